This design comes from an exercise in tuning for small area, a short achievable clock period and few clock cycles on the open sky130 flow, not from production work. At most, simulation tests tie the RTL to the original design; equivalence was not proved. Runs are listed by start time; runs that overlapped did not see each other's results, and the first one shown may already differ from the original design. The series may have gaps, and a smaller design here may also do less where the tests do not look. Function not checked in runs 1 to 3, 6, 12 and 18: the RTL went through the layout flow alone. Power and IR drop assume default switching activity.

File: design/flow/run.sh
#!/bin/bash
# synth_recipe.tcl (not shown) runs the flow's synth.tcl, then flattens the netlist and writes it again
# the make line also repeats each setting of config.mk as NAME=value (left out here)
make -C /OpenROAD-flow-scripts/flow DESIGN_CONFIG=/design/flow/config.mk WORK_HOME=/design/flow/orfs CLKGATE_MAP_FILE= SYNTH_SCRIPT=/design/flow/synth_recipe.tcl finish
File: design/flow/config.mk
export PLATFORM = sky130hd
export DESIGN_NAME = reel_block_tx
export DESIGN_NICKNAME = reel_block_tx
export VERILOG_FILES = /design/flow/design.v
export SDC_FILE = /design/flow/constraint.sdc
export NUM_CORES = 4
export LEC_CHECK = 0
export CAP_MARGIN = 20
export CORE_MARGIN = 2
export CORE_UTILIZATION = 40
export SLEW_MARGIN = 20
File: design/flow/constraint.sdc
create_clock -name core_clock -period 7.5 [get_ports {clk}]
set_input_delay 1.5000 -clock core_clock [delete_from_list [all_inputs] [get_ports {clk}]]
set_output_delay 1.5000 -clock core_clock [all_outputs]
set_load 0.01 [all_outputs]
File: design/flow/design.v
module rs_enc2 (
  input  wire        clk,
  input  wire        en,       
  input  wire        first,    
  input  wire        enc,      
  input  wire [9:0]  d_hi,     
  input  wire [9:0]  d_lo,     
  output wire [9:0]  p_hi,     
  output wire [9:0]  p_lo      
);
  function [9:0] gf_mul(input [9:0] a, input [9:0] b);
    integer i;
    reg [9:0] r;
    begin
      r = 10'd0;
      for (i = 9; i >= 0; i = i - 1) begin
        r = {r[8:0], 1'b0} ^ (r[9] ? 10'h009 : 10'h000);
        if (b[i]) r = r ^ a;
      end
      gf_mul = r;
    end
  endfunction
  function [9:0] gcoef(input integer i);
    begin
      case (i)
        0: gcoef = 10'h2b0;  1: gcoef = 10'h1ee;  2: gcoef = 10'h298;  3: gcoef = 10'h1eb;
        4: gcoef = 10'h279;  5: gcoef = 10'h288;  6: gcoef = 10'h184;  7: gcoef = 10'h2e5;
        8: gcoef = 10'h26e;  9: gcoef = 10'h1b5; 10: gcoef = 10'h1a7; 11: gcoef = 10'h0bf;
       12: gcoef = 10'h2f0; 13: gcoef = 10'h0a7; 14: gcoef = 10'h15c; 15: gcoef = 10'h2f6;
       16: gcoef = 10'h1bb; 17: gcoef = 10'h362; 18: gcoef = 10'h163; 19: gcoef = 10'h135;
       20: gcoef = 10'h384; 21: gcoef = 10'h06c; 22: gcoef = 10'h0a8; 23: gcoef = 10'h066;
       24: gcoef = 10'h0a5; 25: gcoef = 10'h139; 26: gcoef = 10'h196; 27: gcoef = 10'h3e9;
       28: gcoef = 10'h379; 29: gcoef = 10'h2f5; 30: gcoef = 10'h186; 31: gcoef = 10'h338;
       32: gcoef = 10'h2ae; 33: gcoef = 10'h0e8; 34: gcoef = 10'h0f8; 35: gcoef = 10'h1d3;
       36: gcoef = 10'h362; 37: gcoef = 10'h2d0; 38: gcoef = 10'h157; 39: gcoef = 10'h066;
       40: gcoef = 10'h1e3; 41: gcoef = 10'h26b; 42: gcoef = 10'h172; 43: gcoef = 10'h19f;
       44: gcoef = 10'h1e8; 45: gcoef = 10'h075; 46: gcoef = 10'h02c; 47: gcoef = 10'h0c0;
       default: gcoef = 10'h000;
      endcase
    end
  endfunction
  reg [9:0] par [0:47];
  reg [9:0] base [0:47];
  reg [9:0] mid  [0:47];
  reg [9:0] nxt  [0:47];
  reg [9:0] fb0, fb1;
  integer i;
  always @* begin
    for (i = 0; i < 48; i = i + 1)
      base[i] = first ? 10'd0 : par[i];
    fb0 = d_hi ^ base[47];
    for (i = 0; i < 48; i = i + 1)
      mid[i] = (i == 0 ? 10'd0 : base[i-1]) ^ gf_mul(gcoef(i), fb0);
    fb1 = d_lo ^ mid[47];
    for (i = 0; i < 48; i = i + 1)
      nxt[i] = (i == 0 ? 10'd0 : mid[i-1]) ^ gf_mul(gcoef(i), fb1);
    if (!enc)
      for (i = 0; i < 48; i = i + 1)
        nxt[i] = (i < 2) ? 10'd0 : par[i-2];
  end
  always @(posedge clk) begin
    if (en)
      for (i = 0; i < 48; i = i + 1)
        par[i] <= nxt[i];
  end
  assign p_hi = par[47];
  assign p_lo = par[46];
endmodule
module reel_block_tx (
  input  wire        clk,
  input  wire        rst,
  input  wire [4:0]  blk_init,
  input  wire [7:0]  seq_init,
  input  wire [39:0] in_data,
  input  wire        in_valid,
  output wire        in_ready,
  output reg  [39:0] out_data,
  output reg         out_valid,
  output reg         out_sob,
  input  wire        out_ready
);
  localparam [47:0] CLAPPER  = 48'hF3A6_0C59_D21E;
  localparam [57:0] SCR_INIT = 58'h2C5_9A37_E1D0_64BB;
  function [15:0] crc16_64(input [63:0] bits);
    integer i;
    reg [15:0] c;
    reg        fb;
    begin
      c = 16'hFFFF;
      for (i = 63; i >= 0; i = i - 1) begin
        fb = c[15] ^ bits[i];
        c  = {c[14:0], 1'b0} ^ (fb ? 16'h1021 : 16'h0000);
      end
      crc16_64 = c;
    end
  endfunction
  function [97:0] scramble40(input [57:0] s_in);
    integer i;
    reg [57:0] s;
    reg [39:0] ks;
    reg        f;
    begin
      s = s_in;
      for (i = 39; i >= 0; i = i - 1) begin
        f     = s[57] ^ s[38];
        ks[i] = f;
        s     = {s[56:0], f};
      end
      scramble40 = {s, ks};
    end
  endfunction
  reg [8:0]  word;      
  reg [4:0]  blk;
  reg [7:0]  seq;
  reg [57:0] scr;
  wire is_hdr  = (word < 9'd2);
  wire is_data = (word >= 9'd2) && (word < 9'd424);
  wire is_par  = (word >= 9'd424);
  wire last    = (word == 9'd447);
  wire adv  = !out_valid || out_ready;
  wire step = adv && (!is_data || in_valid);
  assign in_ready = adv && is_data;
  wire [63:0] hdr_bits = {CLAPPER, 3'b000, blk, seq};
  wire [15:0] hdr_crc  = crc16_64(hdr_bits);
  wire [9:0] pa_hi, pa_lo, pb_hi, pb_lo;
  reg [39:0] plain;
  always @* begin
    if (word == 9'd0)
      plain = CLAPPER[47:8];
    else if (word == 9'd1)
      plain = {CLAPPER[7:0], 3'b000, blk, seq, hdr_crc};
    else if (is_data)
      plain = in_data;
    else
      plain = {pa_hi, pb_hi, pa_lo, pb_lo};
  end
  wire [57:0] scr_base = (word == 9'd2) ? SCR_INIT : scr;
  wire [97:0] scr_out  = scramble40(scr_base);
  wire [39:0] line     = is_hdr ? plain : (plain ^ scr_out[39:0]);
  rs_enc2 u_rs_a (
    .clk(clk), .en(step), .first(word == 9'd0), .enc(!is_par),
    .d_hi(plain[39:30]), .d_lo(plain[19:10]),
    .p_hi(pa_hi), .p_lo(pa_lo)
  );
  rs_enc2 u_rs_b (
    .clk(clk), .en(step), .first(word == 9'd0), .enc(!is_par),
    .d_hi(plain[29:20]), .d_lo(plain[9:0]),
    .p_hi(pb_hi), .p_lo(pb_lo)
  );
  always @(posedge clk) begin
    if (rst) begin
      word      <= 9'd0;
      blk       <= blk_init;
      seq       <= seq_init;
      out_valid <= 1'b0;
      out_sob   <= 1'b0;
    end else if (adv) begin
      out_valid <= step;
      if (step) begin
        out_data <= line;
        out_sob  <= (word == 9'd0);
        if (!is_hdr)
          scr <= scr_out[97:40];
        if (last) begin
          word <= 9'd0;
          blk  <= blk + 5'd1;
          if (blk == 5'd31)
            seq <= seq + 8'd1;
        end else begin
          word <= word + 9'd1;
        end
      end
    end
  end
endmodule
==> run summary, run 1 <==
- Once routing completed, OpenROAD measured the worst setup slack at 0.3666 ns.
- Clock-pin slew was measured on the worst setup and hold paths at 0.06 ns.
- Timing analysis after detailed placement gives a worst setup slack of 0.2534 ns.
- TritonCTS built the clock tree.
- The I/O pin total is 100.
- The highest attainable clock frequency is 140.2 MHz.
- The data arrival time at the worst-slack endpoint is 7.71 ns.
- The worst setup path is launched from a register.
- The number of iterations in the first detailed-routing pass is 6.
- The vertical die dimension is 453.0 um.
- The area fraction of the dominant cell type after synthesis is 0.3987.
- The clock sink count is 1082.
- The kind of end point of the critical path is a register.
- The most common cell in the synthesized netlist is xnor2_1.
- Counting instances, the worst hold path has a depth of 2.
- Buffers inserted to repair hold after CTS numbered 0.
- For this run, global-route usage on met2 was measured as 0.5610.
- After layout, the minimum clock period comes to 7.133 ns.
- The hold violation count in the final report came to 0.
- The via count of the first global-routing pass is 58110.
- After clock tree synthesis, the repair step resized 0 gates.
- The fraction of final layout cells sized beyond drive strength 1 is 0.1556.
- The post-route fraction of the period consumed by the critical path is 0.9511.
- The average instance in the mapped netlist occupies 11.08 sq um.
- The number of pins with negative max-slew slack in the final report is 0.
- The maximum count of clock buffers along a single path is 3.
- For this run, the register share of the synthesized area comes to 0.4015.
- The setup path with the least slack is of type register to register.
- Setup repair after global routing left no endpoint under its margin.
- After synthesis, the most frequently instantiated cells are xnor2_1, edfxtp_1, xor2_1, nand2_1, nor2_1.
- The detailed-route DRC error count is 0.
- In this run the post-CTS setup repair buffer count came out at 0.
- After synthesis, the share of flip-flops with an asynchronous set or reset is 0.
- The number of max-capacitance violations reported is 0.
- The count of antenna-violating nets left after detailed routing is 0.
- Across every metal layer, demand over resource in global routing totals 0.4136.
- Buffers placed on the I/O ports in this run total 99.
- The Yosys step of the flow raised 6 warnings.
- The final weighted congestion in routability-driven placement is 1.090.
- The floorplan has 164 rows.
- The floorplan step set the die width to 453.0 um.
- The largest total area in the synthesized netlist belongs to edfxtp_1.
- For met3 alone, demand over resource in global routing was 0.1604.
- The critical path required time is 8.08 ns.
- Setup total negative slack on the finished layout was measured at 0 ns.
- Counting flops and latches in the post-synthesis netlist gives 1082.
- The total overflow left after global routing is 0.
- The commonest register cell after synthesis is edfxtp_1.
- The register area is 32380 sq um.
- Sorting the synthesized cells by area gives the leading types as edfxtp_1, xnor2_1, xor2_1, nand2_1, xnor2_2.
- The first global-routing pass estimated 560.8 mm of wire.
- For this run, global-route usage on met1 was measured as 0.5708.
- The maximum fanout along the worst path is 18.
- After detailed routing, the number of vias per cell comes to 5.941.
- The logic depth of the worst register-to-register path is 18.
- For the final database, setup skew stands at 0.02398 ns.
- The number of nets produced by synthesis is 7344.
- The insertion delay to the later sink of the worst-skew pair is 0.83 ns.
- At the end of the flow, the number of nets in the layout was 7908.
- The synthesized design contains 1071 enable-type register cells.
- The count of filler cells inserted in the layout is 18570.
- Setup violations remaining at the end of the flow were counted as 0.
- The tightest min-delay check is of the register to register type.
- The number of design-rule violations left by the first detailed-router iteration is 11750.
- Buffers inserted during clock tree synthesis total 140.
- The initial core utilization is 0.4031.
- The initial antenna violation count is 26.
- The number of different library cells used by synthesis comes to 103.
- The number of H-tree branching levels is 4.
- The routed via count is 63040.
- Detailed placement finished with a half-perimeter wire length of 329.9 mm.
- The clock root buffer is clkbuf_16.
- The per-cell routed wire length is 40.86 um.
- The signed area change from the synthesized netlist to the final layout is 16.91%.
- The instance count of the mapped netlist is 7280.
- The worst max-slew margin expressed relative to the limit is 0.1213.
- The area enclosed by the die boundary is 205300 sq um.
- Entering global routing, the biggest net connects 139 pins.
- The flow ran to the end and the layout has no timing, DRC or antenna violations.
- The total wire length is 433.6 mm.
- For the pin with the worst max-slew slack, the measured transition is 1.312 ns.
- Summing all multi-input logic gate instances after layout gives 47490 sq um.
- The region available for standard cell placement spans 200100 sq um.
- Summing every instance area after synthesis gives 80660 sq um.
- The busiest layer in global routing is met1.
critical path, stage by stage, from the launching register on:
cell      delay (ns)
dfxtp_1         0.35
inv_1           0.15
ha_1            0.30
or4b_1          0.67
nor2_4          0.35
buf_4           0.31
a31oi_1         0.20
nor4_1          0.36
a221oi_2        0.06
buf_4           0.21
xnor2_1         0.21
mux2_2          0.62
buf_4           0.41
xnor2_1         0.20
xnor2_1         0.74
xnor2_1         0.32
xnor2_1         0.78
buf_4           0.28
mux2_2          0.33
final timing paths:
kind | start | end | slack, ns
max | word[1] | u_rs_b.par[34][3] | 0.37
min | out_sob | out_sob | 0.50
max reg2reg | word[1] | u_rs_b.par[34][3] | 0.37
min reg2reg | out_sob | out_sob | 0.50
metal layers:
| metal | wire [um] | share of wire |
|---|---|---|
| met1 | 174200 | 0.40 |
| met2 | 170300 | 0.39 |
| met5 | 170 | 0.00039 |
| met3 | 64400 | 0.15 |
| met4 | 24530 | 0.057 |
cells by family after synthesis:
| group | synth area share |
|---|---|
| compound gates | 0.04601 |
| xor+xnor | 0.4364 |
| fa+ha+maj | 0.001086 |
| buf+inv | 0.02124 |
| flops | 0.4015 |
| mux | 0.01875 |
| simple gates | 0.07505 |
cell usage in the layout, fill, tap and decap left out, types with 10 or more instances in the layout:
cell type	count
xnor2_4	32
buf_4	663
nand2_1	572
nor2_1	317
xnor2_1	2704
a311oi_1	15
buf_12	24
nor3_1	60
o211ai_1	12
a21oi_1	66
clkbuf_16	146
nor4b_1	15
nor2b_1	23
clkinv_1	25
o31ai_1	10
or2_2	13
dfxtp_1	11
nor3b_1	14
and2_1	13
mux2_1	10
nand3_1	256
xor2_4	12
a31oi_1	31
xor2_1	786
xor2_2	47
clkinv_2	16
xnor2_2	113
mux2i_1	70
mux2_2	56
inv_1	17
o21a_1	127
bufinv_16	12
xnor3_1	56
edfxtp_1	1071
o21ai_0	138
clkdlybuf4s50_1	99
clkbuf_1	27
and3_1	21
registers in the layout, summed over array words and instances (netlist names):
signal and flops:
blk 5, out_data 40, out_sob 1, out_valid 1
scr 58, seq 8, u_rs_a.par 480, u_rs_b.par 480
word 9
per-stage QoR:
stage               utilization  cell area [sq um]  hold slack, ns  std cells
finish                   0.4713              94300          0.4968      10610
global placement         0.4477              89560          0.4819      10350
detailed placement       0.4485              89730          0.4845      10360
CTS                      0.4710              94230          0.4926      10600
floorplan                     -              80680          0.4805       7280
global route             0.4713              94280          0.5314      10610
area by class of cell:
| class | instances | area share |
|---|---|---|
| diodes | 7 | 0.0001858 |
| flip-flops and latches | 1082 | 0.3434 |
| multi-input cells | 5808 | 0.5036 |
| well taps | 2656 | 0.03524 |
| clock buffers | 176 | 0.04026 |
| inverters | 20 | 0.0008359 |
| clock inverters | 70 | 0.007377 |
| repair buffers | 792 | 0.06910 |
Power of run 1 is left out: the tool's default activity adds up to more than one toggle a clock period on the data nets, which glitch-free logic cannot reach.
==> run 2, diff against run 1 <==
==> design/flow/design.v (replaced) <==
module rs_enc2 (
  input  wire        clk,
  input  wire        en,       
  input  wire        zv,       
  input  wire [9:0]  d_hi,     
  input  wire [9:0]  d_lo,     
  output wire [9:0]  p_hi,     
  output wire [9:0]  p_lo      
);
  reg  [479:0] par;            
  wire [9:0]   x = (d_hi ^ par[479:470]) & {10{~zv}};
  wire [9:0]   y = (d_lo ^ par[469:460]) & {10{~zv}};
  wire [479:0] m;
  rs_net u_net (.v({y, x}), .m(m));
  always @(posedge clk) begin
    if (en)
      par <= {par[459:0], 20'd0} ^ m;
  end
  assign p_hi = par[479:470];
  assign p_lo = par[469:460];
endmodule
module rs_net (
  input  wire [19:0]  v,      
  output wire [479:0] m
);
  wire t20 = v[9] ^ v[15];
  wire t21 = v[8] ^ v[14];
  wire t22 = v[7] ^ v[13];
  wire t23 = v[6] ^ v[12];
  wire t24 = v[5] ^ v[11];
  wire t25 = v[17] ^ v[19];
  wire t26 = v[2] ^ v[16];
  wire t27 = v[4] ^ v[10];
  wire t28 = v[1] ^ v[18];
  wire t29 = v[0] ^ v[3];
  wire t30 = t20 ^ t25;
  wire t31 = t21 ^ t28;
  wire t32 = v[16] ^ t23;
  wire t33 = t22 ^ t24;
  wire t34 = v[3] ^ t26;
  wire t35 = v[18] ^ t21;
  wire t36 = v[0] ^ t26;
  wire t37 = v[9] ^ t27;
  wire t38 = v[19] ^ t20;
  wire t39 = v[4] ^ v[15];
  wire t40 = v[7] ^ v[10];
  wire t41 = v[1] ^ v[12];
  wire t42 = v[11] ^ v[13];
  wire t43 = v[0] ^ v[2];
  wire t44 = v[13] ^ t24;
  wire t45 = v[14] ^ t29;
  wire t46 = v[8] ^ t28;
  wire t47 = v[17] ^ t20;
  wire t48 = v[11] ^ t22;
  wire t49 = v[5] ^ t22;
  wire t50 = v[2] ^ v[3];
  wire t51 = v[1] ^ t23;
  wire t52 = v[8] ^ v[18];
  wire t53 = v[5] ^ v[13];
  wire t54 = v[15] ^ t27;
  wire t55 = v[4] ^ v[9];
  wire t56 = v[6] ^ v[16];
  wire t57 = v[12] ^ v[16];
  wire t58 = t26 ^ t29;
  wire t59 = v[7] ^ t24;
  wire t60 = v[5] ^ v[7];
  wire t61 = v[14] ^ v[18];
  wire t62 = v[14] ^ t28;
  wire t63 = v[15] ^ t25;
  wire t64 = v[9] ^ v[10];
  wire t65 = v[6] ^ v[19];
  wire t66 = v[6] ^ t25;
  wire t67 = v[1] ^ t21;
  wire t68 = v[19] ^ t23;
  wire t69 = v[0] ^ v[17];
  wire t70 = v[1] ^ v[8];
  wire t71 = v[3] ^ v[17];
  wire t72 = v[2] ^ t29;
  wire t73 = v[7] ^ v[11];
  wire t74 = v[10] ^ t30;
  wire t75 = v[3] ^ v[19];
  wire t76 = v[4] ^ t30;
  wire t77 = v[6] ^ v[17];
  wire t78 = v[10] ^ v[15];
  wire t79 = v[12] ^ v[17];
  wire t80 = t20 ^ t27;
  wire t81 = v[8] ^ t51;
  wire t82 = t27 ^ t47;
  wire t83 = v[14] ^ t41;
  wire t84 = v[4] ^ t25;
  wire t85 = t24 ^ t40;
  wire t86 = t21 ^ t41;
  wire t87 = t23 ^ t43;
  wire t88 = t25 ^ t37;
  wire t89 = t27 ^ t38;
  wire t90 = v[0] ^ t32;
  wire t91 = t27 ^ t30;
  wire t92 = v[1] ^ v[14];
  wire t93 = v[17] ^ v[18];
  wire t94 = v[15] ^ t40;
  wire t95 = v[19] ^ t39;
  wire t96 = t32 ^ t45;
  wire t97 = t23 ^ t35;
  wire t98 = v[10] ^ t22;
  wire t99 = v[9] ^ t25;
  wire t100 = t25 ^ t27;
  wire t101 = v[6] ^ t26;
  wire t102 = t22 ^ t57;
  wire t103 = t31 ^ t58;
  wire t104 = t23 ^ t34;
  wire t105 = v[4] ^ t38;
  wire t106 = t21 ^ t51;
  wire t107 = t28 ^ t45;
  wire t108 = v[10] ^ t38;
  wire t109 = v[0] ^ v[6];
  wire t110 = v[0] ^ v[16];
  wire t111 = v[12] ^ t61;
  wire t112 = v[3] ^ t56;
  wire t113 = v[12] ^ t24;
  wire t114 = v[16] ^ t29;
  wire t115 = t24 ^ t29;
  wire t116 = v[10] ^ t20;
  wire t117 = v[6] ^ t46;
  wire t118 = t21 ^ t44;
  wire t119 = v[2] ^ v[11];
  wire t120 = v[3] ^ v[6];
  wire t121 = v[17] ^ t39;
  wire t122 = v[0] ^ t56;
  wire t123 = t29 ^ t57;
  wire t124 = v[12] ^ t50;
  wire t125 = t21 ^ t53;
  wire t126 = v[9] ^ t40;
  wire t127 = v[4] ^ t47;
  wire t128 = v[11] ^ t31;
  wire t129 = v[3] ^ t32;
  wire t130 = v[17] ^ t58;
  wire t131 = t45 ^ t63;
  wire t132 = t33 ^ t64;
  wire t133 = v[12] ^ t34;
  wire t134 = t43 ^ t48;
  wire t135 = t39 ^ t66;
  wire t136 = v[11] ^ v[15];
  wire t137 = v[5] ^ v[6];
  wire t138 = v[0] ^ v[11];
  wire t139 = t23 ^ t25;
  wire t140 = t23 ^ t52;
  wire t141 = t25 ^ t55;
  wire t142 = v[11] ^ t61;
  wire t143 = t26 ^ t28;
  wire t144 = v[2] ^ t22;
  wire t145 = v[19] ^ t55;
  wire t146 = v[18] ^ t54;
  wire t147 = v[17] ^ t34;
  wire t148 = t37 ^ t65;
  wire t149 = v[18] ^ t49;
  wire t150 = v[14] ^ t59;
  wire t151 = v[10] ^ t47;
  wire t152 = v[19] ^ t54;
  wire t153 = t30 ^ t46;
  wire t154 = t24 ^ t62;
  wire t155 = t28 ^ t33;
  wire t156 = t41 ^ t49;
  wire t157 = v[8] ^ t33;
  wire t158 = t31 ^ t43;
  wire t159 = v[7] ^ t36;
  wire t160 = v[8] ^ t48;
  wire t161 = v[10] ^ t35;
  wire t162 = t23 ^ t31;
  wire t163 = t46 ^ t49;
  wire t164 = t26 ^ t51;
  wire t165 = v[10] ^ v[19];
  wire t166 = v[9] ^ v[16];
  wire t167 = v[5] ^ v[18];
  wire t168 = v[11] ^ v[14];
  wire t169 = v[9] ^ v[19];
  wire t170 = v[4] ^ v[17];
  wire t171 = v[3] ^ v[16];
  wire t172 = v[5] ^ v[10];
  wire t173 = v[6] ^ t22;
  wire t174 = v[17] ^ t50;
  wire t175 = t27 ^ t52;
  wire t176 = t56 ^ t71;
  wire t177 = v[12] ^ t53;
  wire t178 = t24 ^ t28;
  wire t179 = v[17] ^ t56;
  wire t180 = t24 ^ t55;
  wire t181 = v[3] ^ t42;
  wire t182 = t26 ^ t42;
  wire t183 = t39 ^ t69;
  wire t184 = t27 ^ t93;
  wire t185 = t35 ^ t60;
  wire t186 = t23 ^ t62;
  wire t187 = v[5] ^ t94;
  wire t188 = v[6] ^ t36;
  wire t189 = t22 ^ t67;
  wire t190 = v[14] ^ t102;
  wire t191 = t31 ^ t48;
  wire t192 = t35 ^ t49;
  wire t193 = t36 ^ t95;
  wire t194 = v[8] ^ t44;
  wire t195 = v[7] ^ t37;
  wire t196 = t34 ^ t83;
  wire t197 = v[14] ^ t48;
  wire t198 = t44 ^ t61;
  wire t199 = t36 ^ t42;
  wire t200 = t20 ^ t36;
  wire t201 = t36 ^ t65;
  wire t202 = v[2] ^ t45;
  wire t203 = v[3] ^ t33;
  wire t204 = t44 ^ t64;
  wire t205 = t32 ^ t75;
  wire t206 = t32 ^ t71;
  wire t207 = v[11] ^ t46;
  wire t208 = v[14] ^ t33;
  wire t209 = t55 ^ t59;
  wire t210 = t31 ^ t53;
  wire t211 = t47 ^ t85;
  wire t212 = t37 ^ t68;
  wire t213 = t52 ^ t72;
  wire t214 = t52 ^ t90;
  wire t215 = t50 ^ t97;
  wire t216 = t25 ^ t132;
  wire t217 = t60 ^ t91;
  wire t218 = v[12] ^ v[13];
  wire t219 = v[13] ^ v[16];
  wire t220 = v[7] ^ v[18];
  wire t221 = v[10] ^ v[18];
  wire t222 = v[1] ^ v[13];
  wire t223 = v[2] ^ v[12];
  wire t224 = v[5] ^ v[8];
  wire t225 = v[4] ^ v[19];
  wire t226 = v[2] ^ v[7];
  wire t227 = v[13] ^ v[15];
  wire t228 = v[4] ^ t42;
  wire t229 = v[16] ^ t75;
  wire t230 = t60 ^ t61;
  wire t231 = v[2] ^ t40;
  wire t232 = t21 ^ t43;
  wire t233 = t25 ^ t29;
  wire t234 = v[1] ^ t29;
  wire t235 = t29 ^ t56;
  wire t236 = t61 ^ t65;
  wire t237 = t20 ^ t42;
  wire t238 = t21 ^ t73;
  wire t239 = v[4] ^ t20;
  wire t240 = v[8] ^ t73;
  wire t241 = v[9] ^ t77;
  wire t242 = v[10] ^ t43;
  wire t243 = t22 ^ t26;
  wire t244 = v[8] ^ t41;
  wire t245 = v[13] ^ t26;
  wire t246 = v[19] ^ t43;
  wire t247 = v[15] ^ t28;
  wire t248 = t21 ^ t24;
  wire t249 = t55 ^ t77;
  wire t250 = t24 ^ t70;
  wire t251 = t27 ^ t53;
  wire t252 = t29 ^ t73;
  wire t253 = v[7] ^ t50;
  wire t254 = v[18] ^ t65;
  wire t255 = t57 ^ t138;
  wire t256 = t21 ^ t23;
  wire t257 = v[9] ^ t22;
  wire t258 = v[13] ^ t77;
  wire t259 = v[11] ^ t92;
  wire t260 = v[15] ^ t22;
  wire t261 = v[11] ^ t70;
  wire t262 = v[13] ^ t39;
  wire t263 = t24 ^ t26;
  wire t264 = v[12] ^ t26;
  wire t265 = t22 ^ t29;
  wire t266 = t49 ^ t64;
  wire t267 = t55 ^ t174;
  wire t268 = t38 ^ t42;
  wire t269 = t26 ^ t33;
  wire t270 = v[1] ^ t30;
  wire t271 = t33 ^ t112;
  wire t272 = t31 ^ t66;
  wire t273 = v[16] ^ t54;
  wire t274 = t85 ^ t169;
  wire t275 = t22 ^ t45;
  wire t276 = t53 ^ t63;
  wire t277 = v[18] ^ t59;
  wire t278 = t35 ^ t59;
  wire t279 = t46 ^ t102;
  wire t280 = t59 ^ t99;
  wire t281 = t33 ^ t35;
  wire t282 = t37 ^ t66;
  wire t283 = t31 ^ t38;
  wire t284 = t44 ^ t62;
  wire t285 = v[17] ^ t54;
  wire t286 = v[15] ^ t33;
  wire t287 = t45 ^ t53;
  wire t288 = t33 ^ t67;
  wire t289 = t63 ^ t98;
  wire t290 = v[15] ^ t59;
  wire t291 = v[17] ^ t37;
  wire t292 = t34 ^ t65;
  wire t293 = t23 ^ t63;
  wire t294 = t57 ^ t84;
  wire t295 = t33 ^ t63;
  wire t296 = t23 ^ t36;
  wire t297 = v[8] ^ t34;
  wire t298 = v[10] ^ t49;
  wire t299 = t62 ^ t109;
  wire t300 = t44 ^ t78;
  wire t301 = t53 ^ t68;
  wire t302 = t62 ^ t171;
  wire t303 = t58 ^ t66;
  wire t304 = v[1] ^ t44;
  wire t305 = t46 ^ t48;
  wire t306 = v[1] ^ t54;
  wire t307 = t30 ^ t59;
  wire t308 = v[12] ^ t46;
  wire t309 = v[5] ^ t47;
  wire t310 = t42 ^ t46;
  wire t311 = t54 ^ t144;
  wire t312 = t33 ^ t52;
  wire t313 = t99 ^ t111;
  wire t314 = v[5] ^ t100;
  wire t315 = t31 ^ t54;
  wire t316 = t35 ^ t115;
  wire t317 = t44 ^ t79;
  wire t318 = t37 ^ t79;
  wire t319 = t35 ^ t36;
  wire t320 = t36 ^ t40;
  wire t321 = v[18] ^ t34;
  wire t322 = v[14] ^ t94;
  wire t323 = v[5] ^ t35;
  wire t324 = v[0] ^ t66;
  wire t325 = v[2] ^ t139;
  wire t326 = t49 ^ t95;
  wire t327 = t63 ^ t150;
  wire t328 = v[7] ^ t106;
  wire t329 = t76 ^ t117;
  wire t330 = t25 ^ t161;
  wire t331 = t88 ^ t124;
  wire t332 = t37 ^ t185;
  wire t333 = t31 ^ t90;
  wire t334 = v[4] ^ t272;
  wire t335 = t21 ^ t133;
  wire t336 = t36 ^ t97;
  wire t337 = t48 ^ t74;
  wire t338 = t22 ^ t82;
  wire t339 = v[10] ^ t202;
  wire t340 = t42 ^ t81;
  wire t341 = t28 ^ t148;
  wire t342 = t111 ^ t199;
  wire t343 = v[16] ^ t131;
  wire t344 = v[15] ^ t118;
  wire t345 = t22 ^ t89;
  wire t346 = t71 ^ t97;
  wire t347 = t58 ^ t81;
  wire t348 = t74 ^ t134;
  wire t349 = t34 ^ t329;
  wire t350 = v[11] ^ v[12];
  wire t351 = v[2] ^ v[14];
  wire t352 = v[3] ^ v[4];
  wire t353 = v[10] ^ v[13];
  wire t354 = v[4] ^ v[18];
  wire t355 = v[2] ^ v[9];
  wire t356 = v[11] ^ v[18];
  wire t357 = v[0] ^ v[12];
  wire t358 = v[9] ^ v[12];
  wire t359 = v[1] ^ v[17];
  wire t360 = v[4] ^ v[14];
  wire t361 = v[5] ^ v[19];
  wire t362 = v[12] ^ v[18];
  wire t363 = t24 ^ t69;
  wire t364 = t43 ^ t358;
  wire t365 = t42 ^ t170;
  wire t366 = t42 ^ t92;
  wire t367 = t71 ^ t166;
  wire t368 = v[13] ^ t29;
  wire t369 = t27 ^ t56;
  wire t370 = v[18] ^ t39;
  wire t371 = v[6] ^ t21;
  wire t372 = t39 ^ t41;
  wire t373 = t27 ^ t119;
  wire t374 = v[9] ^ t65;
  wire t375 = t41 ^ t353;
  wire t376 = t42 ^ t70;
  wire t377 = v[17] ^ t61;
  wire t378 = v[0] ^ t227;
  wire t379 = t27 ^ t168;
  wire t380 = t75 ^ t168;
  wire t381 = t57 ^ t136;
  wire t382 = t27 ^ t41;
  wire t383 = t53 ^ t360;
  wire t384 = t26 ^ t64;
  wire t385 = v[18] ^ t42;
  wire t386 = v[7] ^ t21;
  wire t387 = t39 ^ t226;
  wire t388 = t57 ^ t71;
  wire t389 = t52 ^ t172;
  wire t390 = t50 ^ t222;
  wire t391 = t27 ^ t50;
  wire t392 = t40 ^ t167;
  wire t393 = v[4] ^ t69;
  wire t394 = v[8] ^ t120;
  wire t395 = v[13] ^ t28;
  wire t396 = v[19] ^ t64;
  wire t397 = v[3] ^ t57;
  wire t398 = v[17] ^ t27;
  wire t399 = t26 ^ t220;
  wire t400 = t92 ^ t137;
  wire t401 = v[18] ^ t55;
  wire t402 = v[16] ^ t20;
  wire t403 = t73 ^ t75;
  wire t404 = v[2] ^ t27;
  wire t405 = t21 ^ t219;
  wire t406 = t39 ^ t50;
  wire t407 = v[5] ^ t50;
  wire t408 = v[3] ^ t24;
  wire t409 = t26 ^ t168;
  wire t410 = t22 ^ t120;
  wire t411 = t53 ^ t120;
  wire t412 = t27 ^ t42;
  wire t413 = t20 ^ t56;
  wire t414 = t43 ^ t220;
  wire t415 = v[3] ^ t23;
  wire t416 = v[16] ^ t93;
  wire t417 = v[5] ^ t70;
  wire t418 = t39 ^ t223;
  wire t419 = v[3] ^ t65;
  wire t420 = v[15] ^ t52;
  wire t421 = t75 ^ t166;
  wire t422 = t25 ^ t138;
  wire t423 = v[9] ^ t69;
  wire t424 = t60 ^ t110;
  wire t425 = v[13] ^ t78;
  wire t426 = t55 ^ t167;
  wire t427 = t70 ^ t172;
  wire t428 = t56 ^ t70;
  wire t429 = t21 ^ t119;
  wire t430 = t23 ^ t69;
  wire t431 = t41 ^ t50;
  wire t432 = v[3] ^ t221;
  wire t433 = t52 ^ t361;
  wire t434 = v[8] ^ t26;
  wire t435 = t21 ^ t110;
  wire t436 = t25 ^ t40;
  wire t437 = t28 ^ t60;
  wire t438 = v[15] ^ t69;
  wire t439 = t69 ^ t78;
  wire t440 = t29 ^ t170;
  wire t441 = t50 ^ t78;
  wire t442 = v[6] ^ t50;
  wire t443 = t29 ^ t79;
  wire t444 = t26 ^ t79;
  wire t445 = t43 ^ t172;
  wire t446 = v[14] ^ t218;
  wire t447 = v[17] ^ t78;
  wire t448 = t22 ^ t50;
  wire t449 = v[8] ^ t136;
  wire t450 = v[19] ^ t110;
  wire t451 = v[6] ^ t42;
  wire t452 = t75 ^ t354;
  wire t453 = t64 ^ t75;
  wire t454 = v[17] ^ t166;
  wire t455 = t57 ^ t165;
  wire t456 = v[11] ^ t79;
  wire t457 = v[16] ^ t52;
  wire t458 = t21 ^ t109;
  wire t459 = v[3] ^ t55;
  wire t460 = t23 ^ t24;
  wire t461 = v[0] ^ t70;
  wire t462 = t39 ^ t77;
  wire t463 = v[17] ^ t64;
  wire t464 = v[2] ^ t24;
  wire t465 = t41 ^ t42;
  wire t466 = v[3] ^ t73;
  wire t467 = t41 ^ t219;
  wire t468 = t23 ^ t29;
  wire t469 = t53 ^ t78;
  wire t470 = v[6] ^ t20;
  wire t471 = t52 ^ t64;
  wire t472 = v[5] ^ t78;
  wire t473 = t23 ^ t60;
  wire t474 = v[6] ^ t28;
  wire t475 = v[5] ^ t40;
  wire t476 = t23 ^ t42;
  wire t477 = t21 ^ t69;
  wire t478 = t20 ^ t29;
  wire t479 = t25 ^ t218;
  wire t480 = v[12] ^ t29;
  wire t481 = v[7] ^ t20;
  wire t482 = v[17] ^ t29;
  wire t483 = t50 ^ t73;
  wire t484 = v[7] ^ t52;
  wire t485 = v[8] ^ t20;
  wire t486 = t78 ^ t93;
  wire t487 = v[2] ^ t60;
  wire t488 = t48 ^ t179;
  wire t489 = t33 ^ t77;
  wire t490 = v[13] ^ t67;
  wire t491 = t25 ^ t36;
  wire t492 = t40 ^ t51;
  wire t493 = t63 ^ t86;
  wire t494 = v[3] ^ t35;
  wire t495 = t258 ^ t391;
  wire t496 = t31 ^ t137;
  wire t497 = v[15] ^ t115;
  wire t498 = t80 ^ t86;
  wire t499 = t101 ^ t250;
  wire t500 = v[2] ^ t85;
  wire t501 = v[5] ^ t51;
  wire t502 = t27 ^ t236;
  wire t503 = t21 ^ t100;
  wire t504 = t30 ^ t484;
  wire t505 = v[1] ^ t49;
  wire t506 = t84 ^ t122;
  wire t507 = t34 ^ t42;
  wire t508 = t36 ^ t80;
  wire t509 = t100 ^ t122;
  wire t510 = t38 ^ t101;
  wire t511 = t32 ^ t67;
  wire t512 = t71 ^ t247;
  wire t513 = t54 ^ t363;
  wire t514 = v[14] ^ t113;
  wire t515 = t56 ^ t121;
  wire t516 = t123 ^ t125;
  wire t517 = t68 ^ t420;
  wire t518 = v[19] ^ t124;
  wire t519 = t59 ^ t95;
  wire t520 = t84 ^ t240;
  wire t521 = t32 ^ t238;
  wire t522 = t124 ^ t145;
  wire t523 = t30 ^ t73;
  wire t524 = t116 ^ t480;
  wire t525 = t62 ^ t413;
  wire t526 = t48 ^ t374;
  wire t527 = v[2] ^ t400;
  wire t528 = t44 ^ t95;
  wire t529 = t94 ^ t259;
  wire t530 = t48 ^ t92;
  wire t531 = t67 ^ t75;
  wire t532 = t92 ^ t176;
  wire t533 = t26 ^ t126;
  wire t534 = t68 ^ t242;
  wire t535 = t31 ^ t68;
  wire t536 = t112 ^ t385;
  wire t537 = t68 ^ t412;
  wire t538 = t114 ^ t433;
  wire t539 = t32 ^ t54;
  wire t540 = t68 ^ t406;
  wire t541 = t32 ^ t49;
  wire t542 = t78 ^ t265;
  wire t543 = t113 ^ t225;
  wire t544 = t95 ^ t243;
  wire t545 = t22 ^ t72;
  wire t546 = t33 ^ t401;
  wire t547 = t126 ^ t456;
  wire t548 = t44 ^ t352;
  wire t549 = t30 ^ t72;
  wire t550 = t40 ^ t176;
  wire t551 = t124 ^ t356;
  wire t552 = t40 ^ t397;
  wire t553 = t31 ^ t183;
  wire t554 = t33 ^ t234;
  wire t555 = t31 ^ t227;
  wire t556 = v[14] ^ t116;
  wire t557 = t23 ^ t240;
  wire t558 = t35 ^ t251;
  wire t559 = t23 ^ t142;
  wire t560 = v[12] ^ t85;
  wire t561 = t37 ^ t115;
  wire t562 = t58 ^ t140;
  wire t563 = v[16] ^ t116;
  wire t564 = t67 ^ t72;
  wire t565 = t63 ^ t255;
  wire t566 = t123 ^ t392;
  wire t567 = t27 ^ t51;
  wire t568 = t34 ^ t248;
  wire t569 = t65 ^ t234;
  wire t570 = v[2] ^ t113;
  wire t571 = v[19] ^ t32;
  wire t572 = t35 ^ t102;
  wire t573 = t58 ^ t474;
  wire t574 = t59 ^ t175;
  wire t575 = t27 ^ t114;
  wire t576 = t139 ^ t370;
  wire t577 = t56 ^ t100;
  wire t578 = t141 ^ t235;
  wire t579 = t34 ^ t259;
  wire t580 = v[11] ^ t239;
  wire t581 = t116 ^ t120;
  wire t582 = t24 ^ t37;
  wire t583 = v[5] ^ t143;
  wire t584 = v[8] ^ t87;
  wire t585 = t261 ^ t423;
  wire t586 = t143 ^ t479;
  wire t587 = t32 ^ t100;
  wire t588 = t37 ^ t49;
  wire t589 = t36 ^ t446;
  wire t590 = t29 ^ t48;
  wire t591 = t25 ^ t384;
  wire t592 = t20 ^ t232;
  wire t593 = t109 ^ t366;
  wire t594 = v[16] ^ t183;
  wire t595 = t33 ^ t72;
  wire t596 = t224 ^ t402;
  wire t597 = t67 ^ t182;
  wire t598 = v[10] ^ t34;
  wire t599 = t57 ^ t403;
  wire t600 = v[7] ^ t84;
  wire t601 = v[14] ^ t49;
  wire t602 = t72 ^ t475;
  wire t603 = t47 ^ t98;
  wire t604 = v[9] ^ t51;
  wire t605 = t101 ^ t262;
  wire t606 = v[11] ^ t121;
  wire t607 = t37 ^ t416;
  wire t608 = t44 ^ t67;
  wire t609 = t49 ^ t67;
  wire t610 = t47 ^ t70;
  wire t611 = t54 ^ t419;
  wire t612 = t39 ^ t252;
  wire t613 = t48 ^ t62;
  wire t614 = t31 ^ t101;
  wire t615 = t79 ^ t143;
  wire t616 = t43 ^ t254;
  wire t617 = v[0] ^ t230;
  wire t618 = t87 ^ t170;
  wire t619 = t121 ^ t395;
  wire t620 = v[5] ^ t264;
  wire t621 = t31 ^ t443;
  wire t622 = t30 ^ t414;
  wire t623 = t48 ^ t431;
  wire t624 = t54 ^ t57;
  wire t625 = t45 ^ t173;
  wire t626 = t365 ^ t457;
  wire t627 = t45 ^ t373;
  wire t628 = t49 ^ t83;
  wire t629 = t31 ^ t179;
  wire t630 = t93 ^ t126;
  wire t631 = t30 ^ t83;
  wire t632 = v[12] ^ t62;
  wire t633 = t72 ^ t113;
  wire t634 = v[0] ^ t256;
  wire t635 = t43 ^ t125;
  wire t636 = v[12] ^ t35;
  wire t637 = t175 ^ t408;
  wire t638 = t54 ^ t122;
  wire t639 = t102 ^ t184;
  wire t640 = t125 ^ t438;
  wire t641 = t32 ^ t439;
  wire t642 = t80 ^ t144;
  wire t643 = t140 ^ t368;
  wire t644 = t47 ^ t109;
  wire t645 = t37 ^ t222;
  wire t646 = t39 ^ t62;
  wire t647 = t21 ^ t243;
  wire t648 = t31 ^ t55;
  wire t649 = t62 ^ t253;
  wire t650 = t30 ^ t70;
  wire t651 = t52 ^ t80;
  wire t652 = t176 ^ t247;
  wire t653 = t59 ^ t86;
  wire t654 = t80 ^ t87;
  wire t655 = t34 ^ t70;
  wire t656 = t69 ^ t369;
  wire t657 = t36 ^ t486;
  wire t658 = t34 ^ t241;
  wire t659 = v[11] ^ t244;
  wire t660 = t59 ^ t246;
  wire t661 = t52 ^ t87;
  wire t662 = t180 ^ t359;
  wire t663 = t22 ^ t84;
  wire t664 = v[0] ^ t175;
  wire t665 = t165 ^ t390;
  wire t666 = t37 ^ t83;
  wire t667 = t60 ^ t174;
  wire t668 = t239 ^ t248;
  wire t669 = t58 ^ t244;
  wire t670 = v[5] ^ t46;
  wire t671 = t31 ^ t34;
  wire t672 = t32 ^ t233;
  wire t673 = t72 ^ t241;
  wire t674 = t34 ^ t80;
  wire t675 = t37 ^ t173;
  wire t676 = t28 ^ t430;
  wire t677 = t79 ^ t262;
  wire t678 = t42 ^ t396;
  wire t679 = t60 ^ t84;
  wire t680 = t24 ^ t421;
  wire t681 = t58 ^ t141;
  wire t682 = v[8] ^ t179;
  wire t683 = t43 ^ t398;
  wire t684 = t57 ^ t181;
  wire t685 = t54 ^ t417;
  wire t686 = t110 ^ t142;
  wire t687 = t32 ^ t92;
  wire t688 = t178 ^ t455;
  wire t689 = v[14] ^ t410;
  wire t690 = t46 ^ t473;
  wire t691 = t84 ^ t399;
  wire t692 = v[2] ^ t51;
  wire t693 = v[17] ^ t242;
  wire t694 = t114 ^ t436;
  wire t695 = v[14] ^ t180;
  wire t696 = t35 ^ t101;
  wire t697 = t37 ^ t171;
  wire t698 = t64 ^ t87;
  wire t699 = t50 ^ t140;
  wire t700 = t80 ^ t232;
  wire t701 = v[7] ^ t122;
  wire t702 = t34 ^ t47;
  wire t703 = t53 ^ t121;
  wire t704 = v[1] ^ t112;
  wire t705 = t21 ^ t141;
  wire t706 = t42 ^ t72;
  wire t707 = t41 ^ t44;
  wire t708 = t46 ^ t229;
  wire t709 = t65 ^ t383;
  wire t710 = t381 ^ t477;
  wire t711 = t233 ^ t389;
  wire t712 = t93 ^ t387;
  wire t713 = t379 ^ t388;
  wire t714 = t28 ^ t364;
  wire t715 = t116 ^ t451;
  wire t716 = t21 ^ t68;
  wire t717 = t50 ^ t83;
  wire t718 = t54 ^ t476;
  wire t719 = t68 ^ t143;
  wire t720 = t99 ^ t110;
  wire t721 = v[3] ^ t51;
  wire t722 = t38 ^ t226;
  wire t723 = t30 ^ t109;
  wire t724 = t40 ^ t99;
  wire t725 = t50 ^ t80;
  wire t726 = t32 ^ t62;
  wire t727 = t52 ^ t173;
  wire t728 = t68 ^ t136;
  wire t729 = t93 ^ t123;
  wire t730 = t87 ^ t167;
  wire t731 = v[6] ^ t94;
  wire t732 = t48 ^ t112;
  wire t733 = t67 ^ t404;
  wire t734 = t47 ^ t101;
  wire t735 = t38 ^ t73;
  wire t736 = t115 ^ t372;
  wire t737 = t50 ^ t111;
  wire t738 = t254 ^ t378;
  wire t739 = t38 ^ t178;
  wire t740 = t47 ^ t60;
  wire t741 = t182 ^ t382;
  wire t742 = t38 ^ t137;
  wire t743 = t142 ^ t442;
  wire t744 = t38 ^ t72;
  wire t745 = t43 ^ t44;
  wire t746 = t45 ^ t177;
  wire t747 = v[0] ^ t68;
  wire t748 = v[2] ^ t86;
  wire t749 = t123 ^ t449;
  wire t750 = t32 ^ t80;
  wire t751 = t69 ^ t86;
  wire t752 = v[8] ^ t36;
  wire t753 = t113 ^ t432;
  wire t754 = t28 ^ t48;
  wire t755 = t45 ^ t245;
  wire t756 = t256 ^ t425;
  wire t757 = t39 ^ t386;
  wire t758 = v[13] ^ t87;
  wire t759 = t36 ^ t462;
  wire t760 = t71 ^ t126;
  wire t761 = v[19] ^ t51;
  wire t762 = t58 ^ t221;
  wire t763 = t21 ^ t33;
  wire t764 = t184 ^ t252;
  wire t765 = t32 ^ t178;
  wire t766 = t34 ^ t249;
  wire t767 = t79 ^ t260;
  wire t768 = t33 ^ t377;
  wire t769 = t32 ^ t463;
  wire t770 = v[3] ^ t83;
  wire t771 = t110 ^ t145;
  wire t772 = t27 ^ t371;
  wire t773 = t177 ^ t452;
  wire t774 = t34 ^ t35;
  wire t775 = t32 ^ t165;
  wire t776 = t50 ^ t121;
  wire t777 = t184 ^ t448;
  wire t778 = t194 ^ t776;
  wire t779 = t231 ^ t309;
  wire t780 = t55 ^ t292;
  wire t781 = t88 ^ t321;
  wire t782 = t26 ^ t285;
  wire t783 = t154 ^ t273;
  wire t784 = t588 ^ t737;
  wire t785 = t76 ^ t271;
  wire t786 = t64 ^ t147;
  wire t787 = t159 ^ t716;
  wire t788 = t249 ^ t269;
  wire t789 = t74 ^ t554;
  wire t790 = t207 ^ t539;
  wire t791 = t276 ^ t770;
  wire t792 = t107 ^ t722;
  wire t793 = t210 ^ t591;
  wire t794 = t160 ^ t744;
  wire t795 = t74 ^ t405;
  wire t796 = t128 ^ t367;
  wire t797 = t67 ^ t199;
  wire t798 = t104 ^ t663;
  wire t799 = t312 ^ t357;
  wire t800 = t58 ^ t117;
  wire t801 = t613 ^ t771;
  wire t802 = t137 ^ t322;
  wire t803 = t164 ^ t251;
  wire t804 = t119 ^ t322;
  wire t805 = t118 ^ t611;
  wire t806 = t135 ^ t429;
  wire t807 = t157 ^ t723;
  wire t808 = t185 ^ t734;
  wire t809 = t128 ^ t587;
  wire t810 = t162 ^ t612;
  wire t811 = t133 ^ t555;
  wire t812 = t48 ^ t135;
  wire t813 = t151 ^ t687;
  wire t814 = t76 ^ t208;
  wire t815 = t201 ^ t529;
  wire t816 = t69 ^ t156;
  wire t817 = t49 ^ t306;
  wire t818 = t567 ^ t660;
  wire t819 = t74 ^ t465;
  wire t820 = t114 ^ t189;
  wire t821 = t160 ^ t303;
  wire t822 = t376 ^ t509;
  wire t823 = t52 ^ t135;
  wire t824 = t307 ^ t394;
  wire t825 = t188 ^ t209;
  wire t826 = v[11] ^ t193;
  wire t827 = t157 ^ t641;
  wire t828 = v[15] ^ t163;
  wire t829 = v[3] ^ t190;
  wire t830 = t81 ^ t508;
  wire t831 = t80 ^ t597;
  wire t832 = t105 ^ t411;
  wire t833 = v[9] ^ t201;
  wire t834 = t169 ^ t568;
  wire t835 = v[12] ^ t278;
  wire t836 = t33 ^ t188;
  wire t837 = t76 ^ t104;
  wire t838 = t146 ^ t599;
  wire t839 = t85 ^ t614;
  wire t840 = t26 ^ t298;
  wire t841 = t280 ^ t671;
  wire t842 = t30 ^ t527;
  wire t843 = t209 ^ t676;
  wire t844 = t53 ^ t108;
  wire t845 = t153 ^ t487;
  wire t846 = t81 ^ t151;
  wire t847 = t197 ^ t563;
  wire t848 = t104 ^ t149;
  wire t849 = t134 ^ t631;
  wire t850 = t133 ^ t192;
  wire t851 = t99 ^ t530;
  wire t852 = t76 ^ t106;
  wire t853 = t97 ^ t159;
  wire t854 = t100 ^ t191;
  wire t855 = t149 ^ t200;
  wire t856 = t301 ^ t355;
  wire t857 = t41 ^ t544;
  wire t858 = t27 ^ t305;
  wire t859 = t38 ^ t96;
  wire t860 = t134 ^ t651;
  wire t861 = t212 ^ t277;
  wire t862 = t478 ^ t653;
  wire t863 = t481 ^ t511;
  wire t864 = t77 ^ t103;
  wire t865 = t135 ^ t154;
  wire t866 = t130 ^ t582;
  wire t867 = t323 ^ t522;
  wire t868 = t88 ^ t635;
  wire t869 = t118 ^ t658;
  wire t870 = t55 ^ t160;
  wire t871 = t112 ^ t504;
  wire t872 = t60 ^ t82;
  wire t873 = t279 ^ t459;
  wire t874 = t213 ^ t314;
  wire t875 = t105 ^ t202;
  wire t876 = t96 ^ t326;
  wire t877 = t198 ^ t540;
  wire t878 = t74 ^ t743;
  wire t879 = t145 ^ t190;
  wire t880 = t288 ^ t575;
  wire t881 = t122 ^ t574;
  wire t882 = t213 ^ t675;
  wire t883 = t35 ^ t108;
  wire t884 = t156 ^ t720;
  wire t885 = t106 ^ t257;
  wire t886 = t31 ^ t495;
  wire t887 = t205 ^ t312;
  wire t888 = t32 ^ t304;
  wire t889 = t153 ^ t271;
  wire t890 = t231 ^ t535;
  wire t891 = t237 ^ t573;
  wire t892 = t187 ^ t729;
  wire t893 = t506 ^ t608;
  wire t894 = t163 ^ t524;
  wire t895 = t104 ^ t668;
  wire t896 = v[6] ^ t105;
  wire t897 = t32 ^ t161;
  wire t898 = t107 ^ t293;
  wire t899 = t86 ^ t697;
  wire t900 = t380 ^ t492;
  wire t901 = t290 ^ t632;
  wire t902 = t34 ^ t207;
  wire t903 = t107 ^ t718;
  wire t904 = t201 ^ t290;
  wire t905 = t125 ^ t578;
  wire t906 = t105 ^ t191;
  wire t907 = t74 ^ t308;
  wire t908 = t89 ^ t690;
  wire t909 = t141 ^ t551;
  wire t910 = t128 ^ t698;
  wire t911 = t147 ^ t604;
  wire t912 = t60 ^ t152;
  wire t913 = t129 ^ t154;
  wire t914 = t193 ^ t707;
  wire t915 = t298 ^ t302;
  wire t916 = t316 ^ t624;
  wire t917 = t107 ^ t127;
  wire t918 = t195 ^ t196;
  wire t919 = t283 ^ t684;
  wire t920 = t127 ^ t536;
  wire t921 = t208 ^ t683;
  wire t922 = t130 ^ t659;
  wire t923 = t92 ^ t132;
  wire t924 = t187 ^ t719;
  wire t925 = t285 ^ t628;
  wire t926 = t104 ^ t630;
  wire t927 = t44 ^ t108;
  wire t928 = t157 ^ t747;
  wire t929 = t158 ^ t767;
  wire t930 = v[13] ^ t103;
  wire t931 = t162 ^ t289;
  wire t932 = t194 ^ t294;
  wire t933 = t191 ^ t769;
  wire t934 = t89 ^ t434;
  wire t935 = t182 ^ t646;
  wire t936 = t196 ^ t600;
  wire t937 = t445 ^ t493;
  wire t938 = t82 ^ t593;
  wire t939 = t88 ^ t119;
  wire t940 = t88 ^ t230;
  wire t941 = t50 ^ t163;
  wire t942 = t275 ^ t362;
  wire t943 = t133 ^ t326;
  wire t944 = v[12] ^ t208;
  wire t945 = t106 ^ t545;
  wire t946 = t526 ^ t564;
  wire t947 = t35 ^ t90;
  wire t948 = t89 ^ t107;
  wire t949 = t154 ^ t581;
  wire t950 = v[13] ^ t146;
  wire t951 = t278 ^ t444;
  wire t952 = t46 ^ t543;
  wire t953 = t162 ^ t497;
  wire t954 = t257 ^ t661;
  wire t955 = t149 ^ t672;
  wire t956 = t27 ^ t296;
  wire t957 = t96 ^ t228;
  wire t958 = t28 ^ t96;
  wire t959 = t86 ^ t542;
  wire t960 = t235 ^ t619;
  wire t961 = t36 ^ t648;
  wire t962 = t315 ^ t491;
  wire t963 = t96 ^ t426;
  wire t964 = t30 ^ t499;
  wire t965 = v[9] ^ t629;
  wire t966 = t198 ^ t775;
  wire t967 = t205 ^ t685;
  wire t968 = t66 ^ t637;
  wire t969 = t46 ^ t642;
  wire t970 = t267 ^ t305;
  wire t971 = t300 ^ t518;
  wire t972 = t209 ^ t531;
  wire t973 = t128 ^ t694;
  wire t974 = t86 ^ t105;
  wire t975 = t263 ^ t556;
  wire t976 = t82 ^ t415;
  wire t977 = t152 ^ t490;
  wire t978 = t291 ^ t467;
  wire t979 = t158 ^ t715;
  wire t980 = t106 ^ t127;
  wire t981 = t296 ^ t768;
  wire t982 = t146 ^ t422;
  wire t983 = t123 ^ t149;
  wire t984 = t108 ^ t623;
  wire t985 = t107 ^ t728;
  wire t986 = t351 ^ t528;
  wire t987 = t107 ^ t311;
  wire t988 = t274 ^ t435;
  wire t989 = t66 ^ t598;
  wire t990 = t180 ^ t584;
  wire t991 = t164 ^ t287;
  wire t992 = t198 ^ t693;
  wire t993 = t306 ^ t488;
  wire t994 = t35 ^ t590;
  wire t995 = t302 ^ t469;
  wire t996 = t260 ^ t562;
  wire t997 = v[18] ^ t188;
  wire t998 = t151 ^ t686;
  wire t999 = t549 ^ t557;
  wire t1000 = t292 ^ t471;
  wire t1001 = t129 ^ t268;
  wire t1002 = v[1] ^ t282;
  wire t1003 = t139 ^ t311;
  wire t1004 = t58 ^ t310;
  wire t1005 = t189 ^ t759;
  wire t1006 = t212 ^ t601;
  wire t1007 = t294 ^ t617;
  wire t1008 = v[11] ^ t105;
  wire t1009 = t211 ^ t494;
  wire t1010 = t136 ^ t206;
  wire t1011 = t603 ^ t752;
  wire t1012 = v[5] ^ t313;
  wire t1013 = t74 ^ t460;
  wire t1014 = t177 ^ t512;
  wire t1015 = t181 ^ t517;
  wire t1016 = t81 ^ t595;
  wire t1017 = t98 ^ t615;
  wire t1018 = t82 ^ t746;
  wire t1019 = t319 ^ t547;
  wire t1020 = t155 ^ t324;
  wire t1021 = t83 ^ t269;
  wire t1022 = t135 ^ t409;
  wire t1023 = t91 ^ t755;
  wire t1024 = t186 ^ t483;
  wire t1025 = t204 ^ t616;
  wire t1026 = t283 ^ t701;
  wire t1027 = t130 ^ t156;
  wire t1028 = t127 ^ t758;
  wire t1029 = t49 ^ t82;
  wire t1030 = t265 ^ t610;
  wire t1031 = t152 ^ t655;
  wire t1032 = t76 ^ t625;
  wire t1033 = t153 ^ t203;
  wire t1034 = t89 ^ t727;
  wire t1035 = t96 ^ t580;
  wire t1036 = t53 ^ t200;
  wire t1037 = t274 ^ t669;
  wire t1038 = v[12] ^ t103;
  wire t1039 = t291 ^ t521;
  wire t1040 = t28 ^ t565;
  wire t1041 = t163 ^ t534;
  wire t1042 = t81 ^ t667;
  wire t1043 = t108 ^ t559;
  wire t1044 = t105 ^ t496;
  wire t1045 = t206 ^ t695;
  wire t1046 = t118 ^ t594;
  wire t1047 = t132 ^ t704;
  wire t1048 = t309 ^ t726;
  wire t1049 = t514 ^ t702;
  wire t1050 = t129 ^ t645;
  wire t1051 = t288 ^ t725;
  wire t1052 = t106 ^ t760;
  wire t1053 = t161 ^ t255;
  wire t1054 = t266 ^ t751;
  wire t1055 = t103 ^ t519;
  wire t1056 = t314 ^ t634;
  wire t1057 = t245 ^ t502;
  wire t1058 = t321 ^ t731;
  wire t1059 = t96 ^ t472;
  wire t1060 = t200 ^ t250;
  wire t1061 = t183 ^ t279;
  wire t1062 = t561 ^ t682;
  wire t1063 = t287 ^ t607;
  wire t1064 = t189 ^ t453;
  wire t1065 = t147 ^ t763;
  wire t1066 = t315 ^ t424;
  wire t1067 = t88 ^ t466;
  wire t1068 = t155 ^ t223;
  wire t1069 = t131 ^ t375;
  wire t1070 = t113 ^ t664;
  wire t1071 = t238 ^ t618;
  wire t1072 = t197 ^ t293;
  wire t1073 = t303 ^ t427;
  wire t1074 = t42 ^ t325;
  wire t1075 = t162 ^ t307;
  wire t1076 = t87 ^ t150;
  wire t1077 = t146 ^ t317;
  wire t1078 = t23 ^ t130;
  wire t1079 = t91 ^ t119;
  wire t1080 = t73 ^ t733;
  wire t1081 = t155 ^ t766;
  wire t1082 = t224 ^ t654;
  wire t1083 = t213 ^ t703;
  wire t1084 = t114 ^ t281;
  wire t1085 = t24 ^ t158;
  wire t1086 = t320 ^ t742;
  wire t1087 = t104 ^ t739;
  wire t1088 = v[5] ^ t91;
  wire t1089 = t225 ^ t316;
  wire t1090 = t192 ^ t644;
  wire t1091 = t211 ^ t717;
  wire t1092 = t117 ^ t268;
  wire t1093 = t211 ^ t468;
  wire t1094 = t515 ^ t609;
  wire t1095 = t91 ^ t579;
  wire t1096 = t229 ^ t546;
  wire t1097 = t91 ^ t699;
  wire t1098 = t192 ^ t440;
  wire t1099 = t87 ^ t197;
  wire t1100 = t144 ^ t666;
  wire t1101 = t313 ^ t500;
  wire t1102 = t85 ^ t131;
  wire t1103 = t155 ^ t470;
  wire t1104 = t485 ^ t633;
  wire t1105 = t38 ^ t583;
  wire t1106 = t98 ^ t569;
  wire t1107 = t114 ^ t520;
  wire t1108 = v[5] ^ t74;
  wire t1109 = t140 ^ t548;
  wire t1110 = t284 ^ t638;
  wire t1111 = t318 ^ t670;
  wire t1112 = t297 ^ t677;
  wire t1113 = t64 ^ t516;
  wire t1114 = t295 ^ t762;
  wire t1115 = t63 ^ t552;
  wire t1116 = t48 ^ t657;
  wire t1117 = t134 ^ t772;
  wire t1118 = t108 ^ t507;
  wire t1119 = t253 ^ t498;
  wire t1120 = t282 ^ t647;
  wire t1121 = t205 ^ t558;
  wire t1122 = t63 ^ t159;
  wire t1123 = t203 ^ t270;
  wire t1124 = t301 ^ t774;
  wire t1125 = t196 ^ t735;
  wire t1126 = t61 ^ t605;
  wire t1127 = t270 ^ t407;
  wire t1128 = t261 ^ t550;
  wire t1129 = t236 ^ t533;
  wire t1130 = t142 ^ t510;
  wire t1131 = v[11] ^ t700;
  wire t1132 = t98 ^ t592;
  wire t1133 = t210 ^ t447;
  wire t1134 = t103 ^ t740;
  wire t1135 = t76 ^ t589;
  wire t1136 = t266 ^ t721;
  wire t1137 = t125 ^ t130;
  wire t1138 = t20 ^ t566;
  wire t1139 = t275 ^ t454;
  wire t1140 = t503 ^ t732;
  wire t1141 = t117 ^ t276;
  wire t1142 = t541 ^ t705;
  wire t1143 = t286 ^ t458;
  wire t1144 = t98 ^ t325;
  wire t1145 = t131 ^ t620;
  wire t1146 = t118 ^ t441;
  wire t1147 = t160 ^ t418;
  wire t1148 = t36 ^ t117;
  wire t1149 = t212 ^ t319;
  wire t1150 = t153 ^ t602;
  wire t1151 = t204 ^ t761;
  wire t1152 = t74 ^ t643;
  wire t1153 = t194 ^ t674;
  wire t1154 = t81 ^ t280;
  wire t1155 = t89 ^ t501;
  wire t1156 = t86 ^ t680;
  wire t1157 = t281 ^ t656;
  wire t1158 = t246 ^ t560;
  wire t1159 = t193 ^ t437;
  wire t1160 = t310 ^ t577;
  wire t1161 = v[15] ^ t572;
  wire t1162 = t320 ^ t650;
  wire t1163 = t210 ^ t673;
  wire t1164 = v[10] ^ t708;
  wire t1165 = t263 ^ t576;
  wire t1166 = t195 ^ t621;
  wire t1167 = t300 ^ t696;
  wire t1168 = t158 ^ t258;
  wire t1169 = t96 ^ t523;
  wire t1170 = t150 ^ t750;
  wire t1171 = t82 ^ t745;
  wire t1172 = t190 ^ t393;
  wire t1173 = v[6] ^ t814;
  wire t1174 = t111 ^ t345;
  wire t1175 = t88 ^ t820;
  wire t1176 = t187 ^ t947;
  wire t1177 = t297 ^ t912;
  wire t1178 = t348 ^ t636;
  wire t1179 = t164 ^ t327;
  wire t1180 = t299 ^ t844;
  wire t1181 = t88 ^ t853;
  wire t1182 = t840 ^ t898;
  wire t1183 = t91 ^ t888;
  wire t1184 = t317 ^ t339;
  wire t1185 = t116 ^ t848;
  wire t1186 = t203 ^ t823;
  wire t1187 = t267 ^ t340;
  wire t1188 = t29 ^ t340;
  wire t1189 = t77 ^ t987;
  wire t1190 = t60 ^ t346;
  wire t1191 = t70 ^ t348;
  wire t1192 = t127 ^ t941;
  wire t1193 = t328 ^ t681;
  wire t1194 = t33 ^ t962;
  wire t1195 = t104 ^ t940;
  wire t1196 = t101 ^ t332;
  wire t1197 = t90 ^ t851;
  wire t1198 = t216 ^ t748;
  wire t1199 = t186 ^ t782;
  wire t1200 = t338 ^ t958;
  wire t1201 = t308 ^ t1079;
  wire t1202 = t120 ^ t217;
  wire t1203 = t181 ^ t907;
  wire t1204 = t147 ^ t923;
  wire t1205 = t29 ^ t809;
  wire t1206 = t36 ^ t901;
  wire t1207 = t52 ^ t943;
  wire t1208 = t328 ^ t482;
  wire t1209 = t31 ^ t785;
  wire t1210 = t46 ^ t904;
  wire t1211 = t347 ^ t724;
  wire t1212 = t335 ^ t1108;
  wire t1213 = t649 ^ t896;
  wire t1214 = t76 ^ t1068;
  wire t1215 = t81 ^ t826;
  wire t1216 = t82 ^ t1085;
  wire t1217 = t206 ^ t950;
  wire t1218 = v[11] ^ t341;
  wire t1219 = t217 ^ t1038;
  wire t1220 = t338 ^ t1148;
  wire t1221 = t37 ^ t945;
  wire t1222 = t42 ^ t346;
  wire t1223 = t108 ^ t930;
  wire t1224 = v[13] ^ t830;
  wire t1225 = t84 ^ t850;
  wire t1226 = t71 ^ t783;
  wire t1227 = t277 ^ t875;
  wire t1228 = t217 ^ t336;
  wire t1229 = t29 ^ t931;
  wire t1230 = t207 ^ t786;
  wire t1231 = t289 ^ t997;
  wire t1232 = t344 ^ t450;
  wire t1233 = t82 ^ t835;
  wire t1234 = t128 ^ t956;
  wire t1235 = t89 ^ t983;
  wire t1236 = t284 ^ t331;
  wire t1237 = t344 ^ t1078;
  wire t1238 = t215 ^ t237;
  wire t1239 = t323 ^ t780;
  wire t1240 = v[1] ^ t825;
  wire t1241 = t324 ^ t817;
  wire t1242 = t214 ^ t927;
  wire t1243 = t228 ^ t335;
  wire t1244 = t103 ^ t812;
  wire t1245 = t332 ^ t571;
  wire t1246 = t333 ^ t678;
  wire t1247 = t76 ^ t1076;
  wire t1248 = t273 ^ t816;
  wire t1249 = t215 ^ t606;
  wire t1250 = t164 ^ t345;
  wire t1251 = v[6] ^ t917;
  wire t1252 = t90 ^ t870;
  wire t1253 = t129 ^ t1029;
  wire t1254 = t72 ^ t1092;
  wire t1255 = t145 ^ t342;
  wire t1256 = t129 ^ t828;
  wire t1257 = t339 ^ t489;
  wire t1258 = t195 ^ t214;
  wire t1259 = t27 ^ t336;
  wire t1260 = t318 ^ t1004;
  wire t1261 = t157 ^ t833;
  wire t1262 = t90 ^ t858;
  wire t1263 = t304 ^ t343;
  wire t1264 = t152 ^ t1021;
  wire t1265 = t148 ^ t797;
  wire t1266 = t39 ^ t887;
  wire t1267 = t76 ^ t1024;
  wire t1268 = t148 ^ t902;
  wire t1269 = t570 ^ t883;
  wire t1270 = t186 ^ t779;
  wire t1271 = t126 ^ t333;
  wire t1272 = t216 ^ t461;
  wire t1273 = t60 ^ t781;
  wire t1274 = t214 ^ t1008;
  wire t1275 = t327 ^ t692;
  wire t1276 = t44 ^ t330;
  wire t1277 = t204 ^ t864;
  wire t1278 = t347 ^ t1088;
  wire t1279 = t350 ^ t948;
  wire t1280 = t59 ^ t331;
  wire t1281 = t299 ^ t872;
  wire t1282 = v[0] ^ t865;
  wire t1283 = t505 ^ t859;
  wire t1284 = t89 ^ t829;
  wire t1285 = v[19] ^ t918;
  wire t1286 = t60 ^ t343;
  wire t1287 = t138 ^ t846;
  wire t1288 = t464 ^ t980;
  wire t1289 = t330 ^ t706;
  wire t1290 = t216 ^ t264;
  wire t1291 = t103 ^ t1013;
  wire t1292 = t115 ^ t341;
  wire t1293 = v[17] ^ t991;
  wire t1294 = t156 ^ t934;
  wire t1295 = t151 ^ t799;
  wire t1296 = t337 ^ t428;
  wire t1297 = t22 ^ t334;
  wire t1298 = t159 ^ t334;
  wire t1299 = t754 ^ t837;
  wire t1300 = t26 ^ t906;
  wire t1301 = t94 ^ t922;
  wire t1302 = t286 ^ t800;
  wire t1303 = v[9] ^ t1027;
  wire t1304 = t215 ^ t679;
  wire t1305 = t44 ^ t349;
  assign m[0] = t891;
  assign m[1] = t936;
  assign m[2] = t1083;
  assign m[3] = t986;
  assign m[4] = t1059;
  assign m[5] = t993;
  assign m[6] = t951;
  assign m[7] = t1152;
  assign m[8] = t801;
  assign m[9] = t937;
  assign m[10] = t929;
  assign m[11] = t1223;
  assign m[12] = t1095;
  assign m[13] = t880;
  assign m[14] = t1288;
  assign m[15] = t1185;
  assign m[16] = t1140;
  assign m[17] = t1233;
  assign m[18] = t1242;
  assign m[19] = t1197;
  assign m[20] = t626;
  assign m[21] = t1012;
  assign m[22] = t738;
  assign m[23] = t854;
  assign m[24] = t1269;
  assign m[25] = t1001;
  assign m[26] = t1172;
  assign m[27] = t1133;
  assign m[28] = t1130;
  assign m[29] = t1115;
  assign m[30] = t1018;
  assign m[31] = t1110;
  assign m[32] = t1179;
  assign m[33] = t1196;
  assign m[34] = t824;
  assign m[35] = t1258;
  assign m[36] = t1272;
  assign m[37] = t910;
  assign m[38] = t984;
  assign m[39] = t1243;
  assign m[40] = t998;
  assign m[41] = t1040;
  assign m[42] = t586;
  assign m[43] = t1118;
  assign m[44] = t713;
  assign m[45] = t1077;
  assign m[46] = t966;
  assign m[47] = t1072;
  assign m[48] = t1161;
  assign m[49] = t795;
  assign m[50] = t970;
  assign m[51] = t867;
  assign m[52] = t832;
  assign m[53] = t1277;
  assign m[54] = t1267;
  assign m[55] = t1207;
  assign m[56] = t905;
  assign m[57] = t1281;
  assign m[58] = t1210;
  assign m[59] = t1211;
  assign m[60] = t773;
  assign m[61] = t709;
  assign m[62] = t802;
  assign m[63] = t1266;
  assign m[64] = t1142;
  assign m[65] = t1090;
  assign m[66] = t1026;
  assign m[67] = t1162;
  assign m[68] = t1230;
  assign m[69] = t909;
  assign m[70] = t1146;
  assign m[71] = t1035;
  assign m[72] = t1248;
  assign m[73] = t652;
  assign m[74] = t691;
  assign m[75] = t711;
  assign m[76] = t1218;
  assign m[77] = t1158;
  assign m[78] = t1188;
  assign m[79] = t1100;
  assign m[80] = t806;
  assign m[81] = t1138;
  assign m[82] = t822;
  assign m[83] = t908;
  assign m[84] = t1261;
  assign m[85] = t1052;
  assign m[86] = t860;
  assign m[87] = t1156;
  assign m[88] = t1028;
  assign m[89] = t915;
  assign m[90] = t1235;
  assign m[91] = t893;
  assign m[92] = t1270;
  assign m[93] = t990;
  assign m[94] = t1136;
  assign m[95] = t1117;
  assign m[96] = t862;
  assign m[97] = t1224;
  assign m[98] = t1204;
  assign m[99] = t1249;
  assign m[100] = t894;
  assign m[101] = t1265;
  assign m[102] = t1091;
  assign m[103] = t1240;
  assign m[104] = t1042;
  assign m[105] = t882;
  assign m[106] = t972;
  assign m[107] = t1082;
  assign m[108] = t1047;
  assign m[109] = t1071;
  assign m[110] = t1231;
  assign m[111] = t973;
  assign m[112] = t1201;
  assign m[113] = t1093;
  assign m[114] = t1262;
  assign m[115] = t1198;
  assign m[116] = t1238;
  assign m[117] = t1284;
  assign m[118] = t1046;
  assign m[119] = t1048;
  assign m[120] = t935;
  assign m[121] = t1145;
  assign m[122] = t960;
  assign m[123] = t295;
  assign m[124] = t897;
  assign m[125] = t337;
  assign m[126] = t1053;
  assign m[127] = t819;
  assign m[128] = t342;
  assign m[129] = t1069;
  assign m[130] = t1034;
  assign m[131] = t988;
  assign m[132] = t1287;
  assign m[133] = t1215;
  assign m[134] = t1303;
  assign m[135] = t886;
  assign m[136] = t1227;
  assign m[137] = t967;
  assign m[138] = t788;
  assign m[139] = t1190;
  assign m[140] = t1007;
  assign m[141] = t1141;
  assign m[142] = t1129;
  assign m[143] = t916;
  assign m[144] = t1183;
  assign m[145] = t981;
  assign m[146] = t1229;
  assign m[147] = t1300;
  assign m[148] = t1212;
  assign m[149] = t920;
  assign m[150] = t1232;
  assign m[151] = t813;
  assign m[152] = t1116;
  assign m[153] = t1014;
  assign m[154] = t1057;
  assign m[155] = t1102;
  assign m[156] = t790;
  assign m[157] = t1290;
  assign m[158] = t1222;
  assign m[159] = t1174;
  assign m[160] = t1253;
  assign m[161] = t1157;
  assign m[162] = t1075;
  assign m[163] = t874;
  assign m[164] = t1292;
  assign m[165] = t818;
  assign m[166] = t1016;
  assign m[167] = t1221;
  assign m[168] = t1051;
  assign m[169] = t895;
  assign m[170] = t953;
  assign m[171] = t1250;
  assign m[172] = t1065;
  assign m[173] = t662;
  assign m[174] = t730;
  assign m[175] = t1106;
  assign m[176] = t1080;
  assign m[177] = t1104;
  assign m[178] = t1050;
  assign m[179] = t921;
  assign m[180] = t1119;
  assign m[181] = t1153;
  assign m[182] = t1045;
  assign m[183] = t1163;
  assign m[184] = t1213;
  assign m[185] = t1177;
  assign m[186] = t1062;
  assign m[187] = t843;
  assign m[188] = t1041;
  assign m[189] = t946;
  assign m[190] = t924;
  assign m[191] = t821;
  assign m[192] = t1166;
  assign m[193] = t1252;
  assign m[194] = t1054;
  assign m[195] = t979;
  assign m[196] = t1125;
  assign m[197] = t1112;
  assign m[198] = t1063;
  assign m[199] = t1282;
  assign m[200] = t928;
  assign m[201] = t885;
  assign m[202] = t1132;
  assign m[203] = t1283;
  assign m[204] = t1005;
  assign m[205] = t1134;
  assign m[206] = t349;
  assign m[207] = t1273;
  assign m[208] = t968;
  assign m[209] = t861;
  assign m[210] = t1251;
  assign m[211] = t1159;
  assign m[212] = t1073;
  assign m[213] = t804;
  assign m[214] = t749;
  assign m[215] = t978;
  assign m[216] = t992;
  assign m[217] = t985;
  assign m[218] = t857;
  assign m[219] = t1137;
  assign m[220] = t1030;
  assign m[221] = t961;
  assign m[222] = t1127;
  assign m[223] = t1220;
  assign m[224] = t841;
  assign m[225] = t1097;
  assign m[226] = t1096;
  assign m[227] = t1056;
  assign m[228] = t1103;
  assign m[229] = t787;
  assign m[230] = t1044;
  assign m[231] = t1086;
  assign m[232] = t1128;
  assign m[233] = t1275;
  assign m[234] = t996;
  assign m[235] = t1175;
  assign m[236] = t1216;
  assign m[237] = t1087;
  assign m[238] = t798;
  assign m[239] = t1098;
  assign m[240] = t969;
  assign m[241] = t834;
  assign m[242] = t976;
  assign m[243] = t1060;
  assign m[244] = t911;
  assign m[245] = t777;
  assign m[246] = t1089;
  assign m[247] = t1155;
  assign m[248] = t836;
  assign m[249] = t1208;
  assign m[250] = t1278;
  assign m[251] = t1081;
  assign m[252] = t1304;
  assign m[253] = t1017;
  assign m[254] = t1289;
  assign m[255] = t1279;
  assign m[256] = t914;
  assign m[257] = t1293;
  assign m[258] = t1189;
  assign m[259] = t1055;
  assign m[260] = t873;
  assign m[261] = t868;
  assign m[262] = t949;
  assign m[263] = t1254;
  assign m[264] = t1285;
  assign m[265] = t778;
  assign m[266] = t963;
  assign m[267] = t1241;
  assign m[268] = t839;
  assign m[269] = t999;
  assign m[270] = t1178;
  assign m[271] = t919;
  assign m[272] = t1135;
  assign m[273] = t1037;
  assign m[274] = t1187;
  assign m[275] = t784;
  assign m[276] = t805;
  assign m[277] = t1170;
  assign m[278] = t827;
  assign m[279] = t933;
  assign m[280] = t1291;
  assign m[281] = t1299;
  assign m[282] = t1225;
  assign m[283] = t741;
  assign m[284] = t1184;
  assign m[285] = t903;
  assign m[286] = t1264;
  assign m[287] = t1237;
  assign m[288] = t1200;
  assign m[289] = t1194;
  assign m[290] = t831;
  assign m[291] = t1049;
  assign m[292] = t1217;
  assign m[293] = t845;
  assign m[294] = t1000;
  assign m[295] = t1067;
  assign m[296] = t1070;
  assign m[297] = t1151;
  assign m[298] = t1099;
  assign m[299] = t959;
  assign m[300] = t954;
  assign m[301] = t1064;
  assign m[302] = t1131;
  assign m[303] = t1302;
  assign m[304] = t1193;
  assign m[305] = t1192;
  assign m[306] = t1239;
  assign m[307] = t1202;
  assign m[308] = t881;
  assign m[309] = t1154;
  assign m[310] = t1165;
  assign m[311] = t955;
  assign m[312] = t1297;
  assign m[313] = t1039;
  assign m[314] = t1295;
  assign m[315] = t1246;
  assign m[316] = t849;
  assign m[317] = t811;
  assign m[318] = t1023;
  assign m[319] = t1226;
  assign m[320] = t807;
  assign m[321] = t1271;
  assign m[322] = t1191;
  assign m[323] = t1182;
  assign m[324] = t1244;
  assign m[325] = t1219;
  assign m[326] = t1305;
  assign m[327] = t1195;
  assign m[328] = t1186;
  assign m[329] = t1245;
  assign m[330] = t640;
  assign m[331] = t525;
  assign m[332] = t1122;
  assign m[333] = t995;
  assign m[334] = t1022;
  assign m[335] = t892;
  assign m[336] = t1160;
  assign m[337] = t1101;
  assign m[338] = t1015;
  assign m[339] = t879;
  assign m[340] = t1094;
  assign m[341] = t808;
  assign m[342] = t871;
  assign m[343] = t1180;
  assign m[344] = t815;
  assign m[345] = t1301;
  assign m[346] = t1260;
  assign m[347] = t1236;
  assign m[348] = t877;
  assign m[349] = t876;
  assign m[350] = t1113;
  assign m[351] = t938;
  assign m[352] = t1206;
  assign m[353] = t842;
  assign m[354] = t1058;
  assign m[355] = t1107;
  assign m[356] = t1111;
  assign m[357] = t1025;
  assign m[358] = t900;
  assign m[359] = t1147;
  assign m[360] = t810;
  assign m[361] = t1294;
  assign m[362] = t869;
  assign m[363] = t585;
  assign m[364] = t714;
  assign m[365] = t665;
  assign m[366] = t627;
  assign m[367] = t736;
  assign m[368] = t803;
  assign m[369] = t1257;
  assign m[370] = t1084;
  assign m[371] = t852;
  assign m[372] = t855;
  assign m[373] = t1020;
  assign m[374] = t890;
  assign m[375] = t794;
  assign m[376] = t899;
  assign m[377] = t1171;
  assign m[378] = t913;
  assign m[379] = t1003;
  assign m[380] = t1259;
  assign m[381] = t789;
  assign m[382] = t1234;
  assign m[383] = t1209;
  assign m[384] = t1228;
  assign m[385] = t889;
  assign m[386] = t1181;
  assign m[387] = t1033;
  assign m[388] = t1149;
  assign m[389] = t1123;
  assign m[390] = t792;
  assign m[391] = t1031;
  assign m[392] = t866;
  assign m[393] = t1247;
  assign m[394] = t1256;
  assign m[395] = t1120;
  assign m[396] = t1009;
  assign m[397] = t1274;
  assign m[398] = t884;
  assign m[399] = t1168;
  assign m[400] = t756;
  assign m[401] = t847;
  assign m[402] = t710;
  assign m[403] = t965;
  assign m[404] = t622;
  assign m[405] = t1164;
  assign m[406] = t939;
  assign m[407] = t753;
  assign m[408] = t537;
  assign m[409] = t944;
  assign m[410] = t878;
  assign m[411] = t838;
  assign m[412] = t932;
  assign m[413] = t971;
  assign m[414] = t957;
  assign m[415] = t925;
  assign m[416] = t1167;
  assign m[417] = t1169;
  assign m[418] = t1061;
  assign m[419] = t793;
  assign m[420] = t863;
  assign m[421] = t1011;
  assign m[422] = t796;
  assign m[423] = t1298;
  assign m[424] = t1150;
  assign m[425] = t1268;
  assign m[426] = t1280;
  assign m[427] = t1109;
  assign m[428] = t1006;
  assign m[429] = t1143;
  assign m[430] = t639;
  assign m[431] = t1276;
  assign m[432] = t1043;
  assign m[433] = t982;
  assign m[434] = t688;
  assign m[435] = t1074;
  assign m[436] = t942;
  assign m[437] = t977;
  assign m[438] = t975;
  assign m[439] = t1010;
  assign m[440] = t791;
  assign m[441] = t1126;
  assign m[442] = t1286;
  assign m[443] = t1121;
  assign m[444] = t1173;
  assign m[445] = t1176;
  assign m[446] = t1296;
  assign m[447] = t1019;
  assign m[448] = t1203;
  assign m[449] = t1255;
  assign m[450] = t1066;
  assign m[451] = t964;
  assign m[452] = t926;
  assign m[453] = t1263;
  assign m[454] = t1199;
  assign m[455] = t1114;
  assign m[456] = t1205;
  assign m[457] = t1214;
  assign m[458] = t1124;
  assign m[459] = t1032;
  assign m[460] = t712;
  assign m[461] = t538;
  assign m[462] = t1002;
  assign m[463] = t513;
  assign m[464] = t765;
  assign m[465] = t1144;
  assign m[466] = t994;
  assign m[467] = t974;
  assign m[468] = t1036;
  assign m[469] = t532;
  assign m[470] = t689;
  assign m[471] = t757;
  assign m[472] = t596;
  assign m[473] = t1139;
  assign m[474] = t553;
  assign m[475] = t1105;
  assign m[476] = t989;
  assign m[477] = t764;
  assign m[478] = t952;
  assign m[479] = t856;
endmodule
module reel_block_tx (
  input  wire        clk,
  input  wire        rst,
  input  wire [4:0]  blk_init,
  input  wire [7:0]  seq_init,
  input  wire [39:0] in_data,
  input  wire        in_valid,
  output wire        in_ready,
  output reg  [39:0] out_data,
  output reg         out_valid,
  output reg         out_sob,
  input  wire        out_ready
);
  localparam [47:0] CLAPPER  = 48'hF3A6_0C59_D21E;
  localparam [57:0] SCR_INIT = 58'h2C5_9A37_E1D0_64BB;
  function [15:0] crc16_64(input [63:0] bits);
    integer i;
    reg [15:0] c;
    reg        fb;
    begin
      c = 16'hFFFF;
      for (i = 63; i >= 0; i = i - 1) begin
        fb = c[15] ^ bits[i];
        c  = {c[14:0], 1'b0} ^ (fb ? 16'h1021 : 16'h0000);
      end
      crc16_64 = c;
    end
  endfunction
  function [97:0] scramble40(input [57:0] s_in);
    integer i;
    reg [57:0] s;
    reg [39:0] ks;
    reg        f;
    begin
      s = s_in;
      for (i = 39; i >= 0; i = i - 1) begin
        f     = s[57] ^ s[38];
        ks[i] = f;
        s     = {s[56:0], f};
      end
      scramble40 = {s, ks};
    end
  endfunction
  reg [8:0] word;       
  reg       w0;         
  reg       w1;         
  reg       wh;         
  reg       wd;         
  reg       wp;         
  reg       wl;         
  reg [4:0] blk;
  reg [7:0] seq;
  reg [15:0] crc;
  reg [4:0] fl;         
  reg       fb;         
  reg [39:0] f0, f1;    
  reg        v0, v1;
  assign in_ready = ~v1;
  wire adv  = ~out_valid | out_ready;
  wire step = adv & ~fb & (~wd | v0);
  wire pop  = step & wd;
  wire push = in_valid & ~v1;
  always @(posedge clk) begin
    if (rst) begin
      v0 <= 1'b0;
      v1 <= 1'b0;
    end else begin
      case ({push, pop})
        2'b01: begin v0 <= v1; v1 <= 1'b0; end
        2'b10: begin v0 <= 1'b1; v1 <= v0; end
        default: ;
      endcase
    end
    if (pop | ~v0)
      f0 <= v1 ? f1 : in_data;
    if (~v1)
      f1 <= in_data;
  end
  wire [39:0] hdr = w0 ? CLAPPER[47:8] : {CLAPPER[7:0], 3'b000, blk, seq, crc};
  wire [39:0] d   = wh ? hdr : f0;
  wire [9:0] pa_hi, pa_lo, pb_hi, pb_lo;
  wire       zv = fb | wp;
  rs_enc2 u_rs_a (
    .clk(clk), .en(step | fb), .zv(zv),
    .d_hi(d[39:30]), .d_lo(d[19:10]),
    .p_hi(pa_hi), .p_lo(pa_lo)
  );
  rs_enc2 u_rs_b (
    .clk(clk), .en(step | fb), .zv(zv),
    .d_hi(d[29:20]), .d_lo(d[9:0]),
    .p_hi(pb_hi), .p_lo(pb_lo)
  );
  reg  [57:0] scr;
  wire [97:0] scr_out = scramble40(scr);
  wire [39:0] plain   = wp ? {pa_hi, pb_hi, pa_lo, pb_lo} : d;
  wire [39:0] line    = plain ^ (scr_out[39:0] & {40{~wh}});
  always @(posedge clk) begin
    crc <= crc16_64({CLAPPER, 3'b000, blk, seq});
    if (step)
      scr <= w1 ? SCR_INIT : scr_out[97:40];
    if (rst) begin
      word      <= 9'd0;
      w0        <= 1'b1;
      w1        <= 1'b0;
      wh        <= 1'b1;
      wd        <= 1'b0;
      wp        <= 1'b0;
      wl        <= 1'b0;
      blk       <= blk_init;
      seq       <= seq_init;
      fl        <= 5'd23;
      fb        <= 1'b1;
      out_valid <= 1'b0;
    end else begin
      if (fb) begin
        fl <= fl - 5'd1;
        if (fl == 5'd0)
          fb <= 1'b0;
      end
      if (adv)
        out_valid <= step;
      if (step) begin
        word <= wl ? 9'd0 : word + 9'd1;
        w0   <= wl;
        w1   <= w0;
        wh   <= wl | w0;
        wd   <= w1 | (wd & (word != 9'd423));
        wp   <= (wd & (word == 9'd423)) | (wp & ~wl);
        wl   <= (word == 9'd446);
        if (wl) begin
          blk <= blk + 5'd1;
          if (blk == 5'd31)
            seq <= seq + 8'd1;
        end
      end
    end
    if (step) begin
      out_data <= line;
      out_sob  <= w0;
    end
  end
endmodule
--- a/design/flow/config.mk
+++ b/design/flow/config.mk
@@ -5,7 +5,9 @@
 export SDC_FILE = /design/flow/constraint.sdc
 export NUM_CORES = 4
 export LEC_CHECK = 0
+export ABC_CLOCK_PERIOD_IN_PS = 2900
 export CAP_MARGIN = 20
 export CORE_MARGIN = 2
-export CORE_UTILIZATION = 40
+export CORE_UTILIZATION = 55
+export SETUP_SLACK_MARGIN = 4.6
 export SLEW_MARGIN = 20
==> run 2 against run 1 <==
Compared with the run above: the run now fails in global routing; synthesized area down 6.1%; synthesized cell count down 17%.
==> run summary, run 2 <==
- Run status: stopped before the end (was no timing/DRC/antenna violations).
- The run ended at global routing.
- The tool reported: "[ERROR GRT-0232] Routing congestion too high. Check the congestion heatmap in the GUI".
- Commonest cells in the synthesized netlist: xnor2_1, edfxtp_1, xor2_1, nor2_1, nand2_1 (was xnor2_1, edfxtp_1, xor2_1, nand2_1, nor2_1).
- The instance count of the mapped netlist is 6025 (was 7280).
- The die width is 375.0 um (was 453.0 um).
- The number of nets produced by synthesis was 6089 (was 7344).
- The number of H-tree branching levels came to 4 (unchanged).
- The number of warning messages in the yosys log was 2 (was 6).
- The number of flops mapped to enable cells by yosys is 1112 (was 1071).
- The count of input and output buffers is 99 (unchanged).
- The sequential element share of the synthesized area was 0.4623 (was 0.4015).
- The average instance area after synthesis is 12.56 sq um (was 11.08 sq um).
- The commonest register cell after synthesis is edfxtp_1 (unchanged).
- The maximum number of pins on one net before global-route repair is 152.
- The most repeated cell in the gate-level netlist after synthesis is xnor2_1 (unchanged).
- The final weighted congestion in routability-driven placement is 1.074 (was 1.090).
- The vertical die dimension is 375.0 um (was 453.0 um).
- The clock root buffer is clkbuf_16 (unchanged).
- The post-synthesis instance area was 75700 sq um (was 80660 sq um).
- The number of cell rows came to 136 (was 164).
- The cell accounting for the most synthesized area is edfxtp_1 (unchanged).
- For this run, the total global-route usage over all layers was measured as 0.7496.
- The number of buffers added to fix hold violations after cts was 0 (unchanged).
- The maximum count of clock buffers along a single path is 3 (unchanged).
- The I/O pin total is 100 (unchanged).
- The total half-perimeter wirelength after legalization and detailed placement is 240.6 mm (was 329.9 mm).
- The count of unique library cells instantiated by Yosys is 77 (was 103).
- The synthesized flop and latch total was 1192 (was 1082).
- The remaining global-route overflow is 667.
- The share of synthesized registers carrying an async set or reset came to 0 (unchanged).
- The initial core utilization is 0.5526 (was 0.4031).
- The area fraction of the dominant cell type after synthesis was 0.4411 (was 0.3987).
- The clock sink count is 1192 (was 1082).
- The placed instance count is 7938 (was 10360).
- Top cells by area, synth: edfxtp_1, xnor2_1, xor2_1, xnor3_1, dfxtp_1 (was edfxtp_1, xnor2_1, xor2_1, nand2_1, xnor2_2).
- The number of buffers created by CTS is 140 (unchanged).
==> run 2: cell types whose count changed after synthesis, sizes merged, moves of 38 or more <==
cell    delta
nand2    -383
nand3    -239
xnor2    -182
o21a     -125
clkbuf   -102
o21ai     -82
dfxtp     +69
a21oi     -46
mux2i     -46
buf       -45
edfxtp    +41
nor2      -38
==> run 2: per-layer routing <==
metal  GRT usage  GRT overflow
met3      0.5955            12
met5      0.2755             2
met1      0.7646            11
met2      0.9062           361
met4      0.7326           281
==> run 2: how the worst max path moves through the flow <==
stage / end / startpoint / slack (ns) / cells after the start
after floorplan: u_rs_a.par[0] / out_ready / -2.25 / 5
after global placement: u_rs_b.par[269] / wh / 1.34 / 8
after detailed placement: u_rs_b.par[387] / wh / 1.89 / 9
after CTS: u_rs_b.par[416] / wh / 4.14 / 13
==> run 2: cells by family after synthesis <==
group | Yosys count | share of synthesized area
mux | 74 | 0.01096
fa+ha+maj | 7 | 0.001157
xor+xnor | 3624 | 0.4465
simple gates | 706 | 0.04732
flops | 1192 | 0.4623
compound gates | 179 | 0.01587
buf+inv | 243 | 0.01595
==> run 2: repair_timing <==
item,4_1_cts
endpoints found under the setup margin,2033
pin swaps,730
resized for setup,3093
gates cloned,32
setup buffers,1262
==> run 2: stage by stage <==
stage	area, sq um	TNS (ns)	setup WS, ns
after floorplan	75730	-2161.11	-2.251
after global placement	80100	0	1.342
after detailed placement	80290	0	1.890
after CTS	117300	0	4.140
==> run 3, diff against run 2 <==
==> design/flow/config.mk (replaced) <==
export PLATFORM = sky130hd
export DESIGN_NAME = reel_block_tx
export DESIGN_NICKNAME = reel_block_tx
export VERILOG_FILES = /design/flow/design.v
export SDC_FILE = /design/flow/constraint.sdc
export NUM_CORES = 4
export LEC_CHECK = 0
export CAP_MARGIN = 20
export CORE_MARGIN = 2
export CORE_UTILIZATION = 55
export SLEW_MARGIN = 20
==> run 3 against run 2 <==
Compared with the run above: now clean on timing, DRC and antenna; synthesized area unchanged; synthesized cell count did not move.
==> run summary, run 3 <==
- Run status: no timing/DRC/antenna violations (was stopped before the end).
- The commonest register cell after synthesis was edfxtp_1 (unchanged).
- The number of buffers added to fix hold violations after cts was 0 (unchanged).
- Measured on the finished design, the core utilization comes to 0.6202.
- The number of iterations in the first detailed-routing pass is 6.
- The post-route fraction of the period consumed by the critical path is 0.7892.
- The share of synthesized registers carrying an async set or reset came to 0 (unchanged).
- Setup violations remaining at the end of the flow were counted as 0.
- The vertical die dimension was 375.0 um (unchanged).
- The core area is 137000 sq um.
- For this run, design rule violations remaining after detail routing come to 0.
- The maximum fanout along the worst path is 93.
- The count of unique library cells instantiated by Yosys is 77 (unchanged).
- In the final layout, the share of cells above drive strength 1 is 0.1195.
- The post-synthesis instance area is 75700 sq um (unchanged).
- The sequential element share of the synthesized area is 0.4623 (unchanged).
- The number of H-tree branching levels is 4 (unchanged).
- At the worst endpoint, the arrival time is 6.43 ns.
- The initial core utilization is 0.5526 (unchanged).
- The clock period minus final worst setup slack is 5.919 ns.
- Headroom to the max-slew limit came out at 0.1277.
- The post-CTS resize count is 0 (was 3093).
- Commonest cells in the synthesized netlist: xnor2_1, edfxtp_1, xor2_1, nor2_1, nand2_1 (unchanged).
- The insertion delay to the later sink of the worst-skew pair is 0.80 ns.
- In the layout the commonest cells are xnor2_1, edfxtp_1, xor2_1, buf_4, nor2_1.
- The highest attainable clock frequency is 168.9 MHz.
- The first routing iteration left 7742 violations.
- The number of max-capacitance violations reported is 0.
- The pin slew with the least headroom to its limit is 1.307 ns.
- The kind of end point of the critical path is a register.
- For this run, the total global-route usage over all layers was measured as 0.4672.
- The critical path is of the register to register type.
- The total half-perimeter wirelength after legalization and detailed placement was 240.6 mm (unchanged).
- The number of pins with negative max-slew slack in the final report came to 0.
- The number of flops mapped to enable cells by yosys is 1112 (unchanged).
- The number of cells on the worst reg-to-reg path is 8.
- The post-CTS setup repair buffer count is 0 (was 1262).
- Setup repair after global routing left no endpoint under its margin.
- The number of warning messages in the yosys log was 2 (unchanged).
- The die covers 140600 sq um.
- The instance count of the mapped netlist is 6025 (unchanged).
- On the final layout, the worst clock skew is 0.03702 ns.
- The placed instance count is 7938 (unchanged).
- The die width was 375.0 um (unchanged).
- The worst slack on hold paths is 0.4716 ns.
- The clock edge transition at the registers on the reported setup and hold paths is 0.06 ns.
- Summed over all layers, the global routing overflow is 0.
- The first global-routing pass estimated 433.6 mm of wire.
- The maximum count of clock buffers along a single path came to 3 (unchanged).
- The critical path startpoint category is a register.
- The number of buffers created by CTS is 140 (unchanged).
- The average instance area after synthesis is 12.56 sq um (unchanged).
- The per-cell routed wire length is 40.46 um.
- The initial antenna violation count came to 8.
- From synthesis to final layout, the design area changed by 12.22%.
- The number of nets produced by synthesis is 6089 (unchanged).
- The synthesized flop and latch total is 1192 (unchanged).
- Top cells by area, synth: edfxtp_1, xnor2_1, xor2_1, xnor3_1, dfxtp_1 (unchanged).
- The min-delay analysis places its worst path in the category register to register.
- The leading cell type in the layout, fill and taps excluded is xnor2_1.
- The clock root buffer is clkbuf_16 (unchanged).
- The final weighted congestion in routability-driven placement came to 1.074 (unchanged).
- The count of input and output buffers was 99 (unchanged).
- The via count of the first global-routing pass is 48270.
- The final route contains 50500 vias.
- The area fraction of the dominant cell type after synthesis came to 0.4411 (unchanged).
- Along the worst hold path, the cell count comes to 1.
- The number of cell rows is 136 (unchanged).
- The final instance count without filler cells is 8200.
- Entering global routing, the biggest net connects 152 pins.
- The most repeated cell in the gate-level netlist after synthesis is xnor2_1 (unchanged).
- Dividing the detail-routed via count by the number of cells gives 6.159.
- The net count of the finished layout is 6351.
- The I/O pin total came to 100 (unchanged).
- The largest registers in the layout are u_rs_a.par x480, u_rs_b.par x480, scr x58.
- The hold violation count in the final report is 0.
- The critical path required time is 8.01 ns.
- The cell accounting for the most synthesized area is edfxtp_1 (unchanged).
- The routed design has 331.7 mm of wire.
- The TritonCTS clock tree is built.
- The count of nets left with antenna violations once routing finished came out at 0.
- The clock sink count is 1192 (unchanged).
run 3: kinds of logic after synthesis:
logic type	after synthesis	synth area share
buf+inv	243	0.01595
fa+ha+maj	7	0.001157
mux	74	0.01096
xor+xnor	3624	0.4465
simple gates	706	0.04732
compound gates	179	0.01587
flops	1192	0.4623
run 3: cell type report:
class	count	area, sq um
fillers	10900	52030
multi-input cells	4590	40040
flip-flops and latches	1192	35000
clock buffers	183	3790
repair buffers	343	2998
well taps	1794	2245
clock inverters	74	797.0
inverters	20	75.07
diodes	4	10.01
run 3: stage by stage:
stage | worst slack [ns] | cell area, sq um | setup TNS [ns]
6_report | 1.581 | 84950 | 0
5_1_grt | 1.586 | 84940 | 0
4_1_cts | 1.847 | 84880 | 0
3_5_place_dp | 1.890 | 80290 | 0
3_3_place_gp | 1.342 | 80100 | 0
2_1_floorplan | -2.251 | 75730 | -2161.11
run 3: path summary, 6_finish.rpt:
kind,from,end,slack (ns)
worst max register to register,wh,u_rs_b.par[269],1.58
worst min register to register,f1[3],f1[3],0.47
worst min-delay path,f1[3],f1[3],0.47
worst max-delay path,wh,u_rs_b.par[269],1.58
run 3: layer usage:
layer  wire, um  global-route usage
met2     144400              0.7012
met3      35410              0.1170
met4      38450              0.4340
met5         38                   0
met1     113500              0.5504
run 3: worst max-delay path, stage by stage, from the launching register on:
cell     delay (ns)
dfxtp_4        0.98
buf_4          0.55
nor3b_1        0.39
o211a_1        0.67
xnor3_1        0.60
nor2_4         0.60
xor2_1         0.92
xnor2_1        0.31
xnor2_1        0.57
Power of run 3 is not shown: the default activity estimate is doubtful for this run.
==> run 4, diff against run 3 <==
==> design/flow/design.v (replaced) <==
module rs_enc2 (
  input  wire        clk,
  input  wire        en,       
  input  wire        zv,       
  input  wire        clr,      
  input  wire [9:0]  d_hi,     
  input  wire [9:0]  d_lo,     
  output wire [9:0]  p_hi,     
  output wire [9:0]  p_lo      
);
  reg  [479:0] q;              
  reg  [19:0]  vr;
  wire [459:0] ml;
  wire [19:0]  mh;
  rs_net_lo u_lo (.v(vr), .m(ml));
  rs_net_hi u_hi (.v(vr), .m(mh));
  wire [19:0]  top = q[479:460] ^ mh;       
  wire [459:0] pl  = q[459:0] ^ ml;         
  wire [9:0]   x   = (d_hi ^ top[19:10]) & {10{~zv}};
  wire [9:0]   y   = (d_lo ^ top[9:0]) & {10{~zv}};
  always @(posedge clk) begin
    if (en) begin
      vr <= {y, x};
      q  <= {pl[459:240], pl[239:220] & {20{~clr}}, pl[219:0], 20'd0};
    end
  end
  assign p_hi = top[19:10];
  assign p_lo = top[9:0];
endmodule
module rs_net_lo (
  input  wire [19:0]  v,      
  output wire [459:0] m
);
  wire t20 = v[8] ^ v[14];
  wire t21 = v[9] ^ v[15];
  wire t22 = v[7] ^ v[13];
  wire t23 = v[6] ^ v[12];
  wire t24 = v[5] ^ v[11];
  wire t25 = v[2] ^ v[16];
  wire t26 = v[17] ^ v[19];
  wire t27 = v[4] ^ v[10];
  wire t28 = v[1] ^ v[18];
  wire t29 = v[0] ^ v[3];
  wire t30 = t21 ^ t26;
  wire t31 = t20 ^ t28;
  wire t32 = v[16] ^ t23;
  wire t33 = t22 ^ t24;
  wire t34 = v[3] ^ t25;
  wire t35 = v[18] ^ t20;
  wire t36 = v[0] ^ t25;
  wire t37 = v[9] ^ t27;
  wire t38 = v[7] ^ v[10];
  wire t39 = v[13] ^ v[15];
  wire t40 = v[19] ^ t21;
  wire t41 = v[0] ^ v[2];
  wire t42 = v[1] ^ v[12];
  wire t43 = v[8] ^ v[11];
  wire t44 = v[14] ^ t29;
  wire t45 = v[17] ^ t21;
  wire t46 = v[5] ^ t22;
  wire t47 = v[2] ^ v[3];
  wire t48 = v[4] ^ v[6];
  wire t49 = v[1] ^ t23;
  wire t50 = v[15] ^ t26;
  wire t51 = v[12] ^ v[16];
  wire t52 = t25 ^ t29;
  wire t53 = v[9] ^ v[17];
  wire t54 = v[11] ^ v[14];
  wire t55 = v[7] ^ t24;
  wire t56 = v[8] ^ v[18];
  wire t57 = v[10] ^ v[13];
  wire t58 = v[5] ^ v[7];
  wire t59 = v[6] ^ t28;
  wire t60 = v[9] ^ v[19];
  wire t61 = v[15] ^ v[17];
  wire t62 = t22 ^ t27;
  wire t63 = v[3] ^ v[16];
  wire t64 = v[15] ^ v[19];
  wire t65 = v[10] ^ t22;
  wire t66 = v[13] ^ t27;
  wire t67 = v[4] ^ t23;
  wire t68 = v[8] ^ t28;
  wire t69 = v[9] ^ t26;
  wire t70 = v[14] ^ t24;
  wire t71 = v[0] ^ v[16];
  wire t72 = v[1] ^ v[6];
  wire t73 = v[2] ^ t29;
  wire t74 = v[11] ^ t31;
  wire t75 = v[1] ^ t20;
  wire t76 = v[4] ^ v[12];
  wire t77 = v[17] ^ t39;
  wire t78 = t20 ^ t24;
  wire t79 = v[3] ^ t32;
  wire t80 = v[5] ^ v[13];
  wire t81 = v[11] ^ t20;
  wire t82 = v[12] ^ t28;
  wire t83 = v[19] ^ t23;
  wire t84 = t23 ^ t27;
  wire t85 = v[0] ^ t32;
  wire t86 = v[10] ^ t33;
  wire t87 = t26 ^ t37;
  wire t88 = v[14] ^ v[18];
  wire t89 = v[4] ^ t22;
  wire t90 = v[8] ^ t24;
  wire t91 = v[5] ^ t38;
  wire t92 = v[6] ^ t25;
  wire t93 = v[16] ^ t29;
  wire t94 = v[19] ^ t39;
  wire t95 = v[17] ^ t37;
  wire t96 = t32 ^ t44;
  wire t97 = v[5] ^ v[10];
  wire t98 = v[11] ^ v[13];
  wire t99 = v[12] ^ t24;
  wire t100 = t20 ^ t42;
  wire t101 = v[1] ^ t30;
  wire t102 = v[10] ^ t46;
  wire t103 = v[4] ^ v[18];
  wire t104 = v[0] ^ t51;
  wire t105 = v[3] ^ t51;
  wire t106 = v[6] ^ t56;
  wire t107 = v[14] ^ t28;
  wire t108 = v[14] ^ t42;
  wire t109 = v[15] ^ t29;
  wire t110 = v[18] ^ t54;
  wire t111 = v[2] ^ t44;
  wire t112 = v[6] ^ t31;
  wire t113 = v[8] ^ t33;
  wire t114 = v[19] ^ t37;
  wire t115 = t20 ^ t49;
  wire t116 = t27 ^ t33;
  wire t117 = t27 ^ t46;
  wire t118 = t34 ^ t53;
  wire t119 = t35 ^ t58;
  wire t120 = v[4] ^ t64;
  wire t121 = v[11] ^ t27;
  wire t122 = v[13] ^ t43;
  wire t123 = v[18] ^ t41;
  wire t124 = t24 ^ t57;
  wire t125 = t27 ^ t58;
  wire t126 = v[0] ^ t45;
  wire t127 = v[7] ^ t30;
  wire t128 = v[8] ^ t36;
  wire t129 = v[11] ^ t35;
  wire t130 = v[14] ^ t55;
  wire t131 = t25 ^ t50;
  wire t132 = t30 ^ t48;
  wire t133 = t31 ^ t52;
  wire t134 = v[1] ^ v[8];
  wire t135 = v[5] ^ v[12];
  wire t136 = v[4] ^ t24;
  wire t137 = v[4] ^ t26;
  wire t138 = v[5] ^ t26;
  wire t139 = v[9] ^ t41;
  wire t140 = v[10] ^ t23;
  wire t141 = v[11] ^ t28;
  wire t142 = v[18] ^ t29;
  wire t143 = t21 ^ t41;
  wire t144 = t22 ^ t23;
  wire t145 = t24 ^ t38;
  wire t146 = t28 ^ t43;
  wire t147 = t28 ^ t48;
  wire t148 = v[2] ^ t30;
  wire t149 = v[3] ^ t30;
  wire t150 = v[6] ^ t36;
  wire t151 = v[7] ^ t36;
  wire t152 = v[7] ^ t40;
  wire t153 = v[8] ^ t49;
  wire t154 = v[13] ^ t36;
  wire t155 = v[17] ^ t35;
  wire t156 = t21 ^ t59;
  wire t157 = t22 ^ t73;
  wire t158 = t25 ^ t66;
  wire t159 = t34 ^ t76;
  wire t160 = t40 ^ t62;
  wire t161 = t47 ^ t67;
  wire t162 = v[0] ^ v[6];
  wire t163 = v[3] ^ v[18];
  wire t164 = v[0] ^ t53;
  wire t165 = v[2] ^ t23;
  wire t166 = v[2] ^ t38;
  wire t167 = v[4] ^ t47;
  wire t168 = v[5] ^ t27;
  wire t169 = v[5] ^ t57;
  wire t170 = v[10] ^ t39;
  wire t171 = v[11] ^ t42;
  wire t172 = v[11] ^ t61;
  wire t173 = v[13] ^ t24;
  wire t174 = v[17] ^ t41;
  wire t175 = v[17] ^ t47;
  wire t176 = t20 ^ t80;
  wire t177 = t21 ^ t47;
  wire t178 = t22 ^ t26;
  wire t179 = t23 ^ t28;
  wire t180 = t23 ^ t29;
  wire t181 = t24 ^ t27;
  wire t182 = t25 ^ t64;
  wire t183 = t28 ^ t54;
  wire t184 = t38 ^ t42;
  wire t185 = t43 ^ t72;
  wire t186 = v[0] ^ t50;
  wire t187 = v[5] ^ t35;
  wire t188 = v[5] ^ t77;
  wire t189 = v[10] ^ t99;
  wire t190 = v[12] ^ t30;
  wire t191 = v[12] ^ t31;
  wire t192 = v[12] ^ t55;
  wire t193 = v[16] ^ t44;
  wire t194 = v[18] ^ t34;
  wire t195 = v[18] ^ t70;
  wire t196 = t21 ^ t90;
  wire t197 = t27 ^ t32;
  wire t198 = t30 ^ t57;
  wire t199 = t31 ^ t48;
  wire t200 = t34 ^ t60;
  wire t201 = t34 ^ t67;
  wire t202 = t36 ^ t84;
  wire t203 = t37 ^ t83;
  wire t204 = t41 ^ t45;
  wire t205 = t48 ^ t50;
  wire t206 = t48 ^ t75;
  wire t207 = t51 ^ t142;
  wire t208 = t71 ^ t78;
  wire t209 = t26 ^ t74;
  wire t210 = t53 ^ t112;
  wire t211 = t59 ^ t114;
  wire t212 = t69 ^ t86;
  wire t213 = v[1] ^ v[14];
  wire t214 = v[2] ^ v[4];
  wire t215 = v[6] ^ v[15];
  wire t216 = v[10] ^ v[19];
  wire t217 = v[0] ^ t20;
  wire t218 = v[2] ^ t22;
  wire t219 = v[3] ^ t23;
  wire t220 = v[3] ^ t38;
  wire t221 = v[3] ^ t56;
  wire t222 = v[3] ^ t60;
  wire t223 = v[7] ^ t29;
  wire t224 = v[11] ^ t21;
  wire t225 = v[12] ^ t88;
  wire t226 = v[17] ^ t25;
  wire t227 = v[17] ^ t57;
  wire t228 = v[18] ^ t27;
  wire t229 = v[19] ^ t29;
  wire t230 = v[19] ^ t41;
  wire t231 = v[19] ^ t57;
  wire t232 = v[19] ^ t80;
  wire t233 = t21 ^ t29;
  wire t234 = t22 ^ t41;
  wire t235 = t23 ^ t88;
  wire t236 = t25 ^ t26;
  wire t237 = t25 ^ t39;
  wire t238 = t26 ^ t71;
  wire t239 = t26 ^ t97;
  wire t240 = t27 ^ t54;
  wire t241 = t27 ^ t56;
  wire t242 = t27 ^ t71;
  wire t243 = t38 ^ t60;
  wire t244 = t42 ^ t54;
  wire t245 = t42 ^ t71;
  wire t246 = t47 ^ t76;
  wire t247 = t54 ^ t72;
  wire t248 = t60 ^ t63;
  wire t249 = t61 ^ t63;
  wire t250 = t64 ^ t134;
  wire t251 = v[0] ^ t59;
  wire t252 = v[1] ^ t36;
  wire t253 = v[3] ^ t45;
  wire t254 = v[4] ^ t46;
  wire t255 = v[6] ^ t62;
  wire t256 = v[6] ^ t78;
  wire t257 = v[7] ^ t32;
  wire t258 = v[7] ^ t34;
  wire t259 = v[7] ^ t67;
  wire t260 = v[7] ^ t121;
  wire t261 = v[9] ^ t31;
  wire t262 = v[9] ^ t89;
  wire t263 = v[10] ^ t32;
  wire t264 = v[10] ^ t70;
  wire t265 = v[10] ^ t110;
  wire t266 = v[13] ^ t82;
  wire t267 = v[14] ^ t33;
  wire t268 = v[14] ^ t89;
  wire t269 = v[15] ^ t35;
  wire t270 = v[15] ^ t52;
  wire t271 = v[16] ^ t65;
  wire t272 = v[17] ^ t33;
  wire t273 = v[18] ^ t36;
  wire t274 = v[18] ^ t50;
  wire t275 = v[18] ^ t62;
  wire t276 = v[19] ^ t66;
  wire t277 = t20 ^ t34;
  wire t278 = t21 ^ t62;
  wire t279 = t22 ^ t44;
  wire t280 = t23 ^ t31;
  wire t281 = t23 ^ t35;
  wire t282 = t24 ^ t66;
  wire t283 = t25 ^ t40;
  wire t284 = t26 ^ t35;
  wire t285 = t27 ^ t94;
  wire t286 = t28 ^ t70;
  wire t287 = t30 ^ t47;
  wire t288 = t31 ^ t50;
  wire t289 = t31 ^ t69;
  wire t290 = t34 ^ t40;
  wire t291 = t34 ^ t68;
  wire t292 = t36 ^ t38;
  wire t293 = t36 ^ t120;
  wire t294 = t39 ^ t59;
  wire t295 = t40 ^ t43;
  wire t296 = t40 ^ t110;
  wire t297 = t41 ^ t65;
  wire t298 = t42 ^ t136;
  wire t299 = t43 ^ t49;
  wire t300 = t43 ^ t52;
  wire t301 = t43 ^ t82;
  wire t302 = t44 ^ t45;
  wire t303 = t44 ^ t141;
  wire t304 = t45 ^ t62;
  wire t305 = t45 ^ t70;
  wire t306 = t45 ^ t107;
  wire t307 = t46 ^ t68;
  wire t308 = t49 ^ t122;
  wire t309 = t51 ^ t109;
  wire t310 = t52 ^ t69;
  wire t311 = t54 ^ t144;
  wire t312 = t56 ^ t144;
  wire t313 = t58 ^ t68;
  wire t314 = t60 ^ t124;
  wire t315 = t61 ^ t104;
  wire t316 = t63 ^ t107;
  wire t317 = t72 ^ t81;
  wire t318 = t75 ^ t93;
  wire t319 = t75 ^ t222;
  wire t320 = t77 ^ t228;
  wire t321 = t88 ^ t92;
  wire t322 = v[4] ^ t96;
  wire t323 = v[4] ^ t115;
  wire t324 = v[6] ^ t149;
  wire t325 = v[11] ^ t87;
  wire t326 = t22 ^ t87;
  wire t327 = t30 ^ t113;
  wire t328 = t37 ^ t157;
  wire t329 = t44 ^ t131;
  wire t330 = t46 ^ t96;
  wire t331 = t46 ^ t159;
  wire t332 = t47 ^ t87;
  wire t333 = t49 ^ t130;
  wire t334 = t52 ^ t95;
  wire t335 = t53 ^ t74;
  wire t336 = t56 ^ t85;
  wire t337 = t57 ^ t74;
  wire t338 = t58 ^ t87;
  wire t339 = t59 ^ t128;
  wire t340 = t61 ^ t117;
  wire t341 = t61 ^ t206;
  wire t342 = t68 ^ t102;
  wire t343 = t76 ^ t154;
  wire t344 = t81 ^ t255;
  wire t345 = t91 ^ t207;
  wire t346 = t92 ^ t119;
  wire t347 = t108 ^ t258;
  wire t348 = t132 ^ t291;
  wire t349 = v[1] ^ v[13];
  wire t350 = v[3] ^ v[7];
  wire t351 = v[3] ^ v[9];
  wire t352 = v[5] ^ v[8];
  wire t353 = v[5] ^ v[9];
  wire t354 = v[5] ^ v[14];
  wire t355 = v[6] ^ v[17];
  wire t356 = v[11] ^ v[18];
  wire t357 = v[12] ^ v[18];
  wire t358 = v[13] ^ v[16];
  wire t359 = v[14] ^ v[16];
  wire t360 = v[16] ^ v[17];
  wire t361 = v[0] ^ t134;
  wire t362 = v[1] ^ t22;
  wire t363 = v[1] ^ t24;
  wire t364 = v[1] ^ t43;
  wire t365 = v[1] ^ t47;
  wire t366 = v[1] ^ t53;
  wire t367 = v[3] ^ t26;
  wire t368 = v[3] ^ t39;
  wire t369 = v[3] ^ t48;
  wire t370 = v[4] ^ t53;
  wire t371 = v[4] ^ t56;
  wire t372 = v[5] ^ t23;
  wire t373 = v[5] ^ t47;
  wire t374 = v[6] ^ t71;
  wire t375 = v[7] ^ t27;
  wire t376 = v[7] ^ t43;
  wire t377 = v[7] ^ t103;
  wire t378 = v[8] ^ t42;
  wire t379 = v[8] ^ t61;
  wire t380 = v[8] ^ t64;
  wire t381 = v[8] ^ t72;
  wire t382 = v[9] ^ t20;
  wire t383 = v[9] ^ t22;
  wire t384 = v[9] ^ t48;
  wire t385 = v[9] ^ t63;
  wire t386 = v[11] ^ t57;
  wire t387 = v[12] ^ t25;
  wire t388 = v[12] ^ t53;
  wire t389 = v[12] ^ t56;
  wire t390 = v[13] ^ t51;
  wire t391 = v[14] ^ t48;
  wire t392 = v[14] ^ t215;
  wire t393 = v[15] ^ t20;
  wire t394 = v[15] ^ t43;
  wire t395 = v[15] ^ t54;
  wire t396 = v[15] ^ t71;
  wire t397 = v[15] ^ t97;
  wire t398 = v[16] ^ t20;
  wire t399 = v[16] ^ t26;
  wire t400 = v[16] ^ t72;
  wire t401 = v[17] ^ t38;
  wire t402 = v[17] ^ t51;
  wire t403 = v[18] ^ t23;
  wire t404 = v[18] ^ t24;
  wire t405 = v[18] ^ t48;
  wire t406 = v[18] ^ t64;
  wire t407 = v[18] ^ t80;
  wire t408 = v[18] ^ t162;
  wire t409 = v[19] ^ t54;
  wire t410 = t20 ^ t39;
  wire t411 = t21 ^ t23;
  wire t412 = t21 ^ t25;
  wire t413 = t21 ^ t54;
  wire t414 = t22 ^ t29;
  wire t415 = t22 ^ t51;
  wire t416 = t23 ^ t43;
  wire t417 = t23 ^ t64;
  wire t418 = t24 ^ t28;
  wire t419 = t24 ^ t29;
  wire t420 = t25 ^ t48;
  wire t421 = t25 ^ t61;
  wire t422 = t25 ^ t72;
  wire t423 = t26 ^ t39;
  wire t424 = t26 ^ t42;
  wire t425 = t26 ^ t57;
  wire t426 = t26 ^ t63;
  wire t427 = t26 ^ t98;
  wire t428 = t28 ^ t58;
  wire t429 = t28 ^ t76;
  wire t430 = t29 ^ t51;
  wire t431 = t29 ^ t56;
  wire t432 = t38 ^ t215;
  wire t433 = t39 ^ t43;
  wire t434 = t39 ^ t97;
  wire t435 = t41 ^ t97;
  wire t436 = t42 ^ t53;
  wire t437 = t42 ^ t358;
  wire t438 = t47 ^ t48;
  wire t439 = t47 ^ t53;
  wire t440 = t48 ^ t54;
  wire t441 = t48 ^ t88;
  wire t442 = t51 ^ t60;
  wire t443 = t51 ^ t216;
  wire t444 = t56 ^ t64;
  wire t445 = t58 ^ t88;
  wire t446 = t60 ^ t71;
  wire t447 = t63 ^ t98;
  wire t448 = t63 ^ t216;
  wire t449 = t72 ^ t354;
  wire t450 = t76 ^ t163;
  wire t451 = t88 ^ t135;
  wire t452 = t103 ^ t353;
  wire t453 = t103 ^ t360;
  wire t454 = v[0] ^ t83;
  wire t455 = v[0] ^ t99;
  wire t456 = v[1] ^ t40;
  wire t457 = v[2] ^ t35;
  wire t458 = v[2] ^ t50;
  wire t459 = v[2] ^ t68;
  wire t460 = v[2] ^ t75;
  wire t461 = v[2] ^ t81;
  wire t462 = v[2] ^ t100;
  wire t463 = v[3] ^ t33;
  wire t464 = v[3] ^ t82;
  wire t465 = v[4] ^ t36;
  wire t466 = v[4] ^ t55;
  wire t467 = v[4] ^ t77;
  wire t468 = v[4] ^ t183;
  wire t469 = v[5] ^ t32;
  wire t470 = v[5] ^ t40;
  wire t471 = v[5] ^ t49;
  wire t472 = v[6] ^ t35;
  wire t473 = v[6] ^ t90;
  wire t474 = v[6] ^ t123;
  wire t475 = v[6] ^ t143;
  wire t476 = v[6] ^ t178;
  wire t477 = v[7] ^ t37;
  wire t478 = v[8] ^ t55;
  wire t479 = v[8] ^ t77;
  wire t480 = v[8] ^ t138;
  wire t481 = v[10] ^ t104;
  wire t482 = v[10] ^ t106;
  wire t483 = v[10] ^ t146;
  wire t484 = v[11] ^ t30;
  wire t485 = v[11] ^ t66;
  wire t486 = v[12] ^ t34;
  wire t487 = v[12] ^ t69;
  wire t488 = v[12] ^ t73;
  wire t489 = v[12] ^ t110;
  wire t490 = v[12] ^ t233;
  wire t491 = v[13] ^ t40;
  wire t492 = v[13] ^ t67;
  wire t493 = v[13] ^ t81;
  wire t494 = v[13] ^ t174;
  wire t495 = v[14] ^ t30;
  wire t496 = v[14] ^ t40;
  wire t497 = v[14] ^ t46;
  wire t498 = v[14] ^ t59;
  wire t499 = v[14] ^ t105;
  wire t500 = v[14] ^ t174;
  wire t501 = v[15] ^ t36;
  wire t502 = v[15] ^ t146;
  wire t503 = v[16] ^ t46;
  wire t504 = v[17] ^ t52;
  wire t505 = v[17] ^ t104;
  wire t506 = v[17] ^ t105;
  wire t507 = v[17] ^ t219;
  wire t508 = v[17] ^ t223;
  wire t509 = v[18] ^ t55;
  wire t510 = v[18] ^ t121;
  wire t511 = t20 ^ t32;
  wire t512 = t20 ^ t65;
  wire t513 = t20 ^ t83;
  wire t514 = t20 ^ t92;
  wire t515 = t21 ^ t46;
  wire t516 = t21 ^ t49;
  wire t517 = t21 ^ t75;
  wire t518 = t21 ^ t78;
  wire t519 = t22 ^ t30;
  wire t520 = t22 ^ t36;
  wire t521 = t22 ^ t52;
  wire t522 = t23 ^ t52;
  wire t523 = t24 ^ t30;
  wire t524 = t24 ^ t35;
  wire t525 = t24 ^ t109;
  wire t526 = t24 ^ t179;
  wire t527 = t25 ^ t49;
  wire t528 = t25 ^ t169;
  wire t529 = t26 ^ t32;
  wire t530 = t26 ^ t33;
  wire t531 = t27 ^ t34;
  wire t532 = t27 ^ t35;
  wire t533 = t27 ^ t49;
  wire t534 = t27 ^ t81;
  wire t535 = t27 ^ t249;
  wire t536 = t28 ^ t55;
  wire t537 = t30 ^ t41;
  wire t538 = t30 ^ t44;
  wire t539 = t30 ^ t52;
  wire t540 = t30 ^ t55;
  wire t541 = t30 ^ t68;
  wire t542 = t30 ^ t90;
  wire t543 = t30 ^ t185;
  wire t544 = t30 ^ t234;
  wire t545 = t31 ^ t33;
  wire t546 = t31 ^ t77;
  wire t547 = t31 ^ t83;
  wire t548 = t31 ^ t92;
  wire t549 = t31 ^ t125;
  wire t550 = t31 ^ t181;
  wire t551 = t32 ^ t65;
  wire t552 = t32 ^ t231;
  wire t553 = t33 ^ t35;
  wire t554 = t33 ^ t50;
  wire t555 = t33 ^ t53;
  wire t556 = t33 ^ t56;
  wire t557 = t33 ^ t68;
  wire t558 = t33 ^ t103;
  wire t559 = t33 ^ t147;
  wire t560 = t33 ^ t162;
  wire t561 = t33 ^ t221;
  wire t562 = t33 ^ t429;
  wire t563 = t34 ^ t35;
  wire t564 = t34 ^ t39;
  wire t565 = t34 ^ t43;
  wire t566 = t34 ^ t55;
  wire t567 = t34 ^ t66;
  wire t568 = t34 ^ t125;
  wire t569 = t34 ^ t235;
  wire t570 = t34 ^ t240;
  wire t571 = t34 ^ t244;
  wire t572 = t35 ^ t36;
  wire t573 = t35 ^ t136;
  wire t574 = t35 ^ t145;
  wire t575 = t35 ^ t181;
  wire t576 = t36 ^ t94;
  wire t577 = t36 ^ t235;
  wire t578 = t37 ^ t46;
  wire t579 = t37 ^ t63;
  wire t580 = t37 ^ t108;
  wire t581 = t37 ^ t349;
  wire t582 = t38 ^ t50;
  wire t583 = t38 ^ t93;
  wire t584 = t38 ^ t99;
  wire t585 = t38 ^ t403;
  wire t586 = t39 ^ t84;
  wire t587 = t40 ^ t44;
  wire t588 = t40 ^ t47;
  wire t589 = t40 ^ t49;
  wire t590 = t40 ^ t55;
  wire t591 = t40 ^ t57;
  wire t592 = t40 ^ t59;
  wire t593 = t40 ^ t80;
  wire t594 = t40 ^ t84;
  wire t595 = t40 ^ t91;
  wire t596 = t40 ^ t98;
  wire t597 = t40 ^ t124;
  wire t598 = t41 ^ t83;
  wire t599 = t41 ^ t176;
  wire t600 = t42 ^ t78;
  wire t601 = t42 ^ t89;
  wire t602 = t43 ^ t59;
  wire t603 = t43 ^ t123;
  wire t604 = t44 ^ t49;
  wire t605 = t44 ^ t50;
  wire t606 = t44 ^ t170;
  wire t607 = t45 ^ t49;
  wire t608 = t45 ^ t58;
  wire t609 = t45 ^ t65;
  wire t610 = t45 ^ t71;
  wire t611 = t45 ^ t134;
  wire t612 = t45 ^ t145;
  wire t613 = t45 ^ t167;
  wire t614 = t45 ^ t213;
  wire t615 = t45 ^ t405;
  wire t616 = t46 ^ t52;
  wire t617 = t46 ^ t69;
  wire t618 = t46 ^ t142;
  wire t619 = t47 ^ t78;
  wire t620 = t47 ^ t94;
  wire t621 = t47 ^ t184;
  wire t622 = t47 ^ t225;
  wire t623 = t48 ^ t69;
  wire t624 = t49 ^ t73;
  wire t625 = t49 ^ t220;
  wire t626 = t49 ^ t351;
  wire t627 = t50 ^ t58;
  wire t628 = t50 ^ t62;
  wire t629 = t50 ^ t100;
  wire t630 = t50 ^ t104;
  wire t631 = t52 ^ t60;
  wire t632 = t52 ^ t98;
  wire t633 = t52 ^ t124;
  wire t634 = t52 ^ t239;
  wire t635 = t53 ^ t167;
  wire t636 = t53 ^ t220;
  wire t637 = t54 ^ t69;
  wire t638 = t55 ^ t64;
  wire t639 = t55 ^ t69;
  wire t640 = t55 ^ t100;
  wire t641 = t55 ^ t106;
  wire t642 = t55 ^ t120;
  wire t643 = t55 ^ t230;
  wire t644 = t55 ^ t384;
  wire t645 = t56 ^ t84;
  wire t646 = t56 ^ t180;
  wire t647 = t58 ^ t175;
  wire t648 = t59 ^ t61;
  wire t649 = t59 ^ t63;
  wire t650 = t59 ^ t249;
  wire t651 = t60 ^ t110;
  wire t652 = t60 ^ t246;
  wire t653 = t61 ^ t184;
  wire t654 = t61 ^ t234;
  wire t655 = t62 ^ t146;
  wire t656 = t62 ^ t172;
  wire t657 = t63 ^ t106;
  wire t658 = t63 ^ t185;
  wire t659 = t64 ^ t247;
  wire t660 = t65 ^ t72;
  wire t661 = t65 ^ t82;
  wire t662 = t65 ^ t100;
  wire t663 = t65 ^ t171;
  wire t664 = t65 ^ t172;
  wire t665 = t65 ^ t180;
  wire t666 = t66 ^ t135;
  wire t667 = t66 ^ t175;
  wire t668 = t66 ^ t185;
  wire t669 = t66 ^ t247;
  wire t670 = t66 ^ t399;
  wire t671 = t67 ^ t90;
  wire t672 = t67 ^ t164;
  wire t673 = t67 ^ t173;
  wire t674 = t67 ^ t404;
  wire t675 = t68 ^ t89;
  wire t676 = t68 ^ t105;
  wire t677 = t68 ^ t135;
  wire t678 = t68 ^ t448;
  wire t679 = t69 ^ t246;
  wire t680 = t69 ^ t451;
  wire t681 = t70 ^ t94;
  wire t682 = t70 ^ t123;
  wire t683 = t70 ^ t147;
  wire t684 = t70 ^ t242;
  wire t685 = t70 ^ t370;
  wire t686 = t72 ^ t385;
  wire t687 = t73 ^ t80;
  wire t688 = t73 ^ t91;
  wire t689 = t73 ^ t122;
  wire t690 = t73 ^ t138;
  wire t691 = t73 ^ t371;
  wire t692 = t73 ^ t416;
  wire t693 = t73 ^ t425;
  wire t694 = t75 ^ t177;
  wire t695 = t75 ^ t224;
  wire t696 = t76 ^ t218;
  wire t697 = t77 ^ t78;
  wire t698 = t77 ^ t90;
  wire t699 = t77 ^ t93;
  wire t700 = t78 ^ t214;
  wire t701 = t80 ^ t83;
  wire t702 = t80 ^ t226;
  wire t703 = t81 ^ t174;
  wire t704 = t82 ^ t121;
  wire t705 = t82 ^ t122;
  wire t706 = t82 ^ t139;
  wire t707 = t83 ^ t163;
  wire t708 = t84 ^ t107;
  wire t709 = t84 ^ t138;
  wire t710 = t84 ^ t143;
  wire t711 = t89 ^ t146;
  wire t712 = t89 ^ t183;
  wire t713 = t90 ^ t137;
  wire t714 = t90 ^ t184;
  wire t715 = t91 ^ t165;
  wire t716 = t91 ^ t179;
  wire t717 = t91 ^ t392;
  wire t718 = t92 ^ t170;
  wire t719 = t93 ^ t137;
  wire t720 = t93 ^ t176;
  wire t721 = t94 ^ t408;
  wire t722 = t98 ^ t177;
  wire t723 = t98 ^ t219;
  wire t724 = t99 ^ t227;
  wire t725 = t100 ^ t164;
  wire t726 = t100 ^ t177;
  wire t727 = t104 ^ t137;
  wire t728 = t105 ^ t406;
  wire t729 = t106 ^ t181;
  wire t730 = t107 ^ t438;
  wire t731 = t108 ^ t138;
  wire t732 = t108 ^ t182;
  wire t733 = t122 ^ t453;
  wire t734 = t123 ^ t372;
  wire t735 = t136 ^ t366;
  wire t736 = t139 ^ t140;
  wire t737 = t140 ^ t410;
  wire t738 = t164 ^ t364;
  wire t739 = t165 ^ t427;
  wire t740 = t166 ^ t395;
  wire t741 = t168 ^ t250;
  wire t742 = t169 ^ t382;
  wire t743 = t173 ^ t238;
  wire t744 = t231 ^ t365;
  wire t745 = t232 ^ t391;
  wire t746 = t232 ^ t450;
  wire t747 = t236 ^ t377;
  wire t748 = t237 ^ t441;
  wire t749 = t239 ^ t431;
  wire t750 = t363 ^ t423;
  wire t751 = t418 ^ t443;
  wire t752 = v[3] ^ t156;
  wire t753 = v[3] ^ t256;
  wire t754 = v[6] ^ t265;
  wire t755 = v[7] ^ t310;
  wire t756 = v[10] ^ t126;
  wire t757 = v[11] ^ t96;
  wire t758 = v[12] ^ t267;
  wire t759 = v[13] ^ t118;
  wire t760 = v[15] ^ t79;
  wire t761 = t21 ^ t130;
  wire t762 = t25 ^ t155;
  wire t763 = t26 ^ t119;
  wire t764 = t26 ^ t151;
  wire t765 = t27 ^ t148;
  wire t766 = t28 ^ t96;
  wire t767 = t28 ^ t111;
  wire t768 = t29 ^ t86;
  wire t769 = t29 ^ t155;
  wire t770 = t29 ^ t197;
  wire t771 = t29 ^ t308;
  wire t772 = t30 ^ t119;
  wire t773 = t32 ^ t101;
  wire t774 = t32 ^ t114;
  wire t775 = t33 ^ t150;
  wire t776 = t33 ^ t156;
  wire t777 = t35 ^ t202;
  wire t778 = t35 ^ t263;
  wire t779 = t36 ^ t116;
  wire t780 = t38 ^ t85;
  wire t781 = t38 ^ t101;
  wire t782 = t38 ^ t153;
  wire t783 = t40 ^ t117;
  wire t784 = t40 ^ t189;
  wire t785 = t41 ^ t311;
  wire t786 = t43 ^ t85;
  wire t787 = t43 ^ t101;
  wire t788 = t43 ^ t309;
  wire t789 = t45 ^ t79;
  wire t790 = t45 ^ t192;
  wire t791 = t46 ^ t126;
  wire t792 = t48 ^ t187;
  wire t793 = t49 ^ t118;
  wire t794 = t49 ^ t314;
  wire t795 = t50 ^ t151;
  wire t796 = t50 ^ t311;
  wire t797 = t52 ^ t86;
  wire t798 = t57 ^ t149;
  wire t799 = t59 ^ t113;
  wire t800 = t60 ^ t85;
  wire t801 = t60 ^ t113;
  wire t802 = t60 ^ t157;
  wire t803 = t61 ^ t129;
  wire t804 = t62 ^ t111;
  wire t805 = t63 ^ t132;
  wire t806 = t65 ^ t150;
  wire t807 = t65 ^ t319;
  wire t808 = t65 ^ t484;
  wire t809 = t66 ^ t128;
  wire t810 = t67 ^ t130;
  wire t811 = t69 ^ t254;
  wire t812 = t70 ^ t266;
  wire t813 = t71 ^ t112;
  wire t814 = t72 ^ t117;
  wire t815 = t74 ^ t89;
  wire t816 = t74 ^ t105;
  wire t817 = t74 ^ t109;
  wire t818 = t74 ^ t202;
  wire t819 = t74 ^ t205;
  wire t820 = t74 ^ t736;
  wire t821 = t75 ^ t285;
  wire t822 = t78 ^ t200;
  wire t823 = t79 ^ t120;
  wire t824 = t79 ^ t172;
  wire t825 = t79 ^ t187;
  wire t826 = t79 ^ t286;
  wire t827 = t79 ^ t320;
  wire t828 = t79 ^ t581;
  wire t829 = t79 ^ t596;
  wire t830 = t79 ^ t685;
  wire t831 = t79 ^ t741;
  wire t832 = t81 ^ t95;
  wire t833 = t81 ^ t315;
  wire t834 = t82 ^ t130;
  wire t835 = t83 ^ t485;
  wire t836 = t84 ^ t253;
  wire t837 = t85 ^ t86;
  wire t838 = t85 ^ t91;
  wire t839 = t85 ^ t103;
  wire t840 = t85 ^ t362;
  wire t841 = t85 ^ t655;
  wire t842 = t86 ^ t111;
  wire t843 = t86 ^ t118;
  wire t844 = t86 ^ t126;
  wire t845 = t86 ^ t686;
  wire t846 = t87 ^ t151;
  wire t847 = t87 ^ t599;
  wire t848 = t92 ^ t296;
  wire t849 = t93 ^ t95;
  wire t850 = t93 ^ t553;
  wire t851 = t94 ^ t161;
  wire t852 = t94 ^ t208;
  wire t853 = t95 ^ t191;
  wire t854 = t95 ^ t193;
  wire t855 = t95 ^ t437;
  wire t856 = t95 ^ t677;
  wire t857 = t96 ^ t397;
  wire t858 = t96 ^ t452;
  wire t859 = t97 ^ t190;
  wire t860 = t97 ^ t546;
  wire t861 = t99 ^ t320;
  wire t862 = t100 ^ t579;
  wire t863 = t101 ^ t373;
  wire t864 = t101 ^ t463;
  wire t865 = t101 ^ t570;
  wire t866 = t102 ^ t179;
  wire t867 = t102 ^ t194;
  wire t868 = t102 ^ t316;
  wire t869 = t102 ^ t626;
  wire t870 = t102 ^ t725;
  wire t871 = t103 ^ t111;
  wire t872 = t105 ^ t582;
  wire t873 = t106 ^ t160;
  wire t874 = t109 ^ t298;
  wire t875 = t109 ^ t662;
  wire t876 = t111 ^ t121;
  wire t877 = t111 ^ t724;
  wire t878 = t112 ^ t494;
  wire t879 = t112 ^ t667;
  wire t880 = t113 ^ t454;
  wire t881 = t113 ^ t624;
  wire t882 = t114 ^ t154;
  wire t883 = t115 ^ t383;
  wire t884 = t115 ^ t508;
  wire t885 = t115 ^ t636;
  wire t886 = t116 ^ t155;
  wire t887 = t116 ^ t318;
  wire t888 = t116 ^ t500;
  wire t889 = t116 ^ t694;
  wire t890 = t116 ^ t732;
  wire t891 = t117 ^ t283;
  wire t892 = t118 ^ t483;
  wire t893 = t118 ^ t559;
  wire t894 = t118 ^ t585;
  wire t895 = t119 ^ t507;
  wire t896 = t123 ^ t127;
  wire t897 = t124 ^ t284;
  wire t898 = t125 ^ t126;
  wire t899 = t125 ^ t133;
  wire t900 = t126 ^ t669;
  wire t901 = t127 ^ t161;
  wire t902 = t127 ^ t657;
  wire t903 = t127 ^ t692;
  wire t904 = t128 ^ t609;
  wire t905 = t129 ^ t190;
  wire t906 = t129 ^ t292;
  wire t907 = t129 ^ t481;
  wire t908 = t129 ^ t693;
  wire t909 = t131 ^ t440;
  wire t910 = t131 ^ t674;
  wire t911 = t132 ^ t267;
  wire t912 = t132 ^ t279;
  wire t913 = t133 ^ t140;
  wire t914 = t133 ^ t591;
  wire t915 = t133 ^ t608;
  wire t916 = t133 ^ t642;
  wire t917 = t139 ^ t312;
  wire t918 = t139 ^ t671;
  wire t919 = t140 ^ t296;
  wire t920 = t141 ^ t201;
  wire t921 = t141 ^ t630;
  wire t922 = t143 ^ t512;
  wire t923 = t143 ^ t534;
  wire t924 = t145 ^ t548;
  wire t925 = t145 ^ t605;
  wire t926 = t147 ^ t302;
  wire t927 = t147 ^ t699;
  wire t928 = t148 ^ t313;
  wire t929 = t148 ^ t449;
  wire t930 = t148 ^ t562;
  wire t931 = t149 ^ t557;
  wire t932 = t150 ^ t595;
  wire t933 = t151 ^ t513;
  wire t934 = t152 ^ t571;
  wire t935 = t152 ^ t730;
  wire t936 = t153 ^ t168;
  wire t937 = t153 ^ t639;
  wire t938 = t153 ^ t647;
  wire t939 = t154 ^ t489;
  wire t940 = t155 ^ t723;
  wire t941 = t156 ^ t359;
  wire t942 = t156 ^ t632;
  wire t943 = t157 ^ t295;
  wire t944 = t158 ^ t171;
  wire t945 = t158 ^ t471;
  wire t946 = t158 ^ t538;
  wire t947 = t158 ^ t695;
  wire t948 = t159 ^ t479;
  wire t949 = t159 ^ t493;
  wire t950 = t160 ^ t225;
  wire t951 = t160 ^ t499;
  wire t952 = t160 ^ t527;
  wire t953 = t163 ^ t189;
  wire t954 = t165 ^ t628;
  wire t955 = t166 ^ t195;
  wire t956 = t166 ^ t547;
  wire t957 = t167 ^ t698;
  wire t958 = t168 ^ t589;
  wire t959 = t169 ^ t251;
  wire t960 = t170 ^ t619;
  wire t961 = t171 ^ t198;
  wire t962 = t175 ^ t275;
  wire t963 = t176 ^ t504;
  wire t964 = t178 ^ t199;
  wire t965 = t178 ^ t201;
  wire t966 = t180 ^ t612;
  wire t967 = t182 ^ t601;
  wire t968 = t182 ^ t716;
  wire t969 = t186 ^ t510;
  wire t970 = t186 ^ t683;
  wire t971 = t187 ^ t652;
  wire t972 = t188 ^ t217;
  wire t973 = t188 ^ t464;
  wire t974 = t188 ^ t691;
  wire t975 = t189 ^ t620;
  wire t976 = t191 ^ t564;
  wire t977 = t191 ^ t654;
  wire t978 = t193 ^ t627;
  wire t979 = t193 ^ t750;
  wire t980 = t194 ^ t432;
  wire t981 = t195 ^ t552;
  wire t982 = t196 ^ t252;
  wire t983 = t196 ^ t488;
  wire t984 = t196 ^ t567;
  wire t985 = t197 ^ t502;
  wire t986 = t198 ^ t398;
  wire t987 = t198 ^ t646;
  wire t988 = t199 ^ t470;
  wire t989 = t200 ^ t482;
  wire t990 = t201 ^ t518;
  wire t991 = t203 ^ t497;
  wire t992 = t203 ^ t509;
  wire t993 = t203 ^ t572;
  wire t994 = t204 ^ t282;
  wire t995 = t204 ^ t492;
  wire t996 = t204 ^ t550;
  wire t997 = t205 ^ t461;
  wire t998 = t205 ^ t561;
  wire t999 = t206 ^ t743;
  wire t1000 = t208 ^ t243;
  wire t1001 = t208 ^ t467;
  wire t1002 = t214 ^ t681;
  wire t1003 = t217 ^ t709;
  wire t1004 = t218 ^ t580;
  wire t1005 = t221 ^ t673;
  wire t1006 = t226 ^ t661;
  wire t1007 = t227 ^ t682;
  wire t1008 = t229 ^ t573;
  wire t1009 = t229 ^ t660;
  wire t1010 = t230 ^ t584;
  wire t1011 = t233 ^ t640;
  wire t1012 = t236 ^ t266;
  wire t1013 = t237 ^ t468;
  wire t1014 = t238 ^ t668;
  wire t1015 = t240 ^ t506;
  wire t1016 = t241 ^ t455;
  wire t1017 = t241 ^ t690;
  wire t1018 = t242 ^ t641;
  wire t1019 = t243 ^ t321;
  wire t1020 = t244 ^ t544;
  wire t1021 = t245 ^ t617;
  wire t1022 = t248 ^ t558;
  wire t1023 = t248 ^ t600;
  wire t1024 = t250 ^ t531;
  wire t1025 = t251 ^ t530;
  wire t1026 = t252 ^ t644;
  wire t1027 = t253 ^ t574;
  wire t1028 = t257 ^ t517;
  wire t1029 = t259 ^ t703;
  wire t1030 = t260 ^ t460;
  wire t1031 = t260 ^ t728;
  wire t1032 = t261 ^ t465;
  wire t1033 = t262 ^ t676;
  wire t1034 = t263 ^ t614;
  wire t1035 = t264 ^ t412;
  wire t1036 = t265 ^ t610;
  wire t1037 = t268 ^ t442;
  wire t1038 = t268 ^ t505;
  wire t1039 = t269 ^ t415;
  wire t1040 = t270 ^ t312;
  wire t1041 = t271 ^ t413;
  wire t1042 = t271 ^ t543;
  wire t1043 = t272 ^ t277;
  wire t1044 = t272 ^ t577;
  wire t1045 = t273 ^ t515;
  wire t1046 = t273 ^ t664;
  wire t1047 = t275 ^ t402;
  wire t1048 = t276 ^ t321;
  wire t1049 = t278 ^ t459;
  wire t1050 = t278 ^ t603;
  wire t1051 = t279 ^ t357;
  wire t1052 = t280 ^ t525;
  wire t1053 = t280 ^ t540;
  wire t1054 = t281 ^ t722;
  wire t1055 = t286 ^ t535;
  wire t1056 = t287 ^ t645;
  wire t1057 = t288 ^ t665;
  wire t1058 = t289 ^ t528;
  wire t1059 = t289 ^ t566;
  wire t1060 = t290 ^ t386;
  wire t1061 = t290 ^ t526;
  wire t1062 = t292 ^ t659;
  wire t1063 = t293 ^ t299;
  wire t1064 = t293 ^ t428;
  wire t1065 = t294 ^ t480;
  wire t1066 = t294 ^ t684;
  wire t1067 = t298 ^ t576;
  wire t1068 = t300 ^ t476;
  wire t1069 = t300 ^ t653;
  wire t1070 = t302 ^ t666;
  wire t1071 = t303 ^ t417;
  wire t1072 = t303 ^ t586;
  wire t1073 = t305 ^ t486;
  wire t1074 = t305 ^ t621;
  wire t1075 = t306 ^ t469;
  wire t1076 = t306 ^ t715;
  wire t1077 = t307 ^ t613;
  wire t1078 = t308 ^ t635;
  wire t1079 = t309 ^ t575;
  wire t1080 = t313 ^ t594;
  wire t1081 = t314 ^ t474;
  wire t1082 = t315 ^ t675;
  wire t1083 = t316 ^ t434;
  wire t1084 = t319 ^ t466;
  wire t1085 = t352 ^ t710;
  wire t1086 = t356 ^ t679;
  wire t1087 = t367 ^ t729;
  wire t1088 = t368 ^ t731;
  wire t1089 = t369 ^ t593;
  wire t1090 = t375 ^ t726;
  wire t1091 = t376 ^ t719;
  wire t1092 = t380 ^ t568;
  wire t1093 = t381 ^ t634;
  wire t1094 = t390 ^ t713;
  wire t1095 = t393 ^ t560;
  wire t1096 = t394 ^ t696;
  wire t1097 = t396 ^ t549;
  wire t1098 = t400 ^ t656;
  wire t1099 = t401 ^ t658;
  wire t1100 = t409 ^ t625;
  wire t1101 = t414 ^ t611;
  wire t1102 = t420 ^ t555;
  wire t1103 = t421 ^ t708;
  wire t1104 = t422 ^ t542;
  wire t1105 = t424 ^ t606;
  wire t1106 = t430 ^ t742;
  wire t1107 = t433 ^ t707;
  wire t1108 = t435 ^ t629;
  wire t1109 = t436 ^ t616;
  wire t1110 = t439 ^ t711;
  wire t1111 = t445 ^ t727;
  wire t1112 = t446 ^ t712;
  wire t1113 = t447 ^ t615;
  wire t1114 = t522 ^ t697;
  wire t1115 = t524 ^ t718;
  wire t1116 = t529 ^ t618;
  wire t1117 = t533 ^ t643;
  wire t1118 = t536 ^ t672;
  wire t1119 = t541 ^ t688;
  wire t1120 = t563 ^ t701;
  wire t1121 = t578 ^ t622;
  wire t1122 = t587 ^ t704;
  wire t1123 = t588 ^ t663;
  wire t1124 = t592 ^ t689;
  wire t1125 = t602 ^ t670;
  wire t1126 = t604 ^ t702;
  wire t1127 = t607 ^ t700;
  wire t1128 = t623 ^ t720;
  wire t1129 = t631 ^ t714;
  wire t1130 = v[2] ^ t325;
  wire t1131 = v[11] ^ t211;
  wire t1132 = v[16] ^ t210;
  wire t1133 = t21 ^ t345;
  wire t1134 = t24 ^ t334;
  wire t1135 = t30 ^ t323;
  wire t1136 = t37 ^ t346;
  wire t1137 = t41 ^ t344;
  wire t1138 = t45 ^ t346;
  wire t1139 = t61 ^ t345;
  wire t1140 = t62 ^ t209;
  wire t1141 = t63 ^ t335;
  wire t1142 = t98 ^ t322;
  wire t1143 = t101 ^ t768;
  wire t1144 = t106 ^ t328;
  wire t1145 = t108 ^ t340;
  wire t1146 = t114 ^ t347;
  wire t1147 = t115 ^ t328;
  wire t1148 = t117 ^ t789;
  wire t1149 = t119 ^ t774;
  wire t1150 = t120 ^ t330;
  wire t1151 = t125 ^ t324;
  wire t1152 = t127 ^ t757;
  wire t1153 = t128 ^ t781;
  wire t1154 = t131 ^ t333;
  wire t1155 = t135 ^ t329;
  wire t1156 = t137 ^ t347;
  wire t1157 = t150 ^ t801;
  wire t1158 = t152 ^ t767;
  wire t1159 = t152 ^ t813;
  wire t1160 = t161 ^ t763;
  wire t1161 = t161 ^ t803;
  wire t1162 = t162 ^ t327;
  wire t1163 = t173 ^ t348;
  wire t1164 = t183 ^ t901;
  wire t1165 = t186 ^ t814;
  wire t1166 = t190 ^ t899;
  wire t1167 = t192 ^ t332;
  wire t1168 = t192 ^ t762;
  wire t1169 = t194 ^ t338;
  wire t1170 = t195 ^ t851;
  wire t1171 = t197 ^ t761;
  wire t1172 = t199 ^ t764;
  wire t1173 = t200 ^ t792;
  wire t1174 = t202 ^ t772;
  wire t1175 = t207 ^ t783;
  wire t1176 = t209 ^ t583;
  wire t1177 = t209 ^ t770;
  wire t1178 = t210 ^ t633;
  wire t1179 = t210 ^ t687;
  wire t1180 = t211 ^ t419;
  wire t1181 = t211 ^ t565;
  wire t1182 = t212 ^ t361;
  wire t1183 = t212 ^ t387;
  wire t1184 = t212 ^ t462;
  wire t1185 = t213 ^ t843;
  wire t1186 = t223 ^ t853;
  wire t1187 = t224 ^ t322;
  wire t1188 = t245 ^ t340;
  wire t1189 = t254 ^ t769;
  wire t1190 = t256 ^ t759;
  wire t1191 = t257 ^ t832;
  wire t1192 = t259 ^ t817;
  wire t1193 = t261 ^ t780;
  wire t1194 = t262 ^ t786;
  wire t1195 = t264 ^ t752;
  wire t1196 = t269 ^ t838;
  wire t1197 = t270 ^ t799;
  wire t1198 = t274 ^ t797;
  wire t1199 = t274 ^ t806;
  wire t1200 = t276 ^ t825;
  wire t1201 = t277 ^ t859;
  wire t1202 = t281 ^ t846;
  wire t1203 = t282 ^ t773;
  wire t1204 = t283 ^ t815;
  wire t1205 = t284 ^ t331;
  wire t1206 = t285 ^ t753;
  wire t1207 = t287 ^ t754;
  wire t1208 = t288 ^ t779;
  wire t1209 = t295 ^ t839;
  wire t1210 = t297 ^ t787;
  wire t1211 = t297 ^ t905;
  wire t1212 = t299 ^ t756;
  wire t1213 = t301 ^ t765;
  wire t1214 = t301 ^ t798;
  wire t1215 = t304 ^ t339;
  wire t1216 = t304 ^ t766;
  wire t1217 = t307 ^ t760;
  wire t1218 = t310 ^ t782;
  wire t1219 = t317 ^ t802;
  wire t1220 = t317 ^ t882;
  wire t1221 = t318 ^ t326;
  wire t1222 = t323 ^ t755;
  wire t1223 = t324 ^ t478;
  wire t1224 = t325 ^ t350;
  wire t1225 = t326 ^ t514;
  wire t1226 = t327 ^ t649;
  wire t1227 = t329 ^ t866;
  wire t1228 = t330 ^ t456;
  wire t1229 = t331 ^ t444;
  wire t1230 = t332 ^ t812;
  wire t1231 = t333 ^ t458;
  wire t1232 = t334 ^ t705;
  wire t1233 = t335 ^ t551;
  wire t1234 = t336 ^ t477;
  wire t1235 = t336 ^ t597;
  wire t1236 = t337 ^ t475;
  wire t1237 = t337 ^ t800;
  wire t1238 = t338 ^ t569;
  wire t1239 = t339 ^ t638;
  wire t1240 = t341 ^ t503;
  wire t1241 = t341 ^ t520;
  wire t1242 = t342 ^ t490;
  wire t1243 = t342 ^ t598;
  wire t1244 = t343 ^ t495;
  wire t1245 = t343 ^ t651;
  wire t1246 = t344 ^ t426;
  wire t1247 = t355 ^ t842;
  wire t1248 = t374 ^ t886;
  wire t1249 = t378 ^ t891;
  wire t1250 = t379 ^ t837;
  wire t1251 = t388 ^ t906;
  wire t1252 = t389 ^ t844;
  wire t1253 = t407 ^ t854;
  wire t1254 = t411 ^ t867;
  wire t1255 = t457 ^ t784;
  wire t1256 = t472 ^ t791;
  wire t1257 = t473 ^ t849;
  wire t1258 = t487 ^ t955;
  wire t1259 = t491 ^ t816;
  wire t1260 = t496 ^ t959;
  wire t1261 = t498 ^ t898;
  wire t1262 = t501 ^ t834;
  wire t1263 = t511 ^ t811;
  wire t1264 = t516 ^ t809;
  wire t1265 = t519 ^ t920;
  wire t1266 = t521 ^ t819;
  wire t1267 = t523 ^ t913;
  wire t1268 = t532 ^ t790;
  wire t1269 = t537 ^ t810;
  wire t1270 = t539 ^ t936;
  wire t1271 = t545 ^ t805;
  wire t1272 = t556 ^ t823;
  wire t1273 = t590 ^ t871;
  wire t1274 = t637 ^ t840;
  wire t1275 = t648 ^ t804;
  assign m[0] = t942;
  assign m[1] = t1156;
  assign m[2] = t974;
  assign m[3] = t1002;
  assign m[4] = t857;
  assign m[5] = t1098;
  assign m[6] = t1168;
  assign m[7] = t987;
  assign m[8] = t1112;
  assign m[9] = t1108;
  assign m[10] = t977;
  assign m[11] = t914;
  assign m[12] = t865;
  assign m[13] = t887;
  assign m[14] = t1127;
  assign m[15] = t1254;
  assign m[16] = t1246;
  assign m[17] = t1268;
  assign m[18] = t1235;
  assign m[19] = t1274;
  assign m[20] = t733;
  assign m[21] = t680;
  assign m[22] = t721;
  assign m[23] = t1140;
  assign m[24] = t1255;
  assign m[25] = t829;
  assign m[26] = t1038;
  assign m[27] = t860;
  assign m[28] = t848;
  assign m[29] = t872;
  assign m[30] = t1070;
  assign m[31] = t1066;
  assign m[32] = t1154;
  assign m[33] = t1136;
  assign m[34] = t1223;
  assign m[35] = t1234;
  assign m[36] = t1182;
  assign m[37] = t820;
  assign m[38] = t1123;
  assign m[39] = t949;
  assign m[40] = t1036;
  assign m[41] = t921;
  assign m[42] = t1012;
  assign m[43] = t1060;
  assign m[44] = t1015;
  assign m[45] = t861;
  assign m[46] = t981;
  assign m[47] = t796;
  assign m[48] = t1039;
  assign m[49] = t986;
  assign m[50] = t1110;
  assign m[51] = t971;
  assign m[52] = t1089;
  assign m[53] = t1178;
  assign m[54] = t1164;
  assign m[55] = t1229;
  assign m[56] = t1128;
  assign m[57] = t1261;
  assign m[58] = t1239;
  assign m[59] = t1218;
  assign m[60] = t746;
  assign m[61] = t745;
  assign m[62] = t717;
  assign m[63] = t1272;
  assign m[64] = t1263;
  assign m[65] = t1256;
  assign m[66] = t1159;
  assign m[67] = t1153;
  assign m[68] = t892;
  assign m[69] = t1086;
  assign m[70] = t960;
  assign m[71] = t1187;
  assign m[72] = t1188;
  assign m[73] = t650;
  assign m[74] = t747;
  assign m[75] = t749;
  assign m[76] = t1131;
  assign m[77] = t1010;
  assign m[78] = t771;
  assign m[79] = t1004;
  assign m[80] = t997;
  assign m[81] = t1133;
  assign m[82] = t1014;
  assign m[83] = t1080;
  assign m[84] = t1157;
  assign m[85] = t885;
  assign m[86] = t1050;
  assign m[87] = t1023;
  assign m[88] = t995;
  assign m[89] = t868;
  assign m[90] = t1175;
  assign m[91] = t999;
  assign m[92] = t1076;
  assign m[93] = t918;
  assign m[94] = t869;
  assign m[95] = t1137;
  assign m[96] = t1011;
  assign m[97] = t1264;
  assign m[98] = t1185;
  assign m[99] = t1161;
  assign m[100] = t1242;
  assign m[101] = t1220;
  assign m[102] = t1074;
  assign m[103] = t1026;
  assign m[104] = t938;
  assign m[105] = t1144;
  assign m[106] = t1084;
  assign m[107] = t1085;
  assign m[108] = t845;
  assign m[109] = t1029;
  assign m[110] = t1199;
  assign m[111] = t1176;
  assign m[112] = t1213;
  assign m[113] = t966;
  assign m[114] = t841;
  assign m[115] = t1184;
  assign m[116] = t1054;
  assign m[117] = t951;
  assign m[118] = t1001;
  assign m[119] = t1075;
  assign m[120] = t1013;
  assign m[121] = t1155;
  assign m[122] = t927;
  assign m[123] = t554;
  assign m[124] = t778;
  assign m[125] = t808;
  assign m[126] = t907;
  assign m[127] = t961;
  assign m[128] = t939;
  assign m[129] = t1105;
  assign m[130] = t873;
  assign m[131] = t1000;
  assign m[132] = t1212;
  assign m[133] = t1063;
  assign m[134] = t1109;
  assign m[135] = t879;
  assign m[136] = t1273;
  assign m[137] = t831;
  assign m[138] = t1102;
  assign m[139] = t895;
  assign m[140] = t1111;
  assign m[141] = t1065;
  assign m[142] = t1019;
  assign m[143] = t1079;
  assign m[144] = t1203;
  assign m[145] = t1044;
  assign m[146] = t1057;
  assign m[147] = t1204;
  assign m[148] = t1201;
  assign m[149] = t1113;
  assign m[150] = t852;
  assign m[151] = t1034;
  assign m[152] = t1046;
  assign m[153] = t973;
  assign m[154] = t1048;
  assign m[155] = t925;
  assign m[156] = t985;
  assign m[157] = t1183;
  assign m[158] = t940;
  assign m[159] = t950;
  assign m[160] = t1148;
  assign m[161] = t1248;
  assign m[162] = t1053;
  assign m[163] = t1017;
  assign m[164] = t1180;
  assign m[165] = t1117;
  assign m[166] = t881;
  assign m[167] = t1147;
  assign m[168] = t889;
  assign m[169] = t990;
  assign m[170] = t1052;
  assign m[171] = t952;
  assign m[172] = t1043;
  assign m[173] = t735;
  assign m[174] = t734;
  assign m[175] = t1009;
  assign m[176] = t1030;
  assign m[177] = t983;
  assign m[178] = t828;
  assign m[179] = t888;
  assign m[180] = t1090;
  assign m[181] = t984;
  assign m[182] = t830;
  assign m[183] = t1179;
  assign m[184] = t935;
  assign m[185] = t1092;
  assign m[186] = t1257;
  assign m[187] = t1118;
  assign m[188] = t1243;
  assign m[189] = t1219;
  assign m[190] = t968;
  assign m[191] = t1068;
  assign m[192] = t1186;
  assign m[193] = t1194;
  assign m[194] = t870;
  assign m[195] = t1236;
  assign m[196] = t934;
  assign m[197] = t948;
  assign m[198] = t1253;
  assign m[199] = t970;
  assign m[200] = t880;
  assign m[201] = t883;
  assign m[202] = t922;
  assign m[203] = t1228;
  assign m[204] = t1241;
  assign m[205] = t915;
  assign m[206] = t348;
  assign m[207] = t1169;
  assign m[208] = t1087;
  assign m[209] = t992;
  assign m[210] = t926;
  assign m[211] = t1064;
  assign m[212] = t1093;
  assign m[213] = t740;
  assign m[214] = t788;
  assign m[215] = t855;
  assign m[216] = t1007;
  assign m[217] = t1071;
  assign m[218] = t967;
  assign m[219] = t963;
  assign m[220] = t1101;
  assign m[221] = t1032;
  assign m[222] = t863;
  assign m[223] = t1215;
  assign m[224] = t1059;
  assign m[225] = t1056;
  assign m[226] = t1022;
  assign m[227] = t1003;
  assign m[228] = t776;
  assign m[229] = t933;
  assign m[230] = t988;
  assign m[231] = t932;
  assign m[232] = t1099;
  assign m[233] = t1231;
  assign m[234] = t1040;
  assign m[235] = t1221;
  assign m[236] = t996;
  assign m[237] = t1061;
  assign m[238] = t965;
  assign m[239] = t1189;
  assign m[240] = t1049;
  assign m[241] = t822;
  assign m[242] = t836;
  assign m[243] = t982;
  assign m[244] = t793;
  assign m[245] = t962;
  assign m[246] = t1008;
  assign m[247] = t958;
  assign m[248] = t775;
  assign m[249] = t884;
  assign m[250] = t1270;
  assign m[251] = t893;
  assign m[252] = t1160;
  assign m[253] = t1006;
  assign m[254] = t908;
  assign m[255] = t1122;
  assign m[256] = t1067;
  assign m[257] = t1126;
  assign m[258] = t1275;
  assign m[259] = t916;
  assign m[260] = t1033;
  assign m[261] = t847;
  assign m[262] = t1195;
  assign m[263] = t1124;
  assign m[264] = t1146;
  assign m[265] = t957;
  assign m[266] = t858;
  assign m[267] = t1165;
  assign m[268] = t924;
  assign m[269] = t903;
  assign m[270] = t1211;
  assign m[271] = t1259;
  assign m[272] = t1244;
  assign m[273] = t1129;
  assign m[274] = t1078;
  assign m[275] = t1121;
  assign m[276] = t1206;
  assign m[277] = t1171;
  assign m[278] = t1250;
  assign m[279] = t1233;
  assign m[280] = t1267;
  assign m[281] = t1265;
  assign m[282] = t1205;
  assign m[283] = t944;
  assign m[284] = t877;
  assign m[285] = t1072;
  assign m[286] = t890;
  assign m[287] = t1114;
  assign m[288] = t1216;
  assign m[289] = t1208;
  assign m[290] = t947;
  assign m[291] = t1073;
  assign m[292] = t827;
  assign m[293] = t928;
  assign m[294] = t989;
  assign m[295] = t1224;
  assign m[296] = t1016;
  assign m[297] = t794;
  assign m[298] = t785;
  assign m[299] = t875;
  assign m[300] = t917;
  assign m[301] = t807;
  assign m[302] = t923;
  assign m[303] = t1197;
  assign m[304] = t1222;
  assign m[305] = t1077;
  assign m[306] = t1173;
  assign m[307] = t1151;
  assign m[308] = t1018;
  assign m[309] = t937;
  assign m[310] = t910;
  assign m[311] = t1116;
  assign m[312] = t964;
  assign m[313] = t1191;
  assign m[314] = t1252;
  assign m[315] = t1237;
  assign m[316] = t1020;
  assign m[317] = t976;
  assign m[318] = t946;
  assign m[319] = t1055;
  assign m[320] = t1162;
  assign m[321] = t1193;
  assign m[322] = t1210;
  assign m[323] = t1227;
  assign m[324] = t1266;
  assign m[325] = t1166;
  assign m[326] = t1163;
  assign m[327] = t1238;
  assign m[328] = t998;
  assign m[329] = t1149;
  assign m[330] = t972;
  assign m[331] = t941;
  assign m[332] = t795;
  assign m[333] = t1083;
  assign m[334] = t909;
  assign m[335] = t1139;
  assign m[336] = t1125;
  assign m[337] = t1258;
  assign m[338] = t1107;
  assign m[339] = t1037;
  assign m[340] = t1240;
  assign m[341] = t1138;
  assign m[342] = t902;
  assign m[343] = t1260;
  assign m[344] = t1062;
  assign m[345] = t1069;
  assign m[346] = t1232;
  assign m[347] = t1230;
  assign m[348] = t1170;
  assign m[349] = t1150;
  assign m[350] = t1106;
  assign m[351] = t900;
  assign m[352] = t1262;
  assign m[353] = t929;
  assign m[354] = t980;
  assign m[355] = t1091;
  assign m[356] = t856;
  assign m[357] = t1081;
  assign m[358] = t1100;
  assign m[359] = t1096;
  assign m[360] = t1192;
  assign m[361] = t1249;
  assign m[362] = t1190;
  assign m[363] = t738;
  assign m[364] = t706;
  assign m[365] = t744;
  assign m[366] = t876;
  assign m[367] = t874;
  assign m[368] = t945;
  assign m[369] = t1247;
  assign m[370] = t850;
  assign m[371] = t1135;
  assign m[372] = t1045;
  assign m[373] = t1025;
  assign m[374] = t956;
  assign m[375] = t943;
  assign m[376] = t862;
  assign m[377] = t994;
  assign m[378] = t826;
  assign m[379] = t954;
  assign m[380] = t777;
  assign m[381] = t1143;
  assign m[382] = t818;
  assign m[383] = t1271;
  assign m[384] = t1174;
  assign m[385] = t1226;
  assign m[386] = t1202;
  assign m[387] = t931;
  assign m[388] = t993;
  assign m[389] = t864;
  assign m[390] = t1158;
  assign m[391] = t1024;
  assign m[392] = t1134;
  assign m[393] = t1269;
  assign m[394] = t1217;
  assign m[395] = t1225;
  assign m[396] = t1027;
  assign m[397] = t1209;
  assign m[398] = t1021;
  assign m[399] = t878;
  assign m[400] = t737;
  assign m[401] = t1041;
  assign m[402] = t833;
  assign m[403] = t1132;
  assign m[404] = t896;
  assign m[405] = t678;
  assign m[406] = t1130;
  assign m[407] = t953;
  assign m[408] = t835;
  assign m[409] = t758;
  assign m[410] = t1207;
  assign m[411] = t1031;
  assign m[412] = t1094;
  assign m[413] = t975;
  assign m[414] = t1142;
  assign m[415] = t1145;
  assign m[416] = t1115;
  assign m[417] = t1152;
  assign m[418] = t1082;
  assign m[419] = t1058;
  assign m[420] = t1028;
  assign m[421] = t904;
  assign m[422] = t1141;
  assign m[423] = t1172;
  assign m[424] = t1119;
  assign m[425] = t1181;
  assign m[426] = t1167;
  assign m[427] = t1005;
  assign m[428] = t991;
  assign m[429] = t1095;
  assign m[430] = t1047;
  assign m[431] = t897;
  assign m[432] = t919;
  assign m[433] = t969;
  assign m[434] = t751;
  assign m[435] = t739;
  assign m[436] = t1051;
  assign m[437] = t821;
  assign m[438] = t1035;
  assign m[439] = t824;
  assign m[440] = t1088;
  assign m[441] = t748;
  assign m[442] = t978;
  assign m[443] = t1200;
  assign m[444] = t911;
  assign m[445] = t1196;
  assign m[446] = t1042;
  assign m[447] = t1251;
  assign m[448] = t1214;
  assign m[449] = t1245;
  assign m[450] = t1097;
  assign m[451] = t1104;
  assign m[452] = t894;
  assign m[453] = t979;
  assign m[454] = t1103;
  assign m[455] = t1198;
  assign m[456] = t1177;
  assign m[457] = t930;
  assign m[458] = t1120;
  assign m[459] = t912;
endmodule
module rs_net_hi (
  input  wire [19:0]  v,      
  output wire [19:0] m
);
  wire t20 = v[4] ^ v[17];
  wire t21 = v[5] ^ v[16];
  wire t22 = v[11] ^ v[18];
  wire t23 = v[9] ^ v[15];
  wire t24 = v[12] ^ v[19];
  wire t25 = v[7] ^ v[14];
  wire t26 = v[0] ^ v[3];
  wire t27 = v[16] ^ v[17];
  wire t28 = v[3] ^ v[6];
  wire t29 = v[4] ^ v[8];
  wire t30 = v[2] ^ v[13];
  wire t31 = v[1] ^ v[14];
  wire t32 = t21 ^ t23;
  wire t33 = v[13] ^ t25;
  wire t34 = v[15] ^ t20;
  wire t35 = v[1] ^ v[19];
  wire t36 = v[8] ^ v[18];
  wire t37 = v[6] ^ v[9];
  wire t38 = v[2] ^ v[18];
  wire t39 = v[7] ^ v[10];
  wire t40 = t22 ^ t26;
  wire t41 = t24 ^ t30;
  wire t42 = v[1] ^ t22;
  wire t43 = t24 ^ t29;
  wire t44 = t27 ^ t28;
  wire t45 = v[0] ^ t34;
  wire t46 = v[2] ^ v[19];
  wire t47 = v[5] ^ v[10];
  wire t48 = v[6] ^ v[12];
  wire t49 = v[6] ^ v[17];
  wire t50 = t26 ^ t36;
  wire t51 = v[10] ^ t35;
  wire t52 = v[9] ^ t26;
  wire t53 = v[10] ^ t46;
  wire t54 = t23 ^ t31;
  wire t55 = v[19] ^ t21;
  wire t56 = v[5] ^ t37;
  wire t57 = v[0] ^ t30;
  wire t58 = v[7] ^ t38;
  wire t59 = v[15] ^ t25;
  wire t60 = t20 ^ t37;
  wire t61 = t39 ^ t49;
  wire t62 = t20 ^ t39;
  wire t63 = v[11] ^ t47;
  wire t64 = t35 ^ t38;
  wire t65 = t31 ^ t36;
  wire t66 = t21 ^ t48;
  wire t67 = t40 ^ t62;
  wire t68 = t32 ^ t57;
  wire t69 = t32 ^ t64;
  wire t70 = t44 ^ t53;
  wire t71 = t29 ^ t59;
  wire t72 = t27 ^ t33;
  wire t73 = t42 ^ t43;
  wire t74 = t31 ^ t44;
  wire t75 = t41 ^ t61;
  wire t76 = t34 ^ t58;
  wire t77 = t50 ^ t55;
  wire t78 = t42 ^ t66;
  wire t79 = t51 ^ t60;
  wire t80 = t33 ^ t40;
  wire t81 = v[8] ^ t32;
  wire t82 = t41 ^ t56;
  wire t83 = t43 ^ t54;
  wire t84 = t28 ^ t33;
  wire t85 = t45 ^ t65;
  wire t86 = v[8] ^ t80;
  wire t87 = t52 ^ t72;
  wire t88 = t45 ^ t63;
  wire t89 = v[5] ^ t73;
  assign m[0] = t76;
  assign m[1] = t77;
  assign m[2] = t79;
  assign m[3] = t88;
  assign m[4] = t78;
  assign m[5] = t75;
  assign m[6] = t86;
  assign m[7] = t83;
  assign m[8] = t68;
  assign m[9] = t74;
  assign m[10] = t84;
  assign m[11] = t71;
  assign m[12] = t81;
  assign m[13] = t87;
  assign m[14] = t85;
  assign m[15] = t69;
  assign m[16] = t70;
  assign m[17] = t67;
  assign m[18] = t89;
  assign m[19] = t82;
endmodule
module reel_block_tx (
  input  wire        clk,
  input  wire        rst,
  input  wire [4:0]  blk_init,
  input  wire [7:0]  seq_init,
  input  wire [39:0] in_data,
  input  wire        in_valid,
  output wire        in_ready,
  output reg  [39:0] out_data,
  output reg         out_valid,
  output reg         out_sob,
  input  wire        out_ready
);
  localparam [47:0] CLAPPER  = 48'hF3A6_0C59_D21E;
  localparam [57:0] SCR_INIT = 58'h2C5_9A37_E1D0_64BB;
  function [15:0] crc16_64(input [63:0] bits);
    integer i;
    reg [15:0] c;
    reg        b;
    begin
      c = 16'hFFFF;
      for (i = 63; i >= 0; i = i - 1) begin
        b = c[15] ^ bits[i];
        c  = {c[14:0], 1'b0} ^ (b ? 16'h1021 : 16'h0000);
      end
      crc16_64 = c;
    end
  endfunction
  function [97:0] scramble40(input [57:0] s_in);
    integer i;
    reg [57:0] s;
    reg [39:0] ks;
    reg        f;
    begin
      s = s_in;
      for (i = 39; i >= 0; i = i - 1) begin
        f     = s[57] ^ s[38];
        ks[i] = f;
        s     = {s[56:0], f};
      end
      scramble40 = {s, ks};
    end
  endfunction
  reg [8:0] word;       
  reg       w0;         
  reg       w1;         
  reg       wh;         
  reg       wd;         
  reg       wp;         
  reg       wl;         
  reg [4:0] blk;
  reg [7:0] seq;
  reg [15:0] crc;
  reg [3:0] fl;         
  reg       fb;         
  reg       zv;         
  reg [39:0] f0, f1;    
  reg        v0, v1;
  assign in_ready = ~v1;
  wire adv  = ~out_valid | out_ready;
  wire step = adv & ~fb & (~wd | v0);
  wire pop  = step & wd;
  wire push = in_valid & ~v1;
  always @(posedge clk) begin
    if (rst) begin
      v0 <= 1'b0;
      v1 <= 1'b0;
    end else begin
      case ({push, pop})
        2'b01: begin v0 <= v1; v1 <= 1'b0; end
        2'b10: begin v0 <= 1'b1; v1 <= v0; end
        default: ;
      endcase
    end
    if (pop | ~v0)
      f0 <= v1 ? f1 : in_data;
    if (~v1)
      f1 <= in_data;
  end
  wire [39:0] hdr = w0 ? CLAPPER[47:8] : {CLAPPER[7:0], 3'b000, blk, seq, crc};
  wire [39:0] d   = wh ? hdr : f0;
  wire [9:0] pa_hi, pa_lo, pb_hi, pb_lo;
  rs_enc2 u_rs_a (
    .clk(clk), .en(step | fb), .zv(zv), .clr(fb),
    .d_hi(d[39:30]), .d_lo(d[19:10]),
    .p_hi(pa_hi), .p_lo(pa_lo)
  );
  rs_enc2 u_rs_b (
    .clk(clk), .en(step | fb), .zv(zv), .clr(fb),
    .d_hi(d[29:20]), .d_lo(d[9:0]),
    .p_hi(pb_hi), .p_lo(pb_lo)
  );
  reg  [57:0] scr;
  wire [97:0] scr_out = scramble40(scr);
  wire [39:0] plain   = wp ? {pa_hi, pb_hi, pa_lo, pb_lo} : d;
  wire [39:0] line    = plain ^ (scr_out[39:0] & {40{~wh}});
  always @(posedge clk) begin
    crc <= crc16_64({CLAPPER, 3'b000, blk, seq});
    if (step)
      scr <= w1 ? SCR_INIT : scr_out[97:40];
    if (rst) begin
      word      <= 9'd0;
      w0        <= 1'b1;
      w1        <= 1'b0;
      wh        <= 1'b1;
      wd        <= 1'b0;
      wp        <= 1'b0;
      wl        <= 1'b0;
      blk       <= blk_init;
      seq       <= seq_init;
      fl        <= 4'd11;
      fb        <= 1'b1;
      zv        <= 1'b1;
      out_valid <= 1'b0;
    end else begin
      if (fb) begin
        fl <= fl - 4'd1;
        if (fl == 4'd0) begin
          fb <= 1'b0;
          zv <= 1'b0;
        end
      end
      if (adv)
        out_valid <= step;
      if (step) begin
        word <= wl ? 9'd0 : word + 9'd1;
        w0   <= wl;
        w1   <= w0;
        wh   <= wl | w0;
        wd   <= w1 | (wd & (word != 9'd423));
        wp   <= (wd & (word == 9'd423)) | (wp & ~wl);
        zv   <= (wd & (word == 9'd423)) | (wp & ~wl);
        wl   <= (word == 9'd446);
        if (wl) begin
          blk <= blk + 5'd1;
          if (blk == 5'd31)
            seq <= seq + 8'd1;
        end
      end
    end
    if (step) begin
      out_data <= line;
      out_sob  <= w0;
    end
  end
endmodule
--- a/design/flow/config.mk
+++ b/design/flow/config.mk
@@ -7,5 +7,6 @@
 export LEC_CHECK = 0
 export CAP_MARGIN = 20
 export CORE_MARGIN = 2
-export CORE_UTILIZATION = 55
+export CORE_UTILIZATION = 40
+export SETUP_SLACK_MARGIN = 3.5
 export SLEW_MARGIN = 20
==> run 4 against run 3 <==
Compared with the run above: critical path depth is 1 lower; design area is 2.0% lower; largest cell class unchanged; cell count is 1.7% higher; synthesized area is 3.4% lower; worst setup slack better by 1.8 ns; sequential share of layout area is 0.83 points higher; utilization is 16 points lower; flip-flop and latch count stayed put; fmax is 43% higher; via count is 9.2% lower.
==> run summary, run 4 <==
- The initial core utilization is 0.4035 (was 0.5526).
- The TritonCTS clock tree is built (unchanged).
- The maximum count of clock buffers along a single path is 3 (unchanged).
- Top Registers: u_rs_a.q x460, u_rs_b.q x460, scr x58 (was u_rs_a.par x480, u_rs_b.par x480, scr x58).
- The post-synthesis instance area is 73100 sq um (was 75700 sq um).
- The count of antenna-violating nets left after detailed routing is 0 (unchanged).
- The placed instance count came to 8075 (was 7938).
- The number of buffers created by CTS is 145 (was 140).
- The share of synthesized registers carrying an async set or reset is 0 (unchanged).
- The maximum fanout along the worst path is 21 (was 93).
- The cell area after layout is 83270 sq um (was 84950 sq um).
- The setup slack on the worst flop-to-flop path is 3.37 ns (was 1.58 ns).
- The multiplexer fraction of the synthesized cell area is 0.01073 (was 0.01096).
- The signed area change from the synthesized netlist to the final layout is 13.92% (was 12.22%).
- The initial antenna violation count is 4 (was 8).
- The post-synthesis share of cell area spent on xor and xnor gates is 0.4674 (was 0.4465).
- The detailed-route DRC error count came to 0 (unchanged).
- The post-detailed-route via-to-cell ratio is 5.497 (was 6.159).
- The pin slew with the least headroom to its limit was 1.330 ns (was 1.307 ns).
- The I/O pin total is 100 (unchanged).
- The kind of end point of the critical path is a register (unchanged).
- The vertical die dimension is 431.5 um (was 375.0 um).
- The post-layout net count was 5916 (was 6351).
- The post-CTS resize count is 0 (unchanged).
- The class of the tightest hold or removal check is register to register (unchanged).
- The number of design-rule violations left by the first detailed-router iteration is 7242 (was 7742).
- The number of H-tree branching levels is 4 (unchanged).
- The area fraction of the dominant cell type after synthesis was 0.4568 (was 0.4411).
- The remaining global-route overflow is 0 (unchanged).
- The number of max-capacitance violations reported is 0 (unchanged).
- The post-CTS setup repair buffer count is 0 (unchanged).
- The leakage dissipation is 29.56 nW.
- The synthesized flop and latch total is 1192 (unchanged).
- The number of flops mapped to enable cells by yosys was 1112 (unchanged).
- The total of endpoints with negative setup slack in the final report is 0 (unchanged).
- The most repeated cell in the gate-level netlist after synthesis is xnor2_1 (unchanged).
- The instance area after placement was 78690 sq um (was 80290 sq um).
- The routed via count is 45850 (was 50500).
- The fraction of final layout cells sized beyond drive strength 1 is 0.1230 (was 0.1195).
- The die width is 431.5 um (was 375.0 um).
- The fraction of the mapped netlist area in compound gates is 0.007052 (was 0.01587).
- The number of nets produced by synthesis is 5635 (was 6089).
- The final instance count without filler cells is 8340 (was 8200).
- The largest family of logic cells by synthesized area is XOR/XNOR gates (unchanged).
- Commonest cells in the synthesized netlist: xnor2_1, edfxtp_1, xor2_1, nor2_1, buf_2 (was xnor2_1, edfxtp_1, xor2_1, nor2_1, nand2_1).
- The count of input and output buffers came to 99 (unchanged).
- Run status: no timing/DRC/antenna violations (unchanged).
- The insertion delay to the later sink of the worst-skew pair is 0.81 ns (was 0.80 ns).
- The number of warning messages in the yosys log came to 2 (unchanged).
- The sequential element share of the synthesized area is 0.4787 (was 0.4623).
- The maximum number of pins on one net before global-route repair is 141 (was 152).
- The clock root buffer is clkbuf_16 (unchanged).
- The average instance area after synthesis is 13.12 sq um (was 12.56 sq um).
- The data arrival time at the worst-slack endpoint came to 4.64 ns (was 6.43 ns).
- The utilization after layout came to 0.4597 (was 0.6202).
- Unrepaired setup endpoints after global routing: no (unchanged).
- The number of cell rows is 156 (was 136).
- The area enclosed by the die boundary is 186200 sq um (was 140600 sq um).
- The simple-gate portion of the synthesized area came to 0.01708 (was 0.04732).
- The highest attainable clock frequency is 242.4 MHz (was 168.9 MHz).
- The type of the worst setup path is register to register (unchanged).
- Top cells by area, synth: edfxtp_1, xnor2_1, xor2_1, dfxtp_1, xnor3_1 (was edfxtp_1, xnor2_1, xor2_1, xnor3_1, dfxtp_1).
- Top library cells by usage in the layout, fill and taps aside: xnor2_1, edfxtp_1, xor2_1, buf_4, nor2_1 (unchanged).
- The per-cell routed wire length came to 35.24 um (was 40.46 um).
- The adder-cell share of the synthesized area came to 0.001198 (was 0.001157).
- The leading cell type in the layout, fill and taps excluded is xnor2_1 (unchanged).
- The clock period minus final worst setup slack is 4.125 ns (was 5.919 ns).
- The setup clock skew after layout is 0.05333 ns (was 0.03702 ns).
- The cell accounting for the most synthesized area was edfxtp_1 (unchanged).
- The number of buffers added to fix hold violations after cts is 0 (unchanged).
- The number of iterations in the first detailed-routing pass is 5 (was 6).
- The post-route fraction of the period consumed by the critical path is 0.5501 (was 0.7892).
- The clock edge transition at the registers on the reported setup and hold paths is 0.06 ns (about the same).
- The global routing usage summed across all routing layers is 0.3112 (was 0.4672).
- The worst max-slew margin expressed relative to the limit is 0.1070 (was 0.1277).
- The total wire length is 293.9 mm (was 331.7 mm).
- The via count of the first global-routing pass is 44090 (was 48270).
- The hold violation count in the final report is 0 (unchanged).
- The count of filler cells inserted in the layout is 16570 (was 10900).
- In this run the power density over the cells is 335.8 nW/um^2.
- The clock sink count came to 1192 (unchanged).
- The core area is 181100 sq um (was 137000 sq um).
- The maximum ir drop on the vdd rail is 0.1983 mV.
- The count of unique library cells instantiated by Yosys was 50 (was 77).
- The number of pins with negative max-slew slack in the final report was 0 (unchanged).
- The instance count of the mapped netlist was 5571 (was 6025).
- The commonest register cell after synthesis was edfxtp_1 (unchanged).
- The critical path required time is 8.01 ns (about the same).
- The total half-perimeter wirelength after legalization and detailed placement is 207.6 mm (was 240.6 mm).
- The critical path startpoint category is a register (unchanged).
- The wire length of the first global-routing pass is 390.2 mm (was 433.6 mm).
- The final weighted congestion in routability-driven placement is 1.002 (was 1.074).
==> run 4: cell types whose count changed after synthesis, moves of 19 or more <==
cell,previous run,this run
nand2_1,179,36
nor2_1,235,163
xor2_1,831,879
xnor3_1,79,40
nor2_2,37,0
o21ai_0,57,21
buf_2,86,109
and2_1,20,0
nand2b_1,42,23
==> run 4: stage by stage <==
stage / power (mW) / TNS (ns) / hold slack (ns) / setup slack [ns]
finish: 27.96 / 0 / 0.4738 / 3.375
global route: 28.79 / 0 / 0.4870 / 3.513
CTS: 27.74 / 0 / 0.4773 / 3.655
detailed placement: 20.80 / 0 / 0.4608 / 2.838
global placement: 20.73 / 0 / 0.4564 / 2.860
floorplan: 17.84 / -1603.95 / 0.4408 / -1.671
==> run 4: power by group <==
group	switching, mW	internal (mW)	total (mW)
Clock	3.03	3.87	6.90
Combinational	5.07	4.39	9.47
Sequential	1.33	10.3	11.6
==> run 4: kinds of logic (layout without fill, tap and decap cells) <==
group           after synthesis  count (layout)
compound gates               81              81
xor+xnor                   3685            3685
fa+ha+maj                     7               7
buf+inv                     252             650
flops                      1192            1192
mux                          73              73
other cells                   0               1
simple gates                281             281
==> run 4: area by class of cell <==
class	count	area (sq um)	area share
clock inverters	77	553.0	0.006641
repair buffers	366	3113	0.03738
flip-flops and latches	1192	35000	0.4204
well taps	2370	2965	0.03561
multi-input cells	4127	37570	0.4512
clock buffers	187	3986	0.04787
inverters	20	77.57	0.0009316
diodes	1	2.502	0.00003005
==> run 4: worst max-delay path: stages, from the launching register on <==
cell and delay (ns):
edfxtp_1 0.32, buf_4 0.59, xnor2_4 0.46, xnor2_2 0.79, buf_4 0.42, xor2_1 0.19
xnor2_1 0.83, xnor2_1 0.16
==> run 4: worst paths after layout <==
kind	cells after the start	to	startpoint
max	7	u_rs_a.q[475]	u_rs_a.vr[0]
min	1	f1[22]	f1[22]
max reg2reg	7	u_rs_a.q[475]	u_rs_a.vr[0]
min reg2reg	1	f1[22]	f1[22]
==> run 4: routing by layer <==
layer	share of wire	up-vias	wire, um	global-route usage
li1	-	18660	-	-
met1	0.40	23410	118400	0.4304
met2	0.42	3119	124400	0.4548
met3	0.12	654	34830	0.08115
met4	0.056	2	16320	0.1435
met5	0.000044	-	13	0
Testbench counts for the RTL of run 4, summed over its fixed seeds: cycles 21,608.
==> run 5, diff against run 4 <==
--- a/design/flow/config.mk
+++ b/design/flow/config.mk
@@ -8,5 +8,5 @@
 export CAP_MARGIN = 20
 export CORE_MARGIN = 2
 export CORE_UTILIZATION = 40
-export SETUP_SLACK_MARGIN = 3.5
+export SETUP_SLACK_MARGIN = 4.3
 export SLEW_MARGIN = 20
==> run 5 against run 4 <==
Compared with the run above: still clean; cell count increased by 1.0%; via count increased by 1.7%; synthesized cell count unchanged; fmax increased by 26%; critical path depth unchanged; worst setup slack improved by 0.85 ns; wire length increased by 2.9%; hold slack got worse by 0.0093 ns; design area increased by 2.7%; critical path type unchanged; critical endpoint is now u_rs_a.q[343]; highest routed layer unchanged.
==> run summary, run 5 <==
- The worst slack on hold paths was 0.4645 ns (was 0.4738 ns).
- The clock edge transition at the registers on the reported setup and hold paths is 0.06 ns (about the same).
- The commonest register cell after synthesis is edfxtp_1 (unchanged).
- The via count of the first global-routing pass was 44700 (was 44090).
- The maximum number of pins on one net before global-route repair is 146 (was 141).
- The leading cell type in the layout, fill and taps excluded is xnor2_1 (unchanged).
- The I/O pin total is 100 (unchanged).
- The instance area after placement is 78670 sq um (was 78690 sq um).
- The fraction of final layout cells sized beyond drive strength 1 is 0.1498 (was 0.1230).
- The hold violation count in the final report is 0 (unchanged).
- The initial core utilization is 0.4035 (unchanged).
- The setup slack on the worst flop-to-flop path is 4.23 ns (was 3.37 ns).
- The number of buffers added to fix hold violations after cts is 0 (unchanged).
- The cell area after layout is 85520 sq um (was 83270 sq um).
- The maximum count of clock buffers along a single path was 3 (unchanged).
- The instance count of the mapped netlist is 5571 (unchanged).
- The total wire length is 302.5 mm (was 293.9 mm).
- The clock period minus final worst setup slack is 3.271 ns (was 4.125 ns).
- The number of cell rows was 156 (unchanged).
- The number of pins with negative max-slew slack in the final report is 0 (unchanged).
- The area fraction of the dominant cell type after synthesis is 0.4568 (unchanged).
- The area enclosed by the die boundary is 186200 sq um (unchanged).
- The kind of end point of the critical path is a register (unchanged).
- The wire length of the first global-routing pass is 399.7 mm (was 390.2 mm).
- The setup clock skew after layout is 0.06704 ns (was 0.05333 ns).
- The share of synthesized registers carrying an async set or reset is 0 (unchanged).
- The number of nets produced by synthesis was 5635 (unchanged).
- The post-layout net count is 6011 (was 5916).
- The most repeated cell in the gate-level netlist after synthesis is xnor2_1 (unchanged).
- The sequential element share of the synthesized area is 0.4787 (unchanged).
- The initial antenna violation count is 7 (was 4).
- The total of endpoints with negative setup slack in the final report was 0 (unchanged).
- The core area is 181100 sq um (unchanged).
- The per-cell routed wire length came to 35.89 um (was 35.24 um).
- The TritonCTS clock tree is built (unchanged).
- The synthesized flop and latch total is 1192 (unchanged).
- The maximum fanout along the worst path was 19 (was 21).
- The worst max-slew margin expressed relative to the limit was 0.2112 (was 0.1070).
- Unrepaired setup endpoints after global routing: yes (was no).
- The total half-perimeter wirelength after legalization and detailed placement is 210.0 mm (was 207.6 mm).
- The post-synthesis instance area is 73100 sq um (unchanged).
- Top cells by area, synth: edfxtp_1, xnor2_1, xor2_1, dfxtp_1, xnor3_1 (unchanged).
- The global routing usage summed across all routing layers was 0.3200 (was 0.3112).
- The insertion delay to the later sink of the worst-skew pair came to 0.83 ns (was 0.81 ns).
- The cell accounting for the most synthesized area is edfxtp_1 (unchanged).
- The post-route fraction of the period consumed by the critical path is 0.4361 (was 0.5501).
- The final weighted congestion in routability-driven placement is 0.9869 (was 1.002).
- The vertical die dimension came to 431.5 um (unchanged).
- The number of flops mapped to enable cells by yosys is 1112 (unchanged).
- The number of warning messages in the yosys log was 2 (unchanged).
- The detailed-route DRC error count is 0 (unchanged).
- The pin slew with the least headroom to its limit is 1.177 ns (was 1.330 ns).
- The type of the worst setup path is register to register (unchanged).
- The clock root buffer is clkbuf_16 (unchanged).
- The register area is 35000 sq um (unchanged).
- The count of filler cells inserted in the layout came to 16260 (was 16570).
- The maximum ir drop on the vdd rail is 0.1964 mV (was 0.1983 mV).
- The highest attainable clock frequency is 305.7 MHz (was 242.4 MHz).
- Top library cells by usage in the layout, fill and taps aside: xnor2_1, edfxtp_1, xor2_1, buf_4, nor2_1 (unchanged).
- The number of H-tree branching levels is 4 (unchanged).
- The signed area change from the synthesized netlist to the final layout is 17.00% (was 13.92%).
- The number of design-rule violations left by the first detailed-router iteration is 7457 (was 7242).
- The post-detailed-route via-to-cell ratio is 5.534 (was 5.497).
- The multi-input combinational cell area is 38700 sq um (was 37570 sq um).
- The data arrival time at the worst-slack endpoint was 3.84 ns (was 4.64 ns).
- The critical path startpoint category is a register (unchanged).
- The clock sink count is 1192 (unchanged).
- The count of input and output buffers is 99 (unchanged).
- The average instance area after synthesis is 13.12 sq um (unchanged).
- The count of antenna-violating nets left after detailed routing is 0 (unchanged).
- The class of the tightest hold or removal check is register to register (unchanged).
- The remaining global-route overflow is 0 (unchanged).
- The count of unique library cells instantiated by Yosys came to 50 (unchanged).
- The leakage dissipation is 30.61 nW (was 29.56 nW).
- Run status: no timing/DRC/antenna violations (unchanged).
- The number of buffers created by CTS is 143 (was 145).
- The power per standard cell area is 329.5 nW/um^2 (was 335.8 nW/um^2).
- Top Registers: u_rs_a.q x460, u_rs_b.q x460, scr x58 (unchanged).
- The number of iterations in the first detailed-routing pass is 5 (unchanged).
- The number of max-capacitance violations reported is 0 (unchanged).
- The critical path required time is 8.07 ns (was 8.01 ns).
- Commonest cells in the synthesized netlist: xnor2_1, edfxtp_1, xor2_1, nor2_1, buf_2 (unchanged).
- The die width is 431.5 um (unchanged).
- The routed via count is 46630 (was 45850).
## run 5: cell counts after synthesis
Identical to the previous run, type by type.
## run 5: metrics by stage
step	worst slack, ns	power (mW)	util	std cells	TNS (ns)
detailed placement	2.862	20.84	0.4343	8073	0
global placement	2.854	20.75	0.4336	8072	0
finish	4.229	28.18	0.4721	8427	0
global route	4.223	28.99	0.4721	8427	0
CTS	4.145	27.93	0.4696	8412	0
floorplan	-1.671	17.84	-	5571	-1603.93
## run 5: per-layer routing
layer	vias to the layer above	wire [um]	share of wire	global-route usage
li1	18860	-	-	-
met5	-	20	0.000066	0
met3	731	36420	0.12	0.08426
met4	2	18560	0.061	0.1643
met1	23730	120400	0.40	0.4409
met2	3311	127100	0.42	0.4614
## run 5: kinds of logic after synthesis
group	after synthesis	share of synthesized area
multiplexers	73	0.01073
AND/OR/NAND/NOR	281	0.01708
flip-flops	1192	0.4787
AO/OA/AOI/OAI	81	0.007052
buffers and inverters	252	0.01784
adder cells (fa/ha/maj)	7	0.001198
XOR/XNOR	3685	0.4674
## run 5: what timing repair did
item	4_1_cts	5_1_grt
pin swaps	21	2
gates cloned	5	2
setup buffers	82	10
setup endpoints to repair	1577	293
gates resized for setup	196	43
## run 5: path summary, 6_finish.rpt
kind,startpoint,end,cells past startpoint
max reg2reg,u_rs_a.vr[18],u_rs_a.q[343],7
max,u_rs_a.vr[18],u_rs_a.q[343],7
min,wl,wl,2
min reg2reg,wl,wl,2
## run 5: where the power goes
group	internal (mW)	switching (mW)	total, mW
logic	4.49	5.18	9.66
registers	10.3	1.33	11.6
clock network	3.84	3.09	6.93
## run 5: layout make-up
cell class                      count  area share
Clock inverter                     66    0.007579
Inverter                           20   0.0009949
Sequential cell                  1192      0.4093
Multi-Input combinational cell   4129      0.4525
Timing Repair Buffer              461     0.04998
Tap cell                         2370     0.03467
Clock buffer                      186     0.04483
Antenna cell                        3  0.00008778
## run 5: worst max-delay path, stage by stage (launching register included)
cell,delay [ns]
edfxtp_1,0.34
buf_6,0.40
xor2_4,0.52
buf_4,0.50
xor2_2,0.59
xnor2_1,0.19
xnor2_1,0.32
xnor2_1,0.12
==> run 6, diff against run 5 <==
--- a/design/flow/design.v
+++ b/design/flow/design.v
@@ -1899,28 +1899,41 @@
   reg [3:0] fl;         
   reg       fb;         
   reg       zv;         
-  reg [39:0] f0, f1;    
-  reg        v0, v1;
-  assign in_ready = ~v1;
-  wire adv  = ~out_valid | out_ready;
-  wire step = adv & ~fb & (~wd | v0);
+  wire [39:0] line;     
+  reg [39:0] f0;
+  reg        v0;
+  reg        ir;
+  assign in_ready = ir;
+  reg [39:0] sk_data;
+  reg        sk_sob;
+  reg        sk_v;
+  wire step = ~fb & ~sk_v & (~wd | v0);    
   wire pop  = step & wd;
-  wire push = in_valid & ~v1;
+  wire push = in_valid & ir;
+  wire ofree = ~out_valid | out_ready;      
+  wire fb_n  = rst | (fb & (fl != 4'd0));
+  wire skv_n = ~rst & ~ofree & (sk_v | step);
+  wire v0_n  = ~rst & (push | (v0 & ~pop));
+  wire wd_n  = ~rst & (step ? (w1 | (wd & (word != 9'd423))) : wd);
+  wire st_n  = ~fb_n & ~skv_n & (~wd_n | v0_n);
   always @(posedge clk) begin
-    if (rst) begin
-      v0 <= 1'b0;
-      v1 <= 1'b0;
-    end else begin
-      case ({push, pop})
-        2'b01: begin v0 <= v1; v1 <= 1'b0; end
-        2'b10: begin v0 <= 1'b1; v1 <= v0; end
-        default: ;
-      endcase
+    v0 <= v0_n;
+    ir <= ~v0_n | (st_n & wd_n);
+    if (ir)
+      f0 <= in_data;
+    sk_v <= skv_n;
+    if (~sk_v) begin
+      sk_data <= line;
+      sk_sob  <= w0;
+    end
+    if (rst)
+      out_valid <= 1'b0;
+    else if (ofree)
+      out_valid <= sk_v | step;
+    if (ofree & (sk_v | step)) begin
+      out_data <= sk_v ? sk_data : line;
+      out_sob  <= sk_v ? sk_sob : w0;
     end
-    if (pop | ~v0)
-      f0 <= v1 ? f1 : in_data;
-    if (~v1)
-      f1 <= in_data;
   end
   wire [39:0] hdr = w0 ? CLAPPER[47:8] : {CLAPPER[7:0], 3'b000, blk, seq, crc};
   wire [39:0] d   = wh ? hdr : f0;
@@ -1938,7 +1951,7 @@
   reg  [57:0] scr;
   wire [97:0] scr_out = scramble40(scr);
   wire [39:0] plain   = wp ? {pa_hi, pb_hi, pa_lo, pb_lo} : d;
-  wire [39:0] line    = plain ^ (scr_out[39:0] & {40{~wh}});
+  assign      line    = plain ^ (scr_out[39:0] & {40{~wh}});
   always @(posedge clk) begin
     crc <= crc16_64({CLAPPER, 3'b000, blk, seq});
     if (step)
@@ -1956,7 +1969,6 @@
       fl        <= 4'd11;
       fb        <= 1'b1;
       zv        <= 1'b1;
-      out_valid <= 1'b0;
     end else begin
       if (fb) begin
         fl <= fl - 4'd1;
@@ -1965,8 +1977,6 @@
           zv <= 1'b0;
         end
       end
-      if (adv)
-        out_valid <= step;
       if (step) begin
         word <= wl ? 9'd0 : word + 9'd1;
         w0   <= wl;
@@ -1983,9 +1993,5 @@
         end
       end
     end
-    if (step) begin
-      out_data <= line;
-      out_sob  <= w0;
-    end
   end
 endmodule
--- a/design/flow/config.mk
+++ b/design/flow/config.mk
@@ -8,5 +8,6 @@
 export CAP_MARGIN = 20
 export CORE_MARGIN = 2
 export CORE_UTILIZATION = 40
-export SETUP_SLACK_MARGIN = 4.3
+export CTS_CLUSTER_SIZE = 30
+export SETUP_SLACK_MARGIN = 4.5
 export SLEW_MARGIN = 20
==> run 6 against run 5 <==
Compared with the run above: still clean; flip-flop and latch count is 2 higher; wire length increased by 2.6%; clock-buffer cell count decreased by 6; utilization is 0.23 points higher; design area is 1.5% higher; cell count up 1.5%; combinational power up 1%; register-to-register slack better by 0.13 ns; clock power increased by 3.9%; worst setup slack improved by 0.13 ns; first-iteration DRC count grew 3.2%.
==> run summary, run 6 <==
- Run status: no timing/DRC/antenna violations (unchanged).
- The register area is 35050 sq um (was 35000 sq um).
- The post-detailed-route via-to-cell ratio is 5.537 (was 5.534).
- The worst slack on hold paths is 0.4674 ns (was 0.4645 ns).
- The number of iterations in the first detailed-routing pass is 5 (unchanged).
- The remaining global-route overflow is 0 (unchanged).
- Unrepaired setup endpoints after global routing: yes (unchanged).
- The instance area after placement was 79190 sq um (was 78670 sq um).
- The most repeated cell in the gate-level netlist after synthesis is xnor2_1 (unchanged).
- The least setup slack across all paths after layout is 4.359 ns (was 4.229 ns).
- The count of filler cells inserted in the layout is 16380 (was 16260).
- The instance count of the mapped netlist came to 5621 (was 5571).
- Top library cells by usage in the layout, fill and taps aside: xnor2_1, edfxtp_1, xor2_1, buf_4, nor2_1 (unchanged).
- The pre-CTS worst setup slack came to 3.347 ns (was 2.862 ns).
- The leakage dissipation came to 30.87 nW (was 30.61 nW).
- The critical register-to-register path endpoint is u_rs_a.q[462] (was u_rs_a.q[343]).
- The sequential element share of the synthesized area is 0.4768 (was 0.4787).
- The commonest register cell after synthesis is edfxtp_1 (unchanged).
- The power per standard cell area came to 329.8 nW/um^2 (was 329.5 nW/um^2).
- The class of the tightest hold or removal check is register to register (unchanged).
- The global routing usage summed across all routing layers is 0.3277 (was 0.3200).
- The cell area after layout is 86770 sq um (was 85520 sq um).
- The per-cell routed wire length is 36.27 um (was 35.89 um).
- The setup slack on the worst flop-to-flop path came to 4.36 ns (was 4.23 ns).
- The share of synthesized registers carrying an async set or reset is 0 (unchanged).
- The maximum count of clock buffers along a single path is 3 (unchanged).
- The average instance area after synthesis is 13.07 sq um (was 13.12 sq um).
- The kind of end point of the critical path is a register (unchanged).
- The final setup TNS was 0 ns (unchanged).
- The number of H-tree branching levels was 4 (unchanged).
- The insertion delay to the later sink of the worst-skew pair is 0.84 ns (was 0.83 ns).
- The worst max-slew margin expressed relative to the limit was 0.1614 (was 0.2112).
- The capturing instance or port of the critical path was u_rs_a.q[462] (was u_rs_a.q[343]).
- The post-layout net count was 6041 (was 6011).
- The post-synthesis instance area is 73470 sq um (was 73100 sq um).
- The source of the worst register-to-register timing path is u_rs_a.vr[0] (was u_rs_a.vr[18]).
- The detailed-route DRC error count is 0 (unchanged).
- The total of endpoints with negative setup slack in the final report is 0 (unchanged).
- The post-route fraction of the period consumed by the critical path is 0.4188 (was 0.4361).
- Commonest cells in the synthesized netlist: xnor2_1, edfxtp_1, xor2_1, nor2_1, buf_2 (unchanged).
- The via count of the first global-routing pass is 44970 (was 44700).
- The leading cell type in the layout, fill and taps excluded is xnor2_1 (unchanged).
- The clock root buffer is clkbuf_16 (unchanged).
- The setup clock skew after layout is 0.08555 ns (was 0.06704 ns).
- The routed via count came to 47370 (was 46630).
- The final instance count without filler cells is 8555 (was 8427).
- The core area was 182900 sq um (was 181100 sq um).
- The number of warning messages in the yosys log is 2 (unchanged).
- The area enclosed by the die boundary is 187100 sq um (was 186200 sq um).
- The number of design-rule violations left by the first detailed-router iteration was 7699 (was 7457).
- The longest individual stage delay on the worst path is 0.75 ns (was 0.59 ns).
- The TritonCTS clock tree is built (unchanged).
- The maximum number of pins on one net before global-route repair is 157 (was 146).
- The maximum fanout along the worst path is 17 (was 19).
- The synthesized flop and latch total is 1194 (was 1192).
- The number of buffers created by CTS was 144 (was 143).
- The data arrival time at the worst-slack endpoint came to 3.65 ns (was 3.84 ns).
- Top cells by area, synth: edfxtp_1, xnor2_1, xor2_1, dfxtp_1, xnor3_1 (unchanged).
- The total half-perimeter wirelength after legalization and detailed placement is 215.0 mm (was 210.0 mm).
- The count of input and output buffers is 99 (unchanged).
- The initial core utilization came to 0.4017 (was 0.4035).
- Top Registers: u_rs_a.q x460, u_rs_b.q x460, scr x58 (unchanged).
- The initial antenna violation count was 5 (was 7).
- The placed instance count is 8203 (was 8073).
- The type of the worst setup path is register to register (unchanged).
- The I/O pin total is 100 (unchanged).
- The count of antenna-violating nets left after detailed routing was 0 (unchanged).
- The highest-delay cell along the critical path is xnor2_1 (was xor2_2).
- The number of cell rows is 157 (was 156).
- The fraction of final layout cells sized beyond drive strength 1 came to 0.1531 (was 0.1498).
- The clock edge transition at the registers on the reported setup and hold paths is 0.06 ns (about the same).
- The cell accounting for the most synthesized area is edfxtp_1 (unchanged).
- The critical path startpoint category is a register (unchanged).
- The area fraction of the dominant cell type after synthesis came to 0.4545 (was 0.4568).
- The critical path required time came to 8.00 ns (was 8.07 ns).
- The multi-input combinational cell area came to 39590 sq um (was 38700 sq um).
- The clock sink count is 1194 (was 1192).
- Cells along the critical path: buf_4 > xnor2_2 > buf_4 > xnor2_2 > buf_4 > xnor2_1 > xnor2_1 (was buf_6 > xor2_4 > buf_4 > xor2_2 > xnor2_1 > xnor2_1 > xnor2_1).
- The pin slew with the least headroom to its limit came to 1.252 ns (was 1.177 ns).
- The vertical die dimension was 432.6 um (was 431.5 um).
- The logic depth of the worst register-to-register path came to 7 (unchanged).
- The total wire length is 310.3 mm (was 302.5 mm).
- The hold violation count in the final report is 0 (unchanged).
- The number of max-capacitance violations reported is 0 (unchanged).
- The maximum ir drop on the vdd rail is 0.2159 mV (was 0.1964 mV).
- The number of nets produced by synthesis is 5684 (was 5635).
- The cell repeated most along the worst path is buf_4 (was xnor2_1).
- The number of pins with negative max-slew slack in the final report was 0 (unchanged).
- The final weighted congestion in routability-driven placement is 1.028 (was 0.9869).
- The die width is 432.6 um (was 431.5 um).
- The clock period minus final worst setup slack was 3.141 ns (was 3.271 ns).
- The wire length of the first global-routing pass is 409.5 mm (was 399.7 mm).
- The number of flops mapped to enable cells by yosys is 1112 (unchanged).
- The launching element of the worst setup path is u_rs_a.vr[0] (was u_rs_a.vr[18]).
- The count of unique library cells instantiated by Yosys is 61 (was 50).
- The highest attainable clock frequency is 318.4 MHz (was 305.7 MHz).
- The signed area change from the synthesized netlist to the final layout came to 18.10% (was 17.00%).
## run 6: cell types whose count changed after synthesis, sizes merged, moves of 8 or more
cell / change
mux2i: -14
a21oi: +13
a221o: +9
nor3: +26
xnor3: +30
xor2: -42
mux2: -33
a2111oi: +8
buf: +10
## run 6: through the flow
stage	power (mW)	util
final	28.62	0.4744
after global routing	29.36	0.4744
after CTS	28.31	0.4712
after detailed placement	20.93	0.4330
after global placement	20.88	0.4322
after floorplan	17.79	-
## run 6: area by class of cell
cell class | count | area share
antenna | 2 | 0.00005768
clock buffer | 180 | 0.04464
clock inverter | 77 | 0.009575
inverter | 21 | 0.0009085
multi-input combinational | 4162 | 0.4563
sequential | 1194 | 0.4039
tap | 2464 | 0.03553
timing repair buffer | 455 | 0.04906
## run 6: logic make-up after synthesis
group / after synthesis / share of synthesized area
XOR/XNOR: 3673 / 0.4676
AND/OR/NAND/NOR: 327 / 0.02050
buffers and inverters: 266 / 0.01844
multiplexers: 26 / 0.003712
flip-flops: 1194 / 0.4768
adder cells (fa/ha/maj): 6 / 0.001022
AO/OA/AOI/OAI: 129 / 0.01185
## run 6: what timing repair did
| item | 4_1_cts | 5_1_grt |
|---|---|---|
| cloned | 3 | 0 |
| endpoints found under the setup margin | 823 | 499 |
| setup buffers | 81 | 9 |
| pin swaps | 23 | 5 |
| endpoints found under the hold margin | 0 | 0 |
| hold buffers | 0 | 0 |
| resized for setup | 374 | 81 |
## run 6: worst min-delay path by stage
| stage | start | to | slack, ns | cells past startpoint |
|---|---|---|---|---|
| 3_3_place_gp | sk_data[35] | sk_data[35] | 0.45 | 2 |
| 5_1_grt | sk_data[23] | sk_data[23] | 0.49 | 2 |
| 4_1_cts | sk_data[23] | sk_data[23] | 0.46 | 2 |
| 2_1_floorplan | sk_data[23] | sk_data[23] | 0.43 | 2 |
| 3_5_place_dp | sk_data[23] | sk_data[23] | 0.45 | 2 |
| 6_report | sk_data[23] | sk_data[23] | 0.47 | 2 |
## run 6: critical path: cells and delay by family, from the launching register on
| family | cells | cell delay [ns] |
|---|---|---|
| DFF | 1 | 0.32 |
| xor gates and xnor gates | 4 | 1.28 |
| buffers and inverters | 3 | 1.14 |
## run 6: report_power, final
group / switching [mW] / total (mW) / internal (mW)
Sequential: 1.39 / 11.7 / 10.3
Clock: 3.09 / 7.20 / 4.10
Combinational: 5.25 / 9.77 / 4.51
Total: 9.74 / 28.6 / 18.9
## run 6: layer usage
layer  wire length [um]  track usage
met1             124400       0.4554
met2             129000       0.4646
met3              37090      0.08526
met4              19800       0.1769
met5                  0            0
==> run 7, diff against run 6 <==
--- a/design/flow/design.v
+++ b/design/flow/design.v
@@ -1900,27 +1900,21 @@
   reg       fb;         
   reg       zv;         
   wire [39:0] line;     
-  reg [39:0] f0;
-  reg        v0;
-  reg        ir;
-  assign in_ready = ir;
+  reg        ir;        
+  reg        go;        
   reg [39:0] sk_data;
   reg        sk_sob;
   reg        sk_v;
-  wire step = ~fb & ~sk_v & (~wd | v0);    
-  wire pop  = step & wd;
-  wire push = in_valid & ir;
+  assign in_ready = ir;
+  wire step  = go & (~wd | in_valid);       
   wire ofree = ~out_valid | out_ready;      
   wire fb_n  = rst | (fb & (fl != 4'd0));
   wire skv_n = ~rst & ~ofree & (sk_v | step);
-  wire v0_n  = ~rst & (push | (v0 & ~pop));
   wire wd_n  = ~rst & (step ? (w1 | (wd & (word != 9'd423))) : wd);
-  wire st_n  = ~fb_n & ~skv_n & (~wd_n | v0_n);
+  wire go_n  = ~fb_n & ~skv_n;
   always @(posedge clk) begin
-    v0 <= v0_n;
-    ir <= ~v0_n | (st_n & wd_n);
-    if (ir)
-      f0 <= in_data;
+    go   <= go_n;
+    ir   <= go_n & wd_n;
     sk_v <= skv_n;
     if (~sk_v) begin
       sk_data <= line;
@@ -1936,7 +1930,7 @@
     end
   end
   wire [39:0] hdr = w0 ? CLAPPER[47:8] : {CLAPPER[7:0], 3'b000, blk, seq, crc};
-  wire [39:0] d   = wh ? hdr : f0;
+  wire [39:0] d   = wh ? hdr : in_data;
   wire [9:0] pa_hi, pa_lo, pb_hi, pb_lo;
   rs_enc2 u_rs_a (
     .clk(clk), .en(step | fb), .zv(zv), .clr(fb),
--- a/design/flow/config.mk
+++ b/design/flow/config.mk
@@ -7,7 +7,6 @@
 export LEC_CHECK = 0
 export CAP_MARGIN = 20
 export CORE_MARGIN = 2
-export CORE_UTILIZATION = 40
-export CTS_CLUSTER_SIZE = 30
-export SETUP_SLACK_MARGIN = 4.5
+export CORE_UTILIZATION = 55
+export SETUP_SLACK_MARGIN = 4.6
 export SLEW_MARGIN = 20
==> run 7 against run 6 <==
Compared with the run above: global-route usage rose by 11 points; design area shrank 2.3%; clock skew fell by 0.060 ns; clock-buffer cell count is 1 lower; clock power is 6.2% lower; via count fell by 1.2%; die area fell by 29%; wire length down 3.1%; hold slack better by 0.00095 ns; combinational power up 5%; total power shrank 0.15%; sequential share of layout area fell by 0.46 points; critical endpoint is now u_rs_b.q[70]; largest power group unchanged; highest routed layer unchanged.
==> run summary, run 7 <==
- The hold violation count in the final report was 0 (unchanged).
- The simple-gate portion of the synthesized area is 0.02004 (was 0.02050).
- The post-route fraction of the period consumed by the critical path came to 0.4043 (was 0.4188).
- Top Registers: u_rs_a.q x460, u_rs_b.q x460, scr x58 (unchanged).
- The area fraction of the dominant cell type after synthesis came to 0.4472 (was 0.4545).
- The data arrival time at the worst-slack endpoint is 3.55 ns (was 3.65 ns).
- Top library cells by usage in the layout, fill and taps aside: xnor2_1, edfxtp_1, xor2_1, buf_4, nor2_1 (unchanged).
- The share of synthesized registers carrying an async set or reset is 0 (unchanged).
- The largest delay contributor family on the critical path is XOR/XNOR gates (unchanged).
- The multiplexer fraction of the synthesized cell area is 0.003529 (was 0.003712).
- The area enclosed by the die boundary is 133800 sq um (was 187100 sq um).
- The maximum count of clock buffers along a single path is 3 (unchanged).
- The post-synthesis instance area is 71980 sq um (was 73470 sq um).
- The maximum ir drop on the vdd rail came to 0.2480 mV (was 0.2159 mV).
- The count of input and output buffers is 99 (unchanged).
- The longest individual stage delay on the worst path was 0.65 ns (was 0.75 ns).
- The final setup TNS came to 0 ns (unchanged).
- The number of warning messages in the yosys log was 2 (unchanged).
- Cells along the critical path: buf_6 > buf_8 > xor2_2 > xnor2_4 > xor2_1 > xnor2_1 > xnor2_1 (was buf_4 > xnor2_2 > buf_4 > xnor2_2 > buf_4 > xnor2_1 > xnor2_1).
- The share of power burned in registers is 0.404 (was 0.407).
- The clock edge transition at the registers on the reported setup and hold paths is 0.06 ns (about the same).
- The wire length of the first global-routing pass came to 397.5 mm (was 409.5 mm).
- The signed area change from the synthesized netlist to the final layout is 17.72% (was 18.10%).
- The worst max-slew margin expressed relative to the limit came to 0.1514 (was 0.1614).
- The critical path startpoint category was a register (unchanged).
- The routed via count was 46800 (was 47370).
- The initial antenna violation count is 2 (was 5).
- The maximum fanout along the worst path is 14 (was 17).
- The clock sink count is 1154 (was 1194).
- The vertical die dimension was 365.8 um (was 432.6 um).
- The adder-cell share of the synthesized area is 0.001043 (was 0.001022).
- The total of endpoints with negative setup slack in the final report is 0 (unchanged).
- The number of pins with negative max-slew slack in the final report came to 0 (unchanged).
- The cell accounting for the most synthesized area is edfxtp_1 (unchanged).
- The utilization after layout is 0.6536 (was 0.4744).
- The pin slew with the least headroom to its limit was 1.264 ns (was 1.252 ns).
- The fraction of power consumed by the clock network is 0.236 (was 0.251).
- The per-cell routed wire length is 38.68 um (was 36.27 um).
- The maximum number of pins on one net before global-route repair is 158 (was 157).
- The register area is 33840 sq um (was 35050 sq um).
- The count of filler cells inserted in the layout came to 9796 (was 16380).
- The detailed-route DRC error count was 0 (unchanged).
- The largest family of logic cells by synthesized area was XOR/XNOR gates (unchanged).
- Unrepaired setup endpoints after global routing: yes (unchanged).
- The switching power is 9.790 mW (was 9.741 mW).
- The clock root buffer is clkbuf_16 (unchanged).
- The number of cell rows is 132 (was 157).
- The leading cell type in the layout, fill and taps excluded is xnor2_1 (unchanged).
- The fraction of final layout cells sized beyond drive strength 1 is 0.1646 (was 0.1531).
- The number of flops mapped to enable cells by yosys is 1072 (was 1112).
- The most repeated cell in the gate-level netlist after synthesis is xnor2_1 (unchanged).
- The TritonCTS clock tree is built (unchanged).
- The share of total power consumed by net switching is 0.3426 (was 0.3404).
- The total wire length was 300.5 mm (was 310.3 mm).
- The cell repeated most along the worst path is xnor2_1 (was buf_4).
- The commonest register cell after synthesis is edfxtp_1 (unchanged).
- The average instance area after synthesis came to 12.97 sq um (was 13.07 sq um).
- The remaining global-route overflow came to 0 (unchanged).
- The post-layout net count is 5985 (was 6041).
- The count of antenna-violating nets left after detailed routing is 0 (unchanged).
- The leakage dissipation came to 30.22 nW (was 30.87 nW).
- The kind of end point of the critical path is a register (unchanged).
- The insertion delay to the later sink of the worst-skew pair is 0.78 ns (was 0.84 ns).
- The number of buffers created by CTS is 140 (was 144).
- The number of max-capacitance violations reported is 0 (unchanged).
- Commonest cells in the synthesized netlist: xnor2_1, edfxtp_1, xor2_1, nor2_1, buf_2 (unchanged).
- The class of the tightest hold or removal check is register to register (unchanged).
- The total half-perimeter wirelength after legalization and detailed placement came to 209.7 mm (was 215.0 mm).
- The setup clock skew after layout is 0.02576 ns (was 0.08555 ns).
- The final weighted congestion in routability-driven placement is 1.013 (was 1.028).
- The core area came to 129600 sq um (was 182900 sq um).
- The instance count of the mapped netlist was 5550 (was 5621).
- The fraction of the mapped netlist area in compound gates is 0.01203 (was 0.01185).
- The critical path required time is 8.02 ns (was 8.00 ns).
- The multi-input combinational cell area is 39710 sq um (was 39590 sq um).
- The I/O pin total is 100 (unchanged).
- The share of total power in combinational logic is 0.359 (was 0.341).
- The count of unique library cells instantiated by Yosys is 54 (was 61).
- The post-synthesis share of cell area spent on xor and xnor gates is 0.4753 (was 0.4676).
- The synthesized flop and latch total was 1154 (was 1194).
- The die width is 365.8 um (was 432.6 um).
- The type of the worst setup path is register to register (unchanged).
- The cell internal power dissipation is 18.79 mW (was 18.88 mW).
- The highest attainable clock frequency is 329.8 MHz (was 318.4 MHz).
- The clock period minus final worst setup slack is 3.032 ns (was 3.141 ns).
- The highest-delay cell along the critical path was xnor2_4 (was xnor2_1).
- The sequential element share of the synthesized area is 0.4700 (was 0.4768).
- The number of iterations in the first detailed-routing pass is 6 (was 5).
- The post-detailed-route via-to-cell ratio is 6.024 (was 5.537).
- The global routing usage summed across all routing layers is 0.4427 (was 0.3277).
- Top cells by area, synth: edfxtp_1, xnor2_1, xor2_1, dfxtp_1, xnor3_1 (unchanged).
- The number of design-rule violations left by the first detailed-router iteration is 6985 (was 7699).
- Run status: no timing/DRC/antenna violations (unchanged).
- The buffers plus inverters on the worst setup path was 2 (was 3).
- The via count of the first global-routing pass is 44990 (was 44970).
- The number of nets produced by synthesis is 5613 (was 5684).
- The power per standard cell area is 337.2 nW/um^2 (was 329.8 nW/um^2).
- The initial core utilization is 0.5552 (was 0.4017).
- The final instance count without filler cells is 7769 (was 8555).
- The number of H-tree branching levels was 4 (unchanged).
- The placed instance count came to 7413 (was 8203).
==> run 7: changes by cell type after synthesis, sizes merged, moves of 8 or more <==
cell | previous run | this run
a211oi | 1 | 9
a21oi | 26 | 15
edfxtp | 1112 | 1072
nor3 | 33 | 24
xnor2 | 2697 | 2683
xnor3 | 71 | 57
xor2 | 895 | 914
==> run 7: cell families after synthesis <==
family | Yosys count
compound gates | 126
xor+xnor | 3667
fa+ha+maj | 6
buf+inv | 258
flops | 1154
mux | 24
simple gates | 315
==> run 7: final cells by class <==
class                   count  area share
diodes                      1  0.00002953
flip-flops and latches   1154      0.3994
clock inverters            67    0.006940
repair buffers            470     0.05381
well taps                1742     0.02572
clock buffers             179     0.04480
inverters                  16   0.0007235
multi-input cells        4140      0.4686
==> run 7: worst reg2reg max path, stage by stage, from the launching register on <==
cell      delay [ns]
edfxtp_1        0.34
buf_6           0.29
buf_8           0.30
xor2_2          0.24
xnor2_4         0.65
xor2_1          0.41
xnor2_1         0.15
xnor2_1         0.40
==> run 7: repair_timing <==
| item | in CTS | in global routing |
|---|---|---|
| setup buffers | 80 | 22 |
| setup endpoints to repair | 1670 | 620 |
| cloned | 3 | 4 |
| gates resized for setup | 481 | 73 |
| pin swaps | 29 | 5 |
| hold buffers | 0 | 0 |
==> run 7: power groups by stage <==
stage / Sequential, mW / Clock (mW) / Combinational (mW)
4_1_cts: 11.5 / 6.78 / 9.94
3_3_place_gp: 11.6 / 0 / 9.61
3_5_place_dp: 11.5 / 0 / 9.68
2_1_floorplan: 10.9 / 0 / 7.09
5_1_grt: 11.6 / 7.01 / 10.6
6_report: 11.6 / 6.75 / 10.3
==> run 7: path summary, 6_finish.rpt <==
path | startpoint | endpoint | slack [ns] | cells past startpoint
setup / recovery | u_rs_b.vr[4] | u_rs_b.q[70] | 4.47 | 7
hold / removal | sk_data[4] | sk_data[4] | 0.47 | 2
setup reg to reg | u_rs_b.vr[4] | u_rs_b.q[70] | 4.47 | 7
hold reg to reg | sk_data[4] | sk_data[4] | 0.47 | 2
==> run 7: per-stage QoR <==
step | hold slack (ns) | setup WS, ns | total power, mW | area [sq um]
6_report | 0.4684 | 4.468 | 28.58 | 84740
5_1_grt | 0.4919 | 4.501 | 29.27 | 84730
4_1_cts | 0.4711 | 4.533 | 28.18 | 83920
3_5_place_dp | 0.4570 | 3.284 | 21.22 | 76850
3_3_place_gp | 0.4539 | 3.287 | 21.16 | 76700
2_1_floorplan | 0.4307 | -1.334 | 18.03 | 72010
==> run 7: per-layer routing <==
layer / up-vias / track usage / part of all wire
met5: - / 0 / 0
met3: 1131 / 0.09091 / 0.10
met4: 0 / 0.3972 / 0.11
li1: 18800 / - / -
met1: 23280 / 0.5433 / 0.35
met2: 3584 / 0.6614 / 0.43
Testbench counts for the RTL of run 7, summed over its fixed seeds: cycles 21,608.
==> run 8, diff against run 7 <==
--- a/design/flow/config.mk
+++ b/design/flow/config.mk
@@ -8,5 +8,7 @@
 export CAP_MARGIN = 20
 export CORE_MARGIN = 2
 export CORE_UTILIZATION = 55
-export SETUP_SLACK_MARGIN = 4.6
+export CTS_CLUSTER_DIAMETER = 120
+export CTS_CLUSTER_SIZE = 16
+export SETUP_SLACK_MARGIN = 4.7
 export SLEW_MARGIN = 20
==> run 8 against run 7 <==
Compared with the run above: still clean; cell count shrank 0.67%; fmax rose by 3.0%; total power fell by 7.2%; register-to-register slack gained 0.09 ns; clock-buffer cell count is 72 lower; design area is 0.35% lower; die area unchanged; global-route usage up 0.41 points; sequential power barely moved; critical endpoint is now u_rs_b.q[126]; largest power group unchanged.
==> run summary, run 8 <==
- The via count of the first global-routing pass is 45060 (was 44990).
- The setup slack on the worst flop-to-flop path came to 4.56 ns (was 4.47 ns).
- The number of warning messages in the yosys log came to 2 (unchanged).
- The area fraction of the dominant cell type after synthesis came to 0.4472 (unchanged).
- The per-cell routed wire length came to 39.31 um (was 38.68 um).
- The number of nets produced by synthesis is 5613 (unchanged).
- The count of unique library cells instantiated by Yosys is 54 (unchanged).
- The area enclosed by the die boundary is 133800 sq um (unchanged).
- The maximum fanout along the worst path is 13 (was 14).
- The number of pins with negative max-slew slack in the final report came to 0 (unchanged).
- The routed via count is 46860 (was 46800).
- The source of the worst register-to-register timing path is u_rs_b.vr[11] (was u_rs_b.vr[4]).
- The longest individual stage delay on the worst path was 0.90 ns (was 0.65 ns).
- The instance area after placement is 76890 sq um (was 76850 sq um).
- The final instance count without filler cells is 7717 (was 7769).
- The core area is 129600 sq um (unchanged).
- The cell repeated most along the worst path is xnor2_1 (unchanged).
- The average instance area after synthesis is 12.97 sq um (unchanged).
- The most repeated cell in the gate-level netlist after synthesis was xnor2_1 (unchanged).
- The hold violation count in the final report is 0 (unchanged).
- The critical path required time is 7.94 ns (was 8.02 ns).
- The pin slew with the least headroom to its limit was 1.195 ns (was 1.264 ns).
- The final weighted congestion in routability-driven placement is 1.030 (was 1.013).
- Top Registers: u_rs_a.q x460, u_rs_b.q x460, scr x58 (unchanged).
- The type of the worst setup path is register to register (unchanged).
- The initial antenna violation count is 5 (was 2).
- The met3 usage in global routing is 0.09263 (was 0.09091).
- Cells along the critical path: buf_4 > xnor2_2 > buf_4 > xnor2_1 > xnor2_1 > xnor2_1 (was buf_6 > buf_8 > xor2_2 > xnor2_4 > xor2_1 > xnor2_1 > xnor2_1).
- The post-layout net count was 6006 (was 5985).
- The critical path startpoint category was a register (unchanged).
- The number of H-tree branching levels is 3 (was 4).
- The capturing instance or port of the critical path is u_rs_b.q[126] (was u_rs_b.q[70]).
- The share of synthesized registers carrying an async set or reset is 0 (unchanged).
- The signed area change from the synthesized netlist to the final layout is 17.31% (was 17.72%).
- Unrepaired setup endpoints after global routing: yes (unchanged).
- The kind of end point of the critical path was a register (unchanged).
- Top library cells by usage in the layout, fill and taps aside: xnor2_1, edfxtp_1, xor2_1, buf_4, nor2_1 (unchanged).
- The cell accounting for the most synthesized area is edfxtp_1 (unchanged).
- The logic depth of the worst register-to-register path was 6 (was 7).
- The total wire length is 303.4 mm (was 300.5 mm).
- The post-detailed-route via-to-cell ratio was 6.073 (was 6.024).
- The clock period minus final worst setup slack is 2.943 ns (was 3.032 ns).
- The cell area after layout is 84440 sq um (was 84740 sq um).
- The highest attainable clock frequency is 339.8 MHz (was 329.8 MHz).
- The power per standard cell area is 314.1 nW/um^2 (was 337.2 nW/um^2).
- The clock root buffer is clkbuf_16 (unchanged).
- The TritonCTS clock tree is built (unchanged).
- The remaining global-route overflow is 0 (unchanged).
- The vertical die dimension was 365.8 um (unchanged).
- The number of buffers created by CTS was 82 (was 140).
- The multi-input combinational cell area was 40400 sq um (was 39710 sq um).
- The count of input and output buffers is 99 (unchanged).
- The clock sink count is 1154 (unchanged).
- The total of endpoints with negative setup slack in the final report is 0 (unchanged).
- The data arrival time at the worst-slack endpoint is 3.38 ns (was 3.55 ns).
- The highest-delay cell along the critical path is xnor2_1 (was xnor2_4).
- The maximum number of pins on one net before global-route repair was 96 (was 158).
- The global routing usage summed across all routing layers is 0.4468 (was 0.4427).
- The placed instance count is 7420 (was 7413).
- The wire length of the first global-routing pass is 401.2 mm (was 397.5 mm).
- The met2 track demand over resource came to 0.6728 (was 0.6614).
- The maximum count of clock buffers along a single path was 3 (unchanged).
- The setup clock skew after layout is 0.03243 ns (was 0.02576 ns).
- Commonest cells in the synthesized netlist: xnor2_1, edfxtp_1, xor2_1, nor2_1, buf_2 (unchanged).
- The die width is 365.8 um (unchanged).
- The initial core utilization came to 0.5552 (unchanged).
- The launching element of the worst setup path is u_rs_b.vr[11] (was u_rs_b.vr[4]).
- The class of the tightest hold or removal check was register to register (unchanged).
- The worst max-slew margin expressed relative to the limit is 0.1977 (was 0.1514).
- The busiest layer in global routing was met2 (unchanged).
- The detailed-route DRC error count is 0 (unchanged).
- The critical register-to-register path endpoint is u_rs_b.q[126] (was u_rs_b.q[70]).
- The number of cell rows is 132 (unchanged).
- The post-synthesis instance area was 71980 sq um (unchanged).
- The register area is 33840 sq um (about the same).
- Run status: no timing/DRC/antenna violations (unchanged).
- The I/O pin total came to 100 (unchanged).
- The clock edge transition at the registers on the reported setup and hold paths was 0.09 ns (was 0.06 ns).
- The count of antenna-violating nets left after detailed routing was 0 (unchanged).
- The count of filler cells inserted in the layout is 9795 (was 9796).
- The commonest register cell after synthesis is edfxtp_1 (unchanged).
- The fraction of final layout cells sized beyond drive strength 1 is 0.1714 (was 0.1646).
- The insertion delay to the later sink of the worst-skew pair was 0.74 ns (was 0.78 ns).
- The maximum ir drop on the vdd rail is 0.2009 mV (was 0.2480 mV).
- The number of flops mapped to enable cells by yosys is 1072 (unchanged).
- The startpoint of the tightest hold check path is sk_data[32] (was sk_data[4]).
- The number of design-rule violations left by the first detailed-router iteration is 7451 (was 6985).
- The total half-perimeter wirelength after legalization and detailed placement is 211.1 mm (was 209.7 mm).
- The synthesized flop and latch total was 1154 (unchanged).
- The utilization after layout is 0.6513 (was 0.6536).
- Top cells by area, synth: edfxtp_1, xnor2_1, xor2_1, dfxtp_1, xnor3_1 (unchanged).
- The sequential element share of the synthesized area was 0.4700 (unchanged).
- The number of max-capacitance violations reported is 0 (unchanged).
- The instance count of the mapped netlist is 5550 (unchanged).
- The number of iterations in the first detailed-routing pass is 6 (unchanged).
- The post-route fraction of the period consumed by the critical path is 0.3924 (was 0.4043).
- The leading cell type in the layout, fill and taps excluded is xnor2_1 (unchanged).
- The leakage dissipation is 29.95 nW (was 30.22 nW).
- The met1 track demand over resource in global routing was 0.5510 (was 0.5433).
[run 8: cell counts after synthesis]
No cell type changed its count.
[run 8: how the worst min path moves through the flow]
| stage | end | slack (ns) | cells past startpoint |
|---|---|---|---|
| finish | sk_data[32] | 0.48 | 1 |
| floorplan | sk_data[0] | 0.43 | 2 |
| detailed placement | sk_data[4] | 0.46 | 2 |
| CTS | sk_data[31] | 0.48 | 1 |
| global route | sk_data[31] | 0.49 | 1 |
| global placement | sk_data[10] | 0.45 | 2 |
[run 8: report_power, final]
part	leakage [nW]	switching (mW)	internal, mW
Combinational	16.2	5.63	4.90
Sequential	12.7	1.39	10.1
Clock	1.10	2.46	2.03
Total	30.0	9.49	17.0
[run 8: layer usage]
layer / wire length [um] / vias up / part of all wire
met5: 34 / - / 0.00011
met4: 32090 / 6 / 0.11
met3: 32160 / 1063 / 0.11
met2: 132700 / 3654 / 0.44
met1: 106400 / 23360 / 0.35
li1: - / 18780 / -
[run 8: cells by family after synthesis]
logic type	after synthesis	synth area share
buffers and inverters	258	0.01806
and+or+nand+nor	315	0.02004
DFF	1154	0.4700
xor gates and xnor gates	3667	0.4753
muxes	24	0.003529
AOI/OAI and AO/OA	126	0.01203
adders and majority gates	6	0.001043
[run 8: worst max-delay path, delay by kind of cell (launching register included)]
kind	cells	cell delay [ns]
XOR/XNOR	4	1.57
flip-flops	1	0.46
buffers and inverters	2	0.59
[run 8: layout make-up]
| class | count | share of cell area |
|---|---|---|
| multi-input cells | 4140 | 0.4784 |
| flip-flops and latches | 1154 | 0.4008 |
| repair buffers | 549 | 0.06717 |
| well taps | 1742 | 0.02581 |
| clock buffers | 107 | 0.02541 |
| clock inverters | 8 | 0.001585 |
| inverters | 16 | 0.0007705 |
| diodes | 1 | 0.00002963 |
[run 8: timing repair]
| action | 4_1_cts | 5_1_grt |
|---|---|---|
| pin swaps | 46 | 17 |
| setup buffers | 114 | 56 |
| resized for setup | 609 | 149 |
| gates cloned | 9 | 2 |
| endpoints found under the setup margin | 1899 | 708 |
| hold buffers | 0 | 0 |
[run 8: per-stage QoR]
step	total power [mW]	setup TNS (ns)	hold slack (ns)	worst slack, ns
finish	26.52	0	0.4764	4.557
global route	27.17	0	0.4900	4.565
CTS	26.02	0	0.4793	4.576
detailed placement	21.27	0	0.4562	3.157
global placement	21.19	0	0.4488	3.183
floorplan	18.03	-1280.26	0.4307	-1.334
==> run 9, diff against run 8 <==
--- a/design/flow/config.mk
+++ b/design/flow/config.mk
@@ -10,5 +10,6 @@
 export CORE_UTILIZATION = 55
 export CTS_CLUSTER_DIAMETER = 120
 export CTS_CLUSTER_SIZE = 16
+export PLACE_DENSITY = 0.72
 export SETUP_SLACK_MARGIN = 4.7
 export SLEW_MARGIN = 20
==> run 9 against run 8 <==
Compared with the run above: still clean on timing, DRC and antenna; critical path depth down 2; hold slack worse by 0.0045 ns; fmax down 2.4%; synthesized cell count unchanged; cell count increased by 0.12%; die area unchanged; critical path type unchanged; largest power group unchanged.
==> run summary, run 9 <==
- The global routing usage summed across all routing layers is 0.4336 (was 0.4468).
- The power per standard cell area came to 315.0 nW/um^2 (was 314.1 nW/um^2).
- The setup slack on the worst flop-to-flop path came to 4.48 ns (was 4.56 ns).
- The multi-input combinational cell area is 40060 sq um (was 40400 sq um).
- The count of antenna-violating nets left after detailed routing is 0 (unchanged).
- The cell area after layout is 84510 sq um (was 84440 sq um).
- The count of input and output buffers was 99 (unchanged).
- The count of filler cells inserted in the layout came to 9759 (was 9795).
- The pin slew with the least headroom to its limit is 1.216 ns (was 1.195 ns).
- The remaining global-route overflow is 0 (unchanged).
- The class of the tightest hold or removal check is register to register (unchanged).
- The detailed-route DRC error count was 0 (unchanged).
- The maximum ir drop on the vdd rail came to 0.2231 mV (was 0.2009 mV).
- The highest attainable clock frequency is 331.6 MHz (was 339.8 MHz).
- The per-cell routed wire length is 38.48 um (was 39.31 um).
- The maximum fanout along the worst path is 21 (was 13).
- The data arrival time at the worst-slack endpoint is 3.47 ns (was 3.38 ns).
- The setup clock skew after layout is 0.04644 ns (was 0.03243 ns).
- The number of max-capacitance violations reported is 0 (unchanged).
- The clock sink count is 1154 (unchanged).
- Commonest cells in the synthesized netlist: xnor2_1, edfxtp_1, xor2_1, nor2_1, buf_2 (unchanged).
- The highest-delay cell along the critical path is xnor2_1 (unchanged).
- The sequential element share of the synthesized area is 0.4700 (unchanged).
- The signed area change from the synthesized netlist to the final layout is 17.40% (was 17.31%).
- The post-detailed-route via-to-cell ratio is 6.170 (was 6.073).
- The vertical die dimension was 365.8 um (unchanged).
- The TritonCTS clock tree was built (unchanged).
- The cell accounting for the most synthesized area is edfxtp_1 (unchanged).
- Cells along the critical path: buf_8 > xnor2_1 > xor2_1 > xnor2_1 (was buf_4 > xnor2_2 > buf_4 > xnor2_1 > xnor2_1 > xnor2_1).
- The core area was 129600 sq um (unchanged).
- The register area is 33840 sq um (about the same).
- The insertion delay to the later sink of the worst-skew pair is 0.76 ns (was 0.74 ns).
- The number of nets produced by synthesis came to 5613 (unchanged).
- The instance count of the mapped netlist is 5550 (unchanged).
- The post-synthesis instance area was 71980 sq um (unchanged).
- The final setup TNS is 0 ns (unchanged).
- The critical path required time is 7.95 ns (was 7.94 ns).
- The fraction of final layout cells sized beyond drive strength 1 is 0.1684 (was 0.1714).
- The most repeated cell in the gate-level netlist after synthesis is xnor2_1 (unchanged).
- The final weighted congestion in routability-driven placement came to 1.045 (was 1.030).
- The instance area after placement is 76800 sq um (was 76890 sq um).
- The initial antenna violation count came to 7 (was 5).
- The commonest register cell after synthesis is edfxtp_1 (unchanged).
- The number of design-rule violations left by the first detailed-router iteration was 8402 (was 7451).
- The kind of end point of the critical path is a register (unchanged).
- Unrepaired setup endpoints after global routing: yes (unchanged).
- Top cells by area, synth: edfxtp_1, xnor2_1, xor2_1, dfxtp_1, xnor3_1 (unchanged).
- The number of iterations in the first detailed-routing pass is 5 (was 6).
- The synthesized flop and latch total was 1154 (unchanged).
- The number of buffers created by CTS is 82 (unchanged).
- The area fraction of the dominant cell type after synthesis was 0.4472 (unchanged).
- The routed via count is 47670 (was 46860).
- The post-layout net count is 6017 (was 6006).
- The leading cell type in the layout, fill and taps excluded is xnor2_1 (unchanged).
- The via count of the first global-routing pass is 45790 (was 45060).
- The clock period minus final worst setup slack was 3.015 ns (was 2.943 ns).
- The clock edge transition at the registers on the reported setup and hold paths is 0.08 ns (was 0.09 ns).
- The critical path startpoint category is a register (unchanged).
- The I/O pin total was 100 (unchanged).
- The maximum count of clock buffers along a single path is 3 (unchanged).
- The share of synthesized registers carrying an async set or reset is 0 (unchanged).
- The area enclosed by the die boundary came to 133800 sq um (unchanged).
- The initial core utilization came to 0.5552 (unchanged).
- The longest individual stage delay on the worst path is 0.87 ns (was 0.90 ns).
- The number of H-tree branching levels is 3 (unchanged).
- Top Registers: u_rs_a.q x460, u_rs_b.q x460, scr x58 (unchanged).
- The hold violation count in the final report was 0 (unchanged).
- The total wire length was 297.3 mm (was 303.4 mm).
- Run status: no timing/DRC/antenna violations (unchanged).
- The total of endpoints with negative setup slack in the final report is 0 (unchanged).
- The total half-perimeter wirelength after legalization and detailed placement is 203.7 mm (was 211.1 mm).
- The number of flops mapped to enable cells by yosys is 1072 (unchanged).
- The die width was 365.8 um (unchanged).
- The average instance area after synthesis is 12.97 sq um (unchanged).
- Top library cells by usage in the layout, fill and taps aside: xnor2_1, edfxtp_1, xor2_1, buf_4, nor2_1 (unchanged).
- The wire length of the first global-routing pass is 393.1 mm (was 401.2 mm).
- The cell repeated most along the worst path is xnor2_1 (unchanged).
- The type of the worst setup path is register to register (unchanged).
- The number of pins with negative max-slew slack in the final report is 0 (unchanged).
- The leakage dissipation came to 30.06 nW (was 29.95 nW).
- The count of unique library cells instantiated by Yosys came to 54 (unchanged).
- The clock root buffer is clkbuf_16 (unchanged).
- The post-route fraction of the period consumed by the critical path was 0.4020 (was 0.3924).
- The worst max-slew margin expressed relative to the limit was 0.1865 (was 0.1977).
- The number of warning messages in the yosys log is 2 (unchanged).
- The maximum number of pins on one net before global-route repair was 96 (unchanged).
- The number of cell rows is 132 (unchanged).
-- run 9: changes by cell type in the layout (fill, tap and decap cells not counted), sizes merged --
cell	delta
inv	-1
nand2b	-1
buf	+4
clkinv	+1
bufbuf	+1
diode	+2
clkbuf	+3
-- run 9: final timing paths --
| kind | endpoint | from | cells after the start |
|---|---|---|---|
| max | u_rs_b.q[454] | u_rs_b.vr[5] | 4 |
| min | sk_data[4] | sk_data[4] | 2 |
| max reg2reg | u_rs_b.q[454] | u_rs_b.vr[5] | 4 |
| min reg2reg | sk_data[4] | sk_data[4] | 2 |
-- run 9: cells by family after synthesis --
logic type / after synthesis / share of synthesized area
buffers and inverters: 258 / 0.01806
XOR/XNOR: 3667 / 0.4753
AO/OA/AOI/OAI: 126 / 0.01203
adder cells (fa/ha/maj): 6 / 0.001043
flip-flops: 1154 / 0.4700
AND/OR/NAND/NOR: 315 / 0.02004
multiplexers: 24 / 0.003529
-- run 9: timing repair --
action	4_1_cts	5_1_grt
cloned	12	7
hold buffers	0	0
pin swaps	35	11
setup endpoints to repair	1843	553
resized for setup	575	119
setup buffers	132	50
-- run 9: per-stage QoR --
stage | instances | power [mW] | hold WS, ns | setup WS, ns | util
after CTS | 7666 | 26.00 | 0.4739 | 4.507 | 0.6415
after detailed placement | 7411 | 21.24 | 0.4557 | 3.188 | 0.5923
final | 7726 | 26.62 | 0.4719 | 4.485 | 0.6518
after global routing | 7724 | 27.19 | 0.4905 | 4.570 | 0.6518
after floorplan | 5550 | 18.03 | 0.4307 | -1.334 | -
after global placement | 7410 | 21.13 | 0.4519 | 3.201 | 0.5914
-- run 9: routing by layer --
layer	global-route usage	wire length [um]	vias to the layer above
li1	-	-	18810
met3	0.1431	42570	1105
met5	0.0003561	224	-
met2	0.6151	123200	4154
met4	0.3214	27770	12
met1	0.5520	103600	23590
-- run 9: report_power, final --
group / total, mW / leakage [nW] / internal (mW) / switching, mW
clock network: 4.52 / 1.11 / 2.03 / 2.49
logic: 10.5 / 16.3 / 4.88 / 5.62
registers: 11.6 / 12.7 / 10.1 / 1.49
total: 26.6 / 30.1 / 17.0 / 9.60
-- run 9: worst max-delay path, delay by kind of cell (launching register included) --
family                 cells  cell delay, ns
XOR/XNOR                   3            1.98
flip-flops                 1            0.42
buffers and inverters      1            0.25
-- run 9: layout make-up --
type | count | share of cell area
antenna | 3 | 0.00008884
clock buffer | 103 | 0.02521
clock inverter | 8 | 0.002191
inverter | 16 | 0.0007107
multi-input combinational | 4139 | 0.4740
sequential | 1154 | 0.4005
tap | 1742 | 0.02579
timing repair buffer | 561 | 0.07153
==> run 10, diff against run 9 <==
--- a/design/flow/config.mk
+++ b/design/flow/config.mk
@@ -7,9 +7,9 @@
 export LEC_CHECK = 0
 export CAP_MARGIN = 20
 export CORE_MARGIN = 2
-export CORE_UTILIZATION = 55
-export CTS_CLUSTER_DIAMETER = 120
-export CTS_CLUSTER_SIZE = 16
-export PLACE_DENSITY = 0.72
+export CORE_UTILIZATION = 60
+export CTS_BUF_LIST = sky130_fd_sc_hd__clkbuf_8
+export CTS_CLUSTER_DIAMETER = 100
+export CTS_CLUSTER_SIZE = 12
 export SETUP_SLACK_MARGIN = 4.7
 export SLEW_MARGIN = 20
==> run 10 against run 9 <==
Compared with the run above: wire length decreased by 0.99%; highest routed layer is now met4; flip-flop and latch count stayed put; hold slack better by 0.010 ns; utilization is 5.0 points higher; register-to-register slack better by 0.07 ns; critical endpoint is now out_data[16]; first-iteration DRC count fell by 5.4%; still clean on timing, DRC and antenna; cell count fell by 1.1%; clock-buffer cell count is 3 higher; non-clock buffer count up 8; synthesized area did not move.
==> run summary, run 10 <==
- The power per standard cell area is 306.7 nW/um^2 (was 315.0 nW/um^2).
- The number of design-rule violations left by the first detailed-router iteration is 7952 (was 8402).
- Cells along the critical path: buf_2 (was buf_8 > xnor2_1 > xor2_1 > xnor2_1).
- The detailed-route DRC error count is 0 (unchanged).
- The critical path required time is 6.00 ns (was 7.95 ns).
- The post-synthesis instance area came to 71980 sq um (unchanged).
- The pin slew with the least headroom to its limit is 1.171 ns (was 1.216 ns).
- The placed instance count was 7288 (was 7411).
- The longest individual stage delay on the worst path is 0.45 ns (was 0.87 ns).
- The largest delay contributor family on the critical path is flip-flops (was XOR/XNOR gates).
- The number of buffers added to fix hold violations after cts was 0 (unchanged).
- The highest-delay cell along the critical path was edfxtp_1 (was xnor2_1).
- The post-detailed-route via-to-cell ratio is 6.169 (was 6.170).
- Top library cells by usage in the layout, fill and taps aside: xnor2_1, edfxtp_1, xor2_1, buf_4, nor2_1 (unchanged).
- The maximum count of clock buffers along a single path came to 3 (unchanged).
- The per-cell routed wire length is 38.51 um (was 38.48 um).
- The fraction of final layout cells sized beyond drive strength 1 was 0.1763 (was 0.1684).
- The cell accounting for the most synthesized area is edfxtp_1 (unchanged).
- The wire length of the first global-routing pass is 389.1 mm (was 393.1 mm).
- The count of input and output buffers was 99 (unchanged).
- The buffers plus inverters on the worst setup path is 1 (unchanged).
- The leakage dissipation is 29.91 nW (was 30.06 nW).
- The die width is 350.4 um (was 365.8 um).
- The number of iterations in the first detailed-routing pass came to 6 (was 5).
- The total of endpoints with negative setup slack in the final report came to 0 (unchanged).
- The count of antenna-violating nets left after detailed routing is 0 (unchanged).
- The maximum ir drop on the vdd rail was 0.2318 mV (was 0.2231 mV).
- The final instance count without filler cells is 7643 (was 7726).
- The final weighted congestion in routability-driven placement is 1.047 (was 1.045).
- The class of the tightest hold or removal check is register to register (unchanged).
- The number of cell rows is 127 (was 132).
- The number of nets produced by synthesis came to 5613 (unchanged).
- The sequential element share of the synthesized area is 0.4700 (unchanged).
- The number of pins with negative max-slew slack in the final report is 0 (unchanged).
- The count of unique library cells instantiated by Yosys is 54 (unchanged).
- The maximum fanout along the worst path is 1 (was 21).
- The clock root buffer is clkbuf_8 (was clkbuf_16).
- The number of warning messages in the yosys log is 2 (unchanged).
- The signed area change from the synthesized netlist to the final layout is 16.47% (was 17.40%).
- The hold violation count in the final report was 0 (unchanged).
- Run status: no timing/DRC/antenna violations (unchanged).
- The vertical die dimension was 350.4 um (was 365.8 um).
- The routed via count is 47150 (was 47670).
- The data arrival time at the worst-slack endpoint was 1.51 ns (was 3.47 ns).
- The worst max-slew margin expressed relative to the limit is 0.2193 (was 0.1865).
- The number of buffers created by CTS is 106 (was 82).
- The number of max-capacitance violations reported is 0 (unchanged).
- The post-layout net count was 6050 (was 6017).
- The kind of end point of the critical path is a primary output (was register).
- The area enclosed by the die boundary is 122800 sq um (was 133800 sq um).
- The total power of the final layout was 25.71 mW (was 26.62 mW).
- The instance count of the mapped netlist is 5550 (unchanged).
- The post-route fraction of the period consumed by the critical path is 0.4013 (was 0.4020).
- The I/O pin total is 100 (unchanged).
- Unrepaired setup endpoints after global routing: yes (unchanged).
- The insertion delay to the later sink of the worst-skew pair is 0.91 ns (was 0.76 ns).
- The TritonCTS clock tree is built (unchanged).
- The average instance area after synthesis is 12.97 sq um (unchanged).
- Commonest cells in the synthesized netlist: xnor2_1, edfxtp_1, xor2_1, nor2_1, buf_2 (unchanged).
- The maximum number of pins on one net before global-route repair is 131 (was 96).
- The clock period minus final worst setup slack is 3.010 ns (was 3.015 ns).
- The number of flops mapped to enable cells by yosys was 1072 (unchanged).
- The remaining global-route overflow is 0 (unchanged).
- The most repeated cell in the gate-level netlist after synthesis is xnor2_1 (unchanged).
- Top Registers: u_rs_a.q x460, u_rs_b.q x460, scr x58 (unchanged).
- The synthesized flop and latch total is 1154 (unchanged).
- The initial antenna violation count is 4 (was 7).
- The global routing usage summed across all routing layers is 0.4770 (was 0.4336).
- The area fraction of the dominant cell type after synthesis is 0.4472 (unchanged).
- The type of the worst setup path is register to primary output (was register to register).
- The highest attainable clock frequency is 332.3 MHz (was 331.6 MHz).
- The core area is 119500 sq um (was 129600 sq um).
- The count of filler cells inserted in the layout came to 8586 (was 9759).
- The critical path startpoint category is a register (unchanged).
- The utilization after layout came to 0.7016 (was 0.6518).
- The setup clock skew after layout is 0.06324 ns (was 0.04644 ns).
- The clock sink count is 1154 (unchanged).
- The initial core utilization was 0.6024 (was 0.5552).
- The clock edge transition at the registers on the reported setup and hold paths is 0.09 ns (was 0.08 ns).
- The share of synthesized registers carrying an async set or reset is 0 (unchanged).
- The commonest register cell after synthesis was edfxtp_1 (unchanged).
- The total wire length is 294.4 mm (was 297.3 mm).
- The number of H-tree branching levels is 3 (unchanged).
- The leading cell type in the layout, fill and taps excluded is xnor2_1 (unchanged).
- The total half-perimeter wirelength after legalization and detailed placement is 202.8 mm (was 203.7 mm).
- The via count of the first global-routing pass is 45030 (was 45790).
- Top cells by area, synth: edfxtp_1, xnor2_1, xor2_1, dfxtp_1, xnor3_1 (unchanged).
==> run 10: cell types whose count changed in the layout (fill, tap and decap cells not counted), sizes merged <==
cell | before | now
buf | 487 | 503
bufbuf | 5 | 2
clkbuf | 116 | 114
clkinv | 5 | 3
clkinvlp | 0 | 3
diode | 3 | 2
inv | 19 | 54
nand2b | 28 | 29
==> run 10: repair_timing <==
item,4_1_cts,5_1_grt
gates resized for setup,607,126
pin swaps,37,17
setup endpoints to repair,1808,206
gates cloned,5,4
setup buffers,127,66
==> run 10: worst paths after layout <==
path	cells after the start	from	slack [ns]	to
max	1	out_data[16]	4.49	out_data[16]
min	1	sk_data[32]	0.48	sk_data[32]
max reg2reg	5	u_rs_a.vr[18]	4.55	u_rs_a.q[236]
min reg2reg	1	sk_data[32]	0.48	sk_data[32]
==> run 10: cell families (layout without fill, tap and decap cells) <==
family / count (synthesis) / in the layout / synth area share
AND/OR/NAND/NOR: 315 / 317 / 0.02004
XOR/XNOR: 3667 / 3667 / 0.4753
AO/OA/AOI/OAI: 126 / 126 / 0.01203
adder cells (fa/ha/maj): 6 / 6 / 0.001043
multiplexers: 24 / 24 / 0.003529
other: 0 / 2 / 0
flip-flops: 1154 / 1154 / 0.4700
buffers and inverters: 258 / 735 / 0.01806
==> run 10: stage by stage <==
stage / hold WS [ns] / setup WS [ns] / TNS (ns) / instance area (sq um)
global route: 0.5000 / 4.452 / 0 / 83830
global placement: 0.4449 / 3.239 / 0 / 76540
CTS: 0.4835 / 4.436 / 0 / 82290
finish: 0.4821 / 4.490 / 0 / 83840
floorplan: 0.4307 / -1.334 / -1280.26 / 72010
detailed placement: 0.4590 / 3.198 / 0 / 76670
==> run 10: power by group <==
part	switching, mW	internal (mW)	total (mW)
combinational	5.63	4.94	10.6
sequential	1.37	10.1	11.5
clock	2.36	1.30	3.67
==> run 10: routing by layer <==
layer  wire (um)  global-route usage  share of wire
met5           0                   0              0
met4       35200              0.4406           0.12
met3       33980              0.1130           0.12
met2      126900              0.7111           0.43
met1       98260              0.5727           0.33
==> run 10: cell type report <==
class | count | area (sq um) | area share
Inverter | 16 | 60.06 | 0.0007164
Tap cell | 1612 | 2017 | 0.02406
Sequential cell | 1154 | 33840 | 0.4036
Clock buffer | 106 | 1459 | 0.01740
Clock inverter | 44 | 221.5 | 0.002642
Multi-Input combinational cell | 4140 | 40490 | 0.4830
Timing Repair Buffer | 569 | 5741 | 0.06847
Antenna cell | 2 | 5.005 | 0.00005970
==> run 11, diff against run 10 <==
==> design/flow/config.mk (replaced) <==
export PLATFORM = sky130hd
export DESIGN_NAME = reel_block_tx
export DESIGN_NICKNAME = reel_block_tx
export VERILOG_FILES = /design/flow/design.v
export SDC_FILE = /design/flow/constraint.sdc
export NUM_CORES = 4
export LEC_CHECK = 0
export CAP_MARGIN = 20
export CORE_MARGIN = 2
export CORE_UTILIZATION = 58
export CTS_CLUSTER_DIAMETER = 120
export CTS_CLUSTER_SIZE = 16
export SETUP_SLACK_MARGIN = 4.65
export SLEW_MARGIN = 20
==> run 11 against run 10 <==
Compared with the run above: still clean on timing, DRC and antenna; synthesized area unchanged; utilization down 2.5 points; critical path depth up 6; clock-buffer cell count unchanged; worst setup slack worse by 0.015 ns; first-iteration DRC count down 7.8%; combinational power about the same; clock power up 22%; largest cell class unchanged; largest power group unchanged; highest routed layer unchanged.
==> run summary, run 11 <==
- The wire length of the first global-routing pass is 390.2 mm (was 389.1 mm).
- The clock sink count is 1154 (unchanged).
- The worst max-slew margin expressed relative to the limit came to 0.1877 (was 0.2193).
- The signed area change from the synthesized netlist to the final layout is 16.08% (was 16.47%).
- The highest attainable clock frequency is 330.6 MHz (was 332.3 MHz).
- The initial antenna violation count is 1 (was 4).
- The number of buffers added to fix hold violations after cts is 0 (unchanged).
- The global routing usage summed across all routing layers is 0.4621 (was 0.4770).
- The instance count of the mapped netlist is 5550 (unchanged).
- The post-route fraction of the period consumed by the critical path is 0.4033 (was 0.4013).
- The count of filler cells inserted in the layout is 9234 (was 8586).
- The total power of the final layout came to 26.35 mW (was 25.71 mW).
- The critical path required time was 7.95 ns (was 6.00 ns).
- The post-synthesis instance area is 71980 sq um (unchanged).
- The area enclosed by the die boundary is 126900 sq um (was 122800 sq um).
- The pin slew with the least headroom to its limit was 1.210 ns (was 1.171 ns).
- The number of warning messages in the yosys log is 2 (unchanged).
- The number of nets produced by synthesis came to 5613 (unchanged).
- The logic depth of the worst register-to-register path came to 7 (was 5).
- The total half-perimeter wirelength after legalization and detailed placement is 206.4 mm (was 202.8 mm).
- The core area is 123500 sq um (was 119500 sq um).
- Top Registers: u_rs_a.q x460, u_rs_b.q x460, scr x58 (unchanged).
- The vertical die dimension is 356.3 um (was 350.4 um).
- Unrepaired setup endpoints after global routing: yes (unchanged).
- The routed via count is 46790 (was 47150).
- The maximum ir drop on the vdd rail is 0.2776 mV (was 0.2318 mV).
- The total of endpoints with negative setup slack in the final report is 0 (unchanged).
- The via count of the first global-routing pass was 44930 (was 45030).
- The power per standard cell area is 315.3 nW/um^2 (was 306.7 nW/um^2).
- The post-detailed-route via-to-cell ratio came to 6.158 (was 6.169).
- The commonest register cell after synthesis is edfxtp_1 (unchanged).
- Top library cells by usage in the layout, fill and taps aside: xnor2_1, edfxtp_1, xor2_1, buf_4, nor2_1 (unchanged).
- The insertion delay to the later sink of the worst-skew pair is 0.75 ns (was 0.91 ns).
- The critical register-to-register path endpoint was u_rs_a.q[452] (was u_rs_a.q[236]).
- The sequential element share of the synthesized area is 0.4700 (unchanged).
- The number of buffers created by CTS is 82 (was 106).
- Top cells by area, synth: edfxtp_1, xnor2_1, xor2_1, dfxtp_1, xnor3_1 (unchanged).
- The average instance area after synthesis is 12.97 sq um (unchanged).
- The utilization after layout is 0.6767 (was 0.7016).
- The count of antenna-violating nets left after detailed routing is 0 (unchanged).
- The type of the worst setup path is register to register (was register to primary output).
- The number of cells on the worst hold path is 2 (was 1).
- The detailed-route DRC error count is 0 (unchanged).
- The share of synthesized registers carrying an async set or reset is 0 (unchanged).
- The area fraction of the dominant cell type after synthesis was 0.4472 (unchanged).
- The number of cell rows was 129 (was 127).
- The critical path startpoint category was a register (unchanged).
- The most repeated cell in the gate-level netlist after synthesis is xnor2_1 (unchanged).
- The TritonCTS clock tree is built (unchanged).
- The die width is 356.3 um (was 350.4 um).
- The endpoint of the worst hold path is sk_data[4] (was sk_data[32]).
- The number of pins with negative max-slew slack in the final report is 0 (unchanged).
- The maximum number of pins on one net before global-route repair was 92 (was 131).
- The fraction of final layout cells sized beyond drive strength 1 is 0.1629 (was 0.1763).
- The hold violation count in the final report is 0 (unchanged).
- The cell accounting for the most synthesized area is edfxtp_1 (unchanged).
- The startpoint of the tightest hold check path is sk_data[4] (was sk_data[32]).
- The kind of end point of the critical path is a register (was primary output).
- The number of flops mapped to enable cells by yosys was 1072 (unchanged).
- The maximum fanout along the worst path is 19 (was 1).
- The number of design-rule violations left by the first detailed-router iteration is 7330 (was 7952).
- The setup clock skew after layout is 0.03712 ns (was 0.06324 ns).
- The count of input and output buffers came to 99 (unchanged).
- The count of unique library cells instantiated by Yosys is 54 (unchanged).
- The initial core utilization is 0.5829 (was 0.6024).
- Run status: no timing/DRC/antenna violations (unchanged).
- The leading cell type in the layout, fill and taps excluded is xnor2_1 (unchanged).
- The remaining global-route overflow is 0 (unchanged).
- The source of the worst register-to-register timing path is u_rs_a.vr[19] (was u_rs_a.vr[18]).
- The per-cell routed wire length came to 39.09 um (was 38.51 um).
- The clock period minus final worst setup slack was 3.025 ns (was 3.010 ns).
- The number of max-capacitance violations reported came to 0 (unchanged).
- The post-layout net count was 5992 (was 6050).
- Commonest cells in the synthesized netlist: xnor2_1, edfxtp_1, xor2_1, nor2_1, buf_2 (unchanged).
- The synthesized flop and latch total is 1154 (unchanged).
- The number of H-tree branching levels is 3 (unchanged).
- The clock root buffer is clkbuf_16 (was clkbuf_8).
- The I/O pin total is 100 (unchanged).
- The maximum count of clock buffers along a single path is 3 (unchanged).
- The leakage dissipation is 29.69 nW (was 29.91 nW).
- The total wire length is 297.0 mm (was 294.4 mm).
- The final weighted congestion in routability-driven placement is 1.053 (was 1.047).
- The clock edge transition at the registers on the reported setup and hold paths was 0.08 ns (was 0.09 ns).
- The worst slack on hold paths is 0.4801 ns (was 0.4821 ns).
- The class of the tightest hold or removal check is register to register (unchanged).
- The setup slack on the worst flop-to-flop path is 4.48 ns (was 4.55 ns).
- The number of iterations in the first detailed-routing pass was 5 (was 6).
- The data arrival time at the worst-slack endpoint was 3.48 ns (was 1.51 ns).
-- run 11: cell counts after synthesis --
No cell type changed its count.
-- run 11: power by group --
part           leakage, nW  total (mW)  switching, mW  internal [mW]
logic                 15.9        10.4           5.52           4.85
clock network         1.10        4.48           2.45           2.03
registers             12.7        11.5           1.39           10.1
-- run 11: what timing repair did --
item                        CTS  global route
pin swaps                    28            15
setup buffers               104            45
hold endpoints to repair      0             0
setup endpoints to repair  1779           510
gates resized for setup     515           110
gates cloned                  8             6
-- run 11: how the worst max path moves through the flow --
stage | from | end | slack (ns)
floorplan | in_valid | u_rs_a.q[100] | -1.33
global placement | in_valid | seq[1] | 3.09
detailed placement | in_valid | seq[1] | 3.02
CTS | u_rs_a.vr[13] | u_rs_a.q[368] | 4.53
global route | u_rs_a.vr[19] | u_rs_a.q[156] | 4.58
finish | u_rs_a.vr[19] | u_rs_a.q[452] | 4.48
-- run 11: cells by family (layout without fill, tap and decap cells) --
group	after synthesis	count (layout)	synth area share
AOI/OAI and AO/OA	126	126	0.01203
xor gates and xnor gates	3667	3667	0.4753
adders and majority gates	6	6	0.001043
buffers and inverters	258	665	0.01806
DFF	1154	1154	0.4700
muxes	24	24	0.003529
other	0	2	0
and+or+nand+nor	315	317	0.02004
-- run 11: layout make-up --
cell class              instances  area (sq um)  share of cell area
diodes                          2         5.005          0.00005990
multi-input cells            4140         39870              0.4772
repair buffers                535          5449             0.06522
flip-flops and latches       1154         33850              0.4051
inverters                      16         62.56           0.0007487
clock inverters                 8         130.1            0.001557
clock buffers                 106          2142             0.02564
well taps                    1637          2048             0.02451
-- run 11: routing by layer --
metal	global-route usage	wire length, um
met2	0.7010	129600
met5	0	0
met4	0.4015	33460
met1	0.5656	101400
met3	0.09309	32630
-- run 11: worst max-delay path, stage by stage (launching register included) --
cell and delay [ns]:
edfxtp_1 0.36, buf_6 0.42, xor2_4 0.18, buf_6 0.34
xnor2_2 0.20, buf_6 0.37, xor2_1 0.20, xnor2_1 0.54
-- run 11: through the flow --
stage | instances | area, sq um | worst slack (ns) | setup TNS, ns
after CTS | 7545 | 82420 | 4.526 | 0
final | 7598 | 83550 | 4.475 | 0
after global routing | 7596 | 83550 | 4.577 | 0
after detailed placement | 7319 | 76750 | 3.017 | 0
after floorplan | 5550 | 72010 | -1.334 | -1280.26
after global placement | 7319 | 76650 | 3.091 | 0
==> run 12, diff against run 11 <==
--- a/design/flow/design.v
+++ b/design/flow/design.v
@@ -1906,8 +1906,13 @@
   reg        sk_sob;
   reg        sk_v;
   assign in_ready = ir;
+  reg [39:0] ob_data;
+  reg        ob_sob;
   wire step  = go & (~wd | in_valid);       
   wire ofree = ~out_valid | out_ready;      
+  wire oload = ofree & (sk_v | step);       
+  wire [39:0] o_new = sk_v ? sk_data : line;
+  wire        s_new = sk_v ? sk_sob : w0;
   wire fb_n  = rst | (fb & (fl != 4'd0));
   wire skv_n = ~rst & ~ofree & (sk_v | step);
   wire wd_n  = ~rst & (step ? (w1 | (wd & (word != 9'd423))) : wd);
@@ -1924,10 +1929,12 @@
       out_valid <= 1'b0;
     else if (ofree)
       out_valid <= sk_v | step;
-    if (ofree & (sk_v | step)) begin
-      out_data <= sk_v ? sk_data : line;
-      out_sob  <= sk_v ? sk_sob : w0;
+    if (ofree) begin
+      ob_data <= o_new;
+      ob_sob  <= s_new;
     end
+    out_data <= oload ? o_new : ob_data;
+    out_sob  <= oload ? s_new : ob_sob;
   end
   wire [39:0] hdr = w0 ? CLAPPER[47:8] : {CLAPPER[7:0], 3'b000, blk, seq, crc};
   wire [39:0] d   = wh ? hdr : in_data;
--- a/design/flow/config.mk
+++ b/design/flow/config.mk
@@ -7,8 +7,9 @@
 export LEC_CHECK = 0
 export CAP_MARGIN = 20
 export CORE_MARGIN = 2
-export CORE_UTILIZATION = 58
-export CTS_CLUSTER_DIAMETER = 120
-export CTS_CLUSTER_SIZE = 16
-export SETUP_SLACK_MARGIN = 4.65
+export CORE_UTILIZATION = 60
+export CTS_BUF_LIST = sky130_fd_sc_hd__clkbuf_8
+export CTS_CLUSTER_DIAMETER = 100
+export CTS_CLUSTER_SIZE = 12
+export SETUP_SLACK_MARGIN = 4.7
 export SLEW_MARGIN = 20
==> run 12 against run 11 <==
Compared with the run above: still clean on timing, DRC and antenna; wire length up 4.2%; sequential power is essentially flat; design area grew 4.0%; fmax decreased by 0.83%; synthesized area increased by 1.5%; highest routed layer unchanged.
==> run summary, run 12 <==
- The clock sink count is 1195 (was 1154).
- The commonest register cell after synthesis is edfxtp_1 (unchanged).
- The TritonCTS clock tree is built (unchanged).
- The setup clock skew after layout is 0.07228 ns (was 0.03712 ns).
- The multi-input combinational cell area is 41490 sq um (was 39870 sq um).
- The signed area change from the synthesized netlist to the final layout was 18.94% (was 16.08%).
- The maximum fanout along the worst path is 13 (was 19).
- The hold violation count in the final report is 0 (unchanged).
- Run status: no timing/DRC/antenna violations (unchanged).
- The number of nets produced by synthesis is 5791 (was 5613).
- The I/O pin total is 100 (unchanged).
- The wire length of the first global-routing pass was 408.3 mm (was 390.2 mm).
- The leakage dissipation was 31.26 nW (was 29.69 nW).
- The cell area after layout is 86880 sq um (was 83550 sq um).
- The worst slack on hold paths is 0.4486 ns (was 0.4801 ns).
- The global routing usage summed across all routing layers came to 0.4894 (was 0.4621).
- The sequential element share of the synthesized area was 0.4744 (was 0.4700).
- The initial core utilization is 0.6025 (was 0.5829).
- Commonest cells in the synthesized netlist: xnor2_1, edfxtp_1, xor2_1, nor2_1, dfxtp_1 (was xnor2_1, edfxtp_1, xor2_1, nor2_1, buf_2).
- The area enclosed by the die boundary came to 124500 sq um (was 126900 sq um).
- The power per standard cell area was 302.9 nW/um^2 (was 315.3 nW/um^2).
- The launching element of the worst setup path is u_rs_a.vr[0] (was u_rs_a.vr[19]).
- The number of cell rows is 128 (was 129).
- The maximum count of clock buffers along a single path is 3 (unchanged).
- The critical path required time is 8.14 ns (was 7.95 ns).
- The share of synthesized registers carrying an async set or reset was 0 (unchanged).
- The post-route fraction of the period consumed by the critical path was 0.4067 (was 0.4033).
- The final setup TNS is 0 ns (unchanged).
- The remaining global-route overflow came to 0 (unchanged).
- The total power of the final layout is 26.32 mW (was 26.35 mW).
- The most repeated cell in the gate-level netlist after synthesis is xnor2_1 (unchanged).
- The instance count of the mapped netlist is 5728 (was 5550).
- The initial antenna violation count is 2 (was 1).
- The routed via count is 49710 (was 46790).
- The longest individual stage delay on the worst path was 0.77 ns (was 0.54 ns).
- The per-cell routed wire length is 39.16 um (was 39.09 um).
- Top Registers: u_rs_a.q x460, u_rs_b.q x460, scr x58 (unchanged).
- The count of antenna-violating nets left after detailed routing is 0 (unchanged).
- The maximum ir drop on the vdd rail is 0.2107 mV (was 0.2776 mV).
- The number of pins with negative max-slew slack in the final report was 0 (unchanged).
- The number of design-rule violations left by the first detailed-router iteration was 8464 (was 7330).
- The placed instance count is 7479 (was 7319).
- The number of warning messages in the yosys log is 2 (unchanged).
- The highest attainable clock frequency is 327.9 MHz (was 330.6 MHz).
- The data arrival time at the worst-slack endpoint is 3.69 ns (was 3.48 ns).
- The number of buffers created by CTS came to 109 (was 82).
- The detailed-route DRC error count is 0 (unchanged).
- The cell accounting for the most synthesized area was edfxtp_1 (unchanged).
- The count of unique library cells instantiated by Yosys is 67 (was 54).
- The total wire length is 309.4 mm (was 297.0 mm).
- The insertion delay to the later sink of the worst-skew pair came to 0.94 ns (was 0.75 ns).
- The register area was 34720 sq um (was 33850 sq um).
- Cells along the critical path: buf_12 > buf_16 > xor2_4 > buf_6 > xor2_2 > xnor2_1 > nor2_1 (was buf_6 > xor2_4 > buf_6 > xnor2_2 > buf_6 > xor2_1 > xnor2_1).
- The source of the worst register-to-register timing path is u_rs_a.vr[0] (was u_rs_a.vr[19]).
- The final instance count without filler cells is 7901 (was 7598).
- Top library cells by usage in the layout, fill and taps aside: xnor2_1, edfxtp_1, xor2_1, buf_4, nor2_1 (unchanged).
- The average instance area after synthesis is 12.75 sq um (was 12.97 sq um).
- The post-synthesis instance area is 73040 sq um (was 71980 sq um).
- The count of filler cells inserted in the layout came to 8566 (was 9234).
- The post-layout net count is 6295 (was 5992).
- The number of iterations in the first detailed-routing pass was 7 (was 5).
- The pin slew with the least headroom to its limit was 1.261 ns (was 1.210 ns).
- The number of buffers added to fix hold violations after cts is 0 (unchanged).
- The number of flops mapped to enable cells by yosys is 1072 (unchanged).
- The least setup slack across all paths after layout is 4.450 ns (was 4.475 ns).
- The die width was 352.9 um (was 356.3 um).
- The count of input and output buffers is 99 (unchanged).
- The synthesized flop and latch total is 1195 (was 1154).
- The clock root buffer was clkbuf_8 (was clkbuf_16).
- The class of the tightest hold or removal check is register to register (unchanged).
- The area fraction of the dominant cell type after synthesis came to 0.4407 (was 0.4472).
- The via count of the first global-routing pass is 47450 (was 44930).
- The instance area after placement is 77970 sq um (was 76750 sq um).
- The type of the worst setup path is register to register (unchanged).
- The fraction of final layout cells sized beyond drive strength 1 came to 0.1980 (was 0.1629).
- The total of endpoints with negative setup slack in the final report is 0 (unchanged).
- Top cells by area, synth: edfxtp_1, xnor2_1, xor2_1, dfxtp_1, xnor3_1 (unchanged).
- The worst max-slew margin expressed relative to the limit was 0.1531 (was 0.1877).
- The clock edge transition at the registers on the reported setup and hold paths is 0.10 ns (was 0.08 ns).
- Unrepaired setup endpoints after global routing: yes (unchanged).
- The clock period minus final worst setup slack was 3.050 ns (was 3.025 ns).
- The maximum number of pins on one net before global-route repair is 169 (was 92).
- The number of H-tree branching levels came to 3 (unchanged).
- The startpoint of the tightest hold check path is ob_data[22] (was sk_data[4]).
- The total half-perimeter wirelength after legalization and detailed placement is 206.9 mm (was 206.4 mm).
- The kind of end point of the critical path was a register (unchanged).
- The vertical die dimension came to 352.9 um (was 356.3 um).
- The critical path startpoint category is a register (unchanged).
- The post-detailed-route via-to-cell ratio is 6.292 (was 6.158).
- The core area is 121200 sq um (was 123500 sq um).
- The number of max-capacitance violations reported is 0 (unchanged).
- The leading cell type in the layout, fill and taps excluded is xnor2_1 (unchanged).
- The final weighted congestion in routability-driven placement is 1.063 (was 1.053).
- The highest-delay cell along the critical path is xnor2_1 (unchanged).
- The utilization after layout was 0.7166 (was 0.6767).
- The pre-CTS worst setup slack is 3.188 ns (was 3.017 ns).
[run 12: cell count changes after synthesis, sizes merged, moves of 10 or more]
cell / delta
nor2: +25
nand2: +20
xnor3: -22
xor2: +41
dfxtp: +41
a221o: -13
mux2: +27
a21oi: +13
buf: -11
clkbuf: +12
o21ai: +10
[run 12: report_power, final]
group	internal, mW	leakage, nW	switching, mW
Sequential	10.3	13.1	1.39
Combinational	4.96	17.2	5.81
Clock	1.35	1.02	2.48
Total	16.6	31.3	9.69
[run 12: critical path: cells and delay by family, from the launching register on]
family / cells / cell delay [ns]
buf+inv: 3 / 0.78
simple gates: 1 / 0.08
xor+xnor: 3 / 1.28
flops: 1 / 0.55
[run 12: final timing paths]
kind	endpoint	slack, ns	cells past startpoint
worst max-delay path	u_rs_a.q[251]	4.45	7
worst min-delay path	out_data[22]	0.45	2
worst max register to register	u_rs_a.q[251]	4.45	7
worst min register to register	out_data[22]	0.45	2
[run 12: layout make-up]
| cell class | count | share of cell area |
|---|---|---|
| Inverter | 16 | 0.0006913 |
| Clock buffer | 109 | 0.01727 |
| Multi-Input combinational cell | 4278 | 0.4776 |
| Antenna cell | 3 | 0.00008641 |
| Timing Repair Buffer | 632 | 0.07865 |
| Sequential cell | 1195 | 0.3996 |
| Clock inverter | 43 | 0.002736 |
| Tap cell | 1625 | 0.02340 |
[run 12: routing by layer]
layer  vias up  global-route usage  share of wire
li1      19570                   -              -
met1     24420              0.5842           0.33
met2      4382              0.7220           0.43
met3      1346              0.1370           0.13
met4         0              0.4437           0.12
met5         -           0.0007547              0
[run 12: logic make-up after synthesis]
kind of cell	synth area share
flip-flops	0.4744
AND/OR/NAND/NOR	0.02438
adder cells (fa/ha/maj)	0.001028
XOR/XNOR	0.4609
buffers and inverters	0.01718
multiplexers	0.008240
AO/OA/AOI/OAI	0.01388
[run 12: what timing repair did]
action | CTS | global route
resized for setup | 699 | 217
setup buffers | 158 | 91
pin swaps | 35 | 28
gates cloned | 12 | 6
endpoints found under the setup margin | 1863 | 555
==> run 13, diff against run 12 <==
--- a/design/flow/design.v
+++ b/design/flow/design.v
@@ -1906,13 +1906,8 @@
   reg        sk_sob;
   reg        sk_v;
   assign in_ready = ir;
-  reg [39:0] ob_data;
-  reg        ob_sob;
   wire step  = go & (~wd | in_valid);       
   wire ofree = ~out_valid | out_ready;      
-  wire oload = ofree & (sk_v | step);       
-  wire [39:0] o_new = sk_v ? sk_data : line;
-  wire        s_new = sk_v ? sk_sob : w0;
   wire fb_n  = rst | (fb & (fl != 4'd0));
   wire skv_n = ~rst & ~ofree & (sk_v | step);
   wire wd_n  = ~rst & (step ? (w1 | (wd & (word != 9'd423))) : wd);
@@ -1929,12 +1924,10 @@
       out_valid <= 1'b0;
     else if (ofree)
       out_valid <= sk_v | step;
-    if (ofree) begin
-      ob_data <= o_new;
-      ob_sob  <= s_new;
+    if (ofree & (sk_v | step)) begin
+      out_data <= sk_v ? sk_data : line;
+      out_sob  <= sk_v ? sk_sob : w0;
     end
-    out_data <= oload ? o_new : ob_data;
-    out_sob  <= oload ? s_new : ob_sob;
   end
   wire [39:0] hdr = w0 ? CLAPPER[47:8] : {CLAPPER[7:0], 3'b000, blk, seq, crc};
   wire [39:0] d   = wh ? hdr : in_data;
==> design/flow/config.mk (replaced) <==
export PLATFORM = sky130hd
export DESIGN_NAME = reel_block_tx
export DESIGN_NICKNAME = reel_block_tx
export VERILOG_FILES = /design/flow/design.v
export SDC_FILE = /design/flow/constraint.sdc
export NUM_CORES = 4
export LEC_CHECK = 0
export CAP_MARGIN = 20
export CORE_MARGIN = 2
export CORE_UTILIZATION = 55
export CTS_CLUSTER_DIAMETER = 120
export CTS_CLUSTER_SIZE = 16
export SETUP_SLACK_MARGIN = 4.75
export SLEW_MARGIN = 20
==> run 13 against run 12 <==
Compared with the run above: via count shrank 5.0%; clock skew shrank 0.040 ns; flip-flop and latch count shrank 41; total power grew 1.1%; die area grew 7.4%; critical path depth shrank 6; clock power grew 17%; non-clock buffer count shrank 32; worst setup slack gained 0.14 ns; sequential power is essentially flat; first-iteration DRC count shrank 13%; critical path type is now register to primary output; critical endpoint is now out_data[13].
==> run summary, run 13 <==
- Run status: no timing/DRC/antenna violations (unchanged).
- The most repeated cell in the gate-level netlist after synthesis is xnor2_1 (unchanged).
- Unrepaired setup endpoints after global routing: yes (unchanged).
- The critical path depth in cells is 1 (was 7).
- The setup clock skew after layout is 0.03180 ns (was 0.07228 ns).
- The via count of the first global-routing pass is 45460 (was 47450).
- The class of the tightest hold or removal check is register to register (unchanged).
- Commonest cells in the synthesized netlist: xnor2_1, edfxtp_1, xor2_1, nor2_1, buf_2 (was xnor2_1, edfxtp_1, xor2_1, nor2_1, dfxtp_1).
- The maximum ir drop on the vdd rail was 0.1999 mV (was 0.2107 mV).
- The number of buffers created by CTS is 82 (was 109).
- The I/O pin total came to 100 (unchanged).
- The wire length of the first global-routing pass came to 403.2 mm (was 408.3 mm).
- The share of synthesized registers carrying an async set or reset is 0 (unchanged).
- The post-layout net count was 6057 (was 6295).
- Top Registers: u_rs_a.q x460, u_rs_b.q x460, scr x58 (unchanged).
- The kind of end point of the critical path is a primary output (was register).
- The fraction of final layout cells sized beyond drive strength 1 came to 0.1799 (was 0.1980).
- The instance count of the mapped netlist came to 5550 (was 5728).
- The multi-input combinational cell area was 40540 sq um (was 41490 sq um).
- The detailed-route DRC error count is 0 (unchanged).
- The average instance area after synthesis is 12.97 sq um (was 12.75 sq um).
- The critical path required time is 6.00 ns (was 8.14 ns).
- The critical register-to-register path endpoint is u_rs_a.q[349] (was u_rs_a.q[251]).
- The maximum number of pins on one net before global-route repair is 86 (was 169).
- The capturing instance or port of the critical path was out_data[13] (was u_rs_a.q[251]).
- The global routing usage summed across all routing layers is 0.4496 (was 0.4894).
- The area enclosed by the die boundary is 133800 sq um (was 124500 sq um).
- The per-cell routed wire length was 39.51 um (was 39.16 um).
- The post-detailed-route via-to-cell ratio was 6.083 (was 6.292).
- The largest delay contributor family on the critical path is flip-flops (was XOR/XNOR gates).
- The number of flops mapped to enable cells by yosys is 1072 (unchanged).
- The cell accounting for the most synthesized area was edfxtp_1 (unchanged).
- The post-route fraction of the period consumed by the critical path is 0.3879 (was 0.4067).
- The count of antenna-violating nets left after detailed routing is 0 (unchanged).
- The number of iterations in the first detailed-routing pass is 6 (was 7).
- The synthesized flop and latch total came to 1154 (was 1195).
- The source of the worst register-to-register timing path is u_rs_a.vr[19] (was u_rs_a.vr[0]).
- The power per standard cell area is 312.0 nW/um^2 (was 302.9 nW/um^2).
- The buffers plus inverters on the worst setup path is 1 (was 3).
- The worst max-slew margin expressed relative to the limit came to 0.1793 (was 0.1531).
- The number of H-tree branching levels was 3 (unchanged).
- The pin slew with the least headroom to its limit came to 1.222 ns (was 1.261 ns).
- The worst slack on hold paths is 0.4767 ns (was 0.4486 ns).
- The number of design-rule violations left by the first detailed-router iteration is 7360 (was 8464).
- Top cells by area, synth: edfxtp_1, xnor2_1, xor2_1, dfxtp_1, xnor3_1 (unchanged).
- The number of cell rows was 132 (was 128).
- The hold violation count in the final report is 0 (unchanged).
- The count of unique library cells instantiated by Yosys came to 54 (was 67).
- The insertion delay to the later sink of the worst-skew pair is 0.74 ns (was 0.94 ns).
- Top library cells by usage in the layout, fill and taps aside: xnor2_1, edfxtp_1, xor2_1, buf_4, nor2_1 (unchanged).
- The data arrival time at the worst-slack endpoint is 1.41 ns (was 3.69 ns).
- The remaining global-route overflow is 0 (unchanged).
- Cells along the critical path: buf_2 (was buf_12 > buf_16 > xor2_4 > buf_6 > xor2_2 > xnor2_1 > nor2_1).
- The TritonCTS clock tree is built (unchanged).
- The post-synthesis instance area is 71980 sq um (was 73040 sq um).
- The pre-CTS worst setup slack is 3.296 ns (was 3.188 ns).
- The final weighted congestion in routability-driven placement came to 1.032 (was 1.063).
- The critical path startpoint category is a register (unchanged).
- The total of endpoints with negative setup slack in the final report is 0 (unchanged).
- The number of nets produced by synthesis is 5613 (was 5791).
- The clock sink count is 1154 (was 1195).
- The die width came to 365.8 um (was 352.9 um).
- The area fraction of the dominant cell type after synthesis came to 0.4472 (was 0.4407).
- The register area is 33840 sq um (was 34720 sq um).
- The leading cell type in the layout, fill and taps excluded is xnor2_1 (unchanged).
- The total half-perimeter wirelength after legalization and detailed placement came to 211.4 mm (was 206.9 mm).
- The number of max-capacitance violations reported is 0 (unchanged).
- The number of pins with negative max-slew slack in the final report is 0 (unchanged).
- The clock edge transition at the registers on the reported setup and hold paths was 0.07 ns (was 0.10 ns).
- The routed via count is 47250 (was 49710).
- The number of warning messages in the yosys log is 2 (unchanged).
- The least setup slack across all paths after layout was 4.590 ns (was 4.450 ns).
- The initial core utilization came to 0.5552 (was 0.6025).
- The longest individual stage delay on the worst path is 0.50 ns (was 0.77 ns).
- The clock period minus final worst setup slack is 2.910 ns (was 3.050 ns).
- The total wire length is 306.9 mm (was 309.4 mm).
- The setup slack on the worst flop-to-flop path was 4.61 ns (was 4.45 ns).
- The clock root buffer is clkbuf_16 (was clkbuf_8).
- The highest-delay cell along the critical path is edfxtp_1 (was xnor2_1).
- The initial antenna violation count is 1 (was 2).
- The logic depth of the worst register-to-register path is 8 (was 7).
- The vertical die dimension is 365.8 um (was 352.9 um).
- The signed area change from the synthesized netlist to the final layout is 18.41% (was 18.94%).
- The commonest register cell after synthesis was edfxtp_1 (unchanged).
- The count of input and output buffers is 99 (unchanged).
- The leakage dissipation is 30.41 nW (was 31.26 nW).
- The sequential element share of the synthesized area is 0.4700 (was 0.4744).
- The highest attainable clock frequency is 343.7 MHz (was 327.9 MHz).
- The core area came to 129600 sq um (was 121200 sq um).
- The maximum fanout along the worst path is 1 (was 13).
- The type of the worst setup path is register to primary output (was register to register).
- The maximum count of clock buffers along a single path is 3 (unchanged).
- The count of filler cells inserted in the layout is 9905 (was 8566).
- The launching element of the worst setup path is out_data[13] (was u_rs_a.vr[0]).
## run 13: cell count changes in the layout (fill, tap and decap cells not counted), moves of 27 or more
cell,before,now
buf_2,8,35
buf_4,360,333
clkbuf_16,6,92
clkbuf_8,114,2
dfxtp_2,35,4
inv_1,47,13
xnor2_1,2446,2476
xor2_1,767,733
## run 13: logic make-up (layout without fill, tap and decap cells)
kind of cell | after synthesis | after routing | share of synthesized area
other | 0 | 1 | 0
buffers and inverters | 258 | 730 | 0.01806
DFF | 1154 | 1154 | 0.4700
adders and majority gates | 6 | 6 | 0.001043
AOI/OAI and AO/OA | 126 | 126 | 0.01203
xor gates and xnor gates | 3667 | 3667 | 0.4753
and+or+nand+nor | 315 | 317 | 0.02004
muxes | 24 | 24 | 0.003529
## run 13: repair_timing
item | CTS | global route
hold buffers | 0 | 0
pin swaps | 42 | 19
gates resized for setup | 638 | 140
endpoints found under the setup margin | 1911 | 795
setup buffers | 127 | 87
gates cloned | 12 | 8
## run 13: worst min path at each step
| stage | startpoint | end | cells past startpoint |
|---|---|---|---|
| final | sk_data[12] | sk_data[12] | 2 |
| after global routing | sk_data[32] | sk_data[32] | 1 |
| after CTS | sk_data[26] | sk_data[26] | 2 |
| after detailed placement | sk_data[12] | sk_data[12] | 2 |
| after global placement | sk_data[12] | sk_data[12] | 2 |
| after floorplan | sk_data[0] | sk_data[0] | 2 |
## run 13: cell type report
class                           count  share of cell area
Multi-Input combinational cell   4140              0.4756
Clock inverter                      6            0.001057
Clock buffer                      108             0.02547
Sequential cell                  1154              0.3970
Inverter                           16           0.0008367
Tap cell                         1742             0.02557
Timing Repair Buffer              600             0.07437
Antenna cell                        1          0.00002936
## run 13: layer usage
metal / track usage / part of all wire
met5: 0 / 0
met4: 0.3969 / 0.11
met3: 0.09177 / 0.10
met2: 0.6719 / 0.44
met1: 0.5547 / 0.35
## run 13: per-stage QoR
step / utilization / std cells / area (sq um) / setup TNS, ns / total power, mW
detailed placement: 0.5926 / 7418 / 76830 / 0 / 21.30
CTS: 0.6432 / 7671 / 83400 / 0 / 26.08
global route: 0.6574 / 7766 / 85230 / 0 / 27.20
finish: 0.6574 / 7767 / 85230 / 0 / 26.60
global placement: 0.5916 / 7416 / 76700 / 0 / 21.22
floorplan: - / 5550 / 72010 / -1280.26 / 18.03
## run 13: report_power, final
group / switching [mW] / internal, mW
registers: 1.40 / 10.1
clock network: 2.44 / 2.04
logic: 5.68 / 4.93
Testbench counts for the RTL of run 13, summed over its fixed seeds: cycles 21,608.
==> run 14, diff against run 13 <==
==> design/flow/config.mk (replaced) <==
export PLATFORM = sky130hd
export DESIGN_NAME = reel_block_tx
export DESIGN_NICKNAME = reel_block_tx
export VERILOG_FILES = /design/flow/design.v
export SDC_FILE = /design/flow/constraint.sdc
export NUM_CORES = 4
export LEC_CHECK = 0
export CAP_MARGIN = 5
export CORE_MARGIN = 2
export CORE_UTILIZATION = 55
export CTS_CLUSTER_DIAMETER = 120
export CTS_CLUSTER_SIZE = 16
export SETUP_SLACK_MARGIN = 4.7
export SLEW_MARGIN = 5
==> run 14 against run 13 <==
Compared with the run above: highest routed layer is now met5; largest cell class unchanged; sequential power about the same; clock-buffer cell count shrank 1; still clean on timing, DRC and antenna; critical endpoint is now u_rs_a.q[446]; combinational power is essentially flat.
==> run summary, run 14 <==
- Run status: no timing/DRC/antenna violations (unchanged).
- The share of total power consumed by net switching is 0.3571 (was 0.3580).
- Unrepaired setup endpoints after global routing: yes (unchanged).
- The final weighted congestion in routability-driven placement was 1.030 (was 1.032).
- The signed area change from the synthesized netlist to the final layout came to 17.00% (was 18.41%).
- The worst max-slew margin expressed relative to the limit is 0.05693 (was 0.1793).
- The insertion delay to the later sink of the worst-skew pair was 0.75 ns (was 0.74 ns).
- The count of input and output buffers is 99 (unchanged).
- The die width is 365.8 um (unchanged).
- The via count of the first global-routing pass is 45090 (was 45460).
- The remaining global-route overflow is 0 (unchanged).
- The initial antenna violation count is 3 (was 1).
- The clock period minus final worst setup slack was 2.901 ns (was 2.910 ns).
- The critical path required time came to 7.90 ns (was 6.00 ns).
- The final instance count without filler cells is 7694 (was 7767).
- The critical path startpoint category is a register (unchanged).
- The global routing usage summed across all routing layers is 0.4486 (was 0.4496).
- The number of max-capacitance violations reported came to 0 (unchanged).
- The cell internal power dissipation is 17.02 mW (was 17.08 mW).
- The per-cell routed wire length came to 39.50 um (was 39.51 um).
- The wire length of the first global-routing pass came to 402.7 mm (was 403.2 mm).
- The number of iterations in the first detailed-routing pass is 5 (was 6).
- The count of filler cells inserted in the layout was 9878 (was 9905).
- The detailed-route DRC error count is 0 (unchanged).
- The number of cell rows is 132 (unchanged).
- The TritonCTS clock tree is built (unchanged).
- The type of the worst setup path is register to register (was register to primary output).
- The clock sink count was 1154 (unchanged).
- The area fraction of the dominant cell type after synthesis is 0.4472 (unchanged).
- The count of unique library cells instantiated by Yosys is 54 (unchanged).
- The post-route fraction of the period consumed by the critical path is 0.3868 (was 0.3879).
- The sequential element share of the synthesized area is 0.4700 (unchanged).
- The setup clock skew after layout was 0.04110 ns (was 0.03180 ns).
- The total half-perimeter wirelength after legalization and detailed placement is 211.2 mm (was 211.4 mm).
- The vertical die dimension is 365.8 um (unchanged).
- The post-detailed-route via-to-cell ratio is 6.073 (was 6.083).
- The class of the tightest hold or removal check is register to register (unchanged).
- The share of total power in combinational logic was 0.396 (was 0.399).
- The number of buffers created by CTS came to 82 (unchanged).
- The number of design-rule violations left by the first detailed-router iteration is 7366 (was 7360).
- The total wire length came to 303.9 mm (was 306.9 mm).
- The average instance area after synthesis is 12.97 sq um (unchanged).
- The final setup TNS was 0 ns (unchanged).
- The number of nets produced by synthesis is 5613 (unchanged).
- The clock edge transition at the registers on the reported setup and hold paths is 0.08 ns (was 0.07 ns).
- The commonest register cell after synthesis is edfxtp_1 (unchanged).
- The fraction of final layout cells sized beyond drive strength 1 is 0.1682 (was 0.1799).
- The share of synthesized registers carrying an async set or reset is 0 (unchanged).
- The maximum fanout along the worst path is 16 (was 1).
- The I/O pin total came to 100 (unchanged).
- Top cells by area, synth: edfxtp_1, xnor2_1, xor2_1, dfxtp_1, xnor3_1 (unchanged).
- The power per standard cell area came to 314.4 nW/um^2 (was 312.0 nW/um^2).
- Top Registers: u_rs_a.q x460, u_rs_b.q x460, scr x58 (unchanged).
- Top library cells by usage in the layout, fill and taps aside: xnor2_1, edfxtp_1, xor2_1, buf_4, nor2_1 (unchanged).
- The multi-input combinational cell area is 40340 sq um (was 40540 sq um).
- The maximum number of pins on one net before global-route repair came to 97 (was 86).
- The area enclosed by the die boundary was 133800 sq um (unchanged).
- The most repeated cell in the gate-level netlist after synthesis was xnor2_1 (unchanged).
- The count of antenna-violating nets left after detailed routing is 0 (unchanged).
- The switching power is 9.455 mW (was 9.520 mW).
- The leakage dissipation is 29.82 nW (was 30.41 nW).
- The clock root buffer is clkbuf_16 (unchanged).
- The number of warning messages in the yosys log is 2 (unchanged).
- The number of flops mapped to enable cells by yosys is 1072 (unchanged).
- The core area is 129600 sq um (unchanged).
- The cell accounting for the most synthesized area is edfxtp_1 (unchanged).
- The pre-CTS worst setup slack was 3.169 ns (was 3.296 ns).
- The number of H-tree branching levels is 3 (unchanged).
- The total of endpoints with negative setup slack in the final report is 0 (unchanged).
- The number of pins with negative max-slew slack in the final report is 0 (unchanged).
- The register area is 33840 sq um (about the same).
- The maximum count of clock buffers along a single path came to 3 (unchanged).
- The least setup slack across all paths after layout was 4.599 ns (was 4.590 ns).
- The maximum ir drop on the vdd rail is 0.2234 mV (was 0.1999 mV).
- The number of buffers added to fix hold violations after cts is 0 (unchanged).
- The initial core utilization is 0.5552 (unchanged).
- The placed instance count was 7418 (unchanged).
- The fraction of power consumed by the clock network is 0.169 (was 0.168).
- The hold violation count in the final report was 0 (unchanged).
- Commonest cells in the synthesized netlist: xnor2_1, edfxtp_1, xor2_1, nor2_1, buf_2 (unchanged).
- The share of power burned in registers is 0.434 (was 0.432).
- The synthesized flop and latch total is 1154 (unchanged).
- The highest attainable clock frequency came to 344.7 MHz (was 343.7 MHz).
- The post-synthesis instance area is 71980 sq um (unchanged).
- The post-layout net count is 5983 (was 6057).
- The pin slew with the least headroom to its limit is 1.405 ns (was 1.222 ns).
- The routed via count was 46730 (was 47250).
- The leading cell type in the layout, fill and taps excluded is xnor2_1 (unchanged).
- The kind of end point of the critical path is a register (was primary output).
- The data arrival time at the worst-slack endpoint came to 3.31 ns (was 1.41 ns).
- The instance count of the mapped netlist is 5550 (unchanged).
run 14: changes by cell type in the layout (fill, tap and decap cells not counted), sizes merged:
cell,change
clkbuf,-3
clkinvlp,-1
inv,+3
buf,-72
run 14: worst max-delay path, stage by stage (launching register included):
cell,delay (ns)
edfxtp_1,0.35
buf_6,0.37
xor2_1,0.19
buf_4,0.21
xnor2_1,0.13
buf_4,0.43
xor2_1,0.16
xnor2_1,0.70
run 14: what timing repair did:
action                     in CTS  in global routing
gates resized for setup       623                130
pin swaps                      38                 16
setup endpoints to repair    1882                624
cloned                          8                  4
hold endpoints to repair        0                  0
setup buffers                 118                 30
run 14: stage by stage:
| step | hold WS, ns | utilization | cell area (sq um) | total power [mW] |
|---|---|---|---|---|
| floorplan | 0.4307 | - | 72010 | 18.03 |
| global placement | 0.4488 | 0.5922 | 76780 | 21.19 |
| detailed placement | 0.4562 | 0.5923 | 76790 | 21.27 |
| CTS | 0.4792 | 0.6402 | 83000 | 26.04 |
| global route | 0.4893 | 0.6495 | 84210 | 27.13 |
| finish | 0.4775 | 0.6496 | 84210 | 26.48 |
run 14: final timing paths:
check	slack [ns]	cells past startpoint	endpoint	from
max	4.60	7	u_rs_a.q[446]	u_rs_a.vr[12]
min	0.48	1	sk_data[22]	sk_data[22]
max reg2reg	4.60	7	u_rs_a.q[446]	u_rs_a.vr[12]
min reg2reg	0.48	1	sk_data[22]	sk_data[22]
run 14: final cells by class:
class | count | area share
Sequential cell | 1154 | 0.4019
Multi-Input combinational cell | 4140 | 0.4790
Inverter | 16 | 0.0007726
Tap cell | 1742 | 0.02588
Antenna cell | 1 | 0.00002971
Timing Repair Buffer | 526 | 0.06530
Clock buffer | 107 | 0.02548
Clock inverter | 8 | 0.001619
run 14: power groups by stage:
stage	Combinational, mW	Clock, mW	Sequential [mW]
floorplan	7.09	0	10.9
global placement	9.67	0	11.5
detailed placement	9.75	0	11.5
CTS	10.1	4.51	11.4
global route	10.8	4.70	11.6
finish	10.5	4.49	11.5
run 14: kinds of logic (layout without fill, tap and decap cells):
kind of cell    after synthesis  in the layout  share of synthesized area
fa+ha+maj                     6              6                   0.001043
compound gates              126            126                    0.01203
xor+xnor                   3667           3667                     0.4753
simple gates                315            317                    0.02004
mux                          24             24                   0.003529
buf+inv                     258            657                    0.01806
other cells                   0              1                          0
flops                      1154           1154                     0.4700
run 14: routing by layer:
metal,global-route usage,vias up,share of wire
met5,0,-,0.000046
met4,0.3925,2,0.11
met3,0.09465,1054,0.11
met2,0.6697,3546,0.44
met1,0.5533,23380,0.35
li1,-,18750,-
==> run 15, diff against run 14 <==
==> design/flow/config.mk (replaced) <==
export PLATFORM = sky130hd
export DESIGN_NAME = reel_block_tx
export DESIGN_NICKNAME = reel_block_tx
export VERILOG_FILES = /design/flow/design.v
export SDC_FILE = /design/flow/constraint.sdc
export NUM_CORES = 4
export LEC_CHECK = 0
export CAP_MARGIN = 20
export CORE_MARGIN = 2
export CORE_UTILIZATION = 45
export CTS_CLUSTER_DIAMETER = 120
export CTS_CLUSTER_SIZE = 16
export SETUP_SLACK_MARGIN = 4.7
export SLEW_MARGIN = 20
==> run 15 against run 14 <==
Compared with the run above: still clean; critical path depth up 1; cell count up 4.8%; total power up 0.30%; critical endpoint is now out_data[34]; largest cell class unchanged.
==> run summary, run 15 <==
- Run status: no timing/DRC/antenna violations (unchanged).
- The maximum fanout along the worst path is 14 (was 16).
- The TritonCTS clock tree is built (unchanged).
- The maximum count of clock buffers along a single path is 3 (unchanged).
- The final setup TNS is 0 ns (unchanged).
- The vertical die dimension is 403.9 um (was 365.8 um).
- The area enclosed by the die boundary is 163200 sq um (was 133800 sq um).
- Top cells by area, synth: edfxtp_1, xnor2_1, xor2_1, dfxtp_1, xnor3_1 (unchanged).
- Unrepaired setup endpoints after global routing: yes (unchanged).
- The number of buffers added to fix hold violations after cts is 0 (unchanged).
- The post-synthesis instance area is 71980 sq um (unchanged).
- The worst max-slew margin expressed relative to the limit is 0.2129 (was 0.05693).
- The number of iterations in the first detailed-routing pass came to 5 (unchanged).
- The length of routed met3 wiring is 33.11 mm (was 32.24 mm).
- The multiplexer fraction of the synthesized cell area is 0.003529 (unchanged).
- The adder-cell share of the synthesized area is 0.001043 (unchanged).
- The post-layout net count is 6028 (was 5983).
- The count of unique library cells instantiated by Yosys is 54 (unchanged).
- The buffers plus inverters on the worst setup path is 3 (unchanged).
- The leading cell type in the layout, fill and taps excluded is xnor2_1 (unchanged).
- The commonest register cell after synthesis is edfxtp_1 (unchanged).
- The cell area after layout came to 85340 sq um (was 84210 sq um).
- The instance count of the mapped netlist is 5550 (unchanged).
- The most repeated cell in the gate-level netlist after synthesis is xnor2_1 (unchanged).
- The cell accounting for the most synthesized area is edfxtp_1 (unchanged).
- The number of max-capacitance violations reported is 0 (unchanged).
- The global routing usage summed across all routing layers came to 0.3697 (was 0.4486).
- The pin slew with the least headroom to its limit was 1.176 ns (was 1.405 ns).
- The kind of end point of the critical path is a register (unchanged).
- Cells along the critical path: buf_12 > xor2_4 > buf_8 > xor2_4 > buf_12 > xnor3_2 > nor4_1 > a211oi_1 (was buf_6 > xor2_1 > buf_4 > xnor2_1 > buf_4 > xor2_1 > xnor2_1).
- The routed via count is 46580 (was 46730).
- The synthesized flop and latch total is 1154 (unchanged).
- The number of buffers created by CTS is 82 (unchanged).
- The total half-perimeter wirelength after legalization and detailed placement is 212.0 mm (was 211.2 mm).
- The signed area change from the synthesized netlist to the final layout is 18.56% (was 17.00%).
- Top library cells by usage in the layout, fill and taps aside: xnor2_1, edfxtp_1, xor2_1, buf_4, nor2_1 (unchanged).
- The highest attainable clock frequency came to 340.8 MHz (was 344.7 MHz).
- The clock period minus final worst setup slack came to 2.934 ns (was 2.901 ns).
- The total wire length came to 309.5 mm (was 303.9 mm).
- The initial antenna violation count is 3 (unchanged).
- The class of the tightest hold or removal check is register to register (unchanged).
- The post-detailed-route via-to-cell ratio is 5.775 (was 6.073).
- The critical path startpoint category was a register (unchanged).
- The initial core utilization is 0.4539 (was 0.5552).
- The number of nets produced by synthesis is 5613 (unchanged).
- The number of pins with negative max-slew slack in the final report was 0 (unchanged).
- The number of cell rows came to 146 (was 132).
- The count of antenna-violating nets left after detailed routing is 0 (unchanged).
- The routed length on met2 is 132.9 mm (was 132.3 mm).
- The number of design-rule violations left by the first detailed-router iteration is 7238 (was 7366).
- The wire length of the first global-routing pass is 402.9 mm (was 402.7 mm).
- The longest individual stage delay on the worst path came to 0.45 ns (was 0.70 ns).
- The I/O pin total was 100 (unchanged).
- The die width is 403.9 um (was 365.8 um).
- The final weighted congestion in routability-driven placement is 1.003 (was 1.030).
- The clock edge transition at the registers on the reported setup and hold paths was 0.08 ns (about the same).
- The largest family of logic cells by synthesized area is XOR/XNOR gates (unchanged).
- The clock sink count was 1154 (unchanged).
- The power per standard cell area is 311.2 nW/um^2 (was 314.4 nW/um^2).
- The critical path required time came to 7.97 ns (was 7.90 ns).
- Commonest cells in the synthesized netlist: xnor2_1, edfxtp_1, xor2_1, nor2_1, buf_2 (unchanged).
- The share of synthesized registers carrying an async set or reset is 0 (unchanged).
- The number of H-tree branching levels came to 3 (unchanged).
- The detailed-route DRC error count is 0 (unchanged).
- The instance area after placement came to 77340 sq um (was 76790 sq um).
- The clock root buffer is clkbuf_16 (unchanged).
- The highest-delay cell along the critical path is xnor3_2 (was xnor2_1).
- The leakage dissipation was 30.25 nW (was 29.82 nW).
- The hold violation count in the final report is 0 (unchanged).
- The number of warning messages in the yosys log is 2 (unchanged).
- The type of the worst setup path was register to register (unchanged).
- The via count of the first global-routing pass is 44720 (was 45090).
- The per-cell routed wire length is 38.37 um (was 39.50 um).
- The number of flops mapped to enable cells by yosys came to 1072 (unchanged).
- The setup clock skew after layout came to 0.06511 ns (was 0.04110 ns).
- The post-route met1 wirelength is 115.0 mm (was 106.5 mm).
- Top Registers: u_rs_a.q x460, u_rs_b.q x460, scr x58 (unchanged).
- The uppermost metal layer occupied by signal nets is met5 (unchanged).
- The total of endpoints with negative setup slack in the final report is 0 (unchanged).
- The count of input and output buffers is 99 (unchanged).
- The fraction of the mapped netlist area in compound gates is 0.01203 (unchanged).
- The remaining global-route overflow came to 0 (unchanged).
- The area fraction of the dominant cell type after synthesis was 0.4472 (unchanged).
- The post-synthesis share of cell area spent on xor and xnor gates is 0.4753 (unchanged).
- The fraction of final layout cells sized beyond drive strength 1 was 0.1707 (was 0.1682).
- The post-route fraction of the period consumed by the critical path came to 0.3912 (was 0.3868).
- The simple-gate portion of the synthesized area came to 0.02004 (unchanged).
- The core area is 158600 sq um (was 129600 sq um).
- The total power of the final layout is 26.56 mW (was 26.48 mW).
- The data arrival time at the worst-slack endpoint is 3.40 ns (was 3.31 ns).
- The largest delay contributor family on the critical path is XOR/XNOR gates (unchanged).
- The insertion delay to the later sink of the worst-skew pair is 0.76 ns (was 0.75 ns).
- The average instance area after synthesis is 12.97 sq um (unchanged).
- The maximum ir drop on the vdd rail is 0.2062 mV (was 0.2234 mV).
- The sequential element share of the synthesized area was 0.4700 (unchanged).
- The maximum number of pins on one net before global-route repair is 78 (was 97).
==> run 15: through the flow <==
| stage | worst slack [ns] | hold slack (ns) | utilization | instances |
|---|---|---|---|---|
| finish | 4.566 | 0.4751 | 0.5382 | 8066 |
| global route | 4.552 | 0.4835 | 0.5382 | 8064 |
| CTS | 4.466 | 0.4797 | 0.5280 | 7999 |
| detailed placement | 3.146 | 0.4579 | 0.4877 | 7747 |
| global placement | 2.883 | 0.4505 | 0.4870 | 7746 |
| floorplan | -1.334 | 0.4307 | - | 5550 |
==> run 15: final timing paths <==
check,start,endpoint,slack (ns),cells after the start
worst max-delay path,u_rs_a.vr[18],out_data[34],4.57,8
worst min-delay path,sk_data[20],sk_data[20],0.48,1
worst max register to register,u_rs_a.vr[18],out_data[34],4.57,8
worst min register to register,sk_data[20],sk_data[20],0.48,1
==> run 15: layer usage <==
layer	GRT usage	up-vias
li1	-	18810
met3	0.08046	956
met5	0	-
met4	0.2644	2
met1	0.4751	23420
met2	0.5532	3393
==> run 15: cells by family (layout without fill, tap and decap cells) <==
logic type	Yosys count	after routing
adders and majority gates	6	6
buffers and inverters	258	698
xor gates and xnor gates	3667	3667
other	0	2
DFF	1154	1154
AOI/OAI and AO/OA	126	126
muxes	24	24
and+or+nand+nor	315	317
==> run 15: cell type report <==
cell class	instances	area, sq um
Timing Repair Buffer	570	6280
Inverter	16	67.56
Fill cell	13370	73220
Clock inverter	9	203.9
Timing Repair inverter	1	5.005
Antenna cell	2	5.005
Tap cell	2072	2592
Clock buffer	102	2127
Sequential cell	1154	33840
Multi-Input combinational cell	4140	40220
==> run 15: what timing repair did <==
action / 4_1_cts / 5_1_grt
endpoints found under the setup margin: 1844 / 858
resized for setup: 596 / 114
setup buffers: 127 / 38
pin swaps: 41 / 13
cloned: 14 / 27
==> run 15: power by group <==
group	total (mW)	switching, mW	leakage, nW	internal (mW)
clock network	4.56	2.50	1.12	2.06
logic	10.4	5.51	16.4	4.87
registers	11.6	1.49	12.7	10.1
==> run 16, diff against run 15 <==
==> design/flow/config.mk (replaced) <==
export PLATFORM = sky130hd
export DESIGN_NAME = reel_block_tx
export DESIGN_NICKNAME = reel_block_tx
export VERILOG_FILES = /design/flow/design.v
export SDC_FILE = /design/flow/constraint.sdc
export NUM_CORES = 4
export LEC_CHECK = 0
export CAP_MARGIN = 5
export CORE_MARGIN = 2
export CORE_UTILIZATION = 50
export CTS_CLUSTER_DIAMETER = 120
export CTS_CLUSTER_SIZE = 16
export SETUP_SLACK_MARGIN = 4.7
export SLEW_MARGIN = 5
==> run 16 against run 15 <==
Compared with the run above: wire length is 1.4% lower; clock power is 1% lower; sequential power hardly changed; utilization is 5.3 points higher; fmax is 0.57% lower; combinational power hardly changed; non-clock buffer count is 7 higher; cell count is 2.1% lower; via count is 1.2% lower; clock skew is 0.030 ns lower; design area is 0.76% lower; largest cell class unchanged.
==> run summary, run 16 <==
- The post-detailed-route via-to-cell ratio is 5.823 (was 5.775).
- The commonest register cell after synthesis is edfxtp_1 (unchanged).
- The vertical die dimension was 383.4 um (was 403.9 um).
- The maximum number of pins on one net before global-route repair is 108 (was 78).
- The number of H-tree branching levels is 3 (unchanged).
- The initial antenna violation count is 1 (was 3).
- The busiest layer in global routing is met2 (unchanged).
- The signed area change from the synthesized netlist to the final layout is 17.66% (was 18.56%).
- Unrepaired setup endpoints after global routing: yes (unchanged).
- The per-cell routed wire length was 38.62 um (was 38.37 um).
- The utilization after layout was 0.5910 (was 0.5382).
- The type of the worst setup path is register to register (unchanged).
- The met3 usage in global routing came to 0.06708 (was 0.08046).
- The fraction of final layout cells sized beyond drive strength 1 is 0.1744 (was 0.1707).
- The I/O pin total was 100 (unchanged).
- The pre-CTS worst setup slack is 3.167 ns (was 3.146 ns).
- The leading cell type in the layout, fill and taps excluded is xnor2_1 (unchanged).
- The die width is 383.4 um (was 403.9 um).
- The final weighted congestion in routability-driven placement was 1.022 (was 1.003).
- The area fraction of the dominant cell type after synthesis is 0.4472 (unchanged).
- Top cells by area, synth: edfxtp_1, xnor2_1, xor2_1, dfxtp_1, xnor3_1 (unchanged).
- The number of cell rows was 139 (was 146).
- The maximum count of clock buffers along a single path is 3 (unchanged).
- The highest attainable clock frequency came to 338.9 MHz (was 340.8 MHz).
- The startpoint of the tightest hold check path is sk_data[22] (was sk_data[20]).
- The leakage dissipation is 30.13 nW (was 30.25 nW).
- The number of iterations in the first detailed-routing pass is 5 (unchanged).
- The number of design-rule violations left by the first detailed-router iteration is 6510 (was 7238).
- Top library cells by usage in the layout, fill and taps aside: xnor2_1, edfxtp_1, xor2_1, buf_4, nor2_1 (unchanged).
- The data arrival time at the worst-slack endpoint is 3.38 ns (was 3.40 ns).
- The total of endpoints with negative setup slack in the final report is 0 (unchanged).
- The total half-perimeter wirelength after legalization and detailed placement came to 211.7 mm (was 212.0 mm).
- The least setup slack across all paths after layout came to 4.549 ns (was 4.566 ns).
- The average instance area after synthesis came to 12.97 sq um (unchanged).
- The sequential element share of the synthesized area was 0.4700 (unchanged).
- The count of antenna-violating nets left after detailed routing came to 0 (unchanged).
- The critical path startpoint category is a register (unchanged).
- The setup clock skew after layout is 0.03481 ns (was 0.06511 ns).
- The share of synthesized registers carrying an async set or reset is 0 (unchanged).
- The count of unique library cells instantiated by Yosys came to 54 (unchanged).
- The clock sink count is 1154 (unchanged).
- The pin slew with the least headroom to its limit is 1.189 ns (was 1.176 ns).
- The insertion delay to the later sink of the worst-skew pair is 0.74 ns (was 0.76 ns).
- The clock edge transition at the registers on the reported setup and hold paths came to 0.08 ns (about the same).
- The count of input and output buffers came to 99 (unchanged).
- The clock root buffer was clkbuf_16 (unchanged).
- The initial core utilization came to 0.5023 (was 0.4539).
- The total wire length is 305.1 mm (was 309.5 mm).
- The maximum ir drop on the vdd rail is 0.2245 mV (was 0.2062 mV).
- The number of buffers created by CTS was 82 (unchanged).
- The instance count of the mapped netlist is 5550 (unchanged).
- The remaining global-route overflow was 0 (unchanged).
- Run status: no timing/DRC/antenna violations (unchanged).
- The synthesized flop and latch total is 1154 (unchanged).
- The core area is 143300 sq um (was 158600 sq um).
- The number of pins with negative max-slew slack in the final report was 0 (unchanged).
- The kind of end point of the critical path is a register (unchanged).
- The global routing usage summed across all routing layers was 0.4118 (was 0.3697).
- The met2 track demand over resource is 0.6379 (was 0.5532).
- The critical register-to-register path endpoint is u_rs_b.q[454] (was out_data[34]).
- The clock period minus final worst setup slack is 2.951 ns (was 2.934 ns).
- The worst max-slew margin expressed relative to the limit was 0.2016 (was 0.2129).
- The wire length of the first global-routing pass is 402.1 mm (was 402.9 mm).
- The met1 track demand over resource in global routing is 0.5139 (was 0.4751).
- The most repeated cell in the gate-level netlist after synthesis is xnor2_1 (unchanged).
- The number of warning messages in the yosys log is 2 (unchanged).
- The count of filler cells inserted in the layout is 11730 (was 13370).
- The cell accounting for the most synthesized area was edfxtp_1 (unchanged).
- The hold violation count in the final report came to 0 (unchanged).
- The class of the tightest hold or removal check is register to register (unchanged).
- The source of the worst register-to-register timing path is u_rs_b.vr[1] (was u_rs_a.vr[18]).
- The area enclosed by the die boundary is 147000 sq um (was 163200 sq um).
- The routed via count is 46000 (was 46580).
- The maximum fanout along the worst path is 10 (was 14).
- Top Registers: u_rs_a.q x460, u_rs_b.q x460, scr x58 (unchanged).
- The endpoint of the worst hold path is sk_data[22] (was sk_data[20]).
- The setup slack on the worst flop-to-flop path is 4.55 ns (was 4.57 ns).
- The post-route fraction of the period consumed by the critical path is 0.3934 (was 0.3912).
- Commonest cells in the synthesized netlist: xnor2_1, edfxtp_1, xor2_1, nor2_1, buf_2 (unchanged).
- The via count of the first global-routing pass is 44300 (was 44720).
- The power per standard cell area is 312.4 nW/um^2 (was 311.2 nW/um^2).
- The post-layout net count is 6034 (was 6028).
- The logic depth of the worst register-to-register path is 5 (was 8).
- The number of cells on the worst hold path came to 1 (unchanged).
- The detailed-route DRC error count came to 0 (unchanged).
- The post-synthesis instance area is 71980 sq um (unchanged).
- The number of max-capacitance violations reported is 0 (unchanged).
- The TritonCTS clock tree is built (unchanged).
- The number of nets produced by synthesis came to 5613 (unchanged).
- The critical path required time is 7.93 ns (was 7.97 ns).
- The number of flops mapped to enable cells by yosys came to 1072 (unchanged).
## run 16: layer usage
layer,part of all wire,vias up
li1,-,18780
met5,0.000056,-
met2,0.45,3008
met1,0.37,23290
met4,0.10,2
met3,0.088,921
## run 16: worst max path at each step
| stage | start | endpoint | slack (ns) | depth (start not counted) |
|---|---|---|---|---|
| floorplan | in_valid | u_rs_a.q[100] | -1.33 | 3 |
| global placement | in_valid | seq[4] | 3.18 | 7 |
| detailed placement | in_valid | seq[0] | 3.17 | 7 |
| CTS | u_rs_a.vr[7] | u_rs_a.q[444] | 4.54 | 8 |
| global route | out_data[15] | out_data[15] | 4.62 | 1 |
| finish | u_rs_b.vr[1] | u_rs_b.q[454] | 4.55 | 5 |
## run 16: what timing repair did
| action | in CTS | in global routing |
|---|---|---|
| gates cloned | 11 | 5 |
| gates resized for setup | 602 | 105 |
| endpoints found under the setup margin | 1808 | 556 |
| pin swaps | 39 | 13 |
| setup buffers | 120 | 69 |
| hold buffers | 0 | 0 |
## run 16: logic make-up (layout without fill, tap and decap cells)
logic type | count (synthesis) | count (layout) | share of synthesized area
AND/OR/NAND/NOR | 315 | 317 | 0.02004
buffers and inverters | 258 | 702 | 0.01806
other | 0 | 1 | 0
flip-flops | 1154 | 1154 | 0.4700
XOR/XNOR | 3667 | 3667 | 0.4753
AO/OA/AOI/OAI | 126 | 126 | 0.01203
adder cells (fa/ha/maj) | 6 | 6 | 0.001043
multiplexers | 24 | 24 | 0.003529
## run 16: metrics by stage
stage	cell area, sq um	hold WS, ns	power (mW)	instances	TNS, ns
2_1_floorplan	72010	0.4307	18.03	5550	-1280.26
3_3_place_gp	77030	0.4496	21.25	7584	0
4_1_cts	83340	0.4780	26.10	7825	0
6_report	84690	0.4741	26.45	7900	0
3_5_place_dp	77070	0.4597	21.29	7585	0
5_1_grt	84690	0.4964	27.17	7899	0
## run 16: critical path, stage by stage, from the launching register on
cell and delay (ns):
edfxtp_1 0.41, buf_12 0.18, buf_12 0.16, xnor2_1 0.74
xor2_1 0.39, xnor2_1 0.73
## run 16: power by group
part | total [mW] | switching, mW | internal [mW]
Clock | 4.50 | 2.48 | 2.02
Sequential | 11.5 | 1.39 | 10.1
Combinational | 10.5 | 5.56 | 4.90
Total | 26.5 | 9.43 | 17.0
## run 16: layout make-up
cell class / instances / area, sq um / area share
Antenna cell: 1 / 2.502 / 0.00002955
Clock buffer: 101 / 2123 / 0.02507
Clock inverter: 8 / 136.4 / 0.001610
Inverter: 16 / 61.31 / 0.0007239
Multi-Input combinational cell: 4140 / 40200 / 0.4746
Sequential cell: 1154 / 33840 / 0.3996
Tap cell: 1903 / 2381 / 0.02811
Timing Repair Buffer: 577 / 5947 / 0.07022
==> run 17, diff against run 16 <==
--- a/design/flow/config.mk
+++ b/design/flow/config.mk
@@ -5,10 +5,10 @@
 export SDC_FILE = /design/flow/constraint.sdc
 export NUM_CORES = 4
 export LEC_CHECK = 0
-export CAP_MARGIN = 5
+export CAP_MARGIN = 20
 export CORE_MARGIN = 2
 export CORE_UTILIZATION = 50
 export CTS_CLUSTER_DIAMETER = 120
 export CTS_CLUSTER_SIZE = 16
 export SETUP_SLACK_MARGIN = 4.7
-export SLEW_MARGIN = 5
+export SLEW_MARGIN = 20
==> run 17 against run 16 <==
Compared with the run above: combinational power about the same; clock power is 1% higher; sequential share of layout area up 0.095 points; sequential power is essentially flat; synthesized cell count stayed put; highest routed layer unchanged; fmax is 0.79% higher; utilization shrank 0.14 points; worst setup slack improved by 0.023 ns.
==> run summary, run 17 <==
- The maximum number of pins on one net before global-route repair is 81 (was 108).
- The number of nets produced by synthesis came to 5613 (unchanged).
- The number of design-rule violations left by the first detailed-router iteration is 6550 (was 6510).
- The wire length of the first global-routing pass came to 402.0 mm (was 402.1 mm).
- The per-cell routed wire length is 38.88 um (was 38.62 um).
- The number of flops mapped to enable cells by yosys is 1072 (unchanged).
- The worst max-slew margin expressed relative to the limit was 0.2221 (was 0.2016).
- The length of routed met3 wiring came to 28.69 mm (was 26.79 mm).
- The share of synthesized registers carrying an async set or reset is 0 (unchanged).
- The type of the worst setup path is register to register (unchanged).
- The number of antenna repair diodes was 0 (was 1).
- The remaining global-route overflow is 0 (unchanged).
- The I/O pin total is 100 (unchanged).
- The post-synthesis instance area was 71980 sq um (unchanged).
- The global routing usage summed across all routing layers came to 0.4120 (was 0.4118).
- The post-route fraction of the period consumed by the critical path came to 0.3903 (was 0.3934).
- The data arrival time at the worst-slack endpoint is 3.36 ns (was 3.38 ns).
- The signed area change from the synthesized netlist to the final layout is 17.38% (was 17.66%).
- The instance count of the mapped netlist is 5550 (unchanged).
- The kind of end point of the critical path is a register (unchanged).
- The total wire length was 305.8 mm (was 305.1 mm).
- The total half-perimeter wirelength after legalization and detailed placement is 211.6 mm (was 211.7 mm).
- The number of max-capacitance violations reported is 0 (unchanged).
- The final setup TNS came to 0 ns (unchanged).
- The clock sink count is 1154 (unchanged).
- The number of buffers created by CTS is 82 (unchanged).
- The number of iterations in the first detailed-routing pass is 6 (was 5).
- The leakage dissipation is 30.04 nW (was 30.13 nW).
- The fraction of final layout cells sized beyond drive strength 1 is 0.1702 (was 0.1744).
- The launching element of the worst setup path was u_rs_b.vr[5] (was u_rs_b.vr[1]).
- Unrepaired setup endpoints after global routing: yes (unchanged).
- Top cells by area, synth: edfxtp_1, xnor2_1, xor2_1, dfxtp_1, xnor3_1 (unchanged).
- The area enclosed by the die boundary is 147000 sq um (unchanged).
- The post-layout net count is 6001 (was 6034).
- The count of antenna-violating nets left after detailed routing was 0 (unchanged).
- The clock edge transition at the registers on the reported setup and hold paths came to 0.07 ns (was 0.08 ns).
- The number of buffers added to fix hold violations after cts is 0 (unchanged).
- The insertion delay to the later sink of the worst-skew pair is 0.77 ns (was 0.74 ns).
- The synthesized flop and latch total was 1154 (unchanged).
- The source of the worst register-to-register timing path was u_rs_b.vr[5] (was u_rs_b.vr[1]).
- The critical path required time was 7.93 ns (about the same).
- The sequential element share of the synthesized area is 0.4700 (unchanged).
- The pin slew with the least headroom to its limit is 1.158 ns (was 1.189 ns).
- The clock root buffer is clkbuf_16 (unchanged).
- The startpoint of the tightest hold check path is sk_data[4] (was sk_data[22]).
- The number of pins with negative max-slew slack in the final report is 0 (unchanged).
- The count of unique library cells instantiated by Yosys is 54 (unchanged).
- The highest attainable clock frequency is 341.6 MHz (was 338.9 MHz).
- The TritonCTS clock tree was built (unchanged).
- The area fraction of the dominant cell type after synthesis is 0.4472 (unchanged).
- The number of warning messages in the yosys log was 2 (unchanged).
- The number of cell rows is 139 (unchanged).
- The setup clock skew after layout was 0.04803 ns (was 0.03481 ns).
- The initial core utilization is 0.5023 (unchanged).
- The leading cell type in the layout, fill and taps excluded is xnor2_1 (unchanged).
- The count of input and output buffers came to 99 (unchanged).
- The utilization after layout is 0.5896 (was 0.5910).
- The clock period minus final worst setup slack was 2.928 ns (was 2.951 ns).
- The class of the tightest hold or removal check was register to register (unchanged).
- Top Registers: u_rs_a.q x460, u_rs_b.q x460, scr x58 (unchanged).
- The maximum ir drop on the vdd rail is 0.2293 mV (was 0.2245 mV).
- The cell accounting for the most synthesized area is edfxtp_1 (unchanged).
- The final weighted congestion in routability-driven placement is 1.022 (unchanged).
- The critical path startpoint category was a register (unchanged).
- The least setup slack across all paths after layout was 4.573 ns (was 4.549 ns).
- The total of endpoints with negative setup slack in the final report was 0 (unchanged).
- The routed length on met2 is 137.5 mm (was 136.4 mm).
- The power per standard cell area came to 313.8 nW/um^2 (was 312.4 nW/um^2).
- The average instance area after synthesis came to 12.97 sq um (unchanged).
- The post-route met1 wirelength is 110.3 mm (was 111.4 mm).
- The uppermost metal layer occupied by signal nets is met5 (unchanged).
- The instance area after placement is 77120 sq um (was 77070 sq um).
- The pre-CTS worst setup slack is 3.157 ns (was 3.167 ns).
- The cell area after layout is 84490 sq um (was 84690 sq um).
- The core area is 143300 sq um (unchanged).
- The maximum count of clock buffers along a single path was 3 (unchanged).
- The commonest register cell after synthesis is edfxtp_1 (unchanged).
- Commonest cells in the synthesized netlist: xnor2_1, edfxtp_1, xor2_1, nor2_1, buf_2 (unchanged).
- The via count of the first global-routing pass came to 44470 (was 44300).
- Top library cells by usage in the layout, fill and taps aside: xnor2_1, edfxtp_1, xor2_1, buf_4, nor2_1 (unchanged).
- The initial antenna violation count is 2 (was 1).
- The detailed-route DRC error count came to 0 (unchanged).
- The maximum fanout along the worst path is 21 (was 10).
- The number of H-tree branching levels is 3 (unchanged).
- The die width is 383.4 um (unchanged).
- The vertical die dimension is 383.4 um (unchanged).
- The most repeated cell in the gate-level netlist after synthesis is xnor2_1 (unchanged).
- The post-detailed-route via-to-cell ratio is 5.820 (was 5.823).
- The hold violation count in the final report is 0 (unchanged).
- The routed via count was 45770 (was 46000).
- Run status: no timing/DRC/antenna violations (unchanged).
- The logic depth of the worst register-to-register path came to 4 (was 5).
- The number of cells on the worst hold path is 2 (was 1).
[run 17: worst paths after layout]
| kind | endpoint | slack, ns |
|---|---|---|
| hold reg to reg | sk_data[4] | 0.47 |
| hold / removal | sk_data[4] | 0.47 |
| setup reg to reg | u_rs_b.q[454] | 4.57 |
| setup / recovery | u_rs_b.q[454] | 4.57 |
[run 17: final cells by class]
| class | instances | area, sq um |
|---|---|---|
| clock inverters | 8 | 186.4 |
| flip-flops and latches | 1154 | 33840 |
| repair buffers | 544 | 5709 |
| inverters | 16 | 61.31 |
| well taps | 1903 | 2381 |
| clock buffers | 100 | 2120 |
| fillers | 11770 | 58820 |
| multi-input cells | 4140 | 40190 |
[run 17: critical path, stage by stage (launching register included)]
cell      delay [ns]
edfxtp_1        0.42
buf_12          0.22
xnor2_1         0.76
xor2_1          0.42
xnor2_1         0.73
[run 17: repair_timing]
item                       4_1_cts  5_1_grt
setup endpoints to repair     1800      645
setup buffers                  106       46
pin swaps                       38       13
cloned                          13        6
gates resized for setup        604      102
[run 17: cell families (layout without fill, tap and decap cells)]
group,after synthesis,count (layout),synth area share
AND/OR/NAND/NOR,315,317,0.02004
XOR/XNOR,3667,3667,0.4753
flip-flops,1154,1154,0.4700
multiplexers,24,24,0.003529
adder cells (fa/ha/maj),6,6,0.001043
AO/OA/AOI/OAI,126,126,0.01203
buffers and inverters,258,668,0.01806
[run 17: power breakdown]
| part | switching, mW | internal [mW] | leakage, nW |
|---|---|---|---|
| Clock | 2.53 | 2.03 | 1.11 |
| Sequential | 1.38 | 10.1 | 12.7 |
| Combinational | 5.56 | 4.90 | 16.2 |
| Total | 9.47 | 17.0 | 30.0 |
[run 17: routing by layer]
layer  vias up  track usage
met4         2       0.3267
met1     23020       0.5124
met2      3134       0.6399
met5         -            0
met3       877      0.06721
li1      18740            -
[run 17: metrics by stage]
stage / power [mW] / cells / hold slack, ns
3_5_place_dp: 21.29 / 7586 / 0.4596
2_1_floorplan: 18.03 / 5550 / 0.4307
6_report: 26.51 / 7865 / 0.4685
5_1_grt: 27.23 / 7865 / 0.4967
3_3_place_gp: 21.25 / 7584 / 0.4496
4_1_cts: 26.16 / 7813 / 0.4781
==> run 18, diff against run 17 <==
--- a/design/flow/design.v
+++ b/design/flow/design.v
@@ -1895,7 +1895,7 @@
   reg       wl;         
   reg [4:0] blk;
   reg [7:0] seq;
-  reg [15:0] crc;
+  wire [15:0] crc = crc16_64({CLAPPER, 3'b000, blk, seq});
   reg [3:0] fl;         
   reg       fb;         
   reg       zv;         
@@ -1947,7 +1947,6 @@
   wire [39:0] plain   = wp ? {pa_hi, pb_hi, pa_lo, pb_lo} : d;
   assign      line    = plain ^ (scr_out[39:0] & {40{~wh}});
   always @(posedge clk) begin
-    crc <= crc16_64({CLAPPER, 3'b000, blk, seq});
     if (step)
       scr <= w1 ? SCR_INIT : scr_out[97:40];
     if (rst) begin
==> run 18 against run 17 <==
Compared with the run above: sequential share of layout area down 0.66 points; die area fell by 1.8%; hold slack improved by 0.0058 ns; wire length up 3.3%; sequential power about the same; fmax down 1.2%; design area up 0.70%; critical path depth increased by 4; clock skew decreased by 0.0070 ns.
==> run summary, run 18 <==
- The instance count of the mapped netlist is 5550 (unchanged).
- Run status: no timing/DRC/antenna violations (unchanged).
- The count of antenna-violating nets left after detailed routing is 0 (unchanged).
- The buffers plus inverters on the worst setup path is 3 (was 1).
- The total half-perimeter wirelength after legalization and detailed placement is 216.7 mm (was 211.6 mm).
- The critical register-to-register path endpoint is u_rs_b.q[38] (was u_rs_b.q[454]).
- The highest attainable clock frequency is 337.5 MHz (was 341.6 MHz).
- The number of buffers added to fix hold violations after cts is 0 (unchanged).
- The type of the worst setup path is register to register (unchanged).
- The core area came to 139900 sq um (was 143300 sq um).
- The number of iterations in the first detailed-routing pass is 5 (was 6).
- The source of the worst register-to-register timing path is u_rs_b.vr[6] (was u_rs_b.vr[5]).
- The total power of the final layout came to 26.47 mW (was 26.51 mW).
- The I/O pin total is 100 (unchanged).
- The die width was 379.9 um (was 383.4 um).
- The signed area change from the synthesized netlist to the final layout is 20.43% (was 17.38%).
- The clock edge transition at the registers on the reported setup and hold paths came to 0.08 ns (was 0.07 ns).
- The TritonCTS clock tree is built (unchanged).
- The via count of the first global-routing pass came to 44850 (was 44470).
- The worst max-slew margin expressed relative to the limit is 0.1216 (was 0.2221).
- The critical path required time was 7.97 ns (was 7.93 ns).
- The maximum ir drop on the vdd rail is 0.2244 mV (was 0.2293 mV).
- The average instance area after synthesis is 12.73 sq um (was 12.97 sq um).
- The maximum fanout along the worst path is 20 (was 21).
- Commonest cells in the synthesized netlist: xnor2_1, edfxtp_1, xor2_1, nor2_1, buf_2 (unchanged).
- The count of filler cells inserted in the layout came to 11320 (was 11770).
- The routed via count is 46790 (was 45770).
- The count of unique library cells instantiated by Yosys is 52 (was 54).
- The area fraction of the dominant cell type after synthesis is 0.4557 (was 0.4472).
- The number of flops mapped to enable cells by yosys is 1072 (unchanged).
- The post-detailed-route via-to-cell ratio is 5.899 (was 5.820).
- The sequential element share of the synthesized area was 0.4744 (was 0.4700).
- The endpoint of the worst hold path was sk_data[2] (was sk_data[4]).
- The setup clock skew after layout is 0.04102 ns (was 0.04803 ns).
- The initial core utilization is 0.5051 (was 0.5023).
- The total of endpoints with negative setup slack in the final report is 0 (unchanged).
- The hold violation count in the final report is 0 (unchanged).
- The class of the tightest hold or removal check was register to register (unchanged).
- The clock period minus final worst setup slack came to 2.963 ns (was 2.928 ns).
- Top Registers: u_rs_a.q x460, u_rs_b.q x460, scr x58 (unchanged).
- The number of cells on the worst hold path is 1 (was 2).
- The number of design-rule violations left by the first detailed-router iteration came to 6629 (was 6550).
- The area enclosed by the die boundary is 144300 sq um (was 147000 sq um).
- The number of cell rows is 137 (was 139).
- The longest individual stage delay on the worst path is 0.42 ns (was 0.76 ns).
- The count of input and output buffers came to 99 (unchanged).
- The setup slack on the worst flop-to-flop path is 4.54 ns (was 4.57 ns).
- The final weighted congestion in routability-driven placement came to 1.031 (was 1.022).
- The insertion delay to the later sink of the worst-skew pair was 0.74 ns (was 0.77 ns).
- The vertical die dimension is 379.9 um (was 383.4 um).
- The number of H-tree branching levels came to 3 (unchanged).
- The post-layout net count is 6087 (was 6001).
- Top cells by area, synth: edfxtp_1, xnor2_1, xor2_1, dfxtp_1, xor2_2 (was edfxtp_1, xnor2_1, xor2_1, dfxtp_1, xnor3_1).
- The post-route fraction of the period consumed by the critical path is 0.3951 (was 0.3903).
- The most repeated cell in the gate-level netlist after synthesis is xnor2_1 (unchanged).
- The per-cell routed wire length is 39.83 um (was 38.88 um).
- The number of warning messages in the yosys log is 2 (unchanged).
- The maximum number of pins on one net before global-route repair was 117 (was 81).
- The startpoint of the tightest hold check path is sk_data[2] (was sk_data[4]).
- The kind of end point of the critical path is a register (unchanged).
- Unrepaired setup endpoints after global routing: yes (unchanged).
- The clock sink count came to 1138 (was 1154).
- The commonest register cell after synthesis is edfxtp_1 (unchanged).
- The clock root buffer is clkbuf_16 (unchanged).
- The total wire length came to 315.9 mm (was 305.8 mm).
- The share of synthesized registers carrying an async set or reset is 0 (unchanged).
- The post-synthesis instance area was 70650 sq um (was 71980 sq um).
- The power per standard cell area is 311.1 nW/um^2 (was 313.8 nW/um^2).
- The leading cell type in the layout, fill and taps excluded is xnor2_1 (unchanged).
- The final setup TNS is 0 ns (unchanged).
- The highest-delay cell along the critical path is xnor2_1 (unchanged).
- The number of buffers created by CTS is 81 (was 82).
- The synthesized flop and latch total is 1138 (was 1154).
- Top library cells by usage in the layout, fill and taps aside: xnor2_1, edfxtp_1, xor2_1, buf_4, nor2_1 (unchanged).
- The critical path startpoint category is a register (unchanged).
- The initial antenna violation count is 4 (was 2).
- The maximum count of clock buffers along a single path came to 3 (unchanged).
- The detailed-route DRC error count is 0 (unchanged).
- The leakage dissipation is 30.12 nW (was 30.04 nW).
- The pin slew with the least headroom to its limit is 1.308 ns (was 1.158 ns).
- The wire length of the first global-routing pass is 410.6 mm (was 402.0 mm).
- The number of nets produced by synthesis is 5613 (unchanged).
- Cells along the critical path: buf_8 > xnor2_4 > buf_12 > xor2_4 > buf_4 > xor2_2 > xor2_1 > xnor2_1 (was buf_12 > xnor2_1 > xor2_1 > xnor2_1).
- The remaining global-route overflow was 0 (unchanged).
- The data arrival time at the worst-slack endpoint came to 3.43 ns (was 3.36 ns).
- The number of max-capacitance violations reported is 0 (unchanged).
- The fraction of final layout cells sized beyond drive strength 1 was 0.1857 (was 0.1702).
- The cell accounting for the most synthesized area was edfxtp_1 (unchanged).
- The global routing usage summed across all routing layers is 0.4263 (was 0.4120).
- The largest delay contributor family on the critical path is XOR/XNOR gates (unchanged).
- The number of pins with negative max-slew slack in the final report is 0 (unchanged).
- The logic depth of the worst register-to-register path is 8 (was 4).
## run 18: cell types whose count changed after synthesis, moves of 12 or more
cell      delta
a21oi_1     +16
a221o_1     -12
buf_2       -14
buf_4       -20
clkbuf_1    +19
dfxtp_1     -16
nor3_1      -20
xnor2_1     +70
xnor2_2     -15
xnor3_1     -36
xor2_1      +50
xor2_4      -13
## run 18: how the worst max path moves through the flow
stage                  start  depth (start not counted)             to  slack, ns
2_1_floorplan       in_valid                          2  u_rs_a.q[100]      -1.22
3_3_place_gp   u_rs_a.vr[14]                          8   out_data[16]       2.95
4_1_cts        u_rs_b.vr[14]                         10   out_data[24]       4.36
3_5_place_dp        in_valid                          5  u_rs_a.q[165]       3.36
5_1_grt         u_rs_b.vr[6]                          8   u_rs_b.q[38]       4.56
6_report        u_rs_b.vr[6]                          8   u_rs_b.q[38]       4.54
## run 18: power breakdown
part / switching (mW) / internal [mW] / leakage [nW]
combinational: 5.65 / 4.88 / 16.5
sequential: 1.48 / 10.0 / 12.5
clock: 2.46 / 2.01 / 1.08
## run 18: area by class of cell
type / instances / area (sq um) / share of cell area
Antenna cell: 2 / 5.005 / 0.00005882
Clock buffer: 106 / 2142 / 0.02518
Clock inverter: 7 / 91.34 / 0.001074
Inverter: 15 / 56.30 / 0.0006618
Multi-Input combinational cell: 4163 / 40310 / 0.4738
Sequential cell: 1138 / 33520 / 0.3940
Tap cell: 1876 / 2347 / 0.02759
Timing Repair Buffer: 625 / 6606 / 0.07765
## run 18: metrics by stage
| step | util | hold WS (ns) | instance area (sq um) | std cells | setup slack (ns) |
|---|---|---|---|---|---|
| 3_5_place_dp | 0.5463 | 0.4602 | 76410 | 7571 | 3.355 |
| 4_1_cts | 0.5928 | 0.4783 | 82920 | 7816 | 4.362 |
| 3_3_place_gp | 0.5446 | 0.4424 | 76180 | 7568 | 2.948 |
| 2_1_floorplan | - | 0.4225 | 70680 | 5550 | -1.224 |
| 5_1_grt | 0.6082 | 0.4871 | 85080 | 7930 | 4.562 |
| 6_report | 0.6083 | 0.4743 | 85080 | 7932 | 4.537 |
## run 18: cell families after synthesis
logic type	synth area share
XOR/XNOR	0.4732
flip-flops	0.4744
AND/OR/NAND/NOR	0.01822
buffers and inverters	0.01645
AO/OA/AOI/OAI	0.01095
multiplexers	0.005756
adder cells (fa/ha/maj)	0.001063
## run 18: metal layers
layer  GRT usage  wire length (um)  part of all wire  vias up
li1            -                 -                 -    18820
met1      0.5156            111100              0.35    23570
met2      0.6507            138300              0.44     3298
met3     0.08492             30650             0.097     1101
met4      0.3732             35930              0.11        2
met5           0                 9          0.000028        -
## run 18: repair_timing
item                                    4_1_cts  5_1_grt
endpoints found under the setup margin     1791      486
pin swaps                                    40       21
cloned                                        9        9
setup buffers                               123      105
resized for setup                           651      143

[afterwards: timing with drivers on the ports]
How much do the figures lean on ideal ports? The routed layouts below were timed once more, with nothing changed but the port constraints. Step 1 sets driving cells, clkbuf_16 on the clock port and buf_2 on the other inputs (assumed; they add their load-dependent delay and slew). Step 2 times the ports against the registers' clock, not the clock port: input delays grow and output delays shrink by t, the midpoint of the rising clock arrivals with the driver on. Three values: no drivers, after step 1, after step 2; two values: the first two.
run	shift t [ns]	slack for setup (ns)	worst setup path at the end	worst register clock-pin slew, ns	cell pins on the clock port's net
run 1	0.903	0.367 / 0.367 / 0.032	input to register	0.07 / 0.07	1
run 3	0.862	1.581 / 1.581 / 1.581	register to register	0.07 / 0.07	1
run 4	0.872	3.375 / 3.375 / 2.788	input to register	0.07 / 0.07	1
run 5	0.897	4.229 / 4.153 / 3.424	input to register	0.08 / 0.08	1
run 6	0.888	4.359 / 4.359 / 3.831	input to register	0.07 / 0.07	1
run 7	0.854	4.468 / 4.468 / 3.737	input to register	0.07 / 0.07	1
run 8	0.809	4.557 / 4.531 / 3.926	input to register	0.09 / 0.09	1
run 9	0.819	4.485 / 4.485 / 3.910	input to register	0.09 / 0.09	1
run 10	0.960	4.490 / 4.407 / 3.793	input to register	0.11 / 0.11	1
run 11	0.813	4.475 / 4.475 / 3.839	input to register	0.09 / 0.09	1
run 12	0.984	4.450 / 4.450 / 3.700	input to register	0.11 / 0.11	1
run 13	0.799	4.590 / 4.510 / 4.016	input to register	0.09 / 0.09	1
run 14	0.816	4.599 / 4.534 / 3.899	input to register	0.09 / 0.09	1
run 15	0.817	4.566 / 4.491 / 3.980	input to register	0.09 / 0.09	1
run 16	0.808	4.549 / 4.549 / 3.931	input to register	0.09 / 0.09	1
run 17	0.829	4.572 / 4.540 / 3.904	input to register	0.09 / 0.09	1
run 18	0.800	4.537 / 4.537 / 3.960	input to register	0.09 / 0.09	1
After both steps setup and hold are still met in every run listed. For run 5, which loses most, drivers alone change the setup slack by -0.076 ns; drivers and shift together by -0.805 ns.
